This design comes from an exercise in tuning for small area, a short achievable clock period and few clock cycles per item on the open sky130 flow, not from production work.
At most, simulation tests tie the RTL to the original design; equivalence was not proved.
Runs are listed by start time; runs that overlapped did not see each other's results, and the first one shown may already differ from the original design.
Some runs may be left out. An edit can pass the tests and still lose a function that they never use.
Function not checked in runs 3, 4, 6, 9 to 14, 17, 20 and 25: the RTL went through the layout flow alone.

--- design.v ---
module fe_rms (
    input  wire        clk,
    input  wire        rst_n,
    input  wire        start,
    input  wire [63:0] sum,      
    input  wire [31:0] count,    
    output wire        in_ready,
    output reg         out_valid,
    output reg  [31:0] rms
);
    localparam [1:0] S_IDLE = 2'd0,
                     S_DIV  = 2'd1,
                     S_SQRT = 2'd2,
                     S_FIN  = 2'd3;
    reg [1:0]  state;
    reg [6:0]  iter;
    reg [81:0] dq;
    reg [32:0] drem;
    reg [31:0] divisor;
    reg        zero_n;
    reg [57:0] sq;        
    reg [31:0] srem;
    reg [28:0] root;
    wire [32:0] drem_sh  = {drem[31:0], dq[81]};
    wire        drem_ge  = (drem_sh >= {1'b0, divisor});
    wire [31:0] srem_sh  = {srem[29:0], sq[57:56]};
    wire [31:0] trial    = {1'b0, root, 2'b01};
    wire        srem_ge  = (srem_sh >= trial);
    wire [27:0] k        = root[28:1];
    assign in_ready = (state == S_IDLE);
    always @(posedge clk) begin
        if (!rst_n) begin
            state     <= S_IDLE;
            out_valid <= 1'b0;
        end else begin
            out_valid <= 1'b0;
            case (state)
                S_IDLE: begin
                    if (start) begin
                        dq      <= {sum, 18'd0};
                        divisor <= count;
                        zero_n  <= (count == 32'd0);
                        drem    <= 33'd0;
                        iter    <= 7'd0;
                        state   <= S_DIV;
                    end
                end
                S_DIV: begin
                    if (drem_ge) begin
                        drem <= drem_sh - {1'b0, divisor};
                        dq   <= {dq[80:0], 1'b1};
                    end else begin
                        drem <= drem_sh;
                        dq   <= {dq[80:0], 1'b0};
                    end
                    if (iter == 7'd81) begin
                        iter  <= 7'd0;
                        state <= S_SQRT;
                    end else begin
                        iter <= iter + 7'd1;
                    end
                end
                S_SQRT: begin
                    if (iter == 7'd0) begin
                        sq   <= dq[57:0];
                        srem <= 32'd0;
                        root <= 29'd0;
                        iter <= 7'd1;
                    end else begin
                        sq <= {sq[55:0], 2'b00};
                        if (srem_ge) begin
                            srem <= srem_sh - trial;
                            root <= {root[27:0], 1'b1};
                        end else begin
                            srem <= srem_sh;
                            root <= {root[27:0], 1'b0};
                        end
                        if (iter == 7'd29)
                            state <= S_FIN;
                        else
                            iter <= iter + 7'd1;
                    end
                end
                S_FIN: begin
                    if (zero_n)
                        rms <= 32'd0;
                    else if (!root[0])
                        rms <= {4'd0, k};
                    else if (drem == 33'd0 && srem == 32'd0)
                        rms <= {4'd0, k} + {31'd0, k[0]};
                    else
                        rms <= {4'd0, k} + 32'd1;
                    out_valid <= 1'b1;
                    state     <= S_IDLE;
                end
            endcase
        end
    end
endmodule
--- run.sh ---
#!/bin/bash
# synth_recipe.tcl (not shown) runs the flow's synth.tcl, then flattens the netlist and writes it again
# the make line also repeats each setting of config.mk as NAME=value (left out here)
make -C /OpenROAD-flow-scripts/flow DESIGN_CONFIG=/design/flow/config.mk WORK_HOME=/design/flow/orfs CLKGATE_MAP_FILE= SYNTH_SCRIPT=/design/flow/synth_recipe.tcl finish
--- config.mk ---
export PLATFORM = sky130hd
export DESIGN_NAME = fe_rms
export DESIGN_NICKNAME = fe_rms
export VERILOG_FILES = /design/flow/design.v
export SDC_FILE = /design/flow/constraint.sdc
export NUM_CORES = 4
export LEC_CHECK = 0
export CAP_MARGIN = 20
export CORE_MARGIN = 2
export CORE_UTILIZATION = 40
export SLEW_MARGIN = 20
--- constraint.sdc ---
create_clock -name core_clock -period 10.0 [get_ports {clk}]
set_input_delay 2.0000 -clock core_clock [delete_from_list [all_inputs] [get_ports {clk}]]
set_output_delay 2.0000 -clock core_clock [all_outputs]
set_load 0.01 [all_outputs]
==> results.rst, run 1 <==
.. list-table::
   :header-rows: 1

   * - Metric
     - Value
   * - List of cells traversed by the critical path
     - clkdlybuf4s50_1 > and2_4 > buf_4
   * - Total routing usage reported by global routing
     - 0.1739
   * - Die span in x
     - around 210 um
   * - Share of synthesized area occupied by flip-flops and latches
     - 0.5388
   * - Cell type with the largest total area after synthesis
     - sky130_fd_sc_hd__edfxtp_1
   * - DRC Markers
     - 0
   * - Post-cts hold buffer count
     - 0
   * - Type of the setup path with the least slack
     - in2reg
   * - Number of levels in the clock H-tree
     - 2
   * - Max Fclk
     - roughly 260 MHz
   * - Initial antenna violation count
     - 0
   * - Worst hold-check path type
     - reg2reg
   * - Vias after detailed routing
     - about 12000
   * - Post-synthesis share of cell area spent on full adders, half adders and majority gates
     - 0.05344
   * - Area share of the largest cell type after synthesis
     - 0.5353
   * - Final Cycle Share
     - 0.3883
   * - Setup repair after global routing missed its margin
     - no
   * - Setup Fix Bufs, Post-CTS
     - 0
   * - Critical path's top delay family
     - buffers and inverters
   * - Total clock buffers created by CTS
     - 36
   * - Chip Height
     - 210.1 um
   * - Time the worst path needs with I/O delays and setup
     - a little under 4000 ps
   * - Number of input and output port buffers inserted
     - 129
   * - Status
     - complete, no violations
   * - Layout Area Growth over Synthesis
     - 17.17%
   * - Number of nets at the end of the flow
     - between 1500 and 2000
   * - Area fraction in compound gates after synthesis
     - 0.09768
   * - Final setup fails
     - 0
   * - Tightest slew margin relative to the limit
     - 0.3660
   * - Avg Vias per Cell
     - roughly 5.2
   * - Setup skew after layout
     - about 13 ps
   * - Worst slew pin tran
     - 951.0 ps
   * - WP data required
     - approximately 10000 ps
   * - Count of standard-cell rows
     - 75
   * - Top-level port count
     - approximately 130
   * - Final GP Congestion
     - between 0.8 and 0.9
   * - Total negative slack for setup checks
     - 0 ps
   * - Final hold slack
     - between 500 and 600 ps
   * - Clock latency reported for the late side of the worst-skew pair
     - approximately 560 ps
   * - Largest fanout on the critical path
     - between 60 and 70
   * - Number of hold-slack violations in the final timing report
     - 0
   * - Root Buffer Master
     - sky130_fd_sc_hd__clkbuf_16
   * - Die ar.
     - ~44000 sq um
   * - Cell types with the largest area share after synthesis
     - sky130_fd_sc_hd__edfxtp_1, sky130_fd_sc_hd__nand2_1, sky130_fd_sc_hd__ha_1, sky130_fd_sc_hd__mux2_2, sky130_fd_sc_hd__xnor2_1
   * - CTS clk-pin slew, worst paths
     - 60 ps
   * - Max-slew violation count
     - 0
   * - MaxCap Viol Count
     - 0
   * - Synthesized area divided by synthesized cell count
     - 10.59 sq um
   * - Proportion of synthesized area in mux cells
     - 0.06367
   * - Number of storage elements in the synthesis netlist
     - ~300
   * - Most instantiated library cell after synthesis
     - sky130_fd_sc_hd__edfxtp_1
   * - Mean routed wirelength per cell
     - about 17 um
   * - Number of cells traversed by the worst register-to-register path
     - 10
   * - Core Area
     - ~42000 sq um
   * - Post-CTS sizing
     - 0
   * - Number of flops mapped to enable cells by yosys
     - ~300
   * - Drt first pass iters
     - 5
   * - Cell with the largest stage delay on the worst path
     - sky130_fd_sc_hd__and2_4
   * - Overall routed net length
     - between 30000 and 40000 um
   * - Pin count of the biggest net entering global routing
     - between 70 and 80
   * - Share of final-layout standard cells stronger than drive strength 1
     - 0.08214
   * - Largest stage delay on the critical path
     - about 750 ps
   * - FFs w/ async S/R, synth
     - 0
   * - Dominant combinational cell family by area after synthesis
     - simple AND/OR/NAND/NOR gates
   * - Fraction of synthesized cell area in xor and xnor cells
     - 0.04122
   * - Clock tree from TritonCTS
     - done
   * - Clk sink count
     - between 300 and 400
   * - Simple logic cell fraction of the synthesized area
     - 0.1664
   * - Cell area after synthesis
     - approximately 17000 sq um
   * - Wire length of the first global-routing pass
     - ~61000 um
   * - Number of global-route vias before repair
     - between 10000 and 15000
   * - Number of warning messages in the yosys log
     - 1
   * - Most common flop cell mapped by yosys
     - sky130_fd_sc_hd__edfxtp_1
   * - Kind of end point of the critical path
     - flop
   * - Startpoint type of the worst setup path
     - primary input
   * - Data arrival time at the worst-slack endpoint
     - about 4100 ps
   * - Grt total ovfl
     - 0
   * - Final HPWL from detailed placement
     - 26980 um
   * - Initial standard-cell utilization of the core
     - 0.4052
   * - Count of mapped cells out of synthesis
     - ~1600
   * - Crit path buf inv count
     - 2
   * - Starting DRC count in detailed routing
     - approximately 770
   * - Post-synth top cells
     - sky130_fd_sc_hd__edfxtp_1, sky130_fd_sc_hd__nand2_1, sky130_fd_sc_hd__nor2_1
   * - Number of distinct library cells after synthesis
     - 75
   * - Clock Path Buffers
     - 3
   * - Diodes inserted
     - 0
   * - Number of cells on the critical path
     - 3
   * - Worst hold stages
     - 2
   * - Antenna-violating nets left
     - 0
-- registers in the layout, indices dropped and copies added, names as in the netlist --
name       cells
rms           29
divisor       32
sq            58
srem          32
drem          33
root          29
zero_n         1
dq            82
out_valid      1
state          2
iter           7
-- cell families after synthesis --
family | after synthesis
flip-flops | 306
multiplexers | 100
adder cells (fa/ha/maj) | 72
XOR/XNOR | 80
AO/OA/AOI/OAI | 261
AND/OR/NAND/NOR | 624
other | 1
buffers and inverters | 161
-- final cells by class --
class	count	area, sq um
flip-flops and latches	306	9159
multi-input cells	1140	7228
clock inverters	16	181.4
well taps	539	674.4
clock buffers	47	942.2
inverters	91	341.6
fillers	3926	22030
repair buffers	141	1389
-- cells in the final DEF (no fill, tap or decap), types with 7 or more instances in the layout --
cell type,instances
sky130_fd_sc_hd__a211oi_1,15
sky130_fd_sc_hd__a21o_1,18
sky130_fd_sc_hd__a21oi_1,85
sky130_fd_sc_hd__a31oi_1,8
sky130_fd_sc_hd__and2_1,29
sky130_fd_sc_hd__and3_1,13
sky130_fd_sc_hd__buf_4,11
sky130_fd_sc_hd__clkbuf_1,11
sky130_fd_sc_hd__clkbuf_16,36
sky130_fd_sc_hd__clkdlybuf4s50_1,129
sky130_fd_sc_hd__edfxtp_1,303
sky130_fd_sc_hd__ha_1,70
sky130_fd_sc_hd__inv_1,90
sky130_fd_sc_hd__mux2_2,65
sky130_fd_sc_hd__mux2i_1,35
sky130_fd_sc_hd__nand2_1,262
sky130_fd_sc_hd__nand2b_1,17
sky130_fd_sc_hd__nand3_1,27
sky130_fd_sc_hd__nand4_1,27
sky130_fd_sc_hd__nor2_1,153
sky130_fd_sc_hd__nor3_1,34
sky130_fd_sc_hd__nor4_1,31
sky130_fd_sc_hd__o211ai_1,9
sky130_fd_sc_hd__o21a_1,7
sky130_fd_sc_hd__o21ai_0,55
sky130_fd_sc_hd__o21bai_1,7
sky130_fd_sc_hd__o22ai_1,8
sky130_fd_sc_hd__or3_1,8
sky130_fd_sc_hd__xnor2_1,67
sky130_fd_sc_hd__xor2_1,13
-- stage by stage --
stage | std cells | cell area, sq um | utilization | setup WS (ps)
floorplan | 1607 | 17010 | - | 2453
global placement | 2216 | 18770 | 0.4475 | 5519
detailed placement | 2216 | 18770 | 0.4475 | 5489
CTS | 2279 | 19890 | 0.4743 | 6066
global route | 2280 | 19920 | 0.4748 | 5943
finish | 2280 | 19920 | 0.4748 | 6117
-- final timing paths --
| path | start | endpoint | slack [ps] |
|---|---|---|---|
| setup / recovery | rst_n | root[27] | 6120 |
| hold / removal | sq[40] | sq[42] | 510 |
| setup reg to reg | drem[11] | drem[21] | 6460 |
| hold reg to reg | sq[40] | sq[42] | 510 |
-- tightest hold or removal path: stages (launching register included) --
cell and delay [ps]:
sky130_fd_sc_hd__edfxtp_1 320, sky130_fd_sc_hd__nand2_1 40, sky130_fd_sc_hd__nand2_1 50
-- per-layer routing --
metal | GRT usage | up-vias | part of all wire
li1 | - | 6004 | -
met2 | 0.2785 | 226 | 0.45
met1 | 0.2454 | 5691 | 0.49
met4 | 0.04818 | 0 | 0.017
met5 | 0 | - | 0
met3 | 0.02741 | 42 | 0.043
Testbench counts, summed over its fixed seeds: cycles 182,400, items 1,600.
Power of run 1 is not shown: the default activity estimate is doubtful for this run.
==> run 2, diff against run 1 <==
==> design.v (replaced) <==
module fe_rms (
    input  wire        clk,
    input  wire        rst_n,
    input  wire        start,
    input  wire [63:0] sum,      
    input  wire [31:0] count,    
    output wire        in_ready,
    output reg         out_valid,
    output wire [31:0] rms
);
    reg        dbusy;
    reg [4:0]  dcnt;
    reg [31:0] drem;       
    reg [39:0] dq;         
    reg [31:0] dn;         
    reg        dz;         
    wire dlast = (dcnt == 5'd28);
    assign in_ready = !dbusy || dlast;
    wire [32:0] sh1 = {drem, dq[39]};
    wire [33:0] df1 = {1'b0, sh1} - {2'b0, dn};
    wire        q1  = !df1[33];
    wire [31:0] r1  = q1 ? df1[31:0] : sh1[31:0];
    wire [32:0] sh2 = {r1, dq[38]};
    wire [33:0] df2 = {1'b0, sh2} - {2'b0, dn};
    wire        q2  = !df2[33];
    wire [31:0] r2  = q2 ? df2[31:0] : sh2[31:0];
    always @(posedge clk) begin
        if (in_ready) begin
            drem <= sum[63:40];
            dq   <= sum[39:0];
            dn   <= count;
            dz   <= (count == 32'd0);
            dcnt <= 5'd0;
        end else begin
            drem <= r2;
            dq   <= {dq[37:0], 2'b00};
            dcnt <= dcnt + 5'd1;
        end
        if (!rst_n)
            dbusy <= 1'b0;
        else if (in_ready)
            dbusy <= start;
    end
    reg        sv;         
    reg        sfirst;     
    reg        slast;      
    reg [1:0]  qp;
    reg        pnz;        
    always @(posedge clk) begin
        qp     <= dz ? 2'b00 : {q1, q2};
        sfirst <= (dcnt == 5'd0);
        slast  <= dlast;
        pnz    <= (r2 != 32'd0);
        if (!rst_n)
            sv <= 1'b0;
        else
            sv <= dbusy;
    end
    reg [29:0] srem;       
    reg [28:0] root;
    reg        oinc;       
    wire [31:0] ssh = {(sfirst ? 30'd0 : srem), qp};
    wire [28:0] rt  = sfirst ? 29'd0 : root;
    wire [32:0] sdf = {1'b0, ssh} - {2'b0, rt[28:0], 2'b01};
    wire        sb  = !sdf[32];
    wire [29:0] sr  = sb ? sdf[29:0] : ssh[29:0];
    always @(posedge clk) begin
        srem <= sr;
        root <= {rt[27:0], sb};
        oinc <= sb && !(!pnz && sr == 30'd0 && !rt[0]);
        if (!rst_n)
            out_valid <= 1'b0;
        else
            out_valid <= sv && slast;
    end
    assign rms = {3'd0, {1'b0, root[28:1]} + {28'd0, oinc}};
endmodule
==> run 2 against run 1 <==
Against the previous run: still clean on timing, DRC and antenna; final cell count is 13% lower; sequential share of layout area decreased by 19 points; global-route usage rose by 5.0 points; final area is 27% lower; worst hold slack got worse by 70 ps; wire length is 4.5% lower; flip-flop and latch count down 128; register-to-register slack got worse by 3400 ps; first-iteration DRC count is 5.9% higher; critical endpoint is now pnz; highest routed layer unchanged.
==> results.rst, run 2 <==
.. list-table::
   :header-rows: 1

   * - Metric
     - Value
   * - Drt first pass iters
     - 4
   * - Clk sink count
     - 178
   * - Met2 Routed Length
     - 15770 um
   * - Clock latency reported for the late side of the worst-skew pair
     - 450 ps
   * - Commonest cells after routing, fill and taps aside
     - sky130_fd_sc_hd__nand2_1, sky130_fd_sc_hd__dfxtp_1, sky130_fd_sc_hd__clkdlybuf4s50_1
   * - Time the worst path needs with I/O delays and setup
     - just under 7000 ps
   * - Kind of end point of the critical path
     - flop
   * - Initial standard-cell utilization of the core
     - 0.4061
   * - Overall routed net length
     - between 30000 and 40000 um
   * - Total clock buffers created by CTS
     - 17
   * - Root Buffer Master
     - sky130_fd_sc_hd__clkbuf_16
   * - Wire length of the first global-routing pass
     - between 50000 and 60000 um
   * - Starting DRC count in detailed routing
     - just over 800
   * - FFs w/ async S/R, synth
     - 0
   * - Number of hold-slack violations in the final timing report
     - 0
   * - Worst hold-check path type
     - reg2reg
   * - Number of input and output port buffers inserted
     - 129
   * - Largest regs
     - dq (40), dn (32), drem (32)
   * - Diodes inserted
     - 0
   * - Mean routed wirelength per cell
     - between 15 and 20 um
   * - Status
     - complete, no violations
   * - Max Fclk
     - 144.5 MHz
   * - Most instantiated library cell after synthesis
     - sky130_fd_sc_hd__nand2_1
   * - Die ar.
     - ~32000 sq um
   * - Number of warning messages in the yosys log
     - 1
   * - Avg Vias per Cell
     - approximately 5.6
   * - CTS clk-pin slew, worst paths
     - ~80 ps
   * - Synthesized area divided by synthesized cell count
     - around 8.4 sq um
   * - DRC Markers
     - 0
   * - Share of synthesized area occupied by flip-flops and latches
     - 0.3143
   * - Post-CTS sizing
     - 0
   * - Grt total ovfl
     - 0
   * - WP data required
     - between 10000 and 15000 ps
   * - Core Area
     - ~31000 sq um
   * - Count of mapped cells out of synthesis
     - 1475
   * - Final GP Congestion
     - just over 0.9
   * - Setup repair after global routing missed its margin
     - no
   * - Number of nets at the end of the flow
     - ~1800
   * - Initial antenna violation count
     - 0
   * - Number of flops mapped to enable cells by yosys
     - 33
   * - Startpoint type of the worst setup path
     - flop
   * - Cell types with the largest area share after synthesis
     - sky130_fd_sc_hd__dfxtp_1, sky130_fd_sc_hd__ha_1, sky130_fd_sc_hd__edfxtp_1, sky130_fd_sc_hd__nand2_1, sky130_fd_sc_hd__xnor2_1
   * - Total negative slack for setup checks
     - 0 ps
   * - Wire length on met1
     - 17470 um
   * - Flip-flop count of the largest register, all copies and words added
     - 40
   * - Chip Height
     - between 150 and 200 um
   * - Post-cts hold buffer count
     - 0
   * - Number of storage elements in the synthesis netlist
     - 178
   * - Clock Path Buffers
     - 2
   * - Most common flop cell mapped by yosys
     - sky130_fd_sc_hd__dfxtp_1
   * - Total routing usage reported by global routing
     - 0.2237
   * - Area share of the largest cell type after synthesis
     - 0.2343
   * - Pin count of the biggest net entering global routing
     - 79
   * - Type of the setup path with the least slack
     - reg2reg
   * - Count of standard-cell rows
     - 64
   * - Vias after detailed routing
     - 11220
   * - Die span in x
     - approximately 180 um
   * - Post-synth top cells
     - sky130_fd_sc_hd__nand2_1, sky130_fd_sc_hd__dfxtp_1, sky130_fd_sc_hd__ha_1
   * - Cell type with the largest total area after synthesis
     - sky130_fd_sc_hd__dfxtp_1
   * - Most common library cell in the layout ignoring fill and taps
     - sky130_fd_sc_hd__nand2_1
   * - Top routing layer used
     - met4
   * - Area of the multi-input gates
     - ~7900 sq um
   * - Antenna-violating nets left
     - 0
   * - Number of distinct library cells after synthesis
     - about 90
   * - Final Cycle Share
     - 0.6920
   * - Number of levels in the clock H-tree
     - 4
   * - Largest fanout on the critical path
     - 26
   * - Fill cell instance count of the final layout
     - just under 3000
   * - Layout Area Growth over Synthesis
     - 17.77%
   * - Number of global-route vias before repair
     - around 11000
   * - Setup Fix Bufs, Post-CTS
     - 0
   * - Biggest register
     - dq
   * - Max-slew violation count
     - 0
   * - Cell area after synthesis
     - 12390 sq um
   * - Worst slew pin tran
     - between 1000 and 1500 ps
   * - Sum of met3 wire segment lengths after detailed routing
     - roughly 2600 um
   * - Top-level port count
     - 133
   * - MaxCap Viol Count
     - 0
   * - Tightest slew margin relative to the limit
     - 0.3198
   * - Share of final-layout standard cells stronger than drive strength 1
     - 0.06667
   * - Final HPWL from detailed placement
     - 28890 um
   * - Clock tree from TritonCTS
     - done
   * - Final setup fails
     - 0
   * - Setup skew after layout
     - about 13 ps
   * - Data arrival time at the worst-slack endpoint
     - 7240 ps
   * - Reg area
     - 3894 sq um
==> run 2: cell types whose count changed after synthesis, sizes merged, moves of 39 or more <==
cell,before,now
edfxtp,303,33
nor2,155,85
nor2b,5,44
nand2,262,174
o21ai,59,106
dfxtp,3,145
==> run 2: path summary, 6_finish.rpt <==
kind | startpoint | end | slack [ps] | cells after the start
setup / recovery | dn[18] | pnz | 3080 | 21
hold / removal | dz | qp[0] | 440 | 1
setup reg to reg | dn[18] | pnz | 3080 | 21
hold reg to reg | dz | qp[0] | 440 | 1
==> run 2: critical path, cell delays in order, from the launching register on <==
cell and delay (ps):
sky130_fd_sc_hd__edfxtp_1 370, sky130_fd_sc_hd__inv_1 90, sky130_fd_sc_hd__ha_1 320, sky130_fd_sc_hd__a21o_1 250, sky130_fd_sc_hd__a31oi_2 240, sky130_fd_sc_hd__o2bb2ai_1 110, sky130_fd_sc_hd__a2111o_1 540, sky130_fd_sc_hd__a211oi_4 780
sky130_fd_sc_hd__buf_4 410, sky130_fd_sc_hd__nor4b_1 110, sky130_fd_sc_hd__nor3_1 440, sky130_fd_sc_hd__ha_1 310, sky130_fd_sc_hd__nand2_1 190, sky130_fd_sc_hd__nor2_1 370, sky130_fd_sc_hd__nand4_1 180, sky130_fd_sc_hd__a311oi_1 540
sky130_fd_sc_hd__nor2_1 160, sky130_fd_sc_hd__xnor2_1 210, sky130_fd_sc_hd__nor4_1 340, sky130_fd_sc_hd__nand4_1 230, sky130_fd_sc_hd__nor4b_1 410, sky130_fd_sc_hd__o221ai_1 160
==> run 2: cell families after synthesis <==
family / count (synthesis) / synth area share
and+or+nand+nor: 499 / 0.2018
AOI/OAI and AO/OA: 384 / 0.2037
DFF: 178 / 0.3143
buffers and inverters: 151 / 0.05171
adders and majority gates: 100 / 0.1022
xor gates and xnor gates: 97 / 0.06857
muxes: 65 / 0.05746
other: 1 / 0.0003027
==> run 2: cell type report <==
cell class	count	share of cell area
Sequential cell	178	0.2668
Tap cell	396	0.03396
Timing Repair Buffer	135	0.09158
Clock inverter	10	0.007203
Multi-Input combinational cell	1148	0.5400
Clock buffer	22	0.03550
Inverter	97	0.02495
==> run 2: through the flow <==
stage | hold slack [ps] | setup slack, ps | instances | area, sq um | utilization
5_1_grt | 462.3 | 2617 | 1986 | 14590 | 0.4783
6_report | 437.9 | 3080 | 1986 | 14590 | 0.4783
2_1_floorplan | 412.1 | 4889 | 1477 | 12400 | -
3_3_place_gp | 437.5 | 3301 | 1954 | 13970 | 0.4578
3_5_place_dp | 424.6 | 3224 | 1954 | 13970 | 0.4578
4_1_cts | 443.6 | 3200 | 1986 | 14590 | 0.4783
==> run 2: per-layer routing <==
layer | up-vias | GRT usage
li1 | 5540 | -
met3 | 64 | 0.05794
met2 | 378 | 0.3393
met1 | 5237 | 0.3092
met4 | 0 | 0.07285
met5 | - | 0
Testbench counts for the RTL of run 2, summed over its fixed seeds: cycles 46,416, items 1,600.
Power of run 2 is not shown: the default activity estimate is doubtful for this run.
==> run 3, diff against run 2 <==
--- a/design.v
+++ b/design.v
@@ -16,4 +16,5 @@
     reg        dz;         
+    reg  ready;            
     wire dlast = (dcnt == 5'd28);
-    assign in_ready = !dbusy || dlast;
+    assign in_ready = ready;
     wire [32:0] sh1 = {drem, dq[39]};
@@ -38,6 +39,11 @@
         end
-        if (!rst_n)
+        if (!rst_n) begin
             dbusy <= 1'b0;
-        else if (in_ready)
+            ready <= 1'b1;
+        end else if (in_ready) begin
             dbusy <= start;
+            ready <= !start;
+        end else begin
+            ready <= (dcnt == 5'd27);
+        end
     end
@@ -52,3 +58,3 @@
         slast  <= dlast;
-        pnz    <= (r2 != 32'd0);
+        pnz    <= !((r1 == 32'd0) || ({r1, 1'b0} == {1'b0, dn}));
         if (!rst_n)
==> run 3 against run 2 <==
Against the previous run: highest routed layer unchanged; fmax is 12% higher; first-iteration DRC count is 15% higher; die area is 0.31% lower; setup slack better by 740 ps; area after synthesis is 0.32% lower; non-clock buffer count stayed put; sequential share of layout area is 0.12 points higher; critical path depth is 1 higher; final area is 0.15% higher; clock skew is 5.4 ps higher; critical endpoint is now drem[30]; still clean.
==> results.rst, run 3 <==
.. list-table::
   :header-rows: 1

   * - Metric
     - Value
   * - Core Area
     - just over 30000 sq um
   * - Vias after detailed routing
     - approximately 11000
   * - Post-CTS sizing
     - 0
   * - DRC Markers
     - 0
   * - Initial antenna violation count
     - 0
   * - Pin count of the biggest net entering global routing
     - between 60 and 70
   * - Cell area after synthesis
     - 12350 sq um
   * - Synthesized area divided by synthesized cell count
     - 8.384 sq um
   * - Post-synthesis share of cell area spent on full adders, half adders and majority gates
     - 0.1025
   * - Worst hold-check path type
     - reg2reg
   * - Critical path's most frequent cell
     - sky130_fd_sc_hd__ha_1
   * - Proportion of synthesized area in mux cells
     - 0.05988
   * - Worst slew pin tran
     - 943.7 ps
   * - Flip-flop count of the largest register, all copies and words added
     - 40
   * - Tightest slew margin relative to the limit
     - 0.3702
   * - Final GP Congestion
     - just under 0.9
   * - Total clock buffers created by CTS
     - 17
   * - Cell type with the largest total area after synthesis
     - sky130_fd_sc_hd__dfxtp_1
   * - Most common flop cell mapped by yosys
     - sky130_fd_sc_hd__dfxtp_1
   * - Layout Area Growth over Synthesis
     - 18.34%
   * - Count of mapped cells out of synthesis
     - roughly 1500
   * - Grt total ovfl
     - 0
   * - Setup repair after global routing missed its margin
     - no
   * - Final HPWL from detailed placement
     - roughly 25000 um
   * - Setup Fix Bufs, Post-CTS
     - 0
   * - Share of final-layout standard cells stronger than drive strength 1
     - 0.07659
   * - Post-synth top cells
     - sky130_fd_sc_hd__nand2_1, sky130_fd_sc_hd__dfxtp_1, sky130_fd_sc_hd__a21oi_1
   * - Kind of end point of the critical path
     - flop
   * - Chip Height
     - about 180 um
   * - Fraction of synthesized cell area in xor and xnor cells
     - 0.06809
   * - Most common library cell in the layout ignoring fill and taps
     - sky130_fd_sc_hd__nand2_1
   * - Antenna-violating nets left
     - 0
   * - Starting DRC count in detailed routing
     - between 900 and 1000
   * - Final setup fails
     - 0
   * - Simple logic cell fraction of the synthesized area
     - 0.1998
   * - Number of global-route vias before repair
     - approximately 10000
   * - Number of storage elements in the synthesis netlist
     - 179
   * - Fill cell instance count of the final layout
     - approximately 2900
   * - Cell types with the largest area share after synthesis
     - sky130_fd_sc_hd__dfxtp_1, sky130_fd_sc_hd__ha_1, sky130_fd_sc_hd__edfxtp_1, sky130_fd_sc_hd__nand2_1, sky130_fd_sc_hd__mux2_2
   * - Number of levels in the clock H-tree
     - 4
   * - Number of flops mapped to enable cells by yosys
     - 33
   * - Largest regs
     - dq (40), dn (32), drem (32)
   * - Number of input and output port buffers inserted
     - about 130
   * - Post-cts hold buffer count
     - 0
   * - Number of hold-slack violations in the final timing report
     - 0
   * - Root Buffer Master
     - sky130_fd_sc_hd__clkbuf_16
   * - Max Fclk
     - 161.7 MHz
   * - Largest stage delay on the critical path
     - 690 ps
   * - Area share of the largest cell type after synthesis
     - 0.2367
   * - Max-slew violation count
     - 0
   * - Die span in x
     - approximately 180 um
   * - Startpoint type of the worst setup path
     - flop
   * - Clk sink count
     - 179
   * - Avg Vias per Cell
     - about 5.5
   * - Mean routed wirelength per cell
     - 15.99 um
   * - Wire length of the first global-routing pass
     - between 50000 and 60000 um
   * - Data arrival time at the worst-slack endpoint
     - ~6500 ps
   * - Type of the setup path with the least slack
     - reg2reg
   * - Setup skew after layout
     - ~18 ps
   * - MaxCap Viol Count
     - 0
   * - Final Cycle Share
     - 0.6183
   * - Dominant combinational cell family by area after synthesis
     - compound AO/OA/AOI/OAI gates
   * - Clock tree from TritonCTS
     - done
   * - Die ar.
     - between 30000 and 40000 sq um
   * - Top-level port count
     - 133
   * - Drt first pass iters
     - 7
   * - Total negative slack for setup checks
     - 0 ps
   * - Area fraction in compound gates after synthesis
     - 0.2029
   * - Most instantiated library cell after synthesis
     - sky130_fd_sc_hd__nand2_1
   * - Biggest register
     - dq
   * - Diodes inserted
     - 0
   * - Cell with the largest stage delay on the worst path
     - sky130_fd_sc_hd__a2111oi_1
   * - Number of nets at the end of the flow
     - 1779
   * - Time the worst path needs with I/O delays and setup
     - around 6200 ps
   * - Commonest cells after routing, fill and taps aside
     - sky130_fd_sc_hd__nand2_1, sky130_fd_sc_hd__dfxtp_1, sky130_fd_sc_hd__clkdlybuf4s50_1
   * - FFs w/ async S/R, synth
     - 0
   * - Number of distinct library cells after synthesis
     - 80
   * - List of cells traversed by the critical path
     - inv_1 > ha_1 > nor2b_1 > o2111a_1 > o311ai_2 > a211oi_2 > o21a_1 > buf_4 > nor2_1 > a21oi_1 > ha_1 > a211oi_1 > o21ai_0 > a2111oi_1 > o211ai_1 > a221oi_2 > o21ai_1 > nand3_1 > nand2_1 > a311oi_1 > xor2_1 > o31ai_1
   * - Number of warning messages in the yosys log
     - 1
   * - Total routing usage reported by global routing
     - 0.1975
   * - WP data required
     - about 10000 ps
   * - Overall routed net length
     - 31800 um
   * - Status
     - complete, no violations
   * - Crit path buf inv count
     - 2
   * - Count of standard-cell rows
     - 64
   * - Share of synthesized area occupied by flip-flops and latches
     - 0.3169
   * - Clock latency reported for the late side of the worst-skew pair
     - 450 ps
   * - Critical path's top delay family
     - compound AO/OA/AOI/OAI gates
   * - CTS clk-pin slew, worst paths
     - around 90 ps
   * - Clock Path Buffers
     - 2
   * - Largest fanout on the critical path
     - 28
   * - Initial standard-cell utilization of the core
     - 0.4048
## run 3: changes by cell type after synthesis, sizes merged, moves of 6 or more
cell    delta
nor2      +13
nand3      +6
o21ai     -24
nand4     -13
or2        +6
or3        +6
nand2      +8
a21o      +14
clkbuf     -6
nor3b      -8
a21oi     +12
## run 3: path summary, 6_finish.rpt
path / from / to / slack, ps / cells past startpoint
setup reg to reg: dn[1] / drem[30] / 3820 / 22
setup / recovery: dn[1] / drem[30] / 3820 / 22
hold reg to reg: dq[33] / dq[35] / 450 / 1
hold / removal: dq[33] / dq[35] / 450 / 1
## run 3: cell type report
| cell class | instances | area [sq um] | area share |
|---|---|---|---|
| clock inverters | 15 | 227.7 | 0.01558 |
| well taps | 396 | 495.5 | 0.03390 |
| repair buffers | 135 | 1349 | 0.09229 |
| flip-flops and latches | 179 | 3918 | 0.2681 |
| clock buffers | 17 | 425.4 | 0.02911 |
| inverters | 96 | 362.8 | 0.02483 |
| multi-input cells | 1151 | 7836 | 0.5362 |
## run 3: per-stage QoR
stage	util	cells	worst slack, ps	hold WS (ps)	cell area [sq um]
after floorplan	-	1475	4698	411.7	12360
after global placement	0.4569	1956	3676	431.5	13940
after detailed placement	0.4569	1956	3595	439.2	13940
after CTS	0.4783	1988	3556	459.4	14590
after global routing	0.4790	1989	3307	469.2	14610
final	0.4790	1989	3817	454.8	14610
## run 3: worst register-to-register path, stage by stage, from the launching register on
cell and delay (ps):
sky130_fd_sc_hd__edfxtp_1 390, sky130_fd_sc_hd__inv_1 110, sky130_fd_sc_hd__ha_1 290, sky130_fd_sc_hd__nor2b_1 230, sky130_fd_sc_hd__o2111a_1 330, sky130_fd_sc_hd__o311ai_2 170
sky130_fd_sc_hd__a211oi_2 490, sky130_fd_sc_hd__o21a_1 210, sky130_fd_sc_hd__buf_4 290, sky130_fd_sc_hd__nor2_1 80, sky130_fd_sc_hd__a21oi_1 230, sky130_fd_sc_hd__ha_1 340
sky130_fd_sc_hd__a211oi_1 340, sky130_fd_sc_hd__o21ai_0 240, sky130_fd_sc_hd__a2111oi_1 690, sky130_fd_sc_hd__o211ai_1 230, sky130_fd_sc_hd__a221oi_2 410, sky130_fd_sc_hd__o21ai_1 150
sky130_fd_sc_hd__nand3_1 150, sky130_fd_sc_hd__nand2_1 100, sky130_fd_sc_hd__a311oi_1 330, sky130_fd_sc_hd__xor2_1 180, sky130_fd_sc_hd__o31ai_1 80
## run 3: cells by family after synthesis
| kind of cell | Yosys count |
|---|---|
| multiplexers | 66 |
| XOR/XNOR | 96 |
| AND/OR/NAND/NOR | 508 |
| AO/OA/AOI/OAI | 378 |
| adder cells (fa/ha/maj) | 100 |
| buffers and inverters | 145 |
| flip-flops | 179 |
| other | 1 |
## run 3: per-layer routing
metal / GRT usage / wire length (um)
met1: 0.2625 / 14810
met2: 0.3195 / 14270
met3: 0.04254 / 1961
met4: 0.06374 / 758
met5: 0 / 0
Power of run 3 is not shown: the default activity estimate is doubtful for this run.
==> run 4, diff against run 3 <==
==> design.v (replaced) <==
module fe_rms (
    input  wire        clk,
    input  wire        rst_n,
    input  wire        start,
    input  wire [63:0] sum,      
    input  wire [31:0] count,    
    output wire        in_ready,
    output reg         out_valid,
    output wire [31:0] rms
);
    reg        dbusy;
    reg [5:0]  dcnt;
    reg [31:0] drem;       
    reg [39:0] dq;         
    reg [31:0] dn;         
    reg        dz;         
    reg  ready;            
    wire dlast = (dcnt == 6'd57);
    assign in_ready = ready;
    wire [32:0] sh1 = {drem, dq[39]};
    wire [33:0] df1 = {1'b0, sh1} - {2'b0, dn};
    wire        q1  = !df1[33];
    wire [31:0] r1  = q1 ? df1[31:0] : sh1[31:0];
    always @(posedge clk) begin
        if (in_ready) begin
            drem <= sum[63:40];
            dq   <= sum[39:0];
            dn   <= count;
            dz   <= (count == 32'd0);
            dcnt <= 6'd0;
        end else begin
            drem <= r1;
            dq   <= {dq[38:0], 1'b0};
            dcnt <= dcnt + 6'd1;
        end
        if (!rst_n) begin
            dbusy <= 1'b0;
            ready <= 1'b1;
        end else if (in_ready) begin
            dbusy <= start;
            ready <= !start;
        end else begin
            ready <= (dcnt == 6'd56);
        end
    end
    reg        sv;         
    reg        sfirst;     
    reg        slast;      
    reg        qh;         
    reg [1:0]  qp;
    reg        pnz;        
    wire rz = (drem == 32'd0) || (sh1 == {1'b0, dn});
    always @(posedge clk) begin
        qh <= q1 && !dz;
        if (dcnt[0]) begin
            qp     <= {qh, q1 && !dz};
            sfirst <= (dcnt == 6'd1);
            slast  <= dlast;
            pnz    <= !rz;
        end
        if (!rst_n)
            sv <= 1'b0;
        else
            sv <= dbusy && dcnt[0];
    end
    reg [29:0] srem;       
    reg [28:0] root;
    reg        srnd;       
    reg        stie;       
    wire [31:0] ssh = {(sfirst ? 30'd0 : srem), qp};
    wire [28:0] rt  = sfirst ? 29'd0 : root;
    wire [32:0] sdf = {1'b0, ssh} - {2'b0, rt[28:0], 2'b01};
    wire        sb  = !sdf[32];
    wire [29:0] sr  = sb ? sdf[29:0] : ssh[29:0];
    wire        inc = root[0] && !(stie && !root[1]);
    always @(posedge clk) begin
        if (sv) begin
            srem <= sr;
            root <= {rt[27:0], sb};
        end else if (srnd) begin
            root <= {1'b0, root[28:1]} + {28'd0, inc};
        end
        stie <= !pnz && (sr == 30'd0);
        if (!rst_n) begin
            srnd      <= 1'b0;
            out_valid <= 1'b0;
        end else begin
            srnd      <= sv && slast;
            out_valid <= srnd;
        end
    end
    assign rms = {3'd0, root};
endmodule
==> run 4 against run 3 <==
Against the previous run: via count is 15% lower; register-to-register slack better by 1200 ps; clock skew hardly changed; largest cell class unchanged; non-clock buffer count stayed put; count of clock-buffer cells in the layout is 1 higher; critical path type unchanged; core utilization is 0.22 points higher.
==> results.rst, run 4 <==
.. list-table::
   :header-rows: 1

   * - Metric
     - Value
   * - Status
     - complete, no violations
   * - Cell area after synthesis
     - approximately 12000 sq um
   * - FFs w/ async S/R, synth
     - 0
   * - Startpoint type of the worst setup path
     - flop
   * - Most common library cell in the layout ignoring fill and taps
     - sky130_fd_sc_hd__clkdlybuf4s50_1
   * - Root Buffer Master
     - sky130_fd_sc_hd__clkbuf_16
   * - Number of distinct library cells after synthesis
     - 81
   * - Most common flop cell mapped by yosys
     - sky130_fd_sc_hd__edfxtp_1
   * - Number of warning messages in the yosys log
     - 1
   * - Commonest cells after routing, fill and taps aside
     - sky130_fd_sc_hd__clkdlybuf4s50_1, sky130_fd_sc_hd__nor2_1, sky130_fd_sc_hd__edfxtp_1
   * - Pin count of the biggest net entering global routing
     - 85
   * - Startpoint of the most critical setup path
     - sfirst
   * - Diodes inserted
     - 0
   * - Largest regs
     - dq (40), dn (32), drem (32)
   * - Vias after detailed routing
     - 9294
   * - Antenna-violating nets left
     - 0
   * - Largest fanout on the critical path
     - 83
   * - List of cells traversed by the critical path
     - buf_4 > nor2b_1 > ha_1 > nor2b_4 > nor2_1 > a22oi_4 > a221oi_4 > a211oi_1 > o21ai_0 > nand2_1 > mux2_2 > o32ai_1 > nand4b_1 > nor4_2
   * - Overall routed net length
     - 28440 um
   * - Clk sink count
     - 182
   * - DRC Markers
     - 0
   * - Initial antenna violation count
     - 0
   * - Total routing usage reported by global routing
     - 0.1874
   * - Setup Fix Bufs, Post-CTS
     - 0
   * - Die ar.
     - roughly 30000 sq um
   * - Final Cycle Share
     - 0.4971
   * - Share of final-layout standard cells stronger than drive strength 1
     - 0.08557
   * - Count of mapped cells out of synthesis
     - between 1000 and 1500
   * - Starting DRC count in detailed routing
     - ~640
   * - Setup repair after global routing missed its margin
     - no
   * - Post-CTS sizing
     - 0
   * - Drt first pass iters
     - 5
   * - CTS clk-pin slew, worst paths
     - around 80 ps
   * - WP data required
     - approximately 10000 ps
   * - Avg Vias per Cell
     - between 5 and 6
   * - Die span in x
     - 174.7 um
   * - Clock Path Buffers
     - 2
   * - Type of the setup path with the least slack
     - reg2reg
   * - Data arrival time at the worst-slack endpoint
     - around 5300 ps
   * - Post-synth top cells
     - sky130_fd_sc_hd__nor2_1, sky130_fd_sc_hd__edfxtp_1, sky130_fd_sc_hd__dfxtp_1
   * - Area share of the largest cell type after synthesis
     - 0.2500
   * - Biggest register
     - dq
   * - Share of synthesized area occupied by flip-flops and latches
     - 0.3960
   * - Number of hold-slack violations in the final timing report
     - 0
   * - Worst hold-check path type
     - reg2reg
   * - Initial standard-cell utilization of the core
     - 0.4060
   * - Crit path buf inv count
     - 1
   * - Cell types with the largest area share after synthesis
     - sky130_fd_sc_hd__edfxtp_1, sky130_fd_sc_hd__dfxtp_1, sky130_fd_sc_hd__ha_1, sky130_fd_sc_hd__mux2_2, sky130_fd_sc_hd__xnor2_1
   * - Number of flops mapped to enable cells by yosys
     - between 90 and 100
   * - Number of cells traversed by the worst register-to-register path
     - 14
   * - Chip Height
     - around 170 um
   * - Cell with the largest stage delay on the worst path
     - sky130_fd_sc_hd__nand2_1
   * - Number of input and output port buffers inserted
     - 129
   * - Top-level port count
     - roughly 130
   * - Grt total ovfl
     - 0
   * - Critical path's top delay family
     - simple AND/OR/NAND/NOR gates
   * - Largest stage delay on the critical path
     - about 730 ps
   * - Time the worst path needs with I/O delays and setup
     - between 4000 and 5000 ps
   * - Number of cells on the critical path
     - 14
   * - Most instantiated library cell after synthesis
     - sky130_fd_sc_hd__nor2_1
   * - Core Area
     - 28700 sq um
   * - Number of storage elements in the synthesis netlist
     - around 180
   * - Layout Area Growth over Synthesis
     - 18.52%
   * - Mean routed wirelength per cell
     - around 16 um
   * - Tightest slew margin relative to the limit
     - 0.3079
   * - Final setup fails
     - 0
   * - MaxCap Viol Count
     - 0
   * - Flip-flop count of the largest register, all copies and words added
     - 40
   * - Worst reg2reg setup slack
     - 5030 ps
   * - Number of levels in the clock H-tree
     - 4
   * - Max-slew violation count
     - 0
   * - Total clock buffers created by CTS
     - 17
   * - Wire length of the first global-routing pass
     - between 40000 and 50000 um
   * - Fill cell instance count of the final layout
     - about 2700
   * - Count of standard-cell rows
     - 62
   * - Total negative slack for setup checks
     - 0 ps
   * - Terminus of the critical flop-to-flop path
     - stie
   * - Reg-to-reg startpoint
     - sfirst
   * - Post-cts hold buffer count
     - 0
   * - Clock tree from TritonCTS
     - done
   * - CP Capture Point
     - stie
   * - Number of nets at the end of the flow
     - approximately 1500
   * - Final GP Congestion
     - ~0.88
   * - Final HPWL from detailed placement
     - 21130 um
   * - Kind of end point of the critical path
     - flop
   * - Cell type with the largest total area after synthesis
     - sky130_fd_sc_hd__edfxtp_1
   * - Worst slew pin tran
     - a little over 1000 ps
   * - Max Fclk
     - 201.2 MHz
   * - Setup skew after layout
     - ~18 ps
   * - Number of global-route vias before repair
     - 9048
   * - Synthesized area divided by synthesized cell count
     - about 9.4 sq um
   * - Clock latency reported for the late side of the worst-skew pair
     - 440 ps
[run 4: cell count changes in the layout (fill, tap and decap cells not counted), sizes merged, moves of 13 or more]
cell / previous run / this run
edfxtp: 33 / 97
ha: 98 / 63
a221o: 4 / 19
o21ai: 82 / 55
dfxtp: 146 / 85
nand2b: 16 / 43
a21oi: 104 / 70
nand2: 182 / 64
inv: 105 / 70
a211oi: 21 / 8
[run 4: metal layers]
layer / track usage / vias up / share of wire
met4: 0.05104 / 0 / 0.015
li1: - / 4692 / -
met3: 0.03982 / 28 / 0.059
met5: 0 / - / 0
met2: 0.3065 / 241 / 0.45
met1: 0.2512 / 4333 / 0.47
[run 4: worst min path at each step]
| stage | slack [ps] | endpoint | depth (start not counted) | start |
|---|---|---|---|---|
| 2_1_floorplan | 390 | qp[1] | 0 | qh |
| 3_3_place_gp | 390 | qp[1] | 0 | qh |
| 3_5_place_dp | 390 | qp[1] | 0 | qh |
| 4_1_cts | 410 | qp[1] | 0 | qh |
| 5_1_grt | 420 | qp[1] | 0 | qh |
| 6_report | 410 | qh | 1 | dz |
[run 4: worst reg2reg max path: cells and delay by family, from the launching register on]
kind	cells	cell delay, ps
buffers and inverters	1	610
multiplexers	1	540
AND/OR/NAND/NOR	6	1600
adder cells (fa/ha/maj)	1	370
flip-flops	1	330
AO/OA/AOI/OAI	5	1410
[run 4: area by class of cell]
type	instances	area [sq um]	share of cell area
clock buffers	18	450.4	0.03261
clock inverters	14	146.4	0.01060
inverters	59	221.5	0.01604
multi-input cells	936	6556	0.4747
flip-flops and latches	182	4619	0.3345
well taps	384	480.5	0.03479
repair buffers	135	1336	0.09676
[run 4: logic make-up after synthesis]
group / Yosys count / synth area share
AO/OA/AOI/OAI: 288 / 0.1736
AND/OR/NAND/NOR: 436 / 0.1962
adder cells (fa/ha/maj): 64 / 0.06937
buffers and inverters: 124 / 0.04349
other: 1 / 0.0003218
XOR/XNOR: 83 / 0.06239
multiplexers: 62 / 0.05863
flip-flops: 182 / 0.3960
[run 4: per-stage QoR]
step	cell area (sq um)	hold slack, ps	setup WS, ps	cells	util
final	13810	407.2	5029	1728	0.4812
after global routing	13810	416.3	4709	1728	0.4812
after CTS	13810	409.0	4994	1728	0.4812
after detailed placement	13210	394.7	4996	1696	0.4604
after global placement	13210	386.0	5160	1696	0.4604
after floorplan	11660	385.5	5291	1242	-
Power of run 4 is not shown: the default activity estimate is doubtful for this run.
==> run 5, diff against run 4 <==
==> design.v (replaced) <==
module fe_rms (
    input  wire        clk,
    input  wire        rst_n,
    input  wire        start,
    input  wire [63:0] sum,      
    input  wire [31:0] count,    
    output wire        in_ready,
    output reg         out_valid,
    output wire [31:0] rms
);
    reg        dbusy;
    reg [4:0]  dcnt;
    reg [31:0] drem;       
    reg [39:0] dq;         
    reg [31:0] dn;         
    reg        dz;         
    reg  ready;            
    wire dlast = (dcnt == 5'd28);
    assign in_ready = ready;
    wire [32:0] sh1 = {drem, dq[39]};
    wire [33:0] df1 = {1'b0, sh1} - {2'b0, dn};
    wire        q1  = !df1[33];
    wire [31:0] r1  = q1 ? df1[31:0] : sh1[31:0];
    wire [32:0] sh2 = {r1, dq[38]};
    wire [33:0] df2 = {1'b0, sh2} - {2'b0, dn};
    wire        q2  = !df2[33];
    wire [31:0] r2  = q2 ? df2[31:0] : sh2[31:0];
    always @(posedge clk) begin
        if (in_ready) begin
            drem <= sum[63:40];
            dq   <= sum[39:0];
            dn   <= count;
            dz   <= (count == 32'd0);
            dcnt <= 5'd0;
        end else begin
            drem <= r2;
            dq   <= {dq[37:0], 2'b00};
            dcnt <= dcnt + 5'd1;
        end
        if (!rst_n) begin
            dbusy <= 1'b0;
            ready <= 1'b1;
        end else if (in_ready) begin
            dbusy <= start;
            ready <= !start;
        end else begin
            ready <= (dcnt == 5'd27);
        end
    end
    reg        sv;         
    reg        sfirst;     
    reg        slast;      
    reg [1:0]  qp;
    reg        pnz;        
    always @(posedge clk) begin
        qp     <= dz ? 2'b00 : {q1, q2};
        sfirst <= (dcnt == 5'd0);
        slast  <= dlast;
        if (dlast)
            pnz <= !((r1 == 32'd0) || ({r1, 1'b0} == {1'b0, dn}));
        if (!rst_n)
            sv <= 1'b0;
        else
            sv <= dbusy;
    end
    reg [29:0] srem;       
    reg [28:0] root;
    wire [31:0] ssh = {(sfirst ? 30'd0 : srem), qp};
    wire [28:0] rt  = sfirst ? 29'd0 : root;
    wire [32:0] sdf = {1'b0, ssh} - {2'b0, rt[28:0], 2'b01};
    wire        sb  = !sdf[32];
    wire [29:0] sr  = sb ? sdf[29:0] : ssh[29:0];
    always @(posedge clk) begin
        srem <= sr;
        root <= {rt[27:0], sb};
        if (!rst_n)
            out_valid <= 1'b0;
        else
            out_valid <= sv && slast;
    end
    wire inc = root[0] && !(!pnz && srem == 30'd0 && !root[1]);
    assign rms = {3'd0, {1'b0, root[28:1]} + {28'd0, inc}};
endmodule
==> run 5 against run 4 <==
Against the previous run: area after synthesis up 7.1%; highest routed layer unchanged; register-to-register slack lost 2000 ps; die area is 7.0% higher; non-clock buffer count up 4; critical endpoint is now drem[21]; core utilization is 0.14 points lower; count of clock-buffer cells in the layout shrank 1; critical path type unchanged; flip-flop and latch count down 4; worst hold slack improved by 46 ps.
==> results.rst, run 5 <==
.. list-table::
   :header-rows: 1

   * - Metric
     - Value
   * - Max Fclk
     - between 100 and 150 MHz
   * - Max-slew violation count
     - 0
   * - Layout Area Growth over Synthesis
     - 17.87%
   * - Cell with the largest stage delay on the worst path
     - sky130_fd_sc_hd__o21a_1
   * - Number of warning messages in the yosys log
     - 1
   * - Vias after detailed routing
     - ~11000
   * - Die ar.
     - approximately 33000 sq um
   * - Post-CTS sizing
     - 0
   * - Largest stage delay on the critical path
     - 590 ps
   * - Biggest register
     - dq
   * - Most common flop cell mapped by yosys
     - sky130_fd_sc_hd__dfxtp_1
   * - MaxCap Viol Count
     - 0
   * - Startpoint of the most critical setup path
     - dn[11]
   * - Dpl cells
     - approximately 2000
   * - Setup Fix Bufs, Post-CTS
     - 0
   * - Die span in x
     - roughly 180 um
   * - Share of final-layout standard cells stronger than drive strength 1
     - 0.07353
   * - Startpoint type of the worst setup path
     - flop
   * - Avg Vias per Cell
     - approximately 5.6
   * - Final setup fails
     - 0
   * - Final HPWL from detailed placement
     - between 20000 and 30000 um
   * - Overall routed net length
     - between 30000 and 40000 um
   * - Fin cells
     - just over 2000
   * - CTS clk-pin slew, worst paths
     - 80 ps
   * - Data arrival time at the worst-slack endpoint
     - 7320 ps
   * - Synthesized area divided by synthesized cell count
     - around 8.2 sq um
   * - Chip Height
     - 180.7 um
   * - Antenna-violating nets left
     - 0
   * - Initial standard-cell utilization of the core
     - 0.4070
   * - Type of the setup path with the least slack
     - reg2reg
   * - Setup skew after layout
     - between 15 and 20 ps
   * - Clock Path Buffers
     - 2
   * - Critical path's most frequent cell
     - sky130_fd_sc_hd__o21a_1
   * - Drt first pass iters
     - 5
   * - Total negative slack for setup checks
     - 0 ps
   * - Final GP Congestion
     - 0.9293
   * - Number of hold-slack violations in the final timing report
     - 0
   * - Number of flops mapped to enable cells by yosys
     - 34
   * - Cell types with the largest area share after synthesis
     - sky130_fd_sc_hd__dfxtp_1, sky130_fd_sc_hd__ha_1, sky130_fd_sc_hd__edfxtp_1, sky130_fd_sc_hd__nand2_1, sky130_fd_sc_hd__mux2_2
   * - Number of input and output port buffers inserted
     - between 100 and 150
   * - Setup repair after global routing missed its margin
     - no
   * - Post-route cell area
     - between 10000 and 15000 sq um
   * - Area share of the largest cell type after synthesis
     - 0.2310
   * - FFs w/ async S/R, synth
     - 0
   * - Number of distinct library cells after synthesis
     - 85
   * - Kind of end point of the critical path
     - flop
   * - Mean routed wirelength per cell
     - 17.28 um
   * - Fill cell instance count of the final layout
     - 2998
   * - Status
     - complete, no violations
   * - List of cells traversed by the critical path
     - inv_1 > ha_1 > and2_1 > o21ai_1 > a211o_1 > a41o_1 > a211o_1 > o21ai_2 > buf_4 > mux2i_1 > inv_1 > ha_1 > a21o_1 > a21oi_1 > o21ai_0 > a41oi_1 > o31a_1 > o21a_1 > o21a_1 > o21a_1 > nand2_1 > o311ai_0
   * - Number of nets at the end of the flow
     - 1817
   * - Largest fanout on the critical path
     - 28
   * - Number of storage elements in the synthesis netlist
     - 178
   * - DRC Markers
     - 0
   * - Top-level port count
     - 133
   * - Count of standard-cell rows
     - 64
   * - Hold wc startpoint
     - dbusy
   * - Reg-to-reg startpoint
     - dn[11]
   * - Most instantiated library cell after synthesis
     - sky130_fd_sc_hd__nand2_1
   * - Count of mapped cells out of synthesis
     - around 1500
   * - Largest regs
     - dq (40), dn (32), drem (32)
   * - Pin count of the biggest net entering global routing
     - 67
   * - Time the worst path needs with I/O delays and setup
     - 6993 ps
   * - Worst hold-check path type
     - reg2reg
   * - Flip-flop count of the largest register, all copies and words added
     - 40
   * - Tightest slew margin relative to the limit
     - 0.3919
   * - Starting DRC count in detailed routing
     - between 900 and 1000
   * - WP data required
     - about 10000 ps
   * - Commonest cells after routing, fill and taps aside
     - sky130_fd_sc_hd__nand2_1, sky130_fd_sc_hd__dfxtp_1, sky130_fd_sc_hd__clkdlybuf4s50_1
   * - Number of levels in the clock H-tree
     - 4
   * - Cell type with the largest total area after synthesis
     - sky130_fd_sc_hd__dfxtp_1
   * - Total routing usage reported by global routing
     - 0.2132
   * - Cell area after placement
     - approximately 14000 sq um
   * - Initial antenna violation count
     - 0
   * - Root Buffer Master
     - sky130_fd_sc_hd__clkbuf_16
   * - Cell area after synthesis
     - ~12000 sq um
   * - Core Area
     - ~30000 sq um
   * - Clock latency reported for the late side of the worst-skew pair
     - ~450 ps
   * - Final Cycle Share
     - 0.6993
   * - Clock tree from TritonCTS
     - done
   * - Worst slew pin tran
     - a little over 900 ps
   * - Share of synthesized area occupied by flip-flops and latches
     - 0.3128
   * - Diodes inserted
     - 0
   * - Grt total ovfl
     - 0
   * - Total clock buffers created by CTS
     - 17
   * - Wire length of the first global-routing pass
     - around 56000 um
   * - Number of global-route vias before repair
     - ~11000
   * - Most common library cell in the layout ignoring fill and taps
     - sky130_fd_sc_hd__nand2_1
   * - Post-cts hold buffer count
     - 0
   * - Clk sink count
     - roughly 180
   * - Post-synth top cells
     - sky130_fd_sc_hd__nand2_1, sky130_fd_sc_hd__dfxtp_1, sky130_fd_sc_hd__a21oi_1
-- run 5: final cells by class --
type                       instances  area (sq um)  share of cell area
clock buffer                      17         425.4             0.02891
clock inverter                    15         188.9             0.01284
inverter                         108         405.4             0.02755
multi-input combinational       1175          7924              0.5386
sequential                       178          3908              0.2656
tap                              396         495.5             0.03368
timing repair buffer             139          1366             0.09286
-- run 5: routing by layer --
| layer | share of wire | global-route usage |
|---|---|---|
| met5 | 0 | 0 |
| met4 | 0.033 | 0.08774 |
| met3 | 0.060 | 0.04103 |
| met2 | 0.44 | 0.3337 |
| met1 | 0.47 | 0.2874 |
-- run 5: final timing paths --
check                           endpoint  slack (ps)  depth (start not counted)
worst min register to register        sv         450                          1
worst max register to register  drem[21]        3010                         22
worst min-delay path                  sv         450                          1
worst max-delay path            drem[21]        3010                         22
-- run 5: cells by family after synthesis --
kind of cell / after synthesis / synth area share
mux: 61 / 0.05413
simple gates: 534 / 0.2073
flops: 178 / 0.3128
xor+xnor: 87 / 0.06105
buf+inv: 167 / 0.05363
fa+ha+maj: 99 / 0.1004
compound gates: 391 / 0.2104
other cells: 1 / 0.0003004
-- run 5: critical path, delay by kind of cell, from the launching register on --
kind,cells,cell delay [ps]
fa+ha+maj,2,660
compound gates,14,4040
buf+inv,3,530
flops,1,330
mux,1,490
simple gates,2,810
-- run 5: stage by stage --
| step | setup WS, ps | hold WS, ps | util |
|---|---|---|---|
| 2_1_floorplan | 4521 | 412.1 | - |
| 3_3_place_gp | 3384 | 429.6 | 0.4597 |
| 3_5_place_dp | 3094 | 439.4 | 0.4597 |
| 4_1_cts | 3057 | 456.1 | 0.4797 |
| 5_1_grt | 2577 | 467.1 | 0.4797 |
| 6_report | 3007 | 452.8 | 0.4797 |
Testbench counts for the RTL of run 5, summed over its fixed seeds: cycles 46,416, items 1,600.
Power of run 5 is not shown: the default activity estimate is doubtful for this run.
==> run 6, diff against run 5 <==
--- a/design.v
+++ b/design.v
@@ -15,2 +15,3 @@
     reg [31:0] dn;         
+    reg [33:0] dn3;        
     reg        dz;         
@@ -19,10 +20,12 @@
     assign in_ready = ready;
-    wire [32:0] sh1 = {drem, dq[39]};
-    wire [33:0] df1 = {1'b0, sh1} - {2'b0, dn};
-    wire        q1  = !df1[33];
-    wire [31:0] r1  = q1 ? df1[31:0] : sh1[31:0];
-    wire [32:0] sh2 = {r1, dq[38]};
-    wire [33:0] df2 = {1'b0, sh2} - {2'b0, dn};
-    wire        q2  = !df2[33];
-    wire [31:0] r2  = q2 ? df2[31:0] : sh2[31:0];
+    wire [33:0] tq  = {drem, dq[39:38]};
+    wire [34:0] df1 = {1'b0, tq} - {3'b0, dn};
+    wire [34:0] df2 = {1'b0, tq} - {2'b0, dn, 1'b0};
+    wire [34:0] df3 = {1'b0, tq} - {1'b0, dn3};
+    wire        ge1 = !df1[34];
+    wire        ge2 = !df2[34];
+    wire        ge3 = !df3[34];
+    wire        q1  = ge2;
+    wire        q2  = ge3 || (ge1 && !ge2);
+    wire [31:0] r2  = ge3 ? df3[31:0] : ge2 ? df2[31:0] : ge1 ? df1[31:0] : tq[31:0];
     always @(posedge clk) begin
@@ -32,2 +35,3 @@
             dn   <= count;
+            dn3  <= {2'b0, count} + {1'b0, count, 1'b0};
             dz   <= (count == 32'd0);
@@ -59,3 +63,3 @@
         if (dlast)
-            pnz <= !((r1 == 32'd0) || ({r1, 1'b0} == {1'b0, dn}));
+            pnz <= (r2 != 32'd0);
         if (!rst_n)
==> run 6 against run 5 <==
Against the previous run: critical path type is now in2reg; sequential share of layout area is 0.93 points lower; non-clock buffer count is 2 higher; critical path depth is 5 lower; wire length is 32% higher; worst hold slack worse by 3.0 ps; still clean; area after synthesis is 31% higher; first-iteration DRC count is 1.3% higher; die area is 31% higher.
==> results.rst, run 6 <==
.. list-table::
   :header-rows: 1

   * - Metric
     - Value
   * - Post-CTS sizing
     - 0
   * - Root Buffer Master
     - sky130_fd_sc_hd__clkbuf_16
   * - Largest regs
     - dq (40), dn3 (34), drem (32)
   * - Clock tree from TritonCTS
     - done
   * - Number of distinct library cells after synthesis
     - 90
   * - Cell area after synthesis
     - 16380 sq um
   * - Worst slew pin tran
     - slightly below 1000 ps
   * - Largest fanout on the critical path
     - 4
   * - Clock latency reported for the late side of the worst-skew pair
     - around 560 ps
   * - Tightest slew margin relative to the limit
     - 0.3299
   * - Drt first pass iters
     - 5
   * - Setup Fix Bufs, Post-CTS
     - 0
   * - Number of nets at the end of the flow
     - about 2300
   * - Number of global-route vias before repair
     - about 13000
   * - Vias after detailed routing
     - 14170
   * - Post-synth top cells
     - sky130_fd_sc_hd__ha_1, sky130_fd_sc_hd__inv_1, sky130_fd_sc_hd__a21oi_1
   * - Max-slew violation count
     - 0
   * - Final HPWL from detailed placement
     - ~36000 um
   * - Commonest cells after routing, fill and taps aside
     - sky130_fd_sc_hd__ha_1, sky130_fd_sc_hd__inv_1, sky130_fd_sc_hd__a21oi_1
   * - Most common flop cell mapped by yosys
     - sky130_fd_sc_hd__dfxtp_1
   * - Starting DRC count in detailed routing
     - around 950
   * - Type of the setup path with the least slack
     - in2reg
   * - CP Capture Point
     - dn3[31]
   * - Number of levels in the clock H-tree
     - 1
   * - Overall routed net length
     - between 40000 and 50000 um
   * - Number of input and output port buffers inserted
     - between 100 and 150
   * - Final setup fails
     - 0
   * - DRC Markers
     - 0
   * - Most instantiated library cell after synthesis
     - sky130_fd_sc_hd__ha_1
   * - Antenna-violating nets left
     - 0
   * - Count of standard-cell rows
     - 74
   * - Initial antenna violation count
     - 1
   * - Setup skew after layout
     - roughly 13 ps
   * - Time the worst path needs with I/O delays and setup
     - 5759 ps
   * - Final Cycle Share
     - 0.5759
   * - Kind of end point of the critical path
     - flop
   * - Clock Path Buffers
     - 3
   * - CTS clk-pin slew, worst paths
     - roughly 60 ps
   * - Number of warning messages in the yosys log
     - 1
   * - Chip Height
     - around 210 um
   * - Total negative slack for setup checks
     - 0 ps
   * - Initial standard-cell utilization of the core
     - 0.4031
   * - MaxCap Viol Count
     - 0
   * - Layout Area Growth over Synthesis
     - 16.66%
   * - Synthesized area divided by synthesized cell count
     - about 8.6 sq um
   * - Worst reg2reg setup slack
     - ~4700 ps
   * - Worst hold-check path type
     - reg2reg
   * - Number of hold-slack violations in the final timing report
     - 0
   * - WP data required
     - 10290 ps
   * - Avg Vias per Cell
     - 5.482
   * - Status
     - complete, no violations
   * - Terminus of the critical flop-to-flop path
     - pnz
   * - Total clock buffers created by CTS
     - 27
   * - Flip-flop count of the largest register, all copies and words added
     - 40
   * - Post-cts hold buffer count
     - 0
   * - Grt total ovfl
     - 0
   * - Final GP Congestion
     - 0.9126
   * - Clk sink count
     - ~210
   * - Area share of the largest cell type after synthesis
     - 0.1759
   * - Count of mapped cells out of synthesis
     - about 1900
   * - Max Fclk
     - roughly 170 MHz
   * - Share of final-layout standard cells stronger than drive strength 1
     - 0.06722
   * - Top-level port count
     - between 100 and 150
   * - Biggest register
     - dq
   * - Startpoint of the most critical setup path
     - count[1]
   * - Pin count of the biggest net entering global routing
     - 72
   * - Mean routed wirelength per cell
     - 17.92 um
   * - Reg-to-reg startpoint
     - dn3[0]
   * - Total routing usage reported by global routing
     - 0.2148
   * - Die ar.
     - 42600 sq um
   * - Cell type with the largest total area after synthesis
     - sky130_fd_sc_hd__dfxtp_1
   * - Hold wc startpoint
     - dcnt[0]
   * - Cell types with the largest area share after synthesis
     - sky130_fd_sc_hd__dfxtp_1, sky130_fd_sc_hd__ha_1, sky130_fd_sc_hd__edfxtp_1, sky130_fd_sc_hd__xnor2_1, sky130_fd_sc_hd__a21oi_1
   * - Wire length of the first global-routing pass
     - approximately 72000 um
   * - Number of flops mapped to enable cells by yosys
     - 67
   * - Most common library cell in the layout ignoring fill and taps
     - sky130_fd_sc_hd__ha_1
   * - Share of synthesized area occupied by flip-flops and latches
     - 0.2987
   * - Die span in x
     - around 210 um
   * - Data arrival time at the worst-slack endpoint
     - 6050 ps
   * - Number of storage elements in the synthesis netlist
     - 211
   * - Core Area
     - 40650 sq um
   * - Startpoint type of the worst setup path
     - primary input
   * - FFs w/ async S/R, synth
     - 0
   * - Number of cells traversed by the worst register-to-register path
     - 17
   * - Diodes inserted
     - 0
   * - Setup repair after global routing missed its margin
     - no
run 6: cell types whose count changed after synthesis, sizes merged, moves of 25 or more:
cell	previous run	this run
inv	107	167
edfxtp	34	67
a21oi	114	152
xnor2	51	108
o21ai	69	124
a21o	30	77
ha	97	179
nand2b	10	51
o211ai	40	15
run 6: worst min path at each step:
stage	slack [ps]	endpoint	cells after the start
2_1_floorplan	410	qp[1]	1
3_3_place_gp	430	dcnt[0]	1
3_5_place_dp	440	sv	1
4_1_cts	460	dcnt[0]	1
5_1_grt	470	dq[17]	1
6_report	450	dcnt[0]	1
run 6: cell families after synthesis:
kind of cell / after synthesis / synth area share
other: 1 / 0.0002289
and+or+nand+nor: 545 / 0.1667
muxes: 65 / 0.04414
DFF: 211 / 0.2987
adders and majority gates: 183 / 0.1416
buffers and inverters: 217 / 0.05346
AOI/OAI and AO/OA: 527 / 0.2086
xor gates and xnor gates: 162 / 0.08660
run 6: final cells by class:
class                      instances  area, sq um
inverter                         167        626.9
sequential                       211         4898
multi-input combinational       1485        10640
clock inverter                    16        153.9
timing repair buffer             141         1381
clock buffer                      33        750.7
fill                            3928        21530
tap                              532        665.6
run 6: metal layers:
metal  vias up  GRT usage  part of all wire
met1      6645     0.2981              0.47
met4         2    0.06097             0.025
met3        72    0.02996             0.053
met5         -          0           0.00035
li1       7065          -                 -
met2       387     0.3463              0.45
run 6: per-stage QoR:
stage                       util  instances  cell area [sq um]  hold slack (ps)  setup WS (ps)
after floorplan                -       1913              16390            411.1           5114
after global placement    0.4480       2536              18210            427.8           3744
after detailed placement  0.4480       2536              18210            442.0           3680
after CTS                 0.4702       2585              19110            458.9           4277
after global routing      0.4702       2585              19110            466.5           4096
final                     0.4702       2585              19110            449.8           4241
run 6: worst max-delay path, stage by stage:
cell and delay (ps):
sky130_fd_sc_hd__clkdlybuf4s50_1 530, sky130_fd_sc_hd__ha_1 190, sky130_fd_sc_hd__inv_1 50, sky130_fd_sc_hd__fa_1 400, sky130_fd_sc_hd__inv_1 80, sky130_fd_sc_hd__a21o_1 120, sky130_fd_sc_hd__a21oi_1 90, sky130_fd_sc_hd__nand2b_1 170
sky130_fd_sc_hd__a21o_1 180, sky130_fd_sc_hd__a21oi_1 280, sky130_fd_sc_hd__o221ai_1 330, sky130_fd_sc_hd__o31a_1 400, sky130_fd_sc_hd__o21ai_0 510, sky130_fd_sc_hd__or4_1 220, sky130_fd_sc_hd__a31oi_1 100, sky130_fd_sc_hd__o21ai_0 290
sky130_fd_sc_hd__xor2_1 110
Power of run 6 is not shown: the default activity estimate is doubtful for this run.
==> run 7, diff against run 6 <==
--- a/design.v
+++ b/design.v
@@ -15,3 +15,2 @@
     reg [31:0] dn;         
-    reg [33:0] dn3;        
     reg        dz;         
@@ -20,12 +19,10 @@
     assign in_ready = ready;
-    wire [33:0] tq  = {drem, dq[39:38]};
-    wire [34:0] df1 = {1'b0, tq} - {3'b0, dn};
-    wire [34:0] df2 = {1'b0, tq} - {2'b0, dn, 1'b0};
-    wire [34:0] df3 = {1'b0, tq} - {1'b0, dn3};
-    wire        ge1 = !df1[34];
-    wire        ge2 = !df2[34];
-    wire        ge3 = !df3[34];
-    wire        q1  = ge2;
-    wire        q2  = ge3 || (ge1 && !ge2);
-    wire [31:0] r2  = ge3 ? df3[31:0] : ge2 ? df2[31:0] : ge1 ? df1[31:0] : tq[31:0];
+    wire [32:0] sh1 = {drem, dq[39]};
+    wire [33:0] df1 = {1'b0, sh1} - {2'b0, dn};
+    wire        q1  = !df1[33];
+    wire [31:0] r1  = q1 ? df1[31:0] : sh1[31:0];
+    wire [32:0] sh2 = {r1, dq[38]};
+    wire [33:0] df2 = {1'b0, sh2} - {2'b0, dn};
+    wire        q2  = !df2[33];
+    wire [31:0] r2  = q2 ? df2[31:0] : sh2[31:0];
     always @(posedge clk) begin
@@ -35,3 +32,2 @@
             dn   <= count;
-            dn3  <= {2'b0, count} + {1'b0, count, 1'b0};
             dz   <= (count == 32'd0);
@@ -63,3 +59,3 @@
         if (dlast)
-            pnz <= (r2 != 32'd0);
+            pnz <= !((r1 == 32'd0) || ({r1, 1'b0} == {1'b0, dn}));
         if (!rst_n)
--- a/config.mk
+++ b/config.mk
@@ -10,2 +10,3 @@
 export CORE_UTILIZATION = 40
+export SETUP_SLACK_MARGIN = 5
 export SLEW_MARGIN = 20
==> run 7 against run 6 <==
Against the previous run: final cell count decreased by 19%; register-to-register slack improved by 190 ps; first-iteration DRC count up 3.5%; core utilization grew 5.3 points; largest cell class unchanged; global-route usage up 0.64 points.
==> results.rst, run 7 <==
.. list-table::
   :header-rows: 1

   * - Metric
     - Value
   * - Type of the setup path with the least slack
     - reg2reg
   * - Time the worst path needs with I/O delays and setup
     - about 5200 ps
   * - Grt total ovfl
     - 0
   * - Fill cell instance count of the final layout
     - between 2000 and 3000
   * - Core Area
     - around 31000 sq um
   * - Number of storage elements in the synthesis netlist
     - 178
   * - Max-slew violation count
     - 0
   * - Cell type with the largest total area after synthesis
     - sky130_fd_sc_hd__dfxtp_1
   * - Biggest register
     - dq
   * - Starting DRC count in detailed routing
     - a little under 1000
   * - Total routing usage reported by global routing
     - 0.2212
   * - Startpoint type of the worst setup path
     - flop
   * - Number of warning messages in the yosys log
     - 1
   * - Share of final-layout standard cells stronger than drive strength 1
     - 0.1647
   * - Number of distinct library cells after synthesis
     - between 80 and 90
   * - Status
     - complete, no violations
   * - WP data required
     - between 10000 and 15000 ps
   * - Initial antenna violation count
     - 0
   * - Clock tree from TritonCTS
     - done
   * - Count of mapped cells out of synthesis
     - approximately 1500
   * - Kind of end point of the critical path
     - flop
   * - Clk sink count
     - ~180
   * - Area of the multi-input gates
     - 8620 sq um
   * - Clock latency reported for the late side of the worst-skew pair
     - approximately 460 ps
   * - Number of nets at the end of the flow
     - 1879
   * - Avg Vias per Cell
     - around 5.6
   * - Largest regs
     - dq (40), dn (32), drem (32)
   * - Drt first pass iters
     - 5
   * - Top-level port count
     - between 100 and 150
   * - Final Cycle Share
     - 0.5152
   * - Cell types with the largest area share after synthesis
     - sky130_fd_sc_hd__dfxtp_1, sky130_fd_sc_hd__ha_1, sky130_fd_sc_hd__edfxtp_1, sky130_fd_sc_hd__nand2_1, sky130_fd_sc_hd__mux2_2
   * - Number of levels in the clock H-tree
     - 4
   * - Area share of the largest cell type after synthesis
     - 0.2310
   * - Setup skew after layout
     - between 10 and 15 ps
   * - Total negative slack for setup checks
     - 0 ps
   * - Overall routed net length
     - around 37000 um
   * - Chip Height
     - 180.7 um
   * - Cell area after synthesis
     - roughly 12000 sq um
   * - CTS clk-pin slew, worst paths
     - about 80 ps
   * - Data arrival time at the worst-slack endpoint
     - 5490 ps
   * - DRC Markers
     - 0
   * - Max Fclk
     - 194.1 MHz
   * - Number of hold-slack violations in the final timing report
     - 0
   * - Final setup fails
     - 0
   * - Worst hold-check path type
     - reg2reg
   * - Number of flops mapped to enable cells by yosys
     - 34
   * - Root Buffer Master
     - sky130_fd_sc_hd__clkbuf_16
   * - MaxCap Viol Count
     - 0
   * - Share of synthesized area occupied by flip-flops and latches
     - 0.3128
   * - Total clock buffers created by CTS
     - 17
   * - FFs w/ async S/R, synth
     - 0
   * - Synthesized area divided by synthesized cell count
     - ~8.2 sq um
   * - Final HPWL from detailed placement
     - 27330 um
   * - Antenna-violating nets left
     - 0
   * - Worst slew pin tran
     - between 1000 and 1500 ps
   * - Clock Path Buffers
     - 2
   * - Flip-flop count of the largest register, all copies and words added
     - 40
   * - Die ar.
     - 32630 sq um
   * - Final GP Congestion
     - about 0.95
   * - Reg area
     - between 3000 and 4000 sq um
   * - Number of input and output port buffers inserted
     - 129
   * - Most common flop cell mapped by yosys
     - sky130_fd_sc_hd__dfxtp_1
   * - Setup repair after global routing missed its margin
     - yes
   * - Die span in x
     - 180.7 um
   * - Diodes inserted
     - 0
   * - Commonest cells after routing, fill and taps aside
     - sky130_fd_sc_hd__nand2_1, sky130_fd_sc_hd__dfxtp_1, sky130_fd_sc_hd__clkdlybuf4s50_1
   * - Most instantiated library cell after synthesis
     - sky130_fd_sc_hd__nand2_1
   * - Post-cts hold buffer count
     - 0
   * - Tightest slew margin relative to the limit
     - 0.2842
   * - Most common library cell in the layout ignoring fill and taps
     - sky130_fd_sc_hd__nand2_1
   * - Vias after detailed routing
     - 11800
   * - Initial standard-cell utilization of the core
     - 0.4070
   * - Mean routed wirelength per cell
     - ~18 um
   * - Count of standard-cell rows
     - 64
   * - Layout Area Growth over Synthesis
     - 28.58%
   * - Post-synth top cells
     - sky130_fd_sc_hd__nand2_1, sky130_fd_sc_hd__dfxtp_1, sky130_fd_sc_hd__a21oi_1
   * - Largest fanout on the critical path
     - 8
   * - Wire length of the first global-routing pass
     - 58080 um
   * - Number of global-route vias before repair
     - 11080
   * - Pin count of the biggest net entering global routing
     - between 60 and 70
[run 7: cell count changes after synthesis, sizes merged, moves of 11 or more]
cell	before	now
a31oi	19	8
nand2b	51	10
a21oi	152	114
o211ai	15	40
nand2	149	173
clkbuf	23	38
ha	179	97
nor4	13	30
xnor2	108	51
edfxtp	67	34
o21ai	124	69
xor2	54	36
inv	167	107
a21o	77	30
[run 7: final cells by class]
cell class / instances / share of cell area
clock buffers: 17 / 0.02651
inverters: 108 / 0.02549
multi-input cells: 1176 / 0.5371
repair inverters: 1 / 0.0004678
well taps: 396 / 0.03087
flip-flops and latches: 178 / 0.2435
repair buffers: 199 / 0.1247
clock inverters: 15 / 0.01138
[run 7: cells by family (layout without fill, tap and decap cells)]
kind of cell    Yosys count  after routing  share of synthesized area
mux                      61             61                    0.05413
compound gates          391            391                     0.2104
simple gates            534            535                     0.2073
flops                   178            178                     0.3128
fa+ha+maj                99             99                     0.1004
buf+inv                 167            340                    0.05363
xor+xnor                 87             87                    0.06105
other cells               1              3                  0.0003004
[run 7: metrics by stage]
step                instance area (sq um)  setup WS (ps)  std cells  hold slack, ps    util
global placement                    14110           3762       1995           431.2  0.4602
CTS                                 15470           4939       2060           458.5  0.5045
global route                        16050           4741       2090           470.7  0.5233
detailed placement                  14110           3551       1995           440.4  0.4602
floorplan                           12550           5008       1520           412.1       -
finish                              16050           4848       2090           450.3  0.5233
[run 7: what timing repair did]
action / CTS / global route
resized for setup: 83 / 83
cloned: 4 / 2
setup endpoints to repair: 48 / 66
setup buffers: 29 / 28
pin swaps: 22 / 46
[run 7: path summary, 6_finish.rpt]
check / to / slack, ps / from / depth (start not counted)
max: drem[19] / 4850 / dn[12] / 23
min: dq[26] / 450 / dq[24] / 1
max reg2reg: drem[19] / 4850 / dn[12] / 23
min reg2reg: dq[26] / 450 / dq[24] / 1
[run 7: worst max-delay path, cell delays in order, from the launching register on]
cell and delay [ps]:
sky130_fd_sc_hd__edfxtp_1 320, sky130_fd_sc_hd__inv_1 80, sky130_fd_sc_hd__ha_4 300, sky130_fd_sc_hd__and2_4 160
sky130_fd_sc_hd__o21ai_2 90, sky130_fd_sc_hd__a211o_1 300, sky130_fd_sc_hd__a41o_4 280, sky130_fd_sc_hd__a211o_4 350
sky130_fd_sc_hd__o21ai_4 240, sky130_fd_sc_hd__buf_6 160, sky130_fd_sc_hd__buf_16 130, sky130_fd_sc_hd__a21oi_1 90
sky130_fd_sc_hd__ha_1 300, sky130_fd_sc_hd__nand3_1 90, sky130_fd_sc_hd__o21bai_4 210, sky130_fd_sc_hd__a21oi_4 190
sky130_fd_sc_hd__nor4_4 70, sky130_fd_sc_hd__o31a_1 360, sky130_fd_sc_hd__o21a_1 220, sky130_fd_sc_hd__o21a_4 240
sky130_fd_sc_hd__o21ai_4 250, sky130_fd_sc_hd__buf_12 160, sky130_fd_sc_hd__nor2_2 70, sky130_fd_sc_hd__a311o_1 350
[run 7: per-layer routing]
| metal | vias to the layer above | track usage | share of wire |
|---|---|---|---|
| li1 | 5802 | - | - |
| met1 | 5506 | 0.2920 | 0.45 |
| met2 | 450 | 0.3685 | 0.47 |
| met3 | 43 | 0.03961 | 0.066 |
| met4 | 0 | 0.06484 | 0.016 |
| met5 | - | 0 | 0 |
Testbench counts for the RTL of run 7, summed over its fixed seeds: cycles 46,416, items 1,600.
Power of run 7 is not shown: the default activity estimate is doubtful for this run.
==> run 8, diff against run 7 <==
==> flow/run.sh (new file) <==
#!/bin/bash
# Layout flow: the standard flow (its synthesis, floorplan, power grid,
# tap cells, placement, clock tree and routing), with two changes made through
# ORFS variables: timing repair aims at a setup slack of 6 ns instead of
# 0 ns, and the input and output ports are buffered with sky130_fd_sc_hd__buf_1.
# standard.sh's output goes to standard.log; ORFS keeps each step's log under
# orfs/logs/.
set -euo pipefail
export SETUP_SLACK_MARGIN=6
export BUFFER_PORTS_ARGS="-buffer_cell sky130_fd_sc_hd__buf_1"
bash standard.sh > standard.log 2>&1
==> standard.sh (new file) <==
#!/bin/bash
# synth_recipe.tcl (not shown) runs the flow's synth.tcl, then flattens the netlist and writes it again
# the make line also repeats each setting of config.mk as NAME=value (left out here)
make -C /OpenROAD-flow-scripts/flow DESIGN_CONFIG=/design/flow/config.mk WORK_HOME=/design/flow/orfs CLKGATE_MAP_FILE= SYNTH_SCRIPT=/design/flow/synth_recipe.tcl "${@:-finish}"
--- a/config.mk
+++ b/config.mk
@@ -10,3 +10,2 @@
 export CORE_UTILIZATION = 40
-export SETUP_SLACK_MARGIN = 5
 export SLEW_MARGIN = 20
removed: run.sh
==> run 8 against run 7 <==
Against the previous run: critical endpoint unchanged; synthesized cell count is the same; flip-flop and latch count stayed put; register-to-register slack improved by 120 ps; still clean; critical path type unchanged; critical path depth did not move; non-clock buffer count up 59; worst hold slack improved by 1.5 ps; core utilization up 0.78 points; die area did not move; first-iteration DRC count up 32%.
==> results.rst, run 8 <==
.. list-table::
   :header-rows: 1

   * - Metric
     - Value
   * - Drt first pass iters
     - 7
   * - Die span in x
     - roughly 180 um
   * - Number of nets at the end of the flow
     - 1938
   * - Core Area
     - roughly 31000 sq um
   * - Data arrival time at the worst-slack endpoint
     - between 5000 and 6000 ps
   * - Clock tree from TritonCTS
     - done
   * - Number of storage elements in the synthesis netlist
     - 178
   * - Status
     - complete, no violations
   * - Chip Height
     - around 180 um
   * - Tightest slew margin relative to the limit
     - 0.3017
   * - Biggest register
     - dq
   * - DRC Markers
     - 0
   * - Total clock buffers created by CTS
     - 17
   * - Total negative slack for setup checks
     - 0 ps
   * - Vias after detailed routing
     - 12170
   * - Final GP Congestion
     - 0.9596
   * - Cell types with the largest area share after synthesis
     - sky130_fd_sc_hd__dfxtp_1, sky130_fd_sc_hd__ha_1, sky130_fd_sc_hd__edfxtp_1, sky130_fd_sc_hd__nand2_1, sky130_fd_sc_hd__mux2_2
   * - Critical path's most frequent cell
     - sky130_fd_sc_hd__o21ai_4
   * - Initial standard-cell utilization of the core
     - 0.4070
   * - Number of levels in the clock H-tree
     - 4
   * - Area share of the largest cell type after synthesis
     - 0.2310
   * - MaxCap Viol Count
     - 0
   * - Kind of end point of the critical path
     - flop
   * - Number of flops mapped to enable cells by yosys
     - 34
   * - Number of distinct library cells after synthesis
     - 85
   * - Fill cell instance count of the final layout
     - between 2000 and 3000
   * - Total routing usage reported by global routing
     - 0.2328
   * - Cell type with the largest total area after synthesis
     - sky130_fd_sc_hd__dfxtp_1
   * - Most common flop cell mapped by yosys
     - sky130_fd_sc_hd__dfxtp_1
   * - Root Buffer Master
     - sky130_fd_sc_hd__clkbuf_16
   * - List of cells traversed by the critical path
     - inv_2 > ha_1 > nor2b_4 > o31a_1 > o21ai_4 > a41o_4 > a211o_4 > o21ai_4 > buf_12 > buf_8 > buf_4 > mux2i_4 > inv_1 > ha_1 > nand4_1 > nor2_2 > nand2_1 > o21a_1 > o21a_2 > o21ai_4 > buf_12 > nor2_4 > a311o_1
   * - Clk sink count
     - 178
   * - Final setup fails
     - 0
   * - Final HPWL from detailed placement
     - 27000 um
   * - Flip-flop count of the largest register, all copies and words added
     - 40
   * - Worst slew pin tran
     - roughly 1000 ps
   * - Clock latency reported for the late side of the worst-skew pair
     - around 460 ps
   * - Number of input and output port buffers inserted
     - 129
   * - Worst hold-check path type
     - reg2reg
   * - Starting DRC count in detailed routing
     - ~1300
   * - Max Fclk
     - between 150 and 200 MHz
   * - Share of final-layout standard cells stronger than drive strength 1
     - 0.2470
   * - Clock Path Buffers
     - 2
   * - WP data required
     - approximately 10000 ps
   * - Pin count of the biggest net entering global routing
     - about 80
   * - Cell area after synthesis
     - about 12000 sq um
   * - Most common library cell in the layout ignoring fill and taps
     - sky130_fd_sc_hd__nand2_1
   * - Commonest cells after routing, fill and taps aside
     - sky130_fd_sc_hd__nand2_1, sky130_fd_sc_hd__dfxtp_1, sky130_fd_sc_hd__buf_1
   * - Count of mapped cells out of synthesis
     - ~1500
   * - Largest stage delay on the critical path
     - between 300 and 400 ps
   * - Count of standard-cell rows
     - 64
   * - Number of hold-slack violations in the final timing report
     - 0
   * - Post-synth top cells
     - sky130_fd_sc_hd__nand2_1, sky130_fd_sc_hd__dfxtp_1, sky130_fd_sc_hd__a21oi_1
   * - CTS clk-pin slew, worst paths
     - 80 ps
   * - Antenna-violating nets left
     - 0
   * - Synthesized area divided by synthesized cell count
     - just over 8 sq um
   * - Startpoint type of the worst setup path
     - flop
   * - Number of warning messages in the yosys log
     - 1
   * - Avg Vias per Cell
     - roughly 5.7
   * - Setup repair after global routing missed its margin
     - yes
   * - Wire length of the first global-routing pass
     - between 60000 and 70000 um
   * - Most instantiated library cell after synthesis
     - sky130_fd_sc_hd__nand2_1
   * - Largest fanout on the critical path
     - 7
   * - Initial antenna violation count
     - 0
   * - Layout Area Growth over Synthesis
     - 30.48%
   * - Top-level port count
     - 133
   * - FFs w/ async S/R, synth
     - 0
   * - Mean routed wirelength per cell
     - approximately 18 um
   * - Time the worst path needs with I/O delays and setup
     - a little over 5000 ps
   * - Number of global-route vias before repair
     - about 12000
   * - Share of synthesized area occupied by flip-flops and latches
     - 0.3128
   * - Max-slew violation count
     - 0
   * - Cell with the largest stage delay on the worst path
     - sky130_fd_sc_hd__edfxtp_1
   * - Largest regs
     - dq (40), dn (32), drem (32)
   * - Setup skew after layout
     - around 16 ps
   * - Overall routed net length
     - a little under 40000 um
   * - Diodes inserted
     - 0
   * - Die ar.
     - 32630 sq um
   * - Grt total ovfl
     - 0
   * - Final Cycle Share
     - 0.5031
   * - Type of the setup path with the least slack
     - reg2reg
[run 8: cell types whose count changed in the layout (fill, tap and decap cells not counted), moves of 12 or more]
cell | previous run | this run
sky130_fd_sc_hd__buf_2 | 0 | 16
sky130_fd_sc_hd__dfxtp_1 | 142 | 130
sky130_fd_sc_hd__buf_6 | 5 | 21
sky130_fd_sc_hd__buf_4 | 55 | 95
sky130_fd_sc_hd__clkdlybuf4s50_1 | 127 | 0
sky130_fd_sc_hd__o21ai_0 | 54 | 42
sky130_fd_sc_hd__buf_1 | 0 | 113
[run 8: metal layers]
layer,up-vias,global-route usage,wire length (um)
met1,5643,0.3096,17340
met5,-,0,0
met4,0,0.08839,1187
met3,78,0.04951,2757
li1,5931,-,-
met2,522,0.3697,17740
[run 8: layout make-up]
class,count,area (sq um),area share
multi-input cells,1176,9164,0.5626
clock buffers,18,450.4,0.02766
clock inverters,14,137.6,0.008450
repair buffers,258,1697,0.1042
inverters,108,409.1,0.02512
flip-flops and latches,178,3926,0.2411
repair inverters,1,7.507,0.0004609
well taps,396,495.5,0.03042
[run 8: kinds of logic (layout without fill, tap and decap cells)]
family | count (synthesis) | in the layout | share of synthesized area
simple gates | 534 | 534 | 0.2073
other cells | 1 | 3 | 0.0003004
buf+inv | 167 | 399 | 0.05363
fa+ha+maj | 99 | 99 | 0.1004
flops | 178 | 178 | 0.3128
xor+xnor | 87 | 87 | 0.06105
mux | 61 | 61 | 0.05413
compound gates | 391 | 392 | 0.2104
[run 8: repair_timing]
item,CTS,global route
gates resized for setup,200,111
hold buffers,0,0
gates cloned,4,1
endpoints found under the setup margin,84,74
pin swaps,63,71
setup buffers,83,36
[run 8: metrics by stage]
stage	cell area (sq um)	utilization	worst slack, ps	hold WS (ps)	instances
2_1_floorplan	12700	-	5198	412.1	1520
3_3_place_gp	13360	0.4355	3337	429.3	1993
3_5_place_dp	13360	0.4355	3272	437.4	1993
4_1_cts	15500	0.5055	5125	455.1	2112
5_1_grt	16290	0.5310	4871	469.5	2149
6_report	16290	0.5310	4969	451.8	2149
[run 8: path summary, 6_finish.rpt]
kind                                 end  slack, ps  cells past startpoint  startpoint
worst max-delay path            drem[19]       4970                     23       dn[1]
worst min register to register   dcnt[0]        450                      1     dcnt[0]
worst max register to register  drem[19]       4970                     23       dn[1]
worst min-delay path             dcnt[0]        450                      1     dcnt[0]
[run 8: worst max-delay path: cells and delay by family, from the launching register on]
kind | cells | cell delay [ps]
multiplexers | 1 | 250
buffers and inverters | 6 | 710
adder cells (fa/ha/maj) | 2 | 640
flip-flops | 1 | 380
AO/OA/AOI/OAI | 9 | 2220
AND/OR/NAND/NOR | 5 | 690
Power of run 8 is not shown: the default activity estimate is doubtful for this run.
==> run 9, diff against run 8 <==
--- a/design.v
+++ b/design.v
@@ -16,2 +16,3 @@
     reg        dz;         
+    reg        dn18;       
     reg  ready;            
@@ -19,10 +20,18 @@
     assign in_ready = ready;
-    wire [32:0] sh1 = {drem, dq[39]};
-    wire [33:0] df1 = {1'b0, sh1} - {2'b0, dn};
-    wire        q1  = !df1[33];
-    wire [31:0] r1  = q1 ? df1[31:0] : sh1[31:0];
-    wire [32:0] sh2 = {r1, dq[38]};
-    wire [33:0] df2 = {1'b0, sh2} - {2'b0, dn};
-    wire        q2  = !df2[33];
-    wire [31:0] r2  = q2 ? df2[31:0] : sh2[31:0];
+    wire [33:0] tq = {drem, dq[39:38]};
+    wire [33:0] d1, d2;
+    wire        ge1, ge2;
+    fe_rms_sub #(.W(34)) u_sub1 (.a(tq), .b({2'b0, dn}), .d(d1), .ge(ge1));
+    fe_rms_sub #(.W(34)) u_sub2 (.a(tq), .b({1'b0, dn, 1'b0}), .d(d2), .ge(ge2));
+    wire [34:0] ta = {1'b0, tq};
+    wire [34:0] tb = ~{3'b0, dn};
+    wire [34:0] tc = ~{2'b0, dn, 1'b0};
+    wire [34:0] cx = ta ^ tb ^ tc;
+    wire [34:0] cc = (ta & tb) | (ta & tc) | (tb & tc);
+    wire [34:0] d3;
+    fe_rms_add #(.W(35)) u_add3 (.a(cx), .b({cc[33:0], 1'b1}), .ci(1'b1), .s(d3));
+    wire        ge3 = !d3[34];
+    wire        q1  = ge2;
+    wire        q2  = ge3 || (ge1 && !ge2);
+    wire [31:0] r2  = ge3 ? d3[31:0] : ge2 ? d2[31:0] : ge1 ? d1[31:0] : tq[31:0];
     always @(posedge clk) begin
@@ -33,2 +42,3 @@
             dz   <= (count == 32'd0);
+            dn18 <= (count[17:0] == 18'd0);
             dcnt <= 5'd0;
@@ -59,3 +69,4 @@
         if (dlast)
-            pnz <= !((r1 == 32'd0) || ({r1, 1'b0} == {1'b0, dn}));
+            pnz <= !dn18 || !(tq[33:18] == 16'd0 || (ge1 && d1[33:18] == 16'd0) ||
+                              (ge2 && d2[33:18] == 16'd0) || (ge3 && d3[31:18] == 14'd0));
         if (!rst_n)
@@ -67,10 +78,16 @@
     reg [28:0] root;
-    wire [31:0] ssh = {(sfirst ? 30'd0 : srem), qp};
-    wire [28:0] rt  = sfirst ? 29'd0 : root;
-    wire [32:0] sdf = {1'b0, ssh} - {2'b0, rt[28:0], 2'b01};
-    wire        sb  = !sdf[32];
+    wire [31:0] ssh = {srem, qp};
+    wire [28:0] rt  = root;
+    wire [31:0] sdf;
+    wire        sb;
+    fe_rms_sub #(.W(32)) u_sub3 (.a(ssh), .b({1'b0, rt[28:0], 2'b01}), .d(sdf), .ge(sb));
     wire [29:0] sr  = sb ? sdf[29:0] : ssh[29:0];
     always @(posedge clk) begin
-        srem <= sr;
-        root <= {rt[27:0], sb};
+        if (sfirst) begin
+            srem <= {28'd0, qp[1] & qp[0], qp[1] & !qp[0]};
+            root <= {28'd0, qp != 2'b00};
+        end else begin
+            srem <= sr;
+            root <= {rt[27:0], sb};
+        end
         if (!rst_n)
@@ -83 +100,66 @@
 endmodule
+module fe_rms_sub #(
+    parameter W = 33
+) (
+    input  wire [W-1:0] a,
+    input  wire [W-1:0] b,
+    output wire [W-1:0] d,
+    output wire         ge
+);
+    localparam L = $clog2(W);
+    wire [W-1:0] p = a ^ ~b;
+    wire [W-1:0] g = a & ~b;
+    wire [W-1:0] G [0:L];
+    wire [W-1:0] P [0:L];
+    assign G[0] = {g[W-1:1], g[0] | p[0]};
+    assign P[0] = p;
+    genvar l, i;
+    generate
+        for (l = 0; l < L; l = l + 1) begin : g_lvl
+            for (i = 0; i < W; i = i + 1) begin : g_bit
+                if ((i >> l) & 1) begin : g_op
+                    localparam integer K = ((i >> l) << l) - 1;
+                    assign G[l+1][i] = G[l][i] | (P[l][i] & G[l][K]);
+                    assign P[l+1][i] = P[l][i] & P[l][K];
+                end else begin : g_pass
+                    assign G[l+1][i] = G[l][i];
+                    assign P[l+1][i] = P[l][i];
+                end
+            end
+        end
+    endgenerate
+    assign d  = p ^ {G[L][W-2:0], 1'b1};
+    assign ge = G[L][W-1];
+endmodule
+module fe_rms_add #(
+    parameter W = 35
+) (
+    input  wire [W-1:0] a,
+    input  wire [W-1:0] b,
+    input  wire         ci,
+    output wire [W-1:0] s
+);
+    localparam L = $clog2(W);
+    wire [W-1:0] p = a ^ b;
+    wire [W-1:0] g = a & b;
+    wire [W-1:0] G [0:L];
+    wire [W-1:0] P [0:L];
+    assign G[0] = {g[W-1:1], g[0] | (p[0] & ci)};
+    assign P[0] = p;
+    genvar l, i;
+    generate
+        for (l = 0; l < L; l = l + 1) begin : g_lvl
+            for (i = 0; i < W; i = i + 1) begin : g_bit
+                if ((i >> l) & 1) begin : g_op
+                    localparam integer K = ((i >> l) << l) - 1;
+                    assign G[l+1][i] = G[l][i] | (P[l][i] & G[l][K]);
+                    assign P[l+1][i] = P[l][i] & P[l][K];
+                end else begin : g_pass
+                    assign G[l+1][i] = G[l][i];
+                    assign P[l+1][i] = P[l][i];
+                end
+            end
+        end
+    endgenerate
+    assign s = p ^ {G[L][W-2:0], ci};
+endmodule
==> run.sh (new file) <==
#!/bin/bash
# synth_recipe.tcl (not shown) runs the flow's synth.tcl, then flattens the netlist and writes it again
# the make line also repeats each setting of config.mk as NAME=value (left out here)
make -C /OpenROAD-flow-scripts/flow DESIGN_CONFIG=/design/flow/config.mk WORK_HOME=/design/flow/orfs CLKGATE_MAP_FILE= SYNTH_SCRIPT=/design/flow/synth_recipe.tcl finish
--- a/config.mk
+++ b/config.mk
@@ -10,2 +10,3 @@
 export CORE_UTILIZATION = 40
+export SETUP_SLACK_MARGIN = 5
 export SLEW_MARGIN = 20
removed: flow/run.sh
removed: standard.sh
==> run 9 against run 8 <==
Against the previous run: clock skew down 3.0 ps; area after synthesis up 5.7%; core utilization fell by 5.2 points; die area increased by 5.6%; sequential share of layout area increased by 1.2 points; fmax up 5.3%.
==> results.rst, run 9 <==
.. list-table::
   :header-rows: 1

   * - Metric
     - Value
   * - Status
     - complete, no violations
   * - Initial standard-cell utilization of the core
     - 0.4055
   * - Wire length of the first global-routing pass
     - about 56000 um
   * - Number of hold-slack violations in the final timing report
     - 0
   * - Clock tree from TritonCTS
     - done
   * - Clock Path Buffers
     - 2
   * - Avg Vias per Cell
     - around 5.3
   * - Core Area
     - roughly 33000 sq um
   * - Cell area after synthesis
     - 13190 sq um
   * - Simple logic cell fraction of the synthesized area
     - 0.1532
   * - Number of levels in the clock H-tree
     - 4
   * - DRC Markers
     - 0
   * - Worst slew pin tran
     - 1058 ps
   * - Fill cell instance count of the final layout
     - approximately 3200
   * - Die span in x
     - between 150 and 200 um
   * - Total routing usage reported by global routing
     - 0.2066
   * - Clk sink count
     - 179
   * - Area of the multi-input gates
     - slightly below 9000 sq um
   * - Number of global-route vias before repair
     - about 11000
   * - Max-slew violation count
     - 0
   * - Chip Height
     - approximately 190 um
   * - Post-synth top cells
     - sky130_fd_sc_hd__nor2_1, sky130_fd_sc_hd__dfxtp_1, sky130_fd_sc_hd__ha_1
   * - Reg area
     - 3941 sq um
   * - Worst reg2reg setup slack
     - between 5000 and 6000 ps
   * - Clock latency reported for the late side of the worst-skew pair
     - approximately 460 ps
   * - FFs w/ async S/R, synth
     - 0
   * - Number of distinct library cells after synthesis
     - 72
   * - Synthesized area divided by synthesized cell count
     - roughly 9.1 sq um
   * - Post-synthesis share of cell area spent on full adders, half adders and majority gates
     - 0.2024
   * - Dominant combinational cell family by area after synthesis
     - adder cells
   * - Vias after detailed routing
     - between 10000 and 15000
   * - Antenna-violating nets left
     - 0
   * - Cell area after placement
     - around 15000 sq um
   * - Count of standard-cell rows
     - 66
   * - Layout Area Growth over Synthesis
     - 18.05%
   * - Startpoint type of the worst setup path
     - flop
   * - Root Buffer Master
     - sky130_fd_sc_hd__clkbuf_16
   * - Tightest slew margin relative to the limit
     - 0.2945
   * - Die ar.
     - approximately 34000 sq um
   * - Time the worst path needs with I/O delays and setup
     - between 4000 and 5000 ps
   * - Starting DRC count in detailed routing
     - 591
   * - Fraction of synthesized cell area in xor and xnor cells
     - 0.08498
   * - Overall routed net length
     - 34320 um
   * - Largest fanout on the critical path
     - 5
   * - Setup repair after global routing missed its margin
     - no
   * - Grt total ovfl
     - 0
   * - Max Fclk
     - 209.3 MHz
   * - Hold-critical path endpoint
     - dcnt[0]
   * - Cell types with the largest area share after synthesis
     - sky130_fd_sc_hd__dfxtp_1, sky130_fd_sc_hd__ha_1, sky130_fd_sc_hd__edfxtp_1, sky130_fd_sc_hd__fa_1, sky130_fd_sc_hd__xnor2_1
   * - Pin count of the biggest net entering global routing
     - between 60 and 70
   * - Most instantiated library cell after synthesis
     - sky130_fd_sc_hd__nor2_1
   * - WP data required
     - approximately 8000 ps
   * - Initial antenna violation count
     - 0
   * - Reg-to-reg startpoint
     - dn[4]
   * - Area share of the largest cell type after synthesis
     - 0.2185
   * - Number of nets at the end of the flow
     - ~1800
   * - Number of cells traversed by the worst register-to-register path
     - 18
   * - Number of warning messages in the yosys log
     - 4
   * - Post-route cell area
     - 15570 sq um
   * - Count of mapped cells out of synthesis
     - approximately 1500
   * - Setup skew after layout
     - between 10 and 15 ps
   * - Number of flops mapped to enable cells by yosys
     - 35
   * - Terminus of the critical flop-to-flop path
     - pnz
   * - Most common library cell in the layout ignoring fill and taps
     - sky130_fd_sc_hd__nor2_1
   * - Drt first pass iters
     - 5
   * - Biggest register
     - dq
   * - Diodes inserted
     - 0
   * - Final setup fails
     - 0
   * - Proportion of synthesized area in mux cells
     - 0.05984
   * - Commonest cells after routing, fill and taps aside
     - sky130_fd_sc_hd__nor2_1, sky130_fd_sc_hd__dfxtp_1, sky130_fd_sc_hd__ha_1
   * - Area fraction in compound gates after synthesis
     - 0.1535
   * - Total clock buffers created by CTS
     - 17
   * - Largest regs
     - dq (40), dn (32), drem (32)
   * - CTS clk-pin slew, worst paths
     - 80 ps
   * - Type of the setup path with the least slack
     - reg2out
   * - Top-level port count
     - around 130
   * - Hold wc startpoint
     - dcnt[0]
   * - Total negative slack for setup checks
     - 0 ps
   * - MaxCap Viol Count
     - 0
   * - Final HPWL from detailed placement
     - roughly 26000 um
   * - Kind of end point of the critical path
     - output pin
   * - Mean routed wirelength per cell
     - 17.01 um
   * - Flip-flop count of the largest register, all copies and words added
     - 40
   * - Worst hold-check path type
     - reg2reg
   * - Data arrival time at the worst-slack endpoint
     - 2780 ps
   * - Share of final-layout standard cells stronger than drive strength 1
     - 0.07746
   * - Most common flop cell mapped by yosys
     - sky130_fd_sc_hd__dfxtp_1
   * - Post-cts hold buffer count
     - 0
   * - Final Cycle Share
     - 0.4778
   * - Worst hold stages
     - 1
   * - Number of input and output port buffers inserted
     - approximately 130
   * - Number of storage elements in the synthesis netlist
     - 179
   * - Cell type with the largest total area after synthesis
     - sky130_fd_sc_hd__dfxtp_1
   * - Final GP Congestion
     - roughly 0.87
   * - Share of synthesized area occupied by flip-flops and latches
     - 0.2982
run 9: changes by cell type after synthesis, moves of 17 or more:
cell                       delta
sky130_fd_sc_hd__nand2_1    -108
sky130_fd_sc_hd__nor2_1      +51
sky130_fd_sc_hd__fa_1        +47
sky130_fd_sc_hd__ha_1        +38
sky130_fd_sc_hd__o211ai_1    -30
sky130_fd_sc_hd__nor2b_1     -29
sky130_fd_sc_hd__xnor2_1     +24
sky130_fd_sc_hd__mux2i_1     +17
sky130_fd_sc_hd__nand3_1     -17
sky130_fd_sc_hd__xor2_1      +17
run 9: repair_timing:
item                                    4_1_cts  5_1_grt
pin swaps                                     0        4
endpoints found under the setup margin        9       16
resized for setup                             6       14
setup buffers                                 0        2
run 9: worst max path at each step:
stage,endpoint,cells past startpoint,from,slack (ps)
after floorplan,pnz,18,dn[8],6000
final,rms[16],9,root[0],5220
after detailed placement,pnz,18,dn[4],5110
after global placement,pnz,18,dn[4],5190
after CTS,rms[27],9,root[0],4980
after global routing,rms[24],9,root[12],5000
run 9: logic make-up (layout without fill, tap and decap cells):
logic type	count (synthesis)	in the layout
other	1	3
DFF	179	179
xor gates and xnor gates	128	128
muxes	73	73
and+or+nand+nor	418	418
AOI/OAI and AO/OA	307	307
adders and majority gates	184	184
buffers and inverters	160	283
run 9: area by class of cell:
class	count	area share
Inverter	113	0.02724
Sequential cell	179	0.2531
Clock buffer	18	0.02892
Clock inverter	14	0.008436
Timing Repair Buffer	138	0.08733
Multi-Input combinational cell	1113	0.5595
Tap cell	442	0.03551
run 9: critical path, stage by stage, from the launching register on:
cell and delay (ps):
sky130_fd_sc_hd__dfxtp_2 360, sky130_fd_sc_hd__inv_1 80, sky130_fd_sc_hd__nor2_2 160, sky130_fd_sc_hd__ha_1 190, sky130_fd_sc_hd__and3_2 270, sky130_fd_sc_hd__nand2_1 100
sky130_fd_sc_hd__nor2_1 290, sky130_fd_sc_hd__nand2_1 120, sky130_fd_sc_hd__xnor2_1 170, sky130_fd_sc_hd__clkdlybuf4s50_1 560
run 9: routing by layer:
metal	vias up	global-route usage	wire (um)
met2	219	0.3301	15620
li1	5334	-	-
met1	5076	0.2798	16430
met5	-	0	0
met3	39	0.04344	1579
met4	0	0.06394	696
run 9: per-stage QoR:
step	cells	worst slack, ps	hold slack (ps)	util
2_1_floorplan	1452	5997	412.1	-
3_3_place_gp	1983	5195	430.2	0.4580
3_5_place_dp	1983	5111	437.1	0.4580
4_1_cts	2015	4982	454.8	0.4765
5_1_grt	2017	5001	468.3	0.4787
6_report	2017	5222	457.2	0.4787
Power of run 9 is not shown: the default activity estimate is doubtful for this run.
==> run 10, diff against run 9 <==
==> flow/run.sh (new file) <==
#!/bin/bash
# Layout flow: the standard flow (its synthesis, floorplan, power grid,
# tap cells, placement, clock tree and routing), with two changes made through
# ORFS variables: timing repair aims at a setup slack of 6 ns instead of
# 0 ns, and the input and output ports are buffered with sky130_fd_sc_hd__buf_1.
# standard.sh's output goes to standard.log; ORFS keeps each step's log under
# orfs/logs/.
set -euo pipefail
export SETUP_SLACK_MARGIN=6
export BUFFER_PORTS_ARGS="-buffer_cell sky130_fd_sc_hd__buf_1"
bash standard.sh > standard.log 2>&1
==> standard.sh (new file) <==
#!/bin/bash
# synth_recipe.tcl (not shown) runs the flow's synth.tcl, then flattens the netlist and writes it again
# the make line also repeats each setting of config.mk as NAME=value (left out here)
make -C /OpenROAD-flow-scripts/flow DESIGN_CONFIG=/design/flow/config.mk WORK_HOME=/design/flow/orfs CLKGATE_MAP_FILE= SYNTH_SCRIPT=/design/flow/synth_recipe.tcl "${@:-finish}"
--- a/config.mk
+++ b/config.mk
@@ -10,3 +10,2 @@
 export CORE_UTILIZATION = 40
-export SETUP_SLACK_MARGIN = 5
 export SLEW_MARGIN = 20
removed: run.sh
==> run 10 against run 9 <==
Against the previous run: highest routed layer unchanged; register-to-register slack better by 600 ps; setup slack improved by 440 ps; critical path type unchanged; flip-flop and latch count unchanged; via count increased by 4.5%.
==> results.rst, run 10 <==
.. list-table::
   :header-rows: 1

   * - Metric
     - Value
   * - Status
     - complete, no violations
   * - Mean routed wirelength per cell
     - 17.06 um
   * - Final HPWL from detailed placement
     - 26000 um
   * - Sum of met3 wire segment lengths after detailed routing
     - roughly 1800 um
   * - CTS clk-pin slew, worst paths
     - around 70 ps
   * - Layout Area Growth over Synthesis
     - 21.93%
   * - Cell area after synthesis
     - around 13000 sq um
   * - Vias after detailed routing
     - 11150
   * - Wire length on met1
     - around 16000 um
   * - Reg area
     - 3959 sq um
   * - Chip Height
     - about 190 um
   * - Largest regs
     - dq (40), dn (32), drem (32)
   * - Starting DRC count in detailed routing
     - about 700
   * - Setup repair after global routing missed its margin
     - yes
   * - Clock tree from TritonCTS
     - done
   * - Number of input and output port buffers inserted
     - approximately 130
   * - Number of global-route vias before repair
     - about 11000
   * - Drt first pass iters
     - 5
   * - Worst slew pin tran
     - 999.1 ps
   * - Most common library cell in the layout ignoring fill and taps
     - sky130_fd_sc_hd__nor2_1
   * - Die span in x
     - between 150 and 200 um
   * - Count of mapped cells out of synthesis
     - between 1000 and 1500
   * - Largest fanout on the critical path
     - 4
   * - Total clock buffers created by CTS
     - 17
   * - Grt total ovfl
     - 0
   * - List of cells traversed by the critical path
     - inv_2 > nor3_4 > nand2_2 > nor3_4 > nand4_1 > or4_4 > xnor2_2 > buf_2
   * - Die ar.
     - approximately 34000 sq um
   * - Met2 Routed Length
     - around 17000 um
   * - Number of warning messages in the yosys log
     - 4
   * - Clk sink count
     - 179
   * - FFs w/ async S/R, synth
     - 0
   * - Initial antenna violation count
     - 0
   * - Max-slew violation count
     - 0
   * - Data arrival time at the worst-slack endpoint
     - approximately 2300 ps
   * - Wire length of the first global-routing pass
     - around 55000 um
   * - Crit path buf inv count
     - 2
   * - Tightest slew margin relative to the limit
     - 0.3288
   * - Cell with the largest stage delay on the worst path
     - sky130_fd_sc_hd__or4_4
   * - Area of the multi-input gates
     - roughly 9300 sq um
   * - Critical path's most frequent cell
     - sky130_fd_sc_hd__nor3_4
   * - Pin count of the biggest net entering global routing
     - a little over 60
   * - Top routing layer used
     - met4
   * - Count of standard-cell rows
     - 66
   * - Number of distinct library cells after synthesis
     - 72
   * - Share of final-layout standard cells stronger than drive strength 1
     - 0.1925
   * - Critical path's top delay family
     - simple AND/OR/NAND/NOR gates
   * - Avg Vias per Cell
     - around 5.3
   * - Cell types with the largest area share after synthesis
     - sky130_fd_sc_hd__dfxtp_1, sky130_fd_sc_hd__ha_1, sky130_fd_sc_hd__edfxtp_1, sky130_fd_sc_hd__fa_1, sky130_fd_sc_hd__xnor2_1
   * - Fill cell instance count of the final layout
     - between 3000 and 4000
   * - Setup skew after layout
     - between 10 and 15 ps
   * - Biggest register
     - dq
   * - Final GP Congestion
     - slightly below 0.9
   * - Type of the setup path with the least slack
     - reg2out
   * - Post-route cell area
     - 16090 sq um
   * - Largest stage delay on the critical path
     - 470 ps
   * - Total routing usage reported by global routing
     - 0.2053
   * - Root Buffer Master
     - sky130_fd_sc_hd__clkbuf_16
   * - Most common flop cell mapped by yosys
     - sky130_fd_sc_hd__dfxtp_1
   * - Clock latency reported for the late side of the worst-skew pair
     - about 460 ps
   * - Overall routed net length
     - between 30000 and 40000 um
   * - Number of levels in the clock H-tree
     - 4
   * - Core Area
     - about 33000 sq um
   * - Initial standard-cell utilization of the core
     - 0.4055
   * - DRC Markers
     - 0
   * - Post-cts hold buffer count
     - 0
   * - Final Cycle Share
     - 0.4334
   * - Total negative slack for setup checks
     - 0 ps
   * - MaxCap Viol Count
     - 0
   * - Kind of end point of the critical path
     - output pin
   * - Top-level port count
     - 133
   * - Clock Path Buffers
     - 2
   * - Number of hold-slack violations in the final timing report
     - 0
   * - Max Fclk
     - between 200 and 250 MHz
   * - Worst hold-check path type
     - reg2reg
   * - Startpoint type of the worst setup path
     - flop
   * - Post-synth top cells
     - sky130_fd_sc_hd__nor2_1, sky130_fd_sc_hd__dfxtp_1, sky130_fd_sc_hd__ha_1
   * - Diodes inserted
     - 0
   * - Final setup fails
     - 0
   * - Commonest cells after routing, fill and taps aside
     - sky130_fd_sc_hd__nor2_1, sky130_fd_sc_hd__dfxtp_1, sky130_fd_sc_hd__ha_1
   * - Antenna-violating nets left
     - 0
   * - WP data required
     - ~8000 ps
   * - Flip-flop count of the largest register, all copies and words added
     - 40
   * - Cell type with the largest total area after synthesis
     - sky130_fd_sc_hd__dfxtp_1
   * - Synthesized area divided by synthesized cell count
     - 9.098 sq um
   * - Share of synthesized area occupied by flip-flops and latches
     - 0.2982
   * - Most instantiated library cell after synthesis
     - sky130_fd_sc_hd__nor2_1
   * - Number of nets at the end of the flow
     - 1917
   * - Area share of the largest cell type after synthesis
     - 0.2185
   * - Time the worst path needs with I/O delays and setup
     - between 4000 and 5000 ps
   * - Number of storage elements in the synthesis netlist
     - between 150 and 200
   * - Number of flops mapped to enable cells by yosys
     - 35
   * - Cell area after placement
     - roughly 14000 sq um
run 10: final timing paths:
| check | start | endpoint | slack (ps) | cells past startpoint |
|---|---|---|---|---|
| max | root[12] | rms[20] | 5670 | 8 |
| min reg2reg | dcnt[0] | dcnt[0] | 450 | 1 |
| min | dcnt[0] | dcnt[0] | 450 | 1 |
| max reg2reg | dn[4] | pnz | 5960 | 16 |
run 10: cell families after synthesis:
logic type,synth area share
flip-flops,0.2982
other,0.0002842
AND/OR/NAND/NOR,0.1532
adder cells (fa/ha/maj),0.2024
multiplexers,0.05984
AO/OA/AOI/OAI,0.1535
buffers and inverters,0.04761
XOR/XNOR,0.08498
run 10: through the flow:
| stage | util | hold slack (ps) | setup WS, ps | instances |
|---|---|---|---|---|
| floorplan | - | 412.1 | 6064 | 1452 |
| global placement | 0.4333 | 431.1 | 5293 | 1983 |
| detailed placement | 0.4333 | 440.5 | 5142 | 1983 |
| CTS | 0.4764 | 461.0 | 5625 | 2057 |
| global route | 0.4944 | 471.9 | 5539 | 2089 |
| finish | 0.4944 | 453.1 | 5666 | 2089 |
run 10: layout make-up:
class / count / share of cell area
clock buffer: 17 / 0.02645
clock inverter: 15 / 0.01315
inverter: 113 / 0.02746
multi-input combinational: 1114 / 0.5785
sequential: 179 / 0.2461
tap: 442 / 0.03438
timing repair buffer: 209 / 0.07397
run 10: timing repair:
| action | in CTS | in global routing |
|---|---|---|
| cloned | 0 | 1 |
| resized for setup | 128 | 85 |
| setup endpoints to repair | 55 | 59 |
| setup buffers | 42 | 31 |
| pin swaps | 37 | 37 |
run 10: worst register-to-register path, stage by stage, from the launching register on:
cell and delay, ps:
sky130_fd_sc_hd__edfxtp_1 440, sky130_fd_sc_hd__buf_6 150, sky130_fd_sc_hd__fa_1 520, sky130_fd_sc_hd__inv_2 60
sky130_fd_sc_hd__ha_4 220, sky130_fd_sc_hd__and3_4 170, sky130_fd_sc_hd__a211oi_4 230, sky130_fd_sc_hd__nand2_2 90
sky130_fd_sc_hd__a22oi_2 200, sky130_fd_sc_hd__buf_4 150, sky130_fd_sc_hd__buf_4 90, sky130_fd_sc_hd__buf_4 100
sky130_fd_sc_hd__a31oi_4 80, sky130_fd_sc_hd__o31a_1 290, sky130_fd_sc_hd__or4_4 530, sky130_fd_sc_hd__nand4b_1 220
sky130_fd_sc_hd__o221a_1 250
run 10: per-layer routing:
metal / global-route usage / vias to the layer above
met4: 0.07370 / 0
met3: 0.03835 / 55
li1: - / 5488
met1: 0.2786 / 5294
met2: 0.3264 / 309
met5: 0 / -
Power of run 10 is not shown: the default activity estimate is doubtful for this run.
==> run 11, diff against run 10 <==
--- a/flow/run.sh
+++ b/flow/run.sh
@@ -3,3 +3,3 @@
 # tap cells, placement, clock tree and routing), with two changes made through
-# ORFS variables: timing repair aims at a setup slack of 6 ns instead of
+# ORFS variables: timing repair aims at a setup slack of 5 ns instead of
 # 0 ns, and the input and output ports are buffered with sky130_fd_sc_hd__buf_1.
@@ -8,3 +8,3 @@
 set -euo pipefail
-export SETUP_SLACK_MARGIN=6
+export SETUP_SLACK_MARGIN=5
 export BUFFER_PORTS_ARGS="-buffer_cell sky130_fd_sc_hd__buf_1"
==> run 11 against run 10 <==
Against the previous run: synthesized cell count unchanged; setup slack worse by 350 ps; global-route usage down 0.39 points; register-to-register slack worse by 620 ps; critical path depth unchanged; sequential share of layout area up 2.1 points; fmax down 7.5%; final cell count down 3.5%; worst hold slack worse by 6.4 ps; still clean on timing, DRC and antenna.
==> results.rst, run 11 <==
.. list-table::
   :header-rows: 1

   * - Metric
     - Value
   * - Cell types with the largest area share after synthesis
     - sky130_fd_sc_hd__dfxtp_1, sky130_fd_sc_hd__ha_1, sky130_fd_sc_hd__edfxtp_1, sky130_fd_sc_hd__fa_1, sky130_fd_sc_hd__xnor2_1
   * - Clock latency reported for the late side of the worst-skew pair
     - about 460 ps
   * - Starting DRC count in detailed routing
     - between 600 and 700
   * - Tightest slew margin relative to the limit
     - 0.3898
   * - Type of the setup path with the least slack
     - reg2out
   * - Cell area after synthesis
     - ~13000 sq um
   * - Antenna-violating nets left
     - 0
   * - Initial standard-cell utilization of the core
     - 0.4055
   * - Final core utilization
     - 0.4530
   * - Share of synthesized area occupied by flip-flops and latches
     - 0.2982
   * - Area share of the largest cell type after synthesis
     - 0.2185
   * - Total clock buffers created by CTS
     - 17
   * - Avg Vias per Cell
     - between 5 and 6
   * - Most instantiated library cell after synthesis
     - sky130_fd_sc_hd__nor2_1
   * - Total routing usage reported by global routing
     - 0.2015
   * - Number of levels in the clock H-tree
     - 4
   * - Most common flop cell mapped by yosys
     - sky130_fd_sc_hd__dfxtp_1
   * - Clock Path Buffers
     - 2
   * - Initial antenna violation count
     - 0
   * - Wire length of the first global-routing pass
     - 54010 um
   * - Root Buffer Master
     - sky130_fd_sc_hd__clkbuf_16
   * - Number of input and output port buffers inserted
     - 129
   * - Number of distinct library cells after synthesis
     - 72
   * - Grt total ovfl
     - 0
   * - Commonest cells after routing, fill and taps aside
     - sky130_fd_sc_hd__nor2_1, sky130_fd_sc_hd__dfxtp_1, sky130_fd_sc_hd__ha_1
   * - Startpoint type of the worst setup path
     - flop
   * - Fill cell instance count of the final layout
     - 3200
   * - Flip-flop count of the largest register, all copies and words added
     - 40
   * - Setup Fix Bufs, Post-CTS
     - 0
   * - Proportion of synthesized area in mux cells
     - 0.05984
   * - Status
     - complete, no violations
   * - Number of warning messages in the yosys log
     - 4
   * - Diodes inserted
     - 0
   * - Max Fclk
     - approximately 210 MHz
   * - MaxCap Viol Count
     - 0
   * - Biggest register
     - dq
   * - Final HPWL from detailed placement
     - ~26000 um
   * - Chip Height
     - 185.6 um
   * - Layout Area Growth over Synthesis
     - 11.71%
   * - Largest regs
     - dq (40), dn (32), drem (32)
   * - Number of hold-slack violations in the final timing report
     - 0
   * - Number of storage elements in the synthesis netlist
     - ~180
   * - Count of mapped cells out of synthesis
     - approximately 1500
   * - Data arrival time at the worst-slack endpoint
     - approximately 2700 ps
   * - Clock tree from TritonCTS
     - done
   * - WP data required
     - around 8000 ps
   * - Post-synth top cells
     - sky130_fd_sc_hd__nor2_1, sky130_fd_sc_hd__dfxtp_1, sky130_fd_sc_hd__ha_1
   * - Count of standard-cell rows
     - 66
   * - Kind of end point of the critical path
     - output pin
   * - Number of flops mapped to enable cells by yosys
     - 35
   * - Post-cts hold buffer count
     - 0
   * - Number of global-route vias before repair
     - 10330
   * - Most common library cell in the layout ignoring fill and taps
     - sky130_fd_sc_hd__nor2_1
   * - Drt first pass iters
     - 5
   * - Vias after detailed routing
     - 10690
   * - Worst slew pin tran
     - 908.2 ps
   * - FFs w/ async S/R, synth
     - 0
   * - Share of final-layout standard cells stronger than drive strength 1
     - 0.07306
   * - Dominant combinational cell family by area after synthesis
     - adder cells
   * - Pin count of the biggest net entering global routing
     - between 60 and 70
   * - Die span in x
     - roughly 190 um
   * - Largest fanout on the critical path
     - 5
   * - Synthesized area divided by synthesized cell count
     - approximately 9.1 sq um
   * - Worst reg2reg setup slack
     - roughly 5300 ps
   * - Final GP Congestion
     - approximately 0.9
   * - Die ar.
     - between 30000 and 40000 sq um
   * - Simple logic cell fraction of the synthesized area
     - 0.1532
   * - Worst hold-check path type
     - reg2reg
   * - Final setup fails
     - 0
   * - Cell type with the largest total area after synthesis
     - sky130_fd_sc_hd__dfxtp_1
   * - Number of nets at the end of the flow
     - between 1500 and 2000
   * - Core Area
     - about 33000 sq um
   * - Time the worst path needs with I/O delays and setup
     - ~4700 ps
   * - Clk sink count
     - 179
   * - Post-synthesis share of cell area spent on full adders, half adders and majority gates
     - 0.2024
   * - Area fraction in compound gates after synthesis
     - 0.1535
   * - Mean routed wirelength per cell
     - 16.70 um
   * - Fraction of synthesized cell area in xor and xnor cells
     - 0.08498
   * - CTS clk-pin slew, worst paths
     - 80 ps
   * - Max-slew violation count
     - 0
   * - DRC Markers
     - 0
   * - Top-level port count
     - approximately 130
   * - Setup skew after layout
     - 10.90 ps
   * - Final Cycle Share
     - 0.4688
   * - Setup repair after global routing missed its margin
     - no
   * - Overall routed net length
     - about 34000 um
   * - Total negative slack for setup checks
     - 0 ps
run 11: layout make-up:
type                       count  area (sq um)  area share
clock buffer                  19         464.2     0.03150
clock inverter                13         135.1    0.009169
inverter                     113         424.2     0.02878
multi-input combinational   1113          8678      0.5888
sequential                   179          3939      0.2673
tap                          442         553.0     0.03752
timing repair buffer         137         544.3     0.03693
run 11: logic make-up after synthesis:
kind of cell / Yosys count
fa+ha+maj: 184
xor+xnor: 128
mux: 73
simple gates: 418
other cells: 1
buf+inv: 160
flops: 179
compound gates: 307
run 11: per-layer routing:
layer,GRT usage,share of wire,up-vias,wire (um)
met3,0.03717,0.044,46,1489
li1,-,-,5346,-
met1,0.2767,0.48,5042,16240
met5,0,0,-,0
met4,0.06362,0.021,0,714
met2,0.3206,0.45,258,15230
run 11: final timing paths:
| check | startpoint | depth (start not counted) | to |
|---|---|---|---|
| worst min register to register | dcnt[0] | 1 | dcnt[0] |
| worst min-delay path | dcnt[0] | 1 | dcnt[0] |
| worst max-delay path | root[0] | 8 | rms[20] |
| worst max register to register | dn[4] | 18 | pnz |
run 11: through the flow:
| step | hold slack [ps] | instances | area, sq um | setup slack, ps |
|---|---|---|---|---|
| 6_report | 446.7 | 2016 | 14740 | 5312 |
| 3_5_place_dp | 434.1 | 1984 | 14100 | 5086 |
| 5_1_grt | 467.6 | 2016 | 14740 | 5031 |
| 2_1_floorplan | 412.1 | 1452 | 13200 | 5997 |
| 3_3_place_gp | 427.0 | 1984 | 14100 | 5206 |
| 4_1_cts | 452.8 | 2016 | 14710 | 5018 |
run 11: repair_timing:
action,4_1_cts,5_1_grt
gates cloned,0,0
endpoints found under the setup margin,3,11
gates resized for setup,1,9
endpoints found under the hold margin,0,0
run 11: worst max-delay path, stage by stage, from the launching register on:
cell and delay (ps):
sky130_fd_sc_hd__dfxtp_1 400, sky130_fd_sc_hd__inv_1 110, sky130_fd_sc_hd__nor2_2 190, sky130_fd_sc_hd__ha_1 200, sky130_fd_sc_hd__and3_2 280, sky130_fd_sc_hd__nand4_1 230
sky130_fd_sc_hd__or4_1 490, sky130_fd_sc_hd__xnor2_1 150, sky130_fd_sc_hd__buf_1 170
Power of run 11 is not shown: the default activity estimate is doubtful for this run.
==> run 12, diff against run 11 <==
--- a/design.v
+++ b/design.v
@@ -16,5 +16,5 @@
     reg        dz;         
-    reg        dn18;       
     reg  ready;            
-    wire dlast = (dcnt == 5'd28);
+    wire dlast = (dcnt == 5'd28);    
+    wire dfin  = (dcnt == 5'd29);    
     assign in_ready = ready;
@@ -42,3 +42,2 @@
             dz   <= (count == 32'd0);
-            dn18 <= (count[17:0] == 18'd0);
             dcnt <= 5'd0;
@@ -56,3 +55,3 @@
         end else begin
-            ready <= (dcnt == 5'd27);
+            ready <= dlast;
         end
@@ -68,5 +67,4 @@
         slast  <= dlast;
-        if (dlast)
-            pnz <= !dn18 || !(tq[33:18] == 16'd0 || (ge1 && d1[33:18] == 16'd0) ||
-                              (ge2 && d2[33:18] == 16'd0) || (ge3 && d3[31:18] == 14'd0));
+        if (dfin)
+            pnz <= (drem != 32'd0);
         if (!rst_n)
@@ -74,3 +72,3 @@
         else
-            sv <= dbusy;
+            sv <= dbusy && !dfin;
     end
@@ -84,17 +82,24 @@
     wire [29:0] sr  = sb ? sdf[29:0] : ssh[29:0];
+    reg         srnd;      
+    wire        inc = root[0] && !(!pnz && srem == 30'd0 && !root[1]);
     always @(posedge clk) begin
-        if (sfirst) begin
+        if (sfirst)
             srem <= {28'd0, qp[1] & qp[0], qp[1] & !qp[0]};
+        else
+            srem <= sr;
+        if (srnd)
+            root <= {1'b0, root[28:1]} + {28'd0, inc};
+        else if (sfirst)
             root <= {28'd0, qp != 2'b00};
+        else
+            root <= {rt[27:0], sb};
+        if (!rst_n) begin
+            srnd      <= 1'b0;
+            out_valid <= 1'b0;
         end else begin
-            srem <= sr;
-            root <= {rt[27:0], sb};
+            srnd      <= sv && slast;
+            out_valid <= srnd;
         end
-        if (!rst_n)
-            out_valid <= 1'b0;
-        else
-            out_valid <= sv && slast;
     end
-    wire inc = root[0] && !(!pnz && srem == 30'd0 && !root[1]);
-    assign rms = {3'd0, {1'b0, root[28:1]} + {28'd0, inc}};
+    assign rms = {3'd0, root};
 endmodule
--- a/flow/run.sh
+++ b/flow/run.sh
@@ -3,3 +3,3 @@
 # tap cells, placement, clock tree and routing), with two changes made through
-# ORFS variables: timing repair aims at a setup slack of 5 ns instead of
+# ORFS variables: timing repair aims at a setup slack of 6 ns instead of
 # 0 ns, and the input and output ports are buffered with sky130_fd_sc_hd__buf_1.
@@ -8,3 +8,3 @@
 set -euo pipefail
-export SETUP_SLACK_MARGIN=5
+export SETUP_SLACK_MARGIN=6
 export BUFFER_PORTS_ARGS="-buffer_cell sky130_fd_sc_hd__buf_1"
==> run 12 against run 11 <==
Against the previous run: still clean; count of clock-buffer cells in the layout decreased by 1; worst hold slack got worse by 15 ps; flip-flop and latch count unchanged; final cell count decreased by 0.25%; global-route usage increased by 0.56 points; clock skew increased by 2.4 ps; final area increased by 0.20%; die area decreased by 0.98%; critical path depth increased by 9; area after synthesis decreased by 1.0%; critical endpoint is now drem[23].
==> results.rst, run 12 <==
.. list-table::
   :header-rows: 1

   * - Metric
     - Value
   * - Status
     - complete, no violations
   * - Number of nets at the end of the flow
     - ~1800
   * - Count of standard-cell rows
     - 66
   * - Core Area
     - roughly 32000 sq um
   * - Final Cycle Share
     - 0.3828
   * - Largest fanout on the critical path
     - 6
   * - Most instantiated library cell after synthesis
     - sky130_fd_sc_hd__dfxtp_1
   * - Number of distinct library cells after synthesis
     - 80
   * - Mean routed wirelength per cell
     - around 17 um
   * - WP data required
     - 10340 ps
   * - FFs w/ async S/R, synth
     - 0
   * - Final HPWL from detailed placement
     - between 20000 and 30000 um
   * - Worst setup slack after placement
     - 5620 ps
   * - Final GP Congestion
     - approximately 0.91
   * - Commonest cells after routing, fill and taps aside
     - sky130_fd_sc_hd__dfxtp_1, sky130_fd_sc_hd__ha_1, sky130_fd_sc_hd__inv_1
   * - Chip Height
     - between 150 and 200 um
   * - Drt first pass iters
     - 5
   * - Share of final-layout standard cells stronger than drive strength 1
     - 0.08732
   * - Number of flops mapped to enable cells by yosys
     - 34
   * - Final setup fails
     - 0
   * - Number of global-route vias before repair
     - ~10000
   * - Total negative slack for setup checks
     - 0 ps
   * - Number of warning messages in the yosys log
     - 4
   * - Count of mapped cells out of synthesis
     - 1426
   * - Largest regs
     - dq (40), dn (32), drem (32)
   * - Overall routed net length
     - ~35000 um
   * - Starting DRC count in detailed routing
     - 574
   * - Max-slew violation count
     - 0
   * - Setup skew after layout
     - between 10 and 15 ps
   * - Diodes inserted
     - 0
   * - Die span in x
     - ~180 um
   * - Clk sink count
     - between 150 and 200
   * - Initial standard-cell utilization of the core
     - 0.4035
   * - Post-route setup slack
     - a little over 6000 ps
   * - Cell types with the largest area share after synthesis
     - sky130_fd_sc_hd__dfxtp_1, sky130_fd_sc_hd__ha_1, sky130_fd_sc_hd__edfxtp_1, sky130_fd_sc_hd__fa_1, sky130_fd_sc_hd__xnor2_1
   * - Data arrival time at the worst-slack endpoint
     - 4170 ps
   * - Worst hold-check path type
     - reg2reg
   * - Clock Path Buffers
     - 2
   * - Fill cell instance count of the final layout
     - between 3000 and 4000
   * - Setup repair after global routing missed its margin
     - no
   * - Antenna-violating nets left
     - 0
   * - Total clock buffers created by CTS
     - 17
   * - Initial antenna violation count
     - 0
   * - Clock tree from TritonCTS
     - done
   * - Kind of end point of the critical path
     - flop
   * - Vias after detailed routing
     - approximately 11000
   * - DRC Markers
     - 0
   * - CTS clk-pin slew, worst paths
     - about 80 ps
   * - Tightest slew margin relative to the limit
     - 0.3813
   * - Worst slew pin tran
     - between 900 and 1000 ps
   * - Largest stage delay on the critical path
     - approximately 620 ps
   * - Avg Vias per Cell
     - 5.324
   * - Post-synth top cells
     - sky130_fd_sc_hd__dfxtp_1, sky130_fd_sc_hd__inv_1, sky130_fd_sc_hd__ha_1
   * - Layout Area Growth over Synthesis
     - 13.06%
   * - Max Fclk
     - ~260 MHz
   * - Total routing usage reported by global routing
     - 0.2070
   * - Top-level port count
     - 133
   * - Critical path's most frequent cell
     - sky130_fd_sc_hd__inv_1
   * - Number of hold-slack violations in the final timing report
     - 0
   * - Flip-flop count of the largest register, all copies and words added
     - 40
   * - Cell type with the largest total area after synthesis
     - sky130_fd_sc_hd__dfxtp_1
   * - Pin count of the biggest net entering global routing
     - a little under 70
   * - Area share of the largest cell type after synthesis
     - 0.2222
   * - Type of the setup path with the least slack
     - reg2reg
   * - Die ar.
     - about 34000 sq um
   * - Clock latency reported for the late side of the worst-skew pair
     - about 450 ps
   * - Synthesized area divided by synthesized cell count
     - roughly 9 sq um
   * - Cell with the largest stage delay on the worst path
     - sky130_fd_sc_hd__fa_1
   * - Grt total ovfl
     - 0
   * - Root Buffer Master
     - sky130_fd_sc_hd__clkbuf_16
   * - Cell area after synthesis
     - between 10000 and 15000 sq um
   * - Number of storage elements in the synthesis netlist
     - 179
   * - Most common flop cell mapped by yosys
     - sky130_fd_sc_hd__dfxtp_1
   * - Startpoint type of the worst setup path
     - flop
   * - Wire length of the first global-routing pass
     - about 55000 um
   * - Biggest register
     - dq
   * - List of cells traversed by the critical path
     - inv_1 > fa_1 > inv_1 > ha_1 > o211ai_1 > a21o_1 > and3_4 > o21ai_4 > a41oi_4 > o41ai_4 > buf_4 > o22a_4 > nor2_4 > buf_12 > nand2_8 > a211oi_2 > a2111oi_1
   * - Number of input and output port buffers inserted
     - 129
   * - Time the worst path needs with I/O delays and setup
     - roughly 3800 ps
   * - Most common library cell in the layout ignoring fill and taps
     - sky130_fd_sc_hd__dfxtp_1
   * - MaxCap Viol Count
     - 0
   * - Share of synthesized area occupied by flip-flops and latches
     - 0.3004
   * - Number of levels in the clock H-tree
     - 4
-- run 12: path summary, 6_finish.rpt --
| check | end | slack (ps) | cells after the start | startpoint |
|---|---|---|---|---|
| setup reg to reg | drem[23] | 6170 | 17 | drem[2] |
| setup / recovery | drem[23] | 6170 | 17 | drem[2] |
| hold / removal | qp[0] | 430 | 1 | dz |
| hold reg to reg | qp[0] | 430 | 1 | dz |
-- run 12: critical path, delay by kind of cell (launching register included) --
family / cells / cell delay, ps
AOI/OAI and AO/OA: 8 / 1520
adders and majority gates: 2 / 900
buffers and inverters: 4 / 560
and+or+nand+nor: 3 / 350
DFF: 1 / 390
-- run 12: timing repair --
item	4_1_cts	5_1_grt
pin swaps	1	5
hold buffers	0	0
resized for setup	7	22
setup buffers	0	11
gates cloned	0	1
setup endpoints to repair	28	34
-- run 12: logic make-up (layout without fill, tap and decap cells) --
kind of cell               after synthesis  after routing  share of synthesized area
other                                    1              3                  0.0002871
muxes                                   65             65                    0.05355
and+or+nand+nor                        374            375                     0.1396
AOI/OAI and AO/OA                      335            335                     0.1729
DFF                                    179            179                     0.3004
adders and majority gates              183            183                     0.2029
buffers and inverters                  176            316                    0.05460
xor gates and xnor gates               113            113                    0.07577
-- run 12: layout make-up --
cell class / instances / area (sq um) / area share
Clock buffer: 18 / 439.2 / 0.02974
Clock inverter: 14 / 138.9 / 0.009405
Inverter: 137 / 514.2 / 0.03482
Multi-Input combinational cell: 1074 / 8548 / 0.5789
Sequential cell: 179 / 3934 / 0.2664
Tap cell: 442 / 553.0 / 0.03745
Timing Repair Buffer: 147 / 639.4 / 0.04330
-- run 12: through the flow --
stage                     instances  area (sq um)  hold WS (ps)    util
after floorplan                1428         13070         409.0       -
after global placement         1967         13970         418.4  0.4315
after detailed placement       1967         13970         424.7  0.4315
after CTS                      1999         14580         435.0  0.4504
after global routing           2011         14770         447.7  0.4562
final                          2011         14770         432.2  0.4562
-- run 12: per-layer routing --
layer,routed length [um],global-route usage,vias up
met5,0,0,-
met1,15950,0.2679,5111
met4,801,0.06413,0
li1,-,-,5346
met2,16710,0.3502,208
met3,1496,0.03754,42
Power of run 12 is not shown: the default activity estimate is doubtful for this run.
==> run 13, diff against run 12 <==
--- a/flow/run.sh
+++ b/flow/run.sh
@@ -3,3 +3,3 @@
 # tap cells, placement, clock tree and routing), with two changes made through
-# ORFS variables: timing repair aims at a setup slack of 6 ns instead of
+# ORFS variables: timing repair aims at a setup slack of 6.5 ns instead of
 # 0 ns, and the input and output ports are buffered with sky130_fd_sc_hd__buf_1.
@@ -8,3 +8,3 @@
 set -euo pipefail
-export SETUP_SLACK_MARGIN=6
+export SETUP_SLACK_MARGIN=6.5
 export BUFFER_PORTS_ARGS="-buffer_cell sky130_fd_sc_hd__buf_1"
==> run 13 against run 12 <==
Against the previous run: global-route usage up 0.61 points; count of clock-buffer cells in the layout stayed put; setup slack improved by 220 ps; wire length grew 2.5%; synthesized cell count unchanged; critical path depth is 1 lower.
==> results.rst, run 13 <==
.. list-table::
   :header-rows: 1

   * - Metric
     - Value
   * - Status
     - complete, no violations
   * - Pin count of the biggest net entering global routing
     - between 60 and 70
   * - Final setup fails
     - 0
   * - Chip Height
     - ~180 um
   * - Setup repair after global routing missed its margin
     - yes
   * - Type of the setup path with the least slack
     - reg2reg
   * - Clock tree from TritonCTS
     - done
   * - Root Buffer Master
     - sky130_fd_sc_hd__clkbuf_16
   * - Simple logic cell fraction of the synthesized area
     - 0.1396
   * - Starting DRC count in detailed routing
     - roughly 680
   * - FFs w/ async S/R, synth
     - 0
   * - Worst hold-check path type
     - reg2reg
   * - Cell type with the largest total area after synthesis
     - sky130_fd_sc_hd__dfxtp_1
   * - Crit path buf inv count
     - 3
   * - Cell types with the largest area share after synthesis
     - sky130_fd_sc_hd__dfxtp_1, sky130_fd_sc_hd__ha_1, sky130_fd_sc_hd__edfxtp_1, sky130_fd_sc_hd__fa_1, sky130_fd_sc_hd__xnor2_1
   * - Initial antenna violation count
     - 0
   * - Startpoint type of the worst setup path
     - flop
   * - Die span in x
     - 184.7 um
   * - Data arrival time at the worst-slack endpoint
     - 3890 ps
   * - Tightest slew margin relative to the limit
     - 0.3672
   * - Most instantiated library cell after synthesis
     - sky130_fd_sc_hd__dfxtp_1
   * - Grt total ovfl
     - 0
   * - Share of final-layout standard cells stronger than drive strength 1
     - 0.1549
   * - Area fraction in compound gates after synthesis
     - 0.1729
   * - Wire length of the first global-routing pass
     - roughly 56000 um
   * - Post-route cell area
     - 15600 sq um
   * - Time the worst path needs with I/O delays and setup
     - about 3600 ps
   * - Number of global-route vias before repair
     - ~11000
   * - Avg Vias per Cell
     - around 5.3
   * - Fraction of synthesized cell area in xor and xnor cells
     - 0.07577
   * - Biggest register
     - dq
   * - Cell area after synthesis
     - about 13000 sq um
   * - Number of storage elements in the synthesis netlist
     - roughly 180
   * - Number of warning messages in the yosys log
     - 4
   * - Met3 layer usage reported by global route
     - 0.03853
   * - Core Area
     - 32370 sq um
   * - DRC Markers
     - 0
   * - Final HPWL from detailed placement
     - about 27000 um
   * - Number of hold-slack violations in the final timing report
     - 0
   * - Number of nets at the end of the flow
     - between 1500 and 2000
   * - Critical path's top delay family
     - compound AO/OA/AOI/OAI gates
   * - Total negative slack for setup checks
     - 0 ps
   * - Count of mapped cells out of synthesis
     - 1426
   * - Largest fanout on the critical path
     - 6
   * - Number of distinct library cells after synthesis
     - 80
   * - Post-synthesis share of cell area spent on full adders, half adders and majority gates
     - 0.2029
   * - Total clock buffers created by CTS
     - 17
   * - Clock latency reported for the late side of the worst-skew pair
     - 450 ps
   * - Post-synth top cells
     - sky130_fd_sc_hd__dfxtp_1, sky130_fd_sc_hd__inv_1, sky130_fd_sc_hd__ha_1
   * - Share of synthesized area occupied by flip-flops and latches
     - 0.3004
   * - Mean routed wirelength per cell
     - 17.48 um
   * - Setup skew after layout
     - slightly above 10 ps
   * - Max-slew violation count
     - 0
   * - Final Cycle Share
     - 0.3603
   * - Final GP Congestion
     - ~0.9
   * - Drt first pass iters
     - 5
   * - Die ar.
     - 34110 sq um
   * - Diodes inserted
     - 0
   * - Cell area after placement
     - between 10000 and 15000 sq um
   * - Number of flops mapped to enable cells by yosys
     - 34
   * - Synthesized area divided by synthesized cell count
     - 9.159 sq um
   * - Layout Area Growth over Synthesis
     - 19.44%
   * - Vias after detailed routing
     - approximately 11000
   * - Kind of end point of the critical path
     - flop
   * - CTS clk-pin slew, worst paths
     - ~70 ps
   * - Largest regs
     - dq (40), dn (32), drem (32)
   * - Final core utilization
     - 0.4819
   * - Initial standard-cell utilization of the core
     - 0.4035
   * - Total routing usage reported by global routing
     - 0.2131
   * - Number of levels in the clock H-tree
     - 4
   * - Max Fclk
     - roughly 280 MHz
   * - Antenna-violating nets left
     - 0
   * - Overall routed net length
     - between 30000 and 40000 um
   * - Clk sink count
     - about 180
   * - Commonest cells after routing, fill and taps aside
     - sky130_fd_sc_hd__dfxtp_1, sky130_fd_sc_hd__ha_1, sky130_fd_sc_hd__buf_1
   * - Area share of the largest cell type after synthesis
     - 0.2222
   * - Largest stage delay on the critical path
     - ~460 ps
   * - WP data required
     - between 10000 and 15000 ps
   * - Proportion of synthesized area in mux cells
     - 0.05355
   * - Number of input and output port buffers inserted
     - about 130
   * - Count of standard-cell rows
     - 66
   * - Most common flop cell mapped by yosys
     - sky130_fd_sc_hd__dfxtp_1
   * - MaxCap Viol Count
     - 0
   * - Flip-flop count of the largest register, all copies and words added
     - 40
   * - Worst slew pin tran
     - between 900 and 1000 ps
   * - List of cells traversed by the critical path
     - inv_2 > fa_1 > ha_4 > and3_4 > o31a_1 > o21ai_2 > o21ai_4 > a41oi_4 > o41ai_4 > buf_4 > o22a_4 > nor2_4 > buf_12 > nand2_8 > a211oi_4 > a2111oi_4
   * - Clock Path Buffers
     - 2
   * - Dominant combinational cell family by area after synthesis
     - adder cells
   * - Cell with the largest stage delay on the worst path
     - sky130_fd_sc_hd__fa_1
   * - Most common library cell in the layout ignoring fill and taps
     - sky130_fd_sc_hd__dfxtp_1
   * - Most Used Layer, Global Route
     - met2
   * - Met1 demand-to-capacity share in global routing
     - 0.2727
   * - GRT met2 Usage
     - 0.3674
   * - Top-level port count
     - 133
   * - Post-cts hold buffer count
     - 0
==> run 13: cell counts after synthesis <==
Identical to the previous run, type by type.
==> run 13: through the flow <==
stage | setup slack, ps | hold slack, ps | cells
after CTS | 6452 | 435.0 | 2029
final | 6397 | 432.7 | 2049
after global routing | 6221 | 448.0 | 2049
after detailed placement | 5620 | 424.7 | 1967
after floorplan | 6501 | 409.0 | 1428
after global placement | 5667 | 418.4 | 1967
==> run 13: path summary, 6_finish.rpt <==
kind | startpoint | endpoint | slack [ps] | cells past startpoint
hold reg to reg | dz | qp[0] | 430 | 1
setup / recovery | dn[9] | drem[19] | 6400 | 16
setup reg to reg | dn[9] | drem[19] | 6400 | 16
hold / removal | dz | qp[0] | 430 | 1
==> run 13: cells by family (layout without fill, tap and decap cells) <==
kind of cell             Yosys count  in the layout
AND/OR/NAND/NOR                  374            375
adder cells (fa/ha/maj)          183            183
buffers and inverters            176            354
flip-flops                       179            179
other                              1              3
XOR/XNOR                         113            113
AO/OA/AOI/OAI                    335            335
multiplexers                      65             65
==> run 13: worst reg2reg max path: cells and delay by family (launching register included) <==
kind                       cells  cell delay [ps]
adders and majority gates      2              730
and+or+nand+nor                3              410
buffers and inverters          3              430
DFF                            1              400
AOI/OAI and AO/OA              8             1460
==> run 13: metal layers <==
metal / wire length, um / vias to the layer above / share of wire
met3: 1574 / 50 / 0.044
met2: 17340 / 254 / 0.48
met1: 16040 / 5217 / 0.45
li1: - / 5425 / -
met4: 862 / 0 / 0.024
met5: 0 / - / 0
==> run 13: timing repair <==
action	in CTS	in global routing
setup buffers	28	20
pin swaps	25	31
gates cloned	2	0
gates resized for setup	70	75
endpoints found under the setup margin	64	50
==> run 13: cell type report <==
class	count	area (sq um)
fillers	3141	16770
multi-input cells	1074	8961
flip-flops and latches	179	3943
repair buffers	185	1051
well taps	442	553.0
inverters	137	514.2
clock buffers	18	439.2
clock inverters	14	138.9
Power of run 13 is not shown: the default activity estimate is doubtful for this run.
==> run 14, diff against run 13 <==
--- a/flow/run.sh
+++ b/flow/run.sh
@@ -3,3 +3,3 @@
 # tap cells, placement, clock tree and routing), with two changes made through
-# ORFS variables: timing repair aims at a setup slack of 6.5 ns instead of
+# ORFS variables: timing repair aims at a setup slack of 7 ns instead of
 # 0 ns, and the input and output ports are buffered with sky130_fd_sc_hd__buf_1.
@@ -8,3 +8,3 @@
 set -euo pipefail
-export SETUP_SLACK_MARGIN=6.5
+export SETUP_SLACK_MARGIN=7
 export BUFFER_PORTS_ARGS="-buffer_cell sky130_fd_sc_hd__buf_1"
==> run 14 against run 13 <==
Against the previous run: core utilization increased by 2.5 points; flip-flop and latch count unchanged; final cell count increased by 2.5%; first-iteration DRC count increased by 10%; still clean on timing, DRC and antenna; setup slack got worse by 78 ps; register-to-register slack got worse by 80 ps; critical path type unchanged; clock skew increased by 2.1 ps; via count increased by 3.9%; non-clock buffer count increased by 48.
==> results.rst, run 14 <==
.. list-table::
   :header-rows: 1

   * - Metric
     - Value
   * - Status
     - complete, no violations
   * - Flip-flop count of the largest register, all copies and words added
     - 40
   * - Most common library cell in the layout ignoring fill and taps
     - sky130_fd_sc_hd__ha_1
   * - Max Fclk
     - 271.7 MHz
   * - Hold-critical path endpoint
     - sv
   * - Die ar.
     - ~34000 sq um
   * - Setup repair after global routing missed its margin
     - yes
   * - Initial antenna violation count
     - 0
   * - Share of synthesized area occupied by flip-flops and latches
     - 0.3004
   * - Number of hold-slack violations in the final timing report
     - 0
   * - Final GP Congestion
     - between 0.8 and 0.9
   * - Tightest slew margin relative to the limit
     - 0.3435
   * - Fraction of synthesized cell area in xor and xnor cells
     - 0.07577
   * - Hold wc startpoint
     - dbusy
   * - Largest stage delay on the critical path
     - 530 ps
   * - MaxCap Viol Count
     - 0
   * - Max-slew violation count
     - 0
   * - Number of storage elements in the synthesis netlist
     - around 180
   * - Total negative slack for setup checks
     - 0 ps
   * - Cell area after synthesis
     - 13060 sq um
   * - Time the worst path needs with I/O delays and setup
     - ~3700 ps
   * - Mean routed wirelength per cell
     - approximately 18 um
   * - Reg area
     - just over 4000 sq um
   * - Area share of the largest cell type after synthesis
     - 0.2222
   * - Largest fanout on the critical path
     - 10
   * - Number of flops mapped to enable cells by yosys
     - 34
   * - Data arrival time at the worst-slack endpoint
     - between 4000 and 5000 ps
   * - Avg Vias per Cell
     - between 5 and 6
   * - Count of mapped cells out of synthesis
     - between 1000 and 1500
   * - Dominant combinational cell family by area after synthesis
     - adder cells
   * - GRT met2 Usage
     - 0.3779
   * - Setup skew after layout
     - around 12 ps
   * - Type of the setup path with the least slack
     - reg2reg
   * - Met3 layer usage reported by global route
     - 0.02746
   * - Area fraction in compound gates after synthesis
     - 0.1729
   * - Reg-to-reg startpoint
     - drem[17]
   * - Antenna-violating nets left
     - 0
   * - Core Area
     - between 30000 and 40000 sq um
   * - Total routing usage reported by global routing
     - 0.2211
   * - Diodes inserted
     - 0
   * - Worst slew pin tran
     - 983.4 ps
   * - Post-synthesis share of cell area spent on full adders, half adders and majority gates
     - 0.2029
   * - Post-cts hold buffer count
     - 0
   * - Cell type with the largest total area after synthesis
     - sky130_fd_sc_hd__dfxtp_1
   * - Starting DRC count in detailed routing
     - 751
   * - Chip Height
     - 184.7 um
   * - Area of the multi-input gates
     - between 9000 and 10000 sq um
   * - Met1 demand-to-capacity share in global routing
     - 0.2871
   * - Cell types with the largest area share after synthesis
     - sky130_fd_sc_hd__dfxtp_1, sky130_fd_sc_hd__ha_1, sky130_fd_sc_hd__edfxtp_1, sky130_fd_sc_hd__fa_1, sky130_fd_sc_hd__xnor2_1
   * - Fill cell instance count of the final layout
     - slightly above 3000
   * - Final HPWL from detailed placement
     - 26500 um
   * - Cell with the largest stage delay on the worst path
     - sky130_fd_sc_hd__fa_1
   * - Grt total ovfl
     - 0
   * - Vias after detailed routing
     - 11370
   * - WP data required
     - between 10000 and 15000 ps
   * - Dpl cells
     - just under 2000
   * - Drt first pass iters
     - 6
   * - Worst reg2reg setup slack
     - around 6300 ps
   * - Final Cycle Share
     - 0.3681
   * - Post-synth top cells
     - sky130_fd_sc_hd__dfxtp_1, sky130_fd_sc_hd__inv_1, sky130_fd_sc_hd__ha_1
   * - Count of standard-cell rows
     - between 60 and 70
   * - Simple logic cell fraction of the synthesized area
     - 0.1396
   * - List of cells traversed by the critical path
     - inv_1 > fa_1 > inv_1 > ha_1 > a21oi_2 > o21ai_2 > a221oi_2 > nor2_1 > a21oi_2 > o41ai_4 > buf_4 > o22a_4 > nor2_4 > nand2_8 > buf_4 > a211oi_4 > a211oi_2
   * - Fin cells
     - 2100
   * - Most instantiated library cell after synthesis
     - sky130_fd_sc_hd__dfxtp_1
   * - Terminus of the critical flop-to-flop path
     - drem[13]
   * - CTS clk-pin slew, worst paths
     - about 80 ps
   * - Final setup fails
     - 0
   * - Biggest register
     - dq
   * - Number of input and output port buffers inserted
     - 129
   * - Die span in x
     - approximately 180 um
   * - Worst hold stages
     - 2
   * - Number of global-route vias before repair
     - around 11000
   * - Most Used Layer, Global Route
     - met2
   * - Number of distinct library cells after synthesis
     - 80
   * - Kind of end point of the critical path
     - flop
   * - Most common flop cell mapped by yosys
     - sky130_fd_sc_hd__dfxtp_1
   * - Commonest cells after routing, fill and taps aside
     - sky130_fd_sc_hd__ha_1, sky130_fd_sc_hd__inv_1, sky130_fd_sc_hd__dfxtp_1
   * - Proportion of synthesized area in mux cells
     - 0.05355
   * - FFs w/ async S/R, synth
     - 0
   * - Number of nets at the end of the flow
     - approximately 1900
   * - Total clock buffers created by CTS
     - 17
   * - Pin count of the biggest net entering global routing
     - 62
   * - Share of final-layout standard cells stronger than drive strength 1
     - 0.2304
   * - DRC Markers
     - 0
   * - Number of warning messages in the yosys log
     - 4
   * - Largest regs
     - dq (40), dn (32), drem (32)
   * - Wire length of the first global-routing pass
     - 57960 um
   * - Root Buffer Master
     - sky130_fd_sc_hd__clkbuf_16
   * - Top-level port count
     - between 100 and 150
   * - Number of levels in the clock H-tree
     - 4
   * - Startpoint type of the worst setup path
     - flop
   * - Layout Area Growth over Synthesis
     - 25.62%
   * - Number of cells traversed by the worst register-to-register path
     - 17
   * - Clock Path Buffers
     - 2
   * - Worst hold-check path type
     - reg2reg
   * - Clk sink count
     - roughly 180
   * - Clock latency reported for the late side of the worst-skew pair
     - between 400 and 500 ps
   * - Initial standard-cell utilization of the core
     - 0.4035
   * - Clock tree from TritonCTS
     - done
   * - Overall routed net length
     - roughly 38000 um
   * - Synthesized area divided by synthesized cell count
     - a little over 9 sq um
[run 14: changes by cell type in the layout (fill, tap and decap cells not counted), sizes merged, moves of 2 or more]
| cell | before | now |
|---|---|---|
| inv | 144 | 146 |
| clkbuf | 18 | 25 |
| buf | 184 | 226 |
| clkinvlp | 3 | 0 |
[run 14: layer usage]
metal  share of wire  vias up  routed length (um)
li1                -     5526                   -
met1            0.43     5451               16600
met2            0.49      317               18820
met3           0.044       74                1683
met4           0.029        0                1091
met5               0        -                   0
[run 14: worst max-delay path by stage]
stage / cells after the start / to / startpoint
after global placement: 15 / drem[30] / drem[14]
final: 17 / drem[13] / drem[17]
after CTS: 16 / drem[21] / dn[8]
after global routing: 15 / drem[7] / dn[3]
after detailed placement: 15 / drem[30] / drem[14]
after floorplan: 13 / drem[22] / dn[8]
[run 14: kinds of logic (layout without fill, tap and decap cells)]
group                      count (synthesis)  in the layout
AOI/OAI and AO/OA                        335            335
xor gates and xnor gates                 113            113
adders and majority gates                183            183
buffers and inverters                    176            402
DFF                                      179            179
muxes                                     65             65
other                                      1              3
and+or+nand+nor                          374            378
[run 14: critical path, delay by kind of cell, from the launching register on]
family	cells	cell delay, ps
AO/OA/AOI/OAI	8	1320
adder cells (fa/ha/maj)	2	900
buffers and inverters	4	490
flip-flops	1	400
AND/OR/NAND/NOR	3	470
[run 14: final cells by class]
class | count | share of cell area
Clock inverter | 14 | 0.009456
Clock buffer | 18 | 0.02616
Sequential cell | 179 | 0.2452
Multi-Input combinational cell | 1077 | 0.5619
Inverter | 137 | 0.03149
Tap cell | 442 | 0.03370
Timing Repair Buffer | 233 | 0.09204
[run 14: repair_timing]
| action | 4_1_cts | 5_1_grt |
|---|---|---|
| endpoints found under the setup margin | 98 | 92 |
| pin swaps | 24 | 57 |
| resized for setup | 134 | 113 |
| cloned | 4 | 3 |
| setup buffers | 52 | 44 |
| endpoints found under the hold margin | 0 | 0 |
[run 14: metrics by stage]
step | hold WS, ps | utilization | cell area [sq um] | setup slack [ps]
after floorplan | 409.0 | - | 13180 | 6749
after global placement | 421.0 | 0.4341 | 14050 | 5859
after detailed placement | 424.4 | 0.4341 | 14050 | 5820
after CTS | 435.0 | 0.4807 | 15560 | 6318
after global routing | 454.9 | 0.5069 | 16410 | 6143
final | 439.4 | 0.5069 | 16410 | 6319
Power of run 14 is not shown: the default activity estimate is doubtful for this run.
==> run 15, diff against run 14 <==
--- a/design.v
+++ b/design.v
@@ -113,3 +113,3 @@
 );
-    localparam L = $clog2(W);
+    localparam L = (W > 32) ? 6 : (W > 16) ? 5 : (W > 8) ? 4 : (W > 4) ? 3 : 2;
     wire [W-1:0] p = a ^ ~b;
@@ -146,3 +146,3 @@
 );
-    localparam L = $clog2(W);
+    localparam L = (W > 32) ? 6 : (W > 16) ? 5 : (W > 8) ? 4 : (W > 4) ? 3 : 2;
     wire [W-1:0] p = a ^ b;
--- a/flow/run.sh
+++ b/flow/run.sh
@@ -3,3 +3,3 @@
 # tap cells, placement, clock tree and routing), with two changes made through
-# ORFS variables: timing repair aims at a setup slack of 7 ns instead of
+# ORFS variables: timing repair aims at a setup slack of 6.5 ns instead of
 # 0 ns, and the input and output ports are buffered with sky130_fd_sc_hd__buf_1.
@@ -8,3 +8,3 @@
 set -euo pipefail
-export SETUP_SLACK_MARGIN=7
+export SETUP_SLACK_MARGIN=6.5
 export BUFFER_PORTS_ARGS="-buffer_cell sky130_fd_sc_hd__buf_1"
==> run 15 against run 14 <==
Against the previous run: still clean on timing, DRC and antenna; critical path depth down 1; non-clock buffer count decreased by 48; clock skew is 2.1 ps lower; die area did not move; count of clock-buffer cells in the layout is the same; core utilization shrank 2.5 points; via count is 3.7% lower; critical path type unchanged; critical endpoint is now drem[19].
==> results.rst, run 15 <==
.. list-table::
   :header-rows: 1

   * - Metric
     - Value
   * - Setup skew after layout
     - approximately 10 ps
   * - Sum of met3 wire segment lengths after detailed routing
     - 1574 um
   * - Grt total ovfl
     - 0
   * - Diodes inserted
     - 0
   * - CTS clk-pin slew, worst paths
     - 70 ps
   * - Mean routed wirelength per cell
     - 17.48 um
   * - Die span in x
     - 184.7 um
   * - WP data required
     - around 10000 ps
   * - Area share of the largest cell type after synthesis
     - 0.2222
   * - Cell types with the largest area share after synthesis
     - sky130_fd_sc_hd__dfxtp_1, sky130_fd_sc_hd__ha_1, sky130_fd_sc_hd__edfxtp_1, sky130_fd_sc_hd__fa_1, sky130_fd_sc_hd__xnor2_1
   * - Number of storage elements in the synthesis netlist
     - 179
   * - Overall routed net length
     - 35820 um
   * - Share of final-layout standard cells stronger than drive strength 1
     - 0.1549
   * - Crit path buf inv count
     - 3
   * - Number of hold-slack violations in the final timing report
     - 0
   * - Layout Area Growth over Synthesis
     - 19.44%
   * - Time the worst path needs with I/O delays and setup
     - ~3600 ps
   * - Count of standard-cell rows
     - 66
   * - Worst hold-check path type
     - reg2reg
   * - Synthesized area divided by synthesized cell count
     - between 9 and 10 sq um
   * - Initial standard-cell utilization of the core
     - 0.4035
   * - Largest regs
     - dq (40), dn (32), drem (32)
   * - Number of levels in the clock H-tree
     - 4
   * - Cell area after synthesis
     - 13060 sq um
   * - Cell with the largest stage delay on the worst path
     - sky130_fd_sc_hd__fa_1
   * - Final setup fails
     - 0
   * - Type of the setup path with the least slack
     - reg2reg
   * - List of cells traversed by the critical path
     - inv_2 > fa_1 > ha_4 > and3_4 > o31a_1 > o21ai_2 > o21ai_4 > a41oi_4 > o41ai_4 > buf_4 > o22a_4 > nor2_4 > buf_12 > nand2_8 > a211oi_4 > a2111oi_4
   * - Setup repair after global routing missed its margin
     - yes
   * - Final core utilization
     - 0.4819
   * - Biggest register
     - dq
   * - Worst reg2reg setup slack
     - roughly 6400 ps
   * - Count of mapped cells out of synthesis
     - between 1000 and 1500
   * - Avg Vias per Cell
     - ~5.3
   * - Final HPWL from detailed placement
     - around 27000 um
   * - Most common library cell in the layout ignoring fill and taps
     - sky130_fd_sc_hd__dfxtp_1
   * - DRC Markers
     - 0
   * - Initial antenna violation count
     - 0
   * - Clk sink count
     - 179
   * - FFs w/ async S/R, synth
     - 0
   * - Final GP Congestion
     - between 0.9 and 1
   * - Starting DRC count in detailed routing
     - between 600 and 700
   * - Commonest cells after routing, fill and taps aside
     - sky130_fd_sc_hd__dfxtp_1, sky130_fd_sc_hd__ha_1, sky130_fd_sc_hd__buf_1
   * - Number of global-route vias before repair
     - 10630
   * - Dpl cells
     - ~2000
   * - Flip-flop count of the largest register, all copies and words added
     - 40
   * - Met2 Routed Length
     - 17340 um
   * - Final Cycle Share
     - 0.3603
   * - Antenna-violating nets left
     - 0
   * - Top-level port count
     - 133
   * - Critical path's top delay family
     - compound AO/OA/AOI/OAI gates
   * - Largest stage delay on the critical path
     - 460 ps
   * - Drt first pass iters
     - 5
   * - Cell type with the largest total area after synthesis
     - sky130_fd_sc_hd__dfxtp_1
   * - Number of input and output port buffers inserted
     - ~130
   * - Total negative slack for setup checks
     - 0 ps
   * - Tightest slew margin relative to the limit
     - 0.3672
   * - Top routing layer used
     - met4
   * - Chip Height
     - between 150 and 200 um
   * - Max Fclk
     - roughly 280 MHz
   * - Die ar.
     - 34110 sq um
   * - Core Area
     - 32370 sq um
   * - Fin cells
     - 2049
   * - Root Buffer Master
     - sky130_fd_sc_hd__clkbuf_16
   * - Clock latency reported for the late side of the worst-skew pair
     - between 400 and 500 ps
   * - Wire length on met1
     - between 15000 and 20000 um
   * - Clock Path Buffers
     - 2
   * - Wire length of the first global-routing pass
     - ~56000 um
   * - Total clock buffers created by CTS
     - 17
   * - Most common flop cell mapped by yosys
     - sky130_fd_sc_hd__dfxtp_1
   * - Status
     - complete, no violations
   * - Startpoint type of the worst setup path
     - flop
   * - Post-cts hold buffer count
     - 0
   * - Post-synth top cells
     - sky130_fd_sc_hd__dfxtp_1, sky130_fd_sc_hd__inv_1, sky130_fd_sc_hd__ha_1
   * - Number of flops mapped to enable cells by yosys
     - 34
   * - Number of warning messages in the yosys log
     - 4
   * - Most instantiated library cell after synthesis
     - sky130_fd_sc_hd__dfxtp_1
   * - Pin count of the biggest net entering global routing
     - ~70
   * - Max-slew violation count
     - 0
   * - MaxCap Viol Count
     - 0
   * - Number of nets at the end of the flow
     - 1876
   * - Largest fanout on the critical path
     - 6
   * - Total routing usage reported by global routing
     - 0.2131
   * - Share of synthesized area occupied by flip-flops and latches
     - 0.3004
   * - Vias after detailed routing
     - roughly 11000
   * - Worst slew pin tran
     - between 900 and 1000 ps
   * - Kind of end point of the critical path
     - flop
   * - Data arrival time at the worst-slack endpoint
     - 3890 ps
   * - Clock tree from TritonCTS
     - done
   * - Number of distinct library cells after synthesis
     - 80
[run 15: cell counts after synthesis]
No cell type changed its count.
[run 15: layout make-up]
type                            instances  area (sq um)
Clock buffer                           18         439.2
Clock inverter                         14         138.9
Fill cell                            3141         16770
Inverter                              137         514.2
Multi-Input combinational cell       1074          8961
Sequential cell                       179          3943
Tap cell                              442         553.0
Timing Repair Buffer                  185          1051
[run 15: worst reg2reg max path, stage by stage, from the launching register on]
cell,delay (ps)
sky130_fd_sc_hd__edfxtp_1,400
sky130_fd_sc_hd__inv_2,110
sky130_fd_sc_hd__fa_1,460
sky130_fd_sc_hd__ha_4,270
sky130_fd_sc_hd__and3_4,170
sky130_fd_sc_hd__o31a_1,240
sky130_fd_sc_hd__o21ai_2,160
sky130_fd_sc_hd__o21ai_4,90
sky130_fd_sc_hd__a41oi_4,370
sky130_fd_sc_hd__o41ai_4,90
sky130_fd_sc_hd__buf_4,160
sky130_fd_sc_hd__o22a_4,210
sky130_fd_sc_hd__nor2_4,140
sky130_fd_sc_hd__buf_12,160
sky130_fd_sc_hd__nand2_8,100
sky130_fd_sc_hd__a211oi_4,250
sky130_fd_sc_hd__a2111oi_4,50
[run 15: kinds of logic (layout without fill, tap and decap cells)]
family,Yosys count,in the layout,share of synthesized area
simple gates,374,375,0.1396
fa+ha+maj,183,183,0.2029
mux,65,65,0.05355
other cells,1,3,0.0002871
compound gates,335,335,0.1729
xor+xnor,113,113,0.07577
buf+inv,176,354,0.05460
flops,179,179,0.3004
[run 15: path summary, 6_finish.rpt]
check / start / endpoint / cells past startpoint
max: dn[9] / drem[19] / 16
min: dz / qp[0] / 1
max reg2reg: dn[9] / drem[19] / 16
min reg2reg: dz / qp[0] / 1
[run 15: repair_timing]
action                                  4_1_cts  5_1_grt
setup buffers                                28       20
endpoints found under the setup margin       64       50
gates cloned                                  2        0
pin swaps                                    25       31
gates resized for setup                      70       75
[run 15: per-stage QoR]
step	hold slack [ps]	cell area [sq um]	setup WS [ps]
after global placement	418.4	13970	5667
final	432.7	15600	6397
after detailed placement	424.7	13970	5620
after floorplan	409.0	13070	6501
after CTS	435.0	15120	6452
after global routing	448.0	15600	6221
[run 15: routing by layer]
layer / vias up / global-route usage
met5: - / 0
met4: 0 / 0.05968
met3: 50 / 0.03853
met2: 254 / 0.3674
met1: 5217 / 0.2727
li1: 5425 / -
Testbench counts for the RTL of run 15, summed over its fixed seeds: cycles 48,016, items 1,600.
Power of run 15 is not shown: the default activity estimate is doubtful for this run.
==> run 16, diff against run 15 <==
--- a/config.mk
+++ b/config.mk
@@ -9,3 +9,3 @@
 export CORE_MARGIN = 2
-export CORE_UTILIZATION = 40
+export CORE_UTILIZATION = 60
 export SLEW_MARGIN = 20
==> run 16 against run 15 <==
Against the previous run: die area down 33%; non-clock buffer count up 13; synthesized cell count stayed put; flip-flop and latch count did not move; largest cell class unchanged; final area about the same; global-route usage up 8.4 points; final cell count shrank 7.4%; clock skew rose by 5.5 ps; count of clock-buffer cells in the layout is 1 lower; highest routed layer unchanged; register-to-register slack worse by 130 ps; worst hold slack gained 2.6 ps; critical path depth increased by 2.
==> results.rst, run 16 <==
.. list-table::
   :header-rows: 1

   * - Metric
     - Value
   * - Post-cts hold buffer count
     - 0
   * - Clock tree from TritonCTS
     - done
   * - Time the worst path needs with I/O delays and setup
     - roughly 3700 ps
   * - Top-level port count
     - 133
   * - Setup skew after layout
     - between 15 and 20 ps
   * - Flip-flop count of the largest register, all copies and words added
     - 40
   * - Status
     - complete, no violations
   * - Total routing usage reported by global routing
     - 0.2967
   * - Reg-to-reg startpoint
     - dn[4]
   * - Number of distinct library cells after synthesis
     - 80
   * - Worst slew pin tran
     - ~960 ps
   * - Core Area
     - approximately 21000 sq um
   * - Total negative slack for setup checks
     - 0 ps
   * - Most instantiated library cell after synthesis
     - sky130_fd_sc_hd__dfxtp_1
   * - Cell area after placement
     - around 14000 sq um
   * - Final GP Congestion
     - 0.8949
   * - Clock latency reported for the late side of the worst-skew pair
     - 450 ps
   * - Initial antenna violation count
     - 0
   * - Number of hold-slack violations in the final timing report
     - 0
   * - Type of the setup path with the least slack
     - reg2reg
   * - Number of flops mapped to enable cells by yosys
     - 34
   * - Number of storage elements in the synthesis netlist
     - 179
   * - Chip Height
     - roughly 150 um
   * - Startpoint type of the worst setup path
     - flop
   * - Cell types with the largest area share after synthesis
     - sky130_fd_sc_hd__dfxtp_1, sky130_fd_sc_hd__ha_1, sky130_fd_sc_hd__edfxtp_1, sky130_fd_sc_hd__fa_1, sky130_fd_sc_hd__xnor2_1
   * - Final hold slack
     - 435.3 ps
   * - Total clock buffers created by CTS
     - 17
   * - Worst reg2reg setup slack
     - roughly 6300 ps
   * - Startpoint of the most critical setup path
     - dn[4]
   * - Data arrival time at the worst-slack endpoint
     - about 4100 ps
   * - Number of global-route vias before repair
     - ~10000
   * - Count of mapped cells out of synthesis
     - roughly 1400
   * - Grt total ovfl
     - 0
   * - Die ar.
     - 22960 sq um
   * - Wire length of the first global-routing pass
     - approximately 53000 um
   * - Fin cells
     - 1897
   * - Post-route cell area
     - approximately 16000 sq um
   * - Starting DRC count in detailed routing
     - 932
   * - Mean routed wirelength per cell
     - ~19 um
   * - Number of cells traversed by the worst register-to-register path
     - 18
   * - Pin count of the biggest net entering global routing
     - 71
   * - Most common library cell in the layout ignoring fill and taps
     - sky130_fd_sc_hd__dfxtp_1
   * - Count of standard-cell rows
     - 53
   * - Final HPWL from detailed placement
     - 24910 um
   * - Share of synthesized area occupied by flip-flops and latches
     - 0.3004
   * - Terminus of the critical flop-to-flop path
     - drem[21]
   * - WP data required
     - approximately 10000 ps
   * - Final setup fails
     - 0
   * - Clock Path Buffers
     - 2
   * - Synthesized area divided by synthesized cell count
     - slightly above 9 sq um
   * - Root Buffer Master
     - sky130_fd_sc_hd__clkbuf_16
   * - Max-slew violation count
     - 0
   * - Worst hold-check path type
     - reg2reg
   * - Largest regs
     - dq (40), dn (32), drem (32)
   * - Antenna-violating nets left
     - 0
   * - Most common flop cell mapped by yosys
     - sky130_fd_sc_hd__dfxtp_1
   * - Number of levels in the clock H-tree
     - 4
   * - MaxCap Viol Count
     - 0
   * - Drt first pass iters
     - 6
   * - Setup repair after global routing missed its margin
     - yes
   * - Commonest cells after routing, fill and taps aside
     - sky130_fd_sc_hd__dfxtp_1, sky130_fd_sc_hd__buf_1, sky130_fd_sc_hd__ha_1
   * - Post-synth top cells
     - sky130_fd_sc_hd__dfxtp_1, sky130_fd_sc_hd__inv_1, sky130_fd_sc_hd__ha_1
   * - Avg Vias per Cell
     - between 6 and 7
   * - Clk sink count
     - roughly 180
   * - CTS clk-pin slew, worst paths
     - 90 ps
   * - Kind of end point of the critical path
     - flop
   * - Share of final-layout standard cells stronger than drive strength 1
     - 0.1621
   * - Number of nets at the end of the flow
     - between 1500 and 2000
   * - Cell type with the largest total area after synthesis
     - sky130_fd_sc_hd__dfxtp_1
   * - Overall routed net length
     - about 35000 um
   * - Dpl cells
     - roughly 1800
   * - Die span in x
     - 151.5 um
   * - Tightest slew margin relative to the limit
     - 0.3544
   * - Number of input and output port buffers inserted
     - 129
   * - Diodes inserted
     - 0
   * - Number of warning messages in the yosys log
     - 4
   * - Area share of the largest cell type after synthesis
     - 0.2222
   * - CP Capture Point
     - drem[21]
   * - FFs w/ async S/R, synth
     - 0
   * - Biggest register
     - dq
   * - Cell area after synthesis
     - between 10000 and 15000 sq um
   * - Layout Area Growth over Synthesis
     - 19.35%
   * - Vias after detailed routing
     - between 10000 and 15000
   * - Max Fclk
     - 267.6 MHz
   * - DRC Markers
     - 0
   * - Largest fanout on the critical path
     - 8
   * - Final Cycle Share
     - 0.3736
   * - Initial standard-cell utilization of the core
     - 0.6155
run 16: how the worst min path moves through the flow:
stage                     startpoint  endpoint  slack [ps]  cells past startpoint
after global placement         dbusy        sv         430                      2
final                          dbusy        sv         440                      2
after floorplan                dbusy        sv         410                      2
after detailed placement       dbusy        sv         430                      2
after CTS                         dz     qp[1]         440                      1
after global routing           dbusy        sv         460                      2
run 16: cells by family after synthesis:
group	count (synthesis)	share of synthesized area
compound gates	335	0.1729
xor+xnor	113	0.07577
flops	179	0.3004
buf+inv	176	0.05460
mux	65	0.05355
other cells	1	0.0002871
fa+ha+maj	183	0.2029
simple gates	374	0.1396
run 16: cell type report:
cell class / instances / area [sq um]
Multi-Input combinational cell: 1076 / 8975
Fill cell: 1627 / 5632
Sequential cell: 179 / 3954
Timing Repair Buffer: 198 / 1160
Inverter: 137 / 514.2
Clock buffer: 17 / 425.4
Tap cell: 275 / 344.1
Clock inverter: 15 / 216.5
run 16: timing repair:
action / in CTS / in global routing
gates resized for setup: 55 / 90
cloned: 1 / 3
setup buffers: 33 / 30
setup endpoints to repair: 61 / 55
pin swaps: 17 / 27
run 16: per-stage QoR:
stage	util	worst slack, ps
floorplan	-	6501
global route	0.7346	6123
finish	0.7346	6264
CTS	0.7012	6390
detailed placement	0.6477	5582
global placement	0.6477	5686
run 16: per-layer routing:
metal,global-route usage,up-vias,part of all wire
met5,0,-,0
met4,0.07361,0,0.021
met3,0.06108,72,0.081
met2,0.4618,450,0.44
met1,0.4237,5437,0.45
li1,-,5454,-
run 16: critical path, stage by stage, from the launching register on:
cell and delay, ps:
sky130_fd_sc_hd__edfxtp_1 450, sky130_fd_sc_hd__buf_6 150, sky130_fd_sc_hd__fa_1 500, sky130_fd_sc_hd__inv_1 60, sky130_fd_sc_hd__ha_1 270, sky130_fd_sc_hd__o211ai_1 80
sky130_fd_sc_hd__a21o_1 180, sky130_fd_sc_hd__and3_4 170, sky130_fd_sc_hd__o21ai_4 190, sky130_fd_sc_hd__a41oi_4 190, sky130_fd_sc_hd__o41ai_4 300, sky130_fd_sc_hd__buf_4 190
sky130_fd_sc_hd__o22ai_4 70, sky130_fd_sc_hd__buf_12 160, sky130_fd_sc_hd__nand2_8 80, sky130_fd_sc_hd__nor2_4 50, sky130_fd_sc_hd__buf_12 130, sky130_fd_sc_hd__a222oi_1 260
sky130_fd_sc_hd__o21ai_1 110
Power of run 16 is not shown: the default activity estimate is doubtful for this run.
==> run 17, diff against run 16 <==
--- a/design.v
+++ b/design.v
@@ -16,5 +16,5 @@
     reg        dz;         
+    reg        dn18;       
     reg  ready;            
     wire dlast = (dcnt == 5'd28);    
-    wire dfin  = (dcnt == 5'd29);    
     assign in_ready = ready;
@@ -36,2 +36,7 @@
     wire [31:0] r2  = ge3 ? d3[31:0] : ge2 ? d2[31:0] : ge1 ? d1[31:0] : tq[31:0];
+    wire        z0  = (tq[31:18] == 14'd0);
+    wire        z1  = (d1[31:18] == 14'd0);
+    wire        z2  = (d2[31:18] == 14'd0);
+    wire        z3  = (d3[31:18] == 14'd0);
+    wire        rz  = dn18 && (ge3 ? z3 : ge2 ? z2 : ge1 ? z1 : z0);
     always @(posedge clk) begin
@@ -42,2 +47,3 @@
             dz   <= (count == 32'd0);
+            dn18 <= (count[17:0] == 18'd0);
             dcnt <= 5'd0;
@@ -55,3 +61,3 @@
         end else begin
-            ready <= dlast;
+            ready <= (dcnt == 5'd27);
         end
@@ -60,2 +66,4 @@
     reg        sfirst;     
+    reg        ssecond;    
+    reg [1:0]  qp0;        
     reg        slast;      
@@ -67,4 +75,6 @@
         slast  <= dlast;
-        if (dfin)
-            pnz <= (drem != 32'd0);
+        qp0    <= qp;
+        ssecond <= sfirst;
+        if (dlast)
+            pnz <= !rz;
         if (!rst_n)
@@ -72,3 +82,3 @@
         else
-            sv <= dbusy && !dfin;
+            sv <= dbusy;
     end
@@ -82,2 +92,8 @@
     wire [29:0] sr  = sb ? sdf[29:0] : ssh[29:0];
+    wire [1:0]  f0s = qp0 - {1'b0, qp0 != 2'b00};        
+    wire        f0b = (qp0 != 2'b00);                    
+    wire [3:0]  f1h = {f0s, qp};
+    wire [3:0]  f1t = {1'b0, f0b, 2'b01};
+    wire        f1b = (f1h >= f1t);                      
+    wire [3:0]  f1s = f1b ? f1h - f1t : f1h;             
     reg         srnd;      
@@ -85,4 +101,4 @@
     always @(posedge clk) begin
-        if (sfirst)
-            srem <= {28'd0, qp[1] & qp[0], qp[1] & !qp[0]};
+        if (ssecond)
+            srem <= {27'd0, f1s[2:0]};
         else
@@ -91,4 +107,4 @@
             root <= {1'b0, root[28:1]} + {28'd0, inc};
-        else if (sfirst)
-            root <= {28'd0, qp != 2'b00};
+        else if (ssecond)
+            root <= {27'd0, f0b, f1b};
         else
--- a/config.mk
+++ b/config.mk
@@ -9,3 +9,3 @@
 export CORE_MARGIN = 2
-export CORE_UTILIZATION = 60
+export CORE_UTILIZATION = 40
 export SLEW_MARGIN = 20
==> run 17 against run 16 <==
Against the previous run: critical path type unchanged; die area grew 55%; final cell count grew 14%; via count grew 6.8%; first-iteration DRC count grew 13%; fmax shrank 9.3%; non-clock buffer count grew 12; setup slack lost 380 ps; final area grew 7.4%; count of clock-buffer cells in the layout is the same; critical endpoint is now pnz; worst hold slack lost 99 ps.
==> results.rst, run 17 <==
.. list-table::
   :header-rows: 1

   * - Metric
     - Value
   * - Clock latency reported for the late side of the worst-skew pair
     - ~460 ps
   * - Starting DRC count in detailed routing
     - between 1000 and 1500
   * - Fill cell instance count of the final layout
     - 3161
   * - Synthesized area divided by synthesized cell count
     - approximately 9 sq um
   * - Most common flop cell mapped by yosys
     - sky130_fd_sc_hd__dfxtp_1
   * - Critical path's most frequent cell
     - sky130_fd_sc_hd__nand2_1
   * - Critical path's top delay family
     - compound AO/OA/AOI/OAI gates
   * - Count of mapped cells out of synthesis
     - approximately 1500
   * - Top-level port count
     - approximately 130
   * - Post-synth top cells
     - sky130_fd_sc_hd__dfxtp_1, sky130_fd_sc_hd__inv_1, sky130_fd_sc_hd__ha_1
   * - Share of final-layout standard cells stronger than drive strength 1
     - 0.1748
   * - Worst slew pin tran
     - around 1100 ps
   * - Final setup fails
     - 0
   * - Biggest register
     - dq
   * - Setup skew after layout
     - roughly 15 ps
   * - Total clock buffers created by CTS
     - 17
   * - Number of storage elements in the synthesis netlist
     - 183
   * - Cell with the largest stage delay on the worst path
     - sky130_fd_sc_hd__fa_1
   * - Crit path buf inv count
     - 2
   * - Final HPWL from detailed placement
     - between 20000 and 30000 um
   * - Initial antenna violation count
     - 0
   * - List of cells traversed by the critical path
     - buf_4 > fa_1 > inv_1 > ha_1 > a21oi_2 > nand2_1 > o21ai_4 > a211oi_4 > o31ai_4 > a22o_4 > nand2_1 > a2111oi_2 > nor4b_4 > o2111ai_1 > o311a_1
   * - Die ar.
     - approximately 36000 sq um
   * - Vias after detailed routing
     - approximately 12000
   * - Worst hold-check path type
     - reg2reg
   * - Largest fanout on the critical path
     - 4
   * - Startpoint type of the worst setup path
     - flop
   * - Count of standard-cell rows
     - 67
   * - FFs w/ async S/R, synth
     - 0
   * - Number of warning messages in the yosys log
     - 4
   * - Most common library cell in the layout ignoring fill and taps
     - sky130_fd_sc_hd__dfxtp_1
   * - Final Cycle Share
     - 0.4117
   * - Diodes inserted
     - 0
   * - Commonest cells after routing, fill and taps aside
     - sky130_fd_sc_hd__dfxtp_1, sky130_fd_sc_hd__buf_1, sky130_fd_sc_hd__inv_1, sky130_fd_sc_hd__ha_1, sky130_fd_sc_hd__nand2_1
   * - WP data required
     - 10210 ps
   * - Wire length of the first global-routing pass
     - roughly 64000 um
   * - CTS clk-pin slew, worst paths
     - roughly 80 ps
   * - Drt first pass iters
     - 6
   * - Layout Area Growth over Synthesis
     - 22.32%
   * - Clock Path Buffers
     - 2
   * - Initial standard-cell utilization of the core
     - 0.4070
   * - Area share of the largest cell type after synthesis
     - 0.2166
   * - Cell type with the largest total area after synthesis
     - sky130_fd_sc_hd__dfxtp_1
   * - Final GP Congestion
     - around 0.95
   * - Pin count of the biggest net entering global routing
     - 56
   * - Overall routed net length
     - between 40000 and 50000 um
   * - Number of flops mapped to enable cells by yosys
     - 35
   * - Mean routed wirelength per cell
     - roughly 19 um
   * - Antenna-violating nets left
     - 0
   * - Cell area after synthesis
     - 13680 sq um
   * - Number of global-route vias before repair
     - 11930
   * - MaxCap Viol Count
     - 0
   * - Chip Height
     - about 190 um
   * - Share of synthesized area occupied by flip-flops and latches
     - 0.2934
   * - Grt total ovfl
     - 0
   * - Avg Vias per Cell
     - around 5.6
   * - Total negative slack for setup checks
     - 0 ps
   * - Time the worst path needs with I/O delays and setup
     - about 4100 ps
   * - Most instantiated library cell after synthesis
     - sky130_fd_sc_hd__dfxtp_1
   * - Largest regs
     - dq (40), dn (32), drem (32)
   * - Number of input and output port buffers inserted
     - approximately 130
   * - Type of the setup path with the least slack
     - reg2reg
   * - Status
     - complete, no violations
   * - DRC Markers
     - 0
   * - Core Area
     - approximately 34000 sq um
   * - Cell types with the largest area share after synthesis
     - sky130_fd_sc_hd__dfxtp_1, sky130_fd_sc_hd__ha_1, sky130_fd_sc_hd__edfxtp_1, sky130_fd_sc_hd__fa_1, sky130_fd_sc_hd__xnor2_1
   * - Max-slew violation count
     - 0
   * - Tightest slew margin relative to the limit
     - 0.2818
   * - Root Buffer Master
     - sky130_fd_sc_hd__clkbuf_16
   * - Clock tree from TritonCTS
     - done
   * - Flip-flop count of the largest register, all copies and words added
     - 40
   * - Largest stage delay on the critical path
     - 520 ps
   * - Kind of end point of the critical path
     - flop
   * - Number of distinct library cells after synthesis
     - 81
   * - Number of hold-slack violations in the final timing report
     - 0
   * - Total routing usage reported by global routing
     - 0.2279
   * - Setup repair after global routing missed its margin
     - yes
   * - Number of nets at the end of the flow
     - 1982
   * - Data arrival time at the worst-slack endpoint
     - between 4000 and 5000 ps
   * - Die span in x
     - around 190 um
   * - Number of levels in the clock H-tree
     - 4
   * - Clk sink count
     - roughly 180
   * - Max Fclk
     - roughly 240 MHz
==> run 17: cell count changes after synthesis, moves of 6 or more <==
cell,previous run,this run
sky130_fd_sc_hd__o22ai_1,9,17
sky130_fd_sc_hd__buf_1,1,9
sky130_fd_sc_hd__nand4_1,26,11
sky130_fd_sc_hd__a31oi_1,7,18
sky130_fd_sc_hd__nor2_1,91,100
sky130_fd_sc_hd__nor3_1,20,40
sky130_fd_sc_hd__nor4_1,27,21
sky130_fd_sc_hd__o21ai_0,61,51
sky130_fd_sc_hd__a211o_1,1,10
sky130_fd_sc_hd__a211oi_1,25,13
sky130_fd_sc_hd__o21a_1,13,23
sky130_fd_sc_hd__nand3_1,29,51
==> run 17: metal layers <==
| layer | part of all wire | vias up | global-route usage |
|---|---|---|---|
| met3 | 0.050 | 73 | 0.02873 |
| met2 | 0.48 | 401 | 0.3819 |
| met1 | 0.44 | 5883 | 0.2991 |
| met5 | 0 | - | 0 |
| li1 | - | 5829 | - |
| met4 | 0.027 | 0 | 0.08774 |
==> run 17: per-stage QoR <==
stage	instance area, sq um	util	setup slack [ps]	instances	hold slack (ps)
finish	16740	0.4979	5883	2164	335.9
global route	16740	0.4979	5791	2164	350.6
CTS	16350	0.4864	5998	2146	341.2
detailed placement	14710	0.4376	4923	2059	321.3
global placement	14710	0.4376	4832	2059	311.0
floorplan	13790	-	6430	1520	309.6
==> run 17: cells by family after synthesis <==
family                     Yosys count  share of synthesized area
AOI/OAI and AO/OA                  365                     0.1828
xor gates and xnor gates           115                    0.07362
adders and majority gates          180                     0.1909
buffers and inverters              182                    0.05176
DFF                                183                     0.2934
muxes                               73                    0.05725
other                                1                  0.0002741
and+or+nand+nor                    419                     0.1500
==> run 17: cell type report <==
type	instances	area (sq um)	share of cell area
inverters	134	503.0	0.03005
clock buffers	17	425.4	0.02542
repair buffers	210	1313	0.07842
clock inverters	15	177.7	0.01062
multi-input cells	1157	9721	0.5808
flip-flops and latches	183	4036	0.2412
well taps	448	560.5	0.03349
==> run 17: path summary, 6_finish.rpt <==
| path | end | start | slack (ps) | depth (start not counted) |
|---|---|---|---|---|
| setup / recovery | pnz | dn[4] | 5880 | 15 |
| setup reg to reg | pnz | dn[4] | 5880 | 15 |
| hold / removal | ssecond | sfirst | 340 | 0 |
| hold reg to reg | ssecond | sfirst | 340 | 0 |
==> run 17: what timing repair did <==
item,4_1_cts,5_1_grt
resized for setup,126,46
setup endpoints to repair,65,66
hold buffers,0,0
gates cloned,4,0
setup buffers,51,18
pin swaps,28,21
Power of run 17 is not shown: the default activity estimate is doubtful for this run.
==> run 18, diff against run 17 <==
--- a/design.v
+++ b/design.v
@@ -16,5 +16,5 @@
     reg        dz;         
-    reg        dn18;       
     reg  ready;            
     wire dlast = (dcnt == 5'd28);    
+    wire dfin  = (dcnt == 5'd29);    
     assign in_ready = ready;
@@ -36,7 +36,2 @@
     wire [31:0] r2  = ge3 ? d3[31:0] : ge2 ? d2[31:0] : ge1 ? d1[31:0] : tq[31:0];
-    wire        z0  = (tq[31:18] == 14'd0);
-    wire        z1  = (d1[31:18] == 14'd0);
-    wire        z2  = (d2[31:18] == 14'd0);
-    wire        z3  = (d3[31:18] == 14'd0);
-    wire        rz  = dn18 && (ge3 ? z3 : ge2 ? z2 : ge1 ? z1 : z0);
     always @(posedge clk) begin
@@ -47,3 +42,2 @@
             dz   <= (count == 32'd0);
-            dn18 <= (count[17:0] == 18'd0);
             dcnt <= 5'd0;
@@ -61,3 +55,3 @@
         end else begin
-            ready <= (dcnt == 5'd27);
+            ready <= dlast;
         end
@@ -66,4 +60,2 @@
     reg        sfirst;     
-    reg        ssecond;    
-    reg [1:0]  qp0;        
     reg        slast;      
@@ -75,6 +67,4 @@
         slast  <= dlast;
-        qp0    <= qp;
-        ssecond <= sfirst;
-        if (dlast)
-            pnz <= !rz;
+        if (dfin)
+            pnz <= (drem != 32'd0);
         if (!rst_n)
@@ -82,3 +72,3 @@
         else
-            sv <= dbusy;
+            sv <= dbusy && !dfin;
     end
@@ -92,8 +82,2 @@
     wire [29:0] sr  = sb ? sdf[29:0] : ssh[29:0];
-    wire [1:0]  f0s = qp0 - {1'b0, qp0 != 2'b00};        
-    wire        f0b = (qp0 != 2'b00);                    
-    wire [3:0]  f1h = {f0s, qp};
-    wire [3:0]  f1t = {1'b0, f0b, 2'b01};
-    wire        f1b = (f1h >= f1t);                      
-    wire [3:0]  f1s = f1b ? f1h - f1t : f1h;             
     reg         srnd;      
@@ -101,4 +85,4 @@
     always @(posedge clk) begin
-        if (ssecond)
-            srem <= {27'd0, f1s[2:0]};
+        if (sfirst)
+            srem <= {28'd0, qp[1] & qp[0], qp[1] & !qp[0]};
         else
@@ -107,4 +91,4 @@
             root <= {1'b0, root[28:1]} + {28'd0, inc};
-        else if (ssecond)
-            root <= {27'd0, f0b, f1b};
+        else if (sfirst)
+            root <= {28'd0, qp != 2'b00};
         else
--- a/config.mk
+++ b/config.mk
@@ -10,2 +10,3 @@
 export CORE_UTILIZATION = 40
+export PLACE_DENSITY = 0.75
 export SLEW_MARGIN = 20
==> run 18 against run 17 <==
Against the previous run: core utilization decreased by 1.0 points; fmax increased by 14%; final cell count decreased by 4.6%; sequential share of layout area increased by 0.90 points; final area decreased by 5.6%; worst hold slack improved by 100 ps; wire length decreased by 9.2%; synthesized cell count decreased by 6.1%; register-to-register slack improved by 500 ps; count of clock-buffer cells in the layout increased by 1; die area decreased by 4.4%; critical endpoint is now drem[3]; highest routed layer unchanged.
==> results.rst, run 18 <==
.. list-table::
   :header-rows: 1

   * - Metric
     - Value
   * - Count of mapped cells out of synthesis
     - roughly 1400
   * - Clock tree from TritonCTS
     - done
   * - Top-level port count
     - roughly 130
   * - MaxCap Viol Count
     - 0
   * - Number of warning messages in the yosys log
     - 4
   * - Final Cycle Share
     - 0.3622
   * - Final GP Congestion
     - just over 0.9
   * - Number of distinct library cells after synthesis
     - 80
   * - Largest regs
     - dq (40), dn (32), drem (32)
   * - Final core utilization
     - 0.4879
   * - Clk sink count
     - approximately 180
   * - Core Area
     - approximately 32000 sq um
   * - Cell types with the largest area share after synthesis
     - sky130_fd_sc_hd__dfxtp_1, sky130_fd_sc_hd__ha_1, sky130_fd_sc_hd__edfxtp_1, sky130_fd_sc_hd__fa_1, sky130_fd_sc_hd__xnor2_1
   * - Reg-to-reg startpoint
     - dn[3]
   * - Number of flops mapped to enable cells by yosys
     - 34
   * - Total routing usage reported by global routing
     - 0.2082
   * - Time the worst path needs with I/O delays and setup
     - about 3600 ps
   * - Die ar.
     - 34110 sq um
   * - Grt total ovfl
     - 0
   * - Wire length of the first global-routing pass
     - around 56000 um
   * - Dpl cells
     - roughly 2000
   * - Starting DRC count in detailed routing
     - approximately 900
   * - Data arrival time at the worst-slack endpoint
     - ~4000 ps
   * - Vias after detailed routing
     - approximately 12000
   * - Met3 layer usage reported by global route
     - 0.03557
   * - Worst reg2reg setup slack
     - 6380 ps
   * - Worst hold stages
     - 1
   * - Number of hold-slack violations in the final timing report
     - 0
   * - Fin cells
     - 2065
   * - Biggest register
     - dq
   * - Simple logic cell fraction of the synthesized area
     - 0.1396
   * - Startpoint type of the worst setup path
     - flop
   * - Post-synthesis share of cell area spent on full adders, half adders and majority gates
     - 0.2029
   * - Worst setup slack after placement
     - about 5700 ps
   * - Number of cells traversed by the worst register-to-register path
     - 16
   * - Initial antenna violation count
     - 0
   * - Reg area
     - about 4000 sq um
   * - Most common flop cell mapped by yosys
     - sky130_fd_sc_hd__dfxtp_1
   * - Post-synth top cells
     - sky130_fd_sc_hd__dfxtp_1, sky130_fd_sc_hd__inv_1, sky130_fd_sc_hd__ha_1
   * - Setup repair after global routing missed its margin
     - yes
   * - Max-slew violation count
     - 0
   * - Cell type with the largest total area after synthesis
     - sky130_fd_sc_hd__dfxtp_1
   * - CTS clk-pin slew, worst paths
     - ~80 ps
   * - List of cells traversed by the critical path
     - fa_1 > inv_1 > ha_1 > o211ai_1 > a21o_1 > and3_4 > o21ai_4 > a41oi_4 > o41ai_4 > buf_4 > o22ai_4 > buf_6 > nor2_4 > nand2_1 > o221ai_2 > a21oi_1
   * - Met1 demand-to-capacity share in global routing
     - 0.2534
   * - Commonest cells after routing, fill and taps aside
     - sky130_fd_sc_hd__dfxtp_1, sky130_fd_sc_hd__buf_1, sky130_fd_sc_hd__ha_1
   * - Number of nets at the end of the flow
     - between 1500 and 2000
   * - Most common library cell in the layout ignoring fill and taps
     - sky130_fd_sc_hd__dfxtp_1
   * - Post-route setup slack
     - roughly 6400 ps
   * - Layout Area Growth over Synthesis
     - 20.91%
   * - GRT met2 Usage
     - 0.3583
   * - Hold-critical path endpoint
     - qp[0]
   * - Setup skew after layout
     - ~11 ps
   * - Tightest slew margin relative to the limit
     - 0.3758
   * - Area fraction in compound gates after synthesis
     - 0.1729
   * - Number of input and output port buffers inserted
     - around 130
   * - Final HPWL from detailed placement
     - 25740 um
   * - Synthesized area divided by synthesized cell count
     - between 9 and 10 sq um
   * - Mean routed wirelength per cell
     - ~18 um
   * - Proportion of synthesized area in mux cells
     - 0.05355
   * - Share of synthesized area occupied by flip-flops and latches
     - 0.3004
   * - Total negative slack for setup checks
     - 0 ps
   * - FFs w/ async S/R, synth
     - 0
   * - Count of standard-cell rows
     - 66
   * - Status
     - complete, no violations
   * - Largest stage delay on the critical path
     - about 600 ps
   * - Dominant combinational cell family by area after synthesis
     - adder cells
   * - Overall routed net length
     - roughly 37000 um
   * - Most instantiated library cell after synthesis
     - sky130_fd_sc_hd__dfxtp_1
   * - Root Buffer Master
     - sky130_fd_sc_hd__clkbuf_16
   * - Avg Vias per Cell
     - 5.603
   * - Terminus of the critical flop-to-flop path
     - drem[3]
   * - Fill cell instance count of the final layout
     - ~3000
   * - Area share of the largest cell type after synthesis
     - 0.2222
   * - Max Fclk
     - roughly 280 MHz
   * - Number of storage elements in the synthesis netlist
     - around 180
   * - Flip-flop count of the largest register, all copies and words added
     - 40
   * - Number of levels in the clock H-tree
     - 4
   * - Clock latency reported for the late side of the worst-skew pair
     - about 450 ps
   * - Worst slew pin tran
     - ~930 ps
   * - Fraction of synthesized cell area in xor and xnor cells
     - 0.07577
   * - Antenna-violating nets left
     - 0
   * - Share of final-layout standard cells stronger than drive strength 1
     - 0.1565
   * - Worst hold-check path type
     - reg2reg
   * - Pin count of the biggest net entering global routing
     - 58
   * - Drt first pass iters
     - 6
   * - DRC Markers
     - 0
   * - Cell area after synthesis
     - about 13000 sq um
   * - Total clock buffers created by CTS
     - 17
   * - Initial standard-cell utilization of the core
     - 0.4035
   * - Most Used Layer, Global Route
     - met2
   * - Area of the multi-input gates
     - around 8900 sq um
   * - Largest fanout on the critical path
     - 8
   * - Die span in x
     - roughly 180 um
   * - Chip Height
     - ~180 um
   * - Diodes inserted
     - 0
   * - Clock Path Buffers
     - 2
   * - WP data required
     - a little over 10000 ps
   * - Number of global-route vias before repair
     - between 10000 and 15000
   * - Cell with the largest stage delay on the worst path
     - sky130_fd_sc_hd__fa_1
   * - Kind of end point of the critical path
     - flop
   * - Post-cts hold buffer count
     - 0
   * - Final setup fails
     - 0
   * - Hold wc startpoint
     - dz
   * - Type of the setup path with the least slack
     - reg2reg
## run 18: changes by cell type in the layout (fill, tap and decap cells not counted), sizes merged, moves of 9 or more
cell / before / now
buf: 209 / 198
nand3: 51 / 29
nor3: 41 / 20
nand4: 11 / 26
a211oi: 14 / 26
a31oi: 18 / 7
a211o: 10 / 1
o21a: 24 / 13
o21ai: 52 / 68
## run 18: cell families after synthesis
kind of cell | Yosys count
compound gates | 335
xor+xnor | 113
fa+ha+maj | 183
buf+inv | 176
flops | 179
mux | 65
other cells | 1
simple gates | 374
## run 18: timing repair
action / CTS / global route
gates cloned: 1 / 3
resized for setup: 73 / 70
pin swaps: 24 / 32
endpoints found under the hold margin: 0 / 0
endpoints found under the setup margin: 62 / 64
setup buffers: 36 / 28
## run 18: worst max path at each step
stage / to / cells after the start / start / slack [ps]
4_1_cts: drem[21] / 14 / dn[9] / 6470
2_1_floorplan: drem[19] / 16 / drem[2] / 6500
3_5_place_dp: drem[30] / 14 / dn[8] / 5650
5_1_grt: drem[21] / 16 / drem[14] / 6240
6_report: drem[3] / 16 / dn[3] / 6380
3_3_place_gp: drem[21] / 14 / drem[2] / 5700
## run 18: critical path, delay by kind of cell (launching register included)
kind / cells / cell delay [ps]
AO/OA/AOI/OAI: 8 / 1140
adder cells (fa/ha/maj): 2 / 870
AND/OR/NAND/NOR: 3 / 600
flip-flops: 1 / 480
buffers and inverters: 3 / 410
## run 18: area by class of cell
class | count | area share
Multi-Input combinational cell | 1075 | 0.5661
Sequential cell | 179 | 0.2502
Timing Repair Buffer | 200 | 0.07780
Tap cell | 442 | 0.03502
Inverter | 137 | 0.03256
Clock buffer | 18 | 0.02781
Clock inverter | 14 | 0.01054
## run 18: layer usage
layer	share of wire	wire length, um
met1	0.41	15270
met3	0.064	2365
met2	0.48	17970
met4	0.042	1574
met5	0	0
## run 18: through the flow
step | instance area [sq um] | hold WS [ps]
finish | 15790 | 440.7
global route | 15790 | 462.7
CTS | 15150 | 434.3
detailed placement | 13950 | 423.0
global placement | 13950 | 419.2
floorplan | 13070 | 409.0
Testbench counts for the RTL of run 18, summed over its fixed seeds: cycles 48,016, items 1,600.
Power of run 18 is not shown: the default activity estimate is doubtful for this run.
==> run 19, diff against run 18 <==
--- a/config.mk
+++ b/config.mk
@@ -7,2 +7,3 @@
 export LEC_CHECK = 0
+export ABC_AREA = 1
 export CAP_MARGIN = 20
@@ -10,3 +11,2 @@
 export CORE_UTILIZATION = 40
-export PLACE_DENSITY = 0.75
 export SLEW_MARGIN = 20
==> run 19 against run 18 <==
Against the previous run: clock skew grew 2.3 ps; critical endpoint is now in_ready; flip-flop and latch count is the same; largest cell class unchanged; count of clock-buffer cells in the layout increased by 3; still clean on timing, DRC and antenna; sequential share of layout area shrank 0.88 points; first-iteration DRC count increased by 3.1%; critical path type is now reg2out; critical path depth decreased by 15.
==> results.rst, run 19 <==
.. list-table::
   :header-rows: 1

   * - Metric
     - Value
   * - Status
     - complete, no violations
   * - Clk sink count
     - 179
   * - Number of input and output port buffers inserted
     - approximately 130
   * - Clock latency reported for the late side of the worst-skew pair
     - ~450 ps
   * - Startpoint of the most critical setup path
     - ready
   * - Reg-to-reg startpoint
     - dn[1]
   * - Mean routed wirelength per cell
     - approximately 15 um
   * - Setup repair after global routing missed its margin
     - yes
   * - Crit path buf inv count
     - 1
   * - Startpoint type of the worst setup path
     - flop
   * - Flip-flop count of the largest register, all copies and words added
     - 40
   * - Most common flop cell mapped by yosys
     - sky130_fd_sc_hd__dfxtp_1
   * - Number of levels in the clock H-tree
     - 4
   * - Post-synth top cells
     - sky130_fd_sc_hd__nand2_1, sky130_fd_sc_hd__inv_1, sky130_fd_sc_hd__nand3_1
   * - Setup skew after layout
     - around 14 ps
   * - Share of synthesized area occupied by flip-flops and latches
     - 0.2657
   * - CTS clk-pin slew, worst paths
     - about 70 ps
   * - Top-level port count
     - between 100 and 150
   * - Chip Height
     - ~200 um
   * - MaxCap Viol Count
     - 0
   * - Worst slew pin tran
     - 891.7 ps
   * - Core Area
     - about 37000 sq um
   * - Initial antenna violation count
     - 1
   * - Pin count of the biggest net entering global routing
     - 74
   * - FFs w/ async S/R, synth
     - 0
   * - Cell type with the largest total area after synthesis
     - sky130_fd_sc_hd__dfxtp_1
   * - Overall routed net length
     - about 40000 um
   * - Area share of the largest cell type after synthesis
     - 0.1966
   * - Number of distinct library cells after synthesis
     - 57
   * - Wire length of the first global-routing pass
     - 65330 um
   * - Commonest cells after routing, fill and taps aside
     - sky130_fd_sc_hd__nand2_1, sky130_fd_sc_hd__inv_1, sky130_fd_sc_hd__nand3_1
   * - Total clock buffers created by CTS
     - 17
   * - Total routing usage reported by global routing
     - 0.2112
   * - Cell with the largest stage delay on the worst path
     - sky130_fd_sc_hd__dfxtp_4
   * - Kind of end point of the critical path
     - output pin
   * - Total negative slack for setup checks
     - 0 ps
   * - Avg Vias per Cell
     - slightly above 5
   * - Clock Path Buffers
     - 2
   * - Final setup fails
     - 0
   * - Hold wc startpoint
     - dq[2]
   * - Number of hold-slack violations in the final timing report
     - 0
   * - Biggest register
     - dq
   * - Starting DRC count in detailed routing
     - just over 900
   * - Clock tree from TritonCTS
     - done
   * - Count of standard-cell rows
     - 70
   * - Number of global-route vias before repair
     - roughly 13000
   * - Number of flops mapped to enable cells by yosys
     - 34
   * - Final HPWL from detailed placement
     - a little under 30000 um
   * - Post-route cell area
     - about 16000 sq um
   * - Vias after detailed routing
     - 13480
   * - Tightest slew margin relative to the limit
     - 0.4049
   * - Number of storage elements in the synthesis netlist
     - 179
   * - Most common library cell in the layout ignoring fill and taps
     - sky130_fd_sc_hd__nand2_1
   * - Root Buffer Master
     - sky130_fd_sc_hd__clkbuf_16
   * - Largest fanout on the critical path
     - 21
   * - Synthesized area divided by synthesized cell count
     - 7.119 sq um
   * - Drt first pass iters
     - 5
   * - Final Cycle Share
     - 0.3332
   * - Diodes inserted
     - 0
   * - DRC Markers
     - 0
   * - Time the worst path needs with I/O delays and setup
     - between 3000 and 4000 ps
   * - Dpl cells
     - approximately 2600
   * - Data arrival time at the worst-slack endpoint
     - ~1300 ps
   * - List of cells traversed by the critical path
     - buf_1
   * - Largest regs
     - dq (40), dn (32), drem (32)
   * - Largest stage delay on the critical path
     - around 620 ps
   * - Layout Area Growth over Synthesis
     - 10.23%
   * - Initial standard-cell utilization of the core
     - 0.4043
   * - Cell area after placement
     - roughly 16000 sq um
   * - Critical path's top delay family
     - flip-flops
   * - Grt total ovfl
     - 0
   * - Fin cells
     - around 2700
   * - Final GP Congestion
     - 0.8572
   * - Type of the setup path with the least slack
     - reg2out
   * - Max-slew violation count
     - 0
   * - Post-cts hold buffer count
     - 0
   * - Most instantiated library cell after synthesis
     - sky130_fd_sc_hd__nand2_1
   * - Number of warning messages in the yosys log
     - 4
   * - Cell area after synthesis
     - 14770 sq um
   * - Max Fclk
     - 300.1 MHz
   * - Antenna-violating nets left
     - 0
   * - Count of mapped cells out of synthesis
     - 2074
   * - Number of nets at the end of the flow
     - between 2000 and 2500
   * - Worst hold-check path type
     - reg2reg
   * - Die ar.
     - slightly below 40000 sq um
   * - Share of final-layout standard cells stronger than drive strength 1
     - 0.07335
   * - Cell types with the largest area share after synthesis
     - sky130_fd_sc_hd__dfxtp_1, sky130_fd_sc_hd__nand2_1, sky130_fd_sc_hd__ha_1, sky130_fd_sc_hd__edfxtp_1, sky130_fd_sc_hd__inv_1
   * - Die span in x
     - 196.1 um
   * - WP data required
     - approximately 8000 ps
run 19: cell types whose count changed after synthesis, sizes merged, moves of 15 or more:
| cell | before | now |
|---|---|---|
| o31ai | 20 | 1 |
| a21oi | 94 | 127 |
| a211oi | 26 | 3 |
| and3 | 15 | 0 |
| nand2 | 106 | 683 |
| mux2 | 39 | 0 |
| xnor2 | 72 | 25 |
| inv | 136 | 286 |
| nor2 | 94 | 111 |
| mux2i | 26 | 0 |
| nand2b | 17 | 0 |
| buf | 15 | 33 |
| nand3 | 29 | 183 |
run 19: logic make-up after synthesis:
family | after synthesis | share of synthesized area
AND/OR/NAND/NOR | 1062 | 0.3167
AO/OA/AOI/OAI | 247 | 0.1050
flip-flops | 179 | 0.2657
other | 1 | 0.0002540
adder cells (fa/ha/maj) | 183 | 0.1795
XOR/XNOR | 64 | 0.03796
buffers and inverters | 338 | 0.09491
run 19: worst reg2reg max path, cell delays in order, from the launching register on:
cell and delay (ps):
sky130_fd_sc_hd__edfxtp_1 430, sky130_fd_sc_hd__inv_1 180, sky130_fd_sc_hd__fa_1 470, sky130_fd_sc_hd__ha_1 290, sky130_fd_sc_hd__inv_1 30, sky130_fd_sc_hd__o21ai_0 220
sky130_fd_sc_hd__nand3_1 140, sky130_fd_sc_hd__nand3_2 140, sky130_fd_sc_hd__nand3_1 130, sky130_fd_sc_hd__nand2_4 170, sky130_fd_sc_hd__nand2_1 70, sky130_fd_sc_hd__nand2_1 80
sky130_fd_sc_hd__nand2_2 120, sky130_fd_sc_hd__nand2_8 190, sky130_fd_sc_hd__inv_12 130, sky130_fd_sc_hd__or2_1 230, sky130_fd_sc_hd__nand3_1 80, sky130_fd_sc_hd__nand2_1 50
run 19: cell type report:
| class | instances | area (sq um) |
|---|---|---|
| clock buffers | 21 | 493.0 |
| clock inverters | 9 | 70.07 |
| fillers | 3713 | 20250 |
| inverters | 286 | 1091 |
| multi-input cells | 1561 | 9499 |
| flip-flops and latches | 179 | 3929 |
| well taps | 468 | 585.6 |
| repair buffers | 139 | 608.1 |
run 19: worst paths after layout:
kind,endpoint,depth (start not counted),slack [ps]
min reg2reg,dq[4],2,420
max,in_ready,1,6670
max reg2reg,drem[8],17,6760
min,dq[4],2,420
run 19: per-stage QoR:
| stage | utilization | hold slack [ps] | worst slack (ps) |
|---|---|---|---|
| 2_1_floorplan | - | 395.2 | 6932 |
| 3_5_place_dp | 0.4259 | 406.1 | 6031 |
| 4_1_cts | 0.4424 | 415.2 | 6547 |
| 5_1_grt | 0.4456 | 438.4 | 6490 |
| 6_report | 0.4456 | 415.8 | 6668 |
| 3_3_place_gp | 0.4259 | 400.0 | 6146 |
run 19: repair_timing:
action                                  in CTS  in global routing
gates cloned                                 1                  1
setup buffers                                0                  6
endpoints found under the setup margin      29                 32
resized for setup                            6                  6
pin swaps                                    1                  2
run 19: routing by layer:
layer	routed length [um]	vias up	part of all wire	GRT usage
li1	-	6911	-	-
met4	447	2	0.011	0.04882
met3	1856	28	0.046	0.03026
met1	19690	6249	0.49	0.3009
met5	13	-	0.00033	0
met2	17990	285	0.45	0.3379
Power of run 19 is not shown: the default activity estimate is doubtful for this run.
==> run 20, diff against run 19 <==
--- a/design.v
+++ b/design.v
@@ -16,5 +16,5 @@
     reg        dz;         
+    reg        dn18;       
     reg  ready;            
     wire dlast = (dcnt == 5'd28);    
-    wire dfin  = (dcnt == 5'd29);    
     assign in_ready = ready;
@@ -36,2 +36,7 @@
     wire [31:0] r2  = ge3 ? d3[31:0] : ge2 ? d2[31:0] : ge1 ? d1[31:0] : tq[31:0];
+    wire        z0  = (tq[31:18] == 14'd0);
+    wire        z1  = (d1[31:18] == 14'd0);
+    wire        z2  = (d2[31:18] == 14'd0);
+    wire        z3  = (d3[31:18] == 14'd0);
+    wire        rz  = dn18 && (ge3 ? z3 : ge2 ? z2 : ge1 ? z1 : z0);
     always @(posedge clk) begin
@@ -42,2 +47,3 @@
             dz   <= (count == 32'd0);
+            dn18 <= (count[17:0] == 18'd0);
             dcnt <= 5'd0;
@@ -55,3 +61,3 @@
         end else begin
-            ready <= dlast;
+            ready <= (dcnt == 5'd27);
         end
@@ -60,2 +66,4 @@
     reg        sfirst;     
+    reg        ssecond;    
+    reg [1:0]  qp0;        
     reg        slast;      
@@ -67,4 +75,6 @@
         slast  <= dlast;
-        if (dfin)
-            pnz <= (drem != 32'd0);
+        qp0    <= qp;
+        ssecond <= sfirst;
+        if (dlast)
+            pnz <= !rz;
         if (!rst_n)
@@ -72,3 +82,3 @@
         else
-            sv <= dbusy && !dfin;
+            sv <= dbusy;
     end
@@ -82,2 +92,8 @@
     wire [29:0] sr  = sb ? sdf[29:0] : ssh[29:0];
+    wire [1:0]  f0s = qp0 - {1'b0, qp0 != 2'b00};        
+    wire        f0b = (qp0 != 2'b00);                    
+    wire [3:0]  f1h = {f0s, qp};
+    wire [3:0]  f1t = {1'b0, f0b, 2'b01};
+    wire        f1b = (f1h >= f1t);                      
+    wire [3:0]  f1s = f1b ? f1h - f1t : f1h;             
     reg         srnd;      
@@ -85,4 +101,4 @@
     always @(posedge clk) begin
-        if (sfirst)
-            srem <= {28'd0, qp[1] & qp[0], qp[1] & !qp[0]};
+        if (ssecond)
+            srem <= {27'd0, f1s[2:0]};
         else
@@ -91,4 +107,4 @@
             root <= {1'b0, root[28:1]} + {28'd0, inc};
-        else if (sfirst)
-            root <= {28'd0, qp != 2'b00};
+        else if (ssecond)
+            root <= {27'd0, f0b, f1b};
         else
--- a/flow/run.sh
+++ b/flow/run.sh
@@ -3,3 +3,3 @@
 # tap cells, placement, clock tree and routing), with two changes made through
-# ORFS variables: timing repair aims at a setup slack of 6.5 ns instead of
+# ORFS variables: timing repair aims at a setup slack of 6.8 ns instead of
 # 0 ns, and the input and output ports are buffered with sky130_fd_sc_hd__buf_1.
@@ -8,3 +8,3 @@
 set -euo pipefail
-export SETUP_SLACK_MARGIN=6.5
+export SETUP_SLACK_MARGIN=6.8
 export BUFFER_PORTS_ARGS="-buffer_cell sky130_fd_sc_hd__buf_1"
==> run 20 against run 19 <==
Against the previous run: sequential share of layout area decreased by 0.47 points; worst hold slack worse by 87 ps; via count is 4.0% higher; fmax rose by 3.2%; highest routed layer is now met4; final cell count grew 1.9%; global-route usage rose by 0.18 points; still clean on timing, DRC and antenna; largest cell class unchanged; synthesized cell count is 0.43% higher; flip-flop and latch count up 4; count of clock-buffer cells in the layout decreased by 4; first-iteration DRC count decreased by 6.3%.
==> results.rst, run 20 <==
.. list-table::
   :header-rows: 1

   * - Metric
     - Value
   * - Number of flops mapped to enable cells by yosys
     - 35
   * - Clock Path Buffers
     - 2
   * - Initial antenna violation count
     - 0
   * - Number of hold-slack violations in the final timing report
     - 0
   * - Biggest register
     - dq
   * - Largest fanout on the critical path
     - 7
   * - Largest regs
     - dq (40), dn (32), drem (32)
   * - Setup repair after global routing missed its margin
     - yes
   * - Final setup fails
     - 0
   * - Largest stage delay on the critical path
     - 510 ps
   * - FFs w/ async S/R, synth
     - 0
   * - Chip Height
     - between 150 and 200 um
   * - Area of the multi-input gates
     - roughly 9700 sq um
   * - Final HPWL from detailed placement
     - between 20000 and 30000 um
   * - Max Fclk
     - 309.6 MHz
   * - Layout Area Growth over Synthesis
     - 15.28%
   * - Area share of the largest cell type after synthesis
     - 0.2003
   * - Synthesized area divided by synthesized cell count
     - about 7.1 sq um
   * - Reg area
     - ~4000 sq um
   * - Most instantiated library cell after synthesis
     - sky130_fd_sc_hd__nand2_1
   * - Drt first pass iters
     - 6
   * - Avg Vias per Cell
     - approximately 5.2
   * - Cell with the largest stage delay on the worst path
     - sky130_fd_sc_hd__fa_1
   * - Status
     - complete, no violations
   * - Initial standard-cell utilization of the core
     - 0.4050
   * - Type of the setup path with the least slack
     - reg2reg
   * - Top-level port count
     - around 130
   * - Post-cts hold buffer count
     - 0
   * - Worst hold-check path type
     - reg2reg
   * - Most common flop cell mapped by yosys
     - sky130_fd_sc_hd__dfxtp_1
   * - Cell area after synthesis
     - 14790 sq um
   * - Number of global-route vias before repair
     - approximately 13000
   * - Number of input and output port buffers inserted
     - around 130
   * - WP data required
     - between 10000 and 15000 ps
   * - Tightest slew margin relative to the limit
     - 0.1985
   * - Number of levels in the clock H-tree
     - 4
   * - Die ar.
     - 38540 sq um
   * - Flip-flop count of the largest register, all copies and words added
     - 40
   * - Total routing usage reported by global routing
     - 0.2130
   * - Mean routed wirelength per cell
     - around 16 um
   * - Count of mapped cells out of synthesis
     - 2083
   * - Final Cycle Share
     - 0.3230
   * - Diodes inserted
     - 0
   * - Vias after detailed routing
     - roughly 14000
   * - Clock tree from TritonCTS
     - done
   * - Wire length of the first global-routing pass
     - 66050 um
   * - Count of standard-cell rows
     - 70
   * - Number of nets at the end of the flow
     - 2512
   * - MaxCap Viol Count
     - 0
   * - Pin count of the biggest net entering global routing
     - between 70 and 80
   * - Clk sink count
     - about 180
   * - Core Area
     - approximately 37000 sq um
   * - Time the worst path needs with I/O delays and setup
     - roughly 3200 ps
   * - Antenna-violating nets left
     - 0
   * - Worst slew pin tran
     - approximately 1200 ps
   * - Clock latency reported for the late side of the worst-skew pair
     - 450 ps
   * - Critical path's most frequent cell
     - sky130_fd_sc_hd__nand2_1
   * - Max-slew violation count
     - 0
   * - Cell types with the largest area share after synthesis
     - sky130_fd_sc_hd__dfxtp_1, sky130_fd_sc_hd__nand2_1, sky130_fd_sc_hd__ha_1, sky130_fd_sc_hd__edfxtp_1, sky130_fd_sc_hd__inv_1
   * - Overall routed net length
     - between 40000 and 50000 um
   * - Kind of end point of the critical path
     - flop
   * - Number of distinct library cells after synthesis
     - 63
   * - Startpoint type of the worst setup path
     - flop
   * - Post-synth top cells
     - sky130_fd_sc_hd__nand2_1, sky130_fd_sc_hd__inv_1, sky130_fd_sc_hd__nor2_1
   * - Die span in x
     - slightly below 200 um
   * - Total clock buffers created by CTS
     - 17
   * - Number of warning messages in the yosys log
     - 4
   * - Fill cell instance count of the final layout
     - 3669
   * - Final GP Congestion
     - 0.8416
   * - Share of synthesized area occupied by flip-flops and latches
     - 0.2713
   * - DRC Markers
     - 0
   * - Share of final-layout standard cells stronger than drive strength 1
     - 0.1184
   * - Most common library cell in the layout ignoring fill and taps
     - sky130_fd_sc_hd__nand2_1
   * - CTS clk-pin slew, worst paths
     - ~80 ps
   * - Total negative slack for setup checks
     - 0 ps
   * - Setup skew after layout
     - between 10 and 15 ps
   * - Number of storage elements in the synthesis netlist
     - 183
   * - Root Buffer Master
     - sky130_fd_sc_hd__clkbuf_16
   * - Grt total ovfl
     - 0
   * - Data arrival time at the worst-slack endpoint
     - approximately 3400 ps
   * - Starting DRC count in detailed routing
     - 868
   * - Cell type with the largest total area after synthesis
     - sky130_fd_sc_hd__dfxtp_1
   * - Commonest cells after routing, fill and taps aside
     - sky130_fd_sc_hd__nand2_1, sky130_fd_sc_hd__inv_1, sky130_fd_sc_hd__nor2_1
   * - List of cells traversed by the critical path
     - buf_4 > fa_1 > inv_1 > ha_1 > nand2_1 > nor2_2 > nand2_2 > inv_2 > nand2_2 > nor3_1 > nand2_1 > nand3_1 > nand2_2 > nor2_2 > nand2_1 > nor2_1 > nand2_1 > a21boi_1 > nand2_1
==> run 20: changes by cell type after synthesis, moves of 9 or more <==
cell                       previous run  this run
sky130_fd_sc_hd__nand2_1            657       590
sky130_fd_sc_hd__a21oi_1            106       157
sky130_fd_sc_hd__nor2_1             103       163
sky130_fd_sc_hd__a21oi_2             18         7
sky130_fd_sc_hd__o21ai_1              4        24
sky130_fd_sc_hd__o21ai_0             45        54
sky130_fd_sc_hd__o211ai_1             4        15
sky130_fd_sc_hd__nand3_1            167       127
==> run 20: area by class of cell <==
| cell class | count | area share |
|---|---|---|
| multi-input cells | 1567 | 0.5710 |
| inverters | 286 | 0.06538 |
| well taps | 468 | 0.03434 |
| flip-flops and latches | 183 | 0.2367 |
| clock inverters | 15 | 0.01101 |
| clock buffers | 17 | 0.02495 |
| repair inverters | 3 | 0.002348 |
| repair buffers | 175 | 0.05430 |
==> run 20: per-layer routing <==
layer / track usage / up-vias / part of all wire
met2: 0.3537 / 386 / 0.46
met5: 0 / - / 0
met1: 0.2756 / 6464 / 0.45
met3: 0.03473 / 85 / 0.053
li1: - / 7080 / -
met4: 0.08698 / 0 / 0.036
==> run 20: path summary, 6_finish.rpt <==
| path | to | start | slack, ps | depth (start not counted) |
|---|---|---|---|---|
| worst min register to register | ssecond | sfirst | 330 | 0 |
| worst min-delay path | ssecond | sfirst | 330 | 0 |
| worst max register to register | pnz | dn[16] | 6770 | 19 |
| worst max-delay path | pnz | dn[16] | 6770 | 19 |
==> run 20: cell families (layout without fill, tap and decap cells) <==
group | Yosys count | in the layout | synth area share
simple gates | 998 | 1003 | 0.2933
buf+inv | 340 | 496 | 0.09558
compound gates | 327 | 327 | 0.1309
flops | 183 | 183 | 0.2713
fa+ha+maj | 180 | 180 | 0.1766
xor+xnor | 54 | 54 | 0.03197
other cells | 1 | 3 | 0.0002535
==> run 20: repair_timing <==
item / 4_1_cts / 5_1_grt
resized for setup: 66 / 57
setup buffers: 24 / 19
cloned: 1 / 7
pin swaps: 18 / 23
endpoints found under the setup margin: 35 / 60
==> run 20: metrics by stage <==
step	hold slack [ps]	util	instance area [sq um]	cells	worst slack [ps]
2_1_floorplan	309.6	-	14800	2085	6910
3_3_place_gp	312.7	0.4260	15560	2631	6360
3_5_place_dp	312.1	0.4260	15560	2631	6340
4_1_cts	329.9	0.4530	16540	2688	6790
5_1_grt	347.5	0.4669	17050	2714	6593
6_report	328.7	0.4669	17050	2714	6770
==> run 20: worst max-delay path: cells and delay by family (launching register included) <==
kind / cells / cell delay, ps
fa+ha+maj: 2 / 800
compound gates: 1 / 140
buf+inv: 3 / 300
flops: 1 / 400
simple gates: 13 / 1330
Power of run 20 is not shown: the default activity estimate is doubtful for this run.
==> run 21, diff against run 20 <==
--- a/design.v
+++ b/design.v
@@ -16,5 +16,5 @@
     reg        dz;         
-    reg        dn18;       
     reg  ready;            
     wire dlast = (dcnt == 5'd28);    
+    wire dfin  = (dcnt == 5'd29);    
     assign in_ready = ready;
@@ -36,7 +36,2 @@
     wire [31:0] r2  = ge3 ? d3[31:0] : ge2 ? d2[31:0] : ge1 ? d1[31:0] : tq[31:0];
-    wire        z0  = (tq[31:18] == 14'd0);
-    wire        z1  = (d1[31:18] == 14'd0);
-    wire        z2  = (d2[31:18] == 14'd0);
-    wire        z3  = (d3[31:18] == 14'd0);
-    wire        rz  = dn18 && (ge3 ? z3 : ge2 ? z2 : ge1 ? z1 : z0);
     always @(posedge clk) begin
@@ -47,3 +42,2 @@
             dz   <= (count == 32'd0);
-            dn18 <= (count[17:0] == 18'd0);
             dcnt <= 5'd0;
@@ -61,3 +55,3 @@
         end else begin
-            ready <= (dcnt == 5'd27);
+            ready <= dlast;
         end
@@ -66,4 +60,2 @@
     reg        sfirst;     
-    reg        ssecond;    
-    reg [1:0]  qp0;        
     reg        slast;      
@@ -75,6 +67,4 @@
         slast  <= dlast;
-        qp0    <= qp;
-        ssecond <= sfirst;
-        if (dlast)
-            pnz <= !rz;
+        if (dfin)
+            pnz <= (drem != 32'd0);
         if (!rst_n)
@@ -82,3 +72,3 @@
         else
-            sv <= dbusy;
+            sv <= dbusy && !dfin;
     end
@@ -92,8 +82,2 @@
     wire [29:0] sr  = sb ? sdf[29:0] : ssh[29:0];
-    wire [1:0]  f0s = qp0 - {1'b0, qp0 != 2'b00};        
-    wire        f0b = (qp0 != 2'b00);                    
-    wire [3:0]  f1h = {f0s, qp};
-    wire [3:0]  f1t = {1'b0, f0b, 2'b01};
-    wire        f1b = (f1h >= f1t);                      
-    wire [3:0]  f1s = f1b ? f1h - f1t : f1h;             
     reg         srnd;      
@@ -101,4 +85,4 @@
     always @(posedge clk) begin
-        if (ssecond)
-            srem <= {27'd0, f1s[2:0]};
+        if (sfirst)
+            srem <= {28'd0, qp[1] & qp[0], qp[1] & !qp[0]};
         else
@@ -107,4 +91,4 @@
             root <= {1'b0, root[28:1]} + {28'd0, inc};
-        else if (ssecond)
-            root <= {27'd0, f0b, f1b};
+        else if (sfirst)
+            root <= {28'd0, qp != 2'b00};
         else
--- a/flow/run.sh
+++ b/flow/run.sh
@@ -3,3 +3,3 @@
 # tap cells, placement, clock tree and routing), with two changes made through
-# ORFS variables: timing repair aims at a setup slack of 6.8 ns instead of
+# ORFS variables: timing repair aims at a setup slack of 7 ns instead of
 # 0 ns, and the input and output ports are buffered with sky130_fd_sc_hd__buf_1.
@@ -8,3 +8,3 @@
 set -euo pipefail
-export SETUP_SLACK_MARGIN=6.8
+export SETUP_SLACK_MARGIN=7
 export BUFFER_PORTS_ARGS="-buffer_cell sky130_fd_sc_hd__buf_1"
==> run 21 against run 20 <==
Against the previous run: still clean on timing, DRC and antenna; synthesized cell count is 0.43% lower; wire length up 0.33%; non-clock buffer count increased by 11; area after synthesis decreased by 0.19%; via count fell by 0.25%; die area fell by 0.18%; final cell count increased by 0.18%; largest cell class unchanged.
==> results.rst, run 21 <==
.. list-table::
   :header-rows: 1

   * - Metric
     - Value
   * - Starting DRC count in detailed routing
     - between 800 and 900
   * - Avg Vias per Cell
     - approximately 5
   * - Initial standard-cell utilization of the core
     - 0.4043
   * - Vias after detailed routing
     - between 10000 and 15000
   * - Total routing usage reported by global routing
     - 0.2187
   * - Final GP Congestion
     - 0.8724
   * - Most common library cell in the layout ignoring fill and taps
     - sky130_fd_sc_hd__nand2_1
   * - DRC Markers
     - 0
   * - Status
     - complete, no violations
   * - Worst reg2reg setup slack
     - between 7000 and 8000 ps
   * - Biggest register
     - dq
   * - Final core utilization
     - 0.4715
   * - MaxCap Viol Count
     - 0
   * - Chip Height
     - around 200 um
   * - Final Cycle Share
     - 0.2983
   * - Sum of met3 wire segment lengths after detailed routing
     - 2667 um
   * - Cell types with the largest area share after synthesis
     - sky130_fd_sc_hd__dfxtp_1, sky130_fd_sc_hd__nand2_1, sky130_fd_sc_hd__ha_1, sky130_fd_sc_hd__edfxtp_1, sky130_fd_sc_hd__inv_1
   * - Count of mapped cells out of synthesis
     - roughly 2100
   * - Post-synth top cells
     - sky130_fd_sc_hd__nand2_1, sky130_fd_sc_hd__inv_1, sky130_fd_sc_hd__nand3_1
   * - Number of distinct library cells after synthesis
     - 57
   * - Count of standard-cell rows
     - 70
   * - Top routing layer used
     - met5
   * - Worst hold-check path type
     - reg2reg
   * - Largest fanout on the critical path
     - 8
   * - Most instantiated library cell after synthesis
     - sky130_fd_sc_hd__nand2_1
   * - Most common flop cell mapped by yosys
     - sky130_fd_sc_hd__dfxtp_1
   * - Final HPWL from detailed placement
     - about 30000 um
   * - FFs w/ async S/R, synth
     - 0
   * - Setup skew after layout
     - 17.17 ps
   * - Wire length of the first global-routing pass
     - 66970 um
   * - Total negative slack for setup checks
     - 0 ps
   * - Cell type with the largest total area after synthesis
     - sky130_fd_sc_hd__dfxtp_1
   * - Number of input and output port buffers inserted
     - around 130
   * - Final setup fails
     - 0
   * - Layout Area Growth over Synthesis
     - 16.63%
   * - Clock Path Buffers
     - 2
   * - Commonest cells after routing, fill and taps aside
     - sky130_fd_sc_hd__nand2_1, sky130_fd_sc_hd__inv_1, sky130_fd_sc_hd__nand3_1
   * - Number of warning messages in the yosys log
     - 4
   * - Mean routed wirelength per cell
     - about 16 um
   * - Clk sink count
     - 179
   * - Number of nets at the end of the flow
     - 2519
   * - Die ar.
     - 38470 sq um
   * - Type of the setup path with the least slack
     - reg2reg
   * - Data arrival time at the worst-slack endpoint
     - 3320 ps
   * - Number of global-route vias before repair
     - roughly 13000
   * - Top-level port count
     - ~130
   * - Kind of end point of the critical path
     - flop
   * - Flip-flop count of the largest register, all copies and words added
     - 40
   * - Total clock buffers created by CTS
     - 17
   * - Hold-critical path endpoint
     - srnd
   * - Root Buffer Master
     - sky130_fd_sc_hd__clkbuf_16
   * - Number of flops mapped to enable cells by yosys
     - 34
   * - CTS clk-pin slew, worst paths
     - roughly 80 ps
   * - WP data required
     - slightly above 10000 ps
   * - Fin cells
     - ~2700
   * - Antenna-violating nets left
     - 0
   * - Grt total ovfl
     - 0
   * - Reg-to-reg startpoint
     - drem[20]
   * - Core Area
     - about 37000 sq um
   * - Terminus of the critical flop-to-flop path
     - drem[9]
   * - Number of cells traversed by the worst register-to-register path
     - 18
   * - Dpl cells
     - between 2000 and 3000
   * - Cell area after synthesis
     - roughly 15000 sq um
   * - Setup repair after global routing missed its margin
     - yes
   * - Die span in x
     - about 200 um
   * - Max Fclk
     - about 340 MHz
   * - Share of synthesized area occupied by flip-flops and latches
     - 0.2657
   * - Area share of the largest cell type after synthesis
     - 0.1966
   * - Overall routed net length
     - roughly 43000 um
   * - Max-slew violation count
     - 0
   * - Number of hold-slack violations in the final timing report
     - 0
   * - Hold wc startpoint
     - slast
   * - Startpoint type of the worst setup path
     - flop
   * - Share of final-layout standard cells stronger than drive strength 1
     - 0.1511
   * - Drt first pass iters
     - 6
   * - Post-cts hold buffer count
     - 0
   * - Worst hold stages
     - 2
   * - Clock latency reported for the late side of the worst-skew pair
     - roughly 460 ps
   * - Wire length on met1
     - a little under 20000 um
   * - Synthesized area divided by synthesized cell count
     - around 7 sq um
   * - Tightest slew margin relative to the limit
     - 0.2880
   * - Fill cell instance count of the final layout
     - roughly 3600
   * - Pin count of the biggest net entering global routing
     - 61
   * - Number of storage elements in the synthesis netlist
     - 179
   * - Number of levels in the clock H-tree
     - 4
   * - Largest regs
     - dq (40), dn (32), drem (32)
   * - Worst slew pin tran
     - roughly 1100 ps
   * - Clock tree from TritonCTS
     - done
   * - Time the worst path needs with I/O delays and setup
     - just under 3000 ps
   * - Initial antenna violation count
     - 2
   * - Met2 Routed Length
     - 19360 um
## run 21: critical path, cell delays in order, from the launching register on
cell	delay (ps)
sky130_fd_sc_hd__dfxtp_1	400
sky130_fd_sc_hd__inv_1	120
sky130_fd_sc_hd__fa_1	550
sky130_fd_sc_hd__inv_1	40
sky130_fd_sc_hd__ha_2	380
sky130_fd_sc_hd__nand2_1	80
sky130_fd_sc_hd__nor2_1	160
sky130_fd_sc_hd__nand2_1	130
sky130_fd_sc_hd__nor3_2	160
sky130_fd_sc_hd__nand2_1	80
sky130_fd_sc_hd__nand2_2	80
sky130_fd_sc_hd__nand2_4	90
sky130_fd_sc_hd__buf_12	140
sky130_fd_sc_hd__nand2_8	110
sky130_fd_sc_hd__clkinv_8	120
sky130_fd_sc_hd__nand3_2	70
sky130_fd_sc_hd__nand2_1	40
sky130_fd_sc_hd__nand2_1	50
sky130_fd_sc_hd__nand2_1	40
## run 21: routing by layer
| layer | up-vias | global-route usage |
|---|---|---|
| li1 | 7059 | - |
| met1 | 6455 | 0.3006 |
| met2 | 408 | 0.3549 |
| met3 | 56 | 0.03610 |
| met4 | 2 | 0.06089 |
| met5 | - | 0 |
## run 21: logic make-up (layout without fill, tap and decap cells)
family / Yosys count / in the layout / synth area share
and+or+nand+nor: 1062 / 1068 / 0.3167
buffers and inverters: 338 / 506 / 0.09491
AOI/OAI and AO/OA: 247 / 247 / 0.1050
adders and majority gates: 183 / 183 / 0.1795
DFF: 179 / 179 / 0.2657
xor gates and xnor gates: 64 / 64 / 0.03796
other: 1 / 4 / 0.0002540
## run 21: worst max-delay path by stage
stage	startpoint	cells past startpoint	slack, ps	endpoint
2_1_floorplan	drem[2]	15	7070	drem[16]
3_3_place_gp	drem[2]	18	6130	drem[8]
3_5_place_dp	drem[2]	18	6110	drem[8]
4_1_cts	dn[24]	17	6970	drem[8]
5_1_grt	drem[20]	18	6870	drem[20]
6_report	drem[20]	18	7020	drem[9]
## run 21: repair_timing
action	4_1_cts	5_1_grt
pin swaps	6	19
setup buffers	20	30
cloned	8	2
endpoints found under the setup margin	57	51
endpoints found under the hold margin	0	0
resized for setup	92	86
## run 21: area by class of cell
cell class / instances / area [sq um] / area share
clock buffer: 24 / 524.3 / 0.03044
sequential: 179 / 4009 / 0.2328
antenna: 1 / 2.502 / 0.0001453
tap: 468 / 585.6 / 0.03400
multi-input combinational: 1565 / 9858 / 0.5725
timing repair buffer: 186 / 1056 / 0.06132
timing repair inverter: 2 / 27.53 / 0.001598
clock inverter: 8 / 60.06 / 0.003488
inverter: 286 / 1097 / 0.06372
## run 21: per-stage QoR
stage,setup slack (ps),cell area (sq um),hold slack [ps]
6_report,7017,17220,399.6
3_3_place_gp,6132,15560,397.3
5_1_grt,6872,17220,426.8
2_1_floorplan,7068,14770,395.2
3_5_place_dp,6106,15560,403.5
4_1_cts,6972,16670,403.7
Testbench counts for the RTL of run 21, summed over its fixed seeds: cycles 48,016, items 1,600.
Power of run 21 is not shown: the default activity estimate is doubtful for this run.
==> run 22, diff against run 21 <==
--- a/design.v
+++ b/design.v
@@ -20,2 +20,3 @@
     assign in_ready = ready;
+    wire load = !dbusy || dfin;
     wire [33:0] tq = {drem, dq[39:38]};
@@ -37,3 +38,3 @@
     always @(posedge clk) begin
-        if (in_ready) begin
+        if (load) begin
             drem <= sum[63:40];
--- a/flow/run.sh
+++ b/flow/run.sh
@@ -3,3 +3,3 @@
 # tap cells, placement, clock tree and routing), with two changes made through
-# ORFS variables: timing repair aims at a setup slack of 7 ns instead of
+# ORFS variables: timing repair aims at a setup slack of 7.5 ns instead of
 # 0 ns, and the input and output ports are buffered with sky130_fd_sc_hd__buf_1.
@@ -8,3 +8,3 @@
 set -euo pipefail
-export SETUP_SLACK_MARGIN=7
+export SETUP_SLACK_MARGIN=7.5
 export BUFFER_PORTS_ARGS="-buffer_cell sky130_fd_sc_hd__buf_1"
==> run 22 against run 21 <==
Against the previous run: still clean on timing, DRC and antenna; via count increased by 4.8%; first-iteration DRC count unchanged; area after synthesis shrank 0.98%; non-clock buffer count increased by 86; critical path depth fell by 1; die area down 0.97%; critical endpoint is now drem[15].
==> results.rst, run 22 <==
.. list-table::
   :header-rows: 1

   * - Metric
     - Value
   * - Overall routed net length
     - between 40000 and 50000 um
   * - Avg Vias per Cell
     - ~5.2
   * - Reg-to-reg startpoint
     - dn[20]
   * - Number of flops mapped to enable cells by yosys
     - 34
   * - Final setup fails
     - 0
   * - Largest regs
     - dq (40), dn (32), drem (32)
   * - Max Fclk
     - between 300 and 400 MHz
   * - Tightest slew margin relative to the limit
     - 0.4285
   * - Vias after detailed routing
     - about 15000
   * - FFs w/ async S/R, synth
     - 0
   * - Number of distinct library cells after synthesis
     - 51
   * - Setup skew after layout
     - 14.55 ps
   * - Number of cells traversed by the worst register-to-register path
     - 17
   * - Share of final-layout standard cells stronger than drive strength 1
     - 0.2362
   * - Cell area after synthesis
     - between 10000 and 15000 sq um
   * - Number of global-route vias before repair
     - about 14000
   * - Total clock buffers created by CTS
     - 17
   * - Area share of the largest cell type after synthesis
     - 0.1985
   * - Worst hold stages
     - 2
   * - Antenna-violating nets left
     - 0
   * - Most common flop cell mapped by yosys
     - sky130_fd_sc_hd__dfxtp_1
   * - Most instantiated library cell after synthesis
     - sky130_fd_sc_hd__nand2_1
   * - Clk sink count
     - roughly 180
   * - Hold-critical path endpoint
     - srnd
   * - Hold wc startpoint
     - slast
   * - Drt first pass iters
     - 5
   * - Count of mapped cells out of synthesis
     - 2068
   * - Setup repair after global routing missed its margin
     - yes
   * - Time the worst path needs with I/O delays and setup
     - 3032 ps
   * - Most common library cell in the layout ignoring fill and taps
     - sky130_fd_sc_hd__nand2_1
   * - Clock latency reported for the late side of the worst-skew pair
     - roughly 460 ps
   * - Number of storage elements in the synthesis netlist
     - around 180
   * - Cell type with the largest total area after synthesis
     - sky130_fd_sc_hd__dfxtp_1
   * - Data arrival time at the worst-slack endpoint
     - about 3400 ps
   * - Initial standard-cell utilization of the core
     - 0.4032
   * - Diodes inserted
     - 0
   * - MaxCap Viol Count
     - 0
   * - Mean routed wirelength per cell
     - 16.60 um
   * - Number of nets at the end of the flow
     - between 2000 and 3000
   * - Die span in x
     - 195.2 um
   * - Top-level port count
     - between 100 and 150
   * - Type of the setup path with the least slack
     - reg2reg
   * - WP data required
     - 10350 ps
   * - CTS clk-pin slew, worst paths
     - roughly 80 ps
   * - Final GP Congestion
     - roughly 0.86
   * - Kind of end point of the critical path
     - flop
   * - Terminus of the critical flop-to-flop path
     - drem[15]
   * - Number of levels in the clock H-tree
     - 4
   * - Layout Area Growth over Synthesis
     - 30.98%
   * - Root Buffer Master
     - sky130_fd_sc_hd__clkbuf_16
   * - Cell types with the largest area share after synthesis
     - sky130_fd_sc_hd__dfxtp_1, sky130_fd_sc_hd__nand2_1, sky130_fd_sc_hd__ha_1, sky130_fd_sc_hd__inv_1, sky130_fd_sc_hd__edfxtp_1
   * - Biggest register
     - dq
   * - Grt total ovfl
     - 0
   * - Commonest cells after routing, fill and taps aside
     - sky130_fd_sc_hd__nand2_1, sky130_fd_sc_hd__inv_1, sky130_fd_sc_hd__nand3_1
   * - Die ar.
     - roughly 38000 sq um
   * - Number of input and output port buffers inserted
     - between 100 and 150
   * - Worst reg2reg setup slack
     - roughly 7000 ps
   * - Max-slew violation count
     - 0
   * - Clock Path Buffers
     - 2
   * - Chip Height
     - ~200 um
   * - Total routing usage reported by global routing
     - 0.2346
   * - Startpoint of the most critical setup path
     - dn[20]
   * - Core Area
     - roughly 36000 sq um
   * - Pin count of the biggest net entering global routing
     - roughly 100
   * - Flip-flop count of the largest register, all copies and words added
     - 40
   * - Largest fanout on the critical path
     - 7
   * - Worst slew pin tran
     - between 800 and 900 ps
   * - Final Cycle Share
     - 0.3032
   * - Worst hold-check path type
     - reg2reg
   * - DRC Markers
     - 0
   * - Wire length of the first global-routing pass
     - a little over 70000 um
   * - Post-synth top cells
     - sky130_fd_sc_hd__nand2_1, sky130_fd_sc_hd__inv_1, sky130_fd_sc_hd__nand3_1
   * - Number of hold-slack violations in the final timing report
     - 0
   * - Share of synthesized area occupied by flip-flops and latches
     - 0.2684
   * - Starting DRC count in detailed routing
     - approximately 860
   * - Count of standard-cell rows
     - 70
   * - Final HPWL from detailed placement
     - between 20000 and 30000 um
   * - Startpoint type of the worst setup path
     - flop
   * - Number of warning messages in the yosys log
     - 4
   * - Status
     - complete, no violations
   * - Clock tree from TritonCTS
     - done
   * - Synthesized area divided by synthesized cell count
     - 7.070 sq um
   * - Initial antenna violation count
     - 0
   * - Total negative slack for setup checks
     - 0 ps
## run 22: changes by cell type after synthesis, sizes merged, moves of 3 or more
cell / delta
nand3: -18
xor2: +9
clkbuf: -3
nor4: +8
nand4: -3
xnor2: +4
o21bai: -3
a21oi: +9
o21ai: -6
a31oi: -3
## run 22: worst max-delay path, stage by stage, from the launching register on
cell and delay, ps:
sky130_fd_sc_hd__edfxtp_1 440, sky130_fd_sc_hd__buf_4 170, sky130_fd_sc_hd__fa_1 520, sky130_fd_sc_hd__inv_1 90, sky130_fd_sc_hd__ha_4 310, sky130_fd_sc_hd__nand2_2 70
sky130_fd_sc_hd__nor2_2 160, sky130_fd_sc_hd__nand2_2 100, sky130_fd_sc_hd__nor2_2 120, sky130_fd_sc_hd__nand2_2 70, sky130_fd_sc_hd__nand2_2 100, sky130_fd_sc_hd__nand2_4 90
sky130_fd_sc_hd__nand2_8 140, sky130_fd_sc_hd__buf_12 150, sky130_fd_sc_hd__buf_12 130, sky130_fd_sc_hd__nand3b_1 100, sky130_fd_sc_hd__nand3_1 90, sky130_fd_sc_hd__nand2_1 60
## run 22: worst max-delay path by stage
stage / to / depth (start not counted)
3_5_place_dp: drem[16] / 17
6_report: drem[15] / 17
5_1_grt: drem[15] / 18
3_3_place_gp: drem[16] / 16
4_1_cts: rms[0] / 1
2_1_floorplan: drem[16] / 13
## run 22: per-layer routing
layer,vias to the layer above,global-route usage,share of wire
li1,7227,-,-
met1,6777,0.2899,0.42
met2,526,0.4156,0.48
met3,118,0.03903,0.069
met4,0,0.07520,0.037
met5,-,0,0
## run 22: cell type report
cell class                      instances  area [sq um]
Inverter                              284          1121
Tap cell                              468         585.6
Sequential cell                       179          4011
Clock inverter                         15         176.4
Timing Repair inverter                  7         92.59
Clock buffer                           17         425.4
Fill cell                            3392         17110
Multi-Input combinational cell       1567         10680
Timing Repair Buffer                  272          2061
## run 22: kinds of logic (layout without fill, tap and decap cells)
logic type,count (synthesis),in the layout,synth area share
AND/OR/NAND/NOR,1046,1056,0.3101
buffers and inverters,334,595,0.09397
AO/OA/AOI/OAI,248,248,0.09987
adder cells (fa/ha/maj),183,183,0.1813
flip-flops,179,179,0.2684
XOR/XNOR,77,77,0.04613
other,1,3,0.0002565
## run 22: timing repair
item	CTS	global route
endpoints found under the setup margin	89	103
endpoints found under the hold margin	0	0
gates resized for setup	272	123
setup buffers	77	59
cloned	15	5
pin swaps	56	62
hold buffers	0	0
## run 22: metrics by stage
stage / worst slack, ps / std cells / hold WS (ps) / util / area [sq um]
2_1_floorplan: 7181 / 2070 / 395.2 / - / 14860
3_3_place_gp: 6202 / 2621 / 402.7 / 0.4310 / 15630
3_5_place_dp: 6138 / 2621 / 411.2 / 0.4310 / 15630
4_1_cts: 7051 / 2745 / 427.5 / 0.4966 / 18010
5_1_grt: 6855 / 2809 / 439.7 / 0.5281 / 19150
6_report: 6968 / 2809 / 421.2 / 0.5281 / 19150
Testbench counts for the RTL of run 22, summed over its fixed seeds: cycles 48,016, items 1,600.
Power of run 22 is not shown: the default activity estimate is doubtful for this run.
==> run 23, diff against run 22 <==
--- a/flow/run.sh
+++ b/flow/run.sh
@@ -3,3 +3,3 @@
 # tap cells, placement, clock tree and routing), with two changes made through
-# ORFS variables: timing repair aims at a setup slack of 7.5 ns instead of
+# ORFS variables: timing repair aims at a setup slack of 7 ns instead of
 # 0 ns, and the input and output ports are buffered with sky130_fd_sc_hd__buf_1.
@@ -8,3 +8,3 @@
 set -euo pipefail
-export SETUP_SLACK_MARGIN=7.5
+export SETUP_SLACK_MARGIN=7
 export BUFFER_PORTS_ARGS="-buffer_cell sky130_fd_sc_hd__buf_1"
==> run 23 against run 22 <==
Against the previous run: still clean on timing, DRC and antenna; register-to-register slack improved by 50 ps; sequential share of layout area is 2.7 points higher; final area decreased by 11%; non-clock buffer count down 96; critical path depth fell by 3; die area stayed put; count of clock-buffer cells in the layout unchanged; global-route usage shrank 1.9 points; flip-flop and latch count did not move; wire length shrank 12%; setup slack better by 47 ps; synthesized cell count stayed put; critical endpoint is now drem[14]; highest routed layer unchanged.
==> results.rst, run 23 <==
.. list-table::
   :header-rows: 1

   * - Metric
     - Value
   * - Status
     - complete, no violations
   * - Die ar.
     - around 38000 sq um
   * - Number of nets at the end of the flow
     - about 2500
   * - Area fraction in compound gates after synthesis
     - 0.09987
   * - Setup repair after global routing missed its margin
     - yes
   * - Number of distinct library cells after synthesis
     - 51
   * - Commonest cells after routing, fill and taps aside
     - sky130_fd_sc_hd__nand2_1, sky130_fd_sc_hd__inv_1, sky130_fd_sc_hd__nand3_1
   * - Grt total ovfl
     - 0
   * - Count of mapped cells out of synthesis
     - between 2000 and 2500
   * - Post-cts hold buffer count
     - 0
   * - Largest fanout on the critical path
     - 6
   * - Top routing layer used
     - met4
   * - Top-level port count
     - around 130
   * - Overall routed net length
     - around 40000 um
   * - Number of input and output port buffers inserted
     - roughly 130
   * - Most common flop cell mapped by yosys
     - sky130_fd_sc_hd__dfxtp_1
   * - Chip Height
     - 195.2 um
   * - Number of warning messages in the yosys log
     - 4
   * - Data arrival time at the worst-slack endpoint
     - between 3000 and 4000 ps
   * - Flip-flop count of the largest register, all copies and words added
     - 40
   * - Final GP Congestion
     - around 0.9
   * - Largest regs
     - dq (40), dn (32), drem (32)
   * - Clk sink count
     - ~180
   * - Wire length of the first global-routing pass
     - 66380 um
   * - Largest stage delay on the critical path
     - 450 ps
   * - Final HPWL from detailed placement
     - 29210 um
   * - Drt first pass iters
     - 7
   * - Final Cycle Share
     - 0.2985
   * - Type of the setup path with the least slack
     - reg2reg
   * - Cell with the largest stage delay on the worst path
     - sky130_fd_sc_hd__edfxtp_1
   * - Met2 Routed Length
     - between 15000 and 20000 um
   * - Hold wc startpoint
     - slast
   * - Die span in x
     - roughly 200 um
   * - Share of synthesized area occupied by flip-flops and latches
     - 0.2684
   * - Initial standard-cell utilization of the core
     - 0.4032
   * - Clock tree from TritonCTS
     - done
   * - Layout Area Growth over Synthesis
     - 16.17%
   * - Mean routed wirelength per cell
     - ~15 um
   * - MaxCap Viol Count
     - 0
   * - Startpoint type of the worst setup path
     - flop
   * - Max Fclk
     - around 340 MHz
   * - Diodes inserted
     - 0
   * - Number of flops mapped to enable cells by yosys
     - 34
   * - CTS clk-pin slew, worst paths
     - 80 ps
   * - Synthesized area divided by synthesized cell count
     - roughly 7.1 sq um
   * - List of cells traversed by the critical path
     - inv_1 > fa_1 > ha_1 > a21oi_1 > nand3_4 > a21oi_2 > nand2_2 > nand2_4 > nand2_8 > buf_12 > buf_16 > a21oi_1 > nand2_1 > nand2_1
   * - Kind of end point of the critical path
     - flop
   * - Count of standard-cell rows
     - 70
   * - Number of levels in the clock H-tree
     - 4
   * - Post-synthesis share of cell area spent on full adders, half adders and majority gates
     - 0.1813
   * - Share of final-layout standard cells stronger than drive strength 1
     - 0.1335
   * - Avg Vias per Cell
     - between 5 and 6
   * - Worst reg2reg setup slack
     - 7020 ps
   * - Sum of met3 wire segment lengths after detailed routing
     - 2381 um
   * - Time the worst path needs with I/O delays and setup
     - just under 3000 ps
   * - Cell type with the largest total area after synthesis
     - sky130_fd_sc_hd__dfxtp_1
   * - Most instantiated library cell after synthesis
     - sky130_fd_sc_hd__nand2_1
   * - Final setup fails
     - 0
   * - Total negative slack for setup checks
     - 0 ps
   * - Worst hold-check path type
     - reg2reg
   * - Simple logic cell fraction of the synthesized area
     - 0.3101
   * - FFs w/ async S/R, synth
     - 0
   * - Most common library cell in the layout ignoring fill and taps
     - sky130_fd_sc_hd__nand2_1
   * - Initial antenna violation count
     - 0
   * - Proportion of synthesized area in mux cells
     - 0
   * - Worst slew pin tran
     - 1133 ps
   * - Worst hold stages
     - 2
   * - Dominant combinational cell family by area after synthesis
     - simple AND/OR/NAND/NOR gates
   * - Max-slew violation count
     - 0
   * - Cell types with the largest area share after synthesis
     - sky130_fd_sc_hd__dfxtp_1, sky130_fd_sc_hd__nand2_1, sky130_fd_sc_hd__ha_1, sky130_fd_sc_hd__inv_1, sky130_fd_sc_hd__edfxtp_1
   * - Setup skew after layout
     - about 13 ps
   * - DRC Markers
     - 0
   * - Total clock buffers created by CTS
     - 17
   * - Starting DRC count in detailed routing
     - 770
   * - Terminus of the critical flop-to-flop path
     - drem[14]
   * - Core Area
     - about 36000 sq um
   * - Antenna-violating nets left
     - 0
   * - Root Buffer Master
     - sky130_fd_sc_hd__clkbuf_16
   * - Total routing usage reported by global routing
     - 0.2159
   * - Pin count of the biggest net entering global routing
     - 71
   * - Clock Path Buffers
     - 2
   * - Clock latency reported for the late side of the worst-skew pair
     - about 460 ps
   * - Reg-to-reg startpoint
     - dn[23]
   * - Number of global-route vias before repair
     - approximately 13000
   * - Tightest slew margin relative to the limit
     - 0.2420
   * - Number of cells traversed by the worst register-to-register path
     - 14
   * - WP data required
     - about 10000 ps
   * - Number of hold-slack violations in the final timing report
     - 0
   * - Fraction of synthesized cell area in xor and xnor cells
     - 0.04613
   * - Biggest register
     - dq
   * - Post-synth top cells
     - sky130_fd_sc_hd__nand2_1, sky130_fd_sc_hd__inv_1, sky130_fd_sc_hd__nand3_1
   * - Area share of the largest cell type after synthesis
     - 0.1985
   * - Number of storage elements in the synthesis netlist
     - 179
   * - Vias after detailed routing
     - approximately 14000
   * - Hold-critical path endpoint
     - srnd
   * - Wire length on met1
     - 18230 um
   * - Cell area after synthesis
     - about 15000 sq um
-- run 23: cell count changes in the layout (fill, tap and decap cells not counted), sizes merged, moves of 2 or more --
cell / before / now
buf: 269 / 174
clkinv: 3 / 8
clkinvlp: 2 / 0
inv: 301 / 292
nand2: 685 / 682
nand3: 171 / 168
-- run 23: metrics by stage --
| step | area (sq um) | hold slack [ps] | setup slack, ps | cells | utilization |
|---|---|---|---|---|---|
| CTS | 16590 | 416.9 | 7000 | 2679 | 0.4576 |
| global route | 16980 | 447.8 | 6888 | 2701 | 0.4684 |
| finish | 16980 | 421.8 | 7015 | 2701 | 0.4684 |
| detailed placement | 15430 | 405.1 | 5814 | 2621 | 0.4257 |
| global placement | 15430 | 402.1 | 5911 | 2621 | 0.4257 |
| floorplan | 14630 | 395.2 | 7018 | 2070 | - |
-- run 23: timing repair --
action,in CTS,in global routing
endpoints found under the setup margin,61,75
gates cloned,5,1
pin swaps,7,12
gates resized for setup,124,65
setup buffers,21,21
-- run 23: layout make-up --
cell class | instances | area, sq um
Multi-Input combinational cell | 1561 | 9703
Clock inverter | 15 | 203.9
Fill cell | 3657 | 19280
Sequential cell | 179 | 4023
Inverter | 284 | 1095
Timing Repair Buffer | 176 | 939.7
Timing Repair inverter | 1 | 8.758
Tap cell | 468 | 585.6
Clock buffer | 17 | 425.4
-- run 23: cells by family after synthesis --
| logic type | count (synthesis) |
|---|---|
| adder cells (fa/ha/maj) | 183 |
| AO/OA/AOI/OAI | 248 |
| XOR/XNOR | 77 |
| AND/OR/NAND/NOR | 1046 |
| flip-flops | 179 |
| buffers and inverters | 334 |
| other | 1 |
-- run 23: worst max-delay path, delay by kind of cell (launching register included) --
| family | cells | cell delay (ps) |
|---|---|---|
| AOI/OAI and AO/OA | 3 | 630 |
| buffers and inverters | 3 | 500 |
| and+or+nand+nor | 6 | 540 |
| DFF | 1 | 450 |
| adders and majority gates | 2 | 820 |
-- run 23: metal layers --
layer  GRT usage  vias to the layer above
li1            -                     6996
met1      0.2735                     6327
met2      0.3745                      420
met3     0.03506                       55
met4     0.07012                        0
met5           0                        -
-- run 23: worst max-delay path by stage --
stage | start | to | slack (ps)
floorplan | drem[2] | drem[16] | 7020
global placement | dn[1] | drem[16] | 5910
detailed placement | drem[2] | drem[16] | 5810
CTS | root[26] | rms[26] | 7000
global route | dn[27] | drem[18] | 6890
finish | dn[23] | drem[14] | 7020
Power of run 23 is not shown: the default activity estimate is doubtful for this run.
==> run 24, diff against run 23 <==
--- a/config.mk
+++ b/config.mk
@@ -11,2 +11,4 @@
 export CORE_UTILIZATION = 40
+export CTS_BUF_LIST = sky130_fd_sc_hd__clkbuf_8
+export CTS_CLUSTER_SIZE = 40
 export SLEW_MARGIN = 20
==> run 24 against run 23 <==
Against the previous run: die area unchanged; core utilization up 1.6 points; global-route usage down 0.076 points; via count up 1.1%; fmax down 0.95%; wire length up 2.0%; flip-flop and latch count unchanged.
==> results.rst, run 24 <==
.. list-table::
   :header-rows: 1

   * - Metric
     - Value
   * - Status
     - complete, no violations
   * - Mean routed wirelength per cell
     - approximately 15 um
   * - Startpoint of the most critical setup path
     - ready
   * - Clk sink count
     - roughly 180
   * - Tightest slew margin relative to the limit
     - 0.2467
   * - MaxCap Viol Count
     - 0
   * - Number of nets at the end of the flow
     - around 2500
   * - Diodes inserted
     - 0
   * - Worst slew pin tran
     - around 1100 ps
   * - Setup repair after global routing missed its margin
     - yes
   * - Biggest register
     - dq
   * - Synthesized area divided by synthesized cell count
     - 7.070 sq um
   * - Post-cts hold buffer count
     - 0
   * - Overall routed net length
     - between 40000 and 50000 um
   * - Share of synthesized area occupied by flip-flops and latches
     - 0.2684
   * - Total routing usage reported by global routing
     - 0.2151
   * - Count of standard-cell rows
     - 70
   * - Number of warning messages in the yosys log
     - 4
   * - Largest regs
     - dq (40), dn (32), drem (32)
   * - Number of cells on the critical path
     - 1
   * - Reg area
     - 4021 sq um
   * - Setup skew after layout
     - about 18 ps
   * - Area share of the largest cell type after synthesis
     - 0.1985
   * - Worst setup slack after placement
     - 5814 ps
   * - Number of levels in the clock H-tree
     - 4
   * - Share of final-layout standard cells stronger than drive strength 1
     - 0.1653
   * - Area of the multi-input gates
     - ~10000 sq um
   * - Vias after detailed routing
     - roughly 14000
   * - Terminus of the critical flop-to-flop path
     - drem[14]
   * - Largest fanout on the critical path
     - 2
   * - Pin count of the biggest net entering global routing
     - 71
   * - Kind of end point of the critical path
     - output pin
   * - Core Area
     - between 30000 and 40000 sq um
   * - CTS clk-pin slew, worst paths
     - ~120 ps
   * - Number of flops mapped to enable cells by yosys
     - 34
   * - Die ar.
     - about 38000 sq um
   * - Type of the setup path with the least slack
     - reg2out
   * - Die span in x
     - just under 200 um
   * - Max-slew violation count
     - 0
   * - Commonest cells after routing, fill and taps aside
     - sky130_fd_sc_hd__nand2_1, sky130_fd_sc_hd__inv_1, sky130_fd_sc_hd__nand3_1
   * - Initial standard-cell utilization of the core
     - 0.4032
   * - Root Buffer Master
     - sky130_fd_sc_hd__clkbuf_8
   * - Final Cycle Share
     - 0.3014
   * - Final hold slack
     - between 400 and 500 ps
   * - Most instantiated library cell after synthesis
     - sky130_fd_sc_hd__nand2_1
   * - Fill cell instance count of the final layout
     - around 3600
   * - Cell types with the largest area share after synthesis
     - sky130_fd_sc_hd__dfxtp_1, sky130_fd_sc_hd__nand2_1, sky130_fd_sc_hd__ha_1, sky130_fd_sc_hd__inv_1, sky130_fd_sc_hd__edfxtp_1
   * - Number of distinct library cells after synthesis
     - just over 50
   * - Reg-to-reg startpoint
     - drem[17]
   * - Final GP Congestion
     - ~0.9
   * - Time the worst path needs with I/O delays and setup
     - approximately 3000 ps
   * - Flip-flop count of the largest register, all copies and words added
     - 40
   * - Largest stage delay on the critical path
     - approximately 380 ps
   * - Post-route setup slack
     - between 6000 and 7000 ps
   * - Grt total ovfl
     - 0
   * - Post-route cell area
     - 17570 sq um
   * - Avg Vias per Cell
     - slightly above 5
   * - Number of hold-slack violations in the final timing report
     - 0
   * - Most common library cell in the layout ignoring fill and taps
     - sky130_fd_sc_hd__nand2_1
   * - Final setup fails
     - 0
   * - Number of cells traversed by the worst register-to-register path
     - 16
   * - Critical path's top delay family
     - flip-flops
   * - Number of global-route vias before repair
     - 13340
   * - Cell type with the largest total area after synthesis
     - sky130_fd_sc_hd__dfxtp_1
   * - Data arrival time at the worst-slack endpoint
     - roughly 1000 ps
   * - Most common flop cell mapped by yosys
     - sky130_fd_sc_hd__dfxtp_1
   * - Top-level port count
     - around 130
   * - Worst hold-check path type
     - reg2reg
   * - Cell with the largest stage delay on the worst path
     - sky130_fd_sc_hd__dfxtp_4
   * - DRC Markers
     - 0
   * - Clock tree from TritonCTS
     - done
   * - Total clock buffers created by CTS
     - 17
   * - Clock Path Buffers
     - 2
   * - Cell area after synthesis
     - 14620 sq um
   * - Cell area after placement
     - between 15000 and 20000 sq um
   * - Startpoint type of the worst setup path
     - flop
   * - Count of mapped cells out of synthesis
     - 2068
   * - Worst reg2reg setup slack
     - approximately 7100 ps
   * - Layout Area Growth over Synthesis
     - 20.15%
   * - Initial antenna violation count
     - 0
   * - Number of input and output port buffers inserted
     - approximately 130
   * - Clock latency reported for the late side of the worst-skew pair
     - 510 ps
   * - Total negative slack for setup checks
     - 0 ps
   * - Antenna-violating nets left
     - 0
   * - Post-synth top cells
     - sky130_fd_sc_hd__nand2_1, sky130_fd_sc_hd__inv_1, sky130_fd_sc_hd__nand3_1
   * - FFs w/ async S/R, synth
     - 0
   * - List of cells traversed by the critical path
     - buf_6
   * - Final HPWL from detailed placement
     - 29210 um
   * - Crit path buf inv count
     - 1
   * - Starting DRC count in detailed routing
     - between 700 and 800
   * - Max Fclk
     - around 330 MHz
   * - Drt first pass iters
     - 6
   * - Wire length of the first global-routing pass
     - 66250 um
   * - CP Capture Point
     - in_ready
   * - WP data required
     - roughly 8000 ps
   * - Chip Height
     - slightly below 200 um
   * - Number of storage elements in the synthesis netlist
     - 179
[run 24: worst min-delay path by stage]
stage          startpoint      to  slack, ps  cells past startpoint
5_1_grt            dq[37]  dq[39]        460                      2
4_1_cts             slast    srnd        420                      2
3_5_place_dp        slast    srnd        410                      2
3_3_place_gp        slast    srnd        400                      2
6_report            slast    srnd        430                      2
2_1_floorplan       slast    srnd        400                      2
[run 24: cells by family after synthesis]
group                    synth area share
buffers and inverters             0.09397
AND/OR/NAND/NOR                    0.3101
flip-flops                         0.2684
other                           0.0002565
XOR/XNOR                          0.04613
adder cells (fa/ha/maj)            0.1813
AO/OA/AOI/OAI                     0.09987
[run 24: per-layer routing]
layer | GRT usage | wire length, um | up-vias
met5 | 0 | 0 | -
met4 | 0.07012 | 989 | 0
met3 | 0.03161 | 2258 | 59
met2 | 0.3750 | 19870 | 428
met1 | 0.2731 | 18880 | 6404
li1 | - | - | 7057
[run 24: metrics by stage]
stage / util / std cells
floorplan: - / 2070
global placement: 0.4257 / 2621
detailed placement: 0.4257 / 2621
CTS: 0.4595 / 2698
global route: 0.4845 / 2737
finish: 0.4845 / 2737
[run 24: worst min-delay path, stage by stage (launching register included)]
cell and delay (ps):
sky130_fd_sc_hd__dfxtp_1 320, sky130_fd_sc_hd__nand2_1 50, sky130_fd_sc_hd__nor2_1 30
[run 24: area by class of cell]
cell class | count | area share
sequential | 179 | 0.2289
timing repair inverter | 2 | 0.001282
inverter | 284 | 0.06289
clock buffer | 17 | 0.01332
multi-input combinational | 1561 | 0.5670
clock inverter | 15 | 0.01161
timing repair buffer | 211 | 0.08170
tap | 468 | 0.03333
[run 24: repair_timing]
action,in CTS,in global routing
endpoints found under the setup margin,65,109
gates resized for setup,149,121
cloned,3,4
pin swaps,7,42
hold endpoints to repair,0,0
setup buffers,42,35
Power of run 24 is not shown: the default activity estimate is doubtful for this run.
==> run 25, diff against run 24 <==
--- a/design.v
+++ b/design.v
@@ -16,7 +16,7 @@
     reg        dz;         
+    reg        dn18;       
     reg  ready;            
     wire dlast = (dcnt == 5'd28);    
-    wire dfin  = (dcnt == 5'd29);    
     assign in_ready = ready;
-    wire load = !dbusy || dfin;
+    wire load = !dbusy || dlast;
     wire [33:0] tq = {drem, dq[39:38]};
@@ -37,2 +37,7 @@
     wire [31:0] r2  = ge3 ? d3[31:0] : ge2 ? d2[31:0] : ge1 ? d1[31:0] : tq[31:0];
+    wire        z0  = (tq[31:18] == 14'd0);
+    wire        z1  = (d1[31:18] == 14'd0);
+    wire        z2  = (d2[31:18] == 14'd0);
+    wire        z3  = (d3[31:18] == 14'd0);
+    wire        rz  = dn18 && (ge3 ? z3 : ge2 ? z2 : ge1 ? z1 : z0);
     always @(posedge clk) begin
@@ -43,2 +48,3 @@
             dz   <= (count == 32'd0);
+            dn18 <= (count[17:0] == 18'd0);
             dcnt <= 5'd0;
@@ -56,3 +62,3 @@
         end else begin
-            ready <= dlast;
+            ready <= (dcnt == 5'd27);
         end
@@ -61,2 +67,4 @@
     reg        sfirst;     
+    reg        ssecond;    
+    reg [1:0]  qp0;        
     reg        slast;      
@@ -68,4 +76,6 @@
         slast  <= dlast;
-        if (dfin)
-            pnz <= (drem != 32'd0);
+        qp0    <= qp;
+        ssecond <= sfirst;
+        if (dlast)
+            pnz <= !rz;
         if (!rst_n)
@@ -73,3 +83,3 @@
         else
-            sv <= dbusy && !dfin;
+            sv <= dbusy;
     end
@@ -83,2 +93,8 @@
     wire [29:0] sr  = sb ? sdf[29:0] : ssh[29:0];
+    wire [1:0]  f0s = qp0 - {1'b0, qp0 != 2'b00};        
+    wire        f0b = (qp0 != 2'b00);                    
+    wire [3:0]  f1h = {f0s, qp};
+    wire [3:0]  f1t = {1'b0, f0b, 2'b01};
+    wire        f1b = (f1h >= f1t);                      
+    wire [3:0]  f1s = f1b ? f1h - f1t : f1h;             
     reg         srnd;      
@@ -86,4 +102,4 @@
     always @(posedge clk) begin
-        if (sfirst)
-            srem <= {28'd0, qp[1] & qp[0], qp[1] & !qp[0]};
+        if (ssecond)
+            srem <= {27'd0, f1s[2:0]};
         else
@@ -92,4 +108,4 @@
             root <= {1'b0, root[28:1]} + {28'd0, inc};
-        else if (sfirst)
-            root <= {28'd0, qp != 2'b00};
+        else if (ssecond)
+            root <= {27'd0, f0b, f1b};
         else
--- a/config.mk
+++ b/config.mk
@@ -11,4 +11,2 @@
 export CORE_UTILIZATION = 40
-export CTS_BUF_LIST = sky130_fd_sc_hd__clkbuf_8
-export CTS_CLUSTER_SIZE = 40
 export SLEW_MARGIN = 20
==> run 25 against run 24 <==
Against the previous run: wire length up 4.3%; final area grew 0.99%; critical path depth grew 14; die area rose by 0.40%; fmax fell by 6.6%; area after synthesis rose by 0.40%.
==> results.rst, run 25 <==
.. list-table::
   :header-rows: 1

   * - Metric
     - Value
   * - DRC Markers
     - 0
   * - Total negative slack for setup checks
     - 0 ps
   * - Pin count of the biggest net entering global routing
     - 70
   * - Time the worst path needs with I/O delays and setup
     - approximately 3200 ps
   * - Final GP Congestion
     - just under 0.9
   * - Kind of end point of the critical path
     - flop
   * - Number of storage elements in the synthesis netlist
     - approximately 180
   * - Largest regs
     - dq (40), dn (32), drem (32)
   * - Crit path buf inv count
     - 0
   * - Setup repair after global routing missed its margin
     - yes
   * - Area fraction in compound gates after synthesis
     - 0.1335
   * - Diodes inserted
     - 0
   * - Share of final-layout standard cells stronger than drive strength 1
     - 0.1626
   * - Antenna-violating nets left
     - 0
   * - Largest fanout on the critical path
     - 7
   * - Chip Height
     - between 150 and 200 um
   * - Number of input and output port buffers inserted
     - around 130
   * - Mean routed wirelength per cell
     - 15.94 um
   * - CTS clk-pin slew, worst paths
     - ~80 ps
   * - Die span in x
     - between 150 and 200 um
   * - Final Cycle Share
     - 0.3226
   * - Cell area after synthesis
     - 14680 sq um
   * - Critical path's top delay family
     - simple AND/OR/NAND/NOR gates
   * - Number of global-route vias before repair
     - about 13000
   * - Grt total ovfl
     - 0
   * - Critical path's most frequent cell
     - sky130_fd_sc_hd__nand2_1
   * - Share of synthesized area occupied by flip-flops and latches
     - 0.2734
   * - Max Fclk
     - approximately 310 MHz
   * - Biggest register
     - dq
   * - Total routing usage reported by global routing
     - 0.2258
   * - MaxCap Viol Count
     - 0
   * - Worst hold-check path type
     - reg2reg
   * - Drt first pass iters
     - 5
   * - Core Area
     - approximately 36000 sq um
   * - Most common library cell in the layout ignoring fill and taps
     - sky130_fd_sc_hd__nand2_1
   * - Number of hold-slack violations in the final timing report
     - 0
   * - Clock latency reported for the late side of the worst-skew pair
     - 470 ps
   * - Most Used Layer, Global Route
     - met2
   * - Largest stage delay on the critical path
     - 530 ps
   * - Initial antenna violation count
     - 0
   * - Avg Vias per Cell
     - 5.141
   * - Number of distinct library cells after synthesis
     - 60
   * - Area share of the largest cell type after synthesis
     - 0.2018
   * - Met1 demand-to-capacity share in global routing
     - 0.2922
   * - Fraction of synthesized cell area in xor and xnor cells
     - 0.03520
   * - Type of the setup path with the least slack
     - reg2reg
   * - Clock tree from TritonCTS
     - done
   * - Synthesized area divided by synthesized cell count
     - around 7 sq um
   * - GRT met2 Usage
     - 0.3831
   * - Wire length of the first global-routing pass
     - between 60000 and 70000 um
   * - Met3 layer usage reported by global route
     - 0.03212
   * - Cell with the largest stage delay on the worst path
     - sky130_fd_sc_hd__dfxtp_1
   * - Clk sink count
     - 183
   * - Final setup fails
     - 0
   * - Top-level port count
     - 133
   * - Cell types with the largest area share after synthesis
     - sky130_fd_sc_hd__dfxtp_1, sky130_fd_sc_hd__nand2_1, sky130_fd_sc_hd__ha_1, sky130_fd_sc_hd__edfxtp_1, sky130_fd_sc_hd__inv_1
   * - Most common flop cell mapped by yosys
     - sky130_fd_sc_hd__dfxtp_1
   * - FFs w/ async S/R, synth
     - 0
   * - Final HPWL from detailed placement
     - a little over 30000 um
   * - Count of mapped cells out of synthesis
     - around 2100
   * - Cell type with the largest total area after synthesis
     - sky130_fd_sc_hd__dfxtp_1
   * - Number of warning messages in the yosys log
     - 4
   * - Worst reg2reg setup slack
     - 6770 ps
   * - Most instantiated library cell after synthesis
     - sky130_fd_sc_hd__nand2_1
   * - Dominant combinational cell family by area after synthesis
     - simple AND/OR/NAND/NOR gates
   * - Die ar.
     - 38250 sq um
   * - Vias after detailed routing
     - around 14000
   * - List of cells traversed by the critical path
     - fa_1 > ha_1 > a21oi_1 > a21boi_2 > nand2_4 > a21oi_2 > nand2_1 > nand2_1 > nand2_2 > nor2_1 > nand2_1 > nor2_1 > nand2_1 > a21boi_1 > nand2_1
   * - Post-cts hold buffer count
     - 0
   * - Layout Area Growth over Synthesis
     - 20.86%
   * - Proportion of synthesized area in mux cells
     - 0
   * - Flip-flop count of the largest register, all copies and words added
     - 40
   * - Commonest cells after routing, fill and taps aside
     - sky130_fd_sc_hd__nand2_1, sky130_fd_sc_hd__inv_1, sky130_fd_sc_hd__nor2_1
   * - Final core utilization
     - 0.4881
   * - Data arrival time at the worst-slack endpoint
     - between 3000 and 4000 ps
   * - Root Buffer Master
     - sky130_fd_sc_hd__clkbuf_16
   * - Startpoint type of the worst setup path
     - flop
   * - Number of levels in the clock H-tree
     - 4
   * - Initial standard-cell utilization of the core
     - 0.4039
   * - Tightest slew margin relative to the limit
     - 0.3746
   * - Count of standard-cell rows
     - 70
   * - Post-synthesis share of cell area spent on full adders, half adders and majority gates
     - 0.1780
   * - Max-slew violation count
     - 0
   * - Post-route cell area
     - about 18000 sq um
   * - Number of nets at the end of the flow
     - 2548
   * - Cell area after placement
     - ~15000 sq um
   * - WP data required
     - between 10000 and 15000 ps
   * - Status
     - complete, no violations
   * - Number of flops mapped to enable cells by yosys
     - 35
   * - Worst slew pin tran
     - 936.1 ps
   * - Simple logic cell fraction of the synthesized area
     - 0.2855
   * - Clock Path Buffers
     - 2
   * - Starting DRC count in detailed routing
     - approximately 770
   * - Total clock buffers created by CTS
     - 17
   * - Post-synth top cells
     - sky130_fd_sc_hd__nand2_1, sky130_fd_sc_hd__inv_1, sky130_fd_sc_hd__nor2_1
   * - Overall routed net length
     - around 44000 um
   * - Setup skew after layout
     - 16.05 ps
[run 25: cell types whose count changed in the layout (fill, tap and decap cells not counted), moves of 11 or more]
cell / delta
sky130_fd_sc_hd__nor2_1: +67
sky130_fd_sc_hd__nand2_1: -73
sky130_fd_sc_hd__nand3_1: -53
sky130_fd_sc_hd__buf_2: +24
sky130_fd_sc_hd__dfxtp_2: -14
sky130_fd_sc_hd__buf_4: -12
sky130_fd_sc_hd__xnor2_1: -11
sky130_fd_sc_hd__a21oi_1: +30
sky130_fd_sc_hd__o21ai_1: +16
sky130_fd_sc_hd__buf_6: -32
sky130_fd_sc_hd__clkbuf_8: -16
sky130_fd_sc_hd__o21ai_0: +24
sky130_fd_sc_hd__clkbuf_16: +16
[run 25: cell type report]
| type | instances | area (sq um) |
|---|---|---|
| clock buffers | 20 | 456.7 |
| clock inverters | 12 | 127.6 |
| fillers | 3549 | 18610 |
| inverters | 287 | 1126 |
| multi-input cells | 1579 | 10100 |
| flip-flops and latches | 183 | 4120 |
| well taps | 468 | 585.6 |
| repair buffers | 198 | 1186 |
| repair inverters | 3 | 36.28 |
[run 25: worst reg2reg max path: cells and delay by family, from the launching register on]
family	cells	cell delay, ps
and+or+nand+nor	9	860
AOI/OAI and AO/OA	4	790
adders and majority gates	2	820
DFF	1	530
[run 25: final timing paths]
path             from  endpoint  cells past startpoint
max          drem[21]       pnz                     15
min            sfirst   ssecond                      0
max reg2reg  drem[21]       pnz                     15
min reg2reg    sfirst   ssecond                      0
[run 25: cells by family (layout without fill, tap and decap cells)]
kind of cell               count (synthesis)  in the layout
buffers and inverters                    338            520
xor gates and xnor gates                  59             59
other                                      1              3
DFF                                      183            183
adders and majority gates                180            180
AOI/OAI and AO/OA                        346            346
and+or+nand+nor                          983            991
[run 25: metal layers]
metal	wire length, um	vias to the layer above
li1	-	7154
met1	19800	6518
met2	20620	393
met3	2246	74
met4	1148	0
met5	0	-
[run 25: per-stage QoR]
stage	cells	hold slack (ps)	worst slack (ps)
after floorplan	2092	309.6	7117
after global placement	2642	311.1	6121
after detailed placement	2642	316.5	6131
after CTS	2717	333.3	6855
after global routing	2750	334.3	6599
final	2750	331.3	6774
[run 25: repair_timing]
action | in CTS | in global routing
gates cloned | 10 | 2
endpoints found under the setup margin | 74 | 81
resized for setup | 191 | 109
setup buffers | 33 | 31
pin swaps | 15 | 48
Power of run 25 is not shown: the default activity estimate is doubtful for this run.
==> run 26, diff against run 25 <==
--- a/design.v
+++ b/design.v
@@ -16,7 +16,7 @@
     reg        dz;         
-    reg        dn18;       
     reg  ready;            
     wire dlast = (dcnt == 5'd28);    
+    wire dfin  = (dcnt == 5'd29);    
     assign in_ready = ready;
-    wire load = !dbusy || dlast;
+    wire load = !dbusy || dfin;
     wire [33:0] tq = {drem, dq[39:38]};
@@ -37,7 +37,2 @@
     wire [31:0] r2  = ge3 ? d3[31:0] : ge2 ? d2[31:0] : ge1 ? d1[31:0] : tq[31:0];
-    wire        z0  = (tq[31:18] == 14'd0);
-    wire        z1  = (d1[31:18] == 14'd0);
-    wire        z2  = (d2[31:18] == 14'd0);
-    wire        z3  = (d3[31:18] == 14'd0);
-    wire        rz  = dn18 && (ge3 ? z3 : ge2 ? z2 : ge1 ? z1 : z0);
     always @(posedge clk) begin
@@ -48,3 +43,2 @@
             dz   <= (count == 32'd0);
-            dn18 <= (count[17:0] == 18'd0);
             dcnt <= 5'd0;
@@ -62,3 +56,3 @@
         end else begin
-            ready <= (dcnt == 5'd27);
+            ready <= dlast;
         end
@@ -67,4 +61,2 @@
     reg        sfirst;     
-    reg        ssecond;    
-    reg [1:0]  qp0;        
     reg        slast;      
@@ -76,6 +68,4 @@
         slast  <= dlast;
-        qp0    <= qp;
-        ssecond <= sfirst;
-        if (dlast)
-            pnz <= !rz;
+        if (dfin)
+            pnz <= (drem != 32'd0);
         if (!rst_n)
@@ -83,3 +73,3 @@
         else
-            sv <= dbusy;
+            sv <= dbusy && !dfin;
     end
@@ -93,8 +83,2 @@
     wire [29:0] sr  = sb ? sdf[29:0] : ssh[29:0];
-    wire [1:0]  f0s = qp0 - {1'b0, qp0 != 2'b00};        
-    wire        f0b = (qp0 != 2'b00);                    
-    wire [3:0]  f1h = {f0s, qp};
-    wire [3:0]  f1t = {1'b0, f0b, 2'b01};
-    wire        f1b = (f1h >= f1t);                      
-    wire [3:0]  f1s = f1b ? f1h - f1t : f1h;             
     reg         srnd;      
@@ -102,4 +86,4 @@
     always @(posedge clk) begin
-        if (ssecond)
-            srem <= {27'd0, f1s[2:0]};
+        if (sfirst)
+            srem <= {28'd0, qp[1] & qp[0], qp[1] & !qp[0]};
         else
@@ -108,4 +92,4 @@
             root <= {1'b0, root[28:1]} + {28'd0, inc};
-        else if (ssecond)
-            root <= {27'd0, f0b, f1b};
+        else if (sfirst)
+            root <= {28'd0, qp != 2'b00};
         else
--- a/config.mk
+++ b/config.mk
@@ -12 +12,2 @@
 export SLEW_MARGIN = 20
+export TNS_END_PERCENT = 10
==> run 26 against run 25 <==
Against the previous run: still clean; count of clock-buffer cells in the layout is 3 lower; synthesized cell count is 1.1% lower; core utilization is 2.2 points lower; global-route usage is 1.1 points lower; area after synthesis is 0.40% lower; critical endpoint is now rms[24].
==> results.rst, run 26 <==
.. list-table::
   :header-rows: 1

   * - Metric
     - Value
   * - Status
     - complete, no violations
   * - Clock tree from TritonCTS
     - done
   * - Final HPWL from detailed placement
     - 29210 um
   * - Count of standard-cell rows
     - 70
   * - Largest regs
     - dq (40), dn (32), drem (32)
   * - Flip-flop count of the largest register, all copies and words added
     - 40
   * - Crit path buf inv count
     - 1
   * - Worst hold-check path type
     - reg2reg
   * - Die ar.
     - 38100 sq um
   * - Root Buffer Master
     - sky130_fd_sc_hd__clkbuf_16
   * - Initial standard-cell utilization of the core
     - 0.4032
   * - List of cells traversed by the critical path
     - buf_1
   * - Vias after detailed routing
     - ~14000
   * - Final setup fails
     - 0
   * - Kind of end point of the critical path
     - output pin
   * - Chip Height
     - 195.2 um
   * - Most instantiated library cell after synthesis
     - sky130_fd_sc_hd__nand2_1
   * - Cell area after placement
     - 15430 sq um
   * - Initial antenna violation count
     - 0
   * - MaxCap Viol Count
     - 0
   * - Biggest register
     - dq
   * - Clk sink count
     - around 180
   * - Cell with the largest stage delay on the worst path
     - sky130_fd_sc_hd__dfxtp_1
   * - Number of nets at the end of the flow
     - about 2500
   * - Overall routed net length
     - slightly above 40000 um
   * - Starting DRC count in detailed routing
     - just under 800
   * - Avg Vias per Cell
     - about 5.1
   * - Critical path's top delay family
     - flip-flops
   * - Number of flops mapped to enable cells by yosys
     - 34
   * - Cell types with the largest area share after synthesis
     - sky130_fd_sc_hd__dfxtp_1, sky130_fd_sc_hd__nand2_1, sky130_fd_sc_hd__ha_1, sky130_fd_sc_hd__inv_1, sky130_fd_sc_hd__edfxtp_1
   * - Core Area
     - between 30000 and 40000 sq um
   * - Number of levels in the clock H-tree
     - 4
   * - Number of warning messages in the yosys log
     - 4
   * - Data arrival time at the worst-slack endpoint
     - roughly 1100 ps
   * - Clock latency reported for the late side of the worst-skew pair
     - between 400 and 500 ps
   * - FFs w/ async S/R, synth
     - 0
   * - Largest stage delay on the critical path
     - 430 ps
   * - Time the worst path needs with I/O delays and setup
     - roughly 3100 ps
   * - WP data required
     - roughly 8000 ps
   * - Max-slew violation count
     - 0
   * - Final Cycle Share
     - 0.3056
   * - Setup skew after layout
     - about 14 ps
   * - Number of input and output port buffers inserted
     - about 130
   * - Wire length of the first global-routing pass
     - ~66000 um
   * - Tightest slew margin relative to the limit
     - 0.2252
   * - Drt first pass iters
     - 5
   * - Cell type with the largest total area after synthesis
     - sky130_fd_sc_hd__dfxtp_1
   * - Most common library cell in the layout ignoring fill and taps
     - sky130_fd_sc_hd__nand2_1
   * - Top-level port count
     - around 130
   * - Worst slew pin tran
     - between 1000 and 1500 ps
   * - Cell area after synthesis
     - about 15000 sq um
   * - Synthesized area divided by synthesized cell count
     - approximately 7.1 sq um
   * - Grt total ovfl
     - 0
   * - Area share of the largest cell type after synthesis
     - 0.1985
   * - Total negative slack for setup checks
     - 0 ps
   * - Commonest cells after routing, fill and taps aside
     - sky130_fd_sc_hd__nand2_1, sky130_fd_sc_hd__inv_1, sky130_fd_sc_hd__nand3_1
   * - Layout Area Growth over Synthesis
     - 15.52%
   * - Number of hold-slack violations in the final timing report
     - 0
   * - Largest fanout on the critical path
     - 5
   * - Total clock buffers created by CTS
     - 17
   * - Startpoint type of the worst setup path
     - flop
   * - Die span in x
     - around 200 um
   * - Final GP Congestion
     - 0.8986
   * - Number of distinct library cells after synthesis
     - 51
   * - Clock Path Buffers
     - 2
   * - Post-route cell area
     - ~17000 sq um
   * - Post-synth top cells
     - sky130_fd_sc_hd__nand2_1, sky130_fd_sc_hd__inv_1, sky130_fd_sc_hd__nand3_1
   * - Number of global-route vias before repair
     - 13270
   * - Most common flop cell mapped by yosys
     - sky130_fd_sc_hd__dfxtp_1
   * - Antenna-violating nets left
     - 0
   * - Mean routed wirelength per cell
     - between 15 and 20 um
   * - CTS clk-pin slew, worst paths
     - 80 ps
   * - Pin count of the biggest net entering global routing
     - 71
   * - DRC Markers
     - 0
   * - Share of synthesized area occupied by flip-flops and latches
     - 0.2684
   * - Type of the setup path with the least slack
     - reg2out
   * - Count of mapped cells out of synthesis
     - between 2000 and 2500
   * - Diodes inserted
     - 0
   * - Share of final-layout standard cells stronger than drive strength 1
     - 0.1127
   * - Number of storage elements in the synthesis netlist
     - roughly 180
   * - Setup repair after global routing missed its margin
     - yes
   * - Total routing usage reported by global routing
     - 0.2145
   * - Max Fclk
     - roughly 330 MHz
## run 26: cell type report
type,instances,area [sq um]
clock buffer,17,425.4
clock inverter,15,203.9
fill,3671,19370
multi-input combinational,1561,9757
sequential,179,3963
inverter,284,1095
tap,468,585.6
timing repair buffer,170,843.3
timing repair inverter,2,17.52
## run 26: worst paths after layout
path,startpoint,endpoint,slack [ps],cells past startpoint
setup / recovery,root[24],rms[24],6940,1
hold / removal,slast,srnd,420,2
setup reg to reg,dn[23],drem[7],7110,13
hold reg to reg,slast,srnd,420,2
## run 26: metal layers
| metal | share of wire | track usage | vias up | routed length [um] |
|---|---|---|---|---|
| met4 | 0.021 | 0.06870 | 0 | 840 |
| met3 | 0.050 | 0.03402 | 50 | 2034 |
| met1 | 0.46 | 0.2723 | 6267 | 18690 |
| met5 | 0 | 0 | - | 0 |
| li1 | - | - | 6989 | - |
| met2 | 0.47 | 0.3726 | 372 | 19330 |
## run 26: worst register-to-register path, delay by kind of cell, from the launching register on
kind | cells | cell delay, ps
adder cells (fa/ha/maj) | 2 | 830
AND/OR/NAND/NOR | 6 | 640
AO/OA/AOI/OAI | 3 | 520
flip-flops | 1 | 450
buffers and inverters | 2 | 400
## run 26: kinds of logic after synthesis
logic type                 after synthesis  share of synthesized area
AOI/OAI and AO/OA                      248                    0.09987
xor gates and xnor gates                77                    0.04613
adders and majority gates              183                     0.1813
buffers and inverters                  334                    0.09397
DFF                                    179                     0.2684
other                                    1                  0.0002565
and+or+nand+nor                       1046                     0.3101
## run 26: what timing repair did
item / 4_1_cts / 5_1_grt
gates cloned: 5 / 2
gates resized for setup: 64 / 73
hold buffers: 0 / 0
pin swaps: 7 / 21
setup buffers: 14 / 22
endpoints found under the setup margin: 61 / 111
## run 26: metrics by stage
stage                 util  worst slack [ps]  std cells  hold WS [ps]
global placement    0.4257              5911       2621         402.1
global route        0.4658              6906       2696         447.8
floorplan                -              7018       2070         395.2
finish              0.4658              6944       2696         422.0
detailed placement  0.4257              5814       2621         405.1
CTS                 0.4538              6902       2672         416.9
Testbench counts for the RTL of run 26, summed over its fixed seeds: cycles 48,016, items 1,600.
Power of run 26 is not shown: the default activity estimate is doubtful for this run.
==> run 27, diff against run 26 <==
--- a/flow/run.sh
+++ b/flow/run.sh
@@ -3,3 +3,3 @@
 # tap cells, placement, clock tree and routing), with two changes made through
-# ORFS variables: timing repair aims at a setup slack of 7 ns instead of
+# ORFS variables: timing repair aims at a setup slack of 6.8 ns instead of
 # 0 ns, and the input and output ports are buffered with sky130_fd_sc_hd__buf_1.
@@ -8,3 +8,3 @@
 set -euo pipefail
-export SETUP_SLACK_MARGIN=7
+export SETUP_SLACK_MARGIN=6.8
 export BUFFER_PORTS_ARGS="-buffer_cell sky130_fd_sc_hd__buf_1"
--- a/config.mk
+++ b/config.mk
@@ -12,2 +12 @@
 export SLEW_MARGIN = 20
-export TNS_END_PERCENT = 10
==> run 27 against run 26 <==
Against the previous run: flip-flop and latch count unchanged; worst hold slack about the same; first-iteration DRC count decreased by 7.0%; global-route usage shrank 0.21 points; via count shrank 1.2%; clock skew rose by 2.0 ps; core utilization decreased by 1.5 points; synthesized cell count unchanged; count of clock-buffer cells in the layout is the same; register-to-register slack worse by 150 ps; final area down 3.3%.
==> results.rst, run 27 <==
.. list-table::
   :header-rows: 1

   * - Metric
     - Value
   * - Status
     - complete, no violations
   * - Worst slew pin tran
     - about 1100 ps
   * - Number of cells traversed by the worst register-to-register path
     - 15
   * - Tightest slew margin relative to the limit
     - 0.2761
   * - Count of mapped cells out of synthesis
     - 2068
   * - Grt total ovfl
     - 0
   * - CTS clk-pin slew, worst paths
     - approximately 80 ps
   * - Clock Path Buffers
     - 2
   * - Number of global-route vias before repair
     - 13160
   * - Most instantiated library cell after synthesis
     - sky130_fd_sc_hd__nand2_1
   * - Post-cts hold buffer count
     - 0
   * - Initial antenna violation count
     - 0
   * - Avg Vias per Cell
     - between 5 and 6
   * - Worst hold-check path type
     - reg2reg
   * - Diodes inserted
     - 0
   * - Setup repair after global routing missed its margin
     - no
   * - Max-slew violation count
     - 0
   * - Number of storage elements in the synthesis netlist
     - about 180
   * - Number of hold-slack violations in the final timing report
     - 0
   * - Cell area after synthesis
     - between 10000 and 15000 sq um
   * - Cell types with the largest area share after synthesis
     - sky130_fd_sc_hd__dfxtp_1, sky130_fd_sc_hd__nand2_1, sky130_fd_sc_hd__ha_1, sky130_fd_sc_hd__inv_1, sky130_fd_sc_hd__edfxtp_1
   * - Vias after detailed routing
     - around 14000
   * - DRC Markers
     - 0
   * - Pin count of the biggest net entering global routing
     - 71
   * - Setup skew after layout
     - roughly 16 ps
   * - Share of synthesized area occupied by flip-flops and latches
     - 0.2684
   * - Most common flop cell mapped by yosys
     - sky130_fd_sc_hd__dfxtp_1
   * - Top-level port count
     - 133
   * - Synthesized area divided by synthesized cell count
     - 7.070 sq um
   * - Final HPWL from detailed placement
     - 29210 um
   * - Final GP Congestion
     - between 0.8 and 0.9
   * - Clock latency reported for the late side of the worst-skew pair
     - 460 ps
   * - Drt first pass iters
     - 6
   * - Number of input and output port buffers inserted
     - between 100 and 150
   * - Cell type with the largest total area after synthesis
     - sky130_fd_sc_hd__dfxtp_1
   * - Chip Height
     - between 150 and 200 um
   * - Type of the setup path with the least slack
     - in2reg
   * - Antenna-violating nets left
     - 0
   * - Post-synth top cells
     - sky130_fd_sc_hd__nand2_1, sky130_fd_sc_hd__inv_1, sky130_fd_sc_hd__nand3_1
   * - Total clock buffers created by CTS
     - 17
   * - Mean routed wirelength per cell
     - ~15 um
   * - Total negative slack for setup checks
     - 0 ps
   * - Die span in x
     - a little under 200 um
   * - Flip-flop count of the largest register, all copies and words added
     - 40
   * - Kind of end point of the critical path
     - flop
   * - Number of distinct library cells after synthesis
     - just over 50
   * - Max Fclk
     - roughly 310 MHz
   * - Time the worst path needs with I/O delays and setup
     - 3193 ps
   * - Overall routed net length
     - 39680 um
   * - Startpoint type of the worst setup path
     - primary input
   * - Final setup fails
     - 0
   * - MaxCap Viol Count
     - 0
   * - Reg area
     - 3933 sq um
   * - Largest fanout on the critical path
     - 2
   * - Starting DRC count in detailed routing
     - 718
   * - Area of the multi-input gates
     - 9479 sq um
   * - Core Area
     - around 36000 sq um
   * - Number of levels in the clock H-tree
     - 4
   * - Clock tree from TritonCTS
     - done
   * - Number of nets at the end of the flow
     - between 2000 and 2500
   * - Number of warning messages in the yosys log
     - 4
   * - Biggest register
     - dq
   * - Count of standard-cell rows
     - 70
   * - WP data required
     - slightly above 10000 ps
   * - Commonest cells after routing, fill and taps aside
     - sky130_fd_sc_hd__nand2_1, sky130_fd_sc_hd__inv_1, sky130_fd_sc_hd__nand3_1
   * - Clk sink count
     - between 150 and 200
   * - Die ar.
     - 38100 sq um
   * - Data arrival time at the worst-slack endpoint
     - 3500 ps
   * - Initial standard-cell utilization of the core
     - 0.4032
   * - Most common library cell in the layout ignoring fill and taps
     - sky130_fd_sc_hd__nand2_1
   * - Final Cycle Share
     - 0.3193
   * - Share of final-layout standard cells stronger than drive strength 1
     - 0.07091
   * - FFs w/ async S/R, synth
     - 0
   * - Wire length of the first global-routing pass
     - about 65000 um
   * - Root Buffer Master
     - sky130_fd_sc_hd__clkbuf_16
   * - Total routing usage reported by global routing
     - 0.2124
   * - Fill cell instance count of the final layout
     - 3735
   * - Layout Area Growth over Synthesis
     - 11.68%
   * - Largest regs
     - dq (40), dn (32), drem (32)
   * - Number of flops mapped to enable cells by yosys
     - 34
   * - Worst hold stages
     - 2
   * - Area share of the largest cell type after synthesis
     - 0.1985
==> run 27: final timing paths <==
check            start       to  slack (ps)
max reg2reg     dn[16]  drem[6]        6960
min reg2reg      slast     srnd         420
min              slast     srnd         420
max          count[12]       dz        6810
==> run 27: cells by family after synthesis <==
logic type / count (synthesis) / synth area share
AO/OA/AOI/OAI: 248 / 0.09987
XOR/XNOR: 77 / 0.04613
adder cells (fa/ha/maj): 183 / 0.1813
buffers and inverters: 334 / 0.09397
flip-flops: 179 / 0.2684
other: 1 / 0.0002565
AND/OR/NAND/NOR: 1046 / 0.3101
==> run 27: area by class of cell <==
class | count | share of cell area
well taps | 468 | 0.03586
clock buffers | 17 | 0.02605
inverters | 284 | 0.06674
clock inverters | 15 | 0.01249
repair buffers | 145 | 0.03747
multi-input cells | 1560 | 0.5805
flip-flops and latches | 179 | 0.2408
==> run 27: critical path: stages <==
cell	delay, ps
sky130_fd_sc_hd__buf_1	110
sky130_fd_sc_hd__nor4_1	870
sky130_fd_sc_hd__nand4_1	330
sky130_fd_sc_hd__nor2_1	180
==> run 27: per-stage QoR <==
step                setup WS [ps]  area (sq um)  hold slack [ps]    util  std cells
floorplan                    7018         14630            395.2       -       2070
global placement             5911         15430            402.1  0.4257       2621
detailed placement           5814         15430            405.1  0.4257       2621
CTS                          6800         16220            416.9  0.4474       2665
global route                 6794         16330            447.8  0.4503       2668
finish                       6807         16330            421.8  0.4503       2668
==> run 27: what timing repair did <==
item	4_1_cts	5_1_grt
pin swaps	3	2
setup endpoints to repair	33	34
setup buffers	9	3
cloned	3	0
gates resized for setup	13	35
==> run 27: routing by layer <==
layer | share of wire | global-route usage | wire, um | up-vias
li1 | - | - | - | 6929
met1 | 0.46 | 0.2708 | 18220 | 6193
met2 | 0.47 | 0.3681 | 18630 | 338
met3 | 0.049 | 0.03420 | 1939 | 49
met4 | 0.022 | 0.06616 | 885 | 0
met5 | 0 | 0 | 0 | -
Power of run 27 is not shown: the default activity estimate is doubtful for this run.
==> run 28, diff against run 27 <==
--- a/flow/run.sh
+++ b/flow/run.sh
@@ -3,3 +3,3 @@
 # tap cells, placement, clock tree and routing), with two changes made through
-# ORFS variables: timing repair aims at a setup slack of 6.8 ns instead of
+# ORFS variables: timing repair aims at a setup slack of 7 ns instead of
 # 0 ns, and the input and output ports are buffered with sky130_fd_sc_hd__buf_1.
@@ -8,3 +8,3 @@
 set -euo pipefail
-export SETUP_SLACK_MARGIN=6.8
+export SETUP_SLACK_MARGIN=7
 export BUFFER_PORTS_ARGS="-buffer_cell sky130_fd_sc_hd__buf_1"
--- a/config.mk
+++ b/config.mk
@@ -10,3 +10,3 @@
 export CORE_MARGIN = 2
-export CORE_UTILIZATION = 40
+export CORE_UTILIZATION = 50
 export SLEW_MARGIN = 20
==> run 28 against run 27 <==
Against the previous run: via count increased by 1.7%; setup slack improved by 150 ps; register-to-register slack about the same; synthesized cell count unchanged; die area decreased by 20%; count of clock-buffer cells in the layout unchanged; clock skew decreased by 1.8 ps; global-route usage increased by 4.7 points; core utilization increased by 15 points; final area increased by 5.6%; worst hold slack got worse by 3.2 ps; still clean on timing, DRC and antenna.
==> results.rst, run 28 <==
.. list-table::
   :header-rows: 1

   * - Metric
     - Value
   * - Number of levels in the clock H-tree
     - 4
   * - Terminus of the critical flop-to-flop path
     - drem[13]
   * - Most instantiated library cell after synthesis
     - sky130_fd_sc_hd__nand2_1
   * - Count of mapped cells out of synthesis
     - between 2000 and 2500
   * - CTS clk-pin slew, worst paths
     - 80 ps
   * - Most common flop cell mapped by yosys
     - sky130_fd_sc_hd__dfxtp_1
   * - Total negative slack for setup checks
     - 0 ps
   * - Most common library cell in the layout ignoring fill and taps
     - sky130_fd_sc_hd__nand2_1
   * - Clock Path Buffers
     - 2
   * - Die span in x
     - approximately 180 um
   * - Die ar.
     - between 30000 and 40000 sq um
   * - MaxCap Viol Count
     - 0
   * - Number of storage elements in the synthesis netlist
     - 179
   * - Worst hold stages
     - 2
   * - Number of input and output port buffers inserted
     - 129
   * - Antenna-violating nets left
     - 0
   * - Setup skew after layout
     - about 14 ps
   * - Max Fclk
     - around 330 MHz
   * - Kind of end point of the critical path
     - flop
   * - Largest fanout on the critical path
     - 7
   * - Chip Height
     - roughly 180 um
   * - Worst slew pin tran
     - about 1100 ps
   * - Grt total ovfl
     - 0
   * - Top-level port count
     - ~130
   * - FFs w/ async S/R, synth
     - 0
   * - Total routing usage reported by global routing
     - 0.2589
   * - Status
     - complete, no violations
   * - Core Area
     - 28780 sq um
   * - WP data required
     - between 10000 and 15000 ps
   * - Time the worst path needs with I/O delays and setup
     - between 3000 and 4000 ps
   * - Count of standard-cell rows
     - between 60 and 70
   * - Hold-critical path endpoint
     - srnd
   * - Share of final-layout standard cells stronger than drive strength 1
     - 0.1446
   * - Worst reg2reg setup slack
     - approximately 7000 ps
   * - Diodes inserted
     - 0
   * - Final Cycle Share
     - 0.3047
   * - Mean routed wirelength per cell
     - roughly 16 um
   * - Data arrival time at the worst-slack endpoint
     - between 3000 and 4000 ps
   * - Avg Vias per Cell
     - ~5.2
   * - Startpoint type of the worst setup path
     - flop
   * - Number of cells traversed by the worst register-to-register path
     - 17
   * - Cell types with the largest area share after synthesis
     - sky130_fd_sc_hd__dfxtp_1, sky130_fd_sc_hd__nand2_1, sky130_fd_sc_hd__ha_1, sky130_fd_sc_hd__inv_1, sky130_fd_sc_hd__edfxtp_1
   * - Layout Area Growth over Synthesis
     - 17.96%
   * - Flip-flop count of the largest register, all copies and words added
     - 40
   * - Initial standard-cell utilization of the core
     - 0.5080
   * - Overall routed net length
     - around 42000 um
   * - Clock latency reported for the late side of the worst-skew pair
     - 450 ps
   * - Setup repair after global routing missed its margin
     - yes
   * - Type of the setup path with the least slack
     - reg2reg
   * - DRC Markers
     - 0
   * - Clock tree from TritonCTS
     - done
   * - Cell area after synthesis
     - ~15000 sq um
   * - Total clock buffers created by CTS
     - 17
   * - Initial antenna violation count
     - 0
   * - Pin count of the biggest net entering global routing
     - 78
   * - Cell type with the largest total area after synthesis
     - sky130_fd_sc_hd__dfxtp_1
   * - Post-synth top cells
     - sky130_fd_sc_hd__nand2_1, sky130_fd_sc_hd__inv_1, sky130_fd_sc_hd__nand3_1
   * - Hold wc startpoint
     - slast
   * - Largest regs
     - dq (40), dn (32), drem (32)
   * - Synthesized area divided by synthesized cell count
     - approximately 7.1 sq um
   * - Final setup fails
     - 0
   * - Number of nets at the end of the flow
     - approximately 2500
   * - Biggest register
     - dq
   * - Number of hold-slack violations in the final timing report
     - 0
   * - Worst hold-check path type
     - reg2reg
   * - Area share of the largest cell type after synthesis
     - 0.1985
   * - Root Buffer Master
     - sky130_fd_sc_hd__clkbuf_16
   * - Share of synthesized area occupied by flip-flops and latches
     - 0.2684
   * - Wire length of the first global-routing pass
     - 63620 um
   * - Commonest cells after routing, fill and taps aside
     - sky130_fd_sc_hd__nand2_1, sky130_fd_sc_hd__inv_1, sky130_fd_sc_hd__nand3_1
   * - Starting DRC count in detailed routing
     - between 900 and 1000
   * - Final GP Congestion
     - about 0.9
   * - Number of global-route vias before repair
     - 12760
   * - Number of flops mapped to enable cells by yosys
     - 34
   * - Tightest slew margin relative to the limit
     - 0.2348
   * - Number of warning messages in the yosys log
     - 4
   * - Clk sink count
     - 179
   * - Final HPWL from detailed placement
     - about 29000 um
   * - Vias after detailed routing
     - roughly 14000
   * - Max-slew violation count
     - 0
   * - Number of distinct library cells after synthesis
     - a little over 50
   * - Drt first pass iters
     - 7
   * - Reg-to-reg startpoint
     - drem[19]
## run 28: cell counts after synthesis
Identical to the previous run, type by type.
## run 28: repair_timing
| action | CTS | global route |
|---|---|---|
| setup buffers | 14 | 38 |
| hold buffers | 0 | 0 |
| gates resized for setup | 89 | 141 |
| gates cloned | 3 | 6 |
| setup endpoints to repair | 58 | 120 |
| pin swaps | 7 | 44 |
## run 28: stage by stage
step           setup WS [ps]  cell area (sq um)  cells    util  hold slack, ps
2_1_floorplan           7018              14630   2070       -           395.2
3_3_place_gp            5856              15340   2538  0.5329           406.5
3_5_place_dp            5767              15340   2538  0.5329           409.2
4_1_cts                 6965              16270   2587  0.5653           422.3
5_1_grt                 6844              17250   2631  0.5993           439.9
6_report                6953              17250   2631  0.5993           418.7
## run 28: area by class of cell
cell class / instances / area [sq um]
clock buffer: 17 / 425.4
clock inverter: 15 / 163.9
fill: 2736 / 11530
inverter: 284 / 1105
multi-input combinational: 1561 / 9892
sequential: 179 / 3994
tap: 384 / 480.5
timing repair buffer: 188 / 1134
timing repair inverter: 3 / 52.55
## run 28: worst max path at each step
stage / from / endpoint / slack, ps
floorplan: drem[2] / drem[16] / 7020
CTS: drem[22] / drem[16] / 6970
finish: drem[19] / drem[13] / 6950
global route: dn[4] / drem[8] / 6840
detailed placement: drem[0] / drem[16] / 5770
global placement: dn[1] / drem[16] / 5860
## run 28: routing by layer
layer	track usage	wire [um]
met1	0.3339	18300
met2	0.4424	19530
met3	0.04634	2417
met4	0.07708	1281
met5	0	0
## run 28: cells by family after synthesis
logic type      share of synthesized area
xor+xnor                          0.04613
simple gates                       0.3101
other cells                     0.0002565
compound gates                    0.09987
buf+inv                           0.09397
fa+ha+maj                          0.1813
flops                              0.2684
## run 28: critical path: stages, from the launching register on
cell,delay [ps]
sky130_fd_sc_hd__dfxtp_2,370
sky130_fd_sc_hd__inv_1,100
sky130_fd_sc_hd__fa_1,560
sky130_fd_sc_hd__inv_1,50
sky130_fd_sc_hd__ha_1,350
sky130_fd_sc_hd__a21o_1,220
sky130_fd_sc_hd__nand3_2,90
sky130_fd_sc_hd__nand3_4,110
sky130_fd_sc_hd__a21oi_2,180
sky130_fd_sc_hd__nand2_2,90
sky130_fd_sc_hd__nand2_4,100
sky130_fd_sc_hd__nand2_8,110
sky130_fd_sc_hd__buf_6,210
sky130_fd_sc_hd__clkbuf_16,170
sky130_fd_sc_hd__nand2_4,70
sky130_fd_sc_hd__nand2_1,40
sky130_fd_sc_hd__nand2_1,50
sky130_fd_sc_hd__nand2_1,50
Power of run 28 is not shown: the default activity estimate is doubtful for this run.

## afterwards: timing with drivers on the ports
The flow's constraints put no driver on any port. The routed layouts listed below were extracted and timed again, unchanged, in two steps. Step 1 sets driving cells, clkbuf_16 on the clock port and buf_2 on the other inputs (assumed; they add their load-dependent delay and slew). Step 2 times the ports against the registers' clock, not the clock port: input delays grow and output delays shrink by t, the midpoint of the rising clock arrivals with the driver on. Three values: no drivers, after step 1, after step 2; two values: the first two.
run | shift t [ns] | setup slack, ns | hold slack, ns | worst setup path after step 2 | latest minus earliest clock arrival (ns)
run 1 | 0.604 | 6.117 / 6.073 / 5.544 | 0.508 / 0.508 / 0.508 | input to register | 0.013 / 0.012
run 2 | 0.495 | 3.080 / 3.080 / 3.080 | 0.438 / 0.438 / 0.438 | register to register | 0.013 / 0.013
run 3 | 0.492 | 3.817 / 3.817 / 3.817 | 0.455 / 0.455 / 0.455 | register to register | 0.018 / 0.019
run 4 | 0.481 | 5.029 / 5.029 / 5.029 | 0.407 / 0.407 / 0.407 | register to register | 0.019 / 0.019
run 5 | 0.493 | 3.007 / 3.007 / 3.007 | 0.453 / 0.453 / 0.453 | register to register | 0.018 / 0.018
run 6 | 0.608 | 4.241 / 4.267 / 3.659 | 0.450 / 0.450 / 0.450 | input to register | 0.013 / 0.012
run 7 | 0.504 | 4.848 / 4.848 / 4.848 | 0.450 / 0.450 / 0.450 | register to register | 0.014 / 0.013
run 8 | 0.500 | 4.969 / 4.969 / 4.969 | 0.452 / 0.452 / 0.452 | register to register | 0.022 / 0.022
run 9 | 0.508 | 5.222 / 5.167 / 5.361 | 0.457 / 0.457 / 0.457 | register to register | 0.014 / 0.013
run 10 | 0.510 | 5.666 / 5.612 / 5.960 | 0.453 / 0.453 / 0.453 | register to register | 0.014 / 0.014
run 11 | 0.504 | 5.312 / 5.257 / 5.344 | 0.447 / 0.447 / 0.447 | register to register | 0.011 / 0.011
run 12 | 0.496 | 6.172 / 6.172 / 6.172 | 0.432 / 0.432 / 0.432 | register to register | 0.014 / 0.014
run 13 | 0.495 | 6.397 / 6.397 / 6.397 | 0.433 / 0.433 / 0.433 | register to register | 0.011 / 0.010
run 14 | 0.501 | 6.319 / 6.319 / 6.319 | 0.439 / 0.439 / 0.439 | register to register | 0.012 / 0.012
run 15 | 0.495 | 6.397 / 6.397 / 6.397 | 0.433 / 0.433 / 0.433 | register to register | 0.011 / 0.010
run 16 | 0.485 | 6.264 / 6.264 / 6.264 | 0.435 / 0.435 / 0.435 | register to register | 0.015 / 0.015
run 17 | 0.506 | 5.883 / 5.883 / 5.883 | 0.336 / 0.336 / 0.336 | register to register | 0.015 / 0.015
run 18 | 0.497 | 6.378 / 6.378 / 6.378 | 0.441 / 0.441 / 0.441 | register to register | 0.013 / 0.013
run 19 | 0.498 | 6.668 / 6.617 / 6.576 | 0.416 / 0.416 / 0.416 | input to register | 0.014 / 0.014
run 20 | 0.500 | 6.770 / 6.770 / 6.475 | 0.329 / 0.329 / 0.329 | input to register | 0.016 / 0.016
run 21 | 0.498 | 7.017 / 6.985 / 6.620 | 0.400 / 0.400 / 0.400 | input to register | 0.017 / 0.018
run 22 | 0.510 | 6.968 / 6.968 / 6.953 | 0.421 / 0.421 / 0.421 | input to register | 0.015 / 0.015
run 23 | 0.506 | 7.015 / 6.973 / 6.719 | 0.422 / 0.422 / 0.422 | input to register | 0.016 / 0.015
run 24 | 0.550 | 6.986 / 6.937 / 6.709 | 0.427 / 0.427 / 0.427 | input to register | 0.019 / 0.019
run 25 | 0.513 | 6.774 / 6.774 / 6.556 | 0.331 / 0.331 / 0.331 | input to register | 0.016 / 0.016
run 26 | 0.506 | 6.944 / 6.893 / 6.734 | 0.422 / 0.422 / 0.422 | input to register | 0.016 / 0.015
run 27 | 0.504 | 6.807 / 6.815 / 6.334 | 0.422 / 0.422 / 0.422 | input to register | 0.018 / 0.017
run 28 | 0.497 | 6.953 / 6.953 / 6.674 | 0.419 / 0.419 / 0.419 | input to register | 0.015 / 0.014
After both steps setup and hold are still met in every run listed. The setup slack of run 6, which loses most, moves by +0.026 ns with the drivers and by -0.582 ns with both steps.
